What follows belongs to an exercise in optimizing a design on an open flow for small area, a short achievable clock period and few clock cycles per item; a production flow would make more cautious choices. At most, simulation tests tie the RTL to the original design; equivalence was not proved. The runs stand in the order in which they began. Some may have run side by side, so a run need not build on the results above it, and the first need not be the original design. The series may have gaps, and a smaller design here may also do less where the tests do not look. Function not checked in runs 3 to 6, 8, 9, 11 and 13 to 17: the RTL went through the layout flow alone. Power is estimated from default activity; no workload was simulated.

<file path="flow/config.mk">
export PLATFORM = sky130hd
export DESIGN_NAME = qmx_unit
export DESIGN_NICKNAME = qmx_unit
export VERILOG_FILES = /design/flow/design.v
export SDC_FILE = /design/flow/constraint.sdc
export NUM_CORES = 4
export LEC_CHECK = 0
export CAP_MARGIN = 20
export CORE_MARGIN = 2
export CORE_UTILIZATION = 40
export SLEW_MARGIN = 20
</file>
<file path="flow/constraint.sdc">
create_clock -name core_clock -period 18.0 [get_ports {clk}]
set_input_delay 3.6000 -clock core_clock [delete_from_list [all_inputs] [get_ports {clk}]]
set_output_delay 3.6000 -clock core_clock [all_outputs]
set_load 0.01 [all_outputs]
</file>
<file path="flow/design.v">
module qmx_lane (
    input  wire [31:0] x,          
    input  wire        act,        
    input  wire [3:0]  fmt,        
    input  wire        rz,         
    input  wire [7:0]  code,       
    input  wire        nan_blk,    
    input  wire        inf_blk,    
    output reg  [31:0] word
);
    reg signed [5:0] emin, emax;
    reg [2:0] mbits;           
    reg [4:0] bias;
    reg [3:0] nmax;            
    reg [2:0] wsign;           
    reg       is_int;
    always @* begin
        emin = 0; emax = 0; mbits = 0; bias = 0; nmax = 0; wsign = 0; is_int = 0;
        case (fmt)
            4'h4: begin emin = -6;  emax = 8;  mbits = 3; bias = 7;  nmax = 14; wsign = 7; end  
            4'h5: begin emin = -14; emax = 15; mbits = 2; bias = 15; nmax = 7;  wsign = 7; end  
            4'h6: begin emin = -2;  emax = 4;  mbits = 2; bias = 3;  nmax = 7;  wsign = 5; end  
            4'h7: begin emin = 0;   emax = 2;  mbits = 3; bias = 1;  nmax = 15; wsign = 5; end  
            4'h8: begin emin = 0;   emax = 2;  mbits = 1; bias = 1;  nmax = 3;  wsign = 3; end  
            default: begin is_int = 1; end                                                      
        endcase
    end
    wire        s   = x[31];
    wire [7:0]  ex  = x[30:23];
    wire [22:0] man = x[22:0];
    wire [23:0] sig = {ex != 8'd0, man};
    wire [7:0]  ex1 = (ex == 8'd0) ? 8'd1 : ex;    
    reg signed [11:0] lg;
    integer k;
    always @* begin
        if (ex != 8'd0) begin
            lg = $signed({4'd0, ex}) - 12'sd127;
        end else begin
            lg = -12'sd149;
            for (k = 0; k < 23; k = k + 1)
                if (man[k]) lg = $signed(k) - 12'sd149;
        end
    end
    wire signed [11:0] t     = lg - $signed({4'd0, code}) + 12'sd127;
    wire signed [11:0] e     = (t < emin) ? emin : t;
    wire signed [11:0] ulpe  = is_int ? -12'sd6 : (e - $signed({9'd0, mbits}));
    wire signed [11:0] sh    = ulpe + $signed({4'd0, code}) + 12'sd23 - $signed({4'd0, ex1});
    wire [5:0]         shc   = (sh < 0) ? 6'd0 : (sh > 12'sd40) ? 6'd40 : sh[5:0];
    wire [63:0] shifted = {sig, 40'd0} >> shc;
    wire [23:0] n0      = shifted[63:40];
    wire        guard   = shifted[39];
    wire        sticky  = |shifted[38:0];
    wire        up      = !rz && guard && (sticky || n0[0]);
    wire [24:0] n       = {1'b0, n0} + up;
    wire [4:0]  one_m   = 5'd1 << mbits;           
    wire        carry   = (n == ({20'd0, one_m} << 1));
    wire [4:0]  nf      = carry ? one_m : n[4:0];
    wire signed [11:0] ef = carry ? e + 12'sd1 : e;
    wire        over    = (ef > emax) || ((ef == emax) && (nf > {1'b0, nmax}));
    wire        fp_clamp = over && !rz;
    wire        fp_zero  = !over && (nf == 5'd0);
    reg  [7:0]  fp_elem;
    reg  [4:0]  fp_E;
    reg  [3:0]  fp_M;
    always @* begin
        if (over) begin
            fp_E = emax + bias;
            fp_M = nmax - one_m[3:0];
        end else if (nf < one_m) begin
            fp_E = 5'd0;                           
            fp_M = nf[3:0];
        end else begin
            fp_E = ef[4:0] + bias;
            fp_M = nf[3:0] - one_m[3:0];
        end
        fp_elem = ({7'd0, s} << wsign) | ({3'd0, fp_E} << mbits) | {4'd0, fp_M};
    end
    wire        int_clamp = !s && (n > 25'd127);
    wire [7:0]  int_mag   = n[7:0];
    wire [7:0]  int_elem  = int_clamp ? 8'h7F : (s ? (8'd0 - int_mag) : int_mag);
    wire        int_zero  = (n == 25'd0);
    wire        clamp   = is_int ? int_clamp : fp_clamp;
    wire        qzero   = is_int ? int_zero  : fp_zero;
    wire [7:0]  elem    = is_int ? int_elem  : fp_elem;
    wire        nonzero = (x[30:0] != 31'd0);
    wire        lost    = qzero && nonzero;
    always @* begin
        if (!act)
            word = 32'd0;
        else if (nan_blk || inf_blk)
            word = {14'd0, inf_blk, nan_blk, 8'hFF, 8'h00};
        else
            word = {12'd0, clamp, lost, 2'b00, code, elem};
    end
endmodule
module qmx_unit (
    input  wire        clk,
    input  wire        rst_n,       
    input  wire        in_valid,
    output wire        in_ready,
    input  wire [31:0] in_data,     
    input  wire        in_act,      
    input  wire [3:0]  in_fmt,      
    input  wire        in_rz,       
    output wire        out_valid,
    input  wire        out_ready,
    output wire [31:0] out_word,    
    output wire        out_we       
);
    localparam S_IN = 1'b0, S_OUT = 1'b1;
    reg        state;
    reg [4:0]  lane;                
    reg        out_valid_r;
    reg [31:0] out_word_r;
    reg        out_we_r;
    reg [31:0] data [0:31];
    reg [31:0] act;
    reg [3:0]  fmt;
    reg        rz;
    reg        any_nan, any_inf, any_nz;
    reg [8:0]  max_lg;              
    assign in_ready  = (state == S_IN);
    assign out_valid = out_valid_r;
    assign out_word  = out_word_r;
    assign out_we    = out_we_r;
    wire in_fire  = in_valid && in_ready;
    wire out_fire = out_valid && out_ready;
    wire load     = (state == S_OUT) && (!out_valid_r || out_ready);
    wire [31:0] lane_word;
    wire [7:0]  in_ex  = in_data[30:23];
    wire [22:0] in_man = in_data[22:0];
    wire        in_nan = in_act && (in_ex == 8'hFF) && (in_man != 23'd0);
    wire        in_inf = in_act && (in_ex == 8'hFF) && (in_man == 23'd0);
    wire        in_nz  = in_act && (in_data[30:0] != 31'd0);
    reg  [8:0]  in_lg;              
    integer k;
    always @* begin
        if (in_ex != 8'd0) begin
            in_lg = {1'b0, in_ex} + 9'd22;
        end else begin
            in_lg = 9'd0;
            for (k = 0; k < 23; k = k + 1)
                if (in_man[k]) in_lg = k[8:0];
        end
    end
    reg [3:0] emax;
    always @* begin
        case (fmt)
            4'h4: emax = 4'd8;
            4'h5: emax = 4'd15;
            4'h6: emax = 4'd4;
            4'h7: emax = 4'd2;
            4'h8: emax = 4'd2;
            default: emax = 4'd0;
        endcase
    end
    wire signed [10:0] code_raw = $signed({2'b00, max_lg}) - 11'sd22 - $signed({7'd0, emax});
    wire [7:0] code = !any_nz          ? 8'd0 :
                      (code_raw < 0)   ? 8'd0 :
                      (code_raw > 254) ? 8'd254 : code_raw[7:0];
    always @(posedge clk) begin
        if (!rst_n) begin
            state   <= S_IN;
            lane    <= 5'd0;
            any_nan <= 1'b0;
            any_inf <= 1'b0;
            any_nz  <= 1'b0;
            max_lg  <= 9'd0;
        end else if (state == S_IN) begin
            if (in_fire) begin
                data[lane] <= in_data;
                act[lane]  <= in_act;
                if (lane == 5'd0) begin
                    fmt     <= in_fmt;
                    rz      <= in_rz;
                    any_nan <= in_nan;
                    any_inf <= in_inf;
                    any_nz  <= in_nz;
                    max_lg  <= in_nz ? in_lg : 9'd0;
                end else begin
                    any_nan <= any_nan | in_nan;
                    any_inf <= any_inf | in_inf;
                    any_nz  <= any_nz | in_nz;
                    if (in_nz && in_lg > max_lg)
                        max_lg <= in_lg;
                end
                lane <= lane + 5'd1;
                if (lane == 5'd31)
                    state <= S_OUT;
            end
        end else begin
            if (load) begin
                lane <= lane + 5'd1;
                if (lane == 5'd31)
                    state <= S_IN;
            end
        end
    end
    always @(posedge clk) begin
        if (!rst_n)
            out_valid_r <= 1'b0;
        else if (load)
            out_valid_r <= 1'b1;
        else if (out_fire)
            out_valid_r <= 1'b0;
    end
    always @(posedge clk) begin
        if (load) begin
            out_word_r <= lane_word;
            out_we_r   <= act[lane];
        end
    end
    qmx_lane u_lane (
        .x       (data[lane]),
        .act     (act[lane]),
        .fmt     (fmt),
        .rz      (rz),
        .code    (code),
        .nan_blk (any_nan),
        .inf_blk (any_inf && !any_nan),
        .word    (lane_word)
    );
endmodule
</file>
<file path="flow/run.sh">
#!/bin/bash
# synth_recipe.tcl (not shown) runs the flow's synth.tcl, then flattens the netlist and writes it again
# the make line also repeats each setting of config.mk as NAME=value (left out here)
make -C /OpenROAD-flow-scripts/flow DESIGN_CONFIG=/design/flow/config.mk WORK_HOME=/design/flow/orfs CLKGATE_MAP_FILE= SYNTH_SCRIPT=/design/flow/synth_recipe.tcl finish
</file>
==> metrics.cfg, run 1 <==
[outcome]
status=timing/DRC/antenna clean

[drt]
routed_wl_mm=149
drtPass1Iterations=5
num_vias=31300
top_layer=met5
drt_iter0_drc=3846
drc_errors=0
ant_nets=0
m1WireLength_mm=60.4
dr_wl_met3_mm=11.3
wl_met2_mm=72.4
wl_per_cell_um=28.1
viasPerCell=5.93

[timing]
fin_skew_ns=0.0863
tightestPinTransition_ns=1.04
hold_slack_ns=0.473
fin_setup_tns_ns=0
setup_ws_ns=0.822
timing.fmax_mhz=58.2
finalMaxSlewViolations=0
slew_headroom_pct=29.8
period_share_pct=95.4
hold_viol_final=0
finalSetupViolations=0
period_needed_ns=17.18

[cts]
clk_path_buf_depth=3
clockRootBuffer=clkbuf_16
numCtsBuffers=112
postCtsHoldBufs=0
htreeDepth=3
clock_sinks=1106
path_clk_slew_ns=0.06
cts_tree=built
clock_latency_ns=0.76

[worst_setup_path]
startpoint_type=flip-flop
path_delay_family=compound AO/OA/AOI/OAI gates
cp.arrival_ns=17.61
crit_slowest_cell=fa_1
critPathKind=flip-flop to flip-flop
cp_common_cell=a21oi_1
end_kind=flip-flop
cp_slowest_stage_delay_ns=0.61
required_ns=18.43
cp_num_buf_inv=8
critPathMaxFanout=19
ff2ff_setup_slack_ns=0.82

[placed_design]
gp_congestion=0.951
dp_cells=5034
dp.final_hpwl_mm=89.0
io_buffers=64
place_ws_ns=-0.226

[synth]
ys_seq_area_share_pct=63.8
synth_edf_count=1082
synthCells=3237
ys_seq_elements=1106
synth_warnings=2
synth_cell_type_count=105
synth-async-reset-ratio_pct=0
ys.flop_type=edfxtp_1
avgSynthCellArea_sq_um=16.0
synth.cell_area_sq_um=51700

[global_route]
grt_pass1_vias=30500
grt_max_degree=61
grt_overflow=0
grtUsageTotal_pct=22.3
antenna_found_initial=2
grt_pass1_wl_mm=214

[die]
pin_count=77
core_area_sq_um=128000
start_util_pct=40.4
die_y_um=363
dieArea_sq_um=132000
die_w_um=363
num_rows=131

[job]
cap_violations=0

[hold_path]
min_path_type=flip-flop to flip-flop
worstHoldStart=any_nz

[pwr]
power_density_nw_per_um2=141
vdd.ir_drop.worst_mv=0.110
p_leak_nw=19.4

[final_layout]
layoutNonFillerInstCount=5282
nets=3681
fillers=10900
drive_gt1_share_pct=25.7
area_growth_pct=16.3

[layout make-up]
cell class                      count  area [sq um]  share of cell area [%]
Clock inverter                     76           644                    1.07
Timing Repair Buffer              322          2810                    4.68
Inverter                          108           407                   0.677
Multi-Input combinational cell   1875         18300                    30.4
Antenna cell                        1          2.50                 0.00417
Tap cell                         1662          2080                    3.46
Sequential cell                  1106         33000                    54.9
Clock buffer                      132          2890                    4.81
[metrics by stage]
step | total power [mW] | utilization (%) | instance area (sq um)
6_report | 8.46 | 47.0 | 60100
2_1_floorplan | 5.01 | - | 51800
5_1_grt | 8.86 | 47.0 | 60100
4_1_cts | 8.29 | 46.4 | 59300
3_5_place_dp | 6.04 | 43.6 | 55800
3_3_place_gp | 6.08 | 43.6 | 55800
[cell usage after synthesis (8+ instances only)]
cell / n / area share (%)
nor4_1: 22 / 0.27
buf_4: 18 / 0.26
edfxtp_1: 1082 / 63
nor3_1: 57 / 0.55
a21o_1: 23 / 0.33
mux2_2: 38 / 0.83
o31ai_1: 13 / 0.19
inv_1: 105 / 0.76
nand2_1: 202 / 1.5
and2_1: 27 / 0.33
buf_2: 38 / 0.37
buf_1: 20 / 0.15
o22ai_1: 19 / 0.23
o21ai_0: 112 / 1.1
nand4_1: 23 / 0.28
a211oi_1: 13 / 0.19
nor3b_1: 8 / 0.12
or3_1: 17 / 0.21
dfxtp_1: 24 / 0.93
a31oi_1: 21 / 0.25
fa_1: 16 / 0.62
o2111ai_1: 8 / 0.14
nand2b_1: 24 / 0.29
a22oi_1: 21 / 0.31
xor2_1: 24 / 0.41
nand3_1: 75 / 0.73
a21oi_1: 127 / 1.2
xnor2_1: 47 / 0.80
a21boi_0: 12 / 0.17
mux4_2: 328 / 14
mux2i_1: 49 / 0.95
nor2_1: 210 / 1.5
o211ai_1: 13 / 0.19
and3_1: 15 / 0.18
a22o_1: 17 / 0.29
ha_1: 98 / 2.4
clkbuf_1: 80 / 0.58
nor2b_1: 29 / 0.35
or2_2: 9 / 0.11
[worst reg2reg max path, delay by kind of cell, from the launching register on]
kind                     cells  cell delay (ns)
adder cells (fa/ha/maj)      9             3.32
AO/OA/AOI/OAI               26             5.41
AND/OR/NAND/NOR             19             3.78
XOR/XNOR                     1             0.15
buffers and inverters        8             1.33
flip-flops                   1             0.44
multiplexers                 6             2.47
[sequential cells by signal, summed over array words and instances (netlist names), named ones only]
signal and count:
out_word_r 20, lane 5, out_valid_r 1, out_we_r 1, any_inf 1, any_nan 1, max_lg 9, any_nz 1
state 1, rz 1, data 1024, fmt 4, act 32
[worst paths after layout]
path                                 endpoint  cells past startpoint
worst max register to register  out_word_r[3]                     69
worst min-delay path                   any_nz                      2
worst min register to register         any_nz                      2
worst max-delay path            out_word_r[3]                     69
[repair_timing]
| item | 4_1_cts | 5_1_grt |
|---|---|---|
| resized for setup | 7 | 101 |
| setup endpoints to repair | 8 | 10 |
| pin swaps | 0 | 11 |
| setup buffers | 0 | 36 |
| cloned | 0 | 3 |
[cell usage in the layout (no fill, tap or decap), types with 28 or more instances in the layout]
master	n
edfxtp_1	1082
mux4_2	328
buf_4	235
nand2_1	201
nor2_1	172
a21oi_1	118
clkbuf_16	114
inv_1	105
o21ai_0	100
ha_1	97
nand3_1	74
clkdlybuf4s50_1	62
nor3_1	53
xnor2_1	44
mux2i_1	38
clkinv_1	37
mux2_2	36
nor2_4	34
and2_1	28
nor2b_1	28
[per-layer routing]
layer	up-vias	track usage, %
met4	2	6.81
met2	1387	36.8
met3	268	4.17
met5	-	0
li1	13600	-
met1	16100	30.1
[report_power, final]
group	internal (mW)	total [mW]	leakage, nW	switching [mW]
Combinational	1.30	3.36	7.75	2.06
Sequential	2.85	2.86	9.96	0.0115
Clock	1.24	2.24	1.71	1.00
[logic make-up (layout without fill, tap and decap cells)]
group	Yosys count	count (layout)	synth area share, %
DFF	1106	1106	63.8
and+or+nand+nor	758	758	7.06
AOI/OAI and AO/OA	498	499	6.45
muxes	420	420	16.2
buffers and inverters	268	638	2.22
adders and majority gates	114	114	2.99
xor gates and xnor gates	72	72	1.24
other	1	13	0.00726
Testbench counts, summed over its fixed seeds: cycles 65,544, blocks 1,024.
==> run 2: changes to the inputs <==
==> flow/design.v (replaced) <==
module qmx_lane (
    input  wire [17:0] ent,
    input  wire [2:0]  f,
    input  wire        rz,
    input  wire [8:0]  mx,
    input  wire        nan_blk,    
    input  wire        inf_blk,    
    output wire        we,
    output wire [19:0] word        
);
    wire       sgn  = ent[17];
    wire [8:0] lgs  = ent[16:8];
    wire [6:0] frac = ent[7:1];
    wire       stk  = ent[0];
    reg [2:0] m;
    reg [4:0] c;
    reg [3:0] emx;
    reg [6:0] maxmag;
    reg       is_int;
    always @* begin
        m = 3'd3; c = 5'd14; emx = 4'd8; maxmag = 7'h7E; is_int = 1'b0;
        case (f)
            3'b000: begin m = 3'd3; c = 5'd14; emx = 4'd8;  maxmag = 7'h7E; end  
            3'b001: begin m = 3'd2; c = 5'd29; emx = 4'd15; maxmag = 7'h7B; end  
            3'b010: begin m = 3'd2; c = 5'd6;  emx = 4'd4;  maxmag = 7'h1F; end  
            3'b011: begin m = 3'd3; c = 5'd2;  emx = 4'd2;  maxmag = 7'h1F; end  
            3'b100: begin m = 3'd1; c = 5'd2;  emx = 4'd2;  maxmag = 7'h07; end  
            default: begin m = 3'd6; c = 5'd0; emx = 4'd0; maxmag = 7'h7F; is_int = 1'b1; end
        endcase
    end
    wire signed [10:0] z   = $signed({2'b00, lgs}) - $signed({2'b00, mx}) + $signed({6'd0, c});
    wire               neg = z[10];
    wire [10:0]        nz_ = 11'd0 - z;                     
    wire [3:0]         k0  = 4'd7 - {1'b0, m};
    wire [10:0]        ks  = {7'd0, k0} + (neg ? nz_ : 11'd0);
    wire [3:0]         k   = (ks > 11'd9) ? 4'd9 : ks[3:0];
    wire [15:0] sh   = {1'b1, frac, 8'd0} >> k;
    wire [7:0]  n    = sh[15:8];
    wire        g    = sh[7];
    wire        st   = (|sh[6:0]) | stk;
    wire        up   = !rz && g && (st || n[0]);
    wire [4:0]  zc   = neg ? 5'd0 : z[4:0];
    wire [7:0]  magt = ({3'd0, zc} << m) + n;
    wire [7:0]  mag  = magt + {7'd0, up};
    wire        fovf = (mag > {1'b0, maxmag});
    wire [6:0]  fmag = fovf ? maxmag : mag[6:0];
    reg  [7:0]  felem;
    always @* begin
        case (f)
            3'b010, 3'b011: felem = {2'b00, sgn, fmag[4:0]};
            3'b100:         felem = {4'd0, sgn, fmag[2:0]};
            default:        felem = {sgn, fmag};
        endcase
    end
    wire        iovf  = !sgn && mag[7];
    wire [7:0]  ielem = iovf ? 8'h7F : (sgn ? (8'd0 - mag) : mag);
    wire        clamp = is_int ? iovf : (fovf && !rz);
    wire [7:0]  elem  = is_int ? ielem : felem;
    wire        lost  = (mag == 8'd0) && (lgs != 9'd0);
    wire [7:0]  code  = mx - 9'd23 - {5'd0, emx};
    wire        spec  = nan_blk || inf_blk;
    assign we   = (lgs != 9'h1FF);
    assign word = spec ? {2'b00, inf_blk && !nan_blk, nan_blk, 8'hFF, 8'h00}
                       : {clamp, lost, 2'b00, code, elem};
endmodule
module qmx_unit (
    input  wire        clk,
    input  wire        rst_n,       
    input  wire        in_valid,
    output wire        in_ready,
    input  wire [31:0] in_data,     
    input  wire        in_act,      
    input  wire [3:0]  in_fmt,      
    input  wire        in_rz,       
    output wire        out_valid,
    input  wire        out_ready,
    output wire [31:0] out_word,    
    output wire        out_we       
);
    reg  [4:0]  ph;                 
    reg  [4:0]  in_lane;            
    reg         in_rdy;             
    reg         d_v;                
    reg  [31:0] d_x;
    reg         d_act;
    reg  [2:0]  d_f;                
    reg         d_rz;
    reg  [17:0] ring [0:31];
    reg         full;               
    reg  [4:0]  out_lane;
    reg         pend;               
    reg  [2:0]  i_f;  reg i_rz;  reg [8:0] i_mx;  reg i_nan, i_inf;    
    reg  [2:0]  o_f;  reg o_rz;  reg [8:0] o_mx;  reg o_nan, o_inf;    
    reg         s_v;
    reg  [17:0] s_e;
    reg         o_v;
    reg         o_we;
    reg  [19:0] o_w;
    assign in_ready  = in_rdy;
    assign out_valid = o_v;
    assign out_we    = o_we;
    assign out_word  = {12'd0, o_w};
    wire [7:0]  ex   = d_x[30:23];
    wire [22:0] man  = d_x[22:0];
    wire        fin  = (ex != 8'hFF);
    wire        nzv  = (d_x[30:0] != 31'd0);
    reg  [4:0]  lz;                 
    integer k;
    always @* begin
        lz = 5'd0;
        for (k = 0; k < 23; k = k + 1)
            if (man[k]) lz = 5'd22 - k[4:0];
    end
    wire [22:0] nm   = (ex != 8'd0) ? man : (man << (lz + 5'd1));
    wire [8:0]  lgsv = (ex != 8'd0) ? ({1'b0, ex} + 9'd23) : (9'd23 - {4'd0, lz});
    wire [8:0]  e_lgs = !d_act ? 9'h1FF : (fin && nzv) ? lgsv : 9'd0;
    wire [17:0] d_ent = {d_x[31], e_lgs, nm[22:16], |nm[15:0]};
    wire [8:0]  d_key = (d_act && fin && nzv) ? lgsv : 9'd0;    
    wire        d_nan = d_act && !fin && (man != 23'd0);
    wire        d_inf = d_act && !fin && (man == 23'd0);
    reg  [8:0]  d_floor;            
    always @* begin
        case (d_f)
            3'b000:  d_floor = 9'd31;
            3'b001:  d_floor = 9'd38;
            3'b010:  d_floor = 9'd27;
            3'b011:  d_floor = 9'd25;
            3'b100:  d_floor = 9'd25;
            default: d_floor = 9'd23;
        endcase
    end
    wire [4:0] d_lane    = in_lane - 5'd1;
    wire       d_first   = (d_lane == 5'd0);
    wire       d_last    = (d_lane == 5'd31);
    wire       slot_free = !(full && (out_lane <= d_lane));
    wire       wr        = d_v && (ph == in_lane) && slot_free && !(d_first && pend);
    wire       in_fire   = in_valid && in_rdy;
    wire       d_load    = !d_v || wr;
    wire       o_take    = !o_v || out_ready;           
    wire       s_take    = !s_v || o_take;              
    wire       s_move    = s_v && o_take;
    wire       done      = wr && d_last;                
    wire       rd        = s_take && ((full && (ph == out_lane)) || done);
    wire [8:0] i_base    = d_first ? d_floor : i_mx;
    wire [8:0] n_mx      = (d_key > i_base) ? d_key : i_base;
    wire       n_nan     = d_nan || (!d_first && i_nan);
    wire       n_inf     = d_inf || (!d_first && i_inf);
    wire [2:0] n_f       = d_first ? d_f : i_f;
    wire       n_rz      = d_first ? d_rz : i_rz;
    wire       sw        = (done || pend) && s_take;
    wire [4:0] ph_n      = ph + 5'd1;
    wire [4:0] in_lane_n = in_lane + {4'd0, in_fire};
    wire       d_v_n     = in_fire || (d_v && !wr);
    wire       full_n    = done ? 1'b1 : (rd && out_lane == 5'd31) ? 1'b0 : full;
    wire [4:0] out_lane_n = done ? {4'd0, rd} : out_lane + {4'd0, rd};
    wire       pend_n    = (done || pend) && !s_take;
    wire [4:0] d_lane_n  = in_lane_n - 5'd1;
    wire       wr_ok_n   = !(full_n && (out_lane_n <= d_lane_n)) && !((d_lane_n == 5'd0) && pend_n);
    wire       rdy_n     = (ph_n == in_lane_n) && (!d_v_n || wr_ok_n);
    always @(posedge clk) begin
        if (!rst_n) begin
            ph       <= 5'd0;
            in_lane  <= 5'd0;
            in_rdy   <= 1'b1;
            d_v      <= 1'b0;
            full     <= 1'b0;
            out_lane <= 5'd0;
            pend     <= 1'b0;
            s_v      <= 1'b0;
            o_v      <= 1'b0;
        end else begin
            ph       <= ph_n;
            in_lane  <= in_lane_n;
            in_rdy   <= rdy_n;
            d_v      <= d_v_n;
            full     <= full_n;
            out_lane <= out_lane_n;
            pend     <= pend_n;
            if (s_take) s_v <= rd;
            if (o_take) o_v <= s_v;
        end
    end
    always @(posedge clk) begin
        if (d_load) begin
            d_x   <= in_data;
            d_act <= in_act;
            d_f   <= {in_fmt[3], in_fmt[1:0]};
            d_rz  <= in_rz;
        end
    end
    integer r;
    always @(posedge clk) begin
        ring[0] <= wr ? d_ent : ring[31];
        for (r = 1; r < 32; r = r + 1)
            ring[r] <= ring[r-1];
    end
    always @(posedge clk) begin
        if (wr) begin
            i_f <= n_f;  i_rz <= n_rz;  i_mx <= n_mx;  i_nan <= n_nan;  i_inf <= n_inf;
        end
        if (sw) begin
            if (wr) begin
                o_f <= n_f;  o_rz <= n_rz;  o_mx <= n_mx;  o_nan <= n_nan;  o_inf <= n_inf;
            end else begin
                o_f <= i_f;  o_rz <= i_rz;  o_mx <= i_mx;  o_nan <= i_nan;  o_inf <= i_inf;
            end
        end
    end
    wire        l_we;
    wire [19:0] l_w;
    qmx_lane u_lane (
        .ent     (s_e),
        .f       (o_f),
        .rz      (o_rz),
        .mx      (o_mx),
        .nan_blk (o_nan),
        .inf_blk (o_inf),
        .we      (l_we),
        .word    (l_w)
    );
    always @(posedge clk) begin
        if (rd) s_e <= ring[30];
        if (s_move) begin
            o_we <= l_we;
            o_w  <= l_w;
        end
    end
endmodule
==> run 2 against run 1 <==
Setup slack improved by 6.5 ns. Final cell count is 50% lower. Utilization grew 0.053 points. Synthesized cell count down 45%. Clock power shrank 35%. Flip-flop and latch count down 403. Critical path depth is 27 lower. Largest cell class unchanged. Via count decreased by 59%. Still clean. Sequential share of layout area increased by 3.1 points. Register-to-register slack better by 6.5 ns.
==> metrics.cfg, run 2 <==
[synth]
yosys.cell_count.top_type=dfxtp_1
synthTopCellsByCount=dfxtp_1 (612), nor2_1 (116), a21oi_1 (94)
ys.flop_type=dfxtp_1
ys_seq_area_share_pct=67.8  ; +4.0 points
yosysTopAreaCellShare_pct=55.5  ; -7.5 points
synth_cell_type_count=97  ; -7.6%
synth.cell_area_sq_um=22100  ; -57%
synth-async-reset-ratio_pct=0  ; unchanged
synth_top_cell_by_area=dfxtp_1
synth_warnings=3  ; +1
avgSynthCellArea_sq_um=12.5  ; -22%
ys_seq_elements=703  ; -36%
synthCells=1774  ; -45%
yosys-top-cells-area=dfxtp_1 (55%), edfxtp_1 (12%), ha_1 (4.2%)
synth_edf_count=91  ; -92%

[drt]
m1WireLength_mm=19.9  ; -67%
routed_wl_mm=40.3  ; -73%
viasPerCell=4.85  ; -18%
top_layer=met4
drtPass1Iterations=5  ; unchanged
wl_met2_mm=17.3  ; -76%
drt_iter0_drc=753  ; -80%
drc_errors=0  ; unchanged
dr_wl_met3_mm=1.96  ; -83%
ant_nets=0  ; unchanged
wl_per_cell_um=15.3  ; -45%
num_vias=12700  ; -59%

[worst_setup_path]
critPathKind=flip-flop to flip-flop
path_delay_family=compound AO/OA/AOI/OAI gates
ff2ff_setup_slack_ns=7.30  ; +6.48 ns
cp.depth=42  ; -39%
critPathMaxFanout=17  ; -2
r2r_start=o_f[2]
cp_slowest_stage_delay_ns=0.71  ; +0.10 ns
reg2regPathDepth=42  ; -39%
end_kind=flip-flop
crit_start=o_f[2]
crit_slowest_cell=edfxtp_1
required_ns=18.33  ; -0.10 ns
r2r_end=o_w[3]
startpoint_type=flip-flop
cp_num_buf_inv=3  ; -5
cp-endpoint=o_w[3]
cp.arrival_ns=11.03  ; -6.58 ns

[global_route]
grt_max_degree=51  ; -16%
grt_overflow=0  ; unchanged
antenna_found_initial=2  ; unchanged
grtUsageTotal_pct=14.3  ; -8.0 points
grt_pass1_vias=12400  ; -59%
grt_pass1_wl_mm=64.6  ; -70%

[final_layout]
top_register=ring
area_growth_pct=16.8
final_cell_mix=dfxtp_1 (612), nor2_1 (116), a21oi_1 (94)
top_regs=ring: 576 flops, d_x: 32 flops, o_w: 20 flops
final_common_cell=dfxtp_1
drive_gt1_share_pct=9.22  ; -16 points
largest_reg_flops=576  ; -44%
nets=1986  ; -46%

[cts]
postCtsHoldBufs=0  ; unchanged
htreeDepth=3  ; unchanged
path_clk_slew_ns=0.06  ; about the same
clock_latency_ns=0.59  ; -0.17 ns
cts_setup_buffers=0  ; unchanged
cts_tree=built
clock_sinks=703  ; -36%
numCtsBuffers=70  ; -38%
clockRootBuffer=clkbuf_16
clk_path_buf_depth=3  ; unchanged
ctsResizeCount=0  ; -7

[timing]
fin_skew_ns=0.0236  ; -0.0627 ns
fin_setup_tns_ns=0  ; unchanged
hold_viol_final=0  ; unchanged
period_needed_ns=10.70  ; -6.48 ns
rsz0062_at_grt=false
finalSetupViolations=0  ; unchanged
slew_headroom_pct=32.6  ; +2.7 points
timing.fmax_mhz=93.5  ; +61%
hold_slack_ns=0.313  ; -0.160 ns
period_share_pct=59.4  ; -36 points
finalMaxSlewViolations=0  ; unchanged
tightestPinTransition_ns=1.01  ; -0.0364 ns

[die]
num_rows=86  ; -34%
core_area_sq_um=54900  ; -57%
die_y_um=239  ; -34%
start_util_pct=40.3  ; -0.14 points
pin_count=77  ; unchanged
die_w_um=239  ; -34%
dieArea_sq_um=57100  ; -57%

[placed_design]
dp.final_hpwl_mm=27.8  ; -69%
io_buffers=63  ; -1.6%
gp_congestion=0.859  ; -9.7%

[hold_path]
min_path_type=flip-flop to flip-flop
worstHoldStart=ring[25][8]

[job]
cap_violations=0  ; unchanged

[pwr]
vdd.ir_drop.worst_mv=0.0792  ; -28%
design_power_total_mw=3.98  ; -53%
power_density_nw_per_um2=154  ; +9.5%
p_leak_nw=10.4  ; -47%

[outcome]
status=timing/DRC/antenna clean

==> run 2: changes by cell type in the layout (fill, tap and decap cells not counted), moves of 25 or more <==
cell,change
clkinv_1,-35
nand3_1,-48
inv_1,-45
edfxtp_1,-991
mux2_2,-25
dfxtp_1,+593
nor2_1,-56
nand2_1,-110
nor2_4,-34
mux4_2,-324
buf_4,-225
clkbuf_16,-35
o21ai_0,-33
==> run 2: metrics by stage <==
step	setup WS [ns]	cells	utilization [%]	instance area, sq um
after floorplan	9.07	1786	-	22100
after global placement	7.36	2496	42.7	23400
after detailed placement	7.31	2496	42.7	23400
after CTS	7.31	2624	47.0	25800
after global routing	6.49	2624	47.0	25800
final	7.30	2625	47.0	25800
==> run 2: worst min-delay path by stage <==
stage,to,slack [ns],cells past startpoint
after floorplan,ring[10][0],0.31,0
after CTS,ring[26][8],0.31,0
final,ring[26][8],0.31,0
after detailed placement,ring[10][16],0.31,0
after global routing,ring[6][17],0.32,0
after global placement,ring[9][3],0.31,0
==> run 2: cell families after synthesis <==
group           Yosys count  share of synthesized area [%]
other cells               1                         0.0170
xor+xnor                 66                           2.87
compound gates          338                           10.1
mux                      53                           2.70
buf+inv                 129                           2.56
fa+ha+maj                80                           4.73
simple gates            404                           9.21
flops                   703                           67.8
==> run 2: worst reg2reg max path: cells and delay by family, from the launching register on <==
kind,cells,cell delay [ns]
AO/OA/AOI/OAI,16,3.93
XOR/XNOR,2,0.44
adder cells (fa/ha/maj),6,1.89
buffers and inverters,3,0.34
flip-flops,1,0.71
multiplexers,1,0.37
AND/OR/NAND/NOR,14,2.79
==> run 2: cell type report <==
type,instances,area [sq um]
fill,4873,29100
sequential,703,15000
multi-input combinational,954,6620
clock buffer,107,2200
tap,704,881
timing repair buffer,73,706
inverter,62,233
clock inverter,21,188
antenna,1,2.50
==> run 2: layer usage <==
layer / global-route usage, % / up-vias
li1: - / 6346
met1: 19.9 / 6052
met2: 21.6 / 255
met3: 3.38 / 70
met4: 5.44 / 0
met5: 0 / -
==> run 2: report_power, final <==
part,leakage [nW],internal [mW],total (mW),switching (mW)
sequential,5.88,1.83,1.90,0.0791
combinational,3.30,0.243,0.618,0.375
clock,1.18,0.879,1.45,0.576
total,10.4,2.95,3.98,1.03
Testbench counts for the RTL of run 2, summed over its fixed seeds: cycles 33,040, blocks 1,024.
==> run 3: changes to the inputs <==
==> flow/design.v (replaced) <==
module qmx_lane (
    input  wire [17:0] ent,
    input  wire [2:0]  f,
    input  wire        rz,
    input  wire [8:0]  mx1,
    input  wire        nan_blk,    
    input  wire        inf_blk,    
    output wire        we,
    output wire [19:0] word        
);
    function [9:0] sub9(input [8:0] a, input [8:0] b);
        reg [9:0] x, y, g, p, c;
        integer i, s;
        begin
            x = {1'b0, a};
            y = ~{1'b0, b};
            g = x & y;
            p = x ^ y;
            g[0] = g[0] | p[0];                     
            c = g;
            for (s = 1; s < 10; s = s * 2)
                for (i = 9; i >= s; i = i - 1) begin
                    c[i] = c[i] | (p[i] & c[i-s]);
                    p[i] = p[i] & p[i-s];
                end
            sub9 = (x ^ y) ^ {c[8:0], 1'b1};
        end
    endfunction
    function [7:0] inc8(input [7:0] x);
        reg [7:0] a;
        integer i, s;
        begin
            a = x;
            for (s = 1; s < 8; s = s * 2)
                for (i = 7; i >= s; i = i - 1)
                    a[i] = a[i] & a[i-s];
            inc8 = x ^ {a[6:0], 1'b1};
        end
    endfunction
    wire       sgn = ent[17];
    wire [8:0] L   = ent[16:8];
    wire [7:0] F   = ent[7:0];
    reg  [4:0] negc1;      
    reg  [7:0] cb;         
    reg  [6:0] maxmag;
    reg  [1:0] mm;         
    reg        is_int;
    always @* begin
        negc1 = 5'd1; cb = 8'd24; maxmag = 7'h7F; mm = 2'd3; is_int = 1'b0;
        case (f)
            3'b000:  begin negc1 = 5'd19; cb = 8'd32; maxmag = 7'h7E; mm = 2'd3; end  
            3'b001:  begin negc1 = 5'd4;  cb = 8'd39; maxmag = 7'h7B; mm = 2'd2; end  
            3'b010:  begin negc1 = 5'd27; cb = 8'd28; maxmag = 7'h1F; mm = 2'd2; end  
            3'b011:  begin negc1 = 5'd31; cb = 8'd26; maxmag = 7'h1F; mm = 2'd3; end  
            3'b100:  begin negc1 = 5'd31; cb = 8'd26; maxmag = 7'h07; mm = 2'd1; end  
            default: begin negc1 = 5'd1;  cb = 8'd24; maxmag = 7'h7F; mm = 2'd3; is_int = 1'b1; end
        endcase
    end
    wire [9:0] sh   = sub9(mx1, L);
    wire       shn  = sh[9];                        
    wire       nrm  = !is_int && (shn || sh[8:1] == 8'd0);
    wire       far  = !shn && (sh[8:4] != 5'd0);    
    wire [3:0] s4   = sh[3:0];
    reg  [7:0] X;
    always @* begin
        if (is_int) X = {1'b1, F[7:1]};
        else case (mm)
            2'd1:    X = {5'd0, 1'b1, F[1:0]};
            2'd2:    X = {4'd0, 1'b1, F[2:0]};
            default: X = {3'd0, 1'b1, F[3:0]};
        endcase
    end
    wire       s0   = is_int ? F[0] : F[4];
    wire [15:0] xs  = {X, 8'd0} >> s4;
    wire [7:0] n    = far ? 8'd0 : xs[15:8];
    wire       g    = !far && xs[7];
    wire       st   = s0 || (|xs[6:0]);
    wire       up   = !rz && g && (st || n[0]);
    wire [7:0] nx    = {8{sgn}} ^ n;
    wire [7:0] nx1   = inc8(nx);
    wire [7:0] ie    = (up ^ sgn) ? nx1 : nx;
    wire       iovf  = !sgn && (n == 8'h7F) && up;
    wire [7:0] ielem = iovf ? 8'h7F : ie;
    wire [7:0] n1   = inc8(n);
    wire [4:0] smag = up ? n1[4:0] : n[4:0];
    reg  [2:0] mb;
    always @* begin
        case (mm)
            2'd1:    mb = {2'd0, F[1]};
            2'd2:    mb = {1'b0, F[2:1]};
            default: mb = F[3:1];
        endcase
    end
    wire       un   = F[5];
    wire       tov  = F[6];
    wire [3:0] mbr  = {1'b0, mb} + {3'd0, un};
    reg        cy;
    always @* begin
        case (mm)
            2'd1:    cy = mbr[1];
            2'd2:    cy = mbr[2];
            default: cy = mbr[3];
        endcase
    end
    wire [4:0] E0   = L[4:0] - mx1[4:0] + 5'd2;
    wire [4:0] E1   = L[4:0] - mx1[4:0] + 5'd3;
    wire [4:0] E    = cy ? E1 : E0;
    reg  [6:0] nmag;
    always @* begin
        case (mm)
            2'd1:    nmag = {1'b0, E, mbr[0]};
            2'd2:    nmag = {E, mbr[1:0]};
            default: nmag = {E[3:0], mbr[2:0]};
        endcase
    end
    wire       top  = (sh[4:0] == negc1);           
    wire       fovf = nrm && top && tov;
    wire [6:0] fmag = fovf ? maxmag : nrm ? nmag : {2'd0, smag};
    reg  [7:0] felem;
    always @* begin
        case (f)
            3'b010, 3'b011: felem = {2'b00, sgn, fmag[4:0]};
            3'b100:         felem = {4'd0, sgn, fmag[2:0]};
            default:        felem = {sgn, fmag};
        endcase
    end
    wire       clamp = is_int ? iovf : (fovf && !rz);
    wire [7:0] elem  = is_int ? ielem : felem;
    wire       lost  = (L != 9'd0) && !nrm && (n == 8'd0) && !up;
    wire [7:0] code  = mx1[7:0] - cb;
    wire       spec  = nan_blk || inf_blk;
    assign we   = (L != 9'h1FF);
    assign word = spec ? {2'b00, inf_blk && !nan_blk, nan_blk, 8'hFF, 8'h00}
                       : {clamp, lost, 2'b00, code, elem};
endmodule
module qmx_unit (
    input  wire        clk,
    input  wire        rst_n,       
    input  wire        in_valid,
    output wire        in_ready,
    input  wire [31:0] in_data,     
    input  wire        in_act,      
    input  wire [3:0]  in_fmt,      
    input  wire        in_rz,       
    output wire        out_valid,
    input  wire        out_ready,
    output wire [31:0] out_word,    
    output wire        out_we       
);
    function gt9(input [8:0] a, input [8:0] b);
        reg [9:0] x, y, g, p;
        integer i, s;
        begin
            x = {1'b0, b};
            y = ~{1'b0, a};
            g = x & y;
            p = x ^ y;
            g[0] = g[0] | p[0];
            for (s = 1; s < 10; s = s * 2)
                for (i = 9; i >= s; i = i - 1) begin
                    g[i] = g[i] | (p[i] & g[i-s]);
                    p[i] = p[i] & p[i-s];
                end
            gt9 = (x[9] ^ y[9]) ^ g[8];         
        end
    endfunction
    reg  [4:0]  ph;                 
    reg  [4:0]  in_lane;            
    reg         in_rdy;             
    reg         d_v;                
    reg  [31:0] d_x;
    reg         d_act;
    reg  [2:0]  w_f;                
    reg         w_rz;
    reg  [17:0] ring [0:31];
    reg         full;               
    reg  [4:0]  out_lane;
    reg         pend;               
    reg  [2:0]  i_f;  reg i_rz;  reg [8:0] i_mx;  reg i_nan, i_inf;    
    reg  [2:0]  o_f;  reg o_rz;  reg [8:0] o_mx;  reg o_nan, o_inf;    
    reg         s_v;
    reg  [17:0] s_e;
    reg         o_v;
    reg         o_we;
    reg  [19:0] o_w;
    assign in_ready  = in_rdy;
    assign out_valid = o_v;
    assign out_we    = o_we;
    assign out_word  = {12'd0, o_w};
    wire [4:0]  d_lane  = in_lane - 5'd1;
    wire        d_first = (d_lane == 5'd0);
    wire        d_last  = (d_lane == 5'd31);
    wire [7:0]  ex   = d_x[30:23];
    wire [22:0] man  = d_x[22:0];
    wire        nrmx = (ex != 8'd0);
    wire        fin  = (ex != 8'hFF);
    wire        val  = d_act && fin && (nrmx || man != 23'd0);   
    wire [31:0] m32  = {9'd0, man};
    wire        h16  = |m32[31:16];
    wire [15:0] m16  = h16 ? m32[31:16] : m32[15:0];
    wire        h8   = |m16[15:8];
    wire [7:0]  m8   = h8 ? m16[15:8] : m16[7:0];
    wire        h4   = |m8[7:4];
    wire [3:0]  m4   = h4 ? m8[7:4] : m8[3:0];
    wire        h2   = |m4[3:2];
    wire [1:0]  m2   = h2 ? m4[3:2] : m4[1:0];
    wire [4:0]  pos  = {h16, h8, h4, h2, m2[1]};            
    wire [31:0] sm   = m32 << (~pos);
    wire [6:0]  fr   = nrmx ? man[22:16] : sm[30:24];
    wire        stk  = nrmx ? (|man[15:0]) : (|sm[23:0]);
    wire [2:0]  wf   = w_f;
    wire        wrz  = w_rz;
    reg  [4:0]  wc;                 
    reg  [1:0]  wm;
    reg         wint, w43;
    always @* begin
        wint = 1'b0; w43 = 1'b0;
        case (wf)
            3'b000:  begin wc = 5'd14; wm = 2'd3; w43 = 1'b1; end
            3'b001:  begin wc = 5'd29; wm = 2'd2; end
            3'b010:  begin wc = 5'd6;  wm = 2'd2; end
            3'b011:  begin wc = 5'd2;  wm = 2'd3; end
            3'b100:  begin wc = 5'd2;  wm = 2'd1; end
            default: begin wc = 5'd0;  wm = 2'd3; wint = 1'b1; end
        endcase
    end
    wire [8:0]  lgc  = nrmx ? ({1'b0, ex} + {4'd0, wc} + 9'd23) : ({4'd0, pos} + {4'd0, wc} + 9'd1);
    reg  [2:0]  w_mb;
    reg         w_g0, w_s0;
    always @* begin
        case (wm)
            2'd1:    begin w_mb = {2'd0, fr[6]};  w_g0 = fr[5]; w_s0 = (|fr[4:0]) | stk; end
            2'd2:    begin w_mb = {1'b0, fr[6:5]}; w_g0 = fr[4]; w_s0 = (|fr[3:0]) | stk; end
            default: begin w_mb = fr[6:4];        w_g0 = fr[3]; w_s0 = (|fr[2:0]) | stk; end
        endcase
    end
    wire        w_ones = (wm == 2'd1) ? w_mb[0] : (wm == 2'd2) ? (&w_mb[1:0]) : (&w_mb);
    wire        w_un   = !wrz && w_g0 && (w_s0 || w_mb[0]);
    wire        w_tov  = (w_un && w_ones) || (w43 && (w_mb[2:1] == 2'b11) && (w_mb[0] || w_un));
    reg  [3:0]  w_lo;
    always @* begin
        case (wm)
            2'd1:    w_lo = {2'd0, w_mb[0], w_g0};
            2'd2:    w_lo = {1'b0, w_mb[1:0], w_g0};
            default: w_lo = {w_mb, w_g0};
        endcase
    end
    wire [7:0]  e_F   = wint ? {fr, stk} : {1'b0, w_tov, w_un, w_s0, w_lo};
    wire [8:0]  e_L   = !d_act ? 9'h1FF : val ? lgc : 9'd0;
    wire [17:0] d_ent = {d_x[31], e_L, e_F};
    wire [8:0]  lg1   = nrmx ? ({1'b0, ex} + 9'd24) : ({4'd0, pos} + 9'd2);
    wire [8:0]  d_key = val ? lg1 : 9'd0;
    wire        d_nan = d_act && !fin && (man != 23'd0);
    wire        d_inf = d_act && !fin && (man == 23'd0);
    reg  [8:0]  w_floor;            
    always @* begin
        case (wf)
            3'b000:  w_floor = 9'd32;
            3'b001:  w_floor = 9'd39;
            3'b010:  w_floor = 9'd28;
            3'b011:  w_floor = 9'd26;
            3'b100:  w_floor = 9'd26;
            default: w_floor = 9'd24;
        endcase
    end
    wire       at        = (ph == in_lane);             
    wire       slot_free = !(full && (out_lane <= d_lane));
    wire       wr        = d_v && at && slot_free && !(d_first && pend);
    wire       in_fire   = in_valid && in_rdy;
    wire       d_load    = !d_v || wr;
    wire       done      = wr && d_last;                
    wire       o_take    = !o_v || out_ready;           
    wire       s_take    = !s_v || o_take;              
    wire       rd_pre    = (full && (ph == out_lane)) || done;
    wire       rd        = rd_pre && s_take;
    wire [8:0] i_base    = d_first ? w_floor : i_mx;
    wire [8:0] n_mx      = gt9(d_key, i_base) ? d_key : i_base;
    wire       n_nan     = d_nan || (!d_first && i_nan);
    wire       n_inf     = d_inf || (!d_first && i_inf);
    wire       sw        = (done || pend) && s_take;
    wire [4:0] ol_inc    = out_lane + 5'd1;
    wire       full_t    = done ? 1'b1 : (rd_pre && out_lane == 5'd31) ? 1'b0 : full;
    wire       full_f    = done ? 1'b1 : full;
    wire [4:0] ol_t      = done ? 5'd1 : rd_pre ? ol_inc : out_lane;
    wire [4:0] ol_f      = done ? 5'd0 : out_lane;
    wire       pend_f    = done || pend;
    wire       at1       = (ph + 5'd1 == in_lane);
    wire       dv_keep   = d_v && !wr;
    wire       f_t       = (!full_t || ol_t > in_lane);
    wire       f_f       = (!full_f || ol_f > in_lane) && !(in_lane == 5'd0 && pend_f);
    wire       b_t       = at1 && (!dv_keep || !full_t || ol_t > d_lane);
    wire       b_f       = at1 && (!dv_keep || ((!full_f || ol_f > d_lane) && !(d_first && pend_f)));
    wire       rdy_n     = in_fire ? (s_take ? f_t : f_f) : (s_take ? b_t : b_f);
    always @(posedge clk) begin
        if (!rst_n) begin
            ph       <= 5'd0;
            in_lane  <= 5'd0;
            in_rdy   <= 1'b1;
            d_v      <= 1'b0;
            full     <= 1'b0;
            out_lane <= 5'd0;
            pend     <= 1'b0;
            s_v      <= 1'b0;
            o_v      <= 1'b0;
        end else begin
            ph       <= ph + 5'd1;
            if (in_fire) in_lane <= in_lane + 5'd1;
            in_rdy   <= rdy_n;
            d_v      <= in_fire || dv_keep;
            full     <= s_take ? full_t : full_f;
            out_lane <= s_take ? ol_t : ol_f;
            pend     <= pend_f && !s_take;
            if (s_take) s_v <= rd_pre;
            if (o_take) o_v <= s_v;
        end
    end
    always @(posedge clk) begin
        if (d_load) begin
            d_x   <= in_data;
            d_act <= in_act;
        end
        if (in_fire && in_lane == 5'd0) begin
            w_f  <= {in_fmt[3], in_fmt[1:0]};
            w_rz <= in_rz;
        end
    end
    integer r;
    always @(posedge clk) begin
        ring[0] <= wr ? d_ent : ring[31];
        for (r = 1; r < 32; r = r + 1)
            ring[r] <= ring[r-1];
    end
    always @(posedge clk) begin
        if (wr) begin
            i_f <= wf;  i_rz <= wrz;  i_mx <= n_mx;  i_nan <= n_nan;  i_inf <= n_inf;
        end
        if (sw) begin
            if (done) begin
                o_f <= wf;  o_rz <= wrz;  o_mx <= n_mx;  o_nan <= n_nan;  o_inf <= n_inf;
            end else begin
                o_f <= i_f; o_rz <= i_rz; o_mx <= i_mx;  o_nan <= i_nan;  o_inf <= i_inf;
            end
        end
    end
    wire        l_we;
    wire [19:0] l_w;
    qmx_lane u_lane (
        .ent     (s_e),
        .f       (o_f),
        .rz      (o_rz),
        .mx1     (o_mx),
        .nan_blk (o_nan),
        .inf_blk (o_inf),
        .we      (l_we),
        .word    (l_w)
    );
    always @(posedge clk) begin
        if (s_take) s_e <= ring[30];
        if (o_take) begin
            o_we <= l_we;
            o_w  <= l_w;
        end
    end
endmodule
==> run 3 against run 2 <==
Sequential share of layout area decreased by 1.3 points. First-iteration DRC count is 24% higher. Sequential power is essentially flat. Cell area is 3.3% higher. Critical path type unchanged. Global-route usage increased by 2.0 points. Setup slack improved by 3.8 ns. Total power shrank 7.8%. Die area up 4.7%. Clock skew is 0.00059 ns lower. Clock power fell by 4%. Non-clock buffer count grew 6.
==> metrics.cfg, run 3 <==
[outcome]
status=timing/DRC/antenna clean

[pwr]
clkPwrFrac_pct=37.8  ; +1.2 points
pwr-share-seq_pct=51.5  ; +3.6 points
combPwrFrac_pct=10.8  ; -4.7 points
p_leak_nw=10.6  ; +2.2%
internal_power_mw=2.77  ; -6.1%
sw_frac_of_total_pct=24.5  ; -1.4 points
vdd.ir_drop.worst_mv=0.119  ; +50%
switchingPower_uw=900  ; -13%
power_density_nw_per_um2=138  ; -11%

[global_route]
grt_max_degree=36  ; -29%
grt_pass1_wl_mm=76.5  ; +18%
grtUsageTotal_pct=16.3  ; +2.0 points
antenna_found_initial=0  ; -2
grt_overflow=0  ; unchanged
grt_pass1_vias=13800  ; +11%

[final_layout]
drive_gt1_share_pct=8.71  ; -0.51 points
final_common_cell=dfxtp_1
area_growth_pct=15.2
largest_reg_flops=576  ; unchanged
nets=2133  ; +7.4%
top_register=ring
diodes=0  ; -1
final_cell_mix=dfxtp_1 (597), nand2_1 (141), edfxtp_1 (106)
top_regs=ring: 576 flops, d_x: 32 flops, o_w: 20 flops
stdcell_area_sq_um=26700  ; +3.3%

[worst_setup_path]
crit_start=d_x[21]
critPathKind=flip-flop to flip-flop
cp.arrival_ns=7.21  ; -3.82 ns
r2r_start=d_x[21]
end_kind=flip-flop
startpoint_type=flip-flop
critPathMaxFanout=18  ; +1
required_ns=18.33  ; about the same

[synth]
yosys-top-cells-area=dfxtp_1 (52%), edfxtp_1 (14%), ha_1 (4.9%)
synth_warnings=3  ; unchanged
avgSynthCellArea_sq_um=12.0  ; -3.7%
yosysTopAreaCellShare_pct=51.6  ; -3.8 points
synth_edf_count=106  ; +16%
synthTopCellsByCount=dfxtp_1 (597), nand2_1 (141), edfxtp_1 (106)
synth.cell_area_sq_um=23100  ; +4.8%
ys_seq_area_share_pct=65.4  ; -2.4 points
synth_cell_type_count=90  ; -7.2%
ys.flop_type=dfxtp_1
ys_seq_elements=703  ; unchanged
synthCells=1930  ; +8.8%
synth_top_cell_by_area=dfxtp_1
synth-async-reset-ratio_pct=0  ; unchanged
yosys.cell_count.top_type=dfxtp_1

[cts]
ctsResizeCount=0  ; unchanged
htreeDepth=3  ; unchanged
cts_setup_buffers=0  ; unchanged
clockRootBuffer=clkbuf_16
cts_tree=built
clk_path_buf_depth=3  ; unchanged
postCtsHoldBufs=0  ; unchanged
clock_latency_ns=0.59  ; about the same
numCtsBuffers=67  ; -4.3%
path_clk_slew_ns=0.06  ; about the same
clock_sinks=703  ; unchanged

[hold_path]
worstHoldStart=ring[7][1]
min_path_type=flip-flop to flip-flop

[die]
dieArea_sq_um=59800  ; +4.7%
core_area_sq_um=57500  ; +4.7%
num_rows=88  ; +2.3%
pin_count=77  ; unchanged
die_y_um=245  ; +2.3%
start_util_pct=40.3  ; about the same
die_w_um=245  ; +2.3%

[placed_design]
io_buffers=63  ; unchanged
dp.final_hpwl_mm=33.6  ; +21%
post_dp_cell_area_sq_um=24400  ; +4.4%
gp_congestion=0.903  ; +5.1%

[drt]
drtPass1Iterations=6  ; +1
num_vias=14200  ; +12%
ant_nets=0  ; unchanged
viasPerCell=5.06  ; +4.4%
routed_wl_mm=48.4  ; +20%
drc_errors=0  ; unchanged
wl_per_cell_um=17.2  ; +12%
drt_iter0_drc=937  ; +24%

[timing]
hold_viol_final=0  ; unchanged
slew_headroom_pct=31.2  ; -1.4 points
period_needed_ns=6.88  ; -3.82 ns
tightestPinTransition_ns=1.03  ; +0.0174 ns
period_share_pct=38.2  ; -21 points
fin_setup_tns_ns=0  ; unchanged
rsz0062_at_grt=false
fin_skew_ns=0.0231  ; -0.000587 ns
finalSetupViolations=0  ; unchanged
timing.fmax_mhz=145  ; +56%
finalMaxSlewViolations=0  ; unchanged

[job]
cap_violations=0  ; unchanged

-- run 3: changes by cell type in the layout (fill, tap and decap cells not counted), sizes merged, moves of 12 or more --
cell    before  now
a21oi       96   69
clkbuf     107   88
dfxtp      612  597
edfxtp      91  106
ha          74   90
inv         66   83
nand2       93  141
nand4        8   23
nor2       117   98
o21ai       77   89
xnor2       26   42
-- run 3: cells by family (layout without fill, tap and decap cells) --
kind of cell,after synthesis,in the layout,synth area share (%)
DFF,703,703,65.4
and+or+nand+nor,469,469,9.98
AOI/OAI and AO/OA,362,362,10.8
buffers and inverters,176,279,3.33
adders and majority gates,94,94,5.21
xor gates and xnor gates,70,70,2.65
muxes,55,55,2.65
other,1,12,0.0162
-- run 3: final timing paths --
path | cells after the start | end | slack, ns
max reg2reg | 21 | o_mx[1] | 11.12
min reg2reg | 0 | ring[8][1] | 0.32
max | 21 | o_mx[1] | 11.12
min | 0 | ring[8][1] | 0.32
-- run 3: cell type report --
class | count | area, sq um
Clock buffer | 88 | 1890
Clock inverter | 28 | 333
Fill cell | 5215 | 30800
Inverter | 84 | 315
Multi-Input combinational cell | 1062 | 7290
Sequential cell | 703 | 15100
Tap cell | 765 | 957
Timing Repair Buffer | 79 | 751
-- run 3: metal layers --
metal	global-route usage, %	share of wire, %	up-vias
met5	0	0	-
met4	6.37	3.4	0
met3	3.58	5.7	90
met2	24.1	42	422
met1	23.1	49	6808
li1	-	-	6897
-- run 3: worst max-delay path, stage by stage, from the launching register on --
cell and delay, ns:
edfxtp_1 0.52, nor3_1 0.75, o21ai_0 0.29, a31o_2 0.35, nor2_1 0.77, clkinv_1 0.83
ha_1 0.55, a21oi_1 0.06, nor2_1 0.18, inv_1 0.07, ha_1 0.29, a21oi_1 0.13
nor2b_1 0.06, o21ai_0 0.14, nand2b_1 0.07, a21oi_1 0.14, nor2b_1 0.06, o21ai_0 0.15
nand2b_1 0.07, a211o_1 0.48, mux2_2 0.37, mux2_2 0.27
-- run 3: metrics by stage --
stage          setup slack, ns  hold WS, ns  instances  util (%)  power [mW]
6_report                 11.12        0.315       2809      46.4        3.67
5_1_grt                  10.73        0.326       2809      46.4        3.84
4_1_cts                  11.19        0.319       2809      46.4        3.71
3_5_place_dp             11.24        0.312       2693      42.5        2.31
3_3_place_gp             10.98        0.310       2692      42.5        2.30
2_1_floorplan            12.93        0.310       1941         -        2.17
-- run 3: power groups by stage --
| stage | registers, mW | clock network, mW | logic (mW) |
|---|---|---|---|
| global placement | 1.92 | 0 | 0.386 |
| floorplan | 1.88 | 0 | 0.291 |
| global route | 1.91 | 1.49 | 0.436 |
| finish | 1.89 | 1.39 | 0.395 |
| detailed placement | 1.92 | 0 | 0.389 |
| CTS | 1.89 | 1.43 | 0.391 |
==> run 4: changes to the inputs <==
==> flow/flow/run.sh (new file) <==
#!/bin/bash
set -euo pipefail
export BUFFER_PORTS_ARGS="-buffer_cell sky130_fd_sc_hd__buf_2"
export SETUP_SLACK_MARGIN=$(cat flow/setup_margin)
bash standard.sh > standard.log 2>&1
==> flow/flow/setup_margin (new file) <==
0
==> flow/standard.sh (new file) <==
#!/bin/bash
# synth_recipe.tcl (not shown) runs the flow's synth.tcl, then flattens the netlist and writes it again
# the make line also repeats each setting of config.mk as NAME=value (left out here)
make -C /OpenROAD-flow-scripts/flow DESIGN_CONFIG=/design/flow/config.mk WORK_HOME=/design/flow/orfs CLKGATE_MAP_FILE= SYNTH_SCRIPT=/design/flow/synth_recipe.tcl "${@:-finish}"
removed: flow/run.sh
==> run 4 against run 3 <==
Utilization decreased by 0.33 points. Via count shrank 1.4%. Still clean. Non-clock buffer count increased by 1. Global-route usage is 0.21 points lower. Sequential power hardly changed. Critical endpoint is now o_mx[6]. Setup slack improved by 0.57 ns. Combinational power shrank 2%. Die area unchanged. Clock skew rose by 0.0042 ns.
==> metrics.cfg, run 4 <==
[synth]
ys_seq_elements=703  ; unchanged
yosys.cell_count.top_type=dfxtp_1
yosysTopAreaCellShare_pct=51.6  ; unchanged
avgSynthCellArea_sq_um=12.0  ; unchanged
synthCells=1930  ; unchanged
muxShareOfSynthArea_pct=2.65  ; unchanged
ys.flop_type=dfxtp_1
yosys-top-cells-area=dfxtp_1 (52%), edfxtp_1 (14%), ha_1 (4.9%)
post_synth_fa_ha_maj_area_fraction_pct=5.21  ; unchanged
ys_seq_area_share_pct=65.4  ; unchanged
synth-simple-area-share_pct=9.98  ; unchanged
synth_edf_count=106  ; unchanged
synth_cell_type_count=90  ; unchanged
synthTopCellsByCount=dfxtp_1 (597), nand2_1 (141), edfxtp_1 (106)
synth_warnings=3  ; unchanged
synth_compound_area_share_pct=10.8  ; unchanged
synth.cell_area_sq_um=23100  ; unchanged
synth_xor_area_share_pct=2.65  ; unchanged
synth_comb_area_leader=compound AO/OA/AOI/OAI gates
synth-async-reset-ratio_pct=0  ; unchanged
synth_top_cell_by_area=dfxtp_1

[pwr]
p_leak_nw=10.6  ; +0.49%
vdd.ir_drop.worst_mv=0.0848  ; -29%
sw_frac_of_total_pct=24.6  ; +0.084 points
pwr-share-seq_pct=50.8  ; -0.7 points
combPwrFrac_pct=10.4  ; -0.4 points
internal_power_mw=2.80  ; +1.1%
clkPwrFrac_pct=38.8  ; +1.0 points
power_density_nw_per_um2=140  ; +2.0%
switchingPower_uw=914  ; +1.6%

[global_route]
grt_pass1_vias=13800  ; +0.46%
grt_pass1_wl_mm=75.5  ; -1.2%
antenna_found_initial=0  ; unchanged
grtUsageTotal_pct=16.1  ; -0.21 points
grt_max_degree=36  ; unchanged
grt_overflow=0  ; unchanged

[worst_setup_path]
required_ns=18.35  ; +0.02 ns
cp.arrival_ns=6.65  ; -0.56 ns
critPathMaxFanout=18  ; unchanged
ff2ff_setup_slack_ns=11.69  ; +0.57 ns
reg2regPathDepth=22  ; +4.8%
end_kind=flip-flop
critPathKind=flip-flop to flip-flop
startpoint_type=flip-flop

[drt]
drtPass1Iterations=5  ; -1
drc_errors=0  ; unchanged
num_vias=14000  ; -1.4%
routed_wl_mm=47.8  ; -1.4%
drt_iter0_drc=942  ; +0.53%
wl_per_cell_um=17.0  ; -1.5%
viasPerCell=4.98  ; -1.5%
ant_nets=0  ; unchanged

[cts]
numCtsBuffers=67  ; unchanged
path_clk_slew_ns=0.06  ; about the same
htreeDepth=3  ; unchanged
cts_setup_buffers=0  ; unchanged
clk_path_buf_depth=3  ; unchanged
ctsResizeCount=0  ; unchanged
clock_latency_ns=0.61  ; +0.02 ns
clockRootBuffer=clkbuf_16
cts_tree=built
clock_sinks=703  ; unchanged
postCtsHoldBufs=0  ; unchanged

[final_layout]
nets=2134  ; +0.047%
final_common_cell=dfxtp_1
top_regs=ring: 576 flops, d_x: 32 flops, o_w: 20 flops
drive_gt1_share_pct=11.7  ; +3.0 points
final_core_utilization_pct=46.1  ; -0.33 points
area_growth_pct=14.4
diodes=0  ; unchanged
top_register=ring
final_cell_mix=dfxtp_1 (597), nand2_1 (141), edfxtp_1 (106)
largest_reg_flops=576  ; unchanged
fillers=5257  ; +0.81%

[outcome]
status=timing/DRC/antenna clean

[placed_design]
io_buffers=63  ; unchanged
dp.final_hpwl_mm=33.2  ; -1.2%
gp_congestion=0.889  ; -1.6%

[timing]
fin_setup_tns_ns=0  ; unchanged
hold_slack_ns=0.307  ; -0.00809 ns
rsz0062_at_grt=false
slew_headroom_pct=30.3  ; -0.94 points
hold_viol_final=0  ; unchanged
period_share_pct=35.0  ; -3.2 points
finalMaxSlewViolations=0  ; unchanged
finalSetupViolations=0  ; unchanged
tightestPinTransition_ns=1.04  ; +0.0129 ns
period_needed_ns=6.31  ; -0.570 ns
fin_skew_ns=0.0272  ; +0.00415 ns
timing.fmax_mhz=159  ; +9.0%

[hold_path]
min_path_type=flip-flop to flip-flop
hold_depth=0  ; unchanged

[die]
num_rows=88  ; unchanged
die_w_um=245  ; unchanged
start_util_pct=40.3  ; unchanged
die_y_um=245  ; unchanged
pin_count=77  ; unchanged
core_area_sq_um=57500  ; unchanged
dieArea_sq_um=59800  ; unchanged

[job]
cap_violations=0  ; unchanged

-- run 4: cell count changes in the layout (fill, tap and decap cells not counted), moves of 3 or more --
cell	delta
buf_2	+63
clkinv_2	-7
clkdlybuf4s50_1	-63
clkbuf_1	+4
inv_6	+3
-- run 4: worst max-delay path: stages, from the launching register on --
cell      delay (ns)
edfxtp_1        0.53
nor3_1          0.89
o21ai_0         0.33
a31o_2          0.35
nor2_1          0.10
buf_4           0.23
clkinv_1        0.53
ha_1            0.52
a21oi_1         0.06
nor2_1          0.17
inv_1           0.07
ha_1            0.29
a21oi_1         0.14
nor2b_1         0.06
o21ai_0         0.15
nand2b_1        0.08
a21oi_1         0.15
nor2b_1         0.05
o21ai_0         0.14
nand2b_1        0.08
a211o_1         0.47
mux2_2          0.36
mux2_2          0.29
-- run 4: worst paths after layout --
check | startpoint | endpoint
setup / recovery | d_x[21] | o_mx[6]
hold / removal | ring[3][8] | ring[4][8]
setup reg to reg | d_x[21] | o_mx[6]
hold reg to reg | ring[3][8] | ring[4][8]
-- run 4: metal layers --
metal / routed length (um) / GRT usage (%)
met1: 23900 / 23.0
met2: 19900 / 23.2
met3: 2610 / 4.10
met4: 1380 / 6.10
met5: 0 / 0
-- run 4: power groups by stage --
| stage | Clock, mW | Sequential, mW | Combinational [mW] |
|---|---|---|---|
| final | 1.44 | 1.89 | 0.386 |
| after global routing | 1.55 | 1.91 | 0.428 |
| after CTS | 1.48 | 1.89 | 0.383 |
| after detailed placement | 0 | 1.92 | 0.381 |
| after global placement | 0 | 1.92 | 0.377 |
| after floorplan | 0 | 1.88 | 0.291 |
-- run 4: kinds of logic (layout without fill, tap and decap cells) --
family,Yosys count,count (layout)
AO/OA/AOI/OAI,362,362
XOR/XNOR,70,70
buffers and inverters,176,282
multiplexers,55,55
AND/OR/NAND/NOR,469,469
flip-flops,703,703
adder cells (fa/ha/maj),94,94
other,1,12
-- run 4: per-stage QoR --
step	setup WS, ns	instance area, sq um	power, mW	instances
6_report	11.69	26500	3.71	2812
5_1_grt	11.40	26500	3.89	2812
4_1_cts	11.83	26500	3.76	2812
3_5_place_dp	11.86	24100	2.30	2694
3_3_place_gp	11.84	24100	2.29	2694
2_1_floorplan	12.93	23200	2.17	1941
-- run 4: cell type report --
cell class / count / area, sq um / share of cell area (%)
clock buffer: 92 / 1900 / 7.19
clock inverter: 26 / 434 / 1.64
inverter: 84 / 315 / 1.19
multi-input combinational: 1062 / 7290 / 27.5
sequential: 703 / 15100 / 57.2
tap: 765 / 957 / 3.61
timing repair buffer: 80 / 443 / 1.67
==> run 5: changes to the inputs <==
--- a/flow/config.mk
+++ b/flow/config.mk
@@ -8,4 +8,5 @@
 export CAP_MARGIN = 20
 export CORE_MARGIN = 2
 export CORE_UTILIZATION = 40
+export CTS_BUF_LIST = sky130_fd_sc_hd__clkbuf_4
 export SLEW_MARGIN = 20
==> run 5 against run 4 <==
Final cell count up 6.5%. Sequential power about the same. Combinational power about the same. Critical path type unchanged. Highest routed layer unchanged.
==> metrics.cfg, run 5 <==
[final_layout]
largest_reg_flops=576  ; unchanged
nets=2231  ; +4.5%
final_common_cell=dfxtp_1
drive_gt1_share_pct=18.0  ; +6.3 points
top_register=ring
area_growth_pct=13.7
top_regs=ring: 576 flops, d_x: 32 flops, o_w: 20 flops
layoutNonFillerInstCount=2996  ; +6.5%
stdcell_area_sq_um=26300  ; -0.56%
final_cell_mix=dfxtp_1 (597), clkbuf_4 (242), nand2_1 (141)

[worst_setup_path]
cp.arrival_ns=6.96  ; +0.31 ns
cp_slowest_stage_delay_ns=0.87  ; -0.02 ns
crit_chain=nor3_1 > o21ai_0 > a31o_2 > nor2_1 > buf_4 > clkinv_1 > ha_1 > a21oi_1 > nor2_1 > inv_1 > ha_1 > a21oi_1 > nor2b_1 > o21ai_0 > nand2b_1 > a21oi_1 > nor2b_1 > o21ai_0 > nand2b_1 > a211o_1 > mux2_2 > mux2_2
critPathKind=flip-flop to flip-flop
crit_slowest_cell=nor3_1
cp_num_buf_inv=3  ; unchanged
critPathMaxFanout=18  ; unchanged
startpoint_type=flip-flop
end_kind=flip-flop
required_ns=18.64  ; +0.29 ns
path_delay_family=compound AO/OA/AOI/OAI gates

[synth]
synth-async-reset-ratio_pct=0  ; unchanged
ys.flop_type=dfxtp_1
ys_seq_elements=703  ; unchanged
synth_top_cell_by_area=dfxtp_1
synthCells=1930  ; unchanged
yosys.cell_count.top_type=dfxtp_1
avgSynthCellArea_sq_um=12.0  ; unchanged
synth_cell_type_count=90  ; unchanged
synth.cell_area_sq_um=23100  ; unchanged
yosys-top-cells-area=dfxtp_1 (52%), edfxtp_1 (14%), ha_1 (4.9%)
synth_warnings=3  ; unchanged
synth_edf_count=106  ; unchanged
yosysTopAreaCellShare_pct=51.6  ; unchanged
ys_seq_area_share_pct=65.4  ; unchanged
synthTopCellsByCount=dfxtp_1 (597), nand2_1 (141), edfxtp_1 (106)

[cts]
ctsResizeCount=0  ; unchanged
htreeDepth=4  ; +1
cts_tree=built
clock_sinks=703  ; unchanged
clock_latency_ns=0.96  ; +0.35 ns
clk_path_buf_depth=3  ; unchanged
clockRootBuffer=clkbuf_4
cts_setup_buffers=0  ; unchanged
numCtsBuffers=164  ; +140%
path_clk_slew_ns=0.07  ; about the same
postCtsHoldBufs=0  ; unchanged

[timing]
finalSetupViolations=0  ; unchanged
hold_slack_ns=0.283  ; -0.0239 ns
fin_setup_tns_ns=0  ; unchanged
fin_skew_ns=0.0798  ; +0.0526 ns
finalMaxSlewViolations=0  ; unchanged
slew_headroom_pct=29.9  ; -0.34 points
tightestPinTransition_ns=1.04  ; +0.00606 ns
hold_viol_final=0  ; unchanged
setup_ws_ns=11.69  ; -0.00660 ns
period_share_pct=35.1  ; +0.037 points
period_needed_ns=6.31  ; +0.00660 ns
timing.fmax_mhz=158  ; -0.10%
rsz0062_at_grt=false

[drt]
drt_iter0_drc=936  ; -0.64%
viasPerCell=4.87  ; -2.2%
ant_nets=0  ; unchanged
num_vias=14600  ; +4.2%
routed_wl_mm=48.9  ; +2.3%
drtPass1Iterations=5  ; unchanged
wl_per_cell_um=16.3  ; -4.0%
drc_errors=0  ; unchanged

[die]
die_w_um=245  ; unchanged
core_area_sq_um=57500  ; unchanged
die_y_um=245  ; unchanged
num_rows=88  ; unchanged
start_util_pct=40.3  ; unchanged
pin_count=77  ; unchanged
dieArea_sq_um=59800  ; unchanged

[placed_design]
dp.final_hpwl_mm=33.2  ; unchanged
dp_cells=2694  ; unchanged
io_buffers=63  ; unchanged
post_dp_cell_area_sq_um=24100  ; unchanged
place_ws_ns=11.86  ; unchanged
gp_congestion=0.889  ; unchanged

[hold_path]
min_path_type=flip-flop to flip-flop

[pwr]
power_density_nw_per_um2=135  ; -4.1%
vdd.ir_drop.worst_mv=0.0836  ; -1.3%
p_leak_nw=10.8  ; +1.4%

[global_route]
grtUsageTotal_pct=16.6  ; +0.52 points
grt_pass1_vias=14800  ; +6.7%
grt_pass1_wl_mm=77.6  ; +2.8%
grt_overflow=0  ; unchanged
grt_max_degree=36  ; unchanged
antenna_found_initial=2  ; +2

[job]
cap_violations=0  ; unchanged

[outcome]
status=timing/DRC/antenna clean

## run 5: cell counts after synthesis
Identical to the previous run, type by type.
## run 5: power breakdown
part	total [mW]	internal [mW]	leakage, nW	switching (mW)
Combinational	0.386	0.147	3.54	0.239
Clock	1.27	0.671	1.29	0.600
Sequential	1.89	1.81	5.97	0.0802
## run 5: final timing paths
kind / cells past startpoint / from / slack (ns) / to
setup / recovery: 22 / d_x[21] / 11.69 / o_mx[6]
hold / removal: 0 / ring[11][5] / 0.28 / ring[12][5]
setup reg to reg: 22 / d_x[21] / 11.69 / o_mx[6]
hold reg to reg: 0 / ring[11][5] / 0.28 / ring[12][5]
## run 5: metal layers
metal  vias to the layer above  wire [um]  GRT usage, %
met2                       384      20500          23.7
met4                         0       1290          7.50
li1                       7202          -             -
met3                        85       2980          5.44
met1                      6924      24100          22.7
met5                         -          0             0
## run 5: logic make-up after synthesis
| group | after synthesis | synth area share, % |
|---|---|---|
| AOI/OAI and AO/OA | 362 | 10.8 |
| DFF | 703 | 65.4 |
| xor gates and xnor gates | 70 | 2.65 |
| buffers and inverters | 176 | 3.33 |
| muxes | 55 | 2.65 |
| adders and majority gates | 94 | 5.21 |
| other | 1 | 0.0162 |
| and+or+nand+nor | 469 | 9.98 |
## run 5: through the flow
stage | utilization (%) | total power, mW
after floorplan | - | 2.17
after global placement | 42.0 | 2.29
after detailed placement | 42.0 | 2.30
after CTS | 45.8 | 3.60
after global routing | 45.8 | 3.75
final | 45.8 | 3.54
## run 5: final cells by class
type,count,area [sq um]
diodes,3,7.51
clock buffers,242,1820
clock inverters,57,364
fillers,5370,31100
inverters,84,315
multi-input cells,1062,7290
flip-flops and latches,703,15100
well taps,765,957
repair buffers,80,443
==> run 6: changes to the inputs <==
==> flow/flow/setup_margin (replaced) <==
12.5
--- a/flow/config.mk
+++ b/flow/config.mk
@@ -8,5 +8,4 @@
 export CAP_MARGIN = 20
 export CORE_MARGIN = 2
 export CORE_UTILIZATION = 40
-export CTS_BUF_LIST = sky130_fd_sc_hd__clkbuf_4
 export SLEW_MARGIN = 20
==> run 6 against run 5 <==
Total power up 5.3%. Flip-flop and latch count did not move. Largest power group unchanged. Worst hold slack better by 0.024 ns. Critical path depth rose by 3.
==> metrics.cfg, run 6 <==
[timing]
timing.fmax_mhz=190  ; +20%
fin_setup_tns_ns=0  ; unchanged
rsz0062_at_grt=true
hold_slack_ns=0.307  ; +0.0238 ns
period_share_pct=29.2  ; -5.9 points
finalMaxSlewViolations=0  ; unchanged
hold_viol_final=0  ; unchanged
slew_headroom_pct=31.2  ; +1.3 points
finalSetupViolations=0  ; unchanged
fin_skew_ns=0.0256  ; -0.0542 ns
tightestPinTransition_ns=1.03  ; -0.0191 ns
period_needed_ns=5.25  ; -1.06 ns

[die]
die_y_um=245  ; unchanged
die_w_um=245  ; unchanged
pin_count=77  ; unchanged
dieArea_sq_um=59800  ; unchanged
num_rows=88  ; unchanged
start_util_pct=40.3  ; unchanged
core_area_sq_um=57500  ; unchanged

[final_layout]
final_cell_mix=dfxtp_1 (595), nand2_1 (141), edfxtp_1 (106)
final_common_cell=dfxtp_1
nets=2163  ; -3.0%
final_core_utilization_pct=46.7  ; +0.84 points
top_regs=ring: 576 flops, d_x: 32 flops, o_w: 20 flops
diodes=0  ; -3
largest_reg_flops=576  ; unchanged
regArea_sq_um=15100  ; about the same
layoutNonFillerInstCount=2841  ; -5.2%
top_register=ring
stdcell_area_sq_um=26800  ; +1.8%
multiInputGateArea_sq_um=7370  ; +1.0%
area_growth_pct=15.8
fillers=5234  ; -2.5%
drive_gt1_share_pct=14.0  ; -4.0 points

[global_route]
grt_overflow=0  ; unchanged
grt_max_degree=36  ; unchanged
grt_pass1_vias=13900  ; -5.6%
grtUsageTotal_pct=16.2  ; -0.38 points
antenna_found_initial=0  ; -2
grt_pass1_wl_mm=76.1  ; -2.0%

[synth]
synthCells=1930  ; unchanged
synth_top_cell_by_area=dfxtp_1
yosysTopAreaCellShare_pct=51.6  ; unchanged
synth_warnings=3  ; unchanged
ys_seq_area_share_pct=65.4  ; unchanged
synthTopCellsByCount=dfxtp_1 (597), nand2_1 (141), edfxtp_1 (106)
synth_cell_type_count=90  ; unchanged
synth_edf_count=106  ; unchanged
yosys-top-cells-area=dfxtp_1 (52%), edfxtp_1 (14%), ha_1 (4.9%)
synth-async-reset-ratio_pct=0  ; unchanged
ys.flop_type=dfxtp_1
ys_seq_elements=703  ; unchanged
yosys.cell_count.top_type=dfxtp_1
synth.cell_area_sq_um=23100  ; unchanged
avgSynthCellArea_sq_um=12.0  ; unchanged

[hold_path]
hold_depth=0  ; unchanged
worstHoldStart=ring[3][8]
whs_endpoint=ring[4][8]
min_path_type=flip-flop to flip-flop

[pwr]
vdd.ir_drop.worst_mv=0.0848  ; +1.4%
power_density_nw_per_um2=139  ; +3.4%
p_leak_nw=10.8  ; about the same

[worst_setup_path]
cp_common_cell=a21oi_1
cp_slowest_stage_delay_ns=0.56  ; -0.31 ns
critPathKind=flip-flop to flip-flop
reg2regPathDepth=25  ; +14%
required_ns=18.35  ; -0.29 ns
ff2ff_setup_slack_ns=12.75  ; +1.06 ns
end_kind=flip-flop
r2r_end=o_mx[6]
cp.arrival_ns=5.60  ; -1.36 ns
startpoint_type=flip-flop
crit_slowest_cell=edfxtp_1
r2r_start=d_x[21]
critPathMaxFanout=24  ; +6

[drt]
drc_errors=0  ; unchanged
routed_wl_mm=48.3  ; -1.1%
drtPass1Iterations=5  ; unchanged
num_vias=14200  ; -2.7%
drt_iter0_drc=1001  ; +6.9%
ant_nets=0  ; unchanged
wl_per_cell_um=17.0  ; +4.3%
viasPerCell=5.00  ; +2.6%

[placed_design]
dp_cells=2694  ; unchanged
dp.final_hpwl_mm=33.2  ; unchanged
io_buffers=63  ; unchanged
post_dp_cell_area_sq_um=24100  ; unchanged
gp_congestion=0.889  ; unchanged

[cts]
htreeDepth=3  ; -1
cts_tree=built
clock_latency_ns=0.61  ; -0.35 ns
path_clk_slew_ns=0.06  ; about the same
clk_path_buf_depth=3  ; unchanged
clock_sinks=703  ; unchanged
postCtsHoldBufs=0  ; unchanged
clockRootBuffer=clkbuf_16
numCtsBuffers=67  ; -59%

[job]
cap_violations=0  ; unchanged

[outcome]
status=timing/DRC/antenna clean

==> run 6: cell counts after synthesis <==
No cell type changed its count.
==> run 6: final cells by class <==
class / count / area share (%)
clock buffer: 92 / 7.10
clock inverter: 26 / 1.62
inverter: 84 / 1.29
multi-input combinational: 1062 / 27.5
sequential: 703 / 56.5
tap: 765 / 3.57
timing repair buffer: 109 / 2.49
==> run 6: what timing repair did <==
action | in CTS | in global routing
setup buffers | 14 | 15
endpoints found under the setup margin | 22 | 22
pin swaps | 1 | 5
gates resized for setup | 14 | 20
==> run 6: report_power, final <==
group | switching [mW] | internal [mW] | leakage (nW)
sequential | 0.0744 | 1.81 | 5.97
combinational | 0.250 | 0.158 | 3.70
clock | 0.595 | 0.846 | 1.14
==> run 6: metal layers <==
metal  part of all wire (%)  vias to the layer above  global-route usage [%]
li1                       -                     6948                       -
met1                     49                     6765                    23.1
met2                     42                      387                    23.5
met3                    6.2                       95                    4.12
met4                    3.0                        0                    6.35
met5                      0                        -                       0
==> run 6: worst max-delay path by stage <==
stage	start	endpoint	slack (ns)	depth (start not counted)
6_report	d_x[21]	o_mx[6]	12.75	25
5_1_grt	o_mx[0]	o_w[6]	12.34	16
4_1_cts	d_x[8]	o_mx[6]	12.48	22
3_5_place_dp	d_x[11]	o_mx[6]	11.86	22
3_3_place_gp	d_x[11]	o_mx[6]	11.84	22
2_1_floorplan	out_ready	o_f[0]	12.93	4
==> run 6: kinds of logic (layout without fill, tap and decap cells) <==
logic type	Yosys count	count (layout)	share of synthesized area [%]
xor+xnor	70	70	2.65
buf+inv	176	311	3.33
other cells	1	12	0.0162
mux	55	55	2.65
fa+ha+maj	94	94	5.21
simple gates	469	469	9.98
compound gates	362	362	10.8
flops	703	703	65.4
==> run 6: through the flow <==
stage	setup slack (ns)	power, mW
finish	12.75	3.73
global route	12.34	3.90
CTS	12.48	3.76
detailed placement	11.86	2.30
global placement	11.84	2.29
floorplan	12.93	2.17
==> run 6: worst max-delay path, delay by kind of cell (launching register included) <==
kind                       cells  cell delay [ns]
and+or+nand+nor                8             1.00
buffers and inverters          6             1.00
muxes                          2             0.59
adders and majority gates      2             0.47
DFF                            1             0.56
AOI/OAI and AO/OA              7             1.30
==> run 7: changes to the inputs <==
--- a/flow/design.v
+++ b/flow/design.v
@@ -1,6 +1,6 @@
 module qmx_lane (
     input  wire [17:0] ent,
-    input  wire [2:0]  f,
+    input  wire [5:0]  fh,         
     input  wire        rz,
     input  wire [8:0]  mx1,
     input  wire        nan_blk,    
@@ -40,36 +40,26 @@
     wire       sgn = ent[17];
     wire [8:0] L   = ent[16:8];
     wire [7:0] F   = ent[7:0];
-    reg  [4:0] negc1;      
-    reg  [7:0] cb;         
-    reg  [6:0] maxmag;
-    reg  [1:0] mm;         
-    reg        is_int;
-    always @* begin
-        negc1 = 5'd1; cb = 8'd24; maxmag = 7'h7F; mm = 2'd3; is_int = 1'b0;
-        case (f)
-            3'b000:  begin negc1 = 5'd19; cb = 8'd32; maxmag = 7'h7E; mm = 2'd3; end  
-            3'b001:  begin negc1 = 5'd4;  cb = 8'd39; maxmag = 7'h7B; mm = 2'd2; end  
-            3'b010:  begin negc1 = 5'd27; cb = 8'd28; maxmag = 7'h1F; mm = 2'd2; end  
-            3'b011:  begin negc1 = 5'd31; cb = 8'd26; maxmag = 7'h1F; mm = 2'd3; end  
-            3'b100:  begin negc1 = 5'd31; cb = 8'd26; maxmag = 7'h07; mm = 2'd1; end  
-            default: begin negc1 = 5'd1;  cb = 8'd24; maxmag = 7'h7F; mm = 2'd3; is_int = 1'b1; end
-        endcase
-    end
+    wire       f43 = fh[0], f52 = fh[1], f32 = fh[2], f23 = fh[3], f21 = fh[4];
+    wire       is_int = fh[5];
+    wire       m1  = f21;                   
+    wire       m2  = f52 || f32;            
+    wire       m3  = f43 || f23;            
+    wire [4:0] negc1  = ({5{f43}} & 5'd19) | ({5{f52}} & 5'd4) | ({5{f32}} & 5'd27)
+                      | ({5{f23 | f21}} & 5'd31) | ({5{is_int}} & 5'd1);
+    wire [7:0] cb     = ({8{f43}} & 8'd32) | ({8{f52}} & 8'd39) | ({8{f32}} & 8'd28)
+                      | ({8{f23 | f21}} & 8'd26) | ({8{is_int}} & 8'd24);
+    wire [6:0] maxmag = ({7{f43}} & 7'h7E) | ({7{f52}} & 7'h7B) | ({7{f32 | f23}} & 7'h1F)
+                      | ({7{f21}} & 7'h07);
     wire [9:0] sh   = sub9(mx1, L);
     wire       shn  = sh[9];                        
     wire       nrm  = !is_int && (shn || sh[8:1] == 8'd0);
     wire       far  = !shn && (sh[8:4] != 5'd0);    
     wire [3:0] s4   = sh[3:0];
-    reg  [7:0] X;
-    always @* begin
-        if (is_int) X = {1'b1, F[7:1]};
-        else case (mm)
-            2'd1:    X = {5'd0, 1'b1, F[1:0]};
-            2'd2:    X = {4'd0, 1'b1, F[2:0]};
-            default: X = {3'd0, 1'b1, F[3:0]};
-        endcase
-    end
+    wire [7:0] X    = ({8{is_int}} & {1'b1, F[7:1]})
+                    | ({8{m1}} & {5'd0, 1'b1, F[1:0]})
+                    | ({8{m2}} & {4'd0, 1'b1, F[2:0]})
+                    | ({8{m3}} & {3'd0, 1'b1, F[3:0]});
     wire       s0   = is_int ? F[0] : F[4];
     wire [15:0] xs  = {X, 8'd0} >> s4;
     wire [7:0] n    = far ? 8'd0 : xs[15:8];
@@ -83,47 +73,22 @@
     wire [7:0] ielem = iovf ? 8'h7F : ie;
     wire [7:0] n1   = inc8(n);
     wire [4:0] smag = up ? n1[4:0] : n[4:0];
-    reg  [2:0] mb;
-    always @* begin
-        case (mm)
-            2'd1:    mb = {2'd0, F[1]};
-            2'd2:    mb = {1'b0, F[2:1]};
-            default: mb = F[3:1];
-        endcase
-    end
+    wire [2:0] mb   = ({3{m1}} & {2'd0, F[1]}) | ({3{m2}} & {1'b0, F[2:1]}) | ({3{m3}} & F[3:1]);
     wire       un   = F[5];
     wire       tov  = F[6];
     wire [3:0] mbr  = {1'b0, mb} + {3'd0, un};
-    reg        cy;
-    always @* begin
-        case (mm)
-            2'd1:    cy = mbr[1];
-            2'd2:    cy = mbr[2];
-            default: cy = mbr[3];
-        endcase
-    end
+    wire       cy   = (m1 && mbr[1]) || (m2 && mbr[2]) || (m3 && mbr[3]);
     wire [4:0] E0   = L[4:0] - mx1[4:0] + 5'd2;
     wire [4:0] E1   = L[4:0] - mx1[4:0] + 5'd3;
     wire [4:0] E    = cy ? E1 : E0;
-    reg  [6:0] nmag;
-    always @* begin
-        case (mm)
-            2'd1:    nmag = {1'b0, E, mbr[0]};
-            2'd2:    nmag = {E, mbr[1:0]};
-            default: nmag = {E[3:0], mbr[2:0]};
-        endcase
-    end
+    wire [6:0] nmag = ({7{m1}} & {1'b0, E, mbr[0]}) | ({7{m2}} & {E, mbr[1:0]})
+                    | ({7{m3}} & {E[3:0], mbr[2:0]});
     wire       top  = (sh[4:0] == negc1);           
     wire       fovf = nrm && top && tov;
     wire [6:0] fmag = fovf ? maxmag : nrm ? nmag : {2'd0, smag};
-    reg  [7:0] felem;
-    always @* begin
-        case (f)
-            3'b010, 3'b011: felem = {2'b00, sgn, fmag[4:0]};
-            3'b100:         felem = {4'd0, sgn, fmag[2:0]};
-            default:        felem = {sgn, fmag};
-        endcase
-    end
+    wire [7:0] felem = ({8{f32 | f23}} & {2'b00, sgn, fmag[4:0]})
+                     | ({8{f21}} & {4'd0, sgn, fmag[2:0]})
+                     | ({8{f43 | f52}} & {sgn, fmag});
     wire       clamp = is_int ? iovf : (fovf && !rz);
     wire [7:0] elem  = is_int ? ielem : felem;
     wire       lost  = (L != 9'd0) && !nrm && (n == 8'd0) && !up;
@@ -176,8 +141,8 @@
     reg         full;               
     reg  [4:0]  out_lane;
     reg         pend;               
-    reg  [2:0]  i_f;  reg i_rz;  reg [8:0] i_mx;  reg i_nan, i_inf;    
-    reg  [2:0]  o_f;  reg o_rz;  reg [8:0] o_mx;  reg o_nan, o_inf;    
+    reg  [2:0]  i_f;  reg i_rz;  reg [7:0] i_ex;  reg i_nan, i_inf;    
+    reg  [5:0]  o_fh; reg o_rz;  reg [8:0] o_mx;  reg o_nan, o_inf;    
     reg         s_v;
     reg  [17:0] s_e;
     reg         o_v;
@@ -248,19 +213,18 @@
     wire [7:0]  e_F   = wint ? {fr, stk} : {1'b0, w_tov, w_un, w_s0, w_lo};
     wire [8:0]  e_L   = !d_act ? 9'h1FF : val ? lgc : 9'd0;
     wire [17:0] d_ent = {d_x[31], e_L, e_F};
-    wire [8:0]  lg1   = nrmx ? ({1'b0, ex} + 9'd24) : ({4'd0, pos} + 9'd2);
-    wire [8:0]  d_key = val ? lg1 : 9'd0;
+    wire [7:0]  d_exk = (d_act && fin && nrmx) ? ex : 8'd0;
     wire        d_nan = d_act && !fin && (man != 23'd0);
     wire        d_inf = d_act && !fin && (man == 23'd0);
-    reg  [8:0]  w_floor;            
+    reg  [3:0]  w_emax;
     always @* begin
         case (wf)
-            3'b000:  w_floor = 9'd32;
-            3'b001:  w_floor = 9'd39;
-            3'b010:  w_floor = 9'd28;
-            3'b011:  w_floor = 9'd26;
-            3'b100:  w_floor = 9'd26;
-            default: w_floor = 9'd24;
+            3'b000:  w_emax = 4'd8;
+            3'b001:  w_emax = 4'd15;
+            3'b010:  w_emax = 4'd4;
+            3'b011:  w_emax = 4'd2;
+            3'b100:  w_emax = 4'd2;
+            default: w_emax = 4'd0;
         endcase
     end
     wire       at        = (ph == in_lane);             
@@ -273,10 +237,22 @@
     wire       s_take    = !s_v || o_take;              
     wire       rd_pre    = (full && (ph == out_lane)) || done;
     wire       rd        = rd_pre && s_take;
-    wire [8:0] i_base    = d_first ? w_floor : i_mx;
-    wire [8:0] n_mx      = gt9(d_key, i_base) ? d_key : i_base;
+    wire [7:0] i_base    = d_first ? {4'd0, w_emax} : i_ex;
+    wire       d_gt      = (d_exk > i_base);
+    wire [7:0] n_ex      = d_gt ? d_exk : i_base;
+    wire [8:0] n_mx1     = d_gt ? ({1'b0, d_exk} + 9'd24) : ({1'b0, i_base} + 9'd24);
     wire       n_nan     = d_nan || (!d_first && i_nan);
     wire       n_inf     = d_inf || (!d_first && i_inf);
+    function [5:0] fdec(input [2:0] ff);
+        case (ff)
+            3'b000:  fdec = 6'b000001;      
+            3'b001:  fdec = 6'b000010;      
+            3'b010:  fdec = 6'b000100;      
+            3'b011:  fdec = 6'b001000;      
+            3'b100:  fdec = 6'b010000;      
+            default: fdec = 6'b100000;      
+        endcase
+    endfunction
     wire       sw        = (done || pend) && s_take;
     wire [4:0] ol_inc    = out_lane + 5'd1;
     wire       full_t    = done ? 1'b1 : (rd_pre && out_lane == 5'd31) ? 1'b0 : full;
@@ -332,13 +308,13 @@
     end
     always @(posedge clk) begin
         if (wr) begin
-            i_f <= wf;  i_rz <= wrz;  i_mx <= n_mx;  i_nan <= n_nan;  i_inf <= n_inf;
+            i_f <= wf;  i_rz <= wrz;  i_ex <= n_ex;  i_nan <= n_nan;  i_inf <= n_inf;
         end
         if (sw) begin
             if (done) begin
-                o_f <= wf;  o_rz <= wrz;  o_mx <= n_mx;  o_nan <= n_nan;  o_inf <= n_inf;
+                o_fh <= fdec(wf);  o_rz <= wrz;  o_mx <= n_mx1;  o_nan <= n_nan;  o_inf <= n_inf;
             end else begin
-                o_f <= i_f; o_rz <= i_rz; o_mx <= i_mx;  o_nan <= i_nan;  o_inf <= i_inf;
+                o_fh <= fdec(i_f); o_rz <= i_rz; o_mx <= {1'b0, i_ex} + 9'd24;  o_nan <= i_nan;  o_inf <= i_inf;
             end
         end
     end
@@ -346,7 +322,7 @@
     wire [19:0] l_w;
     qmx_lane u_lane (
         .ent     (s_e),
-        .f       (o_f),
+        .fh      (o_fh),
         .rz      (o_rz),
         .mx1     (o_mx),
         .nan_blk (o_nan),
==> flow/flow/setup_margin (replaced) <==
13.2
==> run 7 against run 6 <==
Still clean on timing, DRC and antenna. Final cell count grew 0.42%. Sequential share of layout area shrank 0.95 points. First-iteration DRC count is essentially flat. Highest routed layer unchanged.
==> metrics.cfg, run 7 <==
[global_route]
grt_overflow=0  ; unchanged
grt_max_degree=35  ; -2.8%
grt_pass1_wl_mm=76.2  ; about the same
antenna_found_initial=1  ; +1
grtUsageTotal_pct=16.2  ; about the same
grt_pass1_vias=13800  ; -1.2%

[synth]
synthCells=1898  ; -1.7%
synth_top_cell_by_area=dfxtp_1
yosys.cell_count.top_type=dfxtp_1
avgSynthCellArea_sq_um=12.2  ; +1.6%
yosysTopAreaCellShare_pct=51.7  ; about the same
synth_edf_count=108  ; +1.9%
synth_cell_type_count=102  ; +13%
synth_warnings=3  ; unchanged
ys.flop_type=dfxtp_1
synth-async-reset-ratio_pct=0  ; unchanged
ys_seq_area_share_pct=65.7  ; +0.32 points
ys_seq_elements=705  ; +0.28%
synthTopCellsByCount=dfxtp_1 (597), edfxtp_1 (108), nand2_1 (107)
synth.cell_area_sq_um=23100  ; about the same
yosys-top-cells-area=dfxtp_1 (52%), edfxtp_1 (14%), ha_1 (4.7%)

[final_layout]
largest_reg_flops=576  ; unchanged
drive_gt1_share_pct=17.9  ; +3.9 points
final_core_utilization_pct=47.7  ; +1.0 points
nets=2166  ; +0.14%
top_regs=ring: 576 flops, d_x: 32 flops, o_w: 20 flops
area_growth_pct=18.4
top_register=ring
final_common_cell=dfxtp_1
fillers=5166  ; -1.3%
final_cell_mix=dfxtp_1 (593), edfxtp_1 (108), nand2_1 (103)
layoutNonFillerInstCount=2853  ; +0.42%

[pwr]
power_density_nw_per_um2=139  ; +0.19%
p_leak_nw=11.0  ; +1.7%
vdd.ir_drop.worst_mv=0.0976  ; +15%

[outcome]
status=timing/DRC/antenna clean

[timing]
period_share_pct=26.4  ; -2.7 points
period_needed_ns=4.76  ; -0.495 ns
finalMaxSlewViolations=0  ; unchanged
tightestPinTransition_ns=1.04  ; +0.0183 ns
hold_viol_final=0  ; unchanged
timing.fmax_mhz=210  ; +10%
hold_slack_ns=0.315  ; +0.00815 ns
setup_ws_ns=13.24  ; +0.495 ns
rsz0062_at_grt=true
slew_headroom_pct=30.2  ; -1.0 points
fin_skew_ns=0.0439  ; +0.0183 ns
fin_setup_tns_ns=0  ; unchanged
finalSetupViolations=0  ; unchanged

[cts]
postCtsHoldBufs=0  ; unchanged
path_clk_slew_ns=0.07  ; about the same
numCtsBuffers=67  ; unchanged
cts_tree=built
clock_latency_ns=0.61  ; about the same
clockRootBuffer=clkbuf_16
htreeDepth=3  ; unchanged
clk_path_buf_depth=3  ; unchanged
clock_sinks=705  ; +0.28%

[worst_setup_path]
r2r_start=d_x[19]
crit_chain=buf_2
cp_num_buf_inv=1  ; -5
cp_slowest_stage_delay_ns=0.42  ; -0.14 ns
end_kind=output port
startpoint_type=flip-flop
path_delay_family=flip-flops
required_ns=14.40  ; -3.95 ns
crit_slowest_cell=edfxtp_1
crit_start=o_w[11]
critPathMaxFanout=1  ; -96%
cp.arrival_ns=1.16  ; -4.44 ns
critPathKind=flip-flop to output port

[hold_path]
worstHoldStart=ring[10][7]
min_path_type=flip-flop to flip-flop

[die]
start_util_pct=40.2  ; about the same
pin_count=77  ; unchanged
die_y_um=244  ; about the same
dieArea_sq_um=59800  ; about the same
die_w_um=244  ; about the same
core_area_sq_um=57500  ; unchanged
num_rows=88  ; unchanged

[drt]
ant_nets=0  ; unchanged
viasPerCell=5.00  ; +0.13%
drc_errors=0  ; unchanged
num_vias=14300  ; +0.55%
drt_iter0_drc=1002  ; +0.10%
wl_per_cell_um=17.2  ; +1.3%
routed_wl_mm=49.2  ; +1.7%
drtPass1Iterations=5  ; unchanged

[placed_design]
gp_congestion=0.883  ; -0.66%
place_ws_ns=12.21  ; +0.346 ns
dp.final_hpwl_mm=33.0  ; -0.45%
dp_cells=2661  ; -1.2%
io_buffers=63  ; unchanged

[job]
cap_violations=0  ; unchanged

==> run 7: layer usage <==
metal | routed length [um] | share of wire [%] | track usage [%]
met5 | 0 | 0 | 0
met4 | 1540 | 3.1 | 6.76
met3 | 2390 | 4.9 | 2.94
met2 | 21900 | 45 | 24.9
met1 | 23300 | 47 | 22.5
==> run 7: worst paths after layout <==
path | end | slack (ns) | cells past startpoint
setup / recovery | out_word[11] | 13.24 | 1
hold / removal | ring[11][7] | 0.32 | 0
hold reg to reg | ring[11][7] | 0.32 | 0
setup reg to reg | ring[0][6] | 13.30 | 16
==> run 7: cells by family (layout without fill, tap and decap cells) <==
logic type               Yosys count  after routing  synth area share (%)
AO/OA/AOI/OAI                    377            377                  11.3
XOR/XNOR                          66             66                  2.50
adder cells (fa/ha/maj)           92             92                  5.14
buffers and inverters            178            354                  3.48
flip-flops                       705            705                  65.7
multiplexers                      50             50                  2.28
other                              1             15                0.0162
AND/OR/NAND/NOR                  429            429                  9.55
==> run 7: cell type report <==
cell class	count	area (sq um)	area share [%]
Timing Repair inverter	2	10.0	0.0365
Clock inverter	26	308	1.12
Sequential cell	705	15200	55.5
Antenna cell	3	7.51	0.0274
Inverter	92	367	1.34
Clock buffer	96	1930	7.03
Tap cell	765	957	3.49
Multi-Input combinational cell	1026	7650	27.9
Timing Repair Buffer	138	960	3.50
==> run 7: report_power, final <==
group / total, mW / leakage (nW) / switching (mW) / internal [mW]
clock: 1.38 / 1.10 / 0.583 / 0.801
combinational: 0.486 / 3.88 / 0.292 / 0.194
sequential: 1.95 / 6.01 / 0.0895 / 1.86
total: 3.82 / 11.0 / 0.965 / 2.85
==> run 7: repair_timing <==
action / CTS / global route
endpoints found under the hold margin: 0 / 0
gates resized for setup: 57 / 42
gates cloned: 2 / 2
setup endpoints to repair: 61 / 22
setup buffers: 37 / 26
pin swaps: 17 / 19
==> run 7: per-stage QoR <==
| stage | total power, mW | cell area, sq um |
|---|---|---|
| after floorplan | 2.26 | 23300 |
| final | 3.82 | 27400 |
| after global routing | 3.99 | 27400 |
| after global placement | 2.39 | 24100 |
| after detailed placement | 2.40 | 24100 |
| after CTS | 3.83 | 27000 |
Testbench counts for the RTL of run 7, summed over its fixed seeds: cycles 33,040, blocks 1,024.
==> run 8: changes to the inputs <==
--- a/flow/design.v
+++ b/flow/design.v
@@ -130,7 +130,7 @@
         end
     endfunction
     reg  [4:0]  ph;                 
-    reg  [4:0]  in_lane;            
+    reg  [4:0]  q;                  
     reg         in_rdy;             
     reg         d_v;                
     reg  [31:0] d_x;
@@ -139,7 +139,8 @@
     reg         w_rz;
     reg  [17:0] ring [0:31];
     reg         full;               
-    reg  [4:0]  out_lane;
+    reg  [4:0]  ol;                 
+    reg  [4:0]  olm;                
     reg         pend;               
     reg  [2:0]  i_f;  reg i_rz;  reg [7:0] i_ex;  reg i_nan, i_inf;    
     reg  [5:0]  o_fh; reg o_rz;  reg [8:0] o_mx;  reg o_nan, o_inf;    
@@ -152,9 +153,8 @@
     assign out_valid = o_v;
     assign out_we    = o_we;
     assign out_word  = {12'd0, o_w};
-    wire [4:0]  d_lane  = in_lane - 5'd1;
-    wire        d_first = (d_lane == 5'd0);
-    wire        d_last  = (d_lane == 5'd31);
+    wire        d_first = (q == 5'd0);
+    wire        d_last  = (q == 5'd31);
     wire [7:0]  ex   = d_x[30:23];
     wire [22:0] man  = d_x[22:0];
     wire        nrmx = (ex != 8'd0);
@@ -227,15 +227,17 @@
             default: w_emax = 4'd0;
         endcase
     end
-    wire       at        = (ph == in_lane);             
-    wire       slot_free = !(full && (out_lane <= d_lane));
-    wire       wr        = d_v && at && slot_free && !(d_first && pend);
+    wire       at        = (ph == q);                   
+    wire       e_ol_q    = (ol == q);
+    wire       e_olm_q   = (olm == q);
+    wire       e_ph1_q   = (ph + 5'd1 == q);
+    wire       wr        = d_v && at && !(full && e_ol_q) && !(d_first && pend);
     wire       in_fire   = in_valid && in_rdy;
     wire       d_load    = !d_v || wr;
     wire       done      = wr && d_last;                
     wire       o_take    = !o_v || out_ready;           
     wire       s_take    = !s_v || o_take;              
-    wire       rd_pre    = (full && (ph == out_lane)) || done;
+    wire       rd_pre    = (full && (ph == olm)) || done;
     wire       rd        = rd_pre && s_take;
     wire [7:0] i_base    = d_first ? {4'd0, w_emax} : i_ex;
     wire       d_gt      = (d_exk > i_base);
@@ -254,38 +256,40 @@
         endcase
     endfunction
     wire       sw        = (done || pend) && s_take;
-    wire [4:0] ol_inc    = out_lane + 5'd1;
-    wire       full_t    = done ? 1'b1 : (rd_pre && out_lane == 5'd31) ? 1'b0 : full;
-    wire       full_f    = done ? 1'b1 : full;
-    wire [4:0] ol_t      = done ? 5'd1 : rd_pre ? ol_inc : out_lane;
-    wire [4:0] ol_f      = done ? 5'd0 : out_lane;
-    wire       pend_f    = done || pend;
-    wire       at1       = (ph + 5'd1 == in_lane);
-    wire       dv_keep   = d_v && !wr;
-    wire       f_t       = (!full_t || ol_t > in_lane);
-    wire       f_f       = (!full_f || ol_f > in_lane) && !(in_lane == 5'd0 && pend_f);
-    wire       b_t       = at1 && (!dv_keep || !full_t || ol_t > d_lane);
-    wire       b_f       = at1 && (!dv_keep || ((!full_f || ol_f > d_lane) && !(d_first && pend_f)));
+    wire       xf        = !full || !e_olm_q;
+    wire       xb        = !full || !e_ol_q;
+    wire       f_t       = done || xf || rd_pre;
+    wire       f_f       = !done && xf && !(d_last && pend);
+    wire       b_t       = e_ph1_q && (!d_v || xb || rd_pre);
+    wire       b_f       = e_ph1_q && (!d_v || (xb && !(d_first && pend)));
     wire       rdy_n     = in_fire ? (s_take ? f_t : f_f) : (s_take ? b_t : b_f);
     always @(posedge clk) begin
         if (!rst_n) begin
-            ph       <= 5'd0;
-            in_lane  <= 5'd0;
+            ph       <= 5'd31;
+            q        <= 5'd31;
             in_rdy   <= 1'b1;
             d_v      <= 1'b0;
             full     <= 1'b0;
-            out_lane <= 5'd0;
+            ol       <= 5'd0;
+            olm      <= 5'd31;
             pend     <= 1'b0;
             s_v      <= 1'b0;
             o_v      <= 1'b0;
         end else begin
             ph       <= ph + 5'd1;
-            if (in_fire) in_lane <= in_lane + 5'd1;
+            if (in_fire) q <= q + 5'd1;
             in_rdy   <= rdy_n;
-            d_v      <= in_fire || dv_keep;
-            full     <= s_take ? full_t : full_f;
-            out_lane <= s_take ? ol_t : ol_f;
-            pend     <= pend_f && !s_take;
+            d_v      <= in_fire || (d_v && !wr);
+            if (done) begin
+                full <= 1'b1;
+                ol   <= {4'd0, rd};
+                olm  <= rd ? 5'd0 : 5'd31;
+            end else if (rd) begin
+                if (olm == 5'd30) full <= 1'b0;
+                ol   <= ol + 5'd1;
+                olm  <= olm + 5'd1;
+            end
+            pend     <= (done || pend) && !s_take;
             if (s_take) s_v <= rd_pre;
             if (o_take) o_v <= s_v;
         end
@@ -295,7 +299,7 @@
             d_x   <= in_data;
             d_act <= in_act;
         end
-        if (in_fire && in_lane == 5'd0) begin
+        if (in_fire && q == 5'd31) begin
             w_f  <= {in_fmt[3], in_fmt[1:0]};
             w_rz <= in_rz;
         end
--- a/flow/config.mk
+++ b/flow/config.mk
@@ -8,4 +8,6 @@
 export CAP_MARGIN = 20
 export CORE_MARGIN = 2
 export CORE_UTILIZATION = 40
+export CTS_CLUSTER_DIAMETER = 120
+export CTS_CLUSTER_SIZE = 28
 export SLEW_MARGIN = 20
==> run 8 against run 7 <==
Still clean on timing, DRC and antenna. Final cell count shrank 5.4%. Register-to-register slack is essentially flat. First-iteration DRC count shrank 4.9%. Count of clock-buffer cells in the layout shrank 57. Synthesized cell count shrank 1.3%. Clock power shrank 46%. Total power shrank 23%.
==> metrics.cfg, run 8 <==
[placed_design]
post_dp_cell_area_sq_um=23700  ; -1.9%
dp.final_hpwl_mm=31.5  ; -4.6%
gp_congestion=0.911  ; +3.2%
io_buffers=63  ; unchanged

[timing]
tightestPinTransition_ns=0.945  ; -0.0979 ns
fin_skew_ns=0.0250  ; -0.0188 ns
rsz0062_at_grt=true
slew_headroom_pct=36.9  ; +6.7 points
hold_viol_final=0  ; unchanged
finalSetupViolations=0  ; unchanged
timing.fmax_mhz=210  ; about the same
period_needed_ns=4.75  ; -0.00440 ns
finalMaxSlewViolations=0  ; unchanged
fin_setup_tns_ns=0  ; unchanged
period_share_pct=26.4  ; about the same

[worst_setup_path]
required_ns=14.40  ; about the same
crit_slowest_cell=edfxtp_1
cp_slowest_stage_delay_ns=0.40  ; -0.02 ns
crit_chain=buf_2
path_delay_family=flip-flops
startpoint_type=flip-flop
end_kind=output port
critPathMaxFanout=1  ; unchanged
critPathKind=flip-flop to output port
cp_num_buf_inv=1  ; unchanged
cp.arrival_ns=1.15  ; about the same
ff2ff_setup_slack_ns=13.30  ; about the same

[final_layout]
nets=2039  ; -5.9%
drive_gt1_share_pct=11.5  ; -6.4 points
final_cell_mix=dfxtp_1 (601), nand2_1 (124), edfxtp_1 (108)
final_common_cell=dfxtp_1
top_register=ring
area_growth_pct=10.1
largest_reg_flops=576  ; unchanged
stdcell_area_sq_um=25000  ; -8.9%
top_regs=ring: 576 flops, d_x: 32 flops, o_w: 20 flops

[die]
dieArea_sq_um=58600  ; -2.0%
core_area_sq_um=56200  ; -2.3%
start_util_pct=40.3  ; +0.096 points
die_w_um=242  ; -1.0%
num_rows=87  ; -1.1%
die_y_um=242  ; -1.0%
pin_count=77  ; unchanged

[drt]
num_vias=13500  ; -5.3%
ant_nets=0  ; unchanged
routed_wl_mm=45.9  ; -6.7%
drt_iter0_drc=953  ; -4.9%
drc_errors=0  ; unchanged
wl_per_cell_um=17.0  ; -1.4%
viasPerCell=5.01  ; about the same
drtPass1Iterations=5  ; unchanged

[global_route]
grt_overflow=0  ; unchanged
grt_pass1_wl_mm=72.2  ; -5.2%
grtUsageTotal_pct=15.3  ; -0.95 points
antenna_found_initial=1  ; unchanged
grt_max_degree=54  ; +54%
grt_pass1_vias=12900  ; -6.4%

[pwr]
vdd.ir_drop.worst_mv=0.0777  ; -20%
power_density_nw_per_um2=118  ; -16%
p_leak_nw=9.79  ; -11%

[cts]
cts_tree=built
path_clk_slew_ns=0.12  ; +0.05 ns
postCtsHoldBufs=0  ; unchanged
htreeDepth=1  ; -2
numCtsBuffers=29  ; -57%
clock_sinks=710  ; +0.71%
clockRootBuffer=clkbuf_16
clk_path_buf_depth=3  ; unchanged
clock_latency_ns=0.60  ; about the same

[synth]
ys_seq_area_share_pct=67.5  ; +1.8 points
synth_warnings=3  ; unchanged
avgSynthCellArea_sq_um=12.1  ; -0.73%
yosys-top-cells-area=dfxtp_1 (53%), edfxtp_1 (14%), ha_1 (3.3%)
yosys.cell_count.top_type=dfxtp_1
synth-async-reset-ratio_pct=0  ; unchanged
synth_edf_count=108  ; unchanged
synthCells=1873  ; -1.3%
synth_top_cell_by_area=dfxtp_1
synth.cell_area_sq_um=22700  ; -2.0%
yosysTopAreaCellShare_pct=53.2  ; +1.5 points
synth_cell_type_count=88  ; -14%
ys.flop_type=dfxtp_1
synthTopCellsByCount=dfxtp_1 (602), nand2_1 (129), edfxtp_1 (108)
ys_seq_elements=710  ; +0.71%

[outcome]
status=timing/DRC/antenna clean

[job]
cap_violations=0  ; unchanged

[hold_path]
min_path_type=flip-flop to flip-flop

## run 8: cell count changes after synthesis, sizes merged, moves of 14 or more
cell / change
nand2: +19
clkbuf: +21
nor2b: -14
xor2: +15
ha: -27
nand3: +18
## run 8: kinds of logic (layout without fill, tap and decap cells)
kind of cell    count (synthesis)  in the layout  synth area share (%)
flops                         710            710                  67.5
xor+xnor                       76             76                  2.94
buf+inv                       178            236                  3.20
simple gates                  432            432                  9.25
compound gates                370            370                  11.2
mux                            41             41                  2.10
fa+ha+maj                      65             65                  3.76
other cells                     1             13                0.0166
## run 8: power by group
group | leakage, nW | switching [mW] | total, mW | internal (mW)
registers | 5.99 | 0.0702 | 1.85 | 1.78
logic | 3.42 | 0.199 | 0.332 | 0.133
clock network | 0.386 | 0.443 | 0.747 | 0.304
## run 8: through the flow
step	utilization [%]	cells	power [mW]	worst slack (ns)	hold WS, ns
floorplan	-	1884	2.10	13.07	0.310
global placement	42.1	2620	2.19	11.96	0.310
detailed placement	42.1	2620	2.20	12.05	0.312
CTS	43.9	2676	2.96	13.12	0.314
global route	44.4	2698	3.08	13.04	0.331
finish	44.4	2699	2.93	13.25	0.328
## run 8: routing by layer
metal / wire length [um] / vias to the layer above / share of wire [%] / track usage (%)
li1: - / 6639 / - / -
met1: 22500 / 6453 / 49 / 21.9
met2: 20400 / 345 / 44 / 24.1
met3: 1750 / 77 / 3.8 / 2.08
met4: 1280 / 0 / 2.8 / 4.27
met5: 0 / - / 0 / 0
## run 8: worst paths after layout
path	end	from	cells past startpoint
setup / recovery	out_word[16]	o_w[16]	1
hold / removal	ring[28][0]	ring[27][0]	0
setup reg to reg	ring[0][4]	d_x[15]	16
hold reg to reg	ring[28][0]	ring[27][0]	0
## run 8: area by class of cell
class / instances / area (sq um)
clock inverter: 2 / 21.3
fill: 5259 / 31200
sequential: 710 / 15300
tap: 756 / 946
multi-input combinational: 996 / 6870
clock buffer: 39 / 773
inverter: 83 / 332
antenna: 1 / 2.50
timing repair inverter: 1 / 7.51
timing repair buffer: 111 / 699
## run 8: timing repair
action                                  CTS  global route
pin swaps                                 1             6
resized for setup                        23            33
cloned                                    1             0
setup buffers                            14            21
endpoints found under the setup margin   25            32
==> run 9: changes to the inputs <==
--- a/flow/config.mk
+++ b/flow/config.mk
@@ -5,6 +5,7 @@
 export SDC_FILE = /design/flow/constraint.sdc
 export NUM_CORES = 4
 export LEC_CHECK = 0
+export ABC_AREA = 1
 export CAP_MARGIN = 20
 export CORE_MARGIN = 2
 export CORE_UTILIZATION = 40
==> run 9 against run 8 <==
Flip-flop and latch count unchanged. Synthesized cell count increased by 8.1%. Final cell count increased by 5.4%. Critical path type unchanged. Combinational power decreased by 16%. Wire length decreased by 11%. Worst hold slack got worse by 0.012 ns. Sequential share of layout area increased by 2.2 points. Largest cell class unchanged. Area after synthesis decreased by 2.0%. Maximum frequency decreased by 0.94%. Critical endpoint is now out_word[13]. First-iteration DRC count decreased by 1.9%. Register-to-register slack improved by 0.15 ns. Utilization decreased by 0.63 points.
==> metrics.cfg, run 9 <==
[final_layout]
diodes=0  ; -1
final_cell_mix=dfxtp_1 (601), nand2_1 (341), nand3_1 (178)
top_register=ring
largest_reg_flops=576  ; unchanged
top_regs=ring: 576 flops, d_x: 32 flops, o_w: 20 flops
final_core_utilization_pct=43.8  ; -0.63 points
nets=2191  ; +7.5%
final_common_cell=dfxtp_1
drive_gt1_share_pct=8.15  ; -3.4 points
area_growth_pct=8.46

[worst_setup_path]
ff2ff_setup_slack_ns=13.45  ; +0.15 ns
reg2regPathDepth=18  ; +2
end_kind=output port
r2r_start=d_x[18]
cp-endpoint=out_word[13]
startpoint_type=flip-flop
cp_slowest_stage_delay_ns=0.43  ; +0.03 ns
cp.depth=1  ; unchanged
cp_num_buf_inv=1  ; unchanged
critPathKind=flip-flop to output port
crit_chain=buf_2
r2r_end=ring[0][11]
path_delay_family=flip-flops
crit_slowest_cell=edfxtp_1
crit_start=o_w[13]
cp.arrival_ns=1.20  ; +0.05 ns
critPathMaxFanout=1  ; unchanged
required_ns=14.40  ; about the same

[timing]
finalMaxSlewViolations=0  ; unchanged
period_needed_ns=4.80  ; +0.0450 ns
tightestPinTransition_ns=0.914  ; -0.0310 ns
fin_skew_ns=0.0229  ; -0.00217 ns
finalSetupViolations=0  ; unchanged
slew_headroom_pct=39.0  ; +2.1 points
rsz0062_at_grt=true
fin_setup_tns_ns=0  ; unchanged
hold_viol_final=0  ; unchanged
period_share_pct=26.7  ; +0.25 points
timing.fmax_mhz=208  ; -0.94%

[hold_path]
hold_depth=0  ; unchanged
min_path_type=flip-flop to flip-flop

[cts]
postCtsHoldBufs=0  ; unchanged
cts_tree=built
clockRootBuffer=clkbuf_16
clk_path_buf_depth=3  ; unchanged
clock_latency_ns=0.60  ; about the same
htreeDepth=1  ; unchanged
path_clk_slew_ns=0.11  ; about the same
numCtsBuffers=29  ; unchanged
clock_sinks=710  ; unchanged
cts_setup_buffers=0  ; -14

[global_route]
grtUsageTotal_pct=14.0  ; -1.2 points
grt_overflow=0  ; unchanged
grt_max_degree=35  ; -35%
grt_pass1_vias=12200  ; -5.8%
grt_pass1_wl_mm=64.6  ; -10%
antenna_found_initial=0  ; -1

[pwr]
internal_power_mw=2.14  ; -3.9%
power_density_nw_per_um2=117  ; -0.67%
sw_frac_of_total_pct=24.1  ; -0.20 points
p_leak_nw=10.2  ; +3.9%
pwr-share-seq_pct=63.4  ; +0.2 points
combPwrFrac_pct=9.9  ; -1.4 points
vdd.ir_drop.worst_mv=0.0867  ; +12%
clkPwrFrac_pct=26.7  ; +1.2 points
switchingPower_uw=677  ; -4.9%

[synth]
ys_seq_area_share_pct=68.9  ; +1.4 points
synth_edf_count=108  ; unchanged
yosysTopAreaCellShare_pct=54.3  ; +1.1 points
synth_warnings=3  ; unchanged
synthCells=2024  ; +8.1%
synth-async-reset-ratio_pct=0  ; unchanged
synthTopCellsByCount=dfxtp_1 (602), nand2_1 (344), inv_1 (180)
synth_top_cell_by_area=dfxtp_1
yosys.cell_count.top_type=dfxtp_1
synth_cell_type_count=66  ; -25%
ys_seq_elements=710  ; unchanged
avgSynthCellArea_sq_um=11.0  ; -9.3%
synth.cell_area_sq_um=22200  ; -2.0%
ys.flop_type=dfxtp_1
yosys-top-cells-area=dfxtp_1 (54%), edfxtp_1 (15%), nand2_1 (5.8%)

[die]
start_util_pct=40.4  ; about the same
pin_count=77  ; unchanged
num_rows=86  ; -1.1%
die_w_um=240  ; -0.99%
die_y_um=240  ; -0.99%
dieArea_sq_um=57400  ; -2.0%
core_area_sq_um=55000  ; -2.1%

[outcome]
status=timing/DRC/antenna clean

[drt]
drtPass1Iterations=6  ; +1
ant_nets=0  ; unchanged
viasPerCell=4.66  ; -6.8%
wl_per_cell_um=14.3  ; -16%
routed_wl_mm=40.6  ; -11%
drc_errors=0  ; unchanged
num_vias=13300  ; -1.8%
drt_iter0_drc=935  ; -1.9%

[placed_design]
gp_congestion=0.852  ; -6.5%
io_buffers=63  ; unchanged
dp.final_hpwl_mm=29.2  ; -7.3%

[job]
cap_violations=0  ; unchanged

==> run 9: cell types whose count changed in the layout (fill, tap and decap cells not counted), moves of 20 or more <==
| cell | before | now |
|---|---|---|
| a211oi_1 | 29 | 1 |
| a21oi_1 | 82 | 62 |
| buf_4 | 45 | 6 |
| inv_1 | 75 | 176 |
| mux2i_1 | 25 | 1 |
| nand2_1 | 124 | 341 |
| nand3_1 | 53 | 178 |
| nor2_1 | 93 | 116 |
| xnor2_1 | 39 | 10 |
==> run 9: timing repair <==
| action | 4_1_cts | 5_1_grt |
|---|---|---|
| gates resized for setup | 1 | 3 |
| endpoints found under the setup margin | 3 | 10 |
| pin swaps | 0 | 0 |
| gates cloned | 0 | 1 |
==> run 9: stage by stage <==
step                      power [mW]  std cells  setup WS (ns)  hold WS, ns  area, sq um
after global placement          2.09       2800          12.74        0.310        23300
after global routing            2.95       2845          13.13        0.328        24100
after detailed placement        2.10       2800          12.70        0.312        23300
after CTS                       2.84       2844          13.13        0.320        24100
final                           2.81       2845          13.20        0.316        24100
after floorplan                 2.01       2035          13.15        0.310        22300
==> run 9: cell type report <==
class	count	area, sq um
Sequential cell	710	15300
Timing Repair Buffer	69	360
Clock inverter	3	31.3
Multi-Input combinational cell	1081	5950
Fill cell	5187	30900
Tap cell	748	936
Inverter	192	733
Clock buffer	41	771
Timing Repair inverter	1	5.00
==> run 9: routing by layer <==
metal | GRT usage (%) | vias to the layer above | wire, um
met5 | 0 | - | 0
met4 | 3.31 | 0 | 924
met3 | 1.83 | 52 | 1790
met2 | 21.8 | 307 | 17300
met1 | 20.7 | 6200 | 20600
li1 | - | 6712 | -
==> run 9: worst min path at each step <==
stage / startpoint / to / slack [ns]
global route: ring[22][15] / ring[23][15] / 0.33
CTS: ring[27][15] / ring[28][15] / 0.32
finish: ring[0][13] / ring[1][13] / 0.32
global placement: ring[16][17] / ring[17][17] / 0.31
floorplan: ring[9][0] / ring[10][0] / 0.31
detailed placement: ring[25][4] / ring[26][4] / 0.31
==> run 9: power by group through the flow <==
stage | combinational (mW) | sequential [mW] | clock (mW)
6_report | 0.279 | 1.78 | 0.750
5_1_grt | 0.315 | 1.80 | 0.838
3_3_place_gp | 0.271 | 1.82 | 0
3_5_place_dp | 0.276 | 1.82 | 0
2_1_floorplan | 0.214 | 1.80 | 0
4_1_cts | 0.278 | 1.79 | 0.780
==> run 9: cells by family (layout without fill, tap and decap cells) <==
| family | after synthesis | after routing | synth area share (%) |
|---|---|---|---|
| and+or+nand+nor | 739 | 739 | 14.9 |
| DFF | 710 | 710 | 68.9 |
| buffers and inverters | 244 | 306 | 4.60 |
| AOI/OAI and AO/OA | 219 | 219 | 5.88 |
| adders and majority gates | 65 | 65 | 3.83 |
| xor gates and xnor gates | 45 | 45 | 1.81 |
| other | 1 | 12 | 0.0169 |
| muxes | 1 | 1 | 0.0451 |
==> run 9: worst reg2reg max path, stage by stage (launching register included) <==
cell and delay [ns]:
edfxtp_1 0.51, nor2_1 0.16, nand2_2 0.10, nor2_8 0.30
nand2_4 0.24, nand2_1 0.14, nand2_1 0.08, nor2_2 0.17
inv_2 0.09, nor2_8 0.40, clkinvlp_2 0.66, ha_1 0.52
nand3_1 0.06, and2_1 0.16, inv_1 0.05, nor2_1 0.03
o21ai_0 0.14, o211ai_1 0.14, a21oi_1 0.45
==> run 10: changes to the inputs <==
--- a/flow/design.v
+++ b/flow/design.v
@@ -2,7 +2,7 @@
     input  wire [17:0] ent,
     input  wire [5:0]  fh,         
     input  wire        rz,
-    input  wire [8:0]  mx1,
+    input  wire [8:0]  mxs,
     input  wire        nan_blk,    
     input  wire        inf_blk,    
     output wire        we,
@@ -47,11 +47,11 @@
     wire       m3  = f43 || f23;            
     wire [4:0] negc1  = ({5{f43}} & 5'd19) | ({5{f52}} & 5'd4) | ({5{f32}} & 5'd27)
                       | ({5{f23 | f21}} & 5'd31) | ({5{is_int}} & 5'd1);
-    wire [7:0] cb     = ({8{f43}} & 8'd32) | ({8{f52}} & 8'd39) | ({8{f32}} & 8'd28)
-                      | ({8{f23 | f21}} & 8'd26) | ({8{is_int}} & 8'd24);
+    wire [7:0] cb     = ({8{f43}} & 8'd27) | ({8{f52}} & 8'd19) | ({8{f32}} & 8'd31)
+                      | ({8{f23 | f21 | is_int}} & 8'd33);
     wire [6:0] maxmag = ({7{f43}} & 7'h7E) | ({7{f52}} & 7'h7B) | ({7{f32 | f23}} & 7'h1F)
                       | ({7{f21}} & 7'h07);
-    wire [9:0] sh   = sub9(mx1, L);
+    wire [9:0] sh   = sub9(mxs, L);
     wire       shn  = sh[9];                        
     wire       nrm  = !is_int && (shn || sh[8:1] == 8'd0);
     wire       far  = !shn && (sh[8:4] != 5'd0);    
@@ -78,9 +78,7 @@
     wire       tov  = F[6];
     wire [3:0] mbr  = {1'b0, mb} + {3'd0, un};
     wire       cy   = (m1 && mbr[1]) || (m2 && mbr[2]) || (m3 && mbr[3]);
-    wire [4:0] E0   = L[4:0] - mx1[4:0] + 5'd2;
-    wire [4:0] E1   = L[4:0] - mx1[4:0] + 5'd3;
-    wire [4:0] E    = cy ? E1 : E0;
+    wire [4:0] E    = L[4:0] - mxs[4:0] + 5'd2 + {4'd0, cy};
     wire [6:0] nmag = ({7{m1}} & {1'b0, E, mbr[0]}) | ({7{m2}} & {E, mbr[1:0]})
                     | ({7{m3}} & {E[3:0], mbr[2:0]});
     wire       top  = (sh[4:0] == negc1);           
@@ -92,7 +90,7 @@
     wire       clamp = is_int ? iovf : (fovf && !rz);
     wire [7:0] elem  = is_int ? ielem : felem;
     wire       lost  = (L != 9'd0) && !nrm && (n == 8'd0) && !up;
-    wire [7:0] code  = mx1[7:0] - cb;
+    wire [7:0] code  = mxs[7:0] - cb;
     wire       spec  = nan_blk || inf_blk;
     assign we   = (L != 9'h1FF);
     assign word = spec ? {2'b00, inf_blk && !nan_blk, nan_blk, 8'hFF, 8'h00}
@@ -160,36 +158,39 @@
     wire        nrmx = (ex != 8'd0);
     wire        fin  = (ex != 8'hFF);
     wire        val  = d_act && fin && (nrmx || man != 23'd0);   
-    wire [31:0] m32  = {9'd0, man};
-    wire        h16  = |m32[31:16];
-    wire [15:0] m16  = h16 ? m32[31:16] : m32[15:0];
-    wire        h8   = |m16[15:8];
-    wire [7:0]  m8   = h8 ? m16[15:8] : m16[7:0];
-    wire        h4   = |m8[7:4];
-    wire [3:0]  m4   = h4 ? m8[7:4] : m8[3:0];
-    wire        h2   = |m4[3:2];
-    wire [1:0]  m2   = h2 ? m4[3:2] : m4[1:0];
-    wire [4:0]  pos  = {h16, h8, h4, h2, m2[1]};            
-    wire [31:0] sm   = m32 << (~pos);
-    wire [6:0]  fr   = nrmx ? man[22:16] : sm[30:24];
-    wire        stk  = nrmx ? (|man[15:0]) : (|sm[23:0]);
+    wire        z16  = (man[22:7] == 16'd0);
+    wire [22:0] v1   = z16 ? {man[6:0], 16'd0} : man;                   
+    wire        z8   = (v1[22:15] == 8'd0);
+    wire [14:0] v2   = z8 ? v1[14:0] : v1[22:8];                         
+    wire        t2   = z8 ? 1'b0 : (|v1[7:0]);
+    wire        z4   = (v2[14:11] == 4'd0);
+    wire [10:0] v3   = z4 ? v2[10:0] : v2[14:4];                         
+    wire        t3   = t2 | (z4 ? 1'b0 : (|v2[3:0]));
+    wire        z2   = (v3[10:9] == 2'd0);
+    wire [8:0]  v4   = z2 ? v3[8:0] : v3[10:2];                          
+    wire        t4   = t3 | (z2 ? 1'b0 : (|v3[1:0]));
+    wire        z1   = !v4[8];
+    wire [7:0]  v5   = z1 ? v4[7:0] : v4[8:1];                           
+    wire        t5   = t4 | (z1 ? 1'b0 : v4[0]);
+    wire [4:0]  lz   = {z16, z8, z4, z2, z1};
+    wire [6:0]  fr   = nrmx ? man[22:16] : v5[6:0];
+    wire        stk  = nrmx ? (|man[15:0]) : t5;
     wire [2:0]  wf   = w_f;
     wire        wrz  = w_rz;
-    reg  [4:0]  wc;                 
     reg  [1:0]  wm;
     reg         wint, w43;
     always @* begin
         wint = 1'b0; w43 = 1'b0;
         case (wf)
-            3'b000:  begin wc = 5'd14; wm = 2'd3; w43 = 1'b1; end
-            3'b001:  begin wc = 5'd29; wm = 2'd2; end
-            3'b010:  begin wc = 5'd6;  wm = 2'd2; end
-            3'b011:  begin wc = 5'd2;  wm = 2'd3; end
-            3'b100:  begin wc = 5'd2;  wm = 2'd1; end
-            default: begin wc = 5'd0;  wm = 2'd3; wint = 1'b1; end
+            3'b000:  begin wm = 2'd3; w43 = 1'b1; end
+            3'b001:  begin wm = 2'd2; end
+            3'b010:  begin wm = 2'd2; end
+            3'b011:  begin wm = 2'd3; end
+            3'b100:  begin wm = 2'd1; end
+            default: begin wm = 2'd3; wint = 1'b1; end
         endcase
     end
-    wire [8:0]  lgc  = nrmx ? ({1'b0, ex} + {4'd0, wc} + 9'd23) : ({4'd0, pos} + {4'd0, wc} + 9'd1);
+    wire [8:0]  lgc  = nrmx ? ({1'b0, ex} + 9'd32) : (9'd32 - {4'd0, lz});
     reg  [2:0]  w_mb;
     reg         w_g0, w_s0;
     always @* begin
@@ -242,7 +243,29 @@
     wire [7:0] i_base    = d_first ? {4'd0, w_emax} : i_ex;
     wire       d_gt      = (d_exk > i_base);
     wire [7:0] n_ex      = d_gt ? d_exk : i_base;
-    wire [8:0] n_mx1     = d_gt ? ({1'b0, d_exk} + 9'd24) : ({1'b0, i_base} + 9'd24);
+    reg  [5:0] w_k;
+    always @* begin
+        case (wf)
+            3'b000:  w_k = 6'd19;
+            3'b001:  w_k = 6'd4;
+            3'b010:  w_k = 6'd27;
+            3'b011:  w_k = 6'd31;
+            3'b100:  w_k = 6'd31;
+            default: w_k = 6'd33;
+        endcase
+    end
+    reg  [5:0] i_k;
+    always @* begin
+        case (i_f)
+            3'b000:  i_k = 6'd19;
+            3'b001:  i_k = 6'd4;
+            3'b010:  i_k = 6'd27;
+            3'b011:  i_k = 6'd31;
+            3'b100:  i_k = 6'd31;
+            default: i_k = 6'd33;
+        endcase
+    end
+    wire [8:0] n_mx1     = d_gt ? ({1'b0, d_exk} + {3'd0, w_k}) : ({1'b0, i_base} + {3'd0, w_k});
     wire       n_nan     = d_nan || (!d_first && i_nan);
     wire       n_inf     = d_inf || (!d_first && i_inf);
     function [5:0] fdec(input [2:0] ff);
@@ -318,7 +341,7 @@
             if (done) begin
                 o_fh <= fdec(wf);  o_rz <= wrz;  o_mx <= n_mx1;  o_nan <= n_nan;  o_inf <= n_inf;
             end else begin
-                o_fh <= fdec(i_f); o_rz <= i_rz; o_mx <= {1'b0, i_ex} + 9'd24;  o_nan <= i_nan;  o_inf <= i_inf;
+                o_fh <= fdec(i_f); o_rz <= i_rz; o_mx <= {1'b0, i_ex} + {3'd0, i_k};  o_nan <= i_nan;  o_inf <= i_inf;
             end
         end
     end
@@ -328,7 +351,7 @@
         .ent     (s_e),
         .fh      (o_fh),
         .rz      (o_rz),
-        .mx1     (o_mx),
+        .mxs     (o_mx),
         .nan_blk (o_nan),
         .inf_blk (o_inf),
         .we      (l_we),
==> run 10 against run 9 <==
Count of clock-buffer cells in the layout increased by 1. Total power down 3.1%. Final cell count fell by 5.1%.
==> metrics.cfg, run 10 <==
[outcome]
status=timing/DRC/antenna clean

[pwr]
pwr-share-seq_pct=65.1  ; +1.7 points
sw_frac_of_total_pct=22.8  ; -1.2 points
internal_power_mw=2.10  ; -1.6%
clkPwrFrac_pct=27.4  ; +0.7 points
combPwrFrac_pct=7.5  ; -2.4 points
power_density_nw_per_um2=115  ; -1.6%
vdd.ir_drop.worst_mv=0.0768  ; -11%
p_leak_nw=10.0  ; -1.7%
switchingPower_uw=622  ; -8.1%
design_power_total_mw=2.72  ; -3.1%

[timing]
hold_slack_ns=0.319  ; +0.00385 ns
period_share_pct=26.4  ; -0.29 points
period_needed_ns=4.74  ; -0.0528 ns
rsz0062_at_grt=true
finalSetupViolations=0  ; unchanged
slew_headroom_pct=32.9  ; -6.1 points
tightestPinTransition_ns=1.01  ; +0.0916 ns
finalMaxSlewViolations=0  ; unchanged
fin_skew_ns=0.0346  ; +0.0117 ns
hold_viol_final=0  ; unchanged
timing.fmax_mhz=211  ; +1.1%
fin_setup_tns_ns=0  ; unchanged

[synth]
synthTopCellsByCount=dfxtp_1 (602), nand2_1 (301), inv_1 (183)
ys_seq_elements=710  ; unchanged
avgSynthCellArea_sq_um=11.4  ; +3.6%
synthCells=1909  ; -5.7%
ys.flop_type=dfxtp_1
yosysTopAreaCellShare_pct=55.5  ; +1.3 points
synth_edf_count=108  ; unchanged
ys_seq_area_share_pct=70.5  ; +1.6 points
yosys-top-cells-area=dfxtp_1 (56%), edfxtp_1 (15%), nand2_1 (5.2%)
synth-async-reset-ratio_pct=0  ; unchanged
synth_cell_type_count=58  ; -12%
synth_top_cell_by_area=dfxtp_1
synth.cell_area_sq_um=21700  ; -2.3%
yosys.cell_count.top_type=dfxtp_1
synth_warnings=3  ; unchanged

[drt]
drtPass1Iterations=5  ; -1
drt_iter0_drc=829  ; -11%
num_vias=12600  ; -5.4%
routed_wl_mm=39.0  ; -3.9%
drc_errors=0  ; unchanged
wl_per_cell_um=14.5  ; +1.3%
ant_nets=0  ; unchanged
viasPerCell=4.65  ; -0.29%

[worst_setup_path]
crit_chain=buf_2
critPathKind=flip-flop to output port
r2r_end=o_w[5]
cp.arrival_ns=1.14  ; -0.06 ns
cp_num_buf_inv=1  ; unchanged
cp.depth=1  ; unchanged
reg2regPathDepth=27  ; +9
required_ns=14.40  ; about the same
critPathMaxFanout=1  ; unchanged
cp_slowest_stage_delay_ns=0.40  ; -0.03 ns
path_delay_family=flip-flops
ff2ff_setup_slack_ns=13.49  ; +0.04 ns
crit_slowest_cell=edfxtp_1
end_kind=output port
r2r_start=o_fh[2]
startpoint_type=flip-flop

[cts]
cts_tree=built
numCtsBuffers=29  ; unchanged
clockRootBuffer=clkbuf_16
postCtsHoldBufs=0  ; unchanged
clock_sinks=710  ; unchanged
clk_path_buf_depth=3  ; unchanged
path_clk_slew_ns=0.11  ; about the same
clock_latency_ns=0.61  ; about the same
htreeDepth=1  ; unchanged

[global_route]
grt_overflow=0  ; unchanged
grt_pass1_wl_mm=63.5  ; -1.7%
grt_pass1_vias=12200  ; +0.40%
grt_max_degree=35  ; unchanged
grtUsageTotal_pct=13.9  ; -0.074 points
antenna_found_initial=1  ; +1

[final_layout]
fillers=5055  ; -2.5%
regArea_sq_um=15300  ; about the same
layoutNonFillerInstCount=2699  ; -5.1%
final_core_utilization_pct=44.2  ; +0.35 points
nets=2096  ; -4.3%
multiInputGateArea_sq_um=5580  ; -6.2%
final_common_cell=dfxtp_1
area_growth_pct=9.30
top_regs=ring: 576 flops, d_x: 32 flops, o_w: 20 flops
top_register=ring
largest_reg_flops=576  ; unchanged
diodes=0  ; unchanged
final_cell_mix=dfxtp_1 (599), nand2_1 (297), inv_1 (178)
drive_gt1_share_pct=9.34  ; +1.2 points

[placed_design]
dp_cells=2645  ; -5.5%
io_buffers=63  ; unchanged
dp.final_hpwl_mm=28.2  ; -3.6%
gp_congestion=0.875  ; +2.7%

[hold_path]
min_path_type=flip-flop to flip-flop
worstHoldStart=ring[29][9]
whs_endpoint=ring[30][9]
hold_depth=0  ; unchanged

[die]
die_y_um=237  ; -1.1%
dieArea_sq_um=56100  ; -2.2%
num_rows=85  ; -1.2%
start_util_pct=40.4  ; about the same
core_area_sq_um=53700  ; -2.3%
pin_count=77  ; unchanged
die_w_um=237  ; -1.1%

[job]
cap_violations=0  ; unchanged

==> run 10: changes by cell type after synthesis, moves of 7 or more <==
cell     before  now
a21oi_1      62   70
buf_2        10    1
nand2_1     344  301
nand2_4       1    8
nand3_1     178   92
nand4_1      15   25
nor2_1      118  127
nor2_2        9    1
o21ai_0      75   87
==> run 10: worst max-delay path by stage <==
stage | start | slack, ns | endpoint
floorplan | out_ready | 13.06 | in_rdy
global placement | out_ready | 12.28 | olm[4]
detailed placement | out_ready | 12.23 | olm[2]
CTS | o_w[14] | 13.19 | out_word[14]
global route | o_w[14] | 13.18 | out_word[14]
finish | o_w[14] | 13.26 | out_word[14]
==> run 10: metal layers <==
| metal | share of wire (%) | vias to the layer above | global-route usage [%] |
|---|---|---|---|
| met5 | 0 | - | 0 |
| met4 | 1.8 | 0 | 2.76 |
| met3 | 4.5 | 53 | 1.96 |
| met2 | 43 | 225 | 21.6 |
| met1 | 51 | 5906 | 20.8 |
| li1 | - | 6369 | - |
==> run 10: cells by family (layout without fill, tap and decap cells) <==
kind of cell    after synthesis  count (layout)  share of synthesized area (%)
simple gates                632             632                           13.5
fa+ha+maj                    63              63                           3.81
flops                       710             710                           70.5
buf+inv                     230             313                           4.30
xor+xnor                     39              39                           1.57
mux                           3               3                          0.138
compound gates              231             231                           6.15
other cells                   1              12                         0.0173
==> run 10: worst register-to-register path, stage by stage, from the launching register on <==
cell,delay [ns]
edfxtp_1,0.47
nor2_1,0.26
nand2_1,0.22
nor2_1,0.19
nor2_1,0.09
ha_1,0.22
ha_1,0.19
xor2_1,0.26
nand2_1,0.09
nand3_1,0.09
inv_1,0.05
ha_1,0.26
inv_1,0.04
ha_1,0.19
fa_1,0.41
nand2_1,0.08
nand2_1,0.04
a21oi_1,0.14
xor2_1,0.23
o22ai_1,0.10
a21oi_1,0.14
nand2_1,0.09
nand3_1,0.08
o21ai_0,0.08
nand2_1,0.07
nand2_1,0.06
inv_1,0.06
a21oi_1,0.06
==> run 10: cell type report <==
| cell class | instances | share of cell area (%) |
|---|---|---|
| clock inverters | 1 | 0.0844 |
| well taps | 696 | 3.67 |
| inverters | 193 | 3.16 |
| repair inverters | 1 | 0.0211 |
| repair buffers | 76 | 1.74 |
| clock buffers | 42 | 3.27 |
| multi-input cells | 980 | 23.5 |
| flip-flops and latches | 710 | 64.5 |
==> run 10: per-stage QoR <==
stage / area [sq um] / setup WS [ns]
after detailed placement: 22800 / 12.23
after global placement: 22800 / 12.28
after CTS: 23600 / 13.19
after floorplan: 21800 / 13.06
after global routing: 23700 / 13.18
final: 23700 / 13.26
==> run 10: power groups by stage <==
stage               registers, mW  logic [mW]  clock network [mW]
finish                       1.77       0.205               0.747
global route                 1.79       0.232               0.836
CTS                          1.78       0.201               0.779
detailed placement           1.81       0.199                   0
global placement             1.81       0.197                   0
floorplan                    1.79       0.152                   0
==> run 10: what timing repair did <==
| item | in CTS | in global routing |
|---|---|---|
| endpoints found under the hold margin | 0 | 0 |
| setup buffers | 5 | 5 |
| pin swaps | 0 | 3 |
| gates cloned | 1 | 0 |
| endpoints found under the setup margin | 17 | 12 |
| gates resized for setup | 3 | 12 |
Testbench counts for the RTL of run 10, summed over its fixed seeds: cycles 33,040, blocks 1,024.
==> run 11: changes to the inputs <==
--- a/flow/design.v
+++ b/flow/design.v
@@ -66,13 +66,13 @@
     wire       g    = !far && xs[7];
     wire       st   = s0 || (|xs[6:0]);
     wire       up   = !rz && g && (st || n[0]);
-    wire [7:0] nx    = {8{sgn}} ^ n;
-    wire [7:0] nx1   = inc8(nx);
-    wire [7:0] ie    = (up ^ sgn) ? nx1 : nx;
+    wire       neg  = is_int && sgn;
+    wire [7:0] nx   = {8{neg}} ^ n;
+    wire [7:0] nx1  = inc8(nx);
+    wire [7:0] rn   = (up ^ neg) ? nx1 : nx;
     wire       iovf  = !sgn && (n == 8'h7F) && up;
-    wire [7:0] ielem = iovf ? 8'h7F : ie;
-    wire [7:0] n1   = inc8(n);
-    wire [4:0] smag = up ? n1[4:0] : n[4:0];
+    wire [7:0] ielem = iovf ? 8'h7F : rn;
+    wire [4:0] smag = rn[4:0];
     wire [2:0] mb   = ({3{m1}} & {2'd0, F[1]}) | ({3{m2}} & {1'b0, F[2:1]}) | ({3{m3}} & F[3:1]);
     wire       un   = F[5];
     wire       tov  = F[6];
@@ -138,7 +138,6 @@
     reg  [17:0] ring [0:31];
     reg         full;               
     reg  [4:0]  ol;                 
-    reg  [4:0]  olm;                
     reg         pend;               
     reg  [2:0]  i_f;  reg i_rz;  reg [7:0] i_ex;  reg i_nan, i_inf;    
     reg  [5:0]  o_fh; reg o_rz;  reg [8:0] o_mx;  reg o_nan, o_inf;    
@@ -230,7 +229,7 @@
     end
     wire       at        = (ph == q);                   
     wire       e_ol_q    = (ol == q);
-    wire       e_olm_q   = (olm == q);
+    wire       e_olm_q   = (ol == q + 5'd1);
     wire       e_ph1_q   = (ph + 5'd1 == q);
     wire       wr        = d_v && at && !(full && e_ol_q) && !(d_first && pend);
     wire       in_fire   = in_valid && in_rdy;
@@ -238,7 +237,7 @@
     wire       done      = wr && d_last;                
     wire       o_take    = !o_v || out_ready;           
     wire       s_take    = !s_v || o_take;              
-    wire       rd_pre    = (full && (ph == olm)) || done;
+    wire       rd_pre    = (full && (ph + 5'd1 == ol)) || done;
     wire       rd        = rd_pre && s_take;
     wire [7:0] i_base    = d_first ? {4'd0, w_emax} : i_ex;
     wire       d_gt      = (d_exk > i_base);
@@ -294,7 +293,6 @@
             d_v      <= 1'b0;
             full     <= 1'b0;
             ol       <= 5'd0;
-            olm      <= 5'd31;
             pend     <= 1'b0;
             s_v      <= 1'b0;
             o_v      <= 1'b0;
@@ -306,11 +304,9 @@
             if (done) begin
                 full <= 1'b1;
                 ol   <= {4'd0, rd};
-                olm  <= rd ? 5'd0 : 5'd31;
             end else if (rd) begin
-                if (olm == 5'd30) full <= 1'b0;
+                if (ol == 5'd31) full <= 1'b0;
                 ol   <= ol + 5'd1;
-                olm  <= olm + 5'd1;
             end
             pend     <= (done || pend) && !s_take;
             if (s_take) s_v <= rd_pre;
--- a/flow/config.mk
+++ b/flow/config.mk
@@ -9,6 +9,6 @@
 export CAP_MARGIN = 20
 export CORE_MARGIN = 2
 export CORE_UTILIZATION = 40
-export CTS_CLUSTER_DIAMETER = 120
-export CTS_CLUSTER_SIZE = 28
+export CTS_CLUSTER_DIAMETER = 100
+export CTS_CLUSTER_SIZE = 24
 export SLEW_MARGIN = 20
==> run 11 against run 10 <==
Still clean on timing, DRC and antenna. Count of clock-buffer cells in the layout is 5 higher. Cell area shrank 0.88%. Global-route usage fell by 0.12 points. Clock power is 12% higher. First-iteration DRC count down 9.0%. Critical path depth is the same. Total power grew 2.8%. Highest routed layer unchanged.
==> metrics.cfg, run 11 <==
[outcome]
status=timing/DRC/antenna clean

[die]
start_util_pct=40.5  ; +0.12 points
core_area_sq_um=52600  ; -2.2%
dieArea_sq_um=55100  ; -1.8%
die_w_um=235  ; -0.92%
num_rows=84  ; -1.2%
pin_count=77  ; unchanged
die_y_um=235  ; -0.92%

[drt]
wl_per_cell_um=14.5  ; about the same
routed_wl_mm=38.2  ; -2.2%
viasPerCell=4.58  ; -1.5%
drt_iter0_drc=754  ; -9.0%
ant_nets=0  ; unchanged
drc_errors=0  ; unchanged
drtPass1Iterations=5  ; unchanged
num_vias=12100  ; -3.7%

[synth]
synthTopCellsByCount=dfxtp_1 (597), nand2_1 (287), inv_1 (182)
ys.flop_type=dfxtp_1
yosysTopAreaCellShare_pct=56.1  ; +0.58 points
yosys-top-cells-area=dfxtp_1 (56%), edfxtp_1 (15%), nand2_1 (5.1%)
avgSynthCellArea_sq_um=11.5  ; +1.4%
synth_edf_count=108  ; unchanged
synthCells=1848  ; -3.2%
synth-async-reset-ratio_pct=0  ; unchanged
ys_seq_area_share_pct=71.4  ; +0.87 points
yosys.cell_count.top_type=dfxtp_1
synth_cell_type_count=54  ; -6.9%
synth_warnings=3  ; unchanged
synth_top_cell_by_area=dfxtp_1
ys_seq_elements=705  ; -0.70%
synth.cell_area_sq_um=21300  ; -1.9%

[pwr]
vdd.ir_drop.worst_mv=0.107  ; +39%
sw_frac_of_total_pct=22.8  ; about the same
internal_power_mw=2.16  ; +2.8%
clkPwrFrac_pct=29.9  ; +2.5 points
pwr-share-seq_pct=62.9  ; -2.2 points
p_leak_nw=9.88  ; -1.2%
power_density_nw_per_um2=119  ; +3.7%
combPwrFrac_pct=7.3  ; -0.2 points
switchingPower_uw=640  ; +2.8%

[placed_design]
dp.final_hpwl_mm=27.6  ; -2.0%
io_buffers=63  ; unchanged
dp_cells=2577  ; -2.6%
gp_congestion=0.857  ; -2.0%

[worst_setup_path]
crit_chain=buf_2
cp.arrival_ns=1.14  ; about the same
path_delay_family=flip-flops
r2r_start=o_fh[2]
critPathKind=flip-flop to output port
cp.depth=1  ; unchanged
crit_start=o_w[17]
cp_num_buf_inv=1  ; unchanged
startpoint_type=flip-flop
cp_slowest_stage_delay_ns=0.42  ; +0.02 ns
critPathMaxFanout=1  ; unchanged
crit_slowest_cell=edfxtp_1
required_ns=14.40  ; about the same
ff2ff_setup_slack_ns=13.57  ; +0.08 ns
r2r_end=o_w[5]
end_kind=output port
cp-endpoint=out_word[17]
reg2regPathDepth=23  ; -15%

[final_layout]
drive_gt1_share_pct=9.94  ; +0.61 points
layoutNonFillerInstCount=2640  ; -2.2%
nets=2040  ; -2.7%
top_regs=ring: 576 flops, d_x: 32 flops, o_w: 20 flops
final_cell_mix=dfxtp_1 (593), nand2_1 (284), inv_1 (177)
largest_reg_flops=576  ; unchanged
final_common_cell=dfxtp_1
top_register=ring
final_core_utilization_pct=44.7  ; +0.57 points
area_growth_pct=10.4

[timing]
finalSetupViolations=0  ; unchanged
tightestPinTransition_ns=0.957  ; -0.0491 ns
timing.fmax_mhz=211  ; about the same
slew_headroom_pct=36.1  ; +3.3 points
fin_skew_ns=0.0235  ; -0.0111 ns
period_share_pct=26.3  ; about the same
fin_setup_tns_ns=0  ; unchanged
rsz0062_at_grt=true
finalMaxSlewViolations=0  ; unchanged
hold_viol_final=0  ; unchanged
period_needed_ns=4.74  ; -0.00240 ns

[global_route]
grt_pass1_wl_mm=61.4  ; -3.4%
grt_overflow=0  ; unchanged
grtUsageTotal_pct=13.8  ; -0.12 points
grt_pass1_vias=11700  ; -4.4%
grt_max_degree=35  ; unchanged
antenna_found_initial=6  ; +5

[cts]
path_clk_slew_ns=0.10  ; about the same
htreeDepth=2  ; +1
clockRootBuffer=clkbuf_16
numCtsBuffers=35  ; +21%
cts_tree=built
clock_latency_ns=0.57  ; -0.04 ns
clk_path_buf_depth=3  ; unchanged
clock_sinks=705  ; -0.70%

[hold_path]
min_path_type=flip-flop to flip-flop
worstHoldStart=ring[22][15]

[job]
cap_violations=0  ; unchanged

run 11: worst reg2reg max path, stage by stage, from the launching register on:
cell and delay [ns]:
edfxtp_1 0.46, nor2_1 0.20, nand2_1 0.17, nor2_2 0.19, nor2_1 0.07, ha_1 0.23, ha_1 0.20, xnor2_1 0.23
nand2_1 0.08, nand3_1 0.08, inv_1 0.05, ha_1 0.26, inv_1 0.04, ha_1 0.20, fa_1 0.41, nand2_1 0.08
nand2_1 0.06, a21oi_1 0.15, xor2_1 0.23, nor2_1 0.06, o311ai_0 0.31, o21ai_0 0.14, o21ai_0 0.24, a21oi_1 0.08
run 11: worst min path at each step:
stage	end	cells after the start
after floorplan	ring[10][0]	0
after global placement	ring[23][1]	0
after detailed placement	ring[3][12]	0
after CTS	ring[11][6]	0
after global routing	ring[13][6]	0
final	ring[23][15]	0
run 11: cell type report:
type,instances,area [sq um]
Fill cell,4900,29000
Sequential cell,705,15200
Multi-Input combinational cell,930,5310
Clock buffer,47,942
Tap cell,688,861
Inverter,188,729
Timing Repair Buffer,75,405
Clock inverter,4,42.5
Timing Repair inverter,2,10.0
Antenna cell,1,2.50
run 11: metal layers:
| metal | global-route usage [%] | share of wire, % | wire length [um] |
|---|---|---|---|
| met4 | 5.50 | 3.2 | 1210 |
| met5 | 0 | 0 | 0 |
| met3 | 2.48 | 4.6 | 1750 |
| met2 | 20.5 | 42 | 16100 |
| met1 | 20.0 | 50 | 19200 |
run 11: cells by family after synthesis:
logic type	Yosys count	synth area share (%)
buffers and inverters	224	4.34
other	1	0.0176
multiplexers	2	0.0940
XOR/XNOR	45	1.85
flip-flops	705	71.4
adder cells (fa/ha/maj)	61	3.76
AO/OA/AOI/OAI	220	6.02
AND/OR/NAND/NOR	590	12.5
run 11: what timing repair did:
action                     4_1_cts  5_1_grt
pin swaps                        0        2
setup buffers                    3        6
hold buffers                     0        0
gates cloned                     1        1
setup endpoints to repair        6       10
resized for setup                5       15
run 11: power groups by stage:
stage	Combinational [mW]	Sequential, mW	Clock, mW
after CTS	0.202	1.76	0.873
after global placement	0.199	1.80	0
after global routing	0.232	1.77	0.925
final	0.204	1.76	0.836
after detailed placement	0.201	1.80	0
after floorplan	0.152	1.78	0
run 11: metrics by stage:
stage / instance area, sq um / hold WS (ns) / total power [mW] / setup slack, ns
2_1_floorplan: 21400 / 0.310 / 1.93 / 13.06
5_1_grt: 23500 / 0.324 / 2.93 / 13.19
3_5_place_dp: 22400 / 0.312 / 2.00 / 12.38
4_1_cts: 23400 / 0.317 / 2.84 / 13.21
6_report: 23500 / 0.314 / 2.80 / 13.26
3_3_place_gp: 22400 / 0.311 / 1.99 / 12.38
==> run 12: changes to the inputs <==
==> flow/design.v: back to that of run 10 <==
==> run 12 against run 11 <==
Still clean on timing, DRC and antenna. Flip-flop and latch count increased by 5. Area after synthesis increased by 1.9%. Sequential share of layout area down 0.77 points. Register-to-register slack worse by 0.09 ns. Maximum frequency is 0.18% higher. Total power rose by 1.3%. Non-clock buffer count stayed put. Count of clock-buffer cells in the layout increased by 1. Clock power up 2.8%. Synthesized cell count up 3.3%. Critical path type unchanged. Critical endpoint is now out_word[14]. Largest power group unchanged.
==> metrics.cfg, run 12 <==
[synth]
synthCells=1909  ; +3.3%
synth_warnings=3  ; unchanged
ys_seq_area_share_pct=70.5  ; -0.87 points
synth_cell_type_count=58  ; +7.4%
synthTopCellsByCount=dfxtp_1 (602), nand2_1 (301), inv_1 (183)
yosys-top-cells-area=dfxtp_1 (56%), edfxtp_1 (15%), nand2_1 (5.2%)
ys_seq_elements=710  ; +0.71%
synth_top_cell_by_area=dfxtp_1
yosys.cell_count.top_type=dfxtp_1
avgSynthCellArea_sq_um=11.4  ; -1.4%
ys.flop_type=dfxtp_1
yosysTopAreaCellShare_pct=55.5  ; -0.58 points
synth.cell_area_sq_um=21700  ; +1.9%
synth_edf_count=108  ; unchanged
synth-async-reset-ratio_pct=0  ; unchanged

[timing]
period_needed_ns=4.73  ; -0.00830 ns
rsz0062_at_grt=true
tightestPinTransition_ns=0.993  ; +0.0358 ns
setup_ws_ns=13.27  ; +0.00830 ns
finalSetupViolations=0  ; unchanged
finalMaxSlewViolations=0  ; unchanged
fin_skew_ns=0.0139  ; -0.00953 ns
slew_headroom_pct=33.7  ; -2.4 points
timing.fmax_mhz=211  ; +0.18%
fin_setup_tns_ns=0  ; unchanged
hold_viol_final=0  ; unchanged
period_share_pct=26.3  ; -0.046 points

[cts]
htreeDepth=2  ; unchanged
clk_path_buf_depth=3  ; unchanged
clock_sinks=710  ; +0.71%
numCtsBuffers=36  ; +2.9%
path_clk_slew_ns=0.09  ; about the same
clockRootBuffer=clkbuf_16
postCtsHoldBufs=0  ; unchanged
clock_latency_ns=0.58  ; about the same
cts_tree=built

[global_route]
antenna_found_initial=1  ; -5
grt_pass1_wl_mm=64.0  ; +4.3%
grtUsageTotal_pct=14.3  ; +0.43 points
grt_max_degree=35  ; unchanged
grt_overflow=0  ; unchanged
grt_pass1_vias=12300  ; +5.3%

[pwr]
internal_power_mw=2.18  ; +0.87%
pwr-share-seq_pct=62.5  ; -0.4 points
switchingPower_uw=657  ; +2.6%
sw_frac_of_total_pct=23.1  ; +0.30 points
combPwrFrac_pct=7.2  ; about the same
vdd.ir_drop.worst_mv=0.0827  ; -22%
power_density_nw_per_um2=118  ; -0.58%
clkPwrFrac_pct=30.3  ; +0.4 points
p_leak_nw=10.1  ; +2.4%

[worst_setup_path]
r2r_end=o_w[5]
critPathKind=flip-flop to output port
crit_slowest_cell=edfxtp_1
startpoint_type=flip-flop
required_ns=14.40  ; about the same
cp.arrival_ns=1.13  ; about the same
path_delay_family=flip-flops
ff2ff_setup_slack_ns=13.48  ; -0.09 ns
end_kind=output port
cp_slowest_stage_delay_ns=0.40  ; -0.02 ns
r2r_start=o_fh[2]
crit_chain=buf_2
reg2regPathDepth=27  ; +17%
critPathMaxFanout=1  ; unchanged
cp_num_buf_inv=1  ; unchanged

[hold_path]
min_path_type=flip-flop to flip-flop
whs_endpoint=ring[27][8]
hold_depth=0  ; unchanged
worstHoldStart=ring[26][8]

[die]
die_w_um=237  ; +0.93%
pin_count=77  ; unchanged
core_area_sq_um=53700  ; +2.2%
start_util_pct=40.4  ; -0.12 points
num_rows=85  ; +1.2%
dieArea_sq_um=56100  ; +1.9%
die_y_um=237  ; +0.93%

[final_layout]
nets=2102  ; +3.0%
layoutNonFillerInstCount=2710  ; +2.7%
largest_reg_flops=576  ; unchanged
final_cell_mix=dfxtp_1 (599), nand2_1 (297), inv_1 (179)
top_regs=ring: 576 flops, d_x: 32 flops, o_w: 20 flops
top_register=ring
drive_gt1_share_pct=9.78  ; -0.16 points
diodes=0  ; -1
area_growth_pct=10.3  ; about the same
final_common_cell=dfxtp_1

[drt]
ant_nets=0  ; unchanged
drt_iter0_drc=778  ; +3.2%
viasPerCell=4.65  ; +1.6%
wl_per_cell_um=14.5  ; +0.32%
drtPass1Iterations=7  ; +2
drc_errors=0  ; unchanged
num_vias=12600  ; +4.3%
routed_wl_mm=39.3  ; +3.0%

[placed_design]
dp.final_hpwl_mm=28.2  ; +2.0%
io_buffers=63  ; unchanged
place_ws_ns=12.23  ; -0.146 ns
gp_congestion=0.875  ; +2.1%
dp_cells=2645  ; +2.6%

[outcome]
status=timing/DRC/antenna clean

[job]
cap_violations=0  ; unchanged

==> run 12: cell types whose count changed after synthesis, moves of 4 or more <==
cell / change
nand2_2: -4
dfxtp_1: +5
o21bai_1: -4
nor2_1: +13
o21ai_1: +4
xnor2_1: -4
nand3_1: +5
nor3_1: +5
a221oi_1: +6
nand2_1: +14
clkbuf_1: +5
o21ai_0: +10
==> run 12: per-stage QoR <==
step | power, mW | hold slack [ns] | area (sq um) | utilization [%]
final | 2.84 | 0.320 | 23900 | 44.6
after global routing | 2.97 | 0.328 | 23900 | 44.6
after CTS | 2.87 | 0.321 | 23900 | 44.5
after detailed placement | 2.01 | 0.312 | 22800 | 42.5
after global placement | 2.00 | 0.310 | 22800 | 42.5
after floorplan | 1.94 | 0.310 | 21800 | -
==> run 12: repair_timing <==
item	CTS	global route
setup buffers	5	4
resized for setup	3	11
pin swaps	0	2
cloned	1	0
endpoints found under the hold margin	0	0
endpoints found under the setup margin	18	11
==> run 12: worst max path at each step <==
stage / slack, ns / endpoint / start / cells past startpoint
after CTS: 13.20 / out_word[14] / o_w[14] / 1
after global placement: 12.28 / olm[4] / out_ready / 11
after floorplan: 13.06 / in_rdy / out_ready / 9
final: 13.27 / out_word[14] / o_w[14] / 1
after detailed placement: 12.23 / olm[2] / out_ready / 11
after global routing: 13.16 / o_mx[7] / d_x[27] / 27
==> run 12: layout make-up <==
| cell class | count | area, sq um |
|---|---|---|
| multi-input combinational | 980 | 5580 |
| inverter | 193 | 748 |
| timing repair buffer | 75 | 405 |
| clock buffer | 48 | 946 |
| timing repair inverter | 1 | 5.00 |
| sequential | 710 | 15300 |
| fill | 5027 | 29800 |
| tap | 696 | 871 |
| clock inverter | 7 | 87.6 |
==> run 12: power groups by stage <==
stage,logic [mW],clock network [mW],registers (mW)
floorplan,0.152,0,1.79
global placement,0.197,0,1.81
detailed placement,0.199,0,1.81
CTS,0.201,0.896,1.78
global route,0.232,0.955,1.79
finish,0.204,0.859,1.77
==> run 12: logic make-up after synthesis <==
logic type | Yosys count | synth area share (%)
other cells | 1 | 0.0173
xor+xnor | 39 | 1.57
flops | 710 | 70.5
mux | 3 | 0.138
simple gates | 632 | 13.5
buf+inv | 230 | 4.30
fa+ha+maj | 63 | 3.81
compound gates | 231 | 6.15
==> run 12: layer usage <==
metal,part of all wire [%],vias to the layer above,global-route usage [%]
li1,-,6388,-
met1,51,5928,20.8
met2,43,242,21.7
met3,4.4,56,2.67
met4,2.1,0,3.80
met5,0,-,0
Testbench counts for the RTL of run 12, summed over its fixed seeds: cycles 33,040, blocks 1,024.
==> run 13: changes to the inputs <==
--- a/flow/design.v
+++ b/flow/design.v
@@ -66,13 +66,13 @@
     wire       g    = !far && xs[7];
     wire       st   = s0 || (|xs[6:0]);
     wire       up   = !rz && g && (st || n[0]);
-    wire [7:0] nx    = {8{sgn}} ^ n;
-    wire [7:0] nx1   = inc8(nx);
-    wire [7:0] ie    = (up ^ sgn) ? nx1 : nx;
+    wire       neg  = is_int && sgn;
+    wire [7:0] nx   = {8{neg}} ^ n;
+    wire [7:0] nx1  = inc8(nx);
+    wire [7:0] rn   = (up ^ neg) ? nx1 : nx;
     wire       iovf  = !sgn && (n == 8'h7F) && up;
-    wire [7:0] ielem = iovf ? 8'h7F : ie;
-    wire [7:0] n1   = inc8(n);
-    wire [4:0] smag = up ? n1[4:0] : n[4:0];
+    wire [7:0] ielem = iovf ? 8'h7F : rn;
+    wire [4:0] smag = rn[4:0];
     wire [2:0] mb   = ({3{m1}} & {2'd0, F[1]}) | ({3{m2}} & {1'b0, F[2:1]}) | ({3{m3}} & F[3:1]);
     wire       un   = F[5];
     wire       tov  = F[6];
@@ -138,9 +138,8 @@
     reg  [17:0] ring [0:31];
     reg         full;               
     reg  [4:0]  ol;                 
-    reg  [4:0]  olm;                
     reg         pend;               
-    reg  [2:0]  i_f;  reg i_rz;  reg [7:0] i_ex;  reg i_nan, i_inf;    
+    reg  [2:0]  i_f;  reg i_rz;  reg [8:0] i_mx;  reg i_nan, i_inf;    
     reg  [5:0]  o_fh; reg o_rz;  reg [8:0] o_mx;  reg o_nan, o_inf;    
     reg         s_v;
     reg  [17:0] s_e;
@@ -214,23 +213,24 @@
     wire [7:0]  e_F   = wint ? {fr, stk} : {1'b0, w_tov, w_un, w_s0, w_lo};
     wire [8:0]  e_L   = !d_act ? 9'h1FF : val ? lgc : 9'd0;
     wire [17:0] d_ent = {d_x[31], e_L, e_F};
-    wire [7:0]  d_exk = (d_act && fin && nrmx) ? ex : 8'd0;
-    wire        d_nan = d_act && !fin && (man != 23'd0);
-    wire        d_inf = d_act && !fin && (man == 23'd0);
-    reg  [3:0]  w_emax;
+    reg  [5:0]  w_k;                
+    reg  [5:0]  w_fl;               
     always @* begin
         case (wf)
-            3'b000:  w_emax = 4'd8;
-            3'b001:  w_emax = 4'd15;
-            3'b010:  w_emax = 4'd4;
-            3'b011:  w_emax = 4'd2;
-            3'b100:  w_emax = 4'd2;
-            default: w_emax = 4'd0;
+            3'b000:  begin w_k = 6'd19; w_fl = 6'd27; end
+            3'b001:  begin w_k = 6'd4;  w_fl = 6'd19; end
+            3'b010:  begin w_k = 6'd27; w_fl = 6'd31; end
+            3'b011:  begin w_k = 6'd31; w_fl = 6'd33; end
+            3'b100:  begin w_k = 6'd31; w_fl = 6'd33; end
+            default: begin w_k = 6'd33; w_fl = 6'd33; end
         endcase
     end
+    wire [8:0]  d_mxs = (d_act && fin && nrmx) ? ({1'b0, ex} + {3'd0, w_k}) : 9'd0;
+    wire        d_nan = d_act && !fin && (man != 23'd0);
+    wire        d_inf = d_act && !fin && (man == 23'd0);
     wire       at        = (ph == q);                   
     wire       e_ol_q    = (ol == q);
-    wire       e_olm_q   = (olm == q);
+    wire       e_olm_q   = (ol == q + 5'd1);
     wire       e_ph1_q   = (ph + 5'd1 == q);
     wire       wr        = d_v && at && !(full && e_ol_q) && !(d_first && pend);
     wire       in_fire   = in_valid && in_rdy;
@@ -238,34 +238,10 @@
     wire       done      = wr && d_last;                
     wire       o_take    = !o_v || out_ready;           
     wire       s_take    = !s_v || o_take;              
-    wire       rd_pre    = (full && (ph == olm)) || done;
+    wire       rd_pre    = (full && (ph + 5'd1 == ol)) || done;
     wire       rd        = rd_pre && s_take;
-    wire [7:0] i_base    = d_first ? {4'd0, w_emax} : i_ex;
-    wire       d_gt      = (d_exk > i_base);
-    wire [7:0] n_ex      = d_gt ? d_exk : i_base;
-    reg  [5:0] w_k;
-    always @* begin
-        case (wf)
-            3'b000:  w_k = 6'd19;
-            3'b001:  w_k = 6'd4;
-            3'b010:  w_k = 6'd27;
-            3'b011:  w_k = 6'd31;
-            3'b100:  w_k = 6'd31;
-            default: w_k = 6'd33;
-        endcase
-    end
-    reg  [5:0] i_k;
-    always @* begin
-        case (i_f)
-            3'b000:  i_k = 6'd19;
-            3'b001:  i_k = 6'd4;
-            3'b010:  i_k = 6'd27;
-            3'b011:  i_k = 6'd31;
-            3'b100:  i_k = 6'd31;
-            default: i_k = 6'd33;
-        endcase
-    end
-    wire [8:0] n_mx1     = d_gt ? ({1'b0, d_exk} + {3'd0, w_k}) : ({1'b0, i_base} + {3'd0, w_k});
+    wire [8:0] i_base    = d_first ? {3'd0, w_fl} : i_mx;
+    wire [8:0] n_mx      = (d_mxs > i_base) ? d_mxs : i_base;
     wire       n_nan     = d_nan || (!d_first && i_nan);
     wire       n_inf     = d_inf || (!d_first && i_inf);
     function [5:0] fdec(input [2:0] ff);
@@ -294,7 +270,6 @@
             d_v      <= 1'b0;
             full     <= 1'b0;
             ol       <= 5'd0;
-            olm      <= 5'd31;
             pend     <= 1'b0;
             s_v      <= 1'b0;
             o_v      <= 1'b0;
@@ -306,11 +281,9 @@
             if (done) begin
                 full <= 1'b1;
                 ol   <= {4'd0, rd};
-                olm  <= rd ? 5'd0 : 5'd31;
             end else if (rd) begin
-                if (olm == 5'd30) full <= 1'b0;
+                if (ol == 5'd31) full <= 1'b0;
                 ol   <= ol + 5'd1;
-                olm  <= olm + 5'd1;
             end
             pend     <= (done || pend) && !s_take;
             if (s_take) s_v <= rd_pre;
@@ -335,13 +308,13 @@
     end
     always @(posedge clk) begin
         if (wr) begin
-            i_f <= wf;  i_rz <= wrz;  i_ex <= n_ex;  i_nan <= n_nan;  i_inf <= n_inf;
+            i_f <= wf;  i_rz <= wrz;  i_mx <= n_mx;  i_nan <= n_nan;  i_inf <= n_inf;
         end
         if (sw) begin
             if (done) begin
-                o_fh <= fdec(wf);  o_rz <= wrz;  o_mx <= n_mx1;  o_nan <= n_nan;  o_inf <= n_inf;
+                o_fh <= fdec(wf);  o_rz <= wrz;  o_mx <= n_mx;   o_nan <= n_nan;  o_inf <= n_inf;
             end else begin
-                o_fh <= fdec(i_f); o_rz <= i_rz; o_mx <= {1'b0, i_ex} + {3'd0, i_k};  o_nan <= i_nan;  o_inf <= i_inf;
+                o_fh <= fdec(i_f); o_rz <= i_rz; o_mx <= i_mx;  o_nan <= i_nan;  o_inf <= i_inf;
             end
         end
     end
==> run 13 against run 12 <==
Maximum frequency grew 0.98%. Sequential power is essentially flat. Critical endpoint is now o_rz. Total power shrank 1.8%. Critical path type is now input pin to flip-flop. First-iteration DRC count shrank 1.7%. Highest routed layer unchanged. Wire length shrank 5.5%. Via count shrank 5.4%. Clock skew grew 0.029 ns. Worst hold slack lost 0.0091 ns. Flip-flop and latch count shrank 4. Setup slack gained 0.046 ns. Clock power shrank 3.6%. Combinational power shrank 5%.
==> metrics.cfg, run 13 <==
[worst_setup_path]
cp_slowest_stage_delay_ns=0.65  ; +0.25 ns
critPathKind=input pin to flip-flop
cp_num_buf_inv=3  ; +2
critPathMaxFanout=23  ; +22
crit_slowest_cell=nor2_2
cp.arrival_ns=4.87  ; +3.74 ns
path_delay_family=simple AND/OR/NAND/NOR gates
required_ns=18.18  ; +3.78 ns
crit_chain=buf_2 > inv_16 > nand2_8 > nor2_4 > buf_4 > nor2_2
startpoint_type=input pin
end_kind=flip-flop

[synth]
synthCells=1836  ; -3.8%
ys_seq_elements=706  ; -0.56%
yosysTopAreaCellShare_pct=56.6  ; +1.1 points
synth_cell_type_count=58  ; unchanged
ys.flop_type=dfxtp_1
synth_edf_count=109  ; +0.93%
synth-async-reset-ratio_pct=0  ; unchanged
synthTopCellsByCount=dfxtp_1 (597), nand2_1 (318), inv_1 (183)
synth_top_cell_by_area=dfxtp_1
synth_warnings=3  ; unchanged
yosys.cell_count.top_type=dfxtp_1
synth.cell_area_sq_um=21100  ; -2.7%
ys_seq_area_share_pct=72.1  ; +1.6 points
yosys-top-cells-area=dfxtp_1 (57%), edfxtp_1 (16%), nand2_1 (5.7%)
avgSynthCellArea_sq_um=11.5  ; +1.1%

[drt]
routed_wl_mm=37.2  ; -5.5%
num_vias=11900  ; -5.4%
ant_nets=0  ; unchanged
drt_iter0_drc=765  ; -1.7%
drc_errors=0  ; unchanged
viasPerCell=4.56  ; -2.1%
wl_per_cell_um=14.2  ; -2.2%
drtPass1Iterations=7  ; unchanged

[cts]
cts_tree=built
clock_latency_ns=0.59  ; about the same
htreeDepth=2  ; unchanged
clock_sinks=706  ; -0.56%
clk_path_buf_depth=3  ; unchanged
clockRootBuffer=clkbuf_16
numCtsBuffers=35  ; -2.8%
path_clk_slew_ns=0.10  ; about the same

[outcome]
status=timing/DRC/antenna clean

[final_layout]
layoutNonFillerInstCount=2619  ; -3.4%
diodes=0  ; unchanged
nets=2014  ; -4.2%
top_register=ring
largest_reg_flops=576  ; unchanged
drive_gt1_share_pct=8.39  ; -1.4 points
area_growth_pct=9.99
fillers=4910  ; -2.3%
final_common_cell=dfxtp_1
final_cell_mix=dfxtp_1 (596), nand2_1 (315), inv_1 (181)
top_regs=ring: 576 flops, d_x: 32 flops, o_w: 20 flops

[pwr]
vdd.ir_drop.worst_mv=0.0987  ; +19%
design_power_total_mw=2.79  ; -1.8%
power_density_nw_per_um2=120  ; +1.3%
p_leak_nw=9.85  ; -2.7%

[timing]
timing.fmax_mhz=213  ; +0.98%
period_share_pct=26.0  ; -0.25 points
hold_viol_final=0  ; unchanged
period_needed_ns=4.69  ; -0.0458 ns
tightestPinTransition_ns=1.02  ; +0.0318 ns
slew_headroom_pct=31.6  ; -2.1 points
fin_setup_tns_ns=0  ; unchanged
finalSetupViolations=0  ; unchanged
fin_skew_ns=0.0430  ; +0.0291 ns
rsz0062_at_grt=false
finalMaxSlewViolations=0  ; unchanged

[hold_path]
min_path_type=flip-flop to flip-flop

[die]
die_y_um=234  ; -1.3%
die_w_um=234  ; -1.3%
pin_count=77  ; unchanged
dieArea_sq_um=54600  ; -2.7%
num_rows=84  ; -1.2%
core_area_sq_um=52300  ; -2.5%
start_util_pct=40.3  ; -0.073 points

[placed_design]
dp.final_hpwl_mm=26.5  ; -5.9%
io_buffers=63  ; unchanged
gp_congestion=0.901  ; +3.0%
dp_cells=2564  ; -3.1%

[global_route]
antenna_found_initial=2  ; +1
grt_pass1_wl_mm=59.7  ; -6.8%
grt_max_degree=35  ; unchanged
grt_overflow=0  ; unchanged
grtUsageTotal_pct=13.9  ; -0.34 points
grt_pass1_vias=11200  ; -8.7%

[job]
cap_violations=0  ; unchanged

[run 13: repair_timing]
item / 4_1_cts / 5_1_grt
endpoints found under the hold margin: 0 / 0
gates resized for setup: 1 / 2
setup endpoints to repair: 8 / 6
hold buffers: 0 / 0
pin swaps: 0 / 1
setup buffers: 1 / 2
gates cloned: 1 / 0
[run 13: area by class of cell]
type	count	area, sq um	share of cell area (%)
sequential	706	15200	65.6
timing repair buffer	69	360	1.55
inverter	192	741	3.19
clock inverter	4	47.5	0.205
timing repair inverter	1	5.00	0.0216
multi-input combinational	912	5040	21.7
clock buffer	47	931	4.01
tap	688	861	3.71
[run 13: power breakdown]
| part | total (mW) | switching, mW | internal [mW] |
|---|---|---|---|
| sequential | 1.76 | 0.0425 | 1.72 |
| combinational | 0.193 | 0.129 | 0.0639 |
| clock | 0.828 | 0.459 | 0.368 |
| total | 2.79 | 0.631 | 2.15 |
[run 13: logic make-up (layout without fill, tap and decap cells)]
group / count (synthesis) / in the layout / synth area share (%)
AND/OR/NAND/NOR: 594 / 594 / 12.6
flip-flops: 706 / 706 / 72.1
XOR/XNOR: 35 / 35 / 1.45
AO/OA/AOI/OAI: 215 / 215 / 5.95
multiplexers: 1 / 1 / 0.0474
other: 1 / 12 / 0.0178
adder cells (fa/ha/maj): 55 / 55 / 3.40
buffers and inverters: 229 / 313 / 4.45
[run 13: metrics by stage]
stage	hold WS (ns)	cell area (sq um)	utilization [%]	setup slack, ns
floorplan	0.310	21200	-	12.99
global placement	0.310	22200	42.4	12.17
detailed placement	0.312	22200	42.4	12.13
CTS	0.315	23200	44.3	13.26
global route	0.324	23200	44.4	13.21
finish	0.311	23200	44.4	13.31
[run 13: final timing paths]
path | from | slack, ns | endpoint | cells after the start
min | ring[29][2] | 0.31 | ring[30][2] | 0
max | out_ready | 13.31 | o_rz | 6
min reg2reg | ring[29][2] | 0.31 | ring[30][2] | 0
max reg2reg | o_mx[0] | 13.58 | o_w[7] | 26
[run 13: metal layers]
| metal | track usage [%] | vias to the layer above | part of all wire (%) |
|---|---|---|---|
| met5 | 0 | - | 0 |
| met4 | 4.25 | 0 | 2.4 |
| met3 | 2.78 | 50 | 4.5 |
| met2 | 20.5 | 227 | 42 |
| met1 | 20.5 | 5559 | 51 |
| li1 | - | 6099 | - |
==> run 14: changes to the inputs <==
--- a/flow/config.mk
+++ b/flow/config.mk
@@ -8,7 +8,7 @@
 export ABC_AREA = 1
 export CAP_MARGIN = 20
 export CORE_MARGIN = 2
-export CORE_UTILIZATION = 40
+export CORE_UTILIZATION = 60
 export CTS_CLUSTER_DIAMETER = 100
 export CTS_CLUSTER_SIZE = 24
 export SLEW_MARGIN = 20
==> run 14 against run 13 <==
Final cell count is 8.9% lower. Count of clock-buffer cells in the layout is 1 lower. Worst hold slack better by 0.0038 ns. Setup slack worse by 0.048 ns. Critical path type is now flip-flop to output port. Combinational power hardly changed. Die area is 33% lower. Critical endpoint is now out_valid. Via count is 0.57% lower. Utilization is 22 points higher. Largest power group unchanged. Highest routed layer is now met5.
==> metrics.cfg, run 14 <==
[outcome]
status=timing/DRC/antenna clean

[die]
start_util_pct=60.9  ; +21 points
die_y_um=192  ; -18%
die_w_um=192  ; -18%
dieArea_sq_um=36700  ; -33%
num_rows=68  ; -19%
core_area_sq_um=34600  ; -34%
pin_count=77  ; unchanged

[final_layout]
top_register=ring
top_regs=ring: 576 flops, d_x: 32 flops, o_w: 20 flops
largest_reg_flops=576  ; unchanged
multiInputGateArea_sq_um=5060  ; +0.40%
final_cell_mix=dfxtp_1 (596), nand2_1 (315), inv_1 (181)
final_common_cell=dfxtp_1
area_growth_pct=8.77
diodes=0  ; unchanged
nets=2015  ; +0.050%
fillers=2647  ; -46%
regArea_sq_um=15200  ; unchanged
drive_gt1_share_pct=8.49  ; +0.10 points
final_core_utilization_pct=66.3  ; +22 points

[timing]
slew_headroom_pct=40.7  ; +9.0 points
finalSetupViolations=0  ; unchanged
finalMaxSlewViolations=0  ; unchanged
rsz0062_at_grt=true
fin_setup_tns_ns=0  ; unchanged
fin_skew_ns=0.0321  ; -0.0109 ns
timing.fmax_mhz=211  ; -1.0%
period_needed_ns=4.74  ; +0.0484 ns
tightestPinTransition_ns=0.889  ; -0.135 ns
setup_ws_ns=13.26  ; -0.0484 ns
hold_viol_final=0  ; unchanged
hold_slack_ns=0.315  ; +0.00384 ns
period_share_pct=26.3  ; +0.27 points

[synth]
synth_top_cell_by_area=dfxtp_1
synthTopCellsByCount=dfxtp_1 (597), nand2_1 (318), inv_1 (183)
yosysTopAreaCellShare_pct=56.6  ; unchanged
yosys-top-cells-area=dfxtp_1 (57%), edfxtp_1 (16%), nand2_1 (5.7%)
synth_cell_type_count=58  ; unchanged
synth_edf_count=109  ; unchanged
avgSynthCellArea_sq_um=11.5  ; unchanged
synth-async-reset-ratio_pct=0  ; unchanged
synthCells=1836  ; unchanged
synth.cell_area_sq_um=21100  ; unchanged
synth_warnings=3  ; unchanged
ys_seq_elements=706  ; unchanged
ys_seq_area_share_pct=72.1  ; unchanged
yosys.cell_count.top_type=dfxtp_1
ys.flop_type=dfxtp_1

[worst_setup_path]
crit_chain=buf_2
required_ns=14.40  ; -3.78 ns
path_delay_family=flip-flops
critPathMaxFanout=2  ; -91%
cp_slowest_stage_delay_ns=0.40  ; -0.25 ns
cp.arrival_ns=1.14  ; -3.73 ns
critPathKind=flip-flop to output port
end_kind=output port
startpoint_type=flip-flop
crit_slowest_cell=dfxtp_2
cp_num_buf_inv=1  ; -2

[pwr]
vdd.ir_drop.worst_mv=0.108  ; +9.3%
p_leak_nw=9.86  ; about the same
power_density_nw_per_um2=122  ; +1.5%

[global_route]
grt_pass1_vias=11500  ; +2.3%
grt_max_degree=35  ; unchanged
grtUsageTotal_pct=20.7  ; +6.8 points
grt_pass1_wl_mm=58.8  ; -1.4%
antenna_found_initial=3  ; +1
grt_overflow=0  ; unchanged

[drt]
ant_nets=0  ; unchanged
routed_wl_mm=36.5  ; -1.8%
num_vias=11900  ; -0.57%
drt_iter0_drc=699  ; -8.6%
viasPerCell=4.97  ; +9.1%
drtPass1Iterations=6  ; -1
wl_per_cell_um=15.3  ; +7.8%
drc_errors=0  ; unchanged

[placed_design]
dp.final_hpwl_mm=25.3  ; -4.6%
gp_congestion=0.871  ; -3.3%
place_ws_ns=12.13  ; -0.000400 ns
io_buffers=63  ; unchanged

[cts]
numCtsBuffers=35  ; unchanged
path_clk_slew_ns=0.10  ; about the same
clk_path_buf_depth=3  ; unchanged
clock_latency_ns=0.59  ; about the same
cts_tree=built
clock_sinks=706  ; unchanged
htreeDepth=2  ; unchanged
clockRootBuffer=clkbuf_16

[hold_path]
min_path_type=flip-flop to flip-flop

[job]
cap_violations=0  ; unchanged

[run 14: cell counts after synthesis]
Identical to the previous run, type by type.
[run 14: cells by family after synthesis]
family	after synthesis	synth area share, %
AO/OA/AOI/OAI	215	5.95
XOR/XNOR	35	1.45
adder cells (fa/ha/maj)	55	3.40
buffers and inverters	229	4.45
flip-flops	706	72.1
multiplexers	1	0.0474
other	1	0.0178
AND/OR/NAND/NOR	594	12.6
[run 14: repair_timing]
action                     CTS  global route
setup buffers                1             3
hold endpoints to repair     0             0
pin swaps                    0             2
gates resized for setup      1             5
gates cloned                 1             0
hold buffers                 0             0
setup endpoints to repair    8             9
[run 14: area by class of cell]
type | instances | area share (%)
inverter | 192 | 3.23
tap | 455 | 2.48
timing repair buffer | 70 | 1.60
sequential | 706 | 66.3
clock buffer | 46 | 3.99
timing repair inverter | 1 | 0.0218
multi-input combinational | 912 | 22.1
clock inverter | 4 | 0.300
[run 14: metrics by stage]
stage / std cells / area [sq um] / power, mW
final: 2386 / 23000 / 2.80
after CTS: 2383 / 22900 / 2.82
after detailed placement: 2331 / 21900 / 1.99
after global placement: 2331 / 21900 / 1.99
after global routing: 2386 / 23000 / 2.91
after floorplan: 1847 / 21200 / 1.93
[run 14: metal layers]
metal | up-vias | GRT usage, % | part of all wire, %
li1 | 6098 | - | -
met4 | 2 | 7.87 | 3.0
met3 | 67 | 2.94 | 3.6
met5 | - | 0 | 0.036
met1 | 5468 | 28.2 | 48
met2 | 232 | 33.8 | 46
[run 14: report_power, final]
part           leakage [nW]  switching [mW]  internal [mW]
Sequential             5.95          0.0438           1.72
Combinational          3.43           0.130         0.0648
Clock                 0.475           0.469          0.368
[run 14: path summary, 6_finish.rpt]
| kind | from | end | slack, ns | cells past startpoint |
|---|---|---|---|---|
| min | ring[4][14] | ring[5][14] | 0.31 | 0 |
| max reg2reg | o_mx[0] | o_w[3] | 13.60 | 27 |
| max | o_v | out_valid | 13.26 | 1 |
| min reg2reg | ring[4][14] | ring[5][14] | 0.31 | 0 |
==> run 15: changes to the inputs <==
--- a/flow/design.v
+++ b/flow/design.v
@@ -131,7 +131,9 @@
     reg  [4:0]  q;                  
     reg         in_rdy;             
     reg         d_v;                
-    reg  [31:0] d_x;
+    reg  [26:0] d_hi;               
+    reg         d_lo;               
+    wire [31:0] d_x = {d_hi, 4'd0, d_lo};
     reg         d_act;
     reg  [2:0]  w_f;                
     reg         w_rz;
@@ -292,7 +294,8 @@
     end
     always @(posedge clk) begin
         if (d_load) begin
-            d_x   <= in_data;
+            d_hi  <= in_data[31:5];
+            d_lo  <= |in_data[4:0];
             d_act <= in_act;
         end
         if (in_fire && q == 5'd31) begin
--- a/flow/config.mk
+++ b/flow/config.mk
@@ -8,7 +8,7 @@
 export ABC_AREA = 1
 export CAP_MARGIN = 20
 export CORE_MARGIN = 2
-export CORE_UTILIZATION = 60
+export CORE_UTILIZATION = 40
 export CTS_CLUSTER_DIAMETER = 100
 export CTS_CLUSTER_SIZE = 24
 export SLEW_MARGIN = 20
==> run 15 against run 14 <==
Worst hold slack worse by 0.0073 ns. Area after synthesis is 1.3% lower. Clock skew is 0.011 ns higher. Largest power group unchanged. Non-clock buffer count is 2 lower. Synthesized cell count is 2.2% lower. Utilization is 22 points lower. Cell area hardly changed. Flip-flop and latch count is 4 lower. First-iteration DRC count is 3.4% lower. Count of clock-buffer cells in the layout is 2 higher. Via count is 2.3% lower. Setup slack better by 0.029 ns. Highest routed layer is now met4. Largest cell class unchanged.
==> metrics.cfg, run 15 <==
[synth]
synth-async-reset-ratio_pct=0  ; unchanged
yosys-top-cells-area=dfxtp_1 (57%), edfxtp_1 (15%), nand2_1 (5.5%)
synth_edf_count=105  ; -3.7%
ys_seq_area_share_pct=72.5  ; +0.34 points
yosys.cell_count.top_type=dfxtp_1
synthCells=1796  ; -2.2%
synth.cell_area_sq_um=20800  ; -1.3%
synth_cell_type_count=57  ; -1.7%
synth_warnings=3  ; unchanged
yosysTopAreaCellShare_pct=57.3  ; +0.72 points
ys_seq_elements=702  ; -0.57%
synth_top_cell_by_area=dfxtp_1
avgSynthCellArea_sq_um=11.6  ; +0.94%
ys.flop_type=dfxtp_1
synthTopCellsByCount=dfxtp_1 (597), nand2_1 (304), inv_1 (174)

[worst_setup_path]
critPathMaxFanout=1  ; -1
crit_slowest_cell=edfxtp_1
critPathKind=flip-flop to output port
cp.depth=1  ; unchanged
startpoint_type=flip-flop
end_kind=output port
path_delay_family=flip-flops
cp_num_buf_inv=1  ; unchanged
crit_chain=buf_2
reg2regPathDepth=25  ; -7.4%
required_ns=14.40  ; about the same
cp_slowest_stage_delay_ns=0.39  ; about the same
cp.arrival_ns=1.11  ; -0.03 ns

[timing]
period_share_pct=26.2  ; -0.16 points
period_needed_ns=4.71  ; -0.0286 ns
tightestPinTransition_ns=0.937  ; +0.0480 ns
fin_setup_tns_ns=0  ; unchanged
finalMaxSlewViolations=0  ; unchanged
hold_slack_ns=0.307  ; -0.00732 ns
hold_viol_final=0  ; unchanged
finalSetupViolations=0  ; unchanged
slew_headroom_pct=37.3  ; -3.3 points
timing.fmax_mhz=212  ; +0.61%
fin_skew_ns=0.0436  ; +0.0114 ns
rsz0062_at_grt=false

[drt]
routed_wl_mm=34.8  ; -4.5%
wl_met2_mm=14.5  ; -13%
drc_errors=0  ; unchanged
top_layer=met4
viasPerCell=4.51  ; -9.2%
wl_per_cell_um=13.6  ; -11%
drt_iter0_drc=675  ; -3.4%
m1WireLength_mm=18.0  ; +3.5%
dr_wl_met3_mm=1.70  ; +28%
num_vias=11600  ; -2.3%
ant_nets=0  ; unchanged
drtPass1Iterations=5  ; -1

[final_layout]
final_core_utilization_pct=44.6  ; -22 points
top_register=ring
nets=1971  ; -2.2%
stdcell_area_sq_um=22900  ; about the same
final_cell_mix=dfxtp_1 (596), nand2_1 (301), inv_1 (171)
drive_gt1_share_pct=9.11  ; +0.61 points
diodes=0  ; unchanged
final_common_cell=dfxtp_1
area_growth_pct=10.1
top_regs=ring: 576 flops, d_hi: 27 flops, o_w: 20 flops
largest_reg_flops=576  ; unchanged

[pwr]
vdd.ir_drop.worst_mv=0.0919  ; -15%
p_leak_nw=9.66  ; -2.0%
power_density_nw_per_um2=121  ; -0.84%

[die]
start_util_pct=40.5  ; -20 points
pin_count=77  ; unchanged
core_area_sq_um=51400  ; +48%
dieArea_sq_um=53900  ; +47%
die_y_um=232  ; +21%
die_w_um=232  ; +21%
num_rows=83  ; +22%

[global_route]
grt_pass1_vias=10900  ; -4.8%
grtUsageTotal_pct=13.1  ; -7.6 points
grt_max_degree=30  ; -14%
antenna_found_initial=0  ; -3
grt_pass1_wl_mm=56.3  ; -4.4%
grt_overflow=0  ; unchanged

[hold_path]
hold_depth=0  ; unchanged
min_path_type=flip-flop to flip-flop

[cts]
cts_tree=built
numCtsBuffers=35  ; unchanged
clk_path_buf_depth=3  ; unchanged
clock_sinks=702  ; -0.57%
path_clk_slew_ns=0.10  ; about the same
clock_latency_ns=0.57  ; -0.02 ns
htreeDepth=2  ; unchanged
clockRootBuffer=clkbuf_16

[placed_design]
post_dp_cell_area_sq_um=21900  ; about the same
gp_congestion=0.884  ; +1.5%
dp.final_hpwl_mm=25.1  ; -1.1%
io_buffers=63  ; unchanged

[job]
cap_violations=0  ; unchanged

[outcome]
status=timing/DRC/antenna clean

-- run 15: cell count changes after synthesis, sizes merged, moves of 4 or more --
cell    change
nand3      -23
nand2      -18
o21ai       +7
o31ai       -6
inv         -5
clkbuf      +4
edfxtp      -4
-- run 15: final cells by class --
type,instances,area [sq um]
Clock inverter,4,46.3
Timing Repair inverter,1,5.00
Inverter,184,713
Fill cell,4755,28500
Multi-Input combinational cell,882,4910
Timing Repair Buffer,68,353
Tap cell,680,851
Clock buffer,48,956
Sequential cell,702,15100
-- run 15: path summary, 6_finish.rpt --
kind | to | slack [ns] | from
min reg2reg | ring[9][0] | 0.31 | ring[8][0]
min | ring[9][0] | 0.31 | ring[8][0]
max | out_word[13] | 13.29 | o_w[13]
max reg2reg | o_w[5] | 13.50 | o_fh[2]
-- run 15: layer usage --
metal / global-route usage (%) / up-vias
met2: 19.5 / 231
met1: 19.4 / 5391
met3: 2.49 / 42
li1: - / 5932
met4: 4.01 / 0
met5: 0 / -
-- run 15: through the flow --
| stage | setup WS (ns) | power [mW] | cells |
|---|---|---|---|
| after CTS | 13.24 | 2.81 | 2569 |
| final | 13.29 | 2.77 | 2569 |
| after global routing | 13.20 | 2.91 | 2569 |
| after detailed placement | 12.37 | 1.97 | 2515 |
| after floorplan | 12.98 | 1.91 | 1807 |
| after global placement | 12.39 | 1.97 | 2515 |
-- run 15: power by group --
| group | internal (mW) | total [mW] | switching, mW | leakage [nW] |
|---|---|---|---|---|
| combinational | 0.0636 | 0.188 | 0.124 | 3.26 |
| clock | 0.378 | 0.834 | 0.456 | 0.486 |
| sequential | 1.71 | 1.75 | 0.0397 | 5.91 |
| total | 2.15 | 2.77 | 0.620 | 9.66 |
-- run 15: logic make-up after synthesis --
logic type | count (synthesis) | synth area share [%]
muxes | 1 | 0.0480
xor gates and xnor gates | 40 | 1.68
adders and majority gates | 55 | 3.45
AOI/OAI and AO/OA | 216 | 6.06
and+or+nand+nor | 558 | 11.9
buffers and inverters | 223 | 4.36
DFF | 702 | 72.5
other | 1 | 0.0180
-- run 15: repair_timing --
action                                  CTS  global route
gates resized for setup                   1             1
hold buffers                              0             0
endpoints found under the hold margin     0             0
gates cloned                              1             0
setup buffers                             1             0
endpoints found under the setup margin    4             4
==> run 16: changes to the inputs <==
==> flow/flow/setup_margin (replaced) <==
13.35
==> run 16 against run 15 <==
Sequential power barely moved. Combinational power barely moved. Maximum frequency rose by 0.13%. Global-route usage fell by 0.086 points. Utilization rose by 0.15 points. Critical path type unchanged. Critical endpoint is now out_word[10].
==> metrics.cfg, run 16 <==
[job]
cap_violations=0  ; unchanged

[drt]
wl_per_cell_um=13.7  ; +0.83%
drtPass1Iterations=5  ; unchanged
viasPerCell=4.51  ; about the same
ant_nets=0  ; unchanged
drc_errors=0  ; unchanged
num_vias=11600  ; +0.11%
drt_iter0_drc=573  ; -15%
routed_wl_mm=35.2  ; +0.95%

[final_layout]
final_core_utilization_pct=44.8  ; +0.15 points
final_cell_mix=dfxtp_1 (595), nand2_1 (300), inv_1 (171)
drive_gt1_share_pct=9.67  ; +0.57 points
nets=1974  ; +0.15%
layoutNonFillerInstCount=2572  ; +0.12%
top_register=ring
area_growth_pct=10.4
final_common_cell=dfxtp_1
diodes=0  ; unchanged
largest_reg_flops=576  ; unchanged
stdcell_area_sq_um=23000  ; +0.33%
top_regs=ring: 576 flops, d_hi: 27 flops, o_w: 20 flops

[cts]
clock_sinks=702  ; unchanged
cts_tree=built
numCtsBuffers=35  ; unchanged
clk_path_buf_depth=3  ; unchanged
htreeDepth=2  ; unchanged
path_clk_slew_ns=0.11  ; about the same
clock_latency_ns=0.57  ; about the same
clockRootBuffer=clkbuf_16
postCtsHoldBufs=0  ; unchanged

[die]
core_area_sq_um=51400  ; unchanged
die_w_um=232  ; unchanged
pin_count=77  ; unchanged
num_rows=83  ; unchanged
die_y_um=232  ; unchanged
start_util_pct=40.5  ; unchanged
dieArea_sq_um=53900  ; unchanged

[timing]
finalSetupViolations=0  ; unchanged
slew_headroom_pct=39.1  ; +1.8 points
tightestPinTransition_ns=0.910  ; -0.0266 ns
hold_viol_final=0  ; unchanged
fin_setup_tns_ns=0  ; unchanged
rsz0062_at_grt=true
period_needed_ns=4.70  ; -0.00620 ns
period_share_pct=26.1  ; -0.034 points
fin_skew_ns=0.0298  ; -0.0138 ns
finalMaxSlewViolations=0  ; unchanged
timing.fmax_mhz=213  ; +0.13%

[global_route]
antenna_found_initial=0  ; unchanged
grtUsageTotal_pct=13.1  ; -0.086 points
grt_overflow=0  ; unchanged
grt_pass1_wl_mm=55.8  ; -0.81%
grt_pass1_vias=10700  ; -1.6%
grt_max_degree=31  ; +3.3%

[synth]
synth.cell_area_sq_um=20800  ; unchanged
yosys.cell_count.top_type=dfxtp_1
ys_seq_elements=702  ; unchanged
synth_warnings=3  ; unchanged
yosys-top-cells-area=dfxtp_1 (57%), edfxtp_1 (15%), nand2_1 (5.5%)
synth_top_cell_by_area=dfxtp_1
synthTopCellsByCount=dfxtp_1 (597), nand2_1 (304), inv_1 (174)
ys.flop_type=dfxtp_1
synth-async-reset-ratio_pct=0  ; unchanged
avgSynthCellArea_sq_um=11.6  ; unchanged
synthCells=1796  ; unchanged
synth_edf_count=105  ; unchanged
ys_seq_area_share_pct=72.5  ; unchanged
synth_cell_type_count=57  ; unchanged
yosysTopAreaCellShare_pct=57.3  ; unchanged

[placed_design]
gp_congestion=0.862  ; -2.6%
post_dp_cell_area_sq_um=21900  ; unchanged
dp_cells=2515  ; unchanged
io_buffers=63  ; unchanged
dp.final_hpwl_mm=25.2  ; +0.36%

[worst_setup_path]
cp_num_buf_inv=1  ; unchanged
crit_slowest_cell=edfxtp_1
path_delay_family=flip-flops
cp_slowest_stage_delay_ns=0.39  ; about the same
critPathKind=flip-flop to output port
cp.arrival_ns=1.10  ; about the same
required_ns=14.40  ; about the same
critPathMaxFanout=1  ; unchanged
end_kind=output port
crit_chain=buf_2
startpoint_type=flip-flop

[hold_path]
min_path_type=flip-flop to flip-flop

[outcome]
status=timing/DRC/antenna clean

[pwr]
power_density_nw_per_um2=120  ; -0.30%
vdd.ir_drop.worst_mv=0.0713  ; -22%
p_leak_nw=9.68  ; +0.21%

==> run 16: cell counts after synthesis <==
Identical to the previous run, type by type.
==> run 16: power by group <==
part,switching [mW],internal (mW)
Combinational,0.124,0.0640
Sequential,0.0409,1.71
Clock,0.456,0.377
==> run 16: cell type report <==
type / instances / area, sq um
multi-input cells: 882 / 4940
clock inverters: 4 / 46.3
inverters: 184 / 713
well taps: 680 / 851
fillers: 4751 / 28400
flip-flops and latches: 702 / 15100
clock buffers: 48 / 956
repair buffers: 71 / 388
repair inverters: 1 / 7.51
==> run 16: worst paths after layout <==
path                      from           end  slack, ns  cells after the start
setup / recovery       o_w[10]  out_word[10]      13.30                      1
hold reg to reg   ring[28][10]  ring[29][10]       0.32                      0
setup reg to reg       o_fh[4]        o_w[5]      13.59                     25
hold / removal    ring[28][10]  ring[29][10]       0.32                      0
==> run 16: worst reg2reg max path, delay by kind of cell, from the launching register on <==
family / cells / cell delay, ns
simple gates: 9 / 0.96
fa+ha+maj: 5 / 1.30
flops: 1 / 0.51
compound gates: 7 / 0.81
xor+xnor: 2 / 0.49
buf+inv: 2 / 0.10
==> run 16: per-layer routing <==
metal	part of all wire, %	vias to the layer above	GRT usage (%)
met3	4.1	52	2.28
li1	-	5957	-
met4	2.4	0	4.47
met2	41	233	19.1
met1	52	5367	19.4
met5	0	-	0
==> run 16: through the flow <==
step	power [mW]	worst slack, ns	hold WS, ns
6_report	2.77	13.30	0.316
5_1_grt	2.90	13.25	0.327
4_1_cts	2.81	13.25	0.313
3_5_place_dp	1.98	12.31	0.312
3_3_place_gp	1.97	12.32	0.310
2_1_floorplan	1.91	12.98	0.310
==> run 16: what timing repair did <==
action,CTS,global route
endpoints found under the setup margin,31,68
resized for setup,6,10
setup buffers,2,2
cloned,1,0
pin swaps,0,1
endpoints found under the hold margin,0,0
==> run 16: cell families (layout without fill, tap and decap cells) <==
| logic type | count (synthesis) | after routing | share of synthesized area [%] |
|---|---|---|---|
| other | 1 | 12 | 0.0180 |
| AO/OA/AOI/OAI | 216 | 216 | 6.06 |
| XOR/XNOR | 40 | 40 | 1.68 |
| flip-flops | 702 | 702 | 72.5 |
| adder cells (fa/ha/maj) | 55 | 55 | 3.45 |
| buffers and inverters | 223 | 308 | 4.36 |
| multiplexers | 1 | 1 | 0.0480 |
| AND/OR/NAND/NOR | 558 | 558 | 11.9 |
==> run 17: changes to the inputs <==
==> flow/flow/setup_margin (replaced) <==
13.2
--- a/flow/config.mk
+++ b/flow/config.mk
@@ -9,6 +9,7 @@
 export CAP_MARGIN = 20
 export CORE_MARGIN = 2
 export CORE_UTILIZATION = 40
-export CTS_CLUSTER_DIAMETER = 100
-export CTS_CLUSTER_SIZE = 24
+export CTS_BUF_LIST = sky130_fd_sc_hd__clkbuf_8
+export CTS_CLUSTER_DIAMETER = 80
+export CTS_CLUSTER_SIZE = 16
 export SLEW_MARGIN = 20
==> run 17 against run 16 <==
Utilization fell by 0.42 points. Flip-flop and latch count did not move. Total power is 3.6% lower. Die area is the same. Count of clock-buffer cells in the layout grew 3. Synthesized cell count did not move. Clock skew up 0.0094 ns. Cell area shrank 0.93%. Critical path type unchanged.
==> metrics.cfg, run 17 <==
[final_layout]
final_cell_mix=dfxtp_1 (595), nand2_1 (301), inv_1 (184)
fillers=4786  ; +0.74%
stdcell_area_sq_um=22800  ; -0.93%
regArea_sq_um=15100  ; unchanged
final_core_utilization_pct=44.3  ; -0.42 points
area_growth_pct=9.40
final_common_cell=dfxtp_1
layoutNonFillerInstCount=2591  ; +0.74%
nets=1988  ; +0.71%
multiInputGateArea_sq_um=4910  ; -0.71%
top_regs=ring: 576 flops, d_hi: 27 flops, o_w: 20 flops
diodes=0  ; unchanged
largest_reg_flops=576  ; unchanged
drive_gt1_share_pct=10.1  ; +0.43 points
top_register=ring

[synth]
synth_cell_type_count=57  ; unchanged
avgSynthCellArea_sq_um=11.6  ; unchanged
synthTopCellsByCount=dfxtp_1 (597), nand2_1 (304), inv_1 (174)
yosysTopAreaCellShare_pct=57.3  ; unchanged
yosys-top-cells-area=dfxtp_1 (57%), edfxtp_1 (15%), nand2_1 (5.5%)
synth_edf_count=105  ; unchanged
synth.cell_area_sq_um=20800  ; unchanged
yosys.cell_count.top_type=dfxtp_1
synth_warnings=3  ; unchanged
synth-async-reset-ratio_pct=0  ; unchanged
synthCells=1796  ; unchanged
synth_top_cell_by_area=dfxtp_1
ys.flop_type=dfxtp_1
ys_seq_elements=702  ; unchanged
ys_seq_area_share_pct=72.5  ; unchanged

[cts]
cts_tree=built
numCtsBuffers=51  ; +46%
clock_sinks=702  ; unchanged
clk_path_buf_depth=3  ; unchanged
htreeDepth=2  ; unchanged
clockRootBuffer=clkbuf_8
path_clk_slew_ns=0.11  ; about the same
clock_latency_ns=0.66  ; +0.09 ns
postCtsHoldBufs=0  ; unchanged

[die]
core_area_sq_um=51400  ; unchanged
die_w_um=232  ; unchanged
num_rows=83  ; unchanged
die_y_um=232  ; unchanged
dieArea_sq_um=53900  ; unchanged
start_util_pct=40.5  ; unchanged
pin_count=77  ; unchanged

[worst_setup_path]
crit_slowest_cell=edfxtp_1
crit_start=o_w[13]
startpoint_type=flip-flop
cp_slowest_stage_delay_ns=0.39  ; about the same
cp.depth=1  ; unchanged
cp_num_buf_inv=1  ; unchanged
ff2ff_setup_slack_ns=13.55  ; -0.04 ns
path_delay_family=flip-flops
r2r_end=o_w[5]
cp.arrival_ns=1.20  ; +0.10 ns
reg2regPathDepth=25  ; unchanged
crit_chain=buf_2
required_ns=14.40  ; about the same
critPathKind=flip-flop to output port
critPathMaxFanout=1  ; unchanged
end_kind=output port
r2r_start=o_fh[2]

[drt]
routed_wl_mm=35.2  ; about the same
drt_iter0_drc=687  ; +20%
drtPass1Iterations=5  ; unchanged
ant_nets=0  ; unchanged
viasPerCell=4.50  ; -0.31%
num_vias=11700  ; +0.43%
wl_per_cell_um=13.6  ; -0.74%
drc_errors=0  ; unchanged

[placed_design]
place_ws_ns=12.37  ; +0.0641 ns
io_buffers=63  ; unchanged
gp_congestion=0.884  ; +2.6%
dp.final_hpwl_mm=25.1  ; -0.35%
post_dp_cell_area_sq_um=21900  ; unchanged
dp_cells=2515  ; unchanged

[global_route]
grt_pass1_wl_mm=56.7  ; +1.6%
grtUsageTotal_pct=13.2  ; +0.15 points
grt_overflow=0  ; unchanged
grt_pass1_vias=11100  ; +3.2%
grt_max_degree=30  ; -3.2%
antenna_found_initial=0  ; unchanged

[pwr]
design_power_total_mw=2.67  ; -3.6%
vdd.ir_drop.worst_mv=0.0770  ; +8.0%
p_leak_nw=9.66  ; -0.17%
power_density_nw_per_um2=117  ; -2.7%

[timing]
tightestPinTransition_ns=0.932  ; +0.0213 ns
rsz0062_at_grt=true
hold_viol_final=0  ; unchanged
fin_setup_tns_ns=0  ; unchanged
slew_headroom_pct=37.7  ; -1.4 points
finalMaxSlewViolations=0  ; unchanged
period_needed_ns=4.80  ; +0.0965 ns
finalSetupViolations=0  ; unchanged
fin_skew_ns=0.0392  ; +0.00940 ns
period_share_pct=26.7  ; +0.54 points
hold_slack_ns=0.312  ; -0.00372 ns
timing.fmax_mhz=208  ; -2.0%
setup_ws_ns=13.20  ; -0.0965 ns

[outcome]
status=timing/DRC/antenna clean

[hold_path]
hold_depth=0  ; unchanged
whs_endpoint=ring[6][17]
min_path_type=flip-flop to flip-flop
worstHoldStart=ring[5][17]

[job]
cap_violations=0  ; unchanged

-- run 17: where the power goes --
part | total (mW) | internal (mW) | switching (mW)
Sequential | 1.75 | 1.71 | 0.0397
Combinational | 0.189 | 0.0637 | 0.125
Clock | 0.735 | 0.281 | 0.454
-- run 17: metal layers --
layer / global-route usage (%) / wire length, um / part of all wire [%] / vias up
met1: 19.4 / 18100 / 51 / 5402
met4: 4.55 / 794 / 2.3 / 0
met3: 2.33 / 1680 / 4.8 / 56
li1: - / - / - / 5977
met5: 0 / 0 / 0 / -
met2: 19.5 / 14600 / 42 / 224
-- run 17: repair_timing --
action	4_1_cts	5_1_grt
setup buffers	0	2
endpoints found under the setup margin	21	21
cloned	1	0
gates resized for setup	2	3
hold endpoints to repair	0	0
-- run 17: cell families (layout without fill, tap and decap cells) --
group                      count (synthesis)  count (layout)  share of synthesized area, %
and+or+nand+nor                          558             558                          11.9
AOI/OAI and AO/OA                        216             216                          6.06
DFF                                      702             702                          72.5
muxes                                      1               1                        0.0480
other                                      1              12                        0.0180
adders and majority gates                 55              55                          3.45
buffers and inverters                    223             327                          4.36
xor gates and xnor gates                  40              40                          1.68
-- run 17: worst max path at each step --
stage	end	slack (ns)
6_report	out_word[13]	13.20
5_1_grt	out_word[13]	13.13
4_1_cts	out_word[13]	13.12
3_5_place_dp	ol[3]	12.37
3_3_place_gp	in_rdy	12.39
2_1_floorplan	in_rdy	12.98
-- run 17: final cells by class --
| cell class | count | area share (%) |
|---|---|---|
| Multi-Input combinational cell | 882 | 21.5 |
| Tap cell | 680 | 3.73 |
| Timing Repair Buffer | 69 | 1.61 |
| Timing Repair inverter | 1 | 0.0220 |
| Sequential cell | 702 | 66.3 |
| Clock buffer | 51 | 3.08 |
| Inverter | 184 | 3.13 |
| Clock inverter | 22 | 0.637 |
==> run 18: changes to the inputs <==
--- a/flow/design.v
+++ b/flow/design.v
@@ -1,10 +1,8 @@
 module qmx_lane (
     input  wire [17:0] ent,
-    input  wire [5:0]  fh,         
+    input  wire [2:0]  c,          
     input  wire        rz,
     input  wire [8:0]  mxs,
-    input  wire        nan_blk,    
-    input  wire        inf_blk,    
     output wire        we,
     output wire [19:0] word        
 );
@@ -40,8 +38,11 @@
     wire       sgn = ent[17];
     wire [8:0] L   = ent[16:8];
     wire [7:0] F   = ent[7:0];
-    wire       f43 = fh[0], f52 = fh[1], f32 = fh[2], f23 = fh[3], f21 = fh[4];
-    wire       is_int = fh[5];
+    wire       f43 = (c == 3'b000), f52 = (c == 3'b001), f32 = (c == 3'b010);
+    wire       f23 = (c == 3'b011), f21 = (c == 3'b100);
+    wire       is_int = (c == 3'b101);
+    wire       nan_blk = (c == 3'b110);
+    wire       inf_blk = (c == 3'b111);
     wire       m1  = f21;                   
     wire       m2  = f52 || f32;            
     wire       m3  = f43 || f23;            
@@ -91,9 +92,9 @@
     wire [7:0] elem  = is_int ? ielem : felem;
     wire       lost  = (L != 9'd0) && !nrm && (n == 8'd0) && !up;
     wire [7:0] code  = mxs[7:0] - cb;
-    wire       spec  = nan_blk || inf_blk;
+    wire       spec  = c[2] && c[1];
     assign we   = (L != 9'h1FF);
-    assign word = spec ? {2'b00, inf_blk && !nan_blk, nan_blk, 8'hFF, 8'h00}
+    assign word = spec ? {2'b00, inf_blk, nan_blk, 8'hFF, 8'h00}
                        : {clamp, lost, 2'b00, code, elem};
 endmodule
 module qmx_unit (
@@ -141,8 +142,8 @@
     reg         full;               
     reg  [4:0]  ol;                 
     reg         pend;               
-    reg  [2:0]  i_f;  reg i_rz;  reg [8:0] i_mx;  reg i_nan, i_inf;    
-    reg  [5:0]  o_fh; reg o_rz;  reg [8:0] o_mx;  reg o_nan, o_inf;    
+    reg  [2:0]  i_c;  reg i_rz;  reg [8:0] i_mx;                       
+    reg  [2:0]  o_c;  reg o_rz;  reg [8:0] o_mx;                       
     reg         s_v;
     reg  [17:0] s_e;
     reg         o_v;
@@ -244,18 +245,9 @@
     wire       rd        = rd_pre && s_take;
     wire [8:0] i_base    = d_first ? {3'd0, w_fl} : i_mx;
     wire [8:0] n_mx      = (d_mxs > i_base) ? d_mxs : i_base;
-    wire       n_nan     = d_nan || (!d_first && i_nan);
-    wire       n_inf     = d_inf || (!d_first && i_inf);
-    function [5:0] fdec(input [2:0] ff);
-        case (ff)
-            3'b000:  fdec = 6'b000001;      
-            3'b001:  fdec = 6'b000010;      
-            3'b010:  fdec = 6'b000100;      
-            3'b011:  fdec = 6'b001000;      
-            3'b100:  fdec = 6'b010000;      
-            default: fdec = 6'b100000;      
-        endcase
-    endfunction
+    wire       n_nan     = d_nan || (!d_first && i_c == 3'b110);
+    wire       n_inf     = d_inf || (!d_first && i_c == 3'b111);
+    wire [2:0] n_c       = n_nan ? 3'b110 : n_inf ? 3'b111 : wf;
     wire       sw        = (done || pend) && s_take;
     wire       xf        = !full || !e_olm_q;
     wire       xb        = !full || !e_ol_q;
@@ -311,13 +303,13 @@
     end
     always @(posedge clk) begin
         if (wr) begin
-            i_f <= wf;  i_rz <= wrz;  i_mx <= n_mx;  i_nan <= n_nan;  i_inf <= n_inf;
+            i_c <= n_c;  i_rz <= wrz;  i_mx <= n_mx;
         end
         if (sw) begin
             if (done) begin
-                o_fh <= fdec(wf);  o_rz <= wrz;  o_mx <= n_mx;   o_nan <= n_nan;  o_inf <= n_inf;
+                o_c <= n_c;  o_rz <= wrz;  o_mx <= n_mx;
             end else begin
-                o_fh <= fdec(i_f); o_rz <= i_rz; o_mx <= i_mx;  o_nan <= i_nan;  o_inf <= i_inf;
+                o_c <= i_c;  o_rz <= i_rz; o_mx <= i_mx;
             end
         end
     end
@@ -325,11 +317,9 @@
     wire [19:0] l_w;
     qmx_lane u_lane (
         .ent     (s_e),
-        .fh      (o_fh),
+        .c       (o_c),
         .rz      (o_rz),
         .mxs     (o_mx),
-        .nan_blk (o_nan),
-        .inf_blk (o_inf),
         .we      (l_we),
         .word    (l_w)
     );
--- a/flow/config.mk
+++ b/flow/config.mk
@@ -9,7 +9,6 @@
 export CAP_MARGIN = 20
 export CORE_MARGIN = 2
 export CORE_UTILIZATION = 40
-export CTS_BUF_LIST = sky130_fd_sc_hd__clkbuf_8
-export CTS_CLUSTER_DIAMETER = 80
-export CTS_CLUSTER_SIZE = 16
+export CTS_CLUSTER_DIAMETER = 100
+export CTS_CLUSTER_SIZE = 24
 export SLEW_MARGIN = 20
==> run 18 against run 17 <==
Still clean. Worst hold slack gained 0.0066 ns. Clock power increased by 13%. Global-route usage rose by 0.31 points. Utilization grew 0.080 points.
==> metrics.cfg, run 18 <==
[worst_setup_path]
critPathKind=flip-flop to output port
crit_chain=buf_2
crit_slowest_cell=edfxtp_1
startpoint_type=flip-flop
path_delay_family=flip-flops
required_ns=14.40  ; about the same
cp.arrival_ns=1.08  ; -0.12 ns
critPathMaxFanout=1  ; unchanged
end_kind=output port
cp_num_buf_inv=1  ; unchanged
cp_slowest_stage_delay_ns=0.39  ; about the same

[pwr]
power_density_nw_per_um2=121  ; +2.9%
vdd.ir_drop.worst_mv=0.0746  ; -3.1%
p_leak_nw=9.59  ; -0.79%

[outcome]
status=timing/DRC/antenna clean

[die]
core_area_sq_um=51200  ; -0.40%
dieArea_sq_um=53400  ; -0.96%
num_rows=83  ; unchanged
pin_count=77  ; unchanged
start_util_pct=40.3  ; -0.23 points
die_y_um=231  ; -0.48%
die_w_um=231  ; -0.48%

[timing]
period_share_pct=26.0  ; -0.63 points
period_needed_ns=4.68  ; -0.114 ns
setup_ws_ns=13.32  ; +0.114 ns
fin_setup_tns_ns=0  ; unchanged
slew_headroom_pct=37.6  ; -0.092 points
fin_skew_ns=0.0178  ; -0.0214 ns
finalMaxSlewViolations=0  ; unchanged
timing.fmax_mhz=213  ; +2.4%
hold_viol_final=0  ; unchanged
tightestPinTransition_ns=0.935  ; +0.00351 ns
rsz0062_at_grt=false
finalSetupViolations=0  ; unchanged
hold_slack_ns=0.319  ; +0.00664 ns

[final_layout]
nets=1955  ; -1.7%
top_register=ring
layoutNonFillerInstCount=2552  ; -1.5%
top_regs=ring: 576 flops, d_hi: 27 flops, o_w: 20 flops
drive_gt1_share_pct=10.6  ; +0.48 points
area_growth_pct=10.2
fillers=4706  ; -1.7%
final_core_utilization_pct=44.4  ; +0.080 points
final_common_cell=dfxtp_1
largest_reg_flops=576  ; unchanged
diodes=0  ; unchanged
final_cell_mix=dfxtp_1 (596), nand2_1 (285), inv_1 (165)

[global_route]
grt_pass1_wl_mm=57.5  ; +1.4%
antenna_found_initial=1  ; +1
grt_max_degree=30  ; unchanged
grtUsageTotal_pct=13.5  ; +0.31 points
grt_pass1_vias=11000  ; -0.54%
grt_overflow=0  ; unchanged

[cts]
numCtsBuffers=35  ; -31%
postCtsHoldBufs=0  ; unchanged
htreeDepth=2  ; unchanged
clock_latency_ns=0.56  ; -0.10 ns
clockRootBuffer=clkbuf_16
clk_path_buf_depth=3  ; unchanged
cts_tree=built
clock_sinks=695  ; -1.0%
path_clk_slew_ns=0.09  ; -0.02 ns

[synth]
synthTopCellsByCount=dfxtp_1 (597), nand2_1 (287), inv_1 (168)
synth-async-reset-ratio_pct=0  ; unchanged
ys_seq_area_share_pct=72.2  ; -0.30 points
synth_cell_type_count=62  ; +8.8%
yosys.cell_count.top_type=dfxtp_1
synth_edf_count=98  ; -6.7%
synth.cell_area_sq_um=20600  ; -0.98%
ys.flop_type=dfxtp_1
synthCells=1775  ; -1.2%
avgSynthCellArea_sq_um=11.6  ; +0.19%
yosys-top-cells-area=dfxtp_1 (58%), edfxtp_1 (14%), nand2_1 (5.2%)
synth_warnings=3  ; unchanged
synth_top_cell_by_area=dfxtp_1
yosysTopAreaCellShare_pct=57.9  ; +0.57 points
ys_seq_elements=695  ; -1.0%

[drt]
num_vias=11500  ; -1.6%
ant_nets=0  ; unchanged
wl_per_cell_um=13.8  ; +1.6%
drtPass1Iterations=5  ; unchanged
viasPerCell=4.50  ; about the same
drt_iter0_drc=568  ; -17%
drc_errors=0  ; unchanged
routed_wl_mm=35.2  ; +0.12%

[job]
cap_violations=0  ; unchanged

[placed_design]
dp.final_hpwl_mm=25.3  ; +0.90%
place_ws_ns=12.36  ; -0.00660 ns
dp_cells=2498  ; -0.68%
gp_congestion=0.868  ; -1.9%
io_buffers=63  ; unchanged

[hold_path]
min_path_type=flip-flop to flip-flop

run 18: cell count changes in the layout (fill, tap and decap cells not counted), sizes merged, moves of 5 or more:
| cell | delta |
|---|---|
| a21oi | -5 |
| clkbuf | -5 |
| nor3 | +7 |
| edfxtp | -7 |
| inv | -17 |
| nand4 | -5 |
run 18: final cells by class:
type	instances	area, sq um	area share [%]
Timing Repair inverter	1	5.00	0.0220
Timing Repair Buffer	66	338	1.49
Sequential cell	695	14900	65.5
Tap cell	680	851	3.74
Clock buffer	46	961	4.22
Clock inverter	5	51.3	0.226
Multi-Input combinational cell	876	4950	21.8
Inverter	183	696	3.06
run 18: final timing paths:
check	slack [ns]	startpoint	to	depth (start not counted)
max	13.32	o_w[18]	out_word[18]	1
min	0.32	ring[10][11]	ring[11][11]	0
max reg2reg	13.65	o_c[2]	o_w[5]	20
min reg2reg	0.32	ring[10][11]	ring[11][11]	0
run 18: stage by stage:
stage	power, mW	area (sq um)
global route	2.88	22700
finish	2.75	22700
global placement	1.94	21700
CTS	2.79	22700
detailed placement	1.95	21700
floorplan	1.89	20700
run 18: what timing repair did:
action                                  4_1_cts  5_1_grt
gates resized for setup                       0        3
endpoints found under the setup margin        2       16
setup buffers                                 2        0
cloned                                        1        0
run 18: cells by family (layout without fill, tap and decap cells):
kind of cell | count (synthesis) | count (layout) | share of synthesized area (%)
flops | 695 | 695 | 72.2
simple gates | 561 | 561 | 12.4
buf+inv | 215 | 301 | 4.30
compound gates | 213 | 213 | 6.15
fa+ha+maj | 55 | 55 | 3.48
xor+xnor | 34 | 34 | 1.44
other cells | 1 | 12 | 0.0182
mux | 1 | 1 | 0.0485
run 18: layer usage:
metal	vias to the layer above	part of all wire (%)	track usage, %
met2	261	42	20.4
met1	5272	51	19.7
met4	0	2.2	4.25
met5	-	0	0
li1	5894	-	-
met3	48	5.1	2.36
run 18: report_power, final:
group	total, mW	switching (mW)	internal (mW)
Sequential	1.73	0.0397	1.69
Combinational	0.183	0.122	0.0613
Clock	0.834	0.452	0.382
Total	2.75	0.614	2.13
Testbench counts for the RTL of run 18, summed over its fixed seeds: cycles 33,040, blocks 1,024.
==> run 19: changes to the inputs <==
==> flow/flow/setup_margin (replaced) <==
13.1
==> run 19 against run 18 <==
Total power about the same. Highest routed layer unchanged. Worst hold slack unchanged. Die area unchanged. Via count about the same. Flip-flop and latch count unchanged. Maximum frequency decreased by 1.5%. Cell area about the same. Wire length about the same. Sequential share of layout area about the same. Utilization about the same.
==> metrics.cfg, run 19 <==
[outcome]
status=timing/DRC/antenna clean

[pwr]
combPwrFrac_pct=6.7  ; about the same
power_density_nw_per_um2=121  ; about the same
switchingPower_uw=614  ; about the same
clkPwrFrac_pct=30.4  ; about the same
p_leak_nw=9.58  ; about the same
pwr-share-seq_pct=63.0  ; about the same
sw_frac_of_total_pct=22.4  ; about the same
design_power_total_mw=2.75  ; about the same
vdd.ir_drop.worst_mv=0.0746  ; about the same
internal_power_mw=2.13  ; about the same

[drt]
viasPerCell=4.50  ; about the same
drtPass1Iterations=5  ; unchanged
wl_per_cell_um=13.8  ; about the same
num_vias=11500  ; +0.078%
drt_iter0_drc=582  ; +2.5%
drc_errors=0  ; unchanged
ant_nets=0  ; unchanged
routed_wl_mm=35.2  ; about the same

[global_route]
antenna_found_initial=1  ; unchanged
grt_pass1_wl_mm=57.4  ; about the same
grtUsageTotal_pct=13.5  ; unchanged
grt_max_degree=30  ; unchanged
grt_pass1_vias=11000  ; -0.073%
grt_overflow=0  ; unchanged

[worst_setup_path]
path_delay_family=flip-flops
critPathKind=flip-flop to output port
critPathMaxFanout=2  ; +1
cp_num_buf_inv=1  ; unchanged
startpoint_type=flip-flop
crit_slowest_cell=dfxtp_1
end_kind=output port
required_ns=14.40  ; about the same
crit_chain=buf_2
cp.arrival_ns=1.15  ; +0.07 ns
cp_slowest_stage_delay_ns=0.43  ; +0.04 ns

[die]
die_w_um=231  ; unchanged
num_rows=83  ; unchanged
die_y_um=231  ; unchanged
core_area_sq_um=51200  ; unchanged
start_util_pct=40.3  ; unchanged
dieArea_sq_um=53400  ; unchanged
pin_count=77  ; unchanged

[synth]
yosys-top-cells-area=dfxtp_1 (58%), edfxtp_1 (14%), nand2_1 (5.2%)
synth_xor_area_share_pct=1.44  ; unchanged
ys.flop_type=dfxtp_1
synth_cell_type_count=62  ; unchanged
synth-async-reset-ratio_pct=0  ; unchanged
ys_seq_elements=695  ; unchanged
synth-simple-area-share_pct=12.4  ; unchanged
post_synth_fa_ha_maj_area_fraction_pct=3.48  ; unchanged
synth_edf_count=98  ; unchanged
synth.cell_area_sq_um=20600  ; unchanged
muxShareOfSynthArea_pct=0.0485  ; unchanged
synthTopCellsByCount=dfxtp_1 (597), nand2_1 (287), inv_1 (168)
ys_seq_area_share_pct=72.2  ; unchanged
synth_compound_area_share_pct=6.15  ; unchanged
yosys.cell_count.top_type=dfxtp_1
synth_warnings=3  ; unchanged
avgSynthCellArea_sq_um=11.6  ; unchanged
synth_comb_area_leader=simple AND/OR/NAND/NOR gates
yosysTopAreaCellShare_pct=57.9  ; unchanged
synth_top_cell_by_area=dfxtp_1
synthCells=1775  ; unchanged

[cts]
path_clk_slew_ns=0.09  ; about the same
clock_latency_ns=0.56  ; about the same
numCtsBuffers=35  ; unchanged
clock_sinks=695  ; unchanged
clk_path_buf_depth=3  ; unchanged
clockRootBuffer=clkbuf_16
htreeDepth=2  ; unchanged
cts_tree=built

[placed_design]
post_dp_cell_area_sq_um=21700  ; unchanged
gp_congestion=0.868  ; unchanged
dp.final_hpwl_mm=25.3  ; unchanged
io_buffers=63  ; unchanged

[final_layout]
nets=1955  ; unchanged
final_common_cell=dfxtp_1
area_growth_pct=10.2  ; about the same
largest_reg_flops=576  ; unchanged
top_regs=ring: 576 flops, d_hi: 27 flops, o_w: 20 flops
final_cell_mix=dfxtp_1 (597), nand2_1 (285), inv_1 (165)
top_register=ring
multiInputGateArea_sq_um=4940  ; -0.10%
regArea_sq_um=14900  ; about the same
stdcell_area_sq_um=22700  ; about the same
drive_gt1_share_pct=10.5  ; -0.053 points
diodes=0  ; unchanged
fillers=4706  ; unchanged

[timing]
period_share_pct=26.4  ; +0.39 points
rsz0062_at_grt=false
finalSetupViolations=0  ; unchanged
fin_setup_tns_ns=0  ; unchanged
timing.fmax_mhz=210  ; -1.5%
fin_skew_ns=0.0161  ; -0.00173 ns
hold_viol_final=0  ; unchanged
period_needed_ns=4.75  ; +0.0696 ns
finalMaxSlewViolations=0  ; unchanged
tightestPinTransition_ns=0.935  ; -0.000599 ns
slew_headroom_pct=37.6  ; +0.040 points

[hold_path]
min_path_type=flip-flop to flip-flop

[job]
cap_violations=0  ; unchanged

[run 19: final cells by class]
type,count,area share [%]
Sequential cell,695,65.5
Timing Repair inverter,1,0.0220
Timing Repair Buffer,66,1.49
Clock buffer,46,4.23
Multi-Input combinational cell,876,21.7
Clock inverter,5,0.226
Tap cell,680,3.74
Inverter,183,3.06
[run 19: final timing paths]
path,from,end,slack [ns],cells past startpoint
worst max-delay path,o_v,out_valid,13.25,1
worst min-delay path,ring[10][11],ring[11][11],0.32,0
worst max register to register,o_c[2],o_w[5],13.66,20
worst min register to register,ring[10][11],ring[11][11],0.32,0
[run 19: what timing repair did]
action	4_1_cts	5_1_grt
hold buffers	0	0
gates resized for setup	0	1
hold endpoints to repair	0	0
gates cloned	1	0
endpoints found under the setup margin	1	14
setup buffers	0	2
[run 19: cells by family (layout without fill, tap and decap cells)]
kind of cell,count (synthesis),in the layout
multiplexers,1,1
AO/OA/AOI/OAI,213,213
other,1,12
XOR/XNOR,34,34
AND/OR/NAND/NOR,561,561
adder cells (fa/ha/maj),55,55
flip-flops,695,695
buffers and inverters,215,301
[run 19: layer usage]
layer	vias to the layer above	global-route usage (%)	wire length (um)
met4	0	4.25	783
met1	5292	19.7	18100
met5	-	0	0
li1	5895	-	-
met2	246	20.4	14600
met3	51	2.36	1700
[run 19: power by group through the flow]
| stage | combinational (mW) | clock, mW | sequential (mW) |
|---|---|---|---|
| after floorplan | 0.135 | 0 | 1.75 |
| final | 0.183 | 0.834 | 1.73 |
| after global routing | 0.210 | 0.926 | 1.74 |
| after CTS | 0.184 | 0.872 | 1.73 |
| after detailed placement | 0.183 | 0 | 1.77 |
| after global placement | 0.181 | 0 | 1.76 |
[run 19: metrics by stage]
step	setup WS, ns	instances	util [%]	hold WS, ns
final	13.25	2552	44.4	0.319
after global routing	13.13	2552	44.4	0.332
after CTS	13.17	2550	44.4	0.314
after detailed placement	12.36	2498	42.4	0.312
after global placement	12.37	2498	42.4	0.310
after floorplan	12.93	1786	-	0.310
==> run 20: changes to the inputs <==
==> flow/flow/setup_margin (replaced) <==
13.3
==> run 20 against run 19 <==
Still clean. Flip-flop and latch count stayed put. Cell area rose by 0.16%. Area after synthesis did not move. Global-route usage barely moved. Total power about the same. Sequential share of layout area down 0.082 points.
==> metrics.cfg, run 20 <==
[outcome]
status=timing/DRC/antenna clean

[hold_path]
min_path_type=flip-flop to flip-flop

[cts]
clock_sinks=695  ; unchanged
htreeDepth=2  ; unchanged
clk_path_buf_depth=3  ; unchanged
numCtsBuffers=35  ; unchanged
cts_tree=built
clock_latency_ns=0.57  ; about the same
clockRootBuffer=clkbuf_16
path_clk_slew_ns=0.10  ; about the same

[synth]
avgSynthCellArea_sq_um=11.6  ; unchanged
synth_cell_type_count=62  ; unchanged
yosys.cell_count.top_type=dfxtp_1
synth-async-reset-ratio_pct=0  ; unchanged
ys_seq_elements=695  ; unchanged
synth.cell_area_sq_um=20600  ; unchanged
ys_seq_area_share_pct=72.2  ; unchanged
synthTopCellsByCount=dfxtp_1 (597), nand2_1 (287), inv_1 (168)
synthCells=1775  ; unchanged
synth_edf_count=98  ; unchanged
synth_warnings=3  ; unchanged
synth_top_cell_by_area=dfxtp_1
ys.flop_type=dfxtp_1
yosysTopAreaCellShare_pct=57.9  ; unchanged
yosys-top-cells-area=dfxtp_1 (58%), edfxtp_1 (14%), nand2_1 (5.2%)

[worst_setup_path]
critPathMaxFanout=1  ; -1
critPathKind=flip-flop to output port
crit_slowest_cell=edfxtp_1
end_kind=output port
startpoint_type=flip-flop
path_delay_family=flip-flops
cp_num_buf_inv=1  ; unchanged
required_ns=14.40  ; about the same
cp.arrival_ns=1.10  ; -0.05 ns
crit_chain=buf_2
cp_slowest_stage_delay_ns=0.38  ; -0.05 ns

[timing]
finalSetupViolations=0  ; unchanged
period_share_pct=26.1  ; -0.29 points
fin_setup_tns_ns=0  ; unchanged
period_needed_ns=4.70  ; -0.0525 ns
hold_viol_final=0  ; unchanged
finalMaxSlewViolations=0  ; unchanged
timing.fmax_mhz=213  ; +1.1%
slew_headroom_pct=22.4  ; -15 points
tightestPinTransition_ns=1.15  ; +0.218 ns
rsz0062_at_grt=true
fin_skew_ns=0.0237  ; +0.00763 ns
hold_slack_ns=0.317  ; -0.00162 ns

[final_layout]
fillers=4746  ; +0.85%
drive_gt1_share_pct=10.8  ; +0.25 points
final_cell_mix=dfxtp_1 (595), nand2_1 (285), inv_1 (165)
top_register=ring
layoutNonFillerInstCount=2555  ; +0.12%
stdcell_area_sq_um=22800  ; +0.16%
top_regs=ring: 576 flops, d_hi: 27 flops, o_w: 20 flops
final_core_utilization_pct=44.5  ; +0.071 points
diodes=0  ; unchanged
area_growth_pct=10.4
largest_reg_flops=576  ; unchanged
nets=1957  ; +0.10%
final_common_cell=dfxtp_1

[drt]
wl_per_cell_um=13.9  ; +0.43%
viasPerCell=4.48  ; -0.39%
ant_nets=0  ; unchanged
routed_wl_mm=35.4  ; +0.55%
drtPass1Iterations=5  ; unchanged
num_vias=11500  ; -0.27%
drc_errors=0  ; unchanged
drt_iter0_drc=589  ; +1.2%

[global_route]
grt_pass1_vias=10900  ; -1.0%
grt_pass1_wl_mm=57.0  ; -0.72%
grt_max_degree=30  ; unchanged
grt_overflow=0  ; unchanged
grtUsageTotal_pct=13.5  ; -0.047 points
antenna_found_initial=0  ; -1

[placed_design]
io_buffers=63  ; unchanged
post_dp_cell_area_sq_um=21700  ; about the same
dp_cells=2499  ; +0.040%
dp.final_hpwl_mm=25.5  ; +0.78%
gp_congestion=0.873  ; +0.66%

[die]
die_w_um=231  ; unchanged
dieArea_sq_um=53400  ; unchanged
core_area_sq_um=51200  ; unchanged
num_rows=83  ; unchanged
pin_count=77  ; unchanged
die_y_um=231  ; unchanged
start_util_pct=40.3  ; unchanged

[pwr]
vdd.ir_drop.worst_mv=0.0586  ; -22%
power_density_nw_per_um2=121  ; -0.13%
p_leak_nw=9.59  ; +0.10%
pwr-share-seq_pct=62.9  ; about the same
switchingPower_uw=618  ; +0.66%
internal_power_mw=2.13  ; -0.15%
clkPwrFrac_pct=30.4  ; about the same
combPwrFrac_pct=6.7  ; about the same
sw_frac_of_total_pct=22.5  ; +0.14 points

[job]
cap_violations=0  ; unchanged

[run 20: cell type report]
cell class,count,area (sq um),share of cell area (%)
clock buffers,47,952,4.18
clock inverters,5,53.8,0.236
inverters,183,711,3.12
multi-input cells,876,4950,21.7
flip-flops and latches,695,14900,65.4
well taps,680,851,3.74
repair buffers,68,353,1.55
repair inverters,1,5.00,0.0220
[run 20: power by group through the flow]
stage	Clock, mW	Combinational (mW)	Sequential [mW]
2_1_floorplan	0	0.136	1.75
4_1_cts	0.870	0.184	1.73
3_5_place_dp	0	0.183	1.77
6_report	0.834	0.184	1.73
3_3_place_gp	0	0.181	1.76
5_1_grt	0.924	0.211	1.74
[run 20: metrics by stage]
step	setup WS (ns)	power, mW
2_1_floorplan	12.94	1.89
3_3_place_gp	12.36	1.95
3_5_place_dp	12.34	1.95
4_1_cts	13.26	2.79
5_1_grt	13.25	2.88
6_report	13.30	2.75
[run 20: routing by layer]
metal | routed length, um | track usage (%) | share of wire (%)
met1 | 18300 | 19.7 | 52
met5 | 0 | 0 | 0
met3 | 1520 | 2.28 | 4.3
met4 | 763 | 4.40 | 2.2
met2 | 14900 | 20.2 | 42
[run 20: worst register-to-register path, stage by stage (launching register included)]
cell      delay, ns
edfxtp_1       0.40
inv_1          0.08
o21ai_0        0.46
inv_1          0.13
fa_1           0.45
o31ai_1        0.32
inv_1          0.08
nor2_1         0.14
nor2_1         0.06
nor2_1         0.09
nor2_1         0.07
o21ai_0        0.14
a21oi_1        0.09
ha_1           0.32
nand2_1        0.07
inv_1          0.05
a221oi_1       0.27
o21ai_0        0.11
nand2_1        0.10
inv_1          0.19
nand2_1        0.11
o21ai_0        0.12
nand2_1        0.08
o21ai_0        0.09
[run 20: logic make-up (layout without fill, tap and decap cells)]
logic type               count (synthesis)  after routing  share of synthesized area (%)
XOR/XNOR                                34             34                           1.44
AND/OR/NAND/NOR                        561            561                           12.4
other                                    1             12                         0.0182
multiplexers                             1              1                         0.0485
buffers and inverters                  215            304                           4.30
adder cells (fa/ha/maj)                 55             55                           3.48
flip-flops                             695            695                           72.2
AO/OA/AOI/OAI                          213            213                           6.15
[run 20: path summary, 6_finish.rpt]
path	from	endpoint	slack, ns	cells past startpoint
max	o_w[19]	out_word[19]	13.30	1
max reg2reg	w_f[1]	o_mx[3]	13.70	23
min reg2reg	ring[29][16]	ring[30][16]	0.32	0
min	ring[29][16]	ring[30][16]	0.32	0
[run 20: what timing repair did]
action / in CTS / in global routing
gates cloned: 1 / 0
pin swaps: 0 / 1
setup buffers: 3 / 0
resized for setup: 2 / 7
setup endpoints to repair: 24 / 40
hold buffers: 0 / 0
==> run 21: changes to the inputs <==
==> flow/flow/setup_margin (replaced) <==
13.2
--- a/flow/config.mk
+++ b/flow/config.mk
@@ -10,5 +10,5 @@
 export CORE_MARGIN = 2
 export CORE_UTILIZATION = 40
 export CTS_CLUSTER_DIAMETER = 100
-export CTS_CLUSTER_SIZE = 24
+export CTS_CLUSTER_SIZE = 30
 export SLEW_MARGIN = 20
==> run 21 against run 20 <==
Still clean on timing, DRC and antenna. Area after synthesis did not move. Utilization fell by 0.55 points. Clock power fell by 14%. Flip-flop and latch count did not move. Setup slack got worse by 0.049 ns. Sequential share of layout area rose by 0.81 points. Wire length fell by 0.71%. Clock skew fell by 0.0025 ns. Total power fell by 4.1%.
==> metrics.cfg, run 21 <==
[timing]
fin_setup_tns_ns=0  ; unchanged
finalMaxSlewViolations=0  ; unchanged
period_needed_ns=4.75  ; +0.0489 ns
period_share_pct=26.4  ; +0.27 points
timing.fmax_mhz=211  ; -1.0%
fin_skew_ns=0.0212  ; -0.00251 ns
slew_headroom_pct=37.9  ; +15 points
tightestPinTransition_ns=0.931  ; -0.222 ns
hold_viol_final=0  ; unchanged
finalSetupViolations=0  ; unchanged
rsz0062_at_grt=true

[worst_setup_path]
r2r_end=o_w[5]
crit_slowest_cell=edfxtp_1
cp-endpoint=out_word[18]
crit_start=o_w[18]
cp_num_buf_inv=1  ; unchanged
cp.arrival_ns=1.15  ; +0.05 ns
end_kind=output port
ff2ff_setup_slack_ns=13.67  ; -0.03 ns
required_ns=14.40  ; about the same
path_delay_family=flip-flops
critPathKind=flip-flop to output port
cp_slowest_stage_delay_ns=0.40  ; +0.02 ns
crit_chain=buf_2
r2r_start=o_c[2]
startpoint_type=flip-flop
reg2regPathDepth=20  ; -13%
critPathMaxFanout=1  ; unchanged
cp.depth=1  ; unchanged

[final_layout]
nets=1947  ; -0.51%
drive_gt1_share_pct=9.98  ; -0.79 points
area_growth_pct=9.00
diodes=0  ; unchanged
final_cell_mix=dfxtp_1 (596), nand2_1 (285), inv_1 (165)
largest_reg_flops=576  ; unchanged
final_common_cell=dfxtp_1
layoutNonFillerInstCount=2543  ; -0.47%
top_regs=ring: 576 flops, d_hi: 27 flops, o_w: 20 flops
top_register=ring

[global_route]
grt_overflow=0  ; unchanged
antenna_found_initial=1  ; +1
grtUsageTotal_pct=13.3  ; -0.16 points
grt_pass1_wl_mm=57.1  ; about the same
grt_pass1_vias=10800  ; -0.63%
grt_max_degree=32  ; +6.7%

[drt]
wl_per_cell_um=13.8  ; -0.24%
num_vias=11400  ; -0.45%
drt_iter0_drc=585  ; -0.68%
routed_wl_mm=35.1  ; -0.71%
ant_nets=0  ; unchanged
viasPerCell=4.48  ; about the same
drtPass1Iterations=5  ; unchanged
drc_errors=0  ; unchanged

[cts]
postCtsHoldBufs=0  ; unchanged
clock_latency_ns=0.62  ; +0.05 ns
clockRootBuffer=clkbuf_16
numCtsBuffers=27  ; -23%
htreeDepth=1  ; -1
cts_tree=built
path_clk_slew_ns=0.12  ; +0.02 ns
clk_path_buf_depth=3  ; unchanged
clock_sinks=695  ; unchanged

[pwr]
p_leak_nw=9.46  ; -1.4%
power_density_nw_per_um2=117  ; -2.9%
vdd.ir_drop.worst_mv=0.0699  ; +19%

[synth]
yosys-top-cells-area=dfxtp_1 (58%), edfxtp_1 (14%), nand2_1 (5.2%)
synth.cell_area_sq_um=20600  ; unchanged
yosysTopAreaCellShare_pct=57.9  ; unchanged
synth_cell_type_count=62  ; unchanged
synth_warnings=3  ; unchanged
synthCells=1775  ; unchanged
ys.flop_type=dfxtp_1
avgSynthCellArea_sq_um=11.6  ; unchanged
synthTopCellsByCount=dfxtp_1 (597), nand2_1 (287), inv_1 (168)
synth_edf_count=98  ; unchanged
synth-async-reset-ratio_pct=0  ; unchanged
synth_top_cell_by_area=dfxtp_1
yosys.cell_count.top_type=dfxtp_1
ys_seq_elements=695  ; unchanged
ys_seq_area_share_pct=72.2  ; unchanged

[die]
pin_count=77  ; unchanged
die_w_um=231  ; unchanged
num_rows=83  ; unchanged
die_y_um=231  ; unchanged
start_util_pct=40.3  ; unchanged
core_area_sq_um=51200  ; unchanged
dieArea_sq_um=53400  ; unchanged

[outcome]
status=timing/DRC/antenna clean

[placed_design]
dp_cells=2498  ; -0.040%
io_buffers=63  ; unchanged
dp.final_hpwl_mm=25.3  ; -0.78%
gp_congestion=0.868  ; -0.65%

[hold_path]
min_path_type=flip-flop to flip-flop

[job]
cap_violations=0  ; unchanged

-- run 21: worst min-delay path by stage --
stage / slack (ns) / startpoint / cells past startpoint / end
2_1_floorplan: 0.31 / ring[9][0] / 0 / ring[10][0]
6_report: 0.32 / ring[23][10] / 0 / ring[24][10]
3_3_place_gp: 0.31 / ring[6][15] / 0 / ring[7][15]
3_5_place_dp: 0.31 / ring[24][4] / 0 / ring[25][4]
4_1_cts: 0.32 / ring[25][10] / 0 / ring[26][10]
5_1_grt: 0.33 / ring[19][16] / 0 / ring[20][16]
-- run 21: logic make-up after synthesis --
family,after synthesis,synth area share [%]
AOI/OAI and AO/OA,213,6.15
xor gates and xnor gates,34,1.44
DFF,695,72.2
buffers and inverters,215,4.30
muxes,1,0.0485
adders and majority gates,55,3.48
and+or+nand+nor,561,12.4
other,1,0.0182
-- run 21: worst register-to-register path, cell delays in order (launching register included) --
cell and delay (ns):
edfxtp_1 0.49, inv_2 0.16, nor2_1 0.55, nor2_1 0.09, ha_1 0.24, ha_1 0.19
xor2_1 0.20, nand2_1 0.07, o211ai_1 0.09, inv_1 0.07, ha_1 0.26, inv_1 0.05
ha_1 0.15, inv_1 0.05, fa_1 0.39, o21ai_0 0.23, xnor2_1 0.18, o221ai_1 0.17
o21ai_0 0.16, o21ai_0 0.13, nand3b_1 0.17
-- run 21: final cells by class --
cell class / instances / area (sq um)
Tap cell: 680 / 851
Timing Repair inverter: 1 / 5.00
Fill cell: 4734 / 28700
Clock buffer: 38 / 717
Clock inverter: 4 / 42.5
Timing Repair Buffer: 66 / 338
Inverter: 183 / 696
Sequential cell: 695 / 14900
Multi-Input combinational cell: 876 / 4950
-- run 21: routing by layer --
metal	GRT usage (%)	routed length, um	vias up
met5	0	0	-
met4	3.53	839	0
met3	2.21	1580	47
met2	20.2	14500	208
met1	19.7	18200	5265
li1	-	-	5881
-- run 21: timing repair --
action,CTS,global route
resized for setup,1,2
pin swaps,0,0
setup endpoints to repair,3,16
setup buffers,0,2
endpoints found under the hold margin,0,0
gates cloned,1,0
-- run 21: report_power, final --
part	switching, mW	internal, mW
clock	0.437	0.284
sequential	0.0396	1.69
combinational	0.122	0.0613
-- run 21: through the flow --
| stage | total power [mW] | util [%] | hold WS [ns] | area (sq um) | worst slack (ns) |
|---|---|---|---|---|---|
| 6_report | 2.63 | 43.9 | 0.317 | 22500 | 13.25 |
| 5_1_grt | 2.76 | 43.9 | 0.326 | 22500 | 13.19 |
| 4_1_cts | 2.67 | 43.9 | 0.318 | 22500 | 13.20 |
| 3_5_place_dp | 1.95 | 42.4 | 0.312 | 21700 | 12.36 |
| 3_3_place_gp | 1.94 | 42.4 | 0.310 | 21700 | 12.37 |
| 2_1_floorplan | 1.89 | - | 0.310 | 20700 | 12.93 |
==> run 22: changes to the inputs <==
--- a/flow/config.mk
+++ b/flow/config.mk
@@ -9,6 +9,6 @@
 export CAP_MARGIN = 20
 export CORE_MARGIN = 2
 export CORE_UTILIZATION = 40
-export CTS_CLUSTER_DIAMETER = 100
-export CTS_CLUSTER_SIZE = 30
+export CTS_CLUSTER_DIAMETER = 70
+export CTS_CLUSTER_SIZE = 24
 export SLEW_MARGIN = 20
==> run 22 against run 21 <==
Still clean. Critical path depth is the same. Maximum frequency up 1.1%. Non-clock buffer count unchanged. Critical endpoint is now out_valid.
==> metrics.cfg, run 22 <==
[cts]
clock_latency_ns=0.58  ; -0.04 ns
clockRootBuffer=clkbuf_16
path_clk_slew_ns=0.09  ; -0.03 ns
cts_tree=built
htreeDepth=2  ; +1
clock_sinks=695  ; unchanged
clk_path_buf_depth=3  ; unchanged
numCtsBuffers=41  ; +52%

[synth]
yosysTopAreaCellShare_pct=57.9  ; unchanged
synth_top_cell_by_area=dfxtp_1
ys.flop_type=dfxtp_1
synthCells=1775  ; unchanged
yosys.cell_count.top_type=dfxtp_1
avgSynthCellArea_sq_um=11.6  ; unchanged
synth_cell_type_count=62  ; unchanged
synthTopCellsByCount=dfxtp_1 (597), nand2_1 (287), inv_1 (168)
ys_seq_elements=695  ; unchanged
synth.cell_area_sq_um=20600  ; unchanged
synth-async-reset-ratio_pct=0  ; unchanged
synth_edf_count=98  ; unchanged
synth_warnings=3  ; unchanged
ys_seq_area_share_pct=72.2  ; unchanged
yosys-top-cells-area=dfxtp_1 (58%), edfxtp_1 (14%), nand2_1 (5.2%)

[drt]
num_vias=11500  ; +0.53%
drc_errors=0  ; unchanged
wl_per_cell_um=13.7  ; -0.57%
drtPass1Iterations=5  ; unchanged
drt_iter0_drc=680  ; +16%
ant_nets=0  ; unchanged
routed_wl_mm=35.2  ; +0.25%
viasPerCell=4.47  ; -0.30%

[global_route]
antenna_found_initial=1  ; unchanged
grtUsageTotal_pct=13.5  ; +0.23 points
grt_max_degree=30  ; -6.3%
grt_pass1_vias=11100  ; +2.0%
grt_pass1_wl_mm=57.5  ; +0.84%
grt_overflow=0  ; unchanged

[worst_setup_path]
cp_slowest_stage_delay_ns=0.38  ; -0.02 ns
critPathMaxFanout=2  ; +1
required_ns=14.40  ; about the same
crit_chain=buf_2
crit_slowest_cell=dfxtp_2
cp_num_buf_inv=1  ; unchanged
path_delay_family=flip-flops
end_kind=output port
critPathKind=flip-flop to output port
startpoint_type=flip-flop
cp.arrival_ns=1.10  ; -0.05 ns

[final_layout]
stdcell_area_sq_um=23000  ; +2.3%
top_regs=ring: 576 flops, d_hi: 27 flops, o_w: 20 flops
nets=1961  ; +0.72%
top_register=ring
drive_gt1_share_pct=11.3  ; +1.3 points
final_common_cell=dfxtp_1
diodes=0  ; unchanged
final_cell_mix=dfxtp_1 (596), nand2_1 (285), inv_1 (165)
largest_reg_flops=576  ; unchanged
area_growth_pct=11.5

[pwr]
p_leak_nw=9.71  ; +2.7%
vdd.ir_drop.worst_mv=0.0828  ; +19%
power_density_nw_per_um2=125  ; +6.4%

[die]
core_area_sq_um=51200  ; unchanged
start_util_pct=40.3  ; unchanged
num_rows=83  ; unchanged
die_w_um=231  ; unchanged
dieArea_sq_um=53400  ; unchanged
pin_count=77  ; unchanged
die_y_um=231  ; unchanged

[placed_design]
post_dp_cell_area_sq_um=21700  ; unchanged
gp_congestion=0.868  ; unchanged
io_buffers=63  ; unchanged
dp.final_hpwl_mm=25.3  ; unchanged

[timing]
finalMaxSlewViolations=0  ; unchanged
period_share_pct=26.1  ; -0.28 points
period_needed_ns=4.70  ; -0.0504 ns
slew_headroom_pct=37.5  ; -0.42 points
tightestPinTransition_ns=0.937  ; +0.00636 ns
hold_viol_final=0  ; unchanged
fin_skew_ns=0.0291  ; +0.00795 ns
rsz0062_at_grt=false
fin_setup_tns_ns=0  ; unchanged
timing.fmax_mhz=213  ; +1.1%
finalSetupViolations=0  ; unchanged

[outcome]
status=timing/DRC/antenna clean

[job]
cap_violations=0  ; unchanged

[hold_path]
min_path_type=flip-flop to flip-flop

-- run 22: cell counts after synthesis --
No cell type changed its count.
-- run 22: layout make-up --
type                    count  area (sq um)
fillers                  4684         28200
flip-flops and latches    695         14900
multi-input cells         876          4950
clock buffers              48          1070
well taps                 680           851
inverters                 183           696
repair buffers             66           338
clock inverters            15           210
repair inverters            1          5.00
-- run 22: what timing repair did --
item / 4_1_cts / 5_1_grt
setup endpoints to repair: 3 / 15
resized for setup: 1 / 2
setup buffers: 0 / 2
cloned: 1 / 0
hold buffers: 0 / 0
-- run 22: kinds of logic (layout without fill, tap and decap cells) --
kind of cell,Yosys count,after routing,share of synthesized area [%]
buffers and inverters,215,313,4.30
AO/OA/AOI/OAI,213,213,6.15
AND/OR/NAND/NOR,561,561,12.4
adder cells (fa/ha/maj),55,55,3.48
multiplexers,1,1,0.0485
other,1,12,0.0182
XOR/XNOR,34,34,1.44
flip-flops,695,695,72.2
-- run 22: per-stage QoR --
| step | total power [mW] | setup slack (ns) | instances | hold WS [ns] | utilization [%] |
|---|---|---|---|---|---|
| 6_report | 2.87 | 13.30 | 2564 | 0.311 | 45.0 |
| 5_1_grt | 3.00 | 13.24 | 2564 | 0.316 | 45.0 |
| 4_1_cts | 2.91 | 13.19 | 2562 | 0.308 | 44.9 |
| 3_5_place_dp | 1.95 | 12.36 | 2498 | 0.312 | 42.4 |
| 3_3_place_gp | 1.94 | 12.37 | 2498 | 0.310 | 42.4 |
| 2_1_floorplan | 1.89 | 12.93 | 1786 | 0.310 | - |
-- run 22: power breakdown --
part | leakage, nW | internal (mW) | switching [mW] | total (mW)
logic | 3.24 | 0.0613 | 0.122 | 0.183
clock network | 0.623 | 0.450 | 0.505 | 0.955
registers | 5.86 | 1.69 | 0.0397 | 1.73
total | 9.71 | 2.20 | 0.666 | 2.87
-- run 22: routing by layer --
metal,GRT usage (%),wire (um)
met2,20.3,14600
met3,2.49,1740
met5,0,0
met1,19.5,18000
met4,4.80,927
-- run 22: path summary, 6_finish.rpt --
kind | start | end | slack [ns] | cells past startpoint
min | ring[16][11] | ring[17][11] | 0.31 | 0
max | o_v | out_valid | 13.30 | 1
max reg2reg | o_c[2] | o_w[5] | 13.65 | 20
min reg2reg | ring[16][11] | ring[17][11] | 0.31 | 0
==> run 23: changes to the inputs <==
--- a/flow/config.mk
+++ b/flow/config.mk
@@ -9,6 +9,6 @@
 export CAP_MARGIN = 20
 export CORE_MARGIN = 2
 export CORE_UTILIZATION = 40
-export CTS_CLUSTER_DIAMETER = 70
-export CTS_CLUSTER_SIZE = 24
+export CTS_CLUSTER_DIAMETER = 100
+export CTS_CLUSTER_SIZE = 20
 export SLEW_MARGIN = 20
==> run 23 against run 22 <==
Still clean on timing, DRC and antenna. Largest cell class unchanged. Final cell count barely moved. Setup slack got worse by 0.030 ns. Via count rose by 0.25%. Sequential power barely moved. Area after synthesis did not move.
==> metrics.cfg, run 23 <==
[outcome]
status=timing/DRC/antenna clean

[synth]
synthCells=1775  ; unchanged
yosys.cell_count.top_type=dfxtp_1
synth_top_cell_by_area=dfxtp_1
synth-async-reset-ratio_pct=0  ; unchanged
ys_seq_elements=695  ; unchanged
synth_warnings=3  ; unchanged
synth_cell_type_count=62  ; unchanged
ys_seq_area_share_pct=72.2  ; unchanged
synth_edf_count=98  ; unchanged
avgSynthCellArea_sq_um=11.6  ; unchanged
ys.flop_type=dfxtp_1
yosysTopAreaCellShare_pct=57.9  ; unchanged
synth.cell_area_sq_um=20600  ; unchanged
yosys-top-cells-area=dfxtp_1 (58%), edfxtp_1 (14%), nand2_1 (5.2%)
synthTopCellsByCount=dfxtp_1 (597), nand2_1 (287), inv_1 (168)

[drt]
viasPerCell=4.48  ; +0.33%
num_vias=11500  ; +0.25%
wl_per_cell_um=13.9  ; +0.82%
drtPass1Iterations=5  ; unchanged
routed_wl_mm=35.5  ; +0.74%
ant_nets=0  ; unchanged
drt_iter0_drc=611  ; -10%
drc_errors=0  ; unchanged

[die]
dieArea_sq_um=53400  ; unchanged
die_y_um=231  ; unchanged
die_w_um=231  ; unchanged
start_util_pct=40.3  ; unchanged
core_area_sq_um=51200  ; unchanged
num_rows=83  ; unchanged
pin_count=77  ; unchanged

[timing]
period_share_pct=26.3  ; +0.17 points
hold_viol_final=0  ; unchanged
fin_skew_ns=0.0333  ; +0.00415 ns
finalMaxSlewViolations=0  ; unchanged
period_needed_ns=4.73  ; +0.0297 ns
slew_headroom_pct=36.7  ; -0.74 points
rsz0062_at_grt=false
setup_ws_ns=13.27  ; -0.0297 ns
hold_slack_ns=0.301  ; -0.00988 ns
finalSetupViolations=0  ; unchanged
fin_setup_tns_ns=0  ; unchanged
tightestPinTransition_ns=0.948  ; +0.0110 ns
timing.fmax_mhz=211  ; -0.63%

[global_route]
antenna_found_initial=1  ; unchanged
grt_pass1_vias=11100  ; +0.64%
grt_pass1_wl_mm=58.0  ; +0.71%
grt_max_degree=30  ; unchanged
grtUsageTotal_pct=13.6  ; +0.11 points
grt_overflow=0  ; unchanged

[cts]
cts_tree=built
clock_sinks=695  ; unchanged
clock_latency_ns=0.59  ; about the same
clockRootBuffer=clkbuf_16
numCtsBuffers=41  ; unchanged
htreeDepth=2  ; unchanged
clk_path_buf_depth=3  ; unchanged
path_clk_slew_ns=0.08  ; about the same

[worst_setup_path]
cp.arrival_ns=1.13  ; +0.03 ns
required_ns=14.40  ; about the same
r2r_end=o_w[5]
crit_chain=buf_2
end_kind=output port
ff2ff_setup_slack_ns=13.68  ; +0.03 ns
critPathKind=flip-flop to output port
r2r_start=o_c[2]
crit_slowest_cell=edfxtp_1
startpoint_type=flip-flop
critPathMaxFanout=1  ; -1
cp_num_buf_inv=1  ; unchanged
cp_slowest_stage_delay_ns=0.39  ; about the same
reg2regPathDepth=20  ; unchanged
path_delay_family=flip-flops

[placed_design]
dp_cells=2498  ; unchanged
gp_congestion=0.868  ; unchanged
dp.final_hpwl_mm=25.3  ; unchanged
place_ws_ns=12.36  ; unchanged
post_dp_cell_area_sq_um=21700  ; unchanged
io_buffers=63  ; unchanged

[final_layout]
nets=1961  ; unchanged
top_regs=ring: 576 flops, d_hi: 27 flops, o_w: 20 flops
final_cell_mix=dfxtp_1 (596), nand2_1 (285), inv_1 (165)
final_common_cell=dfxtp_1
top_register=ring
largest_reg_flops=576  ; unchanged
area_growth_pct=11.0
diodes=0  ; unchanged
stdcell_area_sq_um=22900  ; -0.49%
layoutNonFillerInstCount=2562  ; -0.078%
final_core_utilization_pct=44.7  ; -0.22 points
drive_gt1_share_pct=10.7  ; -0.52 points

[pwr]
vdd.ir_drop.worst_mv=0.0786  ; -5.1%
power_density_nw_per_um2=123  ; -1.2%
p_leak_nw=9.66  ; -0.60%
design_power_total_mw=2.82  ; -1.7%

[hold_path]
worstHoldStart=ring[11][6]
whs_endpoint=ring[12][6]
hold_depth=0  ; unchanged
min_path_type=flip-flop to flip-flop

[job]
cap_violations=0  ; unchanged

[run 23: cell types whose count changed in the layout (fill, tap and decap cells not counted), sizes merged]
cell    before  now
clkinv       8    6
inv        189  181
clkbuf      48   56
[run 23: timing repair]
action / CTS / global route
endpoints found under the hold margin: 0 / 0
gates cloned: 1 / 0
setup endpoints to repair: 3 / 15
hold buffers: 0 / 0
setup buffers: 2 / 0
resized for setup: 1 / 2
[run 23: routing by layer]
layer,wire [um],GRT usage [%]
met5,0,0
met4,753,3.71
met3,1980,3.05
met2,14600,20.6
met1,18200,19.7
[run 23: worst max path at each step]
stage                     startpoint            to  slack, ns  cells past startpoint
after global placement     out_ready        in_rdy      12.37                     10
after CTS                    o_w[18]  out_word[18]      13.22                      1
final                        o_w[18]  out_word[18]      13.27                      1
after global routing         o_w[18]  out_word[18]      13.21                      1
after floorplan            out_ready        in_rdy      12.93                      9
after detailed placement   out_ready        in_rdy      12.36                     10
[run 23: logic make-up after synthesis]
kind of cell / after synthesis / share of synthesized area (%)
DFF: 695 / 72.2
and+or+nand+nor: 561 / 12.4
buffers and inverters: 215 / 4.30
AOI/OAI and AO/OA: 213 / 6.15
adders and majority gates: 55 / 3.48
xor gates and xnor gates: 34 / 1.44
other: 1 / 0.0182
muxes: 1 / 0.0485
[run 23: final cells by class]
| cell class | instances | area (sq um) |
|---|---|---|
| fillers | 4700 | 28300 |
| multi-input cells | 876 | 4950 |
| clock buffers | 56 | 1100 |
| well taps | 680 | 851 |
| inverters | 183 | 696 |
| repair inverters | 1 | 5.00 |
| repair buffers | 66 | 338 |
| flip-flops and latches | 695 | 14900 |
| clock inverters | 5 | 66.3 |
[run 23: report_power, final]
| part | internal, mW | total (mW) | switching [mW] |
|---|---|---|---|
| registers | 1.69 | 1.73 | 0.0397 |
| clock network | 0.434 | 0.907 | 0.472 |
| logic | 0.0613 | 0.183 | 0.122 |
| total | 2.18 | 2.82 | 0.634 |
==> run 24: changes to the inputs <==
==> flow/flow/run.sh (replaced) <==
#!/bin/bash
set -euo pipefail
rm -rf scripts_local
cp -r "$FLOW_HOME/scripts" scripts_local
cp flow/abc_area.script scripts_local/abc_area.script
export SCRIPTS_DIR="$PWD/scripts_local"
export BUFFER_PORTS_ARGS="-buffer_cell sky130_fd_sc_hd__buf_2"
export SETUP_SLACK_MARGIN=$(cat flow/setup_margin)
bash standard.sh > standard.log 2>&1
==> flow/flow/abc_area.script (new file) <==
strash
dc2
dch -f
amap
strash
dch -f
amap
topo
stime -c
buffer -c
upsize -c
dnsize -c
--- a/flow/config.mk
+++ b/flow/config.mk
@@ -10,5 +10,5 @@
 export CORE_MARGIN = 2
 export CORE_UTILIZATION = 40
 export CTS_CLUSTER_DIAMETER = 100
-export CTS_CLUSTER_SIZE = 20
+export CTS_CLUSTER_SIZE = 24
 export SLEW_MARGIN = 20
==> run 24 against run 23 <==
Still clean on timing, DRC and antenna. Critical path depth unchanged. Global-route usage up 0.11 points. Maximum frequency is essentially flat. Setup slack gained 0.0034 ns. Die area decreased by 3.4%. Final cell count shrank 10%. Via count is 6.5% lower. Synthesized cell count fell by 14%. Register-to-register slack worse by 0.20 ns. Combinational power fell by 12%. Critical path type unchanged. Largest cell class unchanged.
==> metrics.cfg, run 24 <==
[outcome]
status=timing/DRC/antenna clean

[final_layout]
final_core_utilization_pct=45.4  ; +0.65 points
stdcell_area_sq_um=22300  ; -2.8%
final_common_cell=dfxtp_1
area_growth_pct=11.7
largest_reg_flops=576  ; unchanged
final_cell_mix=dfxtp_1 (597), nor2_1 (140), inv_1 (106)
nets=1721  ; -12%
diodes=0  ; unchanged
drive_gt1_share_pct=13.4  ; +2.7 points
top_regs=ring: 576 flops, d_hi: 27 flops, o_w: 20 flops
top_register=ring
layoutNonFillerInstCount=2304  ; -10%

[cts]
clock_sinks=695  ; unchanged
numCtsBuffers=35  ; -15%
path_clk_slew_ns=0.09  ; about the same
htreeDepth=2  ; unchanged
postCtsHoldBufs=0  ; unchanged
clockRootBuffer=clkbuf_16
clock_latency_ns=0.57  ; -0.02 ns
cts_tree=built
clk_path_buf_depth=3  ; unchanged

[pwr]
pwr-share-seq_pct=63.1  ; +1.8 points
power_density_nw_per_um2=122  ; -0.94%
sw_frac_of_total_pct=22.0  ; -0.51 points
switchingPower_uw=597  ; -5.9%
internal_power_mw=2.12  ; -3.1%
vdd.ir_drop.worst_mv=0.0860  ; +9.4%
combPwrFrac_pct=5.9  ; -0.6 points
clkPwrFrac_pct=30.9  ; -1.3 points
p_leak_nw=8.91  ; -7.7%

[drt]
ant_nets=0  ; unchanged
wl_per_cell_um=15.2  ; +9.7%
drc_errors=0  ; unchanged
viasPerCell=4.66  ; +4.0%
num_vias=10700  ; -6.5%
drtPass1Iterations=6  ; +1
routed_wl_mm=35.0  ; -1.4%
drt_iter0_drc=574  ; -6.1%

[synth]
synth_cell_type_count=89  ; +44%
yosys-top-cells-area=dfxtp_1 (60%), edfxtp_1 (15%), ha_1 (3.2%)
yosys.cell_count.top_type=dfxtp_1
avgSynthCellArea_sq_um=13.1  ; +13%
synthTopCellsByCount=dfxtp_1 (597), nor2_1 (147), inv_1 (108)
synth.cell_area_sq_um=19900  ; -3.4%
synth_edf_count=98  ; unchanged
synthCells=1521  ; -14%
ys_seq_elements=695  ; unchanged
synth_top_cell_by_area=dfxtp_1
yosysTopAreaCellShare_pct=60.0  ; +2.0 points
ys_seq_area_share_pct=74.7  ; +2.6 points
synth-async-reset-ratio_pct=0  ; unchanged
ys.flop_type=dfxtp_1
synth_warnings=3  ; unchanged

[worst_setup_path]
required_ns=14.40  ; about the same
cp_num_buf_inv=1  ; unchanged
crit_slowest_cell=edfxtp_1
cp_slowest_stage_delay_ns=0.41  ; +0.02 ns
critPathKind=flip-flop to output port
cp.arrival_ns=1.13  ; about the same
crit_chain=buf_2
end_kind=output port
path_delay_family=flip-flops
startpoint_type=flip-flop
critPathMaxFanout=1  ; unchanged

[placed_design]
gp_congestion=0.855  ; -1.5%
dp_cells=2234  ; -11%
dp.final_hpwl_mm=24.3  ; -3.9%
io_buffers=63  ; unchanged
post_dp_cell_area_sq_um=21000  ; -3.3%
place_ws_ns=12.72  ; +0.356 ns

[job]
cap_violations=0  ; unchanged

[die]
core_area_sq_um=49100  ; -4.2%
die_y_um=227  ; -1.7%
die_w_um=227  ; -1.7%
pin_count=77  ; unchanged
dieArea_sq_um=51600  ; -3.4%
start_util_pct=40.6  ; +0.33 points
num_rows=81  ; -2.4%

[global_route]
grt_pass1_vias=10400  ; -6.9%
grt_pass1_wl_mm=55.5  ; -4.3%
antenna_found_initial=0  ; -1
grtUsageTotal_pct=13.8  ; +0.11 points
grt_max_degree=31  ; +3.3%
grt_overflow=0  ; unchanged

[timing]
rsz0062_at_grt=true
finalSetupViolations=0  ; unchanged
period_share_pct=26.3  ; about the same
period_needed_ns=4.73  ; -0.00340 ns
hold_viol_final=0  ; unchanged
finalMaxSlewViolations=0  ; unchanged
fin_setup_tns_ns=0  ; unchanged
fin_skew_ns=0.0225  ; -0.0108 ns
slew_headroom_pct=47.6  ; +11 points
timing.fmax_mhz=212  ; about the same
setup_ws_ns=13.27  ; +0.00340 ns
tightestPinTransition_ns=0.785  ; -0.163 ns

[hold_path]
min_path_type=flip-flop to flip-flop

## run 24: cell types whose count changed after synthesis, moves of 20 or more
| cell | delta |
|---|---|
| nand2_1 | -213 |
| nand2_2 | -21 |
| inv_1 | -60 |
| nor2_1 | +44 |
| xor2_1 | -26 |
| nand3_1 | -50 |
| o21ai_0 | -38 |
| o22a_1 | +20 |
| o22ai_1 | +35 |
## run 24: worst reg2reg max path, delay by kind of cell (launching register included)
family	cells	cell delay, ns
buffers and inverters	5	0.67
AO/OA/AOI/OAI	9	1.80
flip-flops	1	0.47
AND/OR/NAND/NOR	7	1.48
## run 24: area by class of cell
type                    instances  area, sq um
fillers                      4509        26800
flip-flops and latches        695        14900
multi-input cells             682         4550
clock buffers                  49          960
well taps                     664          831
inverters                     127          490
repair buffers                 83          478
clock inverters                 4         57.6
## run 24: power by group through the flow
stage	registers, mW	logic, mW	clock network (mW)
after floorplan	1.73	0.115	0
after global placement	1.75	0.155	0
after detailed placement	1.75	0.155	0
after CTS	1.72	0.157	0.877
after global routing	1.73	0.181	0.929
final	1.71	0.161	0.839
## run 24: stage by stage
stage | hold slack, ns | power, mW
floorplan | 0.310 | 1.85
global placement | 0.310 | 1.90
detailed placement | 0.312 | 1.90
CTS | 0.321 | 2.75
global route | 0.330 | 2.83
finish | 0.319 | 2.71
## run 24: cells by family (layout without fill, tap and decap cells)
group / count (synthesis) / in the layout / share of synthesized area, %
other: 1 / 12 / 0.0188
adders and majority gates: 55 / 55 / 3.60
AOI/OAI and AO/OA: 291 / 291 / 10.6
DFF: 695 / 695 / 74.7
buffers and inverters: 156 / 263 / 3.35
and+or+nand+nor: 323 / 324 / 7.67
## run 24: final timing paths
| kind | slack [ns] | end | from | cells past startpoint |
|---|---|---|---|---|
| setup reg to reg | 13.48 | ring[0][5] | d_hi[13] | 21 |
| setup / recovery | 13.27 | out_word[15] | o_w[15] | 1 |
| hold reg to reg | 0.32 | ring[9][14] | ring[8][14] | 0 |
| hold / removal | 0.32 | ring[9][14] | ring[8][14] | 0 |
## run 24: layer usage
| layer | up-vias | track usage (%) | share of wire [%] |
|---|---|---|---|
| li1 | 5412 | - | - |
| met1 | 5070 | 19.9 | 51 |
| met2 | 224 | 21.0 | 42 |
| met3 | 39 | 3.07 | 5.1 |
| met4 | 0 | 3.29 | 1.6 |
| met5 | - | 0 | 0 |
## run 24: what timing repair did
action	4_1_cts	5_1_grt
pin swaps	2	8
resized for setup	4	30
gates cloned	0	1
setup endpoints to repair	14	28
setup buffers	5	11
==> run 25: changes to the inputs <==
==> flow/flow/abc_area.script (replaced) <==
strash
dc2
dch -f
amap
strash
dch -f
amap
topo
buffer -c
==> run 25 against run 24 <==
Still clean on timing, DRC and antenna. Area after synthesis shrank 0.26%. Worst hold slack worse by 0.0028 ns. First-iteration DRC count grew 25%. Final cell count rose by 1.0%. Total power fell by 0.26%. Sequential share of layout area is 0.76 points lower. Wire length up 0.65%. Flip-flop and latch count stayed put. Cell area grew 1.2%. Combinational power grew 6%.
==> metrics.cfg, run 25 <==
[outcome]
status=timing/DRC/antenna clean

[worst_setup_path]
cp_num_buf_inv=1  ; unchanged
critPathKind=flip-flop to output port
r2r_end=ring[0][5]
cp.arrival_ns=1.14  ; about the same
cp_slowest_stage_delay_ns=0.41  ; about the same
required_ns=14.40  ; about the same
startpoint_type=flip-flop
end_kind=output port
path_delay_family=flip-flops
cp.depth=1  ; unchanged
crit_slowest_cell=edfxtp_1
crit_chain=buf_2
ff2ff_setup_slack_ns=13.36  ; -0.12 ns
r2r_start=d_hi[12]
reg2regPathDepth=20  ; -4.8%
critPathMaxFanout=1  ; unchanged

[timing]
finalSetupViolations=0  ; unchanged
rsz0062_at_grt=true
period_share_pct=26.3  ; +0.059 points
hold_viol_final=0  ; unchanged
timing.fmax_mhz=211  ; -0.22%
fin_setup_tns_ns=0  ; unchanged
finalMaxSlewViolations=0  ; unchanged
period_needed_ns=4.74  ; +0.0106 ns
fin_skew_ns=0.0261  ; +0.00360 ns
tightestPinTransition_ns=0.761  ; -0.0245 ns
slew_headroom_pct=49.2  ; +1.6 points

[drt]
num_vias=10900  ; +1.7%
drtPass1Iterations=5  ; -1
drc_errors=0  ; unchanged
viasPerCell=4.70  ; +0.69%
ant_nets=0  ; unchanged
wl_per_cell_um=15.1  ; -0.34%
routed_wl_mm=35.2  ; +0.65%
drt_iter0_drc=720  ; +25%

[synth]
ys.flop_type=dfxtp_1
avgSynthCellArea_sq_um=13.1  ; -0.26%
synth.cell_area_sq_um=19900  ; -0.26%
synth-async-reset-ratio_pct=0  ; unchanged
ys_seq_elements=695  ; unchanged
synthTopCellsByCount=dfxtp_1 (597), nor2_1 (154), inv_1 (117)
synth_warnings=3  ; unchanged
synthCells=1521  ; unchanged
yosysTopAreaCellShare_pct=60.1  ; +0.15 points
ys_seq_area_share_pct=74.9  ; +0.19 points
synth_cell_type_count=60  ; -33%
synth_edf_count=98  ; unchanged
yosys-top-cells-area=dfxtp_1 (60%), edfxtp_1 (15%), ha_1 (3.2%)
yosys.cell_count.top_type=dfxtp_1
synth_top_cell_by_area=dfxtp_1

[final_layout]
final_common_cell=dfxtp_1
final_cell_mix=dfxtp_1 (597), nor2_1 (143), inv_1 (109)
final_core_utilization_pct=46.0  ; +0.62 points
nets=1746  ; +1.5%
largest_reg_flops=576  ; unchanged
diodes=0  ; unchanged
top_regs=ring: 576 flops, d_hi: 27 flops, o_w: 20 flops
fillers=4364  ; -3.2%
area_growth_pct=13.3
drive_gt1_share_pct=17.6  ; +4.1 points
top_register=ring

[cts]
clock_sinks=695  ; unchanged
path_clk_slew_ns=0.09  ; about the same
cts_tree=built
numCtsBuffers=35  ; unchanged
postCtsHoldBufs=0  ; unchanged
clk_path_buf_depth=3  ; unchanged
htreeDepth=2  ; unchanged
clockRootBuffer=clkbuf_16
clock_latency_ns=0.57  ; about the same

[hold_path]
whs_endpoint=ring[5][0]
worstHoldStart=ring[4][0]
hold_depth=0  ; unchanged
min_path_type=flip-flop to flip-flop

[placed_design]
io_buffers=63  ; unchanged
gp_congestion=0.869  ; +1.7%
dp.final_hpwl_mm=24.2  ; -0.37%

[job]
cap_violations=0  ; unchanged

[pwr]
sw_frac_of_total_pct=21.8  ; -0.19 points
vdd.ir_drop.worst_mv=0.0858  ; -0.16%
switchingPower_uw=590  ; -1.1%
power_density_nw_per_um2=120  ; -1.4%
p_leak_nw=9.03  ; +1.3%
combPwrFrac_pct=6.3  ; +0.4 points
internal_power_mw=2.12  ; about the same
clkPwrFrac_pct=30.5  ; -0.4 points
pwr-share-seq_pct=63.3  ; +0.2 points

[global_route]
grt_pass1_wl_mm=56.0  ; +0.88%
grt_pass1_vias=10400  ; +0.30%
grt_overflow=0  ; unchanged
antenna_found_initial=1  ; +1
grtUsageTotal_pct=13.9  ; +0.10 points
grt_max_degree=31  ; unchanged

[die]
core_area_sq_um=49000  ; -0.21%
die_w_um=227  ; -0.13%
dieArea_sq_um=51500  ; -0.26%
die_y_um=227  ; -0.13%
num_rows=81  ; unchanged
start_util_pct=40.6  ; about the same
pin_count=77  ; unchanged

==> run 25: changes by cell type after synthesis, moves of 11 or more <==
cell,change
o22a_1,-20
o22a_2,+20
clkbuf_8,+13
clkbuf_1,-11
==> run 25: cells by family after synthesis <==
family,share of synthesized area [%]
and+or+nand+nor,7.26
AOI/OAI and AO/OA,10.1
buffers and inverters,4.08
other,0.0189
DFF,74.9
adders and majority gates,3.61
==> run 25: cell type report <==
type	instances	area [sq um]	share of cell area, %
Sequential cell	695	14900	66.1
Multi-Input combinational cell	681	4650	20.6
Clock buffer	46	938	4.17
Tap cell	664	831	3.69
Timing Repair Buffer	109	664	2.95
Inverter	127	489	2.17
Clock inverter	5	53.8	0.239
==> run 25: worst max path at each step <==
| stage | start | end | slack, ns |
|---|---|---|---|
| after detailed placement | d_hi[12] | ring[0][5] | 12.27 |
| after floorplan | out_ready | o_c[0] | 13.16 |
| after CTS | d_hi[12] | ring[0][5] | 13.18 |
| after global routing | d_hi[2] | ring[0][5] | 13.13 |
| after global placement | d_hi[12] | ring[0][5] | 12.26 |
| final | o_w[15] | out_word[15] | 13.26 |
==> run 25: layer usage <==
metal | wire length (um) | share of wire (%) | up-vias | GRT usage [%]
met1 | 18000 | 51 | 5153 | 20.5
met4 | 831 | 2.4 | 0 | 4.68
met2 | 14700 | 42 | 258 | 20.2
met5 | 0 | 0 | - | 0
li1 | - | - | 5462 | -
met3 | 1710 | 4.9 | 54 | 2.72
==> run 25: through the flow <==
step	cell area, sq um	std cells	hold slack [ns]	setup WS [ns]	power [mW]
after floorplan	20000	1532	0.310	13.16	1.85
after global placement	20800	2237	0.310	12.26	1.90
after detailed placement	20800	2237	0.312	12.27	1.90
after CTS	22100	2303	0.317	13.18	2.73
after global routing	22500	2327	0.324	13.13	2.84
final	22500	2327	0.316	13.26	2.71
==> run 25: worst register-to-register path, delay by kind of cell (launching register included) <==
family | cells | cell delay, ns
buf+inv | 5 | 0.73
compound gates | 7 | 1.30
flops | 1 | 0.43
simple gates | 8 | 2.09
==> run 25: power by group through the flow <==
stage          sequential (mW)  clock [mW]  combinational (mW)
2_1_floorplan             1.73           0               0.112
4_1_cts                   1.71       0.862               0.158
6_report                  1.71       0.825               0.170
5_1_grt                   1.72       0.921               0.189
3_5_place_dp              1.75           0               0.150
3_3_place_gp              1.75           0               0.149
==> run 25: timing repair <==
action / in CTS / in global routing
gates resized for setup: 47 / 58
pin swaps: 6 / 19
endpoints found under the setup margin: 27 / 28
setup buffers: 15 / 24
hold endpoints to repair: 0 / 0
==> run 26: changes to the inputs <==
==> flow/flow/abc_area.script (replaced) <==
strash
dc2
dch -f
amap
strash
dch -f
amap
==> run 26 against run 25 <==
Die area down 1.7%. Register-to-register slack better by 0.11 ns. Final cell count down 2.2%. Maximum frequency up 1.1%. Via count down 0.58%. Area after synthesis down 1.7%.
==> metrics.cfg, run 26 <==
[pwr]
pwr-share-seq_pct=63.0  ; -0.3 points
clkPwrFrac_pct=30.8  ; +0.3 points
vdd.ir_drop.worst_mv=0.0727  ; -15%
internal_power_mw=2.12  ; +0.28%
switchingPower_uw=595  ; +0.84%
p_leak_nw=8.59  ; -4.9%
combPwrFrac_pct=6.1  ; -0.2 points
sw_frac_of_total_pct=21.9  ; +0.096 points
power_density_nw_per_um2=122  ; +1.2%

[synth]
synth-simple-area-share_pct=7.16  ; -0.092 points
ys.flop_type=dfxtp_1
synthTopCellsByCount=dfxtp_1 (597), nor2_1 (154), clkinv_1 (127)
synth_xor_area_share_pct=0  ; unchanged
muxShareOfSynthArea_pct=0  ; unchanged
synth_cell_type_count=53  ; -12%
yosys.cell_count.top_type=dfxtp_1
synth_warnings=3  ; unchanged
synth-async-reset-ratio_pct=0  ; unchanged
synth_edf_count=98  ; unchanged
synth.cell_area_sq_um=19500  ; -1.7%
synth_comb_area_leader=compound AO/OA/AOI/OAI gates
synth_compound_area_share_pct=10.0  ; -0.088 points
post_synth_fa_ha_maj_area_fraction_pct=3.68  ; +0.062 points
yosysTopAreaCellShare_pct=61.2  ; +1.0 points
synth_top_cell_by_area=dfxtp_1
ys_seq_elements=695  ; unchanged
yosys-top-cells-area=dfxtp_1 (61%), edfxtp_1 (15%), ha_1 (3.3%)
avgSynthCellArea_sq_um=13.0  ; -0.59%
ys_seq_area_share_pct=76.2  ; +1.3 points
synthCells=1504  ; -1.1%

[cts]
clock_latency_ns=0.57  ; about the same
clockRootBuffer=clkbuf_16
cts_tree=built
numCtsBuffers=35  ; unchanged
clock_sinks=695  ; unchanged
htreeDepth=2  ; unchanged
path_clk_slew_ns=0.09  ; about the same
clk_path_buf_depth=3  ; unchanged
postCtsHoldBufs=0  ; unchanged

[worst_setup_path]
critPathKind=flip-flop to output port
reg2regPathDepth=21  ; +5.0%
end_kind=output port
cp.depth=1  ; unchanged
crit_slowest_cell=edfxtp_1
r2r_start=d_hi[12]
r2r_end=ring[0][6]
path_delay_family=flip-flops
critPathMaxFanout=1  ; unchanged
startpoint_type=flip-flop
crit_start=o_we
cp-endpoint=out_we
required_ns=14.40  ; about the same
cp_slowest_stage_delay_ns=0.38  ; -0.03 ns
crit_chain=buf_2
ff2ff_setup_slack_ns=13.47  ; +0.11 ns
cp.arrival_ns=1.09  ; -0.05 ns
cp_num_buf_inv=1  ; unchanged

[drt]
num_vias=10900  ; -0.58%
drtPass1Iterations=5  ; unchanged
drc_errors=0  ; unchanged
routed_wl_mm=34.7  ; -1.5%
viasPerCell=4.78  ; +1.7%
wl_per_cell_um=15.3  ; +0.76%
drt_iter0_drc=629  ; -13%
ant_nets=0  ; unchanged

[timing]
fin_skew_ns=0.0293  ; +0.00323 ns
timing.fmax_mhz=213  ; +1.1%
hold_viol_final=0  ; unchanged
period_needed_ns=4.69  ; -0.0501 ns
tightestPinTransition_ns=0.698  ; -0.0630 ns
finalSetupViolations=0  ; unchanged
slew_headroom_pct=53.2  ; +4.0 points
finalMaxSlewViolations=0  ; unchanged
period_share_pct=26.0  ; -0.28 points
fin_setup_tns_ns=0  ; unchanged
rsz0062_at_grt=true

[global_route]
grt_pass1_wl_mm=55.0  ; -1.7%
antenna_found_initial=0  ; -1
grt_max_degree=31  ; unchanged
grt_overflow=0  ; unchanged
grt_pass1_vias=10300  ; -0.97%
grtUsageTotal_pct=13.7  ; -0.14 points

[die]
die_y_um=225  ; -0.84%
pin_count=77  ; unchanged
dieArea_sq_um=50600  ; -1.7%
die_w_um=225  ; -0.84%
start_util_pct=40.8  ; +0.15 points
num_rows=80  ; -1.2%
core_area_sq_um=47900  ; -2.1%

[outcome]
status=timing/DRC/antenna clean

[final_layout]
final_cell_mix=dfxtp_1 (597), nor2_1 (139), clkinv_1 (111)
layoutNonFillerInstCount=2275  ; -2.2%
top_register=ring
final_common_cell=dfxtp_1
largest_reg_flops=576  ; unchanged
top_regs=ring: 576 flops, d_hi: 27 flops, o_w: 20 flops
nets=1740  ; -0.34%
drive_gt1_share_pct=13.6  ; -3.9 points
area_growth_pct=14.3
fillers=4250  ; -2.6%
diodes=0  ; unchanged

[hold_path]
min_path_type=flip-flop to flip-flop

[placed_design]
dp.final_hpwl_mm=23.8  ; -1.6%
io_buffers=63  ; unchanged
gp_congestion=0.852  ; -1.9%
dp_cells=2187  ; -2.2%

[job]
cap_violations=0  ; unchanged

[run 26: how the worst min path moves through the flow]
stage,startpoint,to,cells after the start
after floorplan,ring[9][0],ring[10][0],0
after global placement,ring[5][10],ring[6][10],0
after detailed placement,ring[7][11],ring[8][11],0
after CTS,ring[24][2],ring[25][2],0
after global routing,ring[24][2],ring[25][2],0
final,ring[24][2],ring[25][2],0
[run 26: logic make-up after synthesis]
group / after synthesis
buf+inv: 139
fa+ha+maj: 55
other cells: 1
flops: 695
simple gates: 323
compound gates: 291
[run 26: layout make-up]
type | count | area [sq um] | area share (%)
multi-input cells | 681 | 4550 | 20.3
inverters | 127 | 504 | 2.26
clock inverters | 6 | 90.1 | 0.403
clock buffers | 48 | 925 | 4.14
flip-flops and latches | 695 | 14900 | 66.7
well taps | 615 | 769 | 3.44
repair buffers | 103 | 616 | 2.76
[run 26: routing by layer]
metal	global-route usage [%]	up-vias	part of all wire (%)
li1	-	5466	-
met1	20.6	5118	52
met2	20.1	235	42
met3	2.23	45	4.4
met4	4.49	0	2.0
met5	0	-	0
[run 26: what timing repair did]
action                     in CTS  in global routing
pin swaps                       7                 14
setup buffers                  15                 19
setup endpoints to repair      38                 29
resized for setup              50                 64
[run 26: per-stage QoR]
step,setup slack (ns),power [mW],hold WS (ns),utilization (%),area [sq um]
6_report,13.31,2.72,0.313,46.6,22300
5_1_grt,13.10,2.84,0.319,46.6,22300
4_1_cts,13.23,2.74,0.315,45.8,21900
3_5_place_dp,11.88,1.90,0.312,43.1,20700
3_3_place_gp,11.77,1.89,0.310,43.1,20700
2_1_floorplan,13.04,1.84,0.310,-,19600
[run 26: power by group through the flow]
stage | clock network (mW) | logic [mW] | registers [mW]
after floorplan | 0 | 0.108 | 1.73
after global placement | 0 | 0.147 | 1.75
after detailed placement | 0 | 0.148 | 1.75
after CTS | 0.875 | 0.154 | 1.72
after global routing | 0.927 | 0.186 | 1.72
final | 0.838 | 0.166 | 1.71
==> run 27: changes to the inputs <==
--- a/flow/config.mk
+++ b/flow/config.mk
@@ -9,6 +9,7 @@
 export CAP_MARGIN = 20
 export CORE_MARGIN = 2
 export CORE_UTILIZATION = 40
+export CTS_BUF_LIST = sky130_fd_sc_hd__clkbuf_8 sky130_fd_sc_hd__clkbuf_16
 export CTS_CLUSTER_DIAMETER = 100
 export CTS_CLUSTER_SIZE = 24
 export SLEW_MARGIN = 20
==> run 27 against run 26 <==
Final cell count unchanged. Highest routed layer unchanged. Sequential power about the same. Still clean. Global-route usage unchanged. Setup slack about the same. Register-to-register slack worse by 0.02 ns. Maximum frequency about the same. Sequential share of layout area unchanged. Total power down 0.26%. Utilization unchanged. First-iteration DRC count down 1.9%. Non-clock buffer count unchanged. Worst hold slack better by 0.0013 ns.
==> metrics.cfg, run 27 <==
[cts]
clock_sinks=695  ; unchanged
path_clk_slew_ns=0.09  ; about the same
clock_latency_ns=0.57  ; about the same
htreeDepth=2  ; unchanged
clockRootBuffer=clkbuf_16
numCtsBuffers=35  ; unchanged
clk_path_buf_depth=3  ; unchanged
cts_tree=built

[synth]
yosys-top-cells-area=dfxtp_1 (61%), edfxtp_1 (15%), ha_1 (3.3%)
synth_edf_count=98  ; unchanged
yosys.cell_count.top_type=dfxtp_1
synth.cell_area_sq_um=19500  ; unchanged
ys.flop_type=dfxtp_1
ys_seq_elements=695  ; unchanged
synth-async-reset-ratio_pct=0  ; unchanged
ys_seq_area_share_pct=76.2  ; unchanged
synthCells=1504  ; unchanged
avgSynthCellArea_sq_um=13.0  ; unchanged
synth_cell_type_count=53  ; unchanged
synthTopCellsByCount=dfxtp_1 (597), nor2_1 (154), clkinv_1 (127)
synth_warnings=3  ; unchanged
synth_top_cell_by_area=dfxtp_1
yosysTopAreaCellShare_pct=61.2  ; unchanged

[placed_design]
post_dp_cell_area_sq_um=20700  ; unchanged
io_buffers=63  ; unchanged
place_ws_ns=11.88  ; unchanged
dp.final_hpwl_mm=23.8  ; unchanged
gp_congestion=0.852  ; unchanged

[final_layout]
regArea_sq_um=14900  ; unchanged
largest_reg_flops=576  ; unchanged
stdcell_area_sq_um=22300  ; unchanged
final_cell_mix=dfxtp_1 (597), nor2_1 (139), clkinv_1 (111)
area_growth_pct=14.3  ; unchanged
drive_gt1_share_pct=13.6  ; unchanged
multiInputGateArea_sq_um=4550  ; unchanged
fillers=4250  ; unchanged
diodes=0  ; unchanged
final_core_utilization_pct=46.6  ; unchanged
nets=1740  ; unchanged
top_register=ring
top_regs=ring: 576 flops, d_hi: 27 flops, o_w: 20 flops
final_common_cell=dfxtp_1

[worst_setup_path]
critPathMaxFanout=1  ; unchanged
startpoint_type=flip-flop
critPathKind=flip-flop to output port
r2r_end=ring[0][5]
cp.arrival_ns=1.09  ; about the same
cp_num_buf_inv=1  ; unchanged
reg2regPathDepth=19  ; -9.5%
cp_slowest_stage_delay_ns=0.38  ; about the same
end_kind=output port
required_ns=14.40  ; about the same
r2r_start=d_hi[12]
crit_slowest_cell=edfxtp_1
ff2ff_setup_slack_ns=13.45  ; -0.02 ns
crit_chain=buf_2
path_delay_family=flip-flops

[timing]
tightestPinTransition_ns=0.698  ; unchanged
finalSetupViolations=0  ; unchanged
setup_ws_ns=13.31  ; -0.000100 ns
timing.fmax_mhz=213  ; about the same
fin_skew_ns=0.0263  ; -0.00301 ns
hold_viol_final=0  ; unchanged
slew_headroom_pct=53.2  ; unchanged
fin_setup_tns_ns=0  ; unchanged
finalMaxSlewViolations=0  ; unchanged
rsz0062_at_grt=true
period_share_pct=26.0  ; about the same
period_needed_ns=4.69  ; +0.000100 ns

[die]
dieArea_sq_um=50600  ; unchanged
die_y_um=225  ; unchanged
num_rows=80  ; unchanged
core_area_sq_um=47900  ; unchanged
die_w_um=225  ; unchanged
start_util_pct=40.8  ; unchanged
pin_count=77  ; unchanged

[global_route]
globalRoute.busiestLayer=met1
grt_pass1_vias=10300  ; unchanged
grt_max_degree=31  ; unchanged
grt_pass1_wl_mm=55.0  ; unchanged
grtUsageTotal_pct=13.7  ; unchanged
antenna_found_initial=0  ; unchanged
grt_overflow=0  ; unchanged
grtUsageMet1_pct=20.6  ; unchanged
grt.met3_usage_pct=2.23  ; unchanged
grt_use_met2_pct=20.1  ; unchanged

[drt]
drc_errors=0  ; unchanged
num_vias=10900  ; +0.0092%
routed_wl_mm=34.7  ; -0.11%
drt_iter0_drc=617  ; -1.9%
drtPass1Iterations=5  ; unchanged
wl_per_cell_um=15.2  ; -0.11%
viasPerCell=4.78  ; about the same
ant_nets=0  ; unchanged

[outcome]
status=timing/DRC/antenna clean

[hold_path]
whs_endpoint=ring[25][2]
worstHoldStart=ring[24][2]
hold_depth=0  ; unchanged
min_path_type=flip-flop to flip-flop

[pwr]
p_leak_nw=8.64  ; +0.63%
vdd.ir_drop.worst_mv=0.0712  ; -2.0%
power_density_nw_per_um2=121  ; -0.26%

[job]
cap_violations=0  ; unchanged

-- run 27: changes by cell type in the layout (fill, tap and decap cells not counted) --
cell / delta
inv_1: +13
clkbuf_1: -13
-- run 27: timing repair --
item / CTS / global route
setup buffers: 15 / 19
pin swaps: 7 / 14
cloned: 0 / 0
gates resized for setup: 50 / 64
endpoints found under the setup margin: 38 / 29
hold buffers: 0 / 0
-- run 27: power breakdown --
part	switching [mW]	leakage, nW	internal (mW)
registers	0.0357	5.86	1.68
logic	0.104	2.24	0.0627
clock network	0.456	0.544	0.375
total	0.595	8.64	2.12
-- run 27: stage by stage --
step           hold WS, ns  power [mW]  cells
2_1_floorplan        0.310        1.84   1515
3_3_place_gp         0.310        1.89   2187
3_5_place_dp         0.312        1.90   2187
4_1_cts              0.315        2.74   2256
5_1_grt              0.319        2.83   2275
6_report             0.315        2.71   2275
-- run 27: worst max path at each step --
stage / start / to / slack (ns) / depth (start not counted)
2_1_floorplan: out_ready / ol[3] / 13.04 / 9
3_3_place_gp: d_hi[12] / ring[0][5] / 11.77 / 18
3_5_place_dp: d_hi[12] / ring[0][5] / 11.88 / 18
4_1_cts: o_mx[0] / o_w[6] / 13.23 / 28
5_1_grt: o_mx[0] / o_w[6] / 13.10 / 28
6_report: o_we / out_we / 13.31 / 1
-- run 27: layer usage --
layer  vias up  share of wire [%]
li1       5470                  -
met1      5108                 51
met2       242                 42
met3        45                4.5
met4         0                2.0
met5         -                  0
-- run 27: kinds of logic (layout without fill, tap and decap cells) --
group,count (synthesis),after routing,share of synthesized area [%]
fa+ha+maj,55,55,3.68
buf+inv,139,284,2.90
simple gates,323,323,7.16
other cells,1,12,0.0192
flops,695,695,76.2
compound gates,291,291,10.0
-- run 27: final cells by class --
| class | instances | share of cell area (%) |
|---|---|---|
| sequential | 695 | 66.7 |
| multi-input combinational | 681 | 20.3 |
| clock buffer | 35 | 3.92 |
| tap | 615 | 3.44 |
| timing repair buffer | 103 | 2.76 |
| inverter | 127 | 2.26 |
| clock inverter | 19 | 0.622 |
==> run 28: changes to the inputs <==
--- a/flow/config.mk
+++ b/flow/config.mk
@@ -9,7 +9,7 @@
 export CAP_MARGIN = 20
 export CORE_MARGIN = 2
 export CORE_UTILIZATION = 40
-export CTS_BUF_LIST = sky130_fd_sc_hd__clkbuf_8 sky130_fd_sc_hd__clkbuf_16
-export CTS_CLUSTER_DIAMETER = 100
-export CTS_CLUSTER_SIZE = 24
+export CTS_BUF_LIST = sky130_fd_sc_hd__clkbuf_8
+export CTS_CLUSTER_DIAMETER = 90
+export CTS_CLUSTER_SIZE = 18
 export SLEW_MARGIN = 20
==> run 28 against run 27 <==
Via count is 0.40% higher. Largest cell class unchanged. Global-route usage hardly changed. Sequential power hardly changed. Cell area is 1.4% lower. Clock power is 16% lower. Maximum frequency is 2.5% lower. Setup slack worse by 0.12 ns. Sequential share of layout area is 0.96 points higher. Worst hold slack worse by 0.0063 ns. Area after synthesis stayed put. Wire length is 0.35% higher. Count of clock-buffer cells in the layout is 12 higher.
==> metrics.cfg, run 28 <==
[synth]
synthCells=1504  ; unchanged
synth_top_cell_by_area=dfxtp_1
synth-async-reset-ratio_pct=0  ; unchanged
synth_edf_count=98  ; unchanged
yosys-top-cells-area=dfxtp_1 (61%), edfxtp_1 (15%), ha_1 (3.3%)
avgSynthCellArea_sq_um=13.0  ; unchanged
synthTopCellsByCount=dfxtp_1 (597), nor2_1 (154), clkinv_1 (127)
synth_warnings=3  ; unchanged
synth_cell_type_count=53  ; unchanged
ys_seq_area_share_pct=76.2  ; unchanged
ys.flop_type=dfxtp_1
yosysTopAreaCellShare_pct=61.2  ; unchanged
synth.cell_area_sq_um=19500  ; unchanged
yosys.cell_count.top_type=dfxtp_1
ys_seq_elements=695  ; unchanged

[pwr]
power_density_nw_per_um2=117  ; -3.8%
clkPwrFrac_pct=27.0  ; -3.7 points
design_power_total_mw=2.57  ; -5.1%
p_leak_nw=8.53  ; -1.3%
sw_frac_of_total_pct=22.8  ; +0.86 points
pwr-share-seq_pct=66.6  ; +3.4 points
vdd.ir_drop.worst_mv=0.0786  ; +10%
combPwrFrac_pct=6.4  ; +0.3 points
internal_power_mw=1.99  ; -6.2%
switchingPower_uw=587  ; -1.4%

[die]
start_util_pct=40.8  ; unchanged
die_y_um=225  ; unchanged
core_area_sq_um=47900  ; unchanged
pin_count=77  ; unchanged
dieArea_sq_um=50600  ; unchanged
num_rows=80  ; unchanged
die_w_um=225  ; unchanged

[cts]
htreeDepth=2  ; unchanged
path_clk_slew_ns=0.13  ; +0.04 ns
clock_sinks=695  ; unchanged
clk_path_buf_depth=3  ; unchanged
clock_latency_ns=0.67  ; +0.10 ns
numCtsBuffers=45  ; +29%
clockRootBuffer=clkbuf_8
cts_tree=built

[final_layout]
final_cell_mix=dfxtp_1 (595), nor2_1 (141), clkinv_1 (111)
top_register=ring
nets=1746  ; +0.34%
diodes=0  ; unchanged
area_growth_pct=12.7
drive_gt1_share_pct=14.0  ; +0.35 points
final_common_cell=dfxtp_1
top_regs=ring: 576 flops, d_hi: 27 flops, o_w: 20 flops
largest_reg_flops=576  ; unchanged

[drt]
num_vias=10900  ; +0.40%
drtPass1Iterations=4  ; -1
viasPerCell=4.78  ; about the same
wl_per_cell_um=15.2  ; about the same
ant_nets=0  ; unchanged
drt_iter0_drc=639  ; +3.6%
routed_wl_mm=34.8  ; +0.35%
drc_errors=0  ; unchanged

[global_route]
grtUsageMet1_pct=20.3  ; -0.31 points
globalRoute.busiestLayer=met1
grt_overflow=0  ; unchanged
grtUsageTotal_pct=13.7  ; +0.031 points
grt_pass1_wl_mm=55.1  ; about the same
grt_use_met2_pct=20.1  ; -0.050 points
grt_pass1_vias=10400  ; +1.4%
antenna_found_initial=0  ; unchanged
grt_max_degree=31  ; unchanged
grt.met3_usage_pct=2.52  ; +0.29 points

[timing]
tightestPinTransition_ns=0.693  ; -0.00468 ns
period_needed_ns=4.80  ; +0.118 ns
hold_viol_final=0  ; unchanged
fin_skew_ns=0.0517  ; +0.0253 ns
finalMaxSlewViolations=0  ; unchanged
fin_setup_tns_ns=0  ; unchanged
rsz0062_at_grt=true
slew_headroom_pct=53.5  ; +0.31 points
setup_ws_ns=13.20  ; -0.118 ns
timing.fmax_mhz=208  ; -2.5%
finalSetupViolations=0  ; unchanged
period_share_pct=26.7  ; +0.65 points

[worst_setup_path]
required_ns=14.40  ; about the same
critPathMaxFanout=1  ; unchanged
path_delay_family=flip-flops
crit_chain=buf_2
startpoint_type=flip-flop
crit_slowest_cell=edfxtp_1
r2r_start=o_c[2]
cp.arrival_ns=1.20  ; +0.11 ns
cp_num_buf_inv=1  ; unchanged
cp.depth=1  ; unchanged
reg2regPathDepth=22  ; +3
critPathKind=flip-flop to output port
cp_slowest_stage_delay_ns=0.39  ; about the same
end_kind=output port
crit_start=o_we

[placed_design]
dp.final_hpwl_mm=23.8  ; unchanged
io_buffers=63  ; unchanged
gp_congestion=0.852  ; unchanged
place_ws_ns=11.88  ; unchanged

[job]
cap_violations=0  ; unchanged

[hold_path]
min_path_type=flip-flop to flip-flop
hold_depth=0  ; unchanged
worstHoldStart=ring[21][8]

[outcome]
status=timing/DRC/antenna clean

run 28: cell counts after synthesis:
Identical to the previous run, type by type.
run 28: worst register-to-register path: stages, from the launching register on:
cell and delay, ns:
edfxtp_1 0.59, inv_4 0.12, nor2_2 0.35, nor2_1 0.11
ha_1 0.24, ha_1 0.19, o21ai_0 0.21, o21ai_0 0.10
a21oi_1 0.15, ha_1 0.26, clkinv_1 0.05, ha_1 0.18
clkinv_1 0.09, fa_1 0.41, clkinv_1 0.08, a21oi_1 0.06
nor2_1 0.09, nor2_1 0.06, a21oi_1 0.19, nor2_1 0.06
nor4_1 0.38, nor3_1 0.09, o32a_1 0.29
run 28: cell type report:
type / instances / area, sq um
Clock buffer: 47 / 647
Fill cell: 4301 / 25900
Timing Repair Buffer: 99 / 586
Multi-Input combinational cell: 681 / 4530
Sequential cell: 695 / 14900
Clock inverter: 20 / 103
Tap cell: 615 / 769
Inverter: 127 / 502
run 28: routing by layer:
metal / vias up / share of wire [%]
li1: 5470 / -
met2: 240 / 41
met3: 62 / 4.7
met4: 0 / 2.6
met1: 5136 / 51
met5: - / 0
run 28: worst paths after layout:
kind | to | slack [ns]
hold reg to reg | ring[22][8] | 0.31
hold / removal | ring[22][8] | 0.31
setup reg to reg | o_w[5] | 13.44
setup / recovery | out_we | 13.20
run 28: power groups by stage:
stage          combinational [mW]  clock (mW)  sequential [mW]
3_3_place_gp                0.147           0             1.75
6_report                    0.165       0.694             1.71
4_1_cts                     0.153       0.732             1.72
3_5_place_dp                0.148           0             1.75
5_1_grt                     0.185       0.782             1.72
2_1_floorplan               0.108           0             1.73
run 28: repair_timing:
| action | 4_1_cts | 5_1_grt |
|---|---|---|
| resized for setup | 47 | 61 |
| endpoints found under the setup margin | 46 | 51 |
| setup buffers | 9 | 20 |
| pin swaps | 8 | 11 |
| hold buffers | 0 | 0 |
run 28: kinds of logic (layout without fill, tap and decap cells):
logic type      count (synthesis)  in the layout  share of synthesized area (%)
flops                         695            695                           76.2
other cells                     1             12                         0.0192
simple gates                  323            323                           7.16
compound gates                291            291                           10.0
buf+inv                       139            293                           2.90
fa+ha+maj                      55             55                           3.68
run 28: per-stage QoR:
| step | instance area (sq um) | util, % | hold WS (ns) | instances |
|---|---|---|---|---|
| after global placement | 20700 | 43.1 | 0.310 | 2187 |
| after global routing | 22000 | 45.9 | 0.319 | 2284 |
| after floorplan | 19600 | - | 0.310 | 1515 |
| after detailed placement | 20700 | 43.1 | 0.312 | 2187 |
| after CTS | 21600 | 45.1 | 0.308 | 2263 |
| final | 22000 | 45.9 | 0.308 | 2284 |

port drivers added, routing unchanged:
The results above use ideal ports. As a check the final layouts listed here were re-extracted and re-timed, cells and wires unchanged.
Step 1 sets driving cells, clkbuf_16 on the clock port and buf_2 on the other inputs (assumed; they add their load-dependent delay and slew).
Step 2 also shifts input and output timing later by t, the mid clock arrival at the registers, as if the neighbouring blocks saw the same clock.
Three values: no drivers, after step 1, after step 2; two values: the first two.
| run | t, ns | slack for setup (ns) | worst slew at a driven data input, ns | pins driven straight from the clock port |
|---|---|---|---|---|
| run 1 | 0.787 | 0.822 / 0.822 / 0.822 | 0.09 | 1 |
| run 2 | 0.635 | 7.301 / 7.301 / 7.301 | 0.04 | 1 |
| run 3 | 0.633 | 11.123 / 11.123 / 11.123 | 0.06 | 1 |
| run 4 | 0.659 | 11.693 / 11.693 / 11.693 | 0.04 | 1 |
| run 5 | 0.975 | 11.686 / 11.686 / 11.686 | 0.04 | 1 |
| run 6 | 0.658 | 12.748 / 12.748 / 12.268 | 0.04 | 1 |
| run 7 | 0.641 | 13.243 / 13.188 / 12.736 | 0.05 | 1 |
| run 8 | 0.647 | 13.248 / 13.190 / 12.719 | 0.04 | 1 |
| run 9 | 0.649 | 13.203 / 13.146 / 12.728 | 0.04 | 1 |
| run 10 | 0.643 | 13.255 / 13.202 / 12.735 | 0.04 | 1 |
| run 11 | 0.615 | 13.258 / 13.205 / 12.738 | 0.04 | 1 |
| run 12 | 0.628 | 13.266 / 13.211 / 12.758 | 0.04 | 1 |
| run 13 | 0.617 | 13.312 / 13.257 / 12.729 | 0.04 | 1 |
| run 14 | 0.621 | 13.264 / 13.213 / 12.678 | 0.03 | 1 |
| run 15 | 0.601 | 13.292 / 13.241 / 12.797 | 0.03 | 1 |
| run 16 | 0.604 | 13.298 / 13.246 / 12.885 | 0.04 | 1 |
| run 17 | 0.686 | 13.202 / 13.153 / 12.785 | 0.03 | 1 |
| run 18 | 0.605 | 13.316 / 13.264 / 12.841 | 0.04 | 1 |
| run 19 | 0.606 | 13.247 / 13.194 / 12.835 | 0.04 | 1 |
| run 20 | 0.611 | 13.299 / 13.246 / 12.850 | 0.04 | 1 |
| run 21 | 0.660 | 13.250 / 13.194 / 12.825 | 0.04 | 1 |
| run 22 | 0.619 | 13.301 / 13.248 / 12.830 | 0.04 | 1 |
| run 23 | 0.625 | 13.271 / 13.218 / 12.830 | 0.04 | 1 |
| run 24 | 0.609 | 13.274 / 13.223 / 12.847 | 0.04 | 1 |
| run 25 | 0.610 | 13.264 / 13.207 / 12.799 | 0.03 | 1 |
| run 26 | 0.610 | 13.314 / 13.258 / 12.838 | 0.04 | 1 |
| run 27 | 0.609 | 13.314 / 13.258 / 12.840 | 0.04 | 1 |
| run 28 | 0.689 | 13.196 / 13.145 / 12.778 | 0.04 | 1 |
After both steps setup and hold are still met in every run listed. The setup slack of run 14, which loses most, moves by -0.051 ns with the drivers and by -0.586 ns with both steps.
